This is an optimization exercise on Yosys and OpenROAD, whose aim is small area, a short achievable clock period and few clock cycles per item, not a production implementation. In this exercise RTL edits were held to simulation tests only and were not proved equivalent to the original. The runs stand in the order in which they began. Some may have run side by side, so a run need not build on the results above it, and the first need not be the original design. Not every run is shown, and edits may drop behaviour that the tests do not exercise. Power figures rest on the tool's default switching activity, not on a simulated workload.

==> flow/design.v <==
module mix_unit (
    input  wire        clk,
    input  wire        rst,         
    input  wire        in_valid,
    output wire        in_ready,
    input  wire        in_last,     
    input  wire [23:0] in_x,        
    input  wire [23:0] in_g,        
    input  wire [1:0]  in_op,       
    input  wire [4:0]  in_sink,
    output reg         out_valid,
    output reg  [4:0]  out_sink,
    output reg  [23:0] out_value,   
    output reg         out_sat,     
    output reg         out_aov      
);
    localparam OP_SET    = 2'b00;
    localparam OP_ACC    = 2'b01;
    localparam OP_ACCNEG = 2'b10;
    reg [39:0] acc [0:31];          
    reg [31:0] written;             
    reg        aov;
    reg        reading;             
    reg [4:0]  rd_sink;
    assign in_ready = ~reading;
    wire accept = in_valid & in_ready & ~rst;
    wire signed [47:0] full = $signed(in_x) * $signed(in_g);
    wire signed [27:0] prod = full[47:20];
    wire signed [39:0] prod40 = {{12{prod[27]}}, prod};
    wire signed [39:0] cur  = written[in_sink] ? acc[in_sink] : 40'sd0;
    wire signed [40:0] sum  = (in_op == OP_ACCNEG)
                            ? {cur[39], cur} - {prod40[39], prod40}
                            : {cur[39], cur} + {prod40[39], prod40};
    wire               wrap = (sum[40] != sum[39]);
    wire               upd  = (in_op == OP_ACC) | (in_op == OP_ACCNEG);
    wire signed [39:0] rd_val = written[rd_sink] ? acc[rd_sink] : 40'sd0;
    wire               rd_hi  = (rd_val > 40'sh00_007F_FFFF);
    wire               rd_lo  = (rd_val < -40'sh00_0080_0000);
    always @(posedge clk) begin
        if (accept) begin
            if (in_op == OP_SET)
                acc[in_sink] <= prod40;
            else if (upd)
                acc[in_sink] <= sum[39:0];
        end
    end
    always @(posedge clk) begin
        if (rst) begin
            written   <= 32'd0;
            aov       <= 1'b0;
            reading   <= 1'b0;
            rd_sink   <= 5'd0;
            out_valid <= 1'b0;
        end else begin
            out_valid <= reading;
            if (accept) begin
                if (in_op != 2'b11)
                    written[in_sink] <= 1'b1;
                if (upd & wrap)
                    aov <= 1'b1;
                if (in_last) begin
                    reading <= 1'b1;
                    rd_sink <= 5'd0;
                end
            end
            if (reading) begin
                rd_sink <= rd_sink + 5'd1;
                if (rd_sink == 5'd31) begin
                    reading <= 1'b0;
                    written <= 32'd0;
                    aov     <= 1'b0;
                end
            end
        end
    end
    always @(posedge clk) begin
        if (reading) begin
            out_sink  <= rd_sink;
            out_value <= rd_hi ? 24'h7F_FFFF :
                         rd_lo ? 24'h80_0000 : rd_val[23:0];
            out_sat   <= rd_hi | rd_lo;
            out_aov   <= aov;
        end
    end
endmodule
==> flow/run.sh <==
#!/bin/bash
# synth_recipe.tcl (not shown) runs the flow's synth.tcl, then flattens the netlist and writes it again
# the make line also repeats each setting of config.mk as NAME=value (left out here)
make -C /OpenROAD-flow-scripts/flow DESIGN_CONFIG=/design/flow/config.mk WORK_HOME=/design/flow/orfs CLKGATE_MAP_FILE= SYNTH_SCRIPT=/design/flow/synth_recipe.tcl finish
==> flow/config.mk <==
export PLATFORM = sky130hd
export DESIGN_NAME = mix_unit
export DESIGN_NICKNAME = mix_unit
export VERILOG_FILES = /design/flow/design.v
export SDC_FILE = /design/flow/constraint.sdc
export NUM_CORES = 4
export LEC_CHECK = 0
export CAP_MARGIN = 20
export CORE_MARGIN = 2
export CORE_UTILIZATION = 40
export PLACE_DENSITY = 0.6
export SLEW_MARGIN = 20
==> flow/constraint.sdc <==
create_clock -name core_clock -period 13.0 [get_ports {clk}]
set_input_delay 2.6000 -clock core_clock [delete_from_list [all_inputs] [get_ports {clk}]]
set_output_delay 2.6000 -clock core_clock [all_outputs]
set_load 0.01 [all_outputs]
==> results of run 1 <==
==> worst register-to-register path, delay by kind of cell, from the launching register on <==
kind	cells	cell delay, ps
AO/OA/AOI/OAI	12	2590
adder cells (fa/ha/maj)	2	640
flip-flops	1	320
multiplexers	1	510
AND/OR/NAND/NOR	1	870
XOR/XNOR	1	190
buffers and inverters	6	1140
==> cell families after synthesis <==
logic type | after synthesis | synth area share
and+or+nand+nor | 971 | 0.0572
muxes | 796 | 0.201
DFF | 1356 | 0.471
AOI/OAI and AO/OA | 592 | 0.0482
buffers and inverters | 989 | 0.0437
xor gates and xnor gates | 94 | 0.00979
adders and majority gates | 788 | 0.169
==> final timing paths <==
check / from / to / slack [ps]
max: in_x[6] / acc[5][38] / 310
min: rd_sink[3] / out_sink[3] / 480
min reg2reg: rd_sink[3] / out_sink[3] / 480
max reg2reg: written[7] / acc[5][38] / 6480
==> timing repair <==
action | in CTS | in global routing
gates resized for setup | 0 | 19
hold endpoints to repair | 0 | 0
setup endpoints to repair | 0 | 185
setup buffers | 0 | 1
==> per-layer routing <==
metal,routed length [um],part of all wire
met1,100000,0.39
met2,123000,0.48
met3,23100,0.090
met4,9550,0.037
met5,27,0.00011
==> layout make-up <==
cell class	instances	area (um^2)
antenna	1	2.50
clock buffer	157	3530
clock inverter	83	818
fill	18396	114000
inverter	642	2410
multi-input combinational	3241	42000
sequential	1356	40300
tap	2821	3530
timing repair buffer	659	5780
==> flip-flops by register name, summed over array words and instances, names as in the netlist, named ones only <==
| signal | flops |
|---|---|
| acc | 1280 |
| aov | 1 |
| out_aov | 1 |
| out_sat | 1 |
| out_sink | 5 |
| out_valid | 1 |
| out_value | 24 |
| rd_sink | 5 |
| reading | 1 |
| written | 32 |
==> cell usage in the layout (no fill, tap or decap), types with 39 or more instances in the layout <==
master and instances:
buf_4 518, clkbuf_16 138, mux4_2 738, nand2_1 349, mux2i_1 50, buf_12 46, a22o_1 39, o21ai_0 62
a21o_1 40, a22oi_1 86, clkdlybuf4s50_1 88, ha_1 181, a31oi_1 56, dfxtp_1 39, a221oi_1 42, a21oi_1 111
and2_1 298, inv_1 641, nor2_1 111, edfxtp_1 1311, fa_1 607, xnor2_1 63
==> per-stage QoR <==
stage                     cells   util  cell area, um^2
after detailed placement   8718  0.442            93900
after floorplan            5586      -            85500
after CTS                  8958  0.463            98200
after global placement     8718  0.442            93900
after global routing       8959  0.463            98400
final                      8960  0.463            98400
==> run notes, run 1 <==
outcome finished clean; first drt pass iteration count 7; # rows between 150 and 200; clock skew about 34 ps; initial antenna violation count 5; post-DP HPWL 161000 um; Worst EP required 13520 ps; CTS root buf clkbuf_16; Reg2Reg Depth 23; DRC 0; post-synthesis cell area roughly 85000 um^2; fin crit share 0.977; CP most frequent cell fa_1; Final setup viols 0; RSZ-0062 raised after global routing false; fraction of registers with async set/reset 0; max_cap viols 0; largest net degree at the start of global routing roughly 140; wire length per cell between 20 and 30 um; Buffers on Ports just over 90; count leader, synth edfxtp_1; ANT nets after route 0; Post-synth top flop edfxtp_1; dpl ws -609 ps; Yosys cell types between 90 and 100; Vias per Instance around 6; setup TNS 0 ps; final hold slack about 480 ps; global-route wire length before repair 380000 um; Mean Syn Cell Area approximately 15 um^2; clk sinks approximately 1400; Die Y-Extent around 470 um; Syn Nets about 6400; measured slew at the worst slew-check pin between 1000 and 1500 ps; total track usage 0.239; Iter 0 DRT Violations between 5000 and 6000; WL final about 260000 um; number of global-route vias before repair 55411; slowest CP cell fa_1; largest area contributor in the synthesized netlist edfxtp_1; met3 Track Usage GR 0.0337; clock latency (worst-skew pair) about 800 ps; Worst path max stage delay 570 ps; met1 Usage GRT 0.329; full die area between 200000 and 250000 um^2; area grow syn2layout 15.1%; CTS clk-pin slew, worst paths roughly 60 ps; hold depth 0; io pins slightly above 90; Final Net Count just under 7000; FMAX between 0.07 and 0.08 GHz; startpoint types input port; Post-synth EDFFs 1311; Max Root-Sink Buffers 3; critical path type input port to flip-flop; routed vias 52959; Worst Hold Class flip-flop to flip-flop; Slew Limit Fails 0; crit path max fanout 32; cells after synthesis about 5600; Ys Warns 1; ratio of cells with drive above 1 in the final layout 0.267; CTS Hold Bufs 0; share of the synthesized area in the top cell type 0.461; Post-synth top cells edfxtp_1 (1311), mux4_2 (738), inv_1 (641), fa_1 (607), nand2_1 (350); sequential fraction of the synthesis area 0.471; number of stages on the worst setup path 40; die width about 470 um; Top Usage Layer GRT met2; Placeable Area 212000 um^2; # H-tree levels 4; post-synthesis register bit count about 1400; CTS Buf Count roughly 130; met2 Track Usage GR 0.391; Slew Limit Headroom 0.185; GPL Wtd Cong 0.879; CTS tree built; CP arrival approximately 13000 ps; crit path time final between 10000 and 15000 ps; Synth area leaders edfxtp_1 (46%), mux4_2 (19%), fa_1 (14%); Starting Density 0.403; total grt overflow 0; final hold violations 0; post-layout worst setup margin between 300 and 400 ps; crit-path leading delay family adder cells; CP Capture Type flip-flop; WP buf/inv 10
Testbench counts, summed over its fixed seeds: cycles 36,083, items 25,835.
Power of run 1 is left out: the tool's default activity adds up to more than one toggle a clock period on the data nets, which glitch-free logic cannot reach.
==> run 2, diff against run 1 <==
==> flow/design.v (replaced) <==
module mix_unit (
    input  wire        clk,
    input  wire        rst,         
    input  wire        in_valid,
    output reg         in_ready,
    input  wire        in_last,     
    input  wire [23:0] in_x,        
    input  wire [23:0] in_g,        
    input  wire [1:0]  in_op,       
    input  wire [4:0]  in_sink,
    output reg         out_valid,
    output reg  [4:0]  out_sink,
    output reg  [23:0] out_value,   
    output reg         out_sat,     
    output reg         out_aov      
);
    localparam OP_SET    = 2'b00;
    localparam OP_ACC    = 2'b01;
    localparam OP_ACCNEG = 2'b10;
    wire accept = in_valid & in_ready & ~rst;
    reg        s0_v;
    reg        s0_last;
    reg [23:0] s0_x, s0_g;
    reg [1:0]  s0_op;
    reg [4:0]  s0_sink;
    always @(posedge clk) begin
        s0_v    <= accept;
        s0_last <= in_last;
        s0_x    <= in_x;
        s0_g    <= in_g;
        s0_op   <= in_op;
        s0_sink <= in_sink;
    end
    wire [47:0] mul_s, mul_c;
    mix_unit_mul u_mul (.x(s0_x), .g(s0_g), .s(mul_s), .c(mul_c));
    reg        s1_v;              
    reg        s1_rd;             
    reg        s1_last;
    reg [1:0]  s1_op;
    reg [4:0]  s1_sink;
    reg [47:0] s1_ps, s1_pc;
    wire rd_start = s1_v & s1_last;
    wire rd_more  = s1_rd & (s1_sink != 5'd31);
    always @(posedge clk) begin
        s1_last <= s0_last;
        s1_op   <= s0_op;
        s1_ps   <= mul_s;
        s1_pc   <= mul_c;
        if (rd_start)
            s1_sink <= 5'd0;
        else if (rd_more)
            s1_sink <= s1_sink + 5'd1;
        else
            s1_sink <= s0_sink;
    end
    reg [39:0] acc [0:31];
    reg [31:0] written;
    reg [39:0] cur;
    reg [4:0]  cur_sink;
    reg        cur_valid;
    reg        aov;
    wire [47:0] psum = s1_ps + s1_pc;
    wire [27:0] prod = psum[47:20];
    wire        neg  = (s1_op == OP_ACCNEG);
    reg        s2_v;
    reg        s2_rd;
    reg [4:0]  s2_sink;
    reg [27:0] s2_b;
    reg        s2_cin;
    reg        s2_same;           
    reg        s2_zero;           
    reg [39:0] s2_a;              
    wire        fwd      = cur_valid & (s1_sink == cur_sink);
    wire [39:0] rd_val   = fwd ? cur : (written[s1_sink] ? acc[s1_sink] : 40'd0);
    wire [4:0]  nxt_sink = s2_v ? s2_sink : cur_sink;
    wire        nxt_vld  = s2_v | cur_valid;
    always @(posedge clk) begin
        s2_sink <= s1_sink;
        s2_b    <= (s1_op == 2'b11) ? 28'd0 : (neg ? ~prod : prod);
        s2_cin  <= neg;
        s2_same <= nxt_vld & (s1_sink == nxt_sink) & (s1_op != OP_SET);
        s2_zero <= (s1_op == OP_SET);
        s2_a    <= rd_val;
    end
    wire [39:0] a_op = s2_same ? cur : (s2_zero ? 40'd0 : s2_a);
    wire [39:0] b_op = {{12{s2_b[27]}}, s2_b};
    wire [39:0] sum  = a_op + b_op + {39'd0, s2_cin};
    wire        ovf  = (a_op[39] == b_op[39]) & (sum[39] != a_op[39]);
    wire rd_end = s1_rd & (s1_sink == 5'd31);      
    always @(posedge clk) begin
        if (s2_v) begin
            cur      <= sum;
            cur_sink <= s2_sink;
        end
        if (cur_valid)
            acc[cur_sink] <= cur;
    end
    wire [39:0] ro_val = (s2_sink == cur_sink) ? cur : s2_a;
    wire        ro_hi  = ~ro_val[39] & (|ro_val[38:23]);
    wire        ro_lo  =  ro_val[39] & ~(&ro_val[38:23]);
    always @(posedge clk) begin
        out_sink  <= s2_sink;
        out_value <= ro_hi ? 24'h7F_FFFF : ro_lo ? 24'h80_0000 : ro_val[23:0];
        out_sat   <= ro_hi | ro_lo;
        out_aov   <= aov;
    end
    always @(posedge clk) begin
        if (rst) begin
            in_ready  <= 1'b1;
            s1_v      <= 1'b0;
            s1_rd     <= 1'b0;
            s2_v      <= 1'b0;
            s2_rd     <= 1'b0;
            out_valid <= 1'b0;
            cur_valid <= 1'b0;
            written   <= 32'd0;
            aov       <= 1'b0;
        end else begin
            s1_v      <= s0_v;
            s1_rd     <= rd_start | rd_more;
            s2_v      <= s1_v;
            s2_rd     <= s1_rd;
            out_valid <= s2_rd;
            if (accept & in_last)
                in_ready <= 1'b0;
            else if (s1_rd & (s1_sink == 5'd29))
                in_ready <= 1'b1;
            if (cur_valid)
                written[cur_sink] <= 1'b1;
            if (s2_v) begin
                cur_valid <= 1'b1;
                if (ovf)
                    aov <= 1'b1;
            end
            if (rd_end) begin
                written   <= 32'd0;
                cur_valid <= 1'b0;
            end
            if (s2_rd & (s2_sink == 5'd31))
                aov <= 1'b0;
        end
    end
endmodule
module mix_unit_mul (
    input  wire [23:0] x,
    input  wire [23:0] g,
    output wire [47:0] s,
    output wire [47:0] c
);
    wire b_neg0 = g[1];
    wire b_one0 = g[0] ^ 1'b0;
    wire b_two0 = (g[1] & ~g[0] & ~1'b0) | (~g[1] & g[0] & 1'b0);
    wire pp0_0 = ((b_one0 & x[0]) | (b_two0 & 1'b0)) ^ b_neg0;
    wire pp0_1 = ((b_one0 & x[1]) | (b_two0 & x[0])) ^ b_neg0;
    wire pp0_2 = ((b_one0 & x[2]) | (b_two0 & x[1])) ^ b_neg0;
    wire pp0_3 = ((b_one0 & x[3]) | (b_two0 & x[2])) ^ b_neg0;
    wire pp0_4 = ((b_one0 & x[4]) | (b_two0 & x[3])) ^ b_neg0;
    wire pp0_5 = ((b_one0 & x[5]) | (b_two0 & x[4])) ^ b_neg0;
    wire pp0_6 = ((b_one0 & x[6]) | (b_two0 & x[5])) ^ b_neg0;
    wire pp0_7 = ((b_one0 & x[7]) | (b_two0 & x[6])) ^ b_neg0;
    wire pp0_8 = ((b_one0 & x[8]) | (b_two0 & x[7])) ^ b_neg0;
    wire pp0_9 = ((b_one0 & x[9]) | (b_two0 & x[8])) ^ b_neg0;
    wire pp0_10 = ((b_one0 & x[10]) | (b_two0 & x[9])) ^ b_neg0;
    wire pp0_11 = ((b_one0 & x[11]) | (b_two0 & x[10])) ^ b_neg0;
    wire pp0_12 = ((b_one0 & x[12]) | (b_two0 & x[11])) ^ b_neg0;
    wire pp0_13 = ((b_one0 & x[13]) | (b_two0 & x[12])) ^ b_neg0;
    wire pp0_14 = ((b_one0 & x[14]) | (b_two0 & x[13])) ^ b_neg0;
    wire pp0_15 = ((b_one0 & x[15]) | (b_two0 & x[14])) ^ b_neg0;
    wire pp0_16 = ((b_one0 & x[16]) | (b_two0 & x[15])) ^ b_neg0;
    wire pp0_17 = ((b_one0 & x[17]) | (b_two0 & x[16])) ^ b_neg0;
    wire pp0_18 = ((b_one0 & x[18]) | (b_two0 & x[17])) ^ b_neg0;
    wire pp0_19 = ((b_one0 & x[19]) | (b_two0 & x[18])) ^ b_neg0;
    wire pp0_20 = ((b_one0 & x[20]) | (b_two0 & x[19])) ^ b_neg0;
    wire pp0_21 = ((b_one0 & x[21]) | (b_two0 & x[20])) ^ b_neg0;
    wire pp0_22 = ((b_one0 & x[22]) | (b_two0 & x[21])) ^ b_neg0;
    wire pp0_23 = ((b_one0 & x[23]) | (b_two0 & x[22])) ^ b_neg0;
    wire pp0_24 = ((b_one0 & x[23]) | (b_two0 & x[23])) ^ b_neg0;
    wire pps0 = ~pp0_24;
    wire b_neg1 = g[3];
    wire b_one1 = g[2] ^ g[1];
    wire b_two1 = (g[3] & ~g[2] & ~g[1]) | (~g[3] & g[2] & g[1]);
    wire pp1_0 = ((b_one1 & x[0]) | (b_two1 & 1'b0)) ^ b_neg1;
    wire pp1_1 = ((b_one1 & x[1]) | (b_two1 & x[0])) ^ b_neg1;
    wire pp1_2 = ((b_one1 & x[2]) | (b_two1 & x[1])) ^ b_neg1;
    wire pp1_3 = ((b_one1 & x[3]) | (b_two1 & x[2])) ^ b_neg1;
    wire pp1_4 = ((b_one1 & x[4]) | (b_two1 & x[3])) ^ b_neg1;
    wire pp1_5 = ((b_one1 & x[5]) | (b_two1 & x[4])) ^ b_neg1;
    wire pp1_6 = ((b_one1 & x[6]) | (b_two1 & x[5])) ^ b_neg1;
    wire pp1_7 = ((b_one1 & x[7]) | (b_two1 & x[6])) ^ b_neg1;
    wire pp1_8 = ((b_one1 & x[8]) | (b_two1 & x[7])) ^ b_neg1;
    wire pp1_9 = ((b_one1 & x[9]) | (b_two1 & x[8])) ^ b_neg1;
    wire pp1_10 = ((b_one1 & x[10]) | (b_two1 & x[9])) ^ b_neg1;
    wire pp1_11 = ((b_one1 & x[11]) | (b_two1 & x[10])) ^ b_neg1;
    wire pp1_12 = ((b_one1 & x[12]) | (b_two1 & x[11])) ^ b_neg1;
    wire pp1_13 = ((b_one1 & x[13]) | (b_two1 & x[12])) ^ b_neg1;
    wire pp1_14 = ((b_one1 & x[14]) | (b_two1 & x[13])) ^ b_neg1;
    wire pp1_15 = ((b_one1 & x[15]) | (b_two1 & x[14])) ^ b_neg1;
    wire pp1_16 = ((b_one1 & x[16]) | (b_two1 & x[15])) ^ b_neg1;
    wire pp1_17 = ((b_one1 & x[17]) | (b_two1 & x[16])) ^ b_neg1;
    wire pp1_18 = ((b_one1 & x[18]) | (b_two1 & x[17])) ^ b_neg1;
    wire pp1_19 = ((b_one1 & x[19]) | (b_two1 & x[18])) ^ b_neg1;
    wire pp1_20 = ((b_one1 & x[20]) | (b_two1 & x[19])) ^ b_neg1;
    wire pp1_21 = ((b_one1 & x[21]) | (b_two1 & x[20])) ^ b_neg1;
    wire pp1_22 = ((b_one1 & x[22]) | (b_two1 & x[21])) ^ b_neg1;
    wire pp1_23 = ((b_one1 & x[23]) | (b_two1 & x[22])) ^ b_neg1;
    wire pp1_24 = ((b_one1 & x[23]) | (b_two1 & x[23])) ^ b_neg1;
    wire pps1 = ~pp1_24;
    wire b_neg2 = g[5];
    wire b_one2 = g[4] ^ g[3];
    wire b_two2 = (g[5] & ~g[4] & ~g[3]) | (~g[5] & g[4] & g[3]);
    wire pp2_0 = ((b_one2 & x[0]) | (b_two2 & 1'b0)) ^ b_neg2;
    wire pp2_1 = ((b_one2 & x[1]) | (b_two2 & x[0])) ^ b_neg2;
    wire pp2_2 = ((b_one2 & x[2]) | (b_two2 & x[1])) ^ b_neg2;
    wire pp2_3 = ((b_one2 & x[3]) | (b_two2 & x[2])) ^ b_neg2;
    wire pp2_4 = ((b_one2 & x[4]) | (b_two2 & x[3])) ^ b_neg2;
    wire pp2_5 = ((b_one2 & x[5]) | (b_two2 & x[4])) ^ b_neg2;
    wire pp2_6 = ((b_one2 & x[6]) | (b_two2 & x[5])) ^ b_neg2;
    wire pp2_7 = ((b_one2 & x[7]) | (b_two2 & x[6])) ^ b_neg2;
    wire pp2_8 = ((b_one2 & x[8]) | (b_two2 & x[7])) ^ b_neg2;
    wire pp2_9 = ((b_one2 & x[9]) | (b_two2 & x[8])) ^ b_neg2;
    wire pp2_10 = ((b_one2 & x[10]) | (b_two2 & x[9])) ^ b_neg2;
    wire pp2_11 = ((b_one2 & x[11]) | (b_two2 & x[10])) ^ b_neg2;
    wire pp2_12 = ((b_one2 & x[12]) | (b_two2 & x[11])) ^ b_neg2;
    wire pp2_13 = ((b_one2 & x[13]) | (b_two2 & x[12])) ^ b_neg2;
    wire pp2_14 = ((b_one2 & x[14]) | (b_two2 & x[13])) ^ b_neg2;
    wire pp2_15 = ((b_one2 & x[15]) | (b_two2 & x[14])) ^ b_neg2;
    wire pp2_16 = ((b_one2 & x[16]) | (b_two2 & x[15])) ^ b_neg2;
    wire pp2_17 = ((b_one2 & x[17]) | (b_two2 & x[16])) ^ b_neg2;
    wire pp2_18 = ((b_one2 & x[18]) | (b_two2 & x[17])) ^ b_neg2;
    wire pp2_19 = ((b_one2 & x[19]) | (b_two2 & x[18])) ^ b_neg2;
    wire pp2_20 = ((b_one2 & x[20]) | (b_two2 & x[19])) ^ b_neg2;
    wire pp2_21 = ((b_one2 & x[21]) | (b_two2 & x[20])) ^ b_neg2;
    wire pp2_22 = ((b_one2 & x[22]) | (b_two2 & x[21])) ^ b_neg2;
    wire pp2_23 = ((b_one2 & x[23]) | (b_two2 & x[22])) ^ b_neg2;
    wire pp2_24 = ((b_one2 & x[23]) | (b_two2 & x[23])) ^ b_neg2;
    wire pps2 = ~pp2_24;
    wire b_neg3 = g[7];
    wire b_one3 = g[6] ^ g[5];
    wire b_two3 = (g[7] & ~g[6] & ~g[5]) | (~g[7] & g[6] & g[5]);
    wire pp3_0 = ((b_one3 & x[0]) | (b_two3 & 1'b0)) ^ b_neg3;
    wire pp3_1 = ((b_one3 & x[1]) | (b_two3 & x[0])) ^ b_neg3;
    wire pp3_2 = ((b_one3 & x[2]) | (b_two3 & x[1])) ^ b_neg3;
    wire pp3_3 = ((b_one3 & x[3]) | (b_two3 & x[2])) ^ b_neg3;
    wire pp3_4 = ((b_one3 & x[4]) | (b_two3 & x[3])) ^ b_neg3;
    wire pp3_5 = ((b_one3 & x[5]) | (b_two3 & x[4])) ^ b_neg3;
    wire pp3_6 = ((b_one3 & x[6]) | (b_two3 & x[5])) ^ b_neg3;
    wire pp3_7 = ((b_one3 & x[7]) | (b_two3 & x[6])) ^ b_neg3;
    wire pp3_8 = ((b_one3 & x[8]) | (b_two3 & x[7])) ^ b_neg3;
    wire pp3_9 = ((b_one3 & x[9]) | (b_two3 & x[8])) ^ b_neg3;
    wire pp3_10 = ((b_one3 & x[10]) | (b_two3 & x[9])) ^ b_neg3;
    wire pp3_11 = ((b_one3 & x[11]) | (b_two3 & x[10])) ^ b_neg3;
    wire pp3_12 = ((b_one3 & x[12]) | (b_two3 & x[11])) ^ b_neg3;
    wire pp3_13 = ((b_one3 & x[13]) | (b_two3 & x[12])) ^ b_neg3;
    wire pp3_14 = ((b_one3 & x[14]) | (b_two3 & x[13])) ^ b_neg3;
    wire pp3_15 = ((b_one3 & x[15]) | (b_two3 & x[14])) ^ b_neg3;
    wire pp3_16 = ((b_one3 & x[16]) | (b_two3 & x[15])) ^ b_neg3;
    wire pp3_17 = ((b_one3 & x[17]) | (b_two3 & x[16])) ^ b_neg3;
    wire pp3_18 = ((b_one3 & x[18]) | (b_two3 & x[17])) ^ b_neg3;
    wire pp3_19 = ((b_one3 & x[19]) | (b_two3 & x[18])) ^ b_neg3;
    wire pp3_20 = ((b_one3 & x[20]) | (b_two3 & x[19])) ^ b_neg3;
    wire pp3_21 = ((b_one3 & x[21]) | (b_two3 & x[20])) ^ b_neg3;
    wire pp3_22 = ((b_one3 & x[22]) | (b_two3 & x[21])) ^ b_neg3;
    wire pp3_23 = ((b_one3 & x[23]) | (b_two3 & x[22])) ^ b_neg3;
    wire pp3_24 = ((b_one3 & x[23]) | (b_two3 & x[23])) ^ b_neg3;
    wire pps3 = ~pp3_24;
    wire b_neg4 = g[9];
    wire b_one4 = g[8] ^ g[7];
    wire b_two4 = (g[9] & ~g[8] & ~g[7]) | (~g[9] & g[8] & g[7]);
    wire pp4_0 = ((b_one4 & x[0]) | (b_two4 & 1'b0)) ^ b_neg4;
    wire pp4_1 = ((b_one4 & x[1]) | (b_two4 & x[0])) ^ b_neg4;
    wire pp4_2 = ((b_one4 & x[2]) | (b_two4 & x[1])) ^ b_neg4;
    wire pp4_3 = ((b_one4 & x[3]) | (b_two4 & x[2])) ^ b_neg4;
    wire pp4_4 = ((b_one4 & x[4]) | (b_two4 & x[3])) ^ b_neg4;
    wire pp4_5 = ((b_one4 & x[5]) | (b_two4 & x[4])) ^ b_neg4;
    wire pp4_6 = ((b_one4 & x[6]) | (b_two4 & x[5])) ^ b_neg4;
    wire pp4_7 = ((b_one4 & x[7]) | (b_two4 & x[6])) ^ b_neg4;
    wire pp4_8 = ((b_one4 & x[8]) | (b_two4 & x[7])) ^ b_neg4;
    wire pp4_9 = ((b_one4 & x[9]) | (b_two4 & x[8])) ^ b_neg4;
    wire pp4_10 = ((b_one4 & x[10]) | (b_two4 & x[9])) ^ b_neg4;
    wire pp4_11 = ((b_one4 & x[11]) | (b_two4 & x[10])) ^ b_neg4;
    wire pp4_12 = ((b_one4 & x[12]) | (b_two4 & x[11])) ^ b_neg4;
    wire pp4_13 = ((b_one4 & x[13]) | (b_two4 & x[12])) ^ b_neg4;
    wire pp4_14 = ((b_one4 & x[14]) | (b_two4 & x[13])) ^ b_neg4;
    wire pp4_15 = ((b_one4 & x[15]) | (b_two4 & x[14])) ^ b_neg4;
    wire pp4_16 = ((b_one4 & x[16]) | (b_two4 & x[15])) ^ b_neg4;
    wire pp4_17 = ((b_one4 & x[17]) | (b_two4 & x[16])) ^ b_neg4;
    wire pp4_18 = ((b_one4 & x[18]) | (b_two4 & x[17])) ^ b_neg4;
    wire pp4_19 = ((b_one4 & x[19]) | (b_two4 & x[18])) ^ b_neg4;
    wire pp4_20 = ((b_one4 & x[20]) | (b_two4 & x[19])) ^ b_neg4;
    wire pp4_21 = ((b_one4 & x[21]) | (b_two4 & x[20])) ^ b_neg4;
    wire pp4_22 = ((b_one4 & x[22]) | (b_two4 & x[21])) ^ b_neg4;
    wire pp4_23 = ((b_one4 & x[23]) | (b_two4 & x[22])) ^ b_neg4;
    wire pp4_24 = ((b_one4 & x[23]) | (b_two4 & x[23])) ^ b_neg4;
    wire pps4 = ~pp4_24;
    wire b_neg5 = g[11];
    wire b_one5 = g[10] ^ g[9];
    wire b_two5 = (g[11] & ~g[10] & ~g[9]) | (~g[11] & g[10] & g[9]);
    wire pp5_0 = ((b_one5 & x[0]) | (b_two5 & 1'b0)) ^ b_neg5;
    wire pp5_1 = ((b_one5 & x[1]) | (b_two5 & x[0])) ^ b_neg5;
    wire pp5_2 = ((b_one5 & x[2]) | (b_two5 & x[1])) ^ b_neg5;
    wire pp5_3 = ((b_one5 & x[3]) | (b_two5 & x[2])) ^ b_neg5;
    wire pp5_4 = ((b_one5 & x[4]) | (b_two5 & x[3])) ^ b_neg5;
    wire pp5_5 = ((b_one5 & x[5]) | (b_two5 & x[4])) ^ b_neg5;
    wire pp5_6 = ((b_one5 & x[6]) | (b_two5 & x[5])) ^ b_neg5;
    wire pp5_7 = ((b_one5 & x[7]) | (b_two5 & x[6])) ^ b_neg5;
    wire pp5_8 = ((b_one5 & x[8]) | (b_two5 & x[7])) ^ b_neg5;
    wire pp5_9 = ((b_one5 & x[9]) | (b_two5 & x[8])) ^ b_neg5;
    wire pp5_10 = ((b_one5 & x[10]) | (b_two5 & x[9])) ^ b_neg5;
    wire pp5_11 = ((b_one5 & x[11]) | (b_two5 & x[10])) ^ b_neg5;
    wire pp5_12 = ((b_one5 & x[12]) | (b_two5 & x[11])) ^ b_neg5;
    wire pp5_13 = ((b_one5 & x[13]) | (b_two5 & x[12])) ^ b_neg5;
    wire pp5_14 = ((b_one5 & x[14]) | (b_two5 & x[13])) ^ b_neg5;
    wire pp5_15 = ((b_one5 & x[15]) | (b_two5 & x[14])) ^ b_neg5;
    wire pp5_16 = ((b_one5 & x[16]) | (b_two5 & x[15])) ^ b_neg5;
    wire pp5_17 = ((b_one5 & x[17]) | (b_two5 & x[16])) ^ b_neg5;
    wire pp5_18 = ((b_one5 & x[18]) | (b_two5 & x[17])) ^ b_neg5;
    wire pp5_19 = ((b_one5 & x[19]) | (b_two5 & x[18])) ^ b_neg5;
    wire pp5_20 = ((b_one5 & x[20]) | (b_two5 & x[19])) ^ b_neg5;
    wire pp5_21 = ((b_one5 & x[21]) | (b_two5 & x[20])) ^ b_neg5;
    wire pp5_22 = ((b_one5 & x[22]) | (b_two5 & x[21])) ^ b_neg5;
    wire pp5_23 = ((b_one5 & x[23]) | (b_two5 & x[22])) ^ b_neg5;
    wire pp5_24 = ((b_one5 & x[23]) | (b_two5 & x[23])) ^ b_neg5;
    wire pps5 = ~pp5_24;
    wire b_neg6 = g[13];
    wire b_one6 = g[12] ^ g[11];
    wire b_two6 = (g[13] & ~g[12] & ~g[11]) | (~g[13] & g[12] & g[11]);
    wire pp6_0 = ((b_one6 & x[0]) | (b_two6 & 1'b0)) ^ b_neg6;
    wire pp6_1 = ((b_one6 & x[1]) | (b_two6 & x[0])) ^ b_neg6;
    wire pp6_2 = ((b_one6 & x[2]) | (b_two6 & x[1])) ^ b_neg6;
    wire pp6_3 = ((b_one6 & x[3]) | (b_two6 & x[2])) ^ b_neg6;
    wire pp6_4 = ((b_one6 & x[4]) | (b_two6 & x[3])) ^ b_neg6;
    wire pp6_5 = ((b_one6 & x[5]) | (b_two6 & x[4])) ^ b_neg6;
    wire pp6_6 = ((b_one6 & x[6]) | (b_two6 & x[5])) ^ b_neg6;
    wire pp6_7 = ((b_one6 & x[7]) | (b_two6 & x[6])) ^ b_neg6;
    wire pp6_8 = ((b_one6 & x[8]) | (b_two6 & x[7])) ^ b_neg6;
    wire pp6_9 = ((b_one6 & x[9]) | (b_two6 & x[8])) ^ b_neg6;
    wire pp6_10 = ((b_one6 & x[10]) | (b_two6 & x[9])) ^ b_neg6;
    wire pp6_11 = ((b_one6 & x[11]) | (b_two6 & x[10])) ^ b_neg6;
    wire pp6_12 = ((b_one6 & x[12]) | (b_two6 & x[11])) ^ b_neg6;
    wire pp6_13 = ((b_one6 & x[13]) | (b_two6 & x[12])) ^ b_neg6;
    wire pp6_14 = ((b_one6 & x[14]) | (b_two6 & x[13])) ^ b_neg6;
    wire pp6_15 = ((b_one6 & x[15]) | (b_two6 & x[14])) ^ b_neg6;
    wire pp6_16 = ((b_one6 & x[16]) | (b_two6 & x[15])) ^ b_neg6;
    wire pp6_17 = ((b_one6 & x[17]) | (b_two6 & x[16])) ^ b_neg6;
    wire pp6_18 = ((b_one6 & x[18]) | (b_two6 & x[17])) ^ b_neg6;
    wire pp6_19 = ((b_one6 & x[19]) | (b_two6 & x[18])) ^ b_neg6;
    wire pp6_20 = ((b_one6 & x[20]) | (b_two6 & x[19])) ^ b_neg6;
    wire pp6_21 = ((b_one6 & x[21]) | (b_two6 & x[20])) ^ b_neg6;
    wire pp6_22 = ((b_one6 & x[22]) | (b_two6 & x[21])) ^ b_neg6;
    wire pp6_23 = ((b_one6 & x[23]) | (b_two6 & x[22])) ^ b_neg6;
    wire pp6_24 = ((b_one6 & x[23]) | (b_two6 & x[23])) ^ b_neg6;
    wire pps6 = ~pp6_24;
    wire b_neg7 = g[15];
    wire b_one7 = g[14] ^ g[13];
    wire b_two7 = (g[15] & ~g[14] & ~g[13]) | (~g[15] & g[14] & g[13]);
    wire pp7_0 = ((b_one7 & x[0]) | (b_two7 & 1'b0)) ^ b_neg7;
    wire pp7_1 = ((b_one7 & x[1]) | (b_two7 & x[0])) ^ b_neg7;
    wire pp7_2 = ((b_one7 & x[2]) | (b_two7 & x[1])) ^ b_neg7;
    wire pp7_3 = ((b_one7 & x[3]) | (b_two7 & x[2])) ^ b_neg7;
    wire pp7_4 = ((b_one7 & x[4]) | (b_two7 & x[3])) ^ b_neg7;
    wire pp7_5 = ((b_one7 & x[5]) | (b_two7 & x[4])) ^ b_neg7;
    wire pp7_6 = ((b_one7 & x[6]) | (b_two7 & x[5])) ^ b_neg7;
    wire pp7_7 = ((b_one7 & x[7]) | (b_two7 & x[6])) ^ b_neg7;
    wire pp7_8 = ((b_one7 & x[8]) | (b_two7 & x[7])) ^ b_neg7;
    wire pp7_9 = ((b_one7 & x[9]) | (b_two7 & x[8])) ^ b_neg7;
    wire pp7_10 = ((b_one7 & x[10]) | (b_two7 & x[9])) ^ b_neg7;
    wire pp7_11 = ((b_one7 & x[11]) | (b_two7 & x[10])) ^ b_neg7;
    wire pp7_12 = ((b_one7 & x[12]) | (b_two7 & x[11])) ^ b_neg7;
    wire pp7_13 = ((b_one7 & x[13]) | (b_two7 & x[12])) ^ b_neg7;
    wire pp7_14 = ((b_one7 & x[14]) | (b_two7 & x[13])) ^ b_neg7;
    wire pp7_15 = ((b_one7 & x[15]) | (b_two7 & x[14])) ^ b_neg7;
    wire pp7_16 = ((b_one7 & x[16]) | (b_two7 & x[15])) ^ b_neg7;
    wire pp7_17 = ((b_one7 & x[17]) | (b_two7 & x[16])) ^ b_neg7;
    wire pp7_18 = ((b_one7 & x[18]) | (b_two7 & x[17])) ^ b_neg7;
    wire pp7_19 = ((b_one7 & x[19]) | (b_two7 & x[18])) ^ b_neg7;
    wire pp7_20 = ((b_one7 & x[20]) | (b_two7 & x[19])) ^ b_neg7;
    wire pp7_21 = ((b_one7 & x[21]) | (b_two7 & x[20])) ^ b_neg7;
    wire pp7_22 = ((b_one7 & x[22]) | (b_two7 & x[21])) ^ b_neg7;
    wire pp7_23 = ((b_one7 & x[23]) | (b_two7 & x[22])) ^ b_neg7;
    wire pp7_24 = ((b_one7 & x[23]) | (b_two7 & x[23])) ^ b_neg7;
    wire pps7 = ~pp7_24;
    wire b_neg8 = g[17];
    wire b_one8 = g[16] ^ g[15];
    wire b_two8 = (g[17] & ~g[16] & ~g[15]) | (~g[17] & g[16] & g[15]);
    wire pp8_0 = ((b_one8 & x[0]) | (b_two8 & 1'b0)) ^ b_neg8;
    wire pp8_1 = ((b_one8 & x[1]) | (b_two8 & x[0])) ^ b_neg8;
    wire pp8_2 = ((b_one8 & x[2]) | (b_two8 & x[1])) ^ b_neg8;
    wire pp8_3 = ((b_one8 & x[3]) | (b_two8 & x[2])) ^ b_neg8;
    wire pp8_4 = ((b_one8 & x[4]) | (b_two8 & x[3])) ^ b_neg8;
    wire pp8_5 = ((b_one8 & x[5]) | (b_two8 & x[4])) ^ b_neg8;
    wire pp8_6 = ((b_one8 & x[6]) | (b_two8 & x[5])) ^ b_neg8;
    wire pp8_7 = ((b_one8 & x[7]) | (b_two8 & x[6])) ^ b_neg8;
    wire pp8_8 = ((b_one8 & x[8]) | (b_two8 & x[7])) ^ b_neg8;
    wire pp8_9 = ((b_one8 & x[9]) | (b_two8 & x[8])) ^ b_neg8;
    wire pp8_10 = ((b_one8 & x[10]) | (b_two8 & x[9])) ^ b_neg8;
    wire pp8_11 = ((b_one8 & x[11]) | (b_two8 & x[10])) ^ b_neg8;
    wire pp8_12 = ((b_one8 & x[12]) | (b_two8 & x[11])) ^ b_neg8;
    wire pp8_13 = ((b_one8 & x[13]) | (b_two8 & x[12])) ^ b_neg8;
    wire pp8_14 = ((b_one8 & x[14]) | (b_two8 & x[13])) ^ b_neg8;
    wire pp8_15 = ((b_one8 & x[15]) | (b_two8 & x[14])) ^ b_neg8;
    wire pp8_16 = ((b_one8 & x[16]) | (b_two8 & x[15])) ^ b_neg8;
    wire pp8_17 = ((b_one8 & x[17]) | (b_two8 & x[16])) ^ b_neg8;
    wire pp8_18 = ((b_one8 & x[18]) | (b_two8 & x[17])) ^ b_neg8;
    wire pp8_19 = ((b_one8 & x[19]) | (b_two8 & x[18])) ^ b_neg8;
    wire pp8_20 = ((b_one8 & x[20]) | (b_two8 & x[19])) ^ b_neg8;
    wire pp8_21 = ((b_one8 & x[21]) | (b_two8 & x[20])) ^ b_neg8;
    wire pp8_22 = ((b_one8 & x[22]) | (b_two8 & x[21])) ^ b_neg8;
    wire pp8_23 = ((b_one8 & x[23]) | (b_two8 & x[22])) ^ b_neg8;
    wire pp8_24 = ((b_one8 & x[23]) | (b_two8 & x[23])) ^ b_neg8;
    wire pps8 = ~pp8_24;
    wire b_neg9 = g[19];
    wire b_one9 = g[18] ^ g[17];
    wire b_two9 = (g[19] & ~g[18] & ~g[17]) | (~g[19] & g[18] & g[17]);
    wire pp9_0 = ((b_one9 & x[0]) | (b_two9 & 1'b0)) ^ b_neg9;
    wire pp9_1 = ((b_one9 & x[1]) | (b_two9 & x[0])) ^ b_neg9;
    wire pp9_2 = ((b_one9 & x[2]) | (b_two9 & x[1])) ^ b_neg9;
    wire pp9_3 = ((b_one9 & x[3]) | (b_two9 & x[2])) ^ b_neg9;
    wire pp9_4 = ((b_one9 & x[4]) | (b_two9 & x[3])) ^ b_neg9;
    wire pp9_5 = ((b_one9 & x[5]) | (b_two9 & x[4])) ^ b_neg9;
    wire pp9_6 = ((b_one9 & x[6]) | (b_two9 & x[5])) ^ b_neg9;
    wire pp9_7 = ((b_one9 & x[7]) | (b_two9 & x[6])) ^ b_neg9;
    wire pp9_8 = ((b_one9 & x[8]) | (b_two9 & x[7])) ^ b_neg9;
    wire pp9_9 = ((b_one9 & x[9]) | (b_two9 & x[8])) ^ b_neg9;
    wire pp9_10 = ((b_one9 & x[10]) | (b_two9 & x[9])) ^ b_neg9;
    wire pp9_11 = ((b_one9 & x[11]) | (b_two9 & x[10])) ^ b_neg9;
    wire pp9_12 = ((b_one9 & x[12]) | (b_two9 & x[11])) ^ b_neg9;
    wire pp9_13 = ((b_one9 & x[13]) | (b_two9 & x[12])) ^ b_neg9;
    wire pp9_14 = ((b_one9 & x[14]) | (b_two9 & x[13])) ^ b_neg9;
    wire pp9_15 = ((b_one9 & x[15]) | (b_two9 & x[14])) ^ b_neg9;
    wire pp9_16 = ((b_one9 & x[16]) | (b_two9 & x[15])) ^ b_neg9;
    wire pp9_17 = ((b_one9 & x[17]) | (b_two9 & x[16])) ^ b_neg9;
    wire pp9_18 = ((b_one9 & x[18]) | (b_two9 & x[17])) ^ b_neg9;
    wire pp9_19 = ((b_one9 & x[19]) | (b_two9 & x[18])) ^ b_neg9;
    wire pp9_20 = ((b_one9 & x[20]) | (b_two9 & x[19])) ^ b_neg9;
    wire pp9_21 = ((b_one9 & x[21]) | (b_two9 & x[20])) ^ b_neg9;
    wire pp9_22 = ((b_one9 & x[22]) | (b_two9 & x[21])) ^ b_neg9;
    wire pp9_23 = ((b_one9 & x[23]) | (b_two9 & x[22])) ^ b_neg9;
    wire pp9_24 = ((b_one9 & x[23]) | (b_two9 & x[23])) ^ b_neg9;
    wire pps9 = ~pp9_24;
    wire b_neg10 = g[21];
    wire b_one10 = g[20] ^ g[19];
    wire b_two10 = (g[21] & ~g[20] & ~g[19]) | (~g[21] & g[20] & g[19]);
    wire pp10_0 = ((b_one10 & x[0]) | (b_two10 & 1'b0)) ^ b_neg10;
    wire pp10_1 = ((b_one10 & x[1]) | (b_two10 & x[0])) ^ b_neg10;
    wire pp10_2 = ((b_one10 & x[2]) | (b_two10 & x[1])) ^ b_neg10;
    wire pp10_3 = ((b_one10 & x[3]) | (b_two10 & x[2])) ^ b_neg10;
    wire pp10_4 = ((b_one10 & x[4]) | (b_two10 & x[3])) ^ b_neg10;
    wire pp10_5 = ((b_one10 & x[5]) | (b_two10 & x[4])) ^ b_neg10;
    wire pp10_6 = ((b_one10 & x[6]) | (b_two10 & x[5])) ^ b_neg10;
    wire pp10_7 = ((b_one10 & x[7]) | (b_two10 & x[6])) ^ b_neg10;
    wire pp10_8 = ((b_one10 & x[8]) | (b_two10 & x[7])) ^ b_neg10;
    wire pp10_9 = ((b_one10 & x[9]) | (b_two10 & x[8])) ^ b_neg10;
    wire pp10_10 = ((b_one10 & x[10]) | (b_two10 & x[9])) ^ b_neg10;
    wire pp10_11 = ((b_one10 & x[11]) | (b_two10 & x[10])) ^ b_neg10;
    wire pp10_12 = ((b_one10 & x[12]) | (b_two10 & x[11])) ^ b_neg10;
    wire pp10_13 = ((b_one10 & x[13]) | (b_two10 & x[12])) ^ b_neg10;
    wire pp10_14 = ((b_one10 & x[14]) | (b_two10 & x[13])) ^ b_neg10;
    wire pp10_15 = ((b_one10 & x[15]) | (b_two10 & x[14])) ^ b_neg10;
    wire pp10_16 = ((b_one10 & x[16]) | (b_two10 & x[15])) ^ b_neg10;
    wire pp10_17 = ((b_one10 & x[17]) | (b_two10 & x[16])) ^ b_neg10;
    wire pp10_18 = ((b_one10 & x[18]) | (b_two10 & x[17])) ^ b_neg10;
    wire pp10_19 = ((b_one10 & x[19]) | (b_two10 & x[18])) ^ b_neg10;
    wire pp10_20 = ((b_one10 & x[20]) | (b_two10 & x[19])) ^ b_neg10;
    wire pp10_21 = ((b_one10 & x[21]) | (b_two10 & x[20])) ^ b_neg10;
    wire pp10_22 = ((b_one10 & x[22]) | (b_two10 & x[21])) ^ b_neg10;
    wire pp10_23 = ((b_one10 & x[23]) | (b_two10 & x[22])) ^ b_neg10;
    wire pp10_24 = ((b_one10 & x[23]) | (b_two10 & x[23])) ^ b_neg10;
    wire pps10 = ~pp10_24;
    wire b_neg11 = g[23];
    wire b_one11 = g[22] ^ g[21];
    wire b_two11 = (g[23] & ~g[22] & ~g[21]) | (~g[23] & g[22] & g[21]);
    wire pp11_0 = ((b_one11 & x[0]) | (b_two11 & 1'b0)) ^ b_neg11;
    wire pp11_1 = ((b_one11 & x[1]) | (b_two11 & x[0])) ^ b_neg11;
    wire pp11_2 = ((b_one11 & x[2]) | (b_two11 & x[1])) ^ b_neg11;
    wire pp11_3 = ((b_one11 & x[3]) | (b_two11 & x[2])) ^ b_neg11;
    wire pp11_4 = ((b_one11 & x[4]) | (b_two11 & x[3])) ^ b_neg11;
    wire pp11_5 = ((b_one11 & x[5]) | (b_two11 & x[4])) ^ b_neg11;
    wire pp11_6 = ((b_one11 & x[6]) | (b_two11 & x[5])) ^ b_neg11;
    wire pp11_7 = ((b_one11 & x[7]) | (b_two11 & x[6])) ^ b_neg11;
    wire pp11_8 = ((b_one11 & x[8]) | (b_two11 & x[7])) ^ b_neg11;
    wire pp11_9 = ((b_one11 & x[9]) | (b_two11 & x[8])) ^ b_neg11;
    wire pp11_10 = ((b_one11 & x[10]) | (b_two11 & x[9])) ^ b_neg11;
    wire pp11_11 = ((b_one11 & x[11]) | (b_two11 & x[10])) ^ b_neg11;
    wire pp11_12 = ((b_one11 & x[12]) | (b_two11 & x[11])) ^ b_neg11;
    wire pp11_13 = ((b_one11 & x[13]) | (b_two11 & x[12])) ^ b_neg11;
    wire pp11_14 = ((b_one11 & x[14]) | (b_two11 & x[13])) ^ b_neg11;
    wire pp11_15 = ((b_one11 & x[15]) | (b_two11 & x[14])) ^ b_neg11;
    wire pp11_16 = ((b_one11 & x[16]) | (b_two11 & x[15])) ^ b_neg11;
    wire pp11_17 = ((b_one11 & x[17]) | (b_two11 & x[16])) ^ b_neg11;
    wire pp11_18 = ((b_one11 & x[18]) | (b_two11 & x[17])) ^ b_neg11;
    wire pp11_19 = ((b_one11 & x[19]) | (b_two11 & x[18])) ^ b_neg11;
    wire pp11_20 = ((b_one11 & x[20]) | (b_two11 & x[19])) ^ b_neg11;
    wire pp11_21 = ((b_one11 & x[21]) | (b_two11 & x[20])) ^ b_neg11;
    wire pp11_22 = ((b_one11 & x[22]) | (b_two11 & x[21])) ^ b_neg11;
    wire pp11_23 = ((b_one11 & x[23]) | (b_two11 & x[22])) ^ b_neg11;
    wire pp11_24 = ((b_one11 & x[23]) | (b_two11 & x[23])) ^ b_neg11;
    wire pps11 = ~pp11_24;
    wire hs1 = pp0_16 ^ pp1_14;
    wire hc2 = pp0_16 & pp1_14;
    wire hs3 = pp0_17 ^ pp1_15;
    wire hc4 = pp0_17 & pp1_15;
    wire fs5 = pp0_18 ^ pp1_16 ^ pp2_14;
    wire fc6 = (pp0_18 & pp1_16) | (pp0_18 & pp2_14) | (pp1_16 & pp2_14);
    wire hs7 = pp3_12 ^ pp4_10;
    wire hc8 = pp3_12 & pp4_10;
    wire fs9 = pp0_19 ^ pp1_17 ^ pp2_15;
    wire fc10 = (pp0_19 & pp1_17) | (pp0_19 & pp2_15) | (pp1_17 & pp2_15);
    wire hs11 = pp3_13 ^ pp4_11;
    wire hc12 = pp3_13 & pp4_11;
    wire fs13 = pp0_20 ^ pp1_18 ^ pp2_16;
    wire fc14 = (pp0_20 & pp1_18) | (pp0_20 & pp2_16) | (pp1_18 & pp2_16);
    wire fs15 = pp3_14 ^ pp4_12 ^ pp5_10;
    wire fc16 = (pp3_14 & pp4_12) | (pp3_14 & pp5_10) | (pp4_12 & pp5_10);
    wire hs17 = pp6_8 ^ pp7_6;
    wire hc18 = pp6_8 & pp7_6;
    wire fs19 = pp0_21 ^ pp1_19 ^ pp2_17;
    wire fc20 = (pp0_21 & pp1_19) | (pp0_21 & pp2_17) | (pp1_19 & pp2_17);
    wire fs21 = pp3_15 ^ pp4_13 ^ pp5_11;
    wire fc22 = (pp3_15 & pp4_13) | (pp3_15 & pp5_11) | (pp4_13 & pp5_11);
    wire hs23 = pp6_9 ^ pp7_7;
    wire hc24 = pp6_9 & pp7_7;
    wire fs25 = pp0_22 ^ pp1_20 ^ pp2_18;
    wire fc26 = (pp0_22 & pp1_20) | (pp0_22 & pp2_18) | (pp1_20 & pp2_18);
    wire fs27 = pp3_16 ^ pp4_14 ^ pp5_12;
    wire fc28 = (pp3_16 & pp4_14) | (pp3_16 & pp5_12) | (pp4_14 & pp5_12);
    wire fs29 = pp6_10 ^ pp7_8 ^ pp8_6;
    wire fc30 = (pp6_10 & pp7_8) | (pp6_10 & pp8_6) | (pp7_8 & pp8_6);
    wire hs31 = pp9_4 ^ pp10_2;
    wire hc32 = pp9_4 & pp10_2;
    wire fs33 = pp0_23 ^ pp1_21 ^ pp2_19;
    wire fc34 = (pp0_23 & pp1_21) | (pp0_23 & pp2_19) | (pp1_21 & pp2_19);
    wire fs35 = pp3_17 ^ pp4_15 ^ pp5_13;
    wire fc36 = (pp3_17 & pp4_15) | (pp3_17 & pp5_13) | (pp4_15 & pp5_13);
    wire fs37 = pp6_11 ^ pp7_9 ^ pp8_7;
    wire fc38 = (pp6_11 & pp7_9) | (pp6_11 & pp8_7) | (pp7_9 & pp8_7);
    wire hs39 = pp9_5 ^ pp10_3;
    wire hc40 = pp9_5 & pp10_3;
    wire fs41 = pps0 ^ pp1_22 ^ pp2_20;
    wire fc42 = (pps0 & pp1_22) | (pps0 & pp2_20) | (pp1_22 & pp2_20);
    wire fs43 = pp3_18 ^ pp4_16 ^ pp5_14;
    wire fc44 = (pp3_18 & pp4_16) | (pp3_18 & pp5_14) | (pp4_16 & pp5_14);
    wire fs45 = pp6_12 ^ pp7_10 ^ pp8_8;
    wire fc46 = (pp6_12 & pp7_10) | (pp6_12 & pp8_8) | (pp7_10 & pp8_8);
    wire fs47 = pp9_6 ^ pp10_4 ^ pp11_2;
    wire fc48 = (pp9_6 & pp10_4) | (pp9_6 & pp11_2) | (pp10_4 & pp11_2);
    wire fs49 = pp1_23 ^ pp2_21 ^ pp3_19;
    wire fc50 = (pp1_23 & pp2_21) | (pp1_23 & pp3_19) | (pp2_21 & pp3_19);
    wire fs51 = pp4_17 ^ pp5_15 ^ pp6_13;
    wire fc52 = (pp4_17 & pp5_15) | (pp4_17 & pp6_13) | (pp5_15 & pp6_13);
    wire fs53 = pp7_11 ^ pp8_9 ^ pp9_7;
    wire fc54 = (pp7_11 & pp8_9) | (pp7_11 & pp9_7) | (pp8_9 & pp9_7);
    wire hs55 = pp10_5 ^ pp11_3;
    wire hc56 = pp10_5 & pp11_3;
    wire fs57 = pps1 ^ pp2_22 ^ pp3_20;
    wire fc58 = (pps1 & pp2_22) | (pps1 & pp3_20) | (pp2_22 & pp3_20);
    wire fs59 = pp4_18 ^ pp5_16 ^ pp6_14;
    wire fc60 = (pp4_18 & pp5_16) | (pp4_18 & pp6_14) | (pp5_16 & pp6_14);
    wire fs61 = pp7_12 ^ pp8_10 ^ pp9_8;
    wire fc62 = (pp7_12 & pp8_10) | (pp7_12 & pp9_8) | (pp8_10 & pp9_8);
    wire fs63 = pp2_23 ^ pp3_21 ^ pp4_19;
    wire fc64 = (pp2_23 & pp3_21) | (pp2_23 & pp4_19) | (pp3_21 & pp4_19);
    wire fs65 = pp5_17 ^ pp6_15 ^ pp7_13;
    wire fc66 = (pp5_17 & pp6_15) | (pp5_17 & pp7_13) | (pp6_15 & pp7_13);
    wire hs67 = pp8_11 ^ pp9_9;
    wire hc68 = pp8_11 & pp9_9;
    wire fs69 = pps2 ^ pp3_22 ^ pp4_20;
    wire fc70 = (pps2 & pp3_22) | (pps2 & pp4_20) | (pp3_22 & pp4_20);
    wire fs71 = pp5_18 ^ pp6_16 ^ pp7_14;
    wire fc72 = (pp5_18 & pp6_16) | (pp5_18 & pp7_14) | (pp6_16 & pp7_14);
    wire fs73 = pp3_23 ^ pp4_21 ^ pp5_19;
    wire fc74 = (pp3_23 & pp4_21) | (pp3_23 & pp5_19) | (pp4_21 & pp5_19);
    wire hs75 = pp6_17 ^ pp7_15;
    wire hc76 = pp6_17 & pp7_15;
    wire fs77 = pps3 ^ pp4_22 ^ pp5_20;
    wire fc78 = (pps3 & pp4_22) | (pps3 & pp5_20) | (pp4_22 & pp5_20);
    wire hs79 = pp4_23 ^ pp5_21;
    wire hc80 = pp4_23 & pp5_21;
    wire hs81 = pp0_10 ^ pp1_8;
    wire hc82 = pp0_10 & pp1_8;
    wire hs83 = pp0_11 ^ pp1_9;
    wire hc84 = pp0_11 & pp1_9;
    wire fs85 = pp0_12 ^ pp1_10 ^ pp2_8;
    wire fc86 = (pp0_12 & pp1_10) | (pp0_12 & pp2_8) | (pp1_10 & pp2_8);
    wire hs87 = pp3_6 ^ pp4_4;
    wire hc88 = pp3_6 & pp4_4;
    wire fs89 = pp0_13 ^ pp1_11 ^ pp2_9;
    wire fc90 = (pp0_13 & pp1_11) | (pp0_13 & pp2_9) | (pp1_11 & pp2_9);
    wire hs91 = pp3_7 ^ pp4_5;
    wire hc92 = pp3_7 & pp4_5;
    wire fs93 = pp0_14 ^ pp1_12 ^ pp2_10;
    wire fc94 = (pp0_14 & pp1_12) | (pp0_14 & pp2_10) | (pp1_12 & pp2_10);
    wire fs95 = pp3_8 ^ pp4_6 ^ pp5_4;
    wire fc96 = (pp3_8 & pp4_6) | (pp3_8 & pp5_4) | (pp4_6 & pp5_4);
    wire hs97 = pp6_2 ^ pp7_0;
    wire hc98 = pp6_2 & pp7_0;
    wire fs99 = pp0_15 ^ pp1_13 ^ pp2_11;
    wire fc100 = (pp0_15 & pp1_13) | (pp0_15 & pp2_11) | (pp1_13 & pp2_11);
    wire fs101 = pp3_9 ^ pp4_7 ^ pp5_5;
    wire fc102 = (pp3_9 & pp4_7) | (pp3_9 & pp5_5) | (pp4_7 & pp5_5);
    wire hs103 = pp6_3 ^ pp7_1;
    wire hc104 = pp6_3 & pp7_1;
    wire fs105 = pp2_12 ^ pp3_10 ^ pp4_8;
    wire fc106 = (pp2_12 & pp3_10) | (pp2_12 & pp4_8) | (pp3_10 & pp4_8);
    wire fs107 = pp5_6 ^ pp6_4 ^ pp7_2;
    wire fc108 = (pp5_6 & pp6_4) | (pp5_6 & pp7_2) | (pp6_4 & pp7_2);
    wire fs109 = pp8_0 ^ b_neg8 ^ hs1;
    wire fc110 = (pp8_0 & b_neg8) | (pp8_0 & hs1) | (b_neg8 & hs1);
    wire fs111 = pp2_13 ^ pp3_11 ^ pp4_9;
    wire fc112 = (pp2_13 & pp3_11) | (pp2_13 & pp4_9) | (pp3_11 & pp4_9);
    wire fs113 = pp5_7 ^ pp6_5 ^ pp7_3;
    wire fc114 = (pp5_7 & pp6_5) | (pp5_7 & pp7_3) | (pp6_5 & pp7_3);
    wire fs115 = pp8_1 ^ hs3 ^ hc2;
    wire fc116 = (pp8_1 & hs3) | (pp8_1 & hc2) | (hs3 & hc2);
    wire fs117 = pp5_8 ^ pp6_6 ^ pp7_4;
    wire fc118 = (pp5_8 & pp6_6) | (pp5_8 & pp7_4) | (pp6_6 & pp7_4);
    wire fs119 = pp8_2 ^ pp9_0 ^ b_neg9;
    wire fc120 = (pp8_2 & pp9_0) | (pp8_2 & b_neg9) | (pp9_0 & b_neg9);
    wire fs121 = fs5 ^ hs7 ^ hc4;
    wire fc122 = (fs5 & hs7) | (fs5 & hc4) | (hs7 & hc4);
    wire fs123 = pp5_9 ^ pp6_7 ^ pp7_5;
    wire fc124 = (pp5_9 & pp6_7) | (pp5_9 & pp7_5) | (pp6_7 & pp7_5);
    wire fs125 = pp8_3 ^ pp9_1 ^ fs9;
    wire fc126 = (pp8_3 & pp9_1) | (pp8_3 & fs9) | (pp9_1 & fs9);
    wire fs127 = hs11 ^ fc6 ^ hc8;
    wire fc128 = (hs11 & fc6) | (hs11 & hc8) | (fc6 & hc8);
    wire fs129 = pp8_4 ^ pp9_2 ^ pp10_0;
    wire fc130 = (pp8_4 & pp9_2) | (pp8_4 & pp10_0) | (pp9_2 & pp10_0);
    wire fs131 = b_neg10 ^ fs13 ^ fs15;
    wire fc132 = (b_neg10 & fs13) | (b_neg10 & fs15) | (fs13 & fs15);
    wire fs133 = hs17 ^ fc10 ^ hc12;
    wire fc134 = (hs17 & fc10) | (hs17 & hc12) | (fc10 & hc12);
    wire fs135 = pp8_5 ^ pp9_3 ^ pp10_1;
    wire fc136 = (pp8_5 & pp9_3) | (pp8_5 & pp10_1) | (pp9_3 & pp10_1);
    wire fs137 = fs19 ^ fs21 ^ hs23;
    wire fc138 = (fs19 & fs21) | (fs19 & hs23) | (fs21 & hs23);
    wire fs139 = fc14 ^ fc16 ^ hc18;
    wire fc140 = (fc14 & fc16) | (fc14 & hc18) | (fc16 & hc18);
    wire fs141 = pp11_0 ^ b_neg11 ^ fs25;
    wire fc142 = (pp11_0 & b_neg11) | (pp11_0 & fs25) | (b_neg11 & fs25);
    wire fs143 = fs27 ^ fs29 ^ hs31;
    wire fc144 = (fs27 & fs29) | (fs27 & hs31) | (fs29 & hs31);
    wire fs145 = fc20 ^ fc22 ^ hc24;
    wire fc146 = (fc20 & fc22) | (fc20 & hc24) | (fc22 & hc24);
    wire fs147 = pp11_1 ^ fs33 ^ fs35;
    wire fc148 = (pp11_1 & fs33) | (pp11_1 & fs35) | (fs33 & fs35);
    wire fs149 = fs37 ^ hs39 ^ fc26;
    wire fc150 = (fs37 & hs39) | (fs37 & fc26) | (hs39 & fc26);
    wire fs151 = fc28 ^ fc30 ^ hc32;
    wire fc152 = (fc28 & fc30) | (fc28 & hc32) | (fc30 & hc32);
    wire fs153 = 1'b1 ^ fs41 ^ fs43;
    wire fc154 = (1'b1 & fs41) | (1'b1 & fs43) | (fs41 & fs43);
    wire fs155 = fs45 ^ fs47 ^ fc34;
    wire fc156 = (fs45 & fs47) | (fs45 & fc34) | (fs47 & fc34);
    wire fs157 = fc36 ^ fc38 ^ hc40;
    wire fc158 = (fc36 & fc38) | (fc36 & hc40) | (fc38 & hc40);
    wire fs159 = 1'b1 ^ fs49 ^ fs51;
    wire fc160 = (1'b1 & fs49) | (1'b1 & fs51) | (fs49 & fs51);
    wire fs161 = fs53 ^ hs55 ^ fc42;
    wire fc162 = (fs53 & hs55) | (fs53 & fc42) | (hs55 & fc42);
    wire fs163 = fc44 ^ fc46 ^ fc48;
    wire fc164 = (fc44 & fc46) | (fc44 & fc48) | (fc46 & fc48);
    wire fs165 = pp10_6 ^ pp11_4 ^ fs57;
    wire fc166 = (pp10_6 & pp11_4) | (pp10_6 & fs57) | (pp11_4 & fs57);
    wire fs167 = fs59 ^ fs61 ^ fc50;
    wire fc168 = (fs59 & fs61) | (fs59 & fc50) | (fs61 & fc50);
    wire fs169 = fc52 ^ fc54 ^ hc56;
    wire fc170 = (fc52 & fc54) | (fc52 & hc56) | (fc54 & hc56);
    wire fs171 = pp10_7 ^ pp11_5 ^ 1'b1;
    wire fc172 = (pp10_7 & pp11_5) | (pp10_7 & 1'b1) | (pp11_5 & 1'b1);
    wire fs173 = fs63 ^ fs65 ^ hs67;
    wire fc174 = (fs63 & fs65) | (fs63 & hs67) | (fs65 & hs67);
    wire fs175 = fc58 ^ fc60 ^ fc62;
    wire fc176 = (fc58 & fc60) | (fc58 & fc62) | (fc60 & fc62);
    wire fs177 = pp8_12 ^ pp9_10 ^ pp10_8;
    wire fc178 = (pp8_12 & pp9_10) | (pp8_12 & pp10_8) | (pp9_10 & pp10_8);
    wire fs179 = pp11_6 ^ fs69 ^ fs71;
    wire fc180 = (pp11_6 & fs69) | (pp11_6 & fs71) | (fs69 & fs71);
    wire fs181 = fc64 ^ fc66 ^ hc68;
    wire fc182 = (fc64 & fc66) | (fc64 & hc68) | (fc66 & hc68);
    wire fs183 = pp8_13 ^ pp9_11 ^ pp10_9;
    wire fc184 = (pp8_13 & pp9_11) | (pp8_13 & pp10_9) | (pp9_11 & pp10_9);
    wire fs185 = pp11_7 ^ 1'b1 ^ fs73;
    wire fc186 = (pp11_7 & 1'b1) | (pp11_7 & fs73) | (1'b1 & fs73);
    wire fs187 = hs75 ^ fc70 ^ fc72;
    wire fc188 = (hs75 & fc70) | (hs75 & fc72) | (fc70 & fc72);
    wire fs189 = pp6_18 ^ pp7_16 ^ pp8_14;
    wire fc190 = (pp6_18 & pp7_16) | (pp6_18 & pp8_14) | (pp7_16 & pp8_14);
    wire fs191 = pp9_12 ^ pp10_10 ^ pp11_8;
    wire fc192 = (pp9_12 & pp10_10) | (pp9_12 & pp11_8) | (pp10_10 & pp11_8);
    wire fs193 = fs77 ^ fc74 ^ hc76;
    wire fc194 = (fs77 & fc74) | (fs77 & hc76) | (fc74 & hc76);
    wire fs195 = pp6_19 ^ pp7_17 ^ pp8_15;
    wire fc196 = (pp6_19 & pp7_17) | (pp6_19 & pp8_15) | (pp7_17 & pp8_15);
    wire fs197 = pp9_13 ^ pp10_11 ^ pp11_9;
    wire fc198 = (pp9_13 & pp10_11) | (pp9_13 & pp11_9) | (pp10_11 & pp11_9);
    wire fs199 = 1'b1 ^ hs79 ^ fc78;
    wire fc200 = (1'b1 & hs79) | (1'b1 & fc78) | (hs79 & fc78);
    wire fs201 = pps4 ^ pp5_22 ^ pp6_20;
    wire fc202 = (pps4 & pp5_22) | (pps4 & pp6_20) | (pp5_22 & pp6_20);
    wire fs203 = pp7_18 ^ pp8_16 ^ pp9_14;
    wire fc204 = (pp7_18 & pp8_16) | (pp7_18 & pp9_14) | (pp8_16 & pp9_14);
    wire fs205 = pp10_12 ^ pp11_10 ^ hc80;
    wire fc206 = (pp10_12 & pp11_10) | (pp10_12 & hc80) | (pp11_10 & hc80);
    wire fs207 = pp5_23 ^ pp6_21 ^ pp7_19;
    wire fc208 = (pp5_23 & pp6_21) | (pp5_23 & pp7_19) | (pp6_21 & pp7_19);
    wire fs209 = pp8_17 ^ pp9_15 ^ pp10_13;
    wire fc210 = (pp8_17 & pp9_15) | (pp8_17 & pp10_13) | (pp9_15 & pp10_13);
    wire hs211 = pp11_11 ^ 1'b1;
    wire hc212 = pp11_11 & 1'b1;
    wire fs213 = pps5 ^ pp6_22 ^ pp7_20;
    wire fc214 = (pps5 & pp6_22) | (pps5 & pp7_20) | (pp6_22 & pp7_20);
    wire fs215 = pp8_18 ^ pp9_16 ^ pp10_14;
    wire fc216 = (pp8_18 & pp9_16) | (pp8_18 & pp10_14) | (pp9_16 & pp10_14);
    wire fs217 = pp6_23 ^ pp7_21 ^ pp8_19;
    wire fc218 = (pp6_23 & pp7_21) | (pp6_23 & pp8_19) | (pp7_21 & pp8_19);
    wire hs219 = pp9_17 ^ pp10_15;
    wire hc220 = pp9_17 & pp10_15;
    wire fs221 = pps6 ^ pp7_22 ^ pp8_20;
    wire fc222 = (pps6 & pp7_22) | (pps6 & pp8_20) | (pp7_22 & pp8_20);
    wire hs223 = pp7_23 ^ pp8_21;
    wire hc224 = pp7_23 & pp8_21;
    wire hs225 = pp0_6 ^ pp1_4;
    wire hc226 = pp0_6 & pp1_4;
    wire hs227 = pp0_7 ^ pp1_5;
    wire hc228 = pp0_7 & pp1_5;
    wire fs229 = pp0_8 ^ pp1_6 ^ pp2_4;
    wire fc230 = (pp0_8 & pp1_6) | (pp0_8 & pp2_4) | (pp1_6 & pp2_4);
    wire hs231 = pp3_2 ^ pp4_0;
    wire hc232 = pp3_2 & pp4_0;
    wire fs233 = pp0_9 ^ pp1_7 ^ pp2_5;
    wire fc234 = (pp0_9 & pp1_7) | (pp0_9 & pp2_5) | (pp1_7 & pp2_5);
    wire hs235 = pp3_3 ^ pp4_1;
    wire hc236 = pp3_3 & pp4_1;
    wire fs237 = pp2_6 ^ pp3_4 ^ pp4_2;
    wire fc238 = (pp2_6 & pp3_4) | (pp2_6 & pp4_2) | (pp3_4 & pp4_2);
    wire fs239 = pp5_0 ^ b_neg5 ^ hs81;
    wire fc240 = (pp5_0 & b_neg5) | (pp5_0 & hs81) | (b_neg5 & hs81);
    wire fs241 = pp2_7 ^ pp3_5 ^ pp4_3;
    wire fc242 = (pp2_7 & pp3_5) | (pp2_7 & pp4_3) | (pp3_5 & pp4_3);
    wire fs243 = pp5_1 ^ hs83 ^ hc82;
    wire fc244 = (pp5_1 & hs83) | (pp5_1 & hc82) | (hs83 & hc82);
    wire fs245 = pp5_2 ^ pp6_0 ^ b_neg6;
    wire fc246 = (pp5_2 & pp6_0) | (pp5_2 & b_neg6) | (pp6_0 & b_neg6);
    wire fs247 = fs85 ^ hs87 ^ hc84;
    wire fc248 = (fs85 & hs87) | (fs85 & hc84) | (hs87 & hc84);
    wire fs249 = pp5_3 ^ pp6_1 ^ fs89;
    wire fc250 = (pp5_3 & pp6_1) | (pp5_3 & fs89) | (pp6_1 & fs89);
    wire fs251 = hs91 ^ fc86 ^ hc88;
    wire fc252 = (hs91 & fc86) | (hs91 & hc88) | (fc86 & hc88);
    wire fs253 = b_neg7 ^ fs93 ^ fs95;
    wire fc254 = (b_neg7 & fs93) | (b_neg7 & fs95) | (fs93 & fs95);
    wire fs255 = hs97 ^ fc90 ^ hc92;
    wire fc256 = (hs97 & fc90) | (hs97 & hc92) | (fc90 & hc92);
    wire fs257 = fs99 ^ fs101 ^ hs103;
    wire fc258 = (fs99 & fs101) | (fs99 & hs103) | (fs101 & hs103);
    wire fs259 = fc94 ^ fc96 ^ hc98;
    wire fc260 = (fc94 & fc96) | (fc94 & hc98) | (fc96 & hc98);
    wire fs261 = fs105 ^ fs107 ^ fs109;
    wire fc262 = (fs105 & fs107) | (fs105 & fs109) | (fs107 & fs109);
    wire fs263 = fc100 ^ fc102 ^ hc104;
    wire fc264 = (fc100 & fc102) | (fc100 & hc104) | (fc102 & hc104);
    wire fs265 = fs111 ^ fs113 ^ fs115;
    wire fc266 = (fs111 & fs113) | (fs111 & fs115) | (fs113 & fs115);
    wire fs267 = fc106 ^ fc108 ^ fc110;
    wire fc268 = (fc106 & fc108) | (fc106 & fc110) | (fc108 & fc110);
    wire fs269 = fs117 ^ fs119 ^ fs121;
    wire fc270 = (fs117 & fs119) | (fs117 & fs121) | (fs119 & fs121);
    wire fs271 = fc112 ^ fc114 ^ fc116;
    wire fc272 = (fc112 & fc114) | (fc112 & fc116) | (fc114 & fc116);
    wire fs273 = fs123 ^ fs125 ^ fs127;
    wire fc274 = (fs123 & fs125) | (fs123 & fs127) | (fs125 & fs127);
    wire fs275 = fc118 ^ fc120 ^ fc122;
    wire fc276 = (fc118 & fc120) | (fc118 & fc122) | (fc120 & fc122);
    wire fs277 = fs129 ^ fs131 ^ fs133;
    wire fc278 = (fs129 & fs131) | (fs129 & fs133) | (fs131 & fs133);
    wire fs279 = fc124 ^ fc126 ^ fc128;
    wire fc280 = (fc124 & fc126) | (fc124 & fc128) | (fc126 & fc128);
    wire fs281 = fs135 ^ fs137 ^ fs139;
    wire fc282 = (fs135 & fs137) | (fs135 & fs139) | (fs137 & fs139);
    wire fs283 = fc130 ^ fc132 ^ fc134;
    wire fc284 = (fc130 & fc132) | (fc130 & fc134) | (fc132 & fc134);
    wire fs285 = fs141 ^ fs143 ^ fs145;
    wire fc286 = (fs141 & fs143) | (fs141 & fs145) | (fs143 & fs145);
    wire fs287 = fc136 ^ fc138 ^ fc140;
    wire fc288 = (fc136 & fc138) | (fc136 & fc140) | (fc138 & fc140);
    wire fs289 = fs147 ^ fs149 ^ fs151;
    wire fc290 = (fs147 & fs149) | (fs147 & fs151) | (fs149 & fs151);
    wire fs291 = fc142 ^ fc144 ^ fc146;
    wire fc292 = (fc142 & fc144) | (fc142 & fc146) | (fc144 & fc146);
    wire fs293 = fs153 ^ fs155 ^ fs157;
    wire fc294 = (fs153 & fs155) | (fs153 & fs157) | (fs155 & fs157);
    wire fs295 = fc148 ^ fc150 ^ fc152;
    wire fc296 = (fc148 & fc150) | (fc148 & fc152) | (fc150 & fc152);
    wire fs297 = fs159 ^ fs161 ^ fs163;
    wire fc298 = (fs159 & fs161) | (fs159 & fs163) | (fs161 & fs163);
    wire fs299 = fc154 ^ fc156 ^ fc158;
    wire fc300 = (fc154 & fc156) | (fc154 & fc158) | (fc156 & fc158);
    wire fs301 = fs165 ^ fs167 ^ fs169;
    wire fc302 = (fs165 & fs167) | (fs165 & fs169) | (fs167 & fs169);
    wire fs303 = fc160 ^ fc162 ^ fc164;
    wire fc304 = (fc160 & fc162) | (fc160 & fc164) | (fc162 & fc164);
    wire fs305 = fs171 ^ fs173 ^ fs175;
    wire fc306 = (fs171 & fs173) | (fs171 & fs175) | (fs173 & fs175);
    wire fs307 = fc166 ^ fc168 ^ fc170;
    wire fc308 = (fc166 & fc168) | (fc166 & fc170) | (fc168 & fc170);
    wire fs309 = fs177 ^ fs179 ^ fs181;
    wire fc310 = (fs177 & fs179) | (fs177 & fs181) | (fs179 & fs181);
    wire fs311 = fc172 ^ fc174 ^ fc176;
    wire fc312 = (fc172 & fc174) | (fc172 & fc176) | (fc174 & fc176);
    wire fs313 = fs183 ^ fs185 ^ fs187;
    wire fc314 = (fs183 & fs185) | (fs183 & fs187) | (fs185 & fs187);
    wire fs315 = fc178 ^ fc180 ^ fc182;
    wire fc316 = (fc178 & fc180) | (fc178 & fc182) | (fc180 & fc182);
    wire fs317 = fs189 ^ fs191 ^ fs193;
    wire fc318 = (fs189 & fs191) | (fs189 & fs193) | (fs191 & fs193);
    wire fs319 = fc184 ^ fc186 ^ fc188;
    wire fc320 = (fc184 & fc186) | (fc184 & fc188) | (fc186 & fc188);
    wire fs321 = fs195 ^ fs197 ^ fs199;
    wire fc322 = (fs195 & fs197) | (fs195 & fs199) | (fs197 & fs199);
    wire fs323 = fc190 ^ fc192 ^ fc194;
    wire fc324 = (fc190 & fc192) | (fc190 & fc194) | (fc192 & fc194);
    wire fs325 = fs201 ^ fs203 ^ fs205;
    wire fc326 = (fs201 & fs203) | (fs201 & fs205) | (fs203 & fs205);
    wire fs327 = fc196 ^ fc198 ^ fc200;
    wire fc328 = (fc196 & fc198) | (fc196 & fc200) | (fc198 & fc200);
    wire fs329 = fs207 ^ fs209 ^ hs211;
    wire fc330 = (fs207 & fs209) | (fs207 & hs211) | (fs209 & hs211);
    wire fs331 = fc202 ^ fc204 ^ fc206;
    wire fc332 = (fc202 & fc204) | (fc202 & fc206) | (fc204 & fc206);
    wire fs333 = pp11_12 ^ fs213 ^ fs215;
    wire fc334 = (pp11_12 & fs213) | (pp11_12 & fs215) | (fs213 & fs215);
    wire fs335 = fc208 ^ fc210 ^ hc212;
    wire fc336 = (fc208 & fc210) | (fc208 & hc212) | (fc210 & hc212);
    wire fs337 = pp11_13 ^ 1'b1 ^ fs217;
    wire fc338 = (pp11_13 & 1'b1) | (pp11_13 & fs217) | (1'b1 & fs217);
    wire fs339 = hs219 ^ fc214 ^ fc216;
    wire fc340 = (hs219 & fc214) | (hs219 & fc216) | (fc214 & fc216);
    wire fs341 = pp9_18 ^ pp10_16 ^ pp11_14;
    wire fc342 = (pp9_18 & pp10_16) | (pp9_18 & pp11_14) | (pp10_16 & pp11_14);
    wire fs343 = fs221 ^ fc218 ^ hc220;
    wire fc344 = (fs221 & fc218) | (fs221 & hc220) | (fc218 & hc220);
    wire fs345 = pp9_19 ^ pp10_17 ^ pp11_15;
    wire fc346 = (pp9_19 & pp10_17) | (pp9_19 & pp11_15) | (pp10_17 & pp11_15);
    wire fs347 = 1'b1 ^ hs223 ^ fc222;
    wire fc348 = (1'b1 & hs223) | (1'b1 & fc222) | (hs223 & fc222);
    wire fs349 = pps7 ^ pp8_22 ^ pp9_20;
    wire fc350 = (pps7 & pp8_22) | (pps7 & pp9_20) | (pp8_22 & pp9_20);
    wire fs351 = pp10_18 ^ pp11_16 ^ hc224;
    wire fc352 = (pp10_18 & pp11_16) | (pp10_18 & hc224) | (pp11_16 & hc224);
    wire fs353 = pp8_23 ^ pp9_21 ^ pp10_19;
    wire fc354 = (pp8_23 & pp9_21) | (pp8_23 & pp10_19) | (pp9_21 & pp10_19);
    wire hs355 = pp11_17 ^ 1'b1;
    wire hc356 = pp11_17 & 1'b1;
    wire fs357 = pps8 ^ pp9_22 ^ pp10_20;
    wire fc358 = (pps8 & pp9_22) | (pps8 & pp10_20) | (pp9_22 & pp10_20);
    wire hs359 = pp9_23 ^ pp10_21;
    wire hc360 = pp9_23 & pp10_21;
    wire hs361 = pp0_4 ^ pp1_2;
    wire hc362 = pp0_4 & pp1_2;
    wire hs363 = pp0_5 ^ pp1_3;
    wire hc364 = pp0_5 & pp1_3;
    wire fs365 = pp2_2 ^ pp3_0 ^ b_neg3;
    wire fc366 = (pp2_2 & pp3_0) | (pp2_2 & b_neg3) | (pp3_0 & b_neg3);
    wire fs367 = pp2_3 ^ pp3_1 ^ hs227;
    wire fc368 = (pp2_3 & pp3_1) | (pp2_3 & hs227) | (pp3_1 & hs227);
    wire fs369 = b_neg4 ^ fs229 ^ hs231;
    wire fc370 = (b_neg4 & fs229) | (b_neg4 & hs231) | (fs229 & hs231);
    wire fs371 = fs233 ^ hs235 ^ fc230;
    wire fc372 = (fs233 & hs235) | (fs233 & fc230) | (hs235 & fc230);
    wire fs373 = fs237 ^ fs239 ^ fc234;
    wire fc374 = (fs237 & fs239) | (fs237 & fc234) | (fs239 & fc234);
    wire fs375 = fs241 ^ fs243 ^ fc238;
    wire fc376 = (fs241 & fs243) | (fs241 & fc238) | (fs243 & fc238);
    wire fs377 = fs245 ^ fs247 ^ fc242;
    wire fc378 = (fs245 & fs247) | (fs245 & fc242) | (fs247 & fc242);
    wire fs379 = fs249 ^ fs251 ^ fc246;
    wire fc380 = (fs249 & fs251) | (fs249 & fc246) | (fs251 & fc246);
    wire fs381 = fs253 ^ fs255 ^ fc250;
    wire fc382 = (fs253 & fs255) | (fs253 & fc250) | (fs255 & fc250);
    wire fs383 = fs257 ^ fs259 ^ fc254;
    wire fc384 = (fs257 & fs259) | (fs257 & fc254) | (fs259 & fc254);
    wire fs385 = fs261 ^ fs263 ^ fc258;
    wire fc386 = (fs261 & fs263) | (fs261 & fc258) | (fs263 & fc258);
    wire fs387 = fs265 ^ fs267 ^ fc262;
    wire fc388 = (fs265 & fs267) | (fs265 & fc262) | (fs267 & fc262);
    wire fs389 = fs269 ^ fs271 ^ fc266;
    wire fc390 = (fs269 & fs271) | (fs269 & fc266) | (fs271 & fc266);
    wire fs391 = fs273 ^ fs275 ^ fc270;
    wire fc392 = (fs273 & fs275) | (fs273 & fc270) | (fs275 & fc270);
    wire fs393 = fs277 ^ fs279 ^ fc274;
    wire fc394 = (fs277 & fs279) | (fs277 & fc274) | (fs279 & fc274);
    wire fs395 = fs281 ^ fs283 ^ fc278;
    wire fc396 = (fs281 & fs283) | (fs281 & fc278) | (fs283 & fc278);
    wire fs397 = fs285 ^ fs287 ^ fc282;
    wire fc398 = (fs285 & fs287) | (fs285 & fc282) | (fs287 & fc282);
    wire fs399 = fs289 ^ fs291 ^ fc286;
    wire fc400 = (fs289 & fs291) | (fs289 & fc286) | (fs291 & fc286);
    wire fs401 = fs293 ^ fs295 ^ fc290;
    wire fc402 = (fs293 & fs295) | (fs293 & fc290) | (fs295 & fc290);
    wire fs403 = fs297 ^ fs299 ^ fc294;
    wire fc404 = (fs297 & fs299) | (fs297 & fc294) | (fs299 & fc294);
    wire fs405 = fs301 ^ fs303 ^ fc298;
    wire fc406 = (fs301 & fs303) | (fs301 & fc298) | (fs303 & fc298);
    wire fs407 = fs305 ^ fs307 ^ fc302;
    wire fc408 = (fs305 & fs307) | (fs305 & fc302) | (fs307 & fc302);
    wire fs409 = fs309 ^ fs311 ^ fc306;
    wire fc410 = (fs309 & fs311) | (fs309 & fc306) | (fs311 & fc306);
    wire fs411 = fs313 ^ fs315 ^ fc310;
    wire fc412 = (fs313 & fs315) | (fs313 & fc310) | (fs315 & fc310);
    wire fs413 = fs317 ^ fs319 ^ fc314;
    wire fc414 = (fs317 & fs319) | (fs317 & fc314) | (fs319 & fc314);
    wire fs415 = fs321 ^ fs323 ^ fc318;
    wire fc416 = (fs321 & fs323) | (fs321 & fc318) | (fs323 & fc318);
    wire fs417 = fs325 ^ fs327 ^ fc322;
    wire fc418 = (fs325 & fs327) | (fs325 & fc322) | (fs327 & fc322);
    wire fs419 = fs329 ^ fs331 ^ fc326;
    wire fc420 = (fs329 & fs331) | (fs329 & fc326) | (fs331 & fc326);
    wire fs421 = fs333 ^ fs335 ^ fc330;
    wire fc422 = (fs333 & fs335) | (fs333 & fc330) | (fs335 & fc330);
    wire fs423 = fs337 ^ fs339 ^ fc334;
    wire fc424 = (fs337 & fs339) | (fs337 & fc334) | (fs339 & fc334);
    wire fs425 = fs341 ^ fs343 ^ fc338;
    wire fc426 = (fs341 & fs343) | (fs341 & fc338) | (fs343 & fc338);
    wire fs427 = fs345 ^ fs347 ^ fc342;
    wire fc428 = (fs345 & fs347) | (fs345 & fc342) | (fs347 & fc342);
    wire fs429 = fs349 ^ fs351 ^ fc346;
    wire fc430 = (fs349 & fs351) | (fs349 & fc346) | (fs351 & fc346);
    wire fs431 = fs353 ^ hs355 ^ fc350;
    wire fc432 = (fs353 & hs355) | (fs353 & fc350) | (hs355 & fc350);
    wire fs433 = pp11_18 ^ fs357 ^ fc354;
    wire fc434 = (pp11_18 & fs357) | (pp11_18 & fc354) | (fs357 & fc354);
    wire fs435 = pp11_19 ^ 1'b1 ^ hs359;
    wire fc436 = (pp11_19 & 1'b1) | (pp11_19 & hs359) | (1'b1 & hs359);
    wire fs437 = pps9 ^ pp10_22 ^ pp11_20;
    wire fc438 = (pps9 & pp10_22) | (pps9 & pp11_20) | (pp10_22 & pp11_20);
    wire hs439 = pp10_23 ^ pp11_21;
    wire hc440 = pp10_23 & pp11_21;
    wire hs441 = pp0_2 ^ pp1_0;
    wire hc442 = pp0_2 & pp1_0;
    wire hs443 = pp0_3 ^ pp1_1;
    wire hc444 = pp0_3 & pp1_1;
    wire fs445 = pp2_0 ^ b_neg2 ^ hs361;
    wire fc446 = (pp2_0 & b_neg2) | (pp2_0 & hs361) | (b_neg2 & hs361);
    wire fs447 = pp2_1 ^ hs363 ^ hc362;
    wire fc448 = (pp2_1 & hs363) | (pp2_1 & hc362) | (hs363 & hc362);
    wire fs449 = hs225 ^ fs365 ^ hc364;
    wire fc450 = (hs225 & fs365) | (hs225 & hc364) | (fs365 & hc364);
    wire fs451 = hc226 ^ fs367 ^ fc366;
    wire fc452 = (hc226 & fs367) | (hc226 & fc366) | (fs367 & fc366);
    wire fs453 = hc228 ^ fs369 ^ fc368;
    wire fc454 = (hc228 & fs369) | (hc228 & fc368) | (fs369 & fc368);
    wire fs455 = hc232 ^ fs371 ^ fc370;
    wire fc456 = (hc232 & fs371) | (hc232 & fc370) | (fs371 & fc370);
    wire fs457 = hc236 ^ fs373 ^ fc372;
    wire fc458 = (hc236 & fs373) | (hc236 & fc372) | (fs373 & fc372);
    wire fs459 = fc240 ^ fs375 ^ fc374;
    wire fc460 = (fc240 & fs375) | (fc240 & fc374) | (fs375 & fc374);
    wire fs461 = fc244 ^ fs377 ^ fc376;
    wire fc462 = (fc244 & fs377) | (fc244 & fc376) | (fs377 & fc376);
    wire fs463 = fc248 ^ fs379 ^ fc378;
    wire fc464 = (fc248 & fs379) | (fc248 & fc378) | (fs379 & fc378);
    wire fs465 = fc252 ^ fs381 ^ fc380;
    wire fc466 = (fc252 & fs381) | (fc252 & fc380) | (fs381 & fc380);
    wire fs467 = fc256 ^ fs383 ^ fc382;
    wire fc468 = (fc256 & fs383) | (fc256 & fc382) | (fs383 & fc382);
    wire fs469 = fc260 ^ fs385 ^ fc384;
    wire fc470 = (fc260 & fs385) | (fc260 & fc384) | (fs385 & fc384);
    wire fs471 = fc264 ^ fs387 ^ fc386;
    wire fc472 = (fc264 & fs387) | (fc264 & fc386) | (fs387 & fc386);
    wire fs473 = fc268 ^ fs389 ^ fc388;
    wire fc474 = (fc268 & fs389) | (fc268 & fc388) | (fs389 & fc388);
    wire fs475 = fc272 ^ fs391 ^ fc390;
    wire fc476 = (fc272 & fs391) | (fc272 & fc390) | (fs391 & fc390);
    wire fs477 = fc276 ^ fs393 ^ fc392;
    wire fc478 = (fc276 & fs393) | (fc276 & fc392) | (fs393 & fc392);
    wire fs479 = fc280 ^ fs395 ^ fc394;
    wire fc480 = (fc280 & fs395) | (fc280 & fc394) | (fs395 & fc394);
    wire fs481 = fc284 ^ fs397 ^ fc396;
    wire fc482 = (fc284 & fs397) | (fc284 & fc396) | (fs397 & fc396);
    wire fs483 = fc288 ^ fs399 ^ fc398;
    wire fc484 = (fc288 & fs399) | (fc288 & fc398) | (fs399 & fc398);
    wire fs485 = fc292 ^ fs401 ^ fc400;
    wire fc486 = (fc292 & fs401) | (fc292 & fc400) | (fs401 & fc400);
    wire fs487 = fc296 ^ fs403 ^ fc402;
    wire fc488 = (fc296 & fs403) | (fc296 & fc402) | (fs403 & fc402);
    wire fs489 = fc300 ^ fs405 ^ fc404;
    wire fc490 = (fc300 & fs405) | (fc300 & fc404) | (fs405 & fc404);
    wire fs491 = fc304 ^ fs407 ^ fc406;
    wire fc492 = (fc304 & fs407) | (fc304 & fc406) | (fs407 & fc406);
    wire fs493 = fc308 ^ fs409 ^ fc408;
    wire fc494 = (fc308 & fs409) | (fc308 & fc408) | (fs409 & fc408);
    wire fs495 = fc312 ^ fs411 ^ fc410;
    wire fc496 = (fc312 & fs411) | (fc312 & fc410) | (fs411 & fc410);
    wire fs497 = fc316 ^ fs413 ^ fc412;
    wire fc498 = (fc316 & fs413) | (fc316 & fc412) | (fs413 & fc412);
    wire fs499 = fc320 ^ fs415 ^ fc414;
    wire fc500 = (fc320 & fs415) | (fc320 & fc414) | (fs415 & fc414);
    wire fs501 = fc324 ^ fs417 ^ fc416;
    wire fc502 = (fc324 & fs417) | (fc324 & fc416) | (fs417 & fc416);
    wire fs503 = fc328 ^ fs419 ^ fc418;
    wire fc504 = (fc328 & fs419) | (fc328 & fc418) | (fs419 & fc418);
    wire fs505 = fc332 ^ fs421 ^ fc420;
    wire fc506 = (fc332 & fs421) | (fc332 & fc420) | (fs421 & fc420);
    wire fs507 = fc336 ^ fs423 ^ fc422;
    wire fc508 = (fc336 & fs423) | (fc336 & fc422) | (fs423 & fc422);
    wire fs509 = fc340 ^ fs425 ^ fc424;
    wire fc510 = (fc340 & fs425) | (fc340 & fc424) | (fs425 & fc424);
    wire fs511 = fc344 ^ fs427 ^ fc426;
    wire fc512 = (fc344 & fs427) | (fc344 & fc426) | (fs427 & fc426);
    wire fs513 = fc348 ^ fs429 ^ fc428;
    wire fc514 = (fc348 & fs429) | (fc348 & fc428) | (fs429 & fc428);
    wire fs515 = fc352 ^ fs431 ^ fc430;
    wire fc516 = (fc352 & fs431) | (fc352 & fc430) | (fs431 & fc430);
    wire fs517 = hc356 ^ fs433 ^ fc432;
    wire fc518 = (hc356 & fs433) | (hc356 & fc432) | (fs433 & fc432);
    wire fs519 = fc358 ^ fs435 ^ fc434;
    wire fc520 = (fc358 & fs435) | (fc358 & fc434) | (fs435 & fc434);
    wire fs521 = hc360 ^ fs437 ^ fc436;
    wire fc522 = (hc360 & fs437) | (hc360 & fc436) | (fs437 & fc436);
    wire fs523 = 1'b1 ^ hs439 ^ fc438;
    wire fc524 = (1'b1 & hs439) | (1'b1 & fc438) | (hs439 & fc438);
    wire fs525 = pps10 ^ pp11_22 ^ hc440;
    wire fc526 = (pps10 & pp11_22) | (pps10 & hc440) | (pp11_22 & hc440);
    wire hs527 = pp11_23 ^ 1'b1;
    wire hc528 = pp11_23 & 1'b1;
    assign s[0] = pp0_0;
    assign c[0] = b_neg0;
    assign s[1] = pp0_1;
    assign c[1] = 1'b0;
    assign s[2] = b_neg1;
    assign c[2] = hs441;
    assign s[3] = hs443;
    assign c[3] = hc442;
    assign s[4] = fs445;
    assign c[4] = hc444;
    assign s[5] = fs447;
    assign c[5] = fc446;
    assign s[6] = fs449;
    assign c[6] = fc448;
    assign s[7] = fs451;
    assign c[7] = fc450;
    assign s[8] = fs453;
    assign c[8] = fc452;
    assign s[9] = fs455;
    assign c[9] = fc454;
    assign s[10] = fs457;
    assign c[10] = fc456;
    assign s[11] = fs459;
    assign c[11] = fc458;
    assign s[12] = fs461;
    assign c[12] = fc460;
    assign s[13] = fs463;
    assign c[13] = fc462;
    assign s[14] = fs465;
    assign c[14] = fc464;
    assign s[15] = fs467;
    assign c[15] = fc466;
    assign s[16] = fs469;
    assign c[16] = fc468;
    assign s[17] = fs471;
    assign c[17] = fc470;
    assign s[18] = fs473;
    assign c[18] = fc472;
    assign s[19] = fs475;
    assign c[19] = fc474;
    assign s[20] = fs477;
    assign c[20] = fc476;
    assign s[21] = fs479;
    assign c[21] = fc478;
    assign s[22] = fs481;
    assign c[22] = fc480;
    assign s[23] = fs483;
    assign c[23] = fc482;
    assign s[24] = fs485;
    assign c[24] = fc484;
    assign s[25] = fs487;
    assign c[25] = fc486;
    assign s[26] = fs489;
    assign c[26] = fc488;
    assign s[27] = fs491;
    assign c[27] = fc490;
    assign s[28] = fs493;
    assign c[28] = fc492;
    assign s[29] = fs495;
    assign c[29] = fc494;
    assign s[30] = fs497;
    assign c[30] = fc496;
    assign s[31] = fs499;
    assign c[31] = fc498;
    assign s[32] = fs501;
    assign c[32] = fc500;
    assign s[33] = fs503;
    assign c[33] = fc502;
    assign s[34] = fs505;
    assign c[34] = fc504;
    assign s[35] = fs507;
    assign c[35] = fc506;
    assign s[36] = fs509;
    assign c[36] = fc508;
    assign s[37] = fs511;
    assign c[37] = fc510;
    assign s[38] = fs513;
    assign c[38] = fc512;
    assign s[39] = fs515;
    assign c[39] = fc514;
    assign s[40] = fs517;
    assign c[40] = fc516;
    assign s[41] = fs519;
    assign c[41] = fc518;
    assign s[42] = fs521;
    assign c[42] = fc520;
    assign s[43] = fs523;
    assign c[43] = fc522;
    assign s[44] = fs525;
    assign c[44] = fc524;
    assign s[45] = hs527;
    assign c[45] = fc526;
    assign s[46] = pps11;
    assign c[46] = hc528;
    assign s[47] = 1'b1;
    assign c[47] = 1'b0;
endmodule
==> run 2 against run 1 <==
Sequential share of layout area up 11 points; routed wire length decreased by 12%; largest cell class is now sequential cells; fmax increased to 2.5 times the previous value; die area down 7.2%; highest routed layer unchanged.
==> run notes, run 2 <==
outcome finished clean; Slew Limit Fails 0 (unchanged); number of global-route vias before repair 47913 (-14%); fraction of registers with async set/reset 0 (unchanged); met1 Usage GRT 0.294 (-0.0359); total grt overflow 0 (unchanged); Mean Syn Cell Area 13.8 um^2 (-10%); Top Usage Layer GRT met2; measured slew at the worst slew-check pin 1180 ps (-42.2 ps); crit path max fanout 50 (+56%); Synth area leaders edfxtp_1 (50%), mux4_2 (12%), dfxtp_1 (7.8%); Starting Density 0.402 (-0.000638); GPL Wtd Cong 0.896 (+1.9%); ANT nets after route 0 (unchanged); max_cap viols 0 (unchanged); Internal between 10 and 15 mW; FMAX 0.200 GHz (+150%); full die area 202000 um^2 (-7.2%); routed vias 50073 (-5.4%); Post-synth top cells edfxtp_1 (1320), a21oi_1 (414), mux4_2 (410), nor2_1 (401), clkbuf_1 (373); ratio of cells with drive above 1 in the final layout 0.157 (-0.110); die width 449 um (-3.7%); CTS Hold Bufs 0 (unchanged); Comb power frac 0.253; final hold violations 0 (unchanged); setup TNS 0 ps (unchanged); Placed Instances 8121 (-6.8%); DRC 0 (unchanged); largest net degree at the start of global routing 113 (-21%); Resize count post-CTS 0 (unchanged); total track usage 0.219 (-0.0198); sequential fraction of the synthesis area 0.578 (+0.107); # H-tree levels 4 (unchanged); largest area contributor in the synthesized netlist edfxtp_1; Worst IR Drop VDD 0.142 mV; met2 Track Usage GR 0.361 (-0.0292); CTS Buf Count 168 (+25%); Yosys cell types 77 (-19%); Final setup viols 0 (unchanged); first drt pass iteration count 6 (-1); Reg with most FFs acc; Slew Limit Headroom 0.213 (+0.0281); post-synthesis register bit count 1630 (+20%); Placeable Area 197000 um^2 (-7.1%); commonest cells after routing, fill and taps aside edfxtp_1 (1320), a21oi_1 (414), mux4_2 (410); diode count 0 (-1); startpoint types flip-flop; Post-synth top flop edfxtp_1; cells after synthesis 5761 (+3.1%); CP Capture Type flip-flop; clock network fraction of total power 0.331; clock skew 67.8 ps (+34.0 ps); WL final 226000 um (-12%); clock latency (worst-skew pair) 830 ps (+30 ps); switch share 0.309; Ys Warns 1 (unchanged); wire length per cell 26.7 um (-6.7%); CP arrival 5680 ps (-7530 ps); Final Net Count 6076 (-12%); clk sinks 1630 (+20%); count leader, synth edfxtp_1; initial antenna violation count 6 (+1); Max Root-Sink Buffers 3 (unchanged); # rows 163 (-3.6%); Buffers on Ports 91 (unchanged); Leakage roughly 30 nW; CTS root buf clkbuf_16; RSZ-0062 raised after global routing false; global-route wire length before repair 330000 um (-13%); Die Y-Extent 449 um (-3.7%); area grow syn2layout 12.0%; Post-synth EDFFs 1320 (+0.69%); max reg flops 1280 (unchanged); pwr/cell area ~170 nW/um^2; crit path time final 5010 ps (-7690 ps); Worst Hold Class flip-flop to flip-flop; post-DP HPWL 129000 um (-20%); io pins 92 (unchanged); Layout Cells excl Fill 8457 (-5.6%); CTS clk-pin slew, worst paths 60 ps (about the same); Syn Nets 6166 (-4.2%); Worst EP required 13670 ps (+150 ps); Iter 0 DRT Violations 6087 (+4.7%); share of the synthesized area in the top cell type 0.500 (+0.0394); setup bufs post-CTS 0 (unchanged); sequential share of power 0.417; critical path type flip-flop to flip-flop; CTS tree built; fin crit share 0.385 (-0.591); met3 Track Usage GR 0.0364 (+0.00268); NetSw about 4.5 mW; Vias per Instance 5.92 (+0.17%); most common cell after layout, fill and taps aside edfxtp_1; post-synthesis cell area 79300 um^2 (-7.3%)
==> run 2: cell types whose count changed after synthesis, moves of 51 or more <==
| cell | delta |
|---|---|
| inv_1 | -400 |
| fa_1 | -390 |
| mux4_2 | -328 |
| a21oi_1 | +300 |
| and2_1 | -275 |
| dfxtp_1 | +265 |
| nor2_1 | +254 |
| o21ai_0 | +213 |
| clkbuf_1 | +109 |
| o22ai_1 | +109 |
| a211oi_1 | +94 |
| ha_1 | -52 |
| maj3_1 | +51 |
==> run 2: power groups by stage <==
stage | clock (mW) | combinational (mW) | sequential [mW]
floorplan | 0 | 2.69 | 6.12
global route | 5.16 | 4.19 | 6.15
finish | 4.87 | 3.72 | 6.14
CTS | 4.96 | 3.71 | 6.14
detailed placement | 0 | 3.69 | 6.25
global placement | 0 | 3.61 | 6.25
==> run 2: area by class of cell <==
cell class                      instances  area, um^2
Clock inverter                         83         953
Sequential cell                      1630       45900
Clock buffer                          233        4670
Tap cell                             2640        3300
Timing Repair Buffer                  243        2190
Fill cell                           17339      108000
Multi-Input combinational cell       3380       30800
Inverter                              248         931
==> run 2: worst max-delay path, stage by stage (launching register included) <==
cell and delay (ps):
dfxtp_1 310, buf_4 450, clkinv_1 170, nor2_1 670, buf_4 330, a21oi_1 100, o22ai_1 170, a21oi_1 90
fa_1 550, fa_1 520, inv_1 50, fa_1 460, fa_1 500, inv_1 50, fa_1 430
==> run 2: final timing paths <==
path	start	end	slack, ps	cells after the start
max	s0_g[2]	s1_ps[23]	7990	14
max reg2reg	s0_g[2]	s1_ps[23]	7990	14
min	s0_op[1]	s1_op[1]	330	0
min reg2reg	s0_op[1]	s1_op[1]	330	0
==> run 2: through the flow <==
stage | cell area, um^2 | worst slack [ps] | power [mW] | util | hold slack [ps]
floorplan | 79300 | 8760 | 8.81 | - | 310
global placement | 82900 | 8160 | 9.87 | 0.420 | 314
detailed placement | 82900 | 8110 | 9.94 | 0.420 | 314
CTS | 88500 | 8090 | 14.8 | 0.449 | 328
global route | 88800 | 7710 | 15.5 | 0.450 | 331
finish | 88800 | 7990 | 14.7 | 0.450 | 325
==> run 2: layer usage <==
metal,share of wire,vias up
met1,0.40,25623
met5,0.00011,-
met4,0.037,4
met2,0.48,2278
li1,-,21741
met3,0.079,427
==> run 2: kinds of logic (layout without fill, tap and decap cells) <==
group / Yosys count / after routing / synth area share
DFF: 1630 / 1630 / 0.578
buffers and inverters: 751 / 807 / 0.0364
adders and majority gates: 397 / 397 / 0.0816
xor gates and xnor gates: 125 / 125 / 0.0138
muxes: 500 / 500 / 0.128
AOI/OAI and AO/OA: 1360 / 1360 / 0.108
and+or+nand+nor: 998 / 998 / 0.0545
Testbench counts for the RTL of run 2, summed over its fixed seeds: cycles 36,107, items 25,835.
==> run 3, diff against run 2 <==
--- a/flow/config.mk
+++ b/flow/config.mk
@@ -5,8 +5,8 @@
 export SDC_FILE = /design/flow/constraint.sdc
 export NUM_CORES = 4
 export LEC_CHECK = 0
-export CAP_MARGIN = 20
+export CAP_MARGIN = 50
 export CORE_MARGIN = 2
 export CORE_UTILIZATION = 40
 export PLACE_DENSITY = 0.6
-export SLEW_MARGIN = 20
+export SLEW_MARGIN = 70
==> run 3 against run 2 <==
Total power grew 2.1%; critical path depth is 2 lower; worst hold slack better by 1.6 ps; register-to-register slack better by 310 ps; final cell count increased by 2.7%; cell area grew 4.5%; critical path type unchanged; highest routed layer unchanged.
==> run notes, run 3 <==
largest net degree at the start of global routing 74 (-35%); ANT nets after route 0 (unchanged); Ys Warns 1 (unchanged); clk sinks 1630 (unchanged); initial antenna violation count 3 (-3); count leader, synth edfxtp_1; wire length per cell 26.4 um (-1.3%); pwr/cell area 162 nW/um^2 (-2.3%); setup bufs post-CTS 0 (unchanged); CTS clk-pin slew, worst paths 70 ps (about the same); Reg2Reg Depth 12 (-2); first drt pass iteration count 9 (+3); Worst path max stage delay 600 ps (-70 ps); Die Y-Extent 449 um (unchanged); crit path max fanout 53 (+6.0%); routed vias 51133 (+2.1%); Post-synth top cells edfxtp_1 (1320), a21oi_1 (414), mux4_2 (410), nor2_1 (401), clkbuf_1 (373); Placeable Area 197000 um^2 (unchanged); FF-to-FF Start s0_g[11]; FF-to-FF setup slack 8310 ps (+310 ps); most common cell after layout, fill and taps aside edfxtp_1; CP arrival 5390 ps (-290 ps); hold_sp s0_op[1]; Max Root-Sink Buffers 3 (unchanged); GPL Wtd Cong 0.896 (unchanged); commonest cells after routing, fill and taps aside edfxtp_1 (1320), mux4_2 (410), a21oi_1 (408); io pins 92 (unchanged); global-route wire length before repair 336000 um (+1.9%); met2 Track Usage GR 0.369 (+0.00731); ratio of cells with drive above 1 in the final layout 0.202 (+0.0451); total track usage 0.223 (+0.00360); Worst EP required 13700 ps (+30 ps); Final Net Count 6310 (+3.9%); post-DP HPWL 150000 um (+16%); startpoint types flip-flop; measured slew at the worst slew-check pin 494 ps (-687 ps); met1 Usage GRT 0.297 (+0.00351); slowest CP cell dfxtp_2; Starting Density 0.402 (unchanged); Vias per Instance 5.89 (-0.59%); hold depth 0 (unchanged); post-layout worst setup margin 8310 ps (+312 ps); RR Endpoint s1_ps[27]; RSZ-0062 raised after global routing false; number of global-route vias before repair 49240 (+2.8%); Top Usage Layer GRT met2; CP Capture Type flip-flop; Buffers on Ports 91 (unchanged); post-synthesis cell area 79300 um^2 (unchanged); critical path type flip-flop to flip-flop; final hold violations 0 (unchanged); share of the synthesized area in the top cell type 0.500 (unchanged); Mean Syn Cell Area 13.8 um^2 (unchanged); post-synthesis register bit count 1630 (unchanged); outcome finished clean; Reg with most FFs acc; post-route design area 92700 um^2 (+4.5%); met3 Track Usage GR 0.0352 (-0.00114); Yosys cell types 77 (unchanged); dpl ws 8380 ps (+273 ps); setup TNS 0 ps (unchanged); clock latency (worst-skew pair) 820 ps (about the same); FMAX 0.213 GHz (+6.6%); CTS Buf Count 168 (unchanged); Post-synth EDFFs 1320 (unchanged); # rows 163 (unchanged); fraction of registers with async set/reset 0 (unchanged); Resize count post-CTS 0 (unchanged); Worst Hold Class flip-flop to flip-flop; fin crit share 0.361 (-0.0240); crit path time final 4690 ps (-312 ps); Slew Limit Headroom 0.667 (+0.454); CTS Hold Bufs 0 (unchanged); placed cell area 86700 um^2 (+4.7%); crit-path leading delay family adder cells; area grow syn2layout 17.0%; Syn Nets 6166 (unchanged); CTS tree built; DRC 0 (unchanged); Leakage 32.1 nW (+6.0%); CTS root buf clkbuf_16; Cell Chain, Critical Path buf_6 -> xor2_1 -> and2_1 -> buf_4 -> a22oi_1 -> o21ai_0 -> fa_1 -> fa_1 -> fa_1 -> fa_1 -> inv_1 -> fa_1; Iter 0 DRT Violations 5724 (-6.0%); Final setup viols 0 (unchanged); diode count 0 (unchanged); full die area 202000 um^2 (unchanged); WHS Endpoint s1_op[1]; Synth area leaders edfxtp_1 (50%), mux4_2 (12%), dfxtp_1 (7.8%); Worst IR Drop VDD 0.151 mV (+6.3%); largest area contributor in the synthesized netlist edfxtp_1; max_cap viols 0 (unchanged); clock skew 38.7 ps (-29.2 ps); Post-synth top flop edfxtp_1; max reg flops 1280 (unchanged); Slew Limit Fails 0 (unchanged); WL final 229000 um (+1.4%); total grt overflow 0 (unchanged); die width 449 um (unchanged); sequential fraction of the synthesis area 0.578 (unchanged); # H-tree levels 4 (unchanged); total power 15.0 mW (+2.1%); WP buf/inv 3 (-2); CP most frequent cell fa_1; cells after synthesis 5761 (unchanged); final hold slack 327 ps (+1.63 ps)
run 3: cell counts after synthesis:
Identical to the previous run, type by type.
run 3: kinds of logic after synthesis:
| logic type | after synthesis | share of synthesized area |
|---|---|---|
| compound gates | 1360 | 0.108 |
| xor+xnor | 125 | 0.0138 |
| fa+ha+maj | 397 | 0.0816 |
| buf+inv | 751 | 0.0364 |
| flops | 1630 | 0.578 |
| mux | 500 | 0.128 |
| simple gates | 998 | 0.0545 |
run 3: area by class of cell:
type	instances	area, um^2
inverters	248	948
well taps	2640	3300
clock inverters	90	1070
clock buffers	222	4680
repair buffers	477	5670
fillers	16950	104000
multi-input cells	3380	31100
flip-flops and latches	1630	45900
run 3: power breakdown:
part / internal (mW) / total [mW] / switching [mW]
clock network: 2.91 / 4.98 / 2.07
logic: 1.63 / 3.95 / 2.32
registers: 5.92 / 6.10 / 0.184
run 3: worst reg2reg max path, stage by stage (launching register included):
cell and delay, ps:
dfxtp_2 600, buf_6 440, xor2_1 260, and2_1 150, buf_4 320, a22oi_1 120, o21ai_0 150, fa_1 490
fa_1 550, fa_1 450, fa_1 540, inv_1 50, fa_1 460
run 3: routing by layer:
metal	vias to the layer above	wire, um
met3	478	17500
met4	2	8770
met2	2369	111000
met5	-	20
met1	26069	91600
li1	22215	-
run 3: worst max-delay path by stage:
stage | start | to | slack (ps) | cells past startpoint
after global routing | s0_g[11] | s1_ps[27] | 8170 | 12
after detailed placement | s0_g[11] | s1_ps[27] | 8380 | 12
after global placement | s0_g[2] | s1_ps[23] | 8160 | 14
after floorplan | s0_g[3] | s1_ps[26] | 8760 | 13
after CTS | s0_g[11] | s1_ps[27] | 8340 | 12
final | s0_g[11] | s1_ps[27] | 8310 | 12
run 3: per-stage QoR:
stage,std cells,util
3_3_place_gp,8121,0.420
3_5_place_dp,8360,0.440
6_report,8687,0.470
2_1_floorplan,5761,-
5_1_grt,8687,0.470
4_1_cts,8672,0.469
==> run 4, diff against run 3 <==
==> flow/design.v (replaced) <==
module mix_unit (
    input  wire        clk,
    input  wire        rst,         
    input  wire        in_valid,
    output reg         in_ready,
    input  wire        in_last,     
    input  wire [23:0] in_x,        
    input  wire [23:0] in_g,        
    input  wire [1:0]  in_op,       
    input  wire [4:0]  in_sink,
    output reg         out_valid,
    output reg  [4:0]  out_sink,
    output reg  [23:0] out_value,   
    output reg         out_sat,     
    output reg         out_aov      
);
    localparam OP_SET    = 2'b00;
    localparam OP_ACC    = 2'b01;
    localparam OP_ACCNEG = 2'b10;
    wire accept = in_valid & in_ready & ~rst;
    wire [24:0] g_ext = {in_g, 1'b0};
    wire [11:0] bd_neg, bd_one, bd_two;
    genvar gi;
    generate
        for (gi = 0; gi < 12; gi = gi + 1) begin : g_booth
            assign bd_neg[gi] = g_ext[2*gi+2];
            assign bd_one[gi] = g_ext[2*gi+1] ^ g_ext[2*gi];
            assign bd_two[gi] = ( g_ext[2*gi+2] & ~g_ext[2*gi+1] & ~g_ext[2*gi]) |
                                (~g_ext[2*gi+2] &  g_ext[2*gi+1] &  g_ext[2*gi]);
        end
    endgenerate
    reg        s0_v;
    reg        s0_last;
    reg [23:0] s0_x;
    reg [11:0] s0_neg, s0_one, s0_two;
    reg [1:0]  s0_op;
    reg [4:0]  s0_sink;
    always @(posedge clk) begin
        s0_v    <= accept;
        s0_last <= in_last;
        s0_x    <= in_x;
        s0_neg  <= bd_neg;
        s0_one  <= bd_one;
        s0_two  <= bd_two;
        s0_op   <= in_op;
        s0_sink <= in_sink;
    end
    wire [143:0] mul_rows;
    mix_unit_mul u_mul (.x(s0_x), .neg(s0_neg), .one(s0_one), .two(s0_two),
                        .rows(mul_rows));
    reg         s1_v;             
    reg         s1_rd;            
    reg         s1_last;
    reg [1:0]   s1_op;
    reg [4:0]   s1_sink;
    reg [143:0] s1_rows;
    wire rd_start = s1_v & s1_last;
    wire rd_more  = s1_rd & (s1_sink != 5'd31);
    always @(posedge clk) begin
        s1_last <= s0_last;
        s1_op   <= s0_op;
        s1_rows <= mul_rows;
        if (rd_start)
            s1_sink <= 5'd0;
        else if (rd_more)
            s1_sink <= s1_sink + 5'd1;
        else
            s1_sink <= s0_sink;
    end
    reg [39:0] acc [0:31];
    reg [31:0] written;
    reg [39:0] cur, wb;
    reg [4:0]  cur_sink, wb_sink;
    reg        cur_valid, wb_valid;
    reg        aov;
    wire [47:0] r0 = s1_rows[47:0];
    wire [47:0] r1 = s1_rows[95:48];
    wire [47:0] r2 = s1_rows[143:96];
    wire [47:0] cs_s = r0 ^ r1 ^ r2;
    wire [47:0] cs_c = {(r0[46:0] & r1[46:0]) | (r0[46:0] & r2[46:0]) |
                        (r1[46:0] & r2[46:0]), 1'b0};
    wire [47:0] psum = cs_s + cs_c;
    wire [27:0] prod = psum[47:20];
    wire        neg  = (s1_op == OP_ACCNEG);
    wire        nop  = ~s1_v | (s1_op == 2'b11);
    reg        s2_v;
    reg        s2_rd;
    reg [4:0]  s2_sink;
    reg [27:0] s2_b;
    reg        s2_cin;
    reg        s2_same;           
    reg [39:0] s2_a;              
    wire        fwd_c    = cur_valid & (s1_sink == cur_sink);
    wire        fwd_w    = wb_valid & (s1_sink == wb_sink);
    wire [39:0] rd_val   = fwd_c ? cur : fwd_w ? wb :
                           (written[s1_sink] ? acc[s1_sink] : 40'd0);
    wire [4:0]  nxt_sink = s2_v ? s2_sink : cur_sink;
    wire        nxt_vld  = s2_v | cur_valid;
    wire        is_set   = s1_v & (s1_op == OP_SET);
    always @(posedge clk) begin
        s2_sink <= s1_sink;
        s2_b    <= nop ? 28'd0 : (neg ? ~prod : prod);
        s2_cin  <= s1_v & neg;
        s2_same <= ~s1_v | (nxt_vld & (s1_sink == nxt_sink) & ~is_set);
        s2_a    <= is_set ? 40'd0 : rd_val;
    end
    wire [40:0] b_op  = {{12{s2_b[27]}}, s2_b, s2_cin};
    wire [40:0] sum_c = {cur,  1'b1} + b_op;
    wire [40:0] sum_a = {s2_a, 1'b1} + b_op;
    wire        ovf_c = (cur[39]  == s2_b[27]) & (sum_c[40] != cur[39]);
    wire        ovf_a = (s2_a[39] == s2_b[27]) & (sum_a[40] != s2_a[39]);
    wire rd_end = s1_rd & (s1_sink == 5'd31);      
    always @(posedge clk) begin
        cur <= s2_same ? sum_c[40:1] : sum_a[40:1];
        wb  <= cur;
        wb_sink <= cur_sink;
        if (s2_v)
            cur_sink <= s2_sink;
        if (wb_valid)
            acc[wb_sink] <= wb;
    end
    wire [39:0] ro_val = (s2_sink == cur_sink) ? cur : s2_a;
    wire        ro_hi  = ~ro_val[39] & (|ro_val[38:23]);
    wire        ro_lo  =  ro_val[39] & ~(&ro_val[38:23]);
    always @(posedge clk) begin
        out_sink  <= s2_sink;
        out_value <= ro_hi ? 24'h7F_FFFF : ro_lo ? 24'h80_0000 : ro_val[23:0];
        out_sat   <= ro_hi | ro_lo;
        out_aov   <= aov;
    end
    always @(posedge clk) begin
        if (rst) begin
            in_ready  <= 1'b1;
            s1_v      <= 1'b0;
            s1_rd     <= 1'b0;
            s2_v      <= 1'b0;
            s2_rd     <= 1'b0;
            out_valid <= 1'b0;
            cur_valid <= 1'b0;
            wb_valid  <= 1'b0;
            written   <= 32'd0;
            aov       <= 1'b0;
        end else begin
            s1_v      <= s0_v;
            s1_rd     <= rd_start | rd_more;
            s2_v      <= s1_v;
            s2_rd     <= s1_rd;
            out_valid <= s2_rd;
            wb_valid  <= cur_valid;
            if (accept & in_last)
                in_ready <= 1'b0;
            else if (s1_rd & (s1_sink == 5'd29))
                in_ready <= 1'b1;
            if (wb_valid)
                written[wb_sink] <= 1'b1;
            if (s2_v)
                cur_valid <= 1'b1;
            if (s2_same ? ovf_c : ovf_a)
                aov <= 1'b1;
            if (rd_end) begin
                written   <= 32'd0;
                cur_valid <= 1'b0;
                wb_valid  <= 1'b0;
            end
            if (s2_rd & (s2_sink == 5'd31))
                aov <= 1'b0;
        end
    end
endmodule
module mix_unit_mul (
    input  wire [23:0] x,
    input  wire [11:0] neg,
    input  wire [11:0] one,
    input  wire [11:0] two,
    output wire [143:0] rows
);
    wire pp0_0 = ((one[0] & x[0]) | (two[0] & 1'b0)) ^ neg[0];
    wire pp0_1 = ((one[0] & x[1]) | (two[0] & x[0])) ^ neg[0];
    wire pp0_2 = ((one[0] & x[2]) | (two[0] & x[1])) ^ neg[0];
    wire pp0_3 = ((one[0] & x[3]) | (two[0] & x[2])) ^ neg[0];
    wire pp0_4 = ((one[0] & x[4]) | (two[0] & x[3])) ^ neg[0];
    wire pp0_5 = ((one[0] & x[5]) | (two[0] & x[4])) ^ neg[0];
    wire pp0_6 = ((one[0] & x[6]) | (two[0] & x[5])) ^ neg[0];
    wire pp0_7 = ((one[0] & x[7]) | (two[0] & x[6])) ^ neg[0];
    wire pp0_8 = ((one[0] & x[8]) | (two[0] & x[7])) ^ neg[0];
    wire pp0_9 = ((one[0] & x[9]) | (two[0] & x[8])) ^ neg[0];
    wire pp0_10 = ((one[0] & x[10]) | (two[0] & x[9])) ^ neg[0];
    wire pp0_11 = ((one[0] & x[11]) | (two[0] & x[10])) ^ neg[0];
    wire pp0_12 = ((one[0] & x[12]) | (two[0] & x[11])) ^ neg[0];
    wire pp0_13 = ((one[0] & x[13]) | (two[0] & x[12])) ^ neg[0];
    wire pp0_14 = ((one[0] & x[14]) | (two[0] & x[13])) ^ neg[0];
    wire pp0_15 = ((one[0] & x[15]) | (two[0] & x[14])) ^ neg[0];
    wire pp0_16 = ((one[0] & x[16]) | (two[0] & x[15])) ^ neg[0];
    wire pp0_17 = ((one[0] & x[17]) | (two[0] & x[16])) ^ neg[0];
    wire pp0_18 = ((one[0] & x[18]) | (two[0] & x[17])) ^ neg[0];
    wire pp0_19 = ((one[0] & x[19]) | (two[0] & x[18])) ^ neg[0];
    wire pp0_20 = ((one[0] & x[20]) | (two[0] & x[19])) ^ neg[0];
    wire pp0_21 = ((one[0] & x[21]) | (two[0] & x[20])) ^ neg[0];
    wire pp0_22 = ((one[0] & x[22]) | (two[0] & x[21])) ^ neg[0];
    wire pp0_23 = ((one[0] & x[23]) | (two[0] & x[22])) ^ neg[0];
    wire pp0_24 = ((one[0] & x[23]) | (two[0] & x[23])) ^ neg[0];
    wire pps0 = ~pp0_24;
    wire pp1_0 = ((one[1] & x[0]) | (two[1] & 1'b0)) ^ neg[1];
    wire pp1_1 = ((one[1] & x[1]) | (two[1] & x[0])) ^ neg[1];
    wire pp1_2 = ((one[1] & x[2]) | (two[1] & x[1])) ^ neg[1];
    wire pp1_3 = ((one[1] & x[3]) | (two[1] & x[2])) ^ neg[1];
    wire pp1_4 = ((one[1] & x[4]) | (two[1] & x[3])) ^ neg[1];
    wire pp1_5 = ((one[1] & x[5]) | (two[1] & x[4])) ^ neg[1];
    wire pp1_6 = ((one[1] & x[6]) | (two[1] & x[5])) ^ neg[1];
    wire pp1_7 = ((one[1] & x[7]) | (two[1] & x[6])) ^ neg[1];
    wire pp1_8 = ((one[1] & x[8]) | (two[1] & x[7])) ^ neg[1];
    wire pp1_9 = ((one[1] & x[9]) | (two[1] & x[8])) ^ neg[1];
    wire pp1_10 = ((one[1] & x[10]) | (two[1] & x[9])) ^ neg[1];
    wire pp1_11 = ((one[1] & x[11]) | (two[1] & x[10])) ^ neg[1];
    wire pp1_12 = ((one[1] & x[12]) | (two[1] & x[11])) ^ neg[1];
    wire pp1_13 = ((one[1] & x[13]) | (two[1] & x[12])) ^ neg[1];
    wire pp1_14 = ((one[1] & x[14]) | (two[1] & x[13])) ^ neg[1];
    wire pp1_15 = ((one[1] & x[15]) | (two[1] & x[14])) ^ neg[1];
    wire pp1_16 = ((one[1] & x[16]) | (two[1] & x[15])) ^ neg[1];
    wire pp1_17 = ((one[1] & x[17]) | (two[1] & x[16])) ^ neg[1];
    wire pp1_18 = ((one[1] & x[18]) | (two[1] & x[17])) ^ neg[1];
    wire pp1_19 = ((one[1] & x[19]) | (two[1] & x[18])) ^ neg[1];
    wire pp1_20 = ((one[1] & x[20]) | (two[1] & x[19])) ^ neg[1];
    wire pp1_21 = ((one[1] & x[21]) | (two[1] & x[20])) ^ neg[1];
    wire pp1_22 = ((one[1] & x[22]) | (two[1] & x[21])) ^ neg[1];
    wire pp1_23 = ((one[1] & x[23]) | (two[1] & x[22])) ^ neg[1];
    wire pp1_24 = ((one[1] & x[23]) | (two[1] & x[23])) ^ neg[1];
    wire pps1 = ~pp1_24;
    wire pp2_0 = ((one[2] & x[0]) | (two[2] & 1'b0)) ^ neg[2];
    wire pp2_1 = ((one[2] & x[1]) | (two[2] & x[0])) ^ neg[2];
    wire pp2_2 = ((one[2] & x[2]) | (two[2] & x[1])) ^ neg[2];
    wire pp2_3 = ((one[2] & x[3]) | (two[2] & x[2])) ^ neg[2];
    wire pp2_4 = ((one[2] & x[4]) | (two[2] & x[3])) ^ neg[2];
    wire pp2_5 = ((one[2] & x[5]) | (two[2] & x[4])) ^ neg[2];
    wire pp2_6 = ((one[2] & x[6]) | (two[2] & x[5])) ^ neg[2];
    wire pp2_7 = ((one[2] & x[7]) | (two[2] & x[6])) ^ neg[2];
    wire pp2_8 = ((one[2] & x[8]) | (two[2] & x[7])) ^ neg[2];
    wire pp2_9 = ((one[2] & x[9]) | (two[2] & x[8])) ^ neg[2];
    wire pp2_10 = ((one[2] & x[10]) | (two[2] & x[9])) ^ neg[2];
    wire pp2_11 = ((one[2] & x[11]) | (two[2] & x[10])) ^ neg[2];
    wire pp2_12 = ((one[2] & x[12]) | (two[2] & x[11])) ^ neg[2];
    wire pp2_13 = ((one[2] & x[13]) | (two[2] & x[12])) ^ neg[2];
    wire pp2_14 = ((one[2] & x[14]) | (two[2] & x[13])) ^ neg[2];
    wire pp2_15 = ((one[2] & x[15]) | (two[2] & x[14])) ^ neg[2];
    wire pp2_16 = ((one[2] & x[16]) | (two[2] & x[15])) ^ neg[2];
    wire pp2_17 = ((one[2] & x[17]) | (two[2] & x[16])) ^ neg[2];
    wire pp2_18 = ((one[2] & x[18]) | (two[2] & x[17])) ^ neg[2];
    wire pp2_19 = ((one[2] & x[19]) | (two[2] & x[18])) ^ neg[2];
    wire pp2_20 = ((one[2] & x[20]) | (two[2] & x[19])) ^ neg[2];
    wire pp2_21 = ((one[2] & x[21]) | (two[2] & x[20])) ^ neg[2];
    wire pp2_22 = ((one[2] & x[22]) | (two[2] & x[21])) ^ neg[2];
    wire pp2_23 = ((one[2] & x[23]) | (two[2] & x[22])) ^ neg[2];
    wire pp2_24 = ((one[2] & x[23]) | (two[2] & x[23])) ^ neg[2];
    wire pps2 = ~pp2_24;
    wire pp3_0 = ((one[3] & x[0]) | (two[3] & 1'b0)) ^ neg[3];
    wire pp3_1 = ((one[3] & x[1]) | (two[3] & x[0])) ^ neg[3];
    wire pp3_2 = ((one[3] & x[2]) | (two[3] & x[1])) ^ neg[3];
    wire pp3_3 = ((one[3] & x[3]) | (two[3] & x[2])) ^ neg[3];
    wire pp3_4 = ((one[3] & x[4]) | (two[3] & x[3])) ^ neg[3];
    wire pp3_5 = ((one[3] & x[5]) | (two[3] & x[4])) ^ neg[3];
    wire pp3_6 = ((one[3] & x[6]) | (two[3] & x[5])) ^ neg[3];
    wire pp3_7 = ((one[3] & x[7]) | (two[3] & x[6])) ^ neg[3];
    wire pp3_8 = ((one[3] & x[8]) | (two[3] & x[7])) ^ neg[3];
    wire pp3_9 = ((one[3] & x[9]) | (two[3] & x[8])) ^ neg[3];
    wire pp3_10 = ((one[3] & x[10]) | (two[3] & x[9])) ^ neg[3];
    wire pp3_11 = ((one[3] & x[11]) | (two[3] & x[10])) ^ neg[3];
    wire pp3_12 = ((one[3] & x[12]) | (two[3] & x[11])) ^ neg[3];
    wire pp3_13 = ((one[3] & x[13]) | (two[3] & x[12])) ^ neg[3];
    wire pp3_14 = ((one[3] & x[14]) | (two[3] & x[13])) ^ neg[3];
    wire pp3_15 = ((one[3] & x[15]) | (two[3] & x[14])) ^ neg[3];
    wire pp3_16 = ((one[3] & x[16]) | (two[3] & x[15])) ^ neg[3];
    wire pp3_17 = ((one[3] & x[17]) | (two[3] & x[16])) ^ neg[3];
    wire pp3_18 = ((one[3] & x[18]) | (two[3] & x[17])) ^ neg[3];
    wire pp3_19 = ((one[3] & x[19]) | (two[3] & x[18])) ^ neg[3];
    wire pp3_20 = ((one[3] & x[20]) | (two[3] & x[19])) ^ neg[3];
    wire pp3_21 = ((one[3] & x[21]) | (two[3] & x[20])) ^ neg[3];
    wire pp3_22 = ((one[3] & x[22]) | (two[3] & x[21])) ^ neg[3];
    wire pp3_23 = ((one[3] & x[23]) | (two[3] & x[22])) ^ neg[3];
    wire pp3_24 = ((one[3] & x[23]) | (two[3] & x[23])) ^ neg[3];
    wire pps3 = ~pp3_24;
    wire pp4_0 = ((one[4] & x[0]) | (two[4] & 1'b0)) ^ neg[4];
    wire pp4_1 = ((one[4] & x[1]) | (two[4] & x[0])) ^ neg[4];
    wire pp4_2 = ((one[4] & x[2]) | (two[4] & x[1])) ^ neg[4];
    wire pp4_3 = ((one[4] & x[3]) | (two[4] & x[2])) ^ neg[4];
    wire pp4_4 = ((one[4] & x[4]) | (two[4] & x[3])) ^ neg[4];
    wire pp4_5 = ((one[4] & x[5]) | (two[4] & x[4])) ^ neg[4];
    wire pp4_6 = ((one[4] & x[6]) | (two[4] & x[5])) ^ neg[4];
    wire pp4_7 = ((one[4] & x[7]) | (two[4] & x[6])) ^ neg[4];
    wire pp4_8 = ((one[4] & x[8]) | (two[4] & x[7])) ^ neg[4];
    wire pp4_9 = ((one[4] & x[9]) | (two[4] & x[8])) ^ neg[4];
    wire pp4_10 = ((one[4] & x[10]) | (two[4] & x[9])) ^ neg[4];
    wire pp4_11 = ((one[4] & x[11]) | (two[4] & x[10])) ^ neg[4];
    wire pp4_12 = ((one[4] & x[12]) | (two[4] & x[11])) ^ neg[4];
    wire pp4_13 = ((one[4] & x[13]) | (two[4] & x[12])) ^ neg[4];
    wire pp4_14 = ((one[4] & x[14]) | (two[4] & x[13])) ^ neg[4];
    wire pp4_15 = ((one[4] & x[15]) | (two[4] & x[14])) ^ neg[4];
    wire pp4_16 = ((one[4] & x[16]) | (two[4] & x[15])) ^ neg[4];
    wire pp4_17 = ((one[4] & x[17]) | (two[4] & x[16])) ^ neg[4];
    wire pp4_18 = ((one[4] & x[18]) | (two[4] & x[17])) ^ neg[4];
    wire pp4_19 = ((one[4] & x[19]) | (two[4] & x[18])) ^ neg[4];
    wire pp4_20 = ((one[4] & x[20]) | (two[4] & x[19])) ^ neg[4];
    wire pp4_21 = ((one[4] & x[21]) | (two[4] & x[20])) ^ neg[4];
    wire pp4_22 = ((one[4] & x[22]) | (two[4] & x[21])) ^ neg[4];
    wire pp4_23 = ((one[4] & x[23]) | (two[4] & x[22])) ^ neg[4];
    wire pp4_24 = ((one[4] & x[23]) | (two[4] & x[23])) ^ neg[4];
    wire pps4 = ~pp4_24;
    wire pp5_0 = ((one[5] & x[0]) | (two[5] & 1'b0)) ^ neg[5];
    wire pp5_1 = ((one[5] & x[1]) | (two[5] & x[0])) ^ neg[5];
    wire pp5_2 = ((one[5] & x[2]) | (two[5] & x[1])) ^ neg[5];
    wire pp5_3 = ((one[5] & x[3]) | (two[5] & x[2])) ^ neg[5];
    wire pp5_4 = ((one[5] & x[4]) | (two[5] & x[3])) ^ neg[5];
    wire pp5_5 = ((one[5] & x[5]) | (two[5] & x[4])) ^ neg[5];
    wire pp5_6 = ((one[5] & x[6]) | (two[5] & x[5])) ^ neg[5];
    wire pp5_7 = ((one[5] & x[7]) | (two[5] & x[6])) ^ neg[5];
    wire pp5_8 = ((one[5] & x[8]) | (two[5] & x[7])) ^ neg[5];
    wire pp5_9 = ((one[5] & x[9]) | (two[5] & x[8])) ^ neg[5];
    wire pp5_10 = ((one[5] & x[10]) | (two[5] & x[9])) ^ neg[5];
    wire pp5_11 = ((one[5] & x[11]) | (two[5] & x[10])) ^ neg[5];
    wire pp5_12 = ((one[5] & x[12]) | (two[5] & x[11])) ^ neg[5];
    wire pp5_13 = ((one[5] & x[13]) | (two[5] & x[12])) ^ neg[5];
    wire pp5_14 = ((one[5] & x[14]) | (two[5] & x[13])) ^ neg[5];
    wire pp5_15 = ((one[5] & x[15]) | (two[5] & x[14])) ^ neg[5];
    wire pp5_16 = ((one[5] & x[16]) | (two[5] & x[15])) ^ neg[5];
    wire pp5_17 = ((one[5] & x[17]) | (two[5] & x[16])) ^ neg[5];
    wire pp5_18 = ((one[5] & x[18]) | (two[5] & x[17])) ^ neg[5];
    wire pp5_19 = ((one[5] & x[19]) | (two[5] & x[18])) ^ neg[5];
    wire pp5_20 = ((one[5] & x[20]) | (two[5] & x[19])) ^ neg[5];
    wire pp5_21 = ((one[5] & x[21]) | (two[5] & x[20])) ^ neg[5];
    wire pp5_22 = ((one[5] & x[22]) | (two[5] & x[21])) ^ neg[5];
    wire pp5_23 = ((one[5] & x[23]) | (two[5] & x[22])) ^ neg[5];
    wire pp5_24 = ((one[5] & x[23]) | (two[5] & x[23])) ^ neg[5];
    wire pps5 = ~pp5_24;
    wire pp6_0 = ((one[6] & x[0]) | (two[6] & 1'b0)) ^ neg[6];
    wire pp6_1 = ((one[6] & x[1]) | (two[6] & x[0])) ^ neg[6];
    wire pp6_2 = ((one[6] & x[2]) | (two[6] & x[1])) ^ neg[6];
    wire pp6_3 = ((one[6] & x[3]) | (two[6] & x[2])) ^ neg[6];
    wire pp6_4 = ((one[6] & x[4]) | (two[6] & x[3])) ^ neg[6];
    wire pp6_5 = ((one[6] & x[5]) | (two[6] & x[4])) ^ neg[6];
    wire pp6_6 = ((one[6] & x[6]) | (two[6] & x[5])) ^ neg[6];
    wire pp6_7 = ((one[6] & x[7]) | (two[6] & x[6])) ^ neg[6];
    wire pp6_8 = ((one[6] & x[8]) | (two[6] & x[7])) ^ neg[6];
    wire pp6_9 = ((one[6] & x[9]) | (two[6] & x[8])) ^ neg[6];
    wire pp6_10 = ((one[6] & x[10]) | (two[6] & x[9])) ^ neg[6];
    wire pp6_11 = ((one[6] & x[11]) | (two[6] & x[10])) ^ neg[6];
    wire pp6_12 = ((one[6] & x[12]) | (two[6] & x[11])) ^ neg[6];
    wire pp6_13 = ((one[6] & x[13]) | (two[6] & x[12])) ^ neg[6];
    wire pp6_14 = ((one[6] & x[14]) | (two[6] & x[13])) ^ neg[6];
    wire pp6_15 = ((one[6] & x[15]) | (two[6] & x[14])) ^ neg[6];
    wire pp6_16 = ((one[6] & x[16]) | (two[6] & x[15])) ^ neg[6];
    wire pp6_17 = ((one[6] & x[17]) | (two[6] & x[16])) ^ neg[6];
    wire pp6_18 = ((one[6] & x[18]) | (two[6] & x[17])) ^ neg[6];
    wire pp6_19 = ((one[6] & x[19]) | (two[6] & x[18])) ^ neg[6];
    wire pp6_20 = ((one[6] & x[20]) | (two[6] & x[19])) ^ neg[6];
    wire pp6_21 = ((one[6] & x[21]) | (two[6] & x[20])) ^ neg[6];
    wire pp6_22 = ((one[6] & x[22]) | (two[6] & x[21])) ^ neg[6];
    wire pp6_23 = ((one[6] & x[23]) | (two[6] & x[22])) ^ neg[6];
    wire pp6_24 = ((one[6] & x[23]) | (two[6] & x[23])) ^ neg[6];
    wire pps6 = ~pp6_24;
    wire pp7_0 = ((one[7] & x[0]) | (two[7] & 1'b0)) ^ neg[7];
    wire pp7_1 = ((one[7] & x[1]) | (two[7] & x[0])) ^ neg[7];
    wire pp7_2 = ((one[7] & x[2]) | (two[7] & x[1])) ^ neg[7];
    wire pp7_3 = ((one[7] & x[3]) | (two[7] & x[2])) ^ neg[7];
    wire pp7_4 = ((one[7] & x[4]) | (two[7] & x[3])) ^ neg[7];
    wire pp7_5 = ((one[7] & x[5]) | (two[7] & x[4])) ^ neg[7];
    wire pp7_6 = ((one[7] & x[6]) | (two[7] & x[5])) ^ neg[7];
    wire pp7_7 = ((one[7] & x[7]) | (two[7] & x[6])) ^ neg[7];
    wire pp7_8 = ((one[7] & x[8]) | (two[7] & x[7])) ^ neg[7];
    wire pp7_9 = ((one[7] & x[9]) | (two[7] & x[8])) ^ neg[7];
    wire pp7_10 = ((one[7] & x[10]) | (two[7] & x[9])) ^ neg[7];
    wire pp7_11 = ((one[7] & x[11]) | (two[7] & x[10])) ^ neg[7];
    wire pp7_12 = ((one[7] & x[12]) | (two[7] & x[11])) ^ neg[7];
    wire pp7_13 = ((one[7] & x[13]) | (two[7] & x[12])) ^ neg[7];
    wire pp7_14 = ((one[7] & x[14]) | (two[7] & x[13])) ^ neg[7];
    wire pp7_15 = ((one[7] & x[15]) | (two[7] & x[14])) ^ neg[7];
    wire pp7_16 = ((one[7] & x[16]) | (two[7] & x[15])) ^ neg[7];
    wire pp7_17 = ((one[7] & x[17]) | (two[7] & x[16])) ^ neg[7];
    wire pp7_18 = ((one[7] & x[18]) | (two[7] & x[17])) ^ neg[7];
    wire pp7_19 = ((one[7] & x[19]) | (two[7] & x[18])) ^ neg[7];
    wire pp7_20 = ((one[7] & x[20]) | (two[7] & x[19])) ^ neg[7];
    wire pp7_21 = ((one[7] & x[21]) | (two[7] & x[20])) ^ neg[7];
    wire pp7_22 = ((one[7] & x[22]) | (two[7] & x[21])) ^ neg[7];
    wire pp7_23 = ((one[7] & x[23]) | (two[7] & x[22])) ^ neg[7];
    wire pp7_24 = ((one[7] & x[23]) | (two[7] & x[23])) ^ neg[7];
    wire pps7 = ~pp7_24;
    wire pp8_0 = ((one[8] & x[0]) | (two[8] & 1'b0)) ^ neg[8];
    wire pp8_1 = ((one[8] & x[1]) | (two[8] & x[0])) ^ neg[8];
    wire pp8_2 = ((one[8] & x[2]) | (two[8] & x[1])) ^ neg[8];
    wire pp8_3 = ((one[8] & x[3]) | (two[8] & x[2])) ^ neg[8];
    wire pp8_4 = ((one[8] & x[4]) | (two[8] & x[3])) ^ neg[8];
    wire pp8_5 = ((one[8] & x[5]) | (two[8] & x[4])) ^ neg[8];
    wire pp8_6 = ((one[8] & x[6]) | (two[8] & x[5])) ^ neg[8];
    wire pp8_7 = ((one[8] & x[7]) | (two[8] & x[6])) ^ neg[8];
    wire pp8_8 = ((one[8] & x[8]) | (two[8] & x[7])) ^ neg[8];
    wire pp8_9 = ((one[8] & x[9]) | (two[8] & x[8])) ^ neg[8];
    wire pp8_10 = ((one[8] & x[10]) | (two[8] & x[9])) ^ neg[8];
    wire pp8_11 = ((one[8] & x[11]) | (two[8] & x[10])) ^ neg[8];
    wire pp8_12 = ((one[8] & x[12]) | (two[8] & x[11])) ^ neg[8];
    wire pp8_13 = ((one[8] & x[13]) | (two[8] & x[12])) ^ neg[8];
    wire pp8_14 = ((one[8] & x[14]) | (two[8] & x[13])) ^ neg[8];
    wire pp8_15 = ((one[8] & x[15]) | (two[8] & x[14])) ^ neg[8];
    wire pp8_16 = ((one[8] & x[16]) | (two[8] & x[15])) ^ neg[8];
    wire pp8_17 = ((one[8] & x[17]) | (two[8] & x[16])) ^ neg[8];
    wire pp8_18 = ((one[8] & x[18]) | (two[8] & x[17])) ^ neg[8];
    wire pp8_19 = ((one[8] & x[19]) | (two[8] & x[18])) ^ neg[8];
    wire pp8_20 = ((one[8] & x[20]) | (two[8] & x[19])) ^ neg[8];
    wire pp8_21 = ((one[8] & x[21]) | (two[8] & x[20])) ^ neg[8];
    wire pp8_22 = ((one[8] & x[22]) | (two[8] & x[21])) ^ neg[8];
    wire pp8_23 = ((one[8] & x[23]) | (two[8] & x[22])) ^ neg[8];
    wire pp8_24 = ((one[8] & x[23]) | (two[8] & x[23])) ^ neg[8];
    wire pps8 = ~pp8_24;
    wire pp9_0 = ((one[9] & x[0]) | (two[9] & 1'b0)) ^ neg[9];
    wire pp9_1 = ((one[9] & x[1]) | (two[9] & x[0])) ^ neg[9];
    wire pp9_2 = ((one[9] & x[2]) | (two[9] & x[1])) ^ neg[9];
    wire pp9_3 = ((one[9] & x[3]) | (two[9] & x[2])) ^ neg[9];
    wire pp9_4 = ((one[9] & x[4]) | (two[9] & x[3])) ^ neg[9];
    wire pp9_5 = ((one[9] & x[5]) | (two[9] & x[4])) ^ neg[9];
    wire pp9_6 = ((one[9] & x[6]) | (two[9] & x[5])) ^ neg[9];
    wire pp9_7 = ((one[9] & x[7]) | (two[9] & x[6])) ^ neg[9];
    wire pp9_8 = ((one[9] & x[8]) | (two[9] & x[7])) ^ neg[9];
    wire pp9_9 = ((one[9] & x[9]) | (two[9] & x[8])) ^ neg[9];
    wire pp9_10 = ((one[9] & x[10]) | (two[9] & x[9])) ^ neg[9];
    wire pp9_11 = ((one[9] & x[11]) | (two[9] & x[10])) ^ neg[9];
    wire pp9_12 = ((one[9] & x[12]) | (two[9] & x[11])) ^ neg[9];
    wire pp9_13 = ((one[9] & x[13]) | (two[9] & x[12])) ^ neg[9];
    wire pp9_14 = ((one[9] & x[14]) | (two[9] & x[13])) ^ neg[9];
    wire pp9_15 = ((one[9] & x[15]) | (two[9] & x[14])) ^ neg[9];
    wire pp9_16 = ((one[9] & x[16]) | (two[9] & x[15])) ^ neg[9];
    wire pp9_17 = ((one[9] & x[17]) | (two[9] & x[16])) ^ neg[9];
    wire pp9_18 = ((one[9] & x[18]) | (two[9] & x[17])) ^ neg[9];
    wire pp9_19 = ((one[9] & x[19]) | (two[9] & x[18])) ^ neg[9];
    wire pp9_20 = ((one[9] & x[20]) | (two[9] & x[19])) ^ neg[9];
    wire pp9_21 = ((one[9] & x[21]) | (two[9] & x[20])) ^ neg[9];
    wire pp9_22 = ((one[9] & x[22]) | (two[9] & x[21])) ^ neg[9];
    wire pp9_23 = ((one[9] & x[23]) | (two[9] & x[22])) ^ neg[9];
    wire pp9_24 = ((one[9] & x[23]) | (two[9] & x[23])) ^ neg[9];
    wire pps9 = ~pp9_24;
    wire pp10_0 = ((one[10] & x[0]) | (two[10] & 1'b0)) ^ neg[10];
    wire pp10_1 = ((one[10] & x[1]) | (two[10] & x[0])) ^ neg[10];
    wire pp10_2 = ((one[10] & x[2]) | (two[10] & x[1])) ^ neg[10];
    wire pp10_3 = ((one[10] & x[3]) | (two[10] & x[2])) ^ neg[10];
    wire pp10_4 = ((one[10] & x[4]) | (two[10] & x[3])) ^ neg[10];
    wire pp10_5 = ((one[10] & x[5]) | (two[10] & x[4])) ^ neg[10];
    wire pp10_6 = ((one[10] & x[6]) | (two[10] & x[5])) ^ neg[10];
    wire pp10_7 = ((one[10] & x[7]) | (two[10] & x[6])) ^ neg[10];
    wire pp10_8 = ((one[10] & x[8]) | (two[10] & x[7])) ^ neg[10];
    wire pp10_9 = ((one[10] & x[9]) | (two[10] & x[8])) ^ neg[10];
    wire pp10_10 = ((one[10] & x[10]) | (two[10] & x[9])) ^ neg[10];
    wire pp10_11 = ((one[10] & x[11]) | (two[10] & x[10])) ^ neg[10];
    wire pp10_12 = ((one[10] & x[12]) | (two[10] & x[11])) ^ neg[10];
    wire pp10_13 = ((one[10] & x[13]) | (two[10] & x[12])) ^ neg[10];
    wire pp10_14 = ((one[10] & x[14]) | (two[10] & x[13])) ^ neg[10];
    wire pp10_15 = ((one[10] & x[15]) | (two[10] & x[14])) ^ neg[10];
    wire pp10_16 = ((one[10] & x[16]) | (two[10] & x[15])) ^ neg[10];
    wire pp10_17 = ((one[10] & x[17]) | (two[10] & x[16])) ^ neg[10];
    wire pp10_18 = ((one[10] & x[18]) | (two[10] & x[17])) ^ neg[10];
    wire pp10_19 = ((one[10] & x[19]) | (two[10] & x[18])) ^ neg[10];
    wire pp10_20 = ((one[10] & x[20]) | (two[10] & x[19])) ^ neg[10];
    wire pp10_21 = ((one[10] & x[21]) | (two[10] & x[20])) ^ neg[10];
    wire pp10_22 = ((one[10] & x[22]) | (two[10] & x[21])) ^ neg[10];
    wire pp10_23 = ((one[10] & x[23]) | (two[10] & x[22])) ^ neg[10];
    wire pp10_24 = ((one[10] & x[23]) | (two[10] & x[23])) ^ neg[10];
    wire pps10 = ~pp10_24;
    wire pp11_0 = ((one[11] & x[0]) | (two[11] & 1'b0)) ^ neg[11];
    wire pp11_1 = ((one[11] & x[1]) | (two[11] & x[0])) ^ neg[11];
    wire pp11_2 = ((one[11] & x[2]) | (two[11] & x[1])) ^ neg[11];
    wire pp11_3 = ((one[11] & x[3]) | (two[11] & x[2])) ^ neg[11];
    wire pp11_4 = ((one[11] & x[4]) | (two[11] & x[3])) ^ neg[11];
    wire pp11_5 = ((one[11] & x[5]) | (two[11] & x[4])) ^ neg[11];
    wire pp11_6 = ((one[11] & x[6]) | (two[11] & x[5])) ^ neg[11];
    wire pp11_7 = ((one[11] & x[7]) | (two[11] & x[6])) ^ neg[11];
    wire pp11_8 = ((one[11] & x[8]) | (two[11] & x[7])) ^ neg[11];
    wire pp11_9 = ((one[11] & x[9]) | (two[11] & x[8])) ^ neg[11];
    wire pp11_10 = ((one[11] & x[10]) | (two[11] & x[9])) ^ neg[11];
    wire pp11_11 = ((one[11] & x[11]) | (two[11] & x[10])) ^ neg[11];
    wire pp11_12 = ((one[11] & x[12]) | (two[11] & x[11])) ^ neg[11];
    wire pp11_13 = ((one[11] & x[13]) | (two[11] & x[12])) ^ neg[11];
    wire pp11_14 = ((one[11] & x[14]) | (two[11] & x[13])) ^ neg[11];
    wire pp11_15 = ((one[11] & x[15]) | (two[11] & x[14])) ^ neg[11];
    wire pp11_16 = ((one[11] & x[16]) | (two[11] & x[15])) ^ neg[11];
    wire pp11_17 = ((one[11] & x[17]) | (two[11] & x[16])) ^ neg[11];
    wire pp11_18 = ((one[11] & x[18]) | (two[11] & x[17])) ^ neg[11];
    wire pp11_19 = ((one[11] & x[19]) | (two[11] & x[18])) ^ neg[11];
    wire pp11_20 = ((one[11] & x[20]) | (two[11] & x[19])) ^ neg[11];
    wire pp11_21 = ((one[11] & x[21]) | (two[11] & x[20])) ^ neg[11];
    wire pp11_22 = ((one[11] & x[22]) | (two[11] & x[21])) ^ neg[11];
    wire pp11_23 = ((one[11] & x[23]) | (two[11] & x[22])) ^ neg[11];
    wire pp11_24 = ((one[11] & x[23]) | (two[11] & x[23])) ^ neg[11];
    wire pps11 = ~pp11_24;
    wire hs1 = pp0_16 ^ pp1_14;
    wire hc2 = pp0_16 & pp1_14;
    wire hs3 = pp0_17 ^ pp1_15;
    wire hc4 = pp0_17 & pp1_15;
    wire fs5 = pp0_18 ^ pp1_16 ^ pp2_14;
    wire fc6 = (pp0_18 & pp1_16) | (pp0_18 & pp2_14) | (pp1_16 & pp2_14);
    wire hs7 = pp3_12 ^ pp4_10;
    wire hc8 = pp3_12 & pp4_10;
    wire fs9 = pp0_19 ^ pp1_17 ^ pp2_15;
    wire fc10 = (pp0_19 & pp1_17) | (pp0_19 & pp2_15) | (pp1_17 & pp2_15);
    wire hs11 = pp3_13 ^ pp4_11;
    wire hc12 = pp3_13 & pp4_11;
    wire fs13 = pp0_20 ^ pp1_18 ^ pp2_16;
    wire fc14 = (pp0_20 & pp1_18) | (pp0_20 & pp2_16) | (pp1_18 & pp2_16);
    wire fs15 = pp3_14 ^ pp4_12 ^ pp5_10;
    wire fc16 = (pp3_14 & pp4_12) | (pp3_14 & pp5_10) | (pp4_12 & pp5_10);
    wire hs17 = pp6_8 ^ pp7_6;
    wire hc18 = pp6_8 & pp7_6;
    wire fs19 = pp0_21 ^ pp1_19 ^ pp2_17;
    wire fc20 = (pp0_21 & pp1_19) | (pp0_21 & pp2_17) | (pp1_19 & pp2_17);
    wire fs21 = pp3_15 ^ pp4_13 ^ pp5_11;
    wire fc22 = (pp3_15 & pp4_13) | (pp3_15 & pp5_11) | (pp4_13 & pp5_11);
    wire hs23 = pp6_9 ^ pp7_7;
    wire hc24 = pp6_9 & pp7_7;
    wire fs25 = pp0_22 ^ pp1_20 ^ pp2_18;
    wire fc26 = (pp0_22 & pp1_20) | (pp0_22 & pp2_18) | (pp1_20 & pp2_18);
    wire fs27 = pp3_16 ^ pp4_14 ^ pp5_12;
    wire fc28 = (pp3_16 & pp4_14) | (pp3_16 & pp5_12) | (pp4_14 & pp5_12);
    wire fs29 = pp6_10 ^ pp7_8 ^ pp8_6;
    wire fc30 = (pp6_10 & pp7_8) | (pp6_10 & pp8_6) | (pp7_8 & pp8_6);
    wire hs31 = pp9_4 ^ pp10_2;
    wire hc32 = pp9_4 & pp10_2;
    wire fs33 = pp0_23 ^ pp1_21 ^ pp2_19;
    wire fc34 = (pp0_23 & pp1_21) | (pp0_23 & pp2_19) | (pp1_21 & pp2_19);
    wire fs35 = pp3_17 ^ pp4_15 ^ pp5_13;
    wire fc36 = (pp3_17 & pp4_15) | (pp3_17 & pp5_13) | (pp4_15 & pp5_13);
    wire fs37 = pp6_11 ^ pp7_9 ^ pp8_7;
    wire fc38 = (pp6_11 & pp7_9) | (pp6_11 & pp8_7) | (pp7_9 & pp8_7);
    wire hs39 = pp9_5 ^ pp10_3;
    wire hc40 = pp9_5 & pp10_3;
    wire fs41 = pps0 ^ pp1_22 ^ pp2_20;
    wire fc42 = (pps0 & pp1_22) | (pps0 & pp2_20) | (pp1_22 & pp2_20);
    wire fs43 = pp3_18 ^ pp4_16 ^ pp5_14;
    wire fc44 = (pp3_18 & pp4_16) | (pp3_18 & pp5_14) | (pp4_16 & pp5_14);
    wire fs45 = pp6_12 ^ pp7_10 ^ pp8_8;
    wire fc46 = (pp6_12 & pp7_10) | (pp6_12 & pp8_8) | (pp7_10 & pp8_8);
    wire fs47 = pp9_6 ^ pp10_4 ^ pp11_2;
    wire fc48 = (pp9_6 & pp10_4) | (pp9_6 & pp11_2) | (pp10_4 & pp11_2);
    wire fs49 = pp1_23 ^ pp2_21 ^ pp3_19;
    wire fc50 = (pp1_23 & pp2_21) | (pp1_23 & pp3_19) | (pp2_21 & pp3_19);
    wire fs51 = pp4_17 ^ pp5_15 ^ pp6_13;
    wire fc52 = (pp4_17 & pp5_15) | (pp4_17 & pp6_13) | (pp5_15 & pp6_13);
    wire fs53 = pp7_11 ^ pp8_9 ^ pp9_7;
    wire fc54 = (pp7_11 & pp8_9) | (pp7_11 & pp9_7) | (pp8_9 & pp9_7);
    wire hs55 = pp10_5 ^ pp11_3;
    wire hc56 = pp10_5 & pp11_3;
    wire fs57 = pps1 ^ pp2_22 ^ pp3_20;
    wire fc58 = (pps1 & pp2_22) | (pps1 & pp3_20) | (pp2_22 & pp3_20);
    wire fs59 = pp4_18 ^ pp5_16 ^ pp6_14;
    wire fc60 = (pp4_18 & pp5_16) | (pp4_18 & pp6_14) | (pp5_16 & pp6_14);
    wire fs61 = pp7_12 ^ pp8_10 ^ pp9_8;
    wire fc62 = (pp7_12 & pp8_10) | (pp7_12 & pp9_8) | (pp8_10 & pp9_8);
    wire fs63 = pp2_23 ^ pp3_21 ^ pp4_19;
    wire fc64 = (pp2_23 & pp3_21) | (pp2_23 & pp4_19) | (pp3_21 & pp4_19);
    wire fs65 = pp5_17 ^ pp6_15 ^ pp7_13;
    wire fc66 = (pp5_17 & pp6_15) | (pp5_17 & pp7_13) | (pp6_15 & pp7_13);
    wire hs67 = pp8_11 ^ pp9_9;
    wire hc68 = pp8_11 & pp9_9;
    wire fs69 = pps2 ^ pp3_22 ^ pp4_20;
    wire fc70 = (pps2 & pp3_22) | (pps2 & pp4_20) | (pp3_22 & pp4_20);
    wire fs71 = pp5_18 ^ pp6_16 ^ pp7_14;
    wire fc72 = (pp5_18 & pp6_16) | (pp5_18 & pp7_14) | (pp6_16 & pp7_14);
    wire fs73 = pp3_23 ^ pp4_21 ^ pp5_19;
    wire fc74 = (pp3_23 & pp4_21) | (pp3_23 & pp5_19) | (pp4_21 & pp5_19);
    wire hs75 = pp6_17 ^ pp7_15;
    wire hc76 = pp6_17 & pp7_15;
    wire fs77 = pps3 ^ pp4_22 ^ pp5_20;
    wire fc78 = (pps3 & pp4_22) | (pps3 & pp5_20) | (pp4_22 & pp5_20);
    wire hs79 = pp4_23 ^ pp5_21;
    wire hc80 = pp4_23 & pp5_21;
    wire hs81 = pp0_10 ^ pp1_8;
    wire hc82 = pp0_10 & pp1_8;
    wire hs83 = pp0_11 ^ pp1_9;
    wire hc84 = pp0_11 & pp1_9;
    wire fs85 = pp0_12 ^ pp1_10 ^ pp2_8;
    wire fc86 = (pp0_12 & pp1_10) | (pp0_12 & pp2_8) | (pp1_10 & pp2_8);
    wire hs87 = pp3_6 ^ pp4_4;
    wire hc88 = pp3_6 & pp4_4;
    wire fs89 = pp0_13 ^ pp1_11 ^ pp2_9;
    wire fc90 = (pp0_13 & pp1_11) | (pp0_13 & pp2_9) | (pp1_11 & pp2_9);
    wire hs91 = pp3_7 ^ pp4_5;
    wire hc92 = pp3_7 & pp4_5;
    wire fs93 = pp0_14 ^ pp1_12 ^ pp2_10;
    wire fc94 = (pp0_14 & pp1_12) | (pp0_14 & pp2_10) | (pp1_12 & pp2_10);
    wire fs95 = pp3_8 ^ pp4_6 ^ pp5_4;
    wire fc96 = (pp3_8 & pp4_6) | (pp3_8 & pp5_4) | (pp4_6 & pp5_4);
    wire hs97 = pp6_2 ^ pp7_0;
    wire hc98 = pp6_2 & pp7_0;
    wire fs99 = pp0_15 ^ pp1_13 ^ pp2_11;
    wire fc100 = (pp0_15 & pp1_13) | (pp0_15 & pp2_11) | (pp1_13 & pp2_11);
    wire fs101 = pp3_9 ^ pp4_7 ^ pp5_5;
    wire fc102 = (pp3_9 & pp4_7) | (pp3_9 & pp5_5) | (pp4_7 & pp5_5);
    wire hs103 = pp6_3 ^ pp7_1;
    wire hc104 = pp6_3 & pp7_1;
    wire fs105 = pp2_12 ^ pp3_10 ^ pp4_8;
    wire fc106 = (pp2_12 & pp3_10) | (pp2_12 & pp4_8) | (pp3_10 & pp4_8);
    wire fs107 = pp5_6 ^ pp6_4 ^ pp7_2;
    wire fc108 = (pp5_6 & pp6_4) | (pp5_6 & pp7_2) | (pp6_4 & pp7_2);
    wire fs109 = pp8_0 ^ neg[8] ^ hs1;
    wire fc110 = (pp8_0 & neg[8]) | (pp8_0 & hs1) | (neg[8] & hs1);
    wire fs111 = pp2_13 ^ pp3_11 ^ pp4_9;
    wire fc112 = (pp2_13 & pp3_11) | (pp2_13 & pp4_9) | (pp3_11 & pp4_9);
    wire fs113 = pp5_7 ^ pp6_5 ^ pp7_3;
    wire fc114 = (pp5_7 & pp6_5) | (pp5_7 & pp7_3) | (pp6_5 & pp7_3);
    wire fs115 = pp8_1 ^ hs3 ^ hc2;
    wire fc116 = (pp8_1 & hs3) | (pp8_1 & hc2) | (hs3 & hc2);
    wire fs117 = pp5_8 ^ pp6_6 ^ pp7_4;
    wire fc118 = (pp5_8 & pp6_6) | (pp5_8 & pp7_4) | (pp6_6 & pp7_4);
    wire fs119 = pp8_2 ^ pp9_0 ^ neg[9];
    wire fc120 = (pp8_2 & pp9_0) | (pp8_2 & neg[9]) | (pp9_0 & neg[9]);
    wire fs121 = fs5 ^ hs7 ^ hc4;
    wire fc122 = (fs5 & hs7) | (fs5 & hc4) | (hs7 & hc4);
    wire fs123 = pp5_9 ^ pp6_7 ^ pp7_5;
    wire fc124 = (pp5_9 & pp6_7) | (pp5_9 & pp7_5) | (pp6_7 & pp7_5);
    wire fs125 = pp8_3 ^ pp9_1 ^ fs9;
    wire fc126 = (pp8_3 & pp9_1) | (pp8_3 & fs9) | (pp9_1 & fs9);
    wire fs127 = hs11 ^ fc6 ^ hc8;
    wire fc128 = (hs11 & fc6) | (hs11 & hc8) | (fc6 & hc8);
    wire fs129 = pp8_4 ^ pp9_2 ^ pp10_0;
    wire fc130 = (pp8_4 & pp9_2) | (pp8_4 & pp10_0) | (pp9_2 & pp10_0);
    wire fs131 = neg[10] ^ fs13 ^ fs15;
    wire fc132 = (neg[10] & fs13) | (neg[10] & fs15) | (fs13 & fs15);
    wire fs133 = hs17 ^ fc10 ^ hc12;
    wire fc134 = (hs17 & fc10) | (hs17 & hc12) | (fc10 & hc12);
    wire fs135 = pp8_5 ^ pp9_3 ^ pp10_1;
    wire fc136 = (pp8_5 & pp9_3) | (pp8_5 & pp10_1) | (pp9_3 & pp10_1);
    wire fs137 = fs19 ^ fs21 ^ hs23;
    wire fc138 = (fs19 & fs21) | (fs19 & hs23) | (fs21 & hs23);
    wire fs139 = fc14 ^ fc16 ^ hc18;
    wire fc140 = (fc14 & fc16) | (fc14 & hc18) | (fc16 & hc18);
    wire fs141 = pp11_0 ^ neg[11] ^ fs25;
    wire fc142 = (pp11_0 & neg[11]) | (pp11_0 & fs25) | (neg[11] & fs25);
    wire fs143 = fs27 ^ fs29 ^ hs31;
    wire fc144 = (fs27 & fs29) | (fs27 & hs31) | (fs29 & hs31);
    wire fs145 = fc20 ^ fc22 ^ hc24;
    wire fc146 = (fc20 & fc22) | (fc20 & hc24) | (fc22 & hc24);
    wire fs147 = pp11_1 ^ fs33 ^ fs35;
    wire fc148 = (pp11_1 & fs33) | (pp11_1 & fs35) | (fs33 & fs35);
    wire fs149 = fs37 ^ hs39 ^ fc26;
    wire fc150 = (fs37 & hs39) | (fs37 & fc26) | (hs39 & fc26);
    wire fs151 = fc28 ^ fc30 ^ hc32;
    wire fc152 = (fc28 & fc30) | (fc28 & hc32) | (fc30 & hc32);
    wire fs153 = 1'b1 ^ fs41 ^ fs43;
    wire fc154 = (1'b1 & fs41) | (1'b1 & fs43) | (fs41 & fs43);
    wire fs155 = fs45 ^ fs47 ^ fc34;
    wire fc156 = (fs45 & fs47) | (fs45 & fc34) | (fs47 & fc34);
    wire fs157 = fc36 ^ fc38 ^ hc40;
    wire fc158 = (fc36 & fc38) | (fc36 & hc40) | (fc38 & hc40);
    wire fs159 = 1'b1 ^ fs49 ^ fs51;
    wire fc160 = (1'b1 & fs49) | (1'b1 & fs51) | (fs49 & fs51);
    wire fs161 = fs53 ^ hs55 ^ fc42;
    wire fc162 = (fs53 & hs55) | (fs53 & fc42) | (hs55 & fc42);
    wire fs163 = fc44 ^ fc46 ^ fc48;
    wire fc164 = (fc44 & fc46) | (fc44 & fc48) | (fc46 & fc48);
    wire fs165 = pp10_6 ^ pp11_4 ^ fs57;
    wire fc166 = (pp10_6 & pp11_4) | (pp10_6 & fs57) | (pp11_4 & fs57);
    wire fs167 = fs59 ^ fs61 ^ fc50;
    wire fc168 = (fs59 & fs61) | (fs59 & fc50) | (fs61 & fc50);
    wire fs169 = fc52 ^ fc54 ^ hc56;
    wire fc170 = (fc52 & fc54) | (fc52 & hc56) | (fc54 & hc56);
    wire fs171 = pp10_7 ^ pp11_5 ^ 1'b1;
    wire fc172 = (pp10_7 & pp11_5) | (pp10_7 & 1'b1) | (pp11_5 & 1'b1);
    wire fs173 = fs63 ^ fs65 ^ hs67;
    wire fc174 = (fs63 & fs65) | (fs63 & hs67) | (fs65 & hs67);
    wire fs175 = fc58 ^ fc60 ^ fc62;
    wire fc176 = (fc58 & fc60) | (fc58 & fc62) | (fc60 & fc62);
    wire fs177 = pp8_12 ^ pp9_10 ^ pp10_8;
    wire fc178 = (pp8_12 & pp9_10) | (pp8_12 & pp10_8) | (pp9_10 & pp10_8);
    wire fs179 = pp11_6 ^ fs69 ^ fs71;
    wire fc180 = (pp11_6 & fs69) | (pp11_6 & fs71) | (fs69 & fs71);
    wire fs181 = fc64 ^ fc66 ^ hc68;
    wire fc182 = (fc64 & fc66) | (fc64 & hc68) | (fc66 & hc68);
    wire fs183 = pp8_13 ^ pp9_11 ^ pp10_9;
    wire fc184 = (pp8_13 & pp9_11) | (pp8_13 & pp10_9) | (pp9_11 & pp10_9);
    wire fs185 = pp11_7 ^ 1'b1 ^ fs73;
    wire fc186 = (pp11_7 & 1'b1) | (pp11_7 & fs73) | (1'b1 & fs73);
    wire fs187 = hs75 ^ fc70 ^ fc72;
    wire fc188 = (hs75 & fc70) | (hs75 & fc72) | (fc70 & fc72);
    wire fs189 = pp6_18 ^ pp7_16 ^ pp8_14;
    wire fc190 = (pp6_18 & pp7_16) | (pp6_18 & pp8_14) | (pp7_16 & pp8_14);
    wire fs191 = pp9_12 ^ pp10_10 ^ pp11_8;
    wire fc192 = (pp9_12 & pp10_10) | (pp9_12 & pp11_8) | (pp10_10 & pp11_8);
    wire fs193 = fs77 ^ fc74 ^ hc76;
    wire fc194 = (fs77 & fc74) | (fs77 & hc76) | (fc74 & hc76);
    wire fs195 = pp6_19 ^ pp7_17 ^ pp8_15;
    wire fc196 = (pp6_19 & pp7_17) | (pp6_19 & pp8_15) | (pp7_17 & pp8_15);
    wire fs197 = pp9_13 ^ pp10_11 ^ pp11_9;
    wire fc198 = (pp9_13 & pp10_11) | (pp9_13 & pp11_9) | (pp10_11 & pp11_9);
    wire fs199 = 1'b1 ^ hs79 ^ fc78;
    wire fc200 = (1'b1 & hs79) | (1'b1 & fc78) | (hs79 & fc78);
    wire fs201 = pps4 ^ pp5_22 ^ pp6_20;
    wire fc202 = (pps4 & pp5_22) | (pps4 & pp6_20) | (pp5_22 & pp6_20);
    wire fs203 = pp7_18 ^ pp8_16 ^ pp9_14;
    wire fc204 = (pp7_18 & pp8_16) | (pp7_18 & pp9_14) | (pp8_16 & pp9_14);
    wire fs205 = pp10_12 ^ pp11_10 ^ hc80;
    wire fc206 = (pp10_12 & pp11_10) | (pp10_12 & hc80) | (pp11_10 & hc80);
    wire fs207 = pp5_23 ^ pp6_21 ^ pp7_19;
    wire fc208 = (pp5_23 & pp6_21) | (pp5_23 & pp7_19) | (pp6_21 & pp7_19);
    wire fs209 = pp8_17 ^ pp9_15 ^ pp10_13;
    wire fc210 = (pp8_17 & pp9_15) | (pp8_17 & pp10_13) | (pp9_15 & pp10_13);
    wire hs211 = pp11_11 ^ 1'b1;
    wire hc212 = pp11_11 & 1'b1;
    wire fs213 = pps5 ^ pp6_22 ^ pp7_20;
    wire fc214 = (pps5 & pp6_22) | (pps5 & pp7_20) | (pp6_22 & pp7_20);
    wire fs215 = pp8_18 ^ pp9_16 ^ pp10_14;
    wire fc216 = (pp8_18 & pp9_16) | (pp8_18 & pp10_14) | (pp9_16 & pp10_14);
    wire fs217 = pp6_23 ^ pp7_21 ^ pp8_19;
    wire fc218 = (pp6_23 & pp7_21) | (pp6_23 & pp8_19) | (pp7_21 & pp8_19);
    wire hs219 = pp9_17 ^ pp10_15;
    wire hc220 = pp9_17 & pp10_15;
    wire fs221 = pps6 ^ pp7_22 ^ pp8_20;
    wire fc222 = (pps6 & pp7_22) | (pps6 & pp8_20) | (pp7_22 & pp8_20);
    wire hs223 = pp7_23 ^ pp8_21;
    wire hc224 = pp7_23 & pp8_21;
    wire hs225 = pp0_6 ^ pp1_4;
    wire hc226 = pp0_6 & pp1_4;
    wire hs227 = pp0_7 ^ pp1_5;
    wire hc228 = pp0_7 & pp1_5;
    wire fs229 = pp0_8 ^ pp1_6 ^ pp2_4;
    wire fc230 = (pp0_8 & pp1_6) | (pp0_8 & pp2_4) | (pp1_6 & pp2_4);
    wire hs231 = pp3_2 ^ pp4_0;
    wire hc232 = pp3_2 & pp4_0;
    wire fs233 = pp0_9 ^ pp1_7 ^ pp2_5;
    wire fc234 = (pp0_9 & pp1_7) | (pp0_9 & pp2_5) | (pp1_7 & pp2_5);
    wire hs235 = pp3_3 ^ pp4_1;
    wire hc236 = pp3_3 & pp4_1;
    wire fs237 = pp2_6 ^ pp3_4 ^ pp4_2;
    wire fc238 = (pp2_6 & pp3_4) | (pp2_6 & pp4_2) | (pp3_4 & pp4_2);
    wire fs239 = pp5_0 ^ neg[5] ^ hs81;
    wire fc240 = (pp5_0 & neg[5]) | (pp5_0 & hs81) | (neg[5] & hs81);
    wire fs241 = pp2_7 ^ pp3_5 ^ pp4_3;
    wire fc242 = (pp2_7 & pp3_5) | (pp2_7 & pp4_3) | (pp3_5 & pp4_3);
    wire fs243 = pp5_1 ^ hs83 ^ hc82;
    wire fc244 = (pp5_1 & hs83) | (pp5_1 & hc82) | (hs83 & hc82);
    wire fs245 = pp5_2 ^ pp6_0 ^ neg[6];
    wire fc246 = (pp5_2 & pp6_0) | (pp5_2 & neg[6]) | (pp6_0 & neg[6]);
    wire fs247 = fs85 ^ hs87 ^ hc84;
    wire fc248 = (fs85 & hs87) | (fs85 & hc84) | (hs87 & hc84);
    wire fs249 = pp5_3 ^ pp6_1 ^ fs89;
    wire fc250 = (pp5_3 & pp6_1) | (pp5_3 & fs89) | (pp6_1 & fs89);
    wire fs251 = hs91 ^ fc86 ^ hc88;
    wire fc252 = (hs91 & fc86) | (hs91 & hc88) | (fc86 & hc88);
    wire fs253 = neg[7] ^ fs93 ^ fs95;
    wire fc254 = (neg[7] & fs93) | (neg[7] & fs95) | (fs93 & fs95);
    wire fs255 = hs97 ^ fc90 ^ hc92;
    wire fc256 = (hs97 & fc90) | (hs97 & hc92) | (fc90 & hc92);
    wire fs257 = fs99 ^ fs101 ^ hs103;
    wire fc258 = (fs99 & fs101) | (fs99 & hs103) | (fs101 & hs103);
    wire fs259 = fc94 ^ fc96 ^ hc98;
    wire fc260 = (fc94 & fc96) | (fc94 & hc98) | (fc96 & hc98);
    wire fs261 = fs105 ^ fs107 ^ fs109;
    wire fc262 = (fs105 & fs107) | (fs105 & fs109) | (fs107 & fs109);
    wire fs263 = fc100 ^ fc102 ^ hc104;
    wire fc264 = (fc100 & fc102) | (fc100 & hc104) | (fc102 & hc104);
    wire fs265 = fs111 ^ fs113 ^ fs115;
    wire fc266 = (fs111 & fs113) | (fs111 & fs115) | (fs113 & fs115);
    wire fs267 = fc106 ^ fc108 ^ fc110;
    wire fc268 = (fc106 & fc108) | (fc106 & fc110) | (fc108 & fc110);
    wire fs269 = fs117 ^ fs119 ^ fs121;
    wire fc270 = (fs117 & fs119) | (fs117 & fs121) | (fs119 & fs121);
    wire fs271 = fc112 ^ fc114 ^ fc116;
    wire fc272 = (fc112 & fc114) | (fc112 & fc116) | (fc114 & fc116);
    wire fs273 = fs123 ^ fs125 ^ fs127;
    wire fc274 = (fs123 & fs125) | (fs123 & fs127) | (fs125 & fs127);
    wire fs275 = fc118 ^ fc120 ^ fc122;
    wire fc276 = (fc118 & fc120) | (fc118 & fc122) | (fc120 & fc122);
    wire fs277 = fs129 ^ fs131 ^ fs133;
    wire fc278 = (fs129 & fs131) | (fs129 & fs133) | (fs131 & fs133);
    wire fs279 = fc124 ^ fc126 ^ fc128;
    wire fc280 = (fc124 & fc126) | (fc124 & fc128) | (fc126 & fc128);
    wire fs281 = fs135 ^ fs137 ^ fs139;
    wire fc282 = (fs135 & fs137) | (fs135 & fs139) | (fs137 & fs139);
    wire fs283 = fc130 ^ fc132 ^ fc134;
    wire fc284 = (fc130 & fc132) | (fc130 & fc134) | (fc132 & fc134);
    wire fs285 = fs141 ^ fs143 ^ fs145;
    wire fc286 = (fs141 & fs143) | (fs141 & fs145) | (fs143 & fs145);
    wire fs287 = fc136 ^ fc138 ^ fc140;
    wire fc288 = (fc136 & fc138) | (fc136 & fc140) | (fc138 & fc140);
    wire fs289 = fs147 ^ fs149 ^ fs151;
    wire fc290 = (fs147 & fs149) | (fs147 & fs151) | (fs149 & fs151);
    wire fs291 = fc142 ^ fc144 ^ fc146;
    wire fc292 = (fc142 & fc144) | (fc142 & fc146) | (fc144 & fc146);
    wire fs293 = fs153 ^ fs155 ^ fs157;
    wire fc294 = (fs153 & fs155) | (fs153 & fs157) | (fs155 & fs157);
    wire fs295 = fc148 ^ fc150 ^ fc152;
    wire fc296 = (fc148 & fc150) | (fc148 & fc152) | (fc150 & fc152);
    wire fs297 = fs159 ^ fs161 ^ fs163;
    wire fc298 = (fs159 & fs161) | (fs159 & fs163) | (fs161 & fs163);
    wire fs299 = fc154 ^ fc156 ^ fc158;
    wire fc300 = (fc154 & fc156) | (fc154 & fc158) | (fc156 & fc158);
    wire fs301 = fs165 ^ fs167 ^ fs169;
    wire fc302 = (fs165 & fs167) | (fs165 & fs169) | (fs167 & fs169);
    wire fs303 = fc160 ^ fc162 ^ fc164;
    wire fc304 = (fc160 & fc162) | (fc160 & fc164) | (fc162 & fc164);
    wire fs305 = fs171 ^ fs173 ^ fs175;
    wire fc306 = (fs171 & fs173) | (fs171 & fs175) | (fs173 & fs175);
    wire fs307 = fc166 ^ fc168 ^ fc170;
    wire fc308 = (fc166 & fc168) | (fc166 & fc170) | (fc168 & fc170);
    wire fs309 = fs177 ^ fs179 ^ fs181;
    wire fc310 = (fs177 & fs179) | (fs177 & fs181) | (fs179 & fs181);
    wire fs311 = fc172 ^ fc174 ^ fc176;
    wire fc312 = (fc172 & fc174) | (fc172 & fc176) | (fc174 & fc176);
    wire fs313 = fs183 ^ fs185 ^ fs187;
    wire fc314 = (fs183 & fs185) | (fs183 & fs187) | (fs185 & fs187);
    wire fs315 = fc178 ^ fc180 ^ fc182;
    wire fc316 = (fc178 & fc180) | (fc178 & fc182) | (fc180 & fc182);
    wire fs317 = fs189 ^ fs191 ^ fs193;
    wire fc318 = (fs189 & fs191) | (fs189 & fs193) | (fs191 & fs193);
    wire fs319 = fc184 ^ fc186 ^ fc188;
    wire fc320 = (fc184 & fc186) | (fc184 & fc188) | (fc186 & fc188);
    wire fs321 = fs195 ^ fs197 ^ fs199;
    wire fc322 = (fs195 & fs197) | (fs195 & fs199) | (fs197 & fs199);
    wire fs323 = fc190 ^ fc192 ^ fc194;
    wire fc324 = (fc190 & fc192) | (fc190 & fc194) | (fc192 & fc194);
    wire fs325 = fs201 ^ fs203 ^ fs205;
    wire fc326 = (fs201 & fs203) | (fs201 & fs205) | (fs203 & fs205);
    wire fs327 = fc196 ^ fc198 ^ fc200;
    wire fc328 = (fc196 & fc198) | (fc196 & fc200) | (fc198 & fc200);
    wire fs329 = fs207 ^ fs209 ^ hs211;
    wire fc330 = (fs207 & fs209) | (fs207 & hs211) | (fs209 & hs211);
    wire fs331 = fc202 ^ fc204 ^ fc206;
    wire fc332 = (fc202 & fc204) | (fc202 & fc206) | (fc204 & fc206);
    wire fs333 = pp11_12 ^ fs213 ^ fs215;
    wire fc334 = (pp11_12 & fs213) | (pp11_12 & fs215) | (fs213 & fs215);
    wire fs335 = fc208 ^ fc210 ^ hc212;
    wire fc336 = (fc208 & fc210) | (fc208 & hc212) | (fc210 & hc212);
    wire fs337 = pp11_13 ^ 1'b1 ^ fs217;
    wire fc338 = (pp11_13 & 1'b1) | (pp11_13 & fs217) | (1'b1 & fs217);
    wire fs339 = hs219 ^ fc214 ^ fc216;
    wire fc340 = (hs219 & fc214) | (hs219 & fc216) | (fc214 & fc216);
    wire fs341 = pp9_18 ^ pp10_16 ^ pp11_14;
    wire fc342 = (pp9_18 & pp10_16) | (pp9_18 & pp11_14) | (pp10_16 & pp11_14);
    wire fs343 = fs221 ^ fc218 ^ hc220;
    wire fc344 = (fs221 & fc218) | (fs221 & hc220) | (fc218 & hc220);
    wire fs345 = pp9_19 ^ pp10_17 ^ pp11_15;
    wire fc346 = (pp9_19 & pp10_17) | (pp9_19 & pp11_15) | (pp10_17 & pp11_15);
    wire fs347 = 1'b1 ^ hs223 ^ fc222;
    wire fc348 = (1'b1 & hs223) | (1'b1 & fc222) | (hs223 & fc222);
    wire fs349 = pps7 ^ pp8_22 ^ pp9_20;
    wire fc350 = (pps7 & pp8_22) | (pps7 & pp9_20) | (pp8_22 & pp9_20);
    wire fs351 = pp10_18 ^ pp11_16 ^ hc224;
    wire fc352 = (pp10_18 & pp11_16) | (pp10_18 & hc224) | (pp11_16 & hc224);
    wire fs353 = pp8_23 ^ pp9_21 ^ pp10_19;
    wire fc354 = (pp8_23 & pp9_21) | (pp8_23 & pp10_19) | (pp9_21 & pp10_19);
    wire hs355 = pp11_17 ^ 1'b1;
    wire hc356 = pp11_17 & 1'b1;
    wire fs357 = pps8 ^ pp9_22 ^ pp10_20;
    wire fc358 = (pps8 & pp9_22) | (pps8 & pp10_20) | (pp9_22 & pp10_20);
    wire hs359 = pp9_23 ^ pp10_21;
    wire hc360 = pp9_23 & pp10_21;
    wire hs361 = pp0_4 ^ pp1_2;
    wire hc362 = pp0_4 & pp1_2;
    wire hs363 = pp0_5 ^ pp1_3;
    wire hc364 = pp0_5 & pp1_3;
    wire fs365 = pp2_2 ^ pp3_0 ^ neg[3];
    wire fc366 = (pp2_2 & pp3_0) | (pp2_2 & neg[3]) | (pp3_0 & neg[3]);
    wire fs367 = pp2_3 ^ pp3_1 ^ hs227;
    wire fc368 = (pp2_3 & pp3_1) | (pp2_3 & hs227) | (pp3_1 & hs227);
    wire fs369 = neg[4] ^ fs229 ^ hs231;
    wire fc370 = (neg[4] & fs229) | (neg[4] & hs231) | (fs229 & hs231);
    wire fs371 = fs233 ^ hs235 ^ fc230;
    wire fc372 = (fs233 & hs235) | (fs233 & fc230) | (hs235 & fc230);
    wire fs373 = fs237 ^ fs239 ^ fc234;
    wire fc374 = (fs237 & fs239) | (fs237 & fc234) | (fs239 & fc234);
    wire fs375 = fs241 ^ fs243 ^ fc238;
    wire fc376 = (fs241 & fs243) | (fs241 & fc238) | (fs243 & fc238);
    wire fs377 = fs245 ^ fs247 ^ fc242;
    wire fc378 = (fs245 & fs247) | (fs245 & fc242) | (fs247 & fc242);
    wire fs379 = fs249 ^ fs251 ^ fc246;
    wire fc380 = (fs249 & fs251) | (fs249 & fc246) | (fs251 & fc246);
    wire fs381 = fs253 ^ fs255 ^ fc250;
    wire fc382 = (fs253 & fs255) | (fs253 & fc250) | (fs255 & fc250);
    wire fs383 = fs257 ^ fs259 ^ fc254;
    wire fc384 = (fs257 & fs259) | (fs257 & fc254) | (fs259 & fc254);
    wire fs385 = fs261 ^ fs263 ^ fc258;
    wire fc386 = (fs261 & fs263) | (fs261 & fc258) | (fs263 & fc258);
    wire fs387 = fs265 ^ fs267 ^ fc262;
    wire fc388 = (fs265 & fs267) | (fs265 & fc262) | (fs267 & fc262);
    wire fs389 = fs269 ^ fs271 ^ fc266;
    wire fc390 = (fs269 & fs271) | (fs269 & fc266) | (fs271 & fc266);
    wire fs391 = fs273 ^ fs275 ^ fc270;
    wire fc392 = (fs273 & fs275) | (fs273 & fc270) | (fs275 & fc270);
    wire fs393 = fs277 ^ fs279 ^ fc274;
    wire fc394 = (fs277 & fs279) | (fs277 & fc274) | (fs279 & fc274);
    wire fs395 = fs281 ^ fs283 ^ fc278;
    wire fc396 = (fs281 & fs283) | (fs281 & fc278) | (fs283 & fc278);
    wire fs397 = fs285 ^ fs287 ^ fc282;
    wire fc398 = (fs285 & fs287) | (fs285 & fc282) | (fs287 & fc282);
    wire fs399 = fs289 ^ fs291 ^ fc286;
    wire fc400 = (fs289 & fs291) | (fs289 & fc286) | (fs291 & fc286);
    wire fs401 = fs293 ^ fs295 ^ fc290;
    wire fc402 = (fs293 & fs295) | (fs293 & fc290) | (fs295 & fc290);
    wire fs403 = fs297 ^ fs299 ^ fc294;
    wire fc404 = (fs297 & fs299) | (fs297 & fc294) | (fs299 & fc294);
    wire fs405 = fs301 ^ fs303 ^ fc298;
    wire fc406 = (fs301 & fs303) | (fs301 & fc298) | (fs303 & fc298);
    wire fs407 = fs305 ^ fs307 ^ fc302;
    wire fc408 = (fs305 & fs307) | (fs305 & fc302) | (fs307 & fc302);
    wire fs409 = fs309 ^ fs311 ^ fc306;
    wire fc410 = (fs309 & fs311) | (fs309 & fc306) | (fs311 & fc306);
    wire fs411 = fs313 ^ fs315 ^ fc310;
    wire fc412 = (fs313 & fs315) | (fs313 & fc310) | (fs315 & fc310);
    wire fs413 = fs317 ^ fs319 ^ fc314;
    wire fc414 = (fs317 & fs319) | (fs317 & fc314) | (fs319 & fc314);
    wire fs415 = fs321 ^ fs323 ^ fc318;
    wire fc416 = (fs321 & fs323) | (fs321 & fc318) | (fs323 & fc318);
    wire fs417 = fs325 ^ fs327 ^ fc322;
    wire fc418 = (fs325 & fs327) | (fs325 & fc322) | (fs327 & fc322);
    wire fs419 = fs329 ^ fs331 ^ fc326;
    wire fc420 = (fs329 & fs331) | (fs329 & fc326) | (fs331 & fc326);
    wire fs421 = fs333 ^ fs335 ^ fc330;
    wire fc422 = (fs333 & fs335) | (fs333 & fc330) | (fs335 & fc330);
    wire fs423 = fs337 ^ fs339 ^ fc334;
    wire fc424 = (fs337 & fs339) | (fs337 & fc334) | (fs339 & fc334);
    wire fs425 = fs341 ^ fs343 ^ fc338;
    wire fc426 = (fs341 & fs343) | (fs341 & fc338) | (fs343 & fc338);
    wire fs427 = fs345 ^ fs347 ^ fc342;
    wire fc428 = (fs345 & fs347) | (fs345 & fc342) | (fs347 & fc342);
    wire fs429 = fs349 ^ fs351 ^ fc346;
    wire fc430 = (fs349 & fs351) | (fs349 & fc346) | (fs351 & fc346);
    wire fs431 = fs353 ^ hs355 ^ fc350;
    wire fc432 = (fs353 & hs355) | (fs353 & fc350) | (hs355 & fc350);
    wire fs433 = pp11_18 ^ fs357 ^ fc354;
    wire fc434 = (pp11_18 & fs357) | (pp11_18 & fc354) | (fs357 & fc354);
    wire fs435 = pp11_19 ^ 1'b1 ^ hs359;
    wire fc436 = (pp11_19 & 1'b1) | (pp11_19 & hs359) | (1'b1 & hs359);
    wire fs437 = pps9 ^ pp10_22 ^ pp11_20;
    wire fc438 = (pps9 & pp10_22) | (pps9 & pp11_20) | (pp10_22 & pp11_20);
    wire hs439 = pp10_23 ^ pp11_21;
    wire hc440 = pp10_23 & pp11_21;
    assign rows[0] = pp0_0;
    assign rows[48] = neg[0];
    assign rows[96] = 1'b0;
    assign rows[1] = pp0_1;
    assign rows[49] = 1'b0;
    assign rows[97] = 1'b0;
    assign rows[2] = pp0_2;
    assign rows[50] = pp1_0;
    assign rows[98] = neg[1];
    assign rows[3] = pp0_3;
    assign rows[51] = pp1_1;
    assign rows[99] = 1'b0;
    assign rows[4] = pp2_0;
    assign rows[52] = neg[2];
    assign rows[100] = hs361;
    assign rows[5] = pp2_1;
    assign rows[53] = hs363;
    assign rows[101] = hc362;
    assign rows[6] = hs225;
    assign rows[54] = fs365;
    assign rows[102] = hc364;
    assign rows[7] = hc226;
    assign rows[55] = fs367;
    assign rows[103] = fc366;
    assign rows[8] = hc228;
    assign rows[56] = fs369;
    assign rows[104] = fc368;
    assign rows[9] = hc232;
    assign rows[57] = fs371;
    assign rows[105] = fc370;
    assign rows[10] = hc236;
    assign rows[58] = fs373;
    assign rows[106] = fc372;
    assign rows[11] = fc240;
    assign rows[59] = fs375;
    assign rows[107] = fc374;
    assign rows[12] = fc244;
    assign rows[60] = fs377;
    assign rows[108] = fc376;
    assign rows[13] = fc248;
    assign rows[61] = fs379;
    assign rows[109] = fc378;
    assign rows[14] = fc252;
    assign rows[62] = fs381;
    assign rows[110] = fc380;
    assign rows[15] = fc256;
    assign rows[63] = fs383;
    assign rows[111] = fc382;
    assign rows[16] = fc260;
    assign rows[64] = fs385;
    assign rows[112] = fc384;
    assign rows[17] = fc264;
    assign rows[65] = fs387;
    assign rows[113] = fc386;
    assign rows[18] = fc268;
    assign rows[66] = fs389;
    assign rows[114] = fc388;
    assign rows[19] = fc272;
    assign rows[67] = fs391;
    assign rows[115] = fc390;
    assign rows[20] = fc276;
    assign rows[68] = fs393;
    assign rows[116] = fc392;
    assign rows[21] = fc280;
    assign rows[69] = fs395;
    assign rows[117] = fc394;
    assign rows[22] = fc284;
    assign rows[70] = fs397;
    assign rows[118] = fc396;
    assign rows[23] = fc288;
    assign rows[71] = fs399;
    assign rows[119] = fc398;
    assign rows[24] = fc292;
    assign rows[72] = fs401;
    assign rows[120] = fc400;
    assign rows[25] = fc296;
    assign rows[73] = fs403;
    assign rows[121] = fc402;
    assign rows[26] = fc300;
    assign rows[74] = fs405;
    assign rows[122] = fc404;
    assign rows[27] = fc304;
    assign rows[75] = fs407;
    assign rows[123] = fc406;
    assign rows[28] = fc308;
    assign rows[76] = fs409;
    assign rows[124] = fc408;
    assign rows[29] = fc312;
    assign rows[77] = fs411;
    assign rows[125] = fc410;
    assign rows[30] = fc316;
    assign rows[78] = fs413;
    assign rows[126] = fc412;
    assign rows[31] = fc320;
    assign rows[79] = fs415;
    assign rows[127] = fc414;
    assign rows[32] = fc324;
    assign rows[80] = fs417;
    assign rows[128] = fc416;
    assign rows[33] = fc328;
    assign rows[81] = fs419;
    assign rows[129] = fc418;
    assign rows[34] = fc332;
    assign rows[82] = fs421;
    assign rows[130] = fc420;
    assign rows[35] = fc336;
    assign rows[83] = fs423;
    assign rows[131] = fc422;
    assign rows[36] = fc340;
    assign rows[84] = fs425;
    assign rows[132] = fc424;
    assign rows[37] = fc344;
    assign rows[85] = fs427;
    assign rows[133] = fc426;
    assign rows[38] = fc348;
    assign rows[86] = fs429;
    assign rows[134] = fc428;
    assign rows[39] = fc352;
    assign rows[87] = fs431;
    assign rows[135] = fc430;
    assign rows[40] = hc356;
    assign rows[88] = fs433;
    assign rows[136] = fc432;
    assign rows[41] = fc358;
    assign rows[89] = fs435;
    assign rows[137] = fc434;
    assign rows[42] = hc360;
    assign rows[90] = fs437;
    assign rows[138] = fc436;
    assign rows[43] = 1'b1;
    assign rows[91] = hs439;
    assign rows[139] = fc438;
    assign rows[44] = pps10;
    assign rows[92] = pp11_22;
    assign rows[140] = hc440;
    assign rows[45] = pp11_23;
    assign rows[93] = 1'b1;
    assign rows[141] = 1'b0;
    assign rows[46] = pps11;
    assign rows[94] = 1'b0;
    assign rows[142] = 1'b0;
    assign rows[47] = 1'b1;
    assign rows[95] = 1'b0;
    assign rows[143] = 1'b0;
endmodule
--- a/flow/config.mk
+++ b/flow/config.mk
@@ -5,8 +5,8 @@
 export SDC_FILE = /design/flow/constraint.sdc
 export NUM_CORES = 4
 export LEC_CHECK = 0
-export CAP_MARGIN = 50
+export CAP_MARGIN = 20
 export CORE_MARGIN = 2
 export CORE_UTILIZATION = 40
 export PLACE_DENSITY = 0.6
-export SLEW_MARGIN = 70
+export SLEW_MARGIN = 20
==> run 4 against run 3 <==
Clock power rose by 4%; core utilization fell by 1.5 points; global-route usage fell by 0.75 points; worst hold slack better by 3.4 ps; register-to-register slack improved by 140 ps; total power increased by 19%; critical path depth down 5; cell area decreased by 4.2%; clock skew is 34 ps higher; synthesized cell count shrank 12%; critical path type unchanged; critical endpoint is now s2_a[28]; highest routed layer is now met4.
==> run notes, run 4 <==
Post-synth top cells edfxtp_1 (1280), dfxtp_1 (446), mux4_2 (410), a22oi_1 (317), xnor2_1 (252); startpoint types flip-flop; largest net degree at the start of global routing 90 (+22%); Die Y-Extent 448 um (-0.35%); final hold violations 0 (unchanged); Mean Syn Cell Area 15.6 um^2 (+13%); Ys Warns 1 (unchanged); Final Net Count 5548 (-12%); commonest cells after routing, fill and taps aside edfxtp_1 (1280), dfxtp_1 (438), mux4_2 (410); GPL Wtd Cong 0.878 (-2.0%); WP buf/inv 2 (-1); Syn Nets 5495 (-11%); Placeable Area 195000 um^2 (-1.0%); CTS tree built; crit path time final 4550 ps (-141 ps); CP arrival 5210 ps (-180 ps); placed cell area 82800 um^2 (-4.5%); die width 448 um (-0.35%); total track usage 0.215 (-0.00746); full die area 200000 um^2 (-0.71%); FMAX 0.220 GHz (+3.1%); ANT nets after route 0 (unchanged); CTS Hold Bufs 0 (unchanged); crit path max fanout 49 (-7.5%); Slew Limit Headroom 0.133 (-0.534); max reg flops 1280 (unchanged); first drt pass iteration count 6 (-3); pwr/cell area 201 nW/um^2 (+24%); most common cell after layout, fill and taps aside edfxtp_1; ratio of cells with drive above 1 in the final layout 0.175 (-0.0272); Reg with most FFs acc; Resize count post-CTS 0 (unchanged); CP Capture Type flip-flop; Vias per Instance 5.72 (-2.8%); Post-synth EDFFs 1280 (-3.0%); global-route wire length before repair 315000 um (-6.2%); Starting Density 0.403 (+0.00127); CTS Buf Count 174 (+3.6%); wire length per cell 27.5 um (+4.2%); Post-synth top flop edfxtp_1; Worst IR Drop VDD 0.139 mV (-7.7%); hold depth 0 (unchanged); register area 47400 um^2 (+3.2%); slowest CP cell buf_4; crit-path leading delay family buffers and inverters; Iter 0 DRT Violations 5233 (-8.6%); CTS root buf clkbuf_16; routed vias 45098 (-12%); DRC 0 (unchanged); Max Root-Sink Buffers 3 (unchanged); post-route design area 88800 um^2 (-4.2%); fraction of registers with async set/reset 0 (unchanged); Synth area leaders edfxtp_1 (49%), mux4_2 (12%), dfxtp_1 (11%); WL final 217000 um (-5.4%); post-synthesis register bit count 1726 (+5.9%); area of the multi-input gates 29500 um^2 (-5.4%); Leakage 30.9 nW (-3.8%); share of the synthesized area in the top cell type 0.488 (-0.0117); Buffers on Ports 91 (unchanged); area grow syn2layout 12.8%; Worst EP required 13650 ps (-50 ps); Worst path max stage delay 910 ps (+310 ps); Yosys cell types 81 (+5.2%); initial antenna violation count 2 (-1); Final setup viols 0 (unchanged); Worst Hold Class flip-flop to flip-flop; critical path type flip-flop to flip-flop; final core occ 0.455 (-0.0153); io pins 92 (unchanged); Reg2Reg Depth 7 (-5); Slew Limit Fails 0 (unchanged); sequential fraction of the synthesis area 0.602 (+0.0235); max_cap viols 0 (unchanged); clk sinks 1726 (+5.9%); cells after synthesis 5050 (-12%); total grt overflow 0 (unchanged); largest area contributor in the synthesized netlist edfxtp_1; CTS clk-pin slew, worst paths 60 ps (about the same); # H-tree levels 4 (unchanged); setup bufs post-CTS 0 (unchanged); number of stages on the worst setup path 7 (-5); clock latency (worst-skew pair) 830 ps (about the same); FILL cells 16778 (-1.0%); post-synthesis cell area 78700 um^2 (-0.71%); # rows 162 (-0.61%); RSZ-0062 raised after global routing false; setup TNS 0 ps (unchanged); post-DP HPWL 122000 um (-19%); clock skew 73.1 ps (+34.4 ps); fin crit share 0.350 (-0.0109); final hold slack 330 ps (+3.39 ps); Cell Chain, Critical Path buf_4 -> buf_4 -> mux4_2 -> mux4_2 -> mux2_2 -> a22oi_1 -> a211oi_1; outcome finished clean; count leader, synth edfxtp_1; number of global-route vias before repair 45412 (-7.8%); measured slew at the worst slew-check pin 1300 ps (+805 ps)
==> run 4: area by class of cell <==
type / count / area share
flip-flops and latches: 1726 / 0.534
multi-input cells: 2760 / 0.332
clock buffers: 254 / 0.0555
well taps: 2624 / 0.0370
repair buffers: 206 / 0.0200
clock inverters: 75 / 0.0120
inverters: 235 / 0.00999
diodes: 3 / 0.0000845
==> run 4: logic make-up (layout without fill, tap and decap cells) <==
logic type	Yosys count	after routing	share of synthesized area
buf+inv	564	770	0.0275
compound gates	874	874	0.0758
other cells	0	3	0
xor+xnor	443	443	0.0493
simple gates	555	555	0.0335
fa+ha+maj	386	386	0.0822
mux	502	502	0.130
flops	1726	1726	0.602
==> run 4: worst reg2reg max path: stages, from the launching register on <==
cell and delay (ps):
dfxtp_4 820, buf_4 950, buf_4 860, mux4_2 700, mux4_2 480, mux2_2 280
a22oi_1 180, a211oi_1 100
==> run 4: final timing paths <==
check	to	start	slack [ps]
max	s2_a[28]	s1_sink[0]	8450
max reg2reg	s2_a[28]	s1_sink[0]	8450
min reg2reg	s1_op[1]	s0_op[1]	330
min	s1_op[1]	s0_op[1]	330
==> run 4: power by group <==
part / leakage (nW) / internal, mW / switching, mW
Clock: 2.90 / 2.95 / 2.21
Combinational: 12.7 / 2.14 / 2.85
Sequential: 15.3 / 6.86 / 0.826
Total: 30.9 / 12.0 / 5.89
==> run 4: layer usage <==
| metal | part of all wire | track usage |
|---|---|---|
| met1 | 0.41 | 0.291 |
| met2 | 0.48 | 0.352 |
| met3 | 0.070 | 0.0334 |
| met4 | 0.038 | 0.0798 |
| met5 | 0 | 0 |
==> run 4: per-stage QoR <==
stage               std cells  setup slack, ps  total power [mW]
finish                   7883             8450              17.8
global route             7880             8010              18.8
CTS                      7880             8340              17.9
detailed placement       7551             8340              12.8
global placement         7551             8350              12.7
floorplan                5050             9590              11.0
Testbench counts for the RTL of run 4, summed over its fixed seeds: cycles 36,107, items 25,835.
==> run 5, diff against run 4 <==
==> flow/flow/run.sh (new file) <==
#!/bin/bash
# Standard layout, with timing repair aimed below the clock period: repair
# treats any path slower than (period - SETUP_SLACK_MARGIN) as failing.
set -euo pipefail
bash standard.sh SETUP_SLACK_MARGIN=9.0 finish > flow.log 2>&1
==> flow/standard.sh (new file) <==
#!/bin/bash
# synth_recipe.tcl (not shown) runs the flow's synth.tcl, then flattens the netlist and writes it again
# the make line also repeats each setting of config.mk as NAME=value (left out here)
make -C /OpenROAD-flow-scripts/flow DESIGN_CONFIG=/design/flow/config.mk WORK_HOME=/design/flow/orfs CLKGATE_MAP_FILE= SYNTH_SCRIPT=/design/flow/synth_recipe.tcl "${@:-finish}"
removed: flow/run.sh
==> run 5 against run 4 <==
Global-route usage is essentially flat; die area is the same; combinational power is essentially flat; routed wire length shrank 0.14%; register-to-register slack gained 630 ps; clock skew grew 2.4 ps; critical endpoint is now out_value[21]; critical path depth shrank 6; still clean; largest power group unchanged; sequential cell count is the same; total power is essentially flat.
==> run notes, run 5 <==
Reg with most FFs acc; CTS root buf clkbuf_16; hold_sp s0_op[1]; Worst path max stage delay 290 ps (-620 ps); FF-to-FF Start s1_sink[1]; crit-path leading delay family flip-flops; count leader, synth edfxtp_1; Ys Warns 1 (unchanged); crit path max fanout 1 (-98%); routed vias 45098 (unchanged); die width 448 um (unchanged); Yosys cell types 81 (unchanged); hold depth 0 (unchanged); cells after synthesis 5050 (unchanged); critical path type flip-flop to primary output; FMAX 0.254 GHz (+16%); Slew Limit Headroom 0.177 (+0.0436); pwr/cell area 201 nW/um^2 (about the same); Buffers on Ports 91 (unchanged); DRC 0 (unchanged); max reg flops 1280 (unchanged); Mean Syn Cell Area 15.6 um^2 (unchanged); share of the synthesized area in the top cell type 0.488 (unchanged); # rows 162 (unchanged); number of stages on the worst setup path 1 (-6); total track usage 0.216 (+0.000263); full die area 200000 um^2 (unchanged); Placeable Area 195000 um^2 (unchanged); CP arrival 1340 ps (-3870 ps); first drt pass iteration count 6 (unchanged); Worst EP required 10400 ps (-3250 ps); post-synthesis cell area 78700 um^2 (unchanged); Slew Limit Fails 0 (unchanged); Cell Chain, Critical Path dlygate4sd2_1; startpoint types flip-flop; most common cell after layout, fill and taps aside edfxtp_1; global-route wire length before repair 315000 um (about the same); largest net degree at the start of global routing 90 (unchanged); post-DP HPWL 122000 um (unchanged); clock skew 75.5 ps (+2.38 ps); start point of the critical path out_value[21]; met2 wire len 104000 um (about the same); Final setup viols 0 (unchanged); final hold violations 0 (unchanged); CTS clk-pin slew, worst paths 50 ps (about the same); CTS tree built; final core occ 0.455 (about the same); ANT nets after route 0 (unchanged); number of global-route vias before repair 45431 (+0.042%); Synth area leaders edfxtp_1 (49%), mux4_2 (12%), dfxtp_1 (11%); # H-tree levels 4 (unchanged); largest area contributor in the synthesized netlist edfxtp_1; Syn Nets 5495 (unchanged); max_cap viols 0 (unchanged); fin crit share 0.303 (-0.0473); setup TNS 0 ps (unchanged); total grt overflow 0 (unchanged); post-synthesis register bit count 1726 (unchanged); measured slew at the worst slew-check pin 1230 ps (-65.3 ps); crit path time final 3940 ps (-615 ps); clock latency (worst-skew pair) 840 ps (about the same); commonest cells after routing, fill and taps aside edfxtp_1 (1280), dfxtp_1 (437), mux4_2 (410); CTS Buf Count 174 (unchanged); CP Capture Type primary output; Leakage 31.0 nW (+0.23%); RSZ-0062 raised after global routing true; Die Y-Extent 448 um (unchanged); GPL Wtd Cong 0.878 (unchanged); wire length per cell 27.4 um (-0.14%); area grow syn2layout 12.8% (about the same); initial antenna violation count 2 (unchanged); Post-synth EDFFs 1280 (unchanged); slowest CP cell dfxtp_1; WL final 216000 um (-0.14%); Final Net Count 5549 (+0.018%); Post-synth top flop edfxtp_1; met3 routed WL 14600 um (-4.3%); Worst Hold Class flip-flop to flip-flop; io pins 92 (unchanged); ratio of cells with drive above 1 in the final layout 0.180 (+0.00472); Worst IR Drop VDD 0.140 mV (+0.75%); outcome finished clean; wl on met1 89200 um (+0.33%); fraction of registers with async set/reset 0 (unchanged); sequential fraction of the synthesis area 0.602 (unchanged); CTS Hold Bufs 0 (unchanged); WP buf/inv 1 (-1); Post-synth top cells edfxtp_1 (1280), dfxtp_1 (446), mux4_2 (410), a22oi_1 (317), xnor2_1 (252); Vias per Instance 5.72 (unchanged); DR top layer met4; clk sinks 1726 (unchanged); Max Root-Sink Buffers 3 (unchanged); Reg2Reg Depth 7 (unchanged); Starting Density 0.403 (unchanged); Iter 0 DRT Violations 5281 (+0.92%)
## run 5: cells by family (layout without fill, tap and decap cells)
group / after synthesis / count (layout) / synth area share
flops: 1726 / 1726 / 0.602
compound gates: 874 / 874 / 0.0758
buf+inv: 564 / 771 / 0.0275
simple gates: 555 / 555 / 0.0335
mux: 502 / 502 / 0.130
xor+xnor: 443 / 443 / 0.0493
fa+ha+maj: 386 / 386 / 0.0822
other cells: 0 / 2 / 0
## run 5: final timing paths
path                   endpoint  slack [ps]
hold / removal         s1_op[1]         330
hold reg to reg        s1_op[1]         330
setup / recovery  out_value[21]        9060
setup reg to reg       s2_a[19]        9080
## run 5: stage by stage
stage | worst slack, ps | instances | hold slack (ps) | total power, mW | cell area [um^2]
after detailed placement | 8340 | 7551 | 315 | 12.8 | 82800
final | 9060 | 7883 | 330 | 17.8 | 88800
after global placement | 8350 | 7551 | 311 | 12.7 | 82800
after floorplan | 9590 | 5050 | 310 | 11.0 | 78700
after CTS | 9000 | 7881 | 332 | 17.9 | 88800
after global routing | 8970 | 7881 | 339 | 18.8 | 88800
## run 5: per-layer routing
layer | vias to the layer above | global-route usage
met5 | - | 0
met4 | 0 | 0.0812
met3 | 391 | 0.0331
met2 | 1846 | 0.352
met1 | 23497 | 0.292
li1 | 19364 | -
## run 5: where the power goes
group | internal (mW) | switching [mW] | leakage (nW) | total, mW
Clock | 2.95 | 2.21 | 2.90 | 5.16
Sequential | 6.86 | 0.822 | 15.3 | 7.68
Combinational | 2.13 | 2.86 | 12.8 | 4.99
Total | 11.9 | 5.89 | 31.0 | 17.8
## run 5: area by class of cell
type / instances / area (um^2)
clock inverters: 75 / 1070
inverters: 235 / 887
diodes: 2 / 5.00
well taps: 2624 / 3280
flip-flops and latches: 1726 / 47400
fillers: 16792 / 106000
clock buffers: 254 / 4930
repair buffers: 207 / 1730
multi-input cells: 2760 / 29500
## run 5: timing repair
item | 4_1_cts | 5_1_grt
cloned | 0 | 0
pin swaps | 0 | 1
gates resized for setup | 119 | 5
setup buffers | 1 | 0
setup endpoints to repair | 65 | 11
hold endpoints to repair | 0 | 0
==> run 6, diff against run 5 <==
--- a/flow/design.v
+++ b/flow/design.v
@@ -53,6 +53,7 @@
     reg         s1_last;
     reg [1:0]   s1_op;
     reg [4:0]   s1_sink;
+    reg [31:0]  s1_sel;           
     reg [143:0] s1_rows;
     wire rd_start = s1_v & s1_last;
     wire rd_more  = s1_rd & (s1_sink != 5'd31);
@@ -60,12 +61,16 @@
         s1_last <= s0_last;
         s1_op   <= s0_op;
         s1_rows <= mul_rows;
-        if (rd_start)
+        if (rd_start) begin
             s1_sink <= 5'd0;
-        else if (rd_more)
+            s1_sel  <= 32'd1;
+        end else if (rd_more) begin
             s1_sink <= s1_sink + 5'd1;
-        else
+            s1_sel  <= {s1_sel[30:0], 1'b0};
+        end else begin
             s1_sink <= s0_sink;
+            s1_sel  <= 32'd1 << s0_sink;
+        end
     end
     reg [39:0] acc [0:31];
     reg [31:0] written;
@@ -92,8 +97,15 @@
     reg [39:0] s2_a;              
     wire        fwd_c    = cur_valid & (s1_sink == cur_sink);
     wire        fwd_w    = wb_valid & (s1_sink == wb_sink);
-    wire [39:0] rd_val   = fwd_c ? cur : fwd_w ? wb :
-                           (written[s1_sink] ? acc[s1_sink] : 40'd0);
+    wire [31:0] rd_sel   = s1_sel & written;
+    reg  [39:0] rd_file;
+    integer ri;
+    always @(*) begin
+        rd_file = 40'd0;
+        for (ri = 0; ri < 32; ri = ri + 1)
+            rd_file = rd_file | (acc[ri] & {40{rd_sel[ri]}});
+    end
+    wire [39:0] rd_val   = fwd_c ? cur : fwd_w ? wb : rd_file;
     wire [4:0]  nxt_sink = s2_v ? s2_sink : cur_sink;
     wire        nxt_vld  = s2_v | cur_valid;
     wire        is_set   = s1_v & (s1_op == OP_SET);
==> run 6 against run 5 <==
Die area down 3.2%; clock-buffer cell count grew 8; critical path type unchanged; via count rose by 13%; sequential cell count grew 32; cell area decreased by 2.8%; still clean on timing, DRC and antenna; worst hold slack lost 3.4 ps; register-to-register slack better by 100 ps; final cell count increased by 4.4%; routed wire length rose by 19%; sequential power hardly changed; worst setup slack got worse by 1.8 ps.
==> run notes, run 6 <==
Post-synth EDFFs 1280 (unchanged); count leader, synth edfxtp_1; post-route design area 86200 um^2 (-2.8%); FILL cells 16606 (-1.1%); routed vias 50792 (+13%); critical path type flip-flop to primary output; RSZ-0062 raised after global routing false; measured slew at the worst slew-check pin 1230 ps (+1.09 ps); max_cap viols 0 (unchanged); slowest CP cell dfxtp_1; Reg with most FFs acc; final hold violations 0 (unchanged); Max Root-Sink Buffers 3 (unchanged); post-layout worst setup margin 9060 ps (-1.79 ps); commonest cells after routing, fill and taps aside edfxtp_1 (1280), a22oi_1 (753), dfxtp_1 (468); CTS Buf Count 178 (+2.3%); clk sinks 1758 (+1.9%); Iter 0 DRT Violations 7459 (+41%); dpl ws 8510 ps (+168 ps); GPL Wtd Cong 0.907 (+3.3%); share of the synthesized area in the top cell type 0.505 (+0.0165); total grt overflow 0 (unchanged); # H-tree levels 4 (unchanged); crit-path leading delay family flip-flops; final core occ 0.455 (about the same); number of global-route vias before repair 49730 (+9.5%); Worst IR Drop VDD 0.149 mV (+6.3%); Yosys cell types 81 (unchanged); initial antenna violation count 3 (+1); Worst path max stage delay 300 ps (about the same); cells after synthesis 5523 (+9.4%); Vias per Instance 6.17 (+7.9%); pwr/cell area 203 nW/um^2 (+1.2%); sequential fraction of the synthesis area 0.631 (+0.0288); WP buf/inv 1 (unchanged); Slew Limit Fails 0 (unchanged); ratio of cells with drive above 1 in the final layout 0.101 (-0.0794); CTS clk-pin slew, worst paths 60 ps (about the same); FMAX 0.254 GHz (about the same); die width 440 um (-1.6%); Post-synth top cells edfxtp_1 (1280), a22oi_1 (753), dfxtp_1 (478), clkbuf_1 (330), xnor2_1 (248); crit path max fanout 1 (unchanged); post-synthesis register bit count 1758 (+1.9%); area grow syn2layout 13.3%; total track usage 0.262 (+0.0464); clock latency (worst-skew pair) 860 ps (+20 ps); Mean Syn Cell Area 13.8 um^2 (-12%); clock skew 97.6 ps (+22.1 ps); ANT nets after route 0 (unchanged); placed cell area 80200 um^2 (-3.1%); Syn Nets 5968 (+8.6%); switch share 0.324 (-0.00674); register area 48000 um^2 (+1.3%); Slew Limit Headroom 0.173 (-0.00344); Synth area leaders edfxtp_1 (50%), dfxtp_1 (13%), a22oi_1 (7.4%); CP arrival 1340 ps (about the same); area of the multi-input gates 26300 um^2 (-11%); sequential share of power 0.438 (+0.007); outcome finished clean; startpoint types flip-flop; post-synthesis cell area 76100 um^2 (-3.3%); CTS tree built; crit path time final 3940 ps (+1.79 ps); Worst EP required 10400 ps (about the same); wire length per cell 31.3 um (+14%); largest net degree at the start of global routing 73 (-19%); fraction of registers with async set/reset 0 (unchanged); DRC 0 (unchanged); Ys Warns 1 (unchanged); full die area 194000 um^2 (-3.2%); CP Capture Type primary output; io pins 92 (unchanged); Die Y-Extent 440 um (-1.6%); NetSw 5.67 mW (-3.7%); Internal 11.9 mW (-0.73%); Leakage 30.4 nW (-2.0%); # rows 160 (-1.2%); clock network fraction of total power 0.302 (+0.013); CTS root buf clkbuf_16; Final setup viols 0 (unchanged); largest area contributor in the synthesized netlist edfxtp_1; Comb power frac 0.260 (-0.020); post-DP HPWL 144000 um (+19%); Cell Chain, Critical Path clkdlybuf4s15_2; max reg flops 1280 (unchanged); Placeable Area 190000 um^2 (-2.9%); global-route wire length before repair 365000 um (+16%); most common cell after layout, fill and taps aside edfxtp_1; Post-synth top flop edfxtp_1; WL final 258000 um (+19%); Starting Density 0.402 (-0.00167); fin crit share 0.303 (about the same); Worst Hold Class flip-flop to flip-flop; setup TNS 0 ps (unchanged); first drt pass iteration count 8 (+2); Buffers on Ports 91 (unchanged); Final Net Count 6013 (+8.4%)
run 6: cell types whose count changed in the layout (fill, tap and decap cells not counted), sizes merged, moves of 33 or more:
cell    previous run  this run
a221oi             2        85
nor3              11        60
nor2             229       168
a211oi            57        16
inv              239       204
a22oi            317       753
o211ai            12        48
buf              136       176
nand4             26       197
mux4             410         0
and2               8        41
a22o               0        94
nand2            120       158
mux2              49        11
run 6: cell type report:
class	count	area share
timing repair buffer	241	0.0223
multi-input combinational	3188	0.305
antenna	3	0.0000870
clock inverter	68	0.0106
inverter	201	0.00875
clock buffer	262	0.0600
sequential	1758	0.557
tap	2511	0.0364
run 6: stage by stage:
stage	hold WS (ps)	cells	power, mW
after global placement	314	7898	12.2
after CTS	332	8228	17.5
after global routing	334	8231	18.4
final	327	8232	17.5
after detailed placement	318	7898	12.3
after floorplan	310	5523	10.7
run 6: path summary, 6_finish.rpt:
| kind | startpoint | end | slack (ps) | depth (start not counted) |
|---|---|---|---|---|
| max | out_value[1] | out_value[1] | 9060 | 1 |
| min | s0_op[1] | s1_op[1] | 330 | 0 |
| max reg2reg | s0_neg[7] | r1[28] | 9180 | 7 |
| min reg2reg | s0_op[1] | s1_op[1] | 330 | 0 |
run 6: timing repair:
action / 4_1_cts / 5_1_grt
hold buffers: 0 / 0
endpoints found under the setup margin: 33 / 12
setup buffers: 0 / 0
resized for setup: 121 / 6
run 6: routing by layer:
| metal | vias up | global-route usage | part of all wire |
|---|---|---|---|
| met5 | - | 0 | 0 |
| met4 | 0 | 0.104 | 0.043 |
| met3 | 607 | 0.0498 | 0.10 |
| met2 | 3031 | 0.423 | 0.47 |
| met1 | 25944 | 0.349 | 0.39 |
| li1 | 21210 | - | - |
run 6: logic make-up after synthesis:
logic type	share of synthesized area
flip-flops	0.631
AO/OA/AOI/OAI	0.143
AND/OR/NAND/NOR	0.0535
buffers and inverters	0.0285
XOR/XNOR	0.0530
adder cells (fa/ha/maj)	0.0850
multiplexers	0.00583
run 6: power groups by stage:
| stage | logic [mW] | registers (mW) | clock network, mW |
|---|---|---|---|
| after floorplan | 3.32 | 7.42 | 0 |
| after global placement | 4.48 | 7.73 | 0 |
| after detailed placement | 4.51 | 7.77 | 0 |
| after CTS | 4.54 | 7.65 | 5.34 |
| after global routing | 5.08 | 7.73 | 5.56 |
| final | 4.56 | 7.67 | 5.29 |
run 6: worst reg2reg max path: cells and delay by family (launching register included):
family / cells / cell delay, ps
adders and majority gates: 4 / 2020
buffers and inverters: 2 / 570
DFF: 1 / 820
xor gates and xnor gates: 1 / 300
Testbench counts for the RTL of run 6, summed over its fixed seeds: cycles 36,107, items 25,835.
==> run 7, diff against run 6 <==
--- a/flow/design.v
+++ b/flow/design.v
@@ -17,6 +17,7 @@
     localparam OP_SET    = 2'b00;
     localparam OP_ACC    = 2'b01;
     localparam OP_ACCNEG = 2'b10;
+    localparam NV        = 8;       
     wire accept = in_valid & in_ready & ~rst;
     wire [24:0] g_ext = {in_g, 1'b0};
     wire [11:0] bd_neg, bd_one, bd_two;
@@ -35,7 +36,17 @@
     reg [11:0] s0_neg, s0_one, s0_two;
     reg [1:0]  s0_op;
     reg [4:0]  s0_sink;
+    reg        s0_same;           
+    reg [4:0]  prev_sink;         
+    reg        prev_valid;        
     always @(posedge clk) begin
+        if (rst)
+            prev_valid <= 1'b0;
+        else if (accept)
+            prev_valid <= ~in_last;
+        if (accept)
+            prev_sink <= in_sink;
+        s0_same <= prev_valid & (in_sink == prev_sink);
         s0_v    <= accept;
         s0_last <= in_last;
         s0_x    <= in_x;
@@ -48,36 +59,32 @@
     wire [143:0] mul_rows;
     mix_unit_mul u_mul (.x(s0_x), .neg(s0_neg), .one(s0_one), .two(s0_two),
                         .rows(mul_rows));
-    reg         s1_v;             
-    reg         s1_rd;            
+    reg         s1_v;
     reg         s1_last;
+    reg         s1_same;
     reg [1:0]   s1_op;
     reg [4:0]   s1_sink;
     reg [31:0]  s1_sel;           
     reg [143:0] s1_rows;
-    wire rd_start = s1_v & s1_last;
-    wire rd_more  = s1_rd & (s1_sink != 5'd31);
     always @(posedge clk) begin
         s1_last <= s0_last;
+        s1_same <= s0_same;
         s1_op   <= s0_op;
+        s1_sink <= s0_sink;
+        s1_sel  <= 32'd1 << s0_sink;
         s1_rows <= mul_rows;
-        if (rd_start) begin
-            s1_sink <= 5'd0;
-            s1_sel  <= 32'd1;
-        end else if (rd_more) begin
-            s1_sink <= s1_sink + 5'd1;
-            s1_sel  <= {s1_sel[30:0], 1'b0};
-        end else begin
-            s1_sink <= s0_sink;
-            s1_sel  <= 32'd1 << s0_sink;
-        end
     end
     reg [39:0] acc [0:31];
-    reg [31:0] written;
+    reg [31:0] wn;                
+    reg [31:0] wo;                
     reg [39:0] cur, wb;
     reg [4:0]  cur_sink, wb_sink;
     reg        cur_valid, wb_valid;
-    reg        aov;
+    reg        cur_last, wb_last;
+    reg        aov_n, aov_o;
+    reg        ro_act;
+    reg [4:0]  rp;                
+    reg [31:0] rp_sel;            
     wire [47:0] r0 = s1_rows[47:0];
     wire [47:0] r1 = s1_rows[95:48];
     wire [47:0] r2 = s1_rows[143:96];
@@ -89,93 +96,178 @@
     wire        neg  = (s1_op == OP_ACCNEG);
     wire        nop  = ~s1_v | (s1_op == 2'b11);
     reg        s2_v;
-    reg        s2_rd;
+    reg        s2_last;
     reg [4:0]  s2_sink;
     reg [27:0] s2_b;
     reg        s2_cin;
     reg        s2_same;           
+    reg        s2_az;             
+    reg        s2_cap;            
+    reg        s2_vgt;            
+    reg        s2_veq;            
     reg [39:0] s2_a;              
     wire        fwd_c    = cur_valid & (s1_sink == cur_sink);
     wire        fwd_w    = wb_valid & (s1_sink == wb_sink);
-    wire [31:0] rd_sel   = s1_sel & written;
-    reg  [39:0] rd_file;
-    integer ri;
+    wire        w_need   = s1_v & ~s1_same;
+    wire        ro_go    = ro_act & ~(w_need & (s1_sink[0] == rp[0]));
+    wire        wsel0    = w_need & ~s1_sink[0];
+    wire        wsel1    = w_need &  s1_sink[0];
+    reg  [39:0] bank0, bank1;
+    integer bi;
     always @(*) begin
-        rd_file = 40'd0;
-        for (ri = 0; ri < 32; ri = ri + 1)
-            rd_file = rd_file | (acc[ri] & {40{rd_sel[ri]}});
-    end
-    wire [39:0] rd_val   = fwd_c ? cur : fwd_w ? wb : rd_file;
-    wire [4:0]  nxt_sink = s2_v ? s2_sink : cur_sink;
-    wire        nxt_vld  = s2_v | cur_valid;
-    wire        is_set   = s1_v & (s1_op == OP_SET);
+        bank0 = 40'd0;
+        bank1 = 40'd0;
+        for (bi = 0; bi < 16; bi = bi + 1) begin
+            bank0 = bank0 | (acc[2*bi] & {40{wsel0 ? s1_sel[2*bi] : rp_sel[2*bi]}});
+            bank1 = bank1 | (acc[2*bi+1] & {40{wsel1 ? s1_sel[2*bi+1] : rp_sel[2*bi+1]}});
+        end
+    end
+    wire [39:0] port1    = s1_sink[0] ? bank1 : bank0;
+    wire [39:0] port2    = rp[0] ? bank1 : bank0;
+    wire [39:0] rd_val   = fwd_c ? cur : fwd_w ? wb : port1;
+    wire        first    = ~s1_same & ~fwd_c & ~fwd_w & ~wn[s1_sink];
+    wire        is_set   = s1_op == OP_SET;
     always @(posedge clk) begin
+        s2_last <= s1_last;
         s2_sink <= s1_sink;
         s2_b    <= nop ? 28'd0 : (neg ? ~prod : prod);
         s2_cin  <= s1_v & neg;
-        s2_same <= ~s1_v | (nxt_vld & (s1_sink == nxt_sink) & ~is_set);
-        s2_a    <= is_set ? 40'd0 : rd_val;
+        s2_same <= ~s1_v | (s1_same & ~is_set);
+        s2_az   <= is_set | first;
+        s2_cap  <= s1_v & first & ro_act & wo[s1_sink];
+        s2_vgt  <= {1'b0, s1_sink} > ({1'b0, rp} + {5'd0, ro_go});
+        s2_veq  <= {1'b0, s1_sink} == ({1'b0, rp} + {5'd0, ro_go});
+        s2_a    <= rd_val;
     end
+    wire [39:0] a_new = s2_a & {40{~s2_az}};
     wire [40:0] b_op  = {{12{s2_b[27]}}, s2_b, s2_cin};
-    wire [40:0] sum_c = {cur,  1'b1} + b_op;
-    wire [40:0] sum_a = {s2_a, 1'b1} + b_op;
-    wire        ovf_c = (cur[39]  == s2_b[27]) & (sum_c[40] != cur[39]);
-    wire        ovf_a = (s2_a[39] == s2_b[27]) & (sum_a[40] != s2_a[39]);
-    wire rd_end = s1_rd & (s1_sink == 5'd31);      
+    wire [40:0] sum_c = {cur,   1'b1} + b_op;
+    wire [40:0] sum_a = {a_new, 1'b1} + b_op;
+    wire        ovf_c = (cur[39]   == s2_b[27]) & (sum_c[40] != cur[39]);
+    wire        ovf_a = (a_new[39] == s2_b[27]) & (sum_a[40] != a_new[39]);
     always @(posedge clk) begin
         cur <= s2_same ? sum_c[40:1] : sum_a[40:1];
         wb  <= cur;
         wb_sink <= cur_sink;
-        if (s2_v)
+        wb_last <= cur_last;
+        if (s2_v) begin
             cur_sink <= s2_sink;
+            cur_last <= s2_last;
+        end
         if (wb_valid)
             acc[wb_sink] <= wb;
     end
-    wire [39:0] ro_val = (s2_sink == cur_sink) ? cur : s2_a;
-    wire        ro_hi  = ~ro_val[39] & (|ro_val[38:23]);
-    wire        ro_lo  =  ro_val[39] & ~(&ro_val[38:23]);
-    always @(posedge clk) begin
-        out_sink  <= s2_sink;
-        out_value <= ro_hi ? 24'h7F_FFFF : ro_lo ? 24'h80_0000 : ro_val[23:0];
-        out_sat   <= ro_hi | ro_lo;
-        out_aov   <= aov;
+    function [24:0] sat25;        
+        input [39:0] v;
+        reg hi, lo;
+        begin
+            hi = ~v[39] & (|v[38:23]);
+            lo =  v[39] & ~(&v[38:23]);
+            sat25 = {hi | lo, hi ? 24'h7F_FFFF : lo ? 24'h80_0000 : v[23:0]};
+        end
+    endfunction
+    reg [NV-1:0] vv;
+    reg [4:0]    vt [0:NV-1];
+    reg [24:0]   vd [0:NV-1];
+    reg [NV-1:0] v_alloc;
+    integer vi;
+    always @(*) begin
+        v_alloc = {NV{1'b0}};
+        for (vi = NV - 1; vi >= 0; vi = vi - 1)
+            if (!vv[vi]) v_alloc = {NV{1'b0}} | ({{(NV-1){1'b0}}, 1'b1} << vi);
+    end
+    reg [NV-1:0] v_hit;
+    reg [24:0]   v_hd;
+    always @(*) begin
+        v_hd = 25'd0;
+        for (vi = 0; vi < NV; vi = vi + 1) begin
+            v_hit[vi] = vv[vi] & (vt[vi] == rp);
+            v_hd = v_hd | (v_hit[vi] ? vd[vi] : 25'd0);
+        end
+    end
+    wire        v_keep = s2_cap & ro_act & (s2_vgt | (s2_veq & ~ro_go));
+    wire [24:0] s2_sat = sat25(s2_a);
+    always @(posedge clk) begin
+        for (vi = 0; vi < NV; vi = vi + 1)
+            if (v_keep & v_alloc[vi]) begin
+                vt[vi] <= s2_sink;
+                vd[vi] <= s2_sat;
+            end
+    end
+    reg [3:0] v_used;
+    always @(*) begin
+        v_used = 4'd0;
+        for (vi = 0; vi < NV; vi = vi + 1)
+            v_used = v_used + {3'd0, vv[vi]};
+    end
+    wire [3:0] v_need = {3'd0, s2_cap} + {3'd0, s1_v & ~s1_same} +
+                        {3'd0, s0_v & ~s0_same} + 4'd2;
+    wire v_room = (v_used + v_need <= NV);
+    wire [24:0] r_sat = (|v_hit) ? v_hd : sat25(wo[rp] ? port2 : 40'd0);
+    always @(posedge clk) begin
+        out_sink  <= rp;
+        out_value <= r_sat[23:0];
+        out_sat   <= r_sat[24];
+        out_aov   <= aov_o;
     end
+    reg  pdone;                   
+    reg  block;                   
+    wire done_now = pdone | (wb_valid & wb_last);
+    wire swap     = done_now & (~ro_act | (ro_go & (rp == 5'd31)));
+    wire lw_s2    = s2_v & s2_last;
+    wire early    = lw_s2 & ~ro_act & ~done_now & ~(cur_valid & cur_last);
+    wire young    = (s0_v & s0_last) | (s1_v & s1_last);
+    wire unblock  = ~young & ((swap & ~lw_s2) | early);
+    wire block_n  = (accept & in_last) | (block & ~unblock);
     always @(posedge clk) begin
         if (rst) begin
             in_ready  <= 1'b1;
             s1_v      <= 1'b0;
-            s1_rd     <= 1'b0;
             s2_v      <= 1'b0;
-            s2_rd     <= 1'b0;
-            out_valid <= 1'b0;
             cur_valid <= 1'b0;
             wb_valid  <= 1'b0;
-            written   <= 32'd0;
-            aov       <= 1'b0;
+            wn        <= 32'd0;
+            aov_n     <= 1'b0;
+            pdone     <= 1'b0;
+            block     <= 1'b0;
+            ro_act    <= 1'b0;
+            out_valid <= 1'b0;
+            vv        <= {NV{1'b0}};
         end else begin
             s1_v      <= s0_v;
-            s1_rd     <= rd_start | rd_more;
             s2_v      <= s1_v;
-            s2_rd     <= s1_rd;
-            out_valid <= s2_rd;
+            out_valid <= ro_go;
+            block     <= block_n;
+            in_ready  <= ~block_n & v_room;
             wb_valid  <= cur_valid;
-            if (accept & in_last)
-                in_ready <= 1'b0;
-            else if (s1_rd & (s1_sink == 5'd29))
-                in_ready <= 1'b1;
-            if (wb_valid)
-                written[wb_sink] <= 1'b1;
             if (s2_v)
                 cur_valid <= 1'b1;
+            if (wb_valid)
+                wn[wb_sink] <= 1'b1;
             if (s2_same ? ovf_c : ovf_a)
-                aov <= 1'b1;
-            if (rd_end) begin
-                written   <= 32'd0;
+                aov_n <= 1'b1;
+            if (wb_valid & wb_last)
+                pdone <= 1'b1;
+            if (ro_go) begin
+                rp <= rp + 5'd1;
+                rp_sel <= {rp_sel[30:0], rp_sel[31]};
+                if (rp == 5'd31)
+                    ro_act <= 1'b0;
+            end
+            vv <= (vv & ~(ro_go ? v_hit : {NV{1'b0}})) |
+                  (v_keep ? v_alloc : {NV{1'b0}});
+            if (swap) begin
+                wo        <= wn | (wb_valid ? (32'd1 << wb_sink) : 32'd0);
+                wn        <= 32'd0;
+                aov_o     <= aov_n;
+                aov_n     <= 1'b0;
+                pdone     <= 1'b0;
                 cur_valid <= 1'b0;
                 wb_valid  <= 1'b0;
+                ro_act    <= 1'b1;
+                rp        <= 5'd0;
+                rp_sel    <= 32'd1;
             end
-            if (s2_rd & (s2_sink == 5'd31))
-                aov <= 1'b0;
         end
     end
 endmodule
--- a/flow/config.mk
+++ b/flow/config.mk
@@ -7,6 +7,8 @@
 export LEC_CHECK = 0
 export CAP_MARGIN = 20
 export CORE_MARGIN = 2
-export CORE_UTILIZATION = 40
-export PLACE_DENSITY = 0.6
+export CORE_UTILIZATION = 55
+export CTS_CLUSTER_DIAMETER = 100
+export CTS_CLUSTER_SIZE = 25
+export PLACE_DENSITY = 0.7
 export SLEW_MARGIN = 20
==> run 7 against run 6 <==
Synthesized area is 19% higher; critical path type is now flip-flop to flip-flop; sequential share of layout area is 3.8 points higher; critical path depth is 12 higher; total power is 4.6% lower; fmax is 1.5% lower; critical endpoint is now out_value[13]; largest power group unchanged; die area is 13% lower.
==> run notes, run 7 <==
outcome finished clean; Final Net Count 6804 (+13%); largest net degree at the start of global routing 82 (+12%); switch share 0.319 (-0.00493); setup TNS 0 ps (unchanged); WL final 259000 um (+0.44%); ratio of cells with drive above 1 in the final layout 0.0858 (-0.0148); share of the synthesized area in the top cell type 0.531 (+0.0259); Slew Limit Headroom 0.185 (+0.0114); total grt overflow 0 (unchanged); sequential share of power 0.524 (+0.086); number of global-route vias before repair 55265 (+11%); Placeable Area 163000 um^2 (-14%); final core occ 0.598 (+0.143); CTS tree built; cells after synthesis 6390 (+16%); Reg2Reg Depth 13 (+6); DRC 0 (unchanged); measured slew at the worst slew-check pin 1220 ps (-13.0 ps); max reg flops 1280 (unchanged); CTS Buf Count 96 (-46%); crit path time final 4000 ps (+59.6 ps); Starting Density 0.555 (+0.154); Post-synth EDFFs 1601 (+25%); crit-path leading delay family simple AND/OR/NAND/NOR gates; Final setup viols 0 (unchanged); Internal 11.4 mW (-3.9%); startpoint types flip-flop; CP arrival 4700 ps (+3360 ps); post-layout worst setup margin 9000 ps (-59.6 ps); slowest CP cell nor4_1; sequential fraction of the synthesis area 0.639 (+0.00868); CP most frequent cell buf_6; Post-synth top flop edfxtp_1; FILL cells 12273 (-26%); post-route design area 97500 um^2 (+13%); die width 410 um (-6.9%); critical path type flip-flop to flip-flop; most common cell after layout, fill and taps aside edfxtp_1; Ys Warns 3 (+2); count leader, synth edfxtp_1; hold_sp s0_op[1]; GPL Wtd Cong 0.931 (+2.7%); Worst Hold Class flip-flop to flip-flop; fraction of registers with async set/reset 0 (unchanged); register area 58000 um^2 (+21%); placed cell area 93800 um^2 (+17%); fin crit share 0.308 (+0.00458); NetSw 5.33 mW (-6.1%); final hold violations 0 (unchanged); initial antenna violation count 10 (+7); largest area contributor in the synthesized netlist edfxtp_1; RR Endpoint out_value[13]; Worst path max stage delay 600 ps (+300 ps); clk sinks 2092 (+19%); FMAX 0.250 GHz (-1.5%); Iter 0 DRT Violations 8251 (+11%); Yosys cell types 81 (unchanged); number of stages on the worst setup path 13 (+12); start point of the critical path s1_sink[0]; Buffers on Ports 91 (unchanged); Post-synth top cells edfxtp_1 (1601), a22oi_1 (614), dfxtp_1 (491), nor2_1 (300), xnor2_1 (260); Vias per Instance 6.61 (+7.1%); post-synthesis cell area 90600 um^2 (+19%); max_cap viols 0 (unchanged); area of the multi-input gates 30800 um^2 (+17%); RSZ-0062 raised after global routing false; post-DP HPWL 152000 um (+5.4%); WP buf/inv 3 (+2); clock network fraction of total power 0.212 (-0.090); first drt pass iteration count 6 (-2); Worst EP required 13700 ps (+3300 ps); FF-to-FF setup slack 9000 ps (-180 ps); # H-tree levels 3 (-1); clock latency (worst-skew pair) 790 ps (-70 ps); global-route wire length before repair 374000 um (+2.4%); area grow syn2layout 7.69%; dpl ws 8150 ps (-362 ps); Die Y-Extent 410 um (-6.9%); commonest cells after routing, fill and taps aside edfxtp_1 (1601), a22oi_1 (613), dfxtp_1 (441); Synth area leaders edfxtp_1 (53%), dfxtp_1 (11%), a22oi_1 (5.1%); full die area 168000 um^2 (-13%); crit path max fanout 40 (+39); total track usage 0.302 (+0.0395); pwr/cell area 171 nW/um^2 (-16%); CP Capture Type flip-flop; Max Root-Sink Buffers 3 (unchanged); CTS Hold Bufs 0 (unchanged); io pins 92 (unchanged); final hold slack 355 ps (+28.4 ps); Slew Limit Fails 0 (unchanged); clock skew 78.9 ps (-18.6 ps); CTS root buf clkbuf_16; Cell Chain, Critical Path nand3b_4 -> buf_12 -> mux2_2 -> buf_6 -> a22o_1 -> a221oi_1 -> and4_1 -> nor4_1 -> mux2i_1 -> nor3_2 -> a31oi_2 -> buf_6 -> o2111ai_1; Mean Syn Cell Area 14.2 um^2 (+2.8%); Comb power frac 0.263 (+0.003); Leakage 34.1 nW (+12%); # rows 148 (-7.5%); CTS clk-pin slew, worst paths 100 ps (+40 ps); post-synthesis register bit count 2092 (+19%); Worst Setup EP out_value[13]; routed vias 56810 (+12%); FF-to-FF Start s1_sink[0]; Reg with most FFs acc; wire length per cell 30.1 um (-3.9%); Worst IR Drop VDD 0.148 mV (-0.55%); ANT nets after route 0 (unchanged); Syn Nets 6852 (+15%)
==> run 7: cell count changes in the layout (fill, tap and decap cells not counted), moves of 39 or more <==
cell	delta
edfxtp_1	+321
nand4_1	-152
a22oi_1	-140
nor2_1	+131
a221oi_1	+129
a22o_1	+117
nand3_1	+117
clkbuf_16	-88
nor2b_1	+74
nand2_1	+68
o21ai_0	-51
a31oi_1	+39
==> run 7: area by class of cell <==
type	instances	share of cell area
Sequential cell	2092	0.594
Tap cell	2175	0.0279
Multi-Input combinational cell	3679	0.316
Clock buffer	165	0.0275
Clock inverter	14	0.00255
Antenna cell	2	0.0000513
Inverter	229	0.00881
Timing Repair Buffer	244	0.0226
==> run 7: kinds of logic (layout without fill, tap and decap cells) <==
kind of cell             Yosys count  count (layout)  share of synthesized area
AND/OR/NAND/NOR                 1053            1055                     0.0576
other                              0               2                          0
AO/OA/AOI/OAI                   1590            1592                      0.131
adder cells (fa/ha/maj)          403             403                     0.0744
buffers and inverters            627             652                     0.0294
XOR/XNOR                         487             487                     0.0471
flip-flops                      2092            2092                      0.639
multiplexers                     138             142                     0.0208
==> run 7: metrics by stage <==
step,instances,power [mW]
after global routing,8599,17.5
after detailed placement,8390,13.2
after CTS,8588,16.7
final,8600,16.7
after floorplan,6390,11.7
after global placement,8390,13.0
==> run 7: worst min-delay path by stage <==
stage                to  slack (ps)  cells past startpoint
6_report       s1_op[1]         360                      0
3_3_place_gp   s1_op[1]         330                      0
2_1_floorplan  s1_op[0]         310                      0
4_1_cts        s1_op[1]         350                      0
5_1_grt        s1_op[1]         360                      0
3_5_place_dp   s1_op[1]         310                      0
==> run 7: timing repair <==
action                                 CTS  global route
setup endpoints to repair              148           161
setup buffers                           16             5
pin swaps                                7             4
endpoints found under the hold margin    0             0
resized for setup                      174            39
cloned                                   3             5
==> run 7: power groups by stage <==
stage | Clock (mW) | Combinational (mW) | Sequential (mW)
after floorplan | 0 | 3.09 | 8.63
after global placement | 0 | 4.18 | 8.87
after detailed placement | 0 | 4.30 | 8.90
after CTS | 3.57 | 4.34 | 8.74
after global routing | 3.79 | 4.93 | 8.81
final | 3.55 | 4.40 | 8.76
==> run 7: routing by layer <==
metal  track usage  vias up  share of wire
met1         0.421    28649           0.39
met3        0.0433      532           0.10
met5             0        -        0.00018
met2         0.484     3447           0.47
met4         0.110        6          0.042
li1              -    24176              -
Testbench counts for the RTL of run 7, summed over its fixed seeds: cycles 28,021, items 25,835.
==> run 8, diff against run 7 <==
==> flow/design.v: back to that of run 6 <==
==> run 8 against run 7 <==
Clock power decreased by 14%; register-to-register slack improved by 40 ps; total power decreased by 8.8%; critical path type unchanged; global-route usage increased by 3.4 points; largest cell class unchanged; still clean; via count decreased by 12%; largest power group unchanged; highest routed layer unchanged; worst hold slack got worse by 4.3 ps.
==> run notes, run 8 <==
DRC 0 (unchanged); critical path type flip-flop to flip-flop; outcome finished clean; RSZ-0062 raised after global routing false; largest net degree at the start of global routing 47 (-43%); cells after synthesis 5523 (-14%); Max Root-Sink Buffers 3 (unchanged); Post-synth top cells edfxtp_1 (1280), a22oi_1 (753), dfxtp_1 (478), clkbuf_1 (330), xnor2_1 (248); Final Net Count 5902 (-13%); Iter 0 DRT Violations 8032 (-2.7%); Die Y-Extent 376 um (-8.2%); sequential fraction of the synthesis area 0.631 (-0.00868); # H-tree levels 3 (unchanged); GPL Wtd Cong 0.903 (-3.0%); FF-to-FF setup slack 9040 ps (+40 ps); Worst Hold Class flip-flop to flip-flop; full die area 141000 um^2 (-16%); post-DP HPWL 136000 um (-10%); number of global-route vias before repair 48536 (-12%); Starting Density 0.554 (-0.00153); measured slew at the worst slew-check pin 1250 ps (+29.0 ps); initial antenna violation count 7 (-3); Ys Warns 1 (-2); post-synthesis cell area 76100 um^2 (-16%); CTS clk-pin slew, worst paths 90 ps (about the same); first drt pass iteration count 6 (unchanged); Post-synth EDFFs 1280 (-20%); Final setup viols 0 (unchanged); routed vias 50239 (-12%); Top Usage Layer GRT met2; largest area contributor in the synthesized netlist edfxtp_1; setup bufs post-CTS 0 (-16); met3 Track Usage GR 0.0658 (+0.0225); wire length per cell 32.9 um (+9.2%); Worst EP required 13600 ps (-100 ps); Worst IR Drop VDD 0.152 mV (+3.1%); total track usage 0.336 (+0.0341); setup TNS 0 ps (unchanged); crit path max fanout 18 (-55%); die width 376 um (-8.2%); most common cell after layout, fill and taps aside edfxtp_1; final hold slack 351 ps (-4.28 ps); Syn Nets 5968 (-13%); Placed Instances 7166 (-15%); clk sinks 1758 (-16%); total grt overflow 0 (unchanged); global-route wire length before repair 342000 um (-8.5%); clock skew 60.2 ps (-18.8 ps); fin crit share 0.304 (-0.00322); max_cap viols 0 (unchanged); Placeable Area 137000 um^2 (-16%); met2 Track Usage GR 0.528 (+0.0440); area grow syn2layout 7.47%; count leader, synth edfxtp_1; CP arrival 4560 ps (-140 ps); Vias per Instance 6.86 (+3.9%); Synth area leaders edfxtp_1 (50%), dfxtp_1 (13%), a22oi_1 (7.4%); Post-synth top flop edfxtp_1; fraction of registers with async set/reset 0 (unchanged); Yosys cell types 81 (unchanged); Layout Cells excl Fill 7320 (-15%); CP Capture Type flip-flop; Leakage 28.6 nW (-16%); commonest cells after routing, fill and taps aside edfxtp_1 (1280), a22oi_1 (753), dfxtp_1 (462); ratio of cells with drive above 1 in the final layout 0.0659 (-0.0198); pwr/cell area 186 nW/um^2 (+8.7%); Slew Limit Headroom 0.165 (-0.0194); Worst path max stage delay 890 ps (+290 ps); # rows 136 (-8.1%); Slew Limit Fails 0 (unchanged); Mean Syn Cell Area 13.8 um^2 (-2.8%); slowest CP cell dfxtp_1; share of the synthesized area in the top cell type 0.505 (-0.0259); CTS Buf Count 82 (-15%); Cell Chain, Critical Path inv_2 -> xnor2_1 -> fa_1 -> fa_1 -> inv_1 -> fa_1 -> fa_1; crit path time final 3960 ps (-41.8 ps); clock latency (worst-skew pair) 770 ps (-20 ps); WL final 241000 um (-7.0%); post-synthesis register bit count 1758 (-16%); CTS tree built; io pins 92 (unchanged); max reg flops 1280 (unchanged); Buffers on Ports 91 (unchanged); Reg with most FFs acc; total power 15.2 mW (-8.8%); met1 Usage GRT 0.447 (+0.0260); FMAX 0.253 GHz (+1.1%); startpoint types flip-flop; final hold violations 0 (unchanged); CTS root buf clkbuf_16; CP most frequent cell fa_1; ANT nets after route 0 (unchanged)
[run 8: cell count changes after synthesis, sizes merged, moves of 58 or more]
| cell | before | now |
|---|---|---|
| edfxtp | 1601 | 1280 |
| a22oi | 614 | 753 |
| nand4 | 45 | 197 |
| nor2 | 301 | 168 |
| o21ai | 93 | 151 |
| buf | 150 | 46 |
| a22o | 211 | 94 |
| clkbuf | 248 | 330 |
| nor2b | 99 | 23 |
| nand2 | 226 | 158 |
| nand3 | 145 | 30 |
| a221oi | 217 | 85 |
[run 8: worst paths after layout]
check             cells past startpoint       to  startpoint
setup / recovery                      7   r1[28]   s0_neg[7]
hold / removal                        0  s1_last     s0_last
setup reg to reg                      7   r1[28]   s0_neg[7]
hold reg to reg                       0  s1_last     s0_last
[run 8: logic make-up (layout without fill, tap and decap cells)]
kind of cell             Yosys count  count (layout)  share of synthesized area
flip-flops                      1758            1758                      0.631
AO/OA/AOI/OAI                   1515            1515                      0.143
AND/OR/NAND/NOR                  783             783                     0.0535
XOR/XNOR                         461             461                     0.0530
adder cells (fa/ha/maj)          386             386                     0.0850
buffers and inverters            577             574                     0.0285
multiplexers                      43              43                    0.00583
other                              0               6                          0
[run 8: metrics by stage]
step | worst slack (ps) | cell area (um^2) | util
2_1_floorplan | 9480 | 76100 | -
3_5_place_dp | 8520 | 79300 | 0.577
3_3_place_gp | 8090 | 79200 | 0.576
4_1_cts | 8870 | 81800 | 0.595
6_report | 9040 | 81800 | 0.595
5_1_grt | 9000 | 81800 | 0.595
[run 8: final cells by class]
cell class	count	area, um^2
antenna	6	15.0
sequential	1758	48000
tap	1794	2240
multi-input combinational	3188	26300
timing repair buffer	226	1940
fill	10650	55700
clock inverter	14	268
inverter	201	754
clock buffer	133	2260
[run 8: routing by layer]
| metal | part of all wire | vias up |
|---|---|---|
| met5 | 0.00012 | - |
| met4 | 0.060 | 6 |
| met3 | 0.13 | 721 |
| met2 | 0.46 | 3724 |
| met1 | 0.36 | 24938 |
| li1 | - | 20850 |
[run 8: what timing repair did]
action / in CTS / in global routing
hold buffers: 0 / 0
endpoints found under the setup margin: 33 / 4
resized for setup: 35 / 6
pin swaps: 0 / 0
[run 8: where the power goes]
part	switching, mW	internal [mW]	leakage, nW
logic	2.62	1.91	11.8
registers	0.787	6.89	15.6
clock network	1.78	1.26	1.20
[run 8: worst max-delay path: cells and delay by family (launching register included)]
family,cells,cell delay [ps]
adder cells (fa/ha/maj),4,1940
buffers and inverters,2,610
flip-flops,1,890
XOR/XNOR,1,400
Testbench counts for the RTL of run 8, summed over its fixed seeds: cycles 36,107, items 25,835.
==> run 9, diff against run 8 <==
--- a/flow/design.v
+++ b/flow/design.v
@@ -17,6 +17,7 @@
     localparam OP_SET    = 2'b00;
     localparam OP_ACC    = 2'b01;
     localparam OP_ACCNEG = 2'b10;
+    localparam NV        = 8;       
     wire accept = in_valid & in_ready & ~rst;
     wire [24:0] g_ext = {in_g, 1'b0};
     wire [11:0] bd_neg, bd_one, bd_two;
@@ -35,7 +36,17 @@
     reg [11:0] s0_neg, s0_one, s0_two;
     reg [1:0]  s0_op;
     reg [4:0]  s0_sink;
+    reg        s0_same;           
+    reg [4:0]  prev_sink;         
+    reg        prev_valid;        
     always @(posedge clk) begin
+        if (rst)
+            prev_valid <= 1'b0;
+        else if (accept)
+            prev_valid <= ~in_last;
+        if (accept)
+            prev_sink <= in_sink;
+        s0_same <= prev_valid & (in_sink == prev_sink);
         s0_v    <= accept;
         s0_last <= in_last;
         s0_x    <= in_x;
@@ -48,36 +59,32 @@
     wire [143:0] mul_rows;
     mix_unit_mul u_mul (.x(s0_x), .neg(s0_neg), .one(s0_one), .two(s0_two),
                         .rows(mul_rows));
-    reg         s1_v;             
-    reg         s1_rd;            
+    reg         s1_v;
     reg         s1_last;
+    reg         s1_same;
     reg [1:0]   s1_op;
     reg [4:0]   s1_sink;
     reg [31:0]  s1_sel;           
     reg [143:0] s1_rows;
-    wire rd_start = s1_v & s1_last;
-    wire rd_more  = s1_rd & (s1_sink != 5'd31);
     always @(posedge clk) begin
         s1_last <= s0_last;
+        s1_same <= s0_same;
         s1_op   <= s0_op;
+        s1_sink <= s0_sink;
+        s1_sel  <= 32'd1 << s0_sink;
         s1_rows <= mul_rows;
-        if (rd_start) begin
-            s1_sink <= 5'd0;
-            s1_sel  <= 32'd1;
-        end else if (rd_more) begin
-            s1_sink <= s1_sink + 5'd1;
-            s1_sel  <= {s1_sel[30:0], 1'b0};
-        end else begin
-            s1_sink <= s0_sink;
-            s1_sel  <= 32'd1 << s0_sink;
-        end
     end
     reg [39:0] acc [0:31];
-    reg [31:0] written;
+    reg [31:0] wn;                
+    reg [31:0] wo;                
     reg [39:0] cur, wb;
     reg [4:0]  cur_sink, wb_sink;
     reg        cur_valid, wb_valid;
-    reg        aov;
+    reg        cur_last, wb_last;
+    reg        aov_n, aov_o;
+    reg        ro_act;
+    reg [4:0]  rp;                
+    reg [31:0] rp_sel;            
     wire [47:0] r0 = s1_rows[47:0];
     wire [47:0] r1 = s1_rows[95:48];
     wire [47:0] r2 = s1_rows[143:96];
@@ -89,93 +96,193 @@
     wire        neg  = (s1_op == OP_ACCNEG);
     wire        nop  = ~s1_v | (s1_op == 2'b11);
     reg        s2_v;
-    reg        s2_rd;
+    reg        s2_last;
     reg [4:0]  s2_sink;
     reg [27:0] s2_b;
     reg        s2_cin;
     reg        s2_same;           
+    reg        s2_az;             
+    reg        s2_cap;            
+    reg        s2_vgt;            
+    reg        s2_veq;            
     reg [39:0] s2_a;              
     wire        fwd_c    = cur_valid & (s1_sink == cur_sink);
     wire        fwd_w    = wb_valid & (s1_sink == wb_sink);
-    wire [31:0] rd_sel   = s1_sel & written;
-    reg  [39:0] rd_file;
-    integer ri;
+    wire        w_need   = s1_v & ~s1_same;
+    wire        ro_go    = ro_act & ~(w_need & (s1_sink[0] == rp[0]));
+    wire        wsel0    = w_need & ~s1_sink[0];
+    wire        wsel1    = w_need &  s1_sink[0];
+    reg  [39:0] bank0, bank1;
+    integer bi;
     always @(*) begin
-        rd_file = 40'd0;
-        for (ri = 0; ri < 32; ri = ri + 1)
-            rd_file = rd_file | (acc[ri] & {40{rd_sel[ri]}});
-    end
-    wire [39:0] rd_val   = fwd_c ? cur : fwd_w ? wb : rd_file;
-    wire [4:0]  nxt_sink = s2_v ? s2_sink : cur_sink;
-    wire        nxt_vld  = s2_v | cur_valid;
-    wire        is_set   = s1_v & (s1_op == OP_SET);
+        bank0 = 40'd0;
+        bank1 = 40'd0;
+        for (bi = 0; bi < 16; bi = bi + 1) begin
+            bank0 = bank0 | (acc[2*bi] & {40{wsel0 ? s1_sel[2*bi] : rp_sel[2*bi]}});
+            bank1 = bank1 | (acc[2*bi+1] & {40{wsel1 ? s1_sel[2*bi+1] : rp_sel[2*bi+1]}});
+        end
+    end
+    wire [39:0] port1    = s1_sink[0] ? bank1 : bank0;
+    wire [39:0] port2    = rp[0] ? bank1 : bank0;
+    wire [39:0] rd_val   = fwd_c ? cur : fwd_w ? wb : port1;
+    wire        first    = ~s1_same & ~fwd_c & ~fwd_w & ~wn[s1_sink];
+    wire        is_set   = s1_op == OP_SET;
     always @(posedge clk) begin
+        s2_last <= s1_last;
         s2_sink <= s1_sink;
         s2_b    <= nop ? 28'd0 : (neg ? ~prod : prod);
         s2_cin  <= s1_v & neg;
-        s2_same <= ~s1_v | (nxt_vld & (s1_sink == nxt_sink) & ~is_set);
-        s2_a    <= is_set ? 40'd0 : rd_val;
+        s2_same <= ~s1_v | (s1_same & ~is_set);
+        s2_az   <= is_set | first;
+        s2_cap  <= s1_v & first & ro_act & wo[s1_sink];
+        s2_vgt  <= {1'b0, s1_sink} > ({1'b0, rp} + {5'd0, ro_go});
+        s2_veq  <= {1'b0, s1_sink} == ({1'b0, rp} + {5'd0, ro_go});
+        s2_a    <= rd_val;
     end
+    wire [39:0] a_new = s2_a & {40{~s2_az}};
     wire [40:0] b_op  = {{12{s2_b[27]}}, s2_b, s2_cin};
-    wire [40:0] sum_c = {cur,  1'b1} + b_op;
-    wire [40:0] sum_a = {s2_a, 1'b1} + b_op;
-    wire        ovf_c = (cur[39]  == s2_b[27]) & (sum_c[40] != cur[39]);
-    wire        ovf_a = (s2_a[39] == s2_b[27]) & (sum_a[40] != s2_a[39]);
-    wire rd_end = s1_rd & (s1_sink == 5'd31);      
+    wire [40:0] sum_c = {cur,   1'b1} + b_op;
+    wire [40:0] sum_a = {a_new, 1'b1} + b_op;
+    wire        ovf_c = (cur[39]   == s2_b[27]) & (sum_c[40] != cur[39]);
+    wire        ovf_a = (a_new[39] == s2_b[27]) & (sum_a[40] != a_new[39]);
     always @(posedge clk) begin
         cur <= s2_same ? sum_c[40:1] : sum_a[40:1];
         wb  <= cur;
         wb_sink <= cur_sink;
-        if (s2_v)
+        wb_last <= cur_last;
+        if (s2_v) begin
             cur_sink <= s2_sink;
+            cur_last <= s2_last;
+        end
         if (wb_valid)
             acc[wb_sink] <= wb;
     end
-    wire [39:0] ro_val = (s2_sink == cur_sink) ? cur : s2_a;
-    wire        ro_hi  = ~ro_val[39] & (|ro_val[38:23]);
-    wire        ro_lo  =  ro_val[39] & ~(&ro_val[38:23]);
-    always @(posedge clk) begin
-        out_sink  <= s2_sink;
-        out_value <= ro_hi ? 24'h7F_FFFF : ro_lo ? 24'h80_0000 : ro_val[23:0];
-        out_sat   <= ro_hi | ro_lo;
-        out_aov   <= aov;
+    function [24:0] sat25;        
+        input [39:0] v;
+        reg hi, lo;
+        begin
+            hi = ~v[39] & (|v[38:23]);
+            lo =  v[39] & ~(&v[38:23]);
+            sat25 = {hi | lo, hi ? 24'h7F_FFFF : lo ? 24'h80_0000 : v[23:0]};
+        end
+    endfunction
+    reg [NV-1:0] vv;
+    reg [4:0]    vt [0:NV-1];
+    reg [24:0]   vd [0:NV-1];
+    reg [NV-1:0] v_alloc;
+    integer vi;
+    always @(*) begin
+        v_alloc = {NV{1'b0}};
+        for (vi = NV - 1; vi >= 0; vi = vi - 1)
+            if (!vv[vi]) v_alloc = {NV{1'b0}} | ({{(NV-1){1'b0}}, 1'b1} << vi);
+    end
+    reg [NV-1:0] v_hit;
+    reg [24:0]   v_hd;
+    always @(*) begin
+        v_hd = 25'd0;
+        for (vi = 0; vi < NV; vi = vi + 1) begin
+            v_hit[vi] = vv[vi] & (vt[vi] == rp);
+            v_hd = v_hd | (v_hit[vi] ? vd[vi] : 25'd0);
+        end
+    end
+    wire        v_keep = s2_cap & ro_act & (s2_vgt | (s2_veq & ~ro_go));
+    wire [24:0] s2_sat = sat25(s2_a);
+    always @(posedge clk) begin
+        for (vi = 0; vi < NV; vi = vi + 1)
+            if (v_keep & v_alloc[vi]) begin
+                vt[vi] <= s2_sink;
+                vd[vi] <= s2_sat;
+            end
+    end
+    reg [3:0] v_used;
+    always @(*) begin
+        v_used = 4'd0;
+        for (vi = 0; vi < NV; vi = vi + 1)
+            v_used = v_used + {3'd0, vv[vi]};
+    end
+    wire [3:0] v_need = {3'd0, s2_cap} + {3'd0, s1_v & ~s1_same} +
+                        {3'd0, s0_v & ~s0_same} + 4'd2;
+    wire v_room = (v_used + v_need <= NV);
+    reg        r_v;
+    reg [4:0]  r_sink;
+    reg        r_aov;
+    reg        r_hit;
+    reg [24:0] r_hd;
+    reg [39:0] r_raw;
+    always @(posedge clk) begin
+        r_sink <= rp;
+        r_aov  <= aov_o;
+        r_hit  <= |v_hit;
+        r_hd   <= v_hd;
+        r_raw  <= wo[rp] ? port2 : 40'd0;
+    end
+    wire [24:0] r_sat = r_hit ? r_hd : sat25(r_raw);
+    always @(posedge clk) begin
+        out_sink  <= r_sink;
+        out_value <= r_sat[23:0];
+        out_sat   <= r_sat[24];
+        out_aov   <= r_aov;
     end
+    reg  pdone;                   
+    reg  block;                   
+    wire done_now = pdone | (wb_valid & wb_last);
+    wire swap     = done_now & (~ro_act | (ro_go & (rp == 5'd31)));
+    wire lw_s2    = s2_v & s2_last;
+    wire early    = lw_s2 & ~ro_act & ~done_now & ~(cur_valid & cur_last);
+    wire young    = (s0_v & s0_last) | (s1_v & s1_last);
+    wire unblock  = ~young & ((swap & ~lw_s2) | early);
+    wire block_n  = (accept & in_last) | (block & ~unblock);
     always @(posedge clk) begin
         if (rst) begin
             in_ready  <= 1'b1;
             s1_v      <= 1'b0;
-            s1_rd     <= 1'b0;
             s2_v      <= 1'b0;
-            s2_rd     <= 1'b0;
-            out_valid <= 1'b0;
             cur_valid <= 1'b0;
             wb_valid  <= 1'b0;
-            written   <= 32'd0;
-            aov       <= 1'b0;
+            wn        <= 32'd0;
+            aov_n     <= 1'b0;
+            pdone     <= 1'b0;
+            block     <= 1'b0;
+            ro_act    <= 1'b0;
+            r_v       <= 1'b0;
+            out_valid <= 1'b0;
+            vv        <= {NV{1'b0}};
         end else begin
             s1_v      <= s0_v;
-            s1_rd     <= rd_start | rd_more;
             s2_v      <= s1_v;
-            s2_rd     <= s1_rd;
-            out_valid <= s2_rd;
+            r_v       <= ro_go;
+            out_valid <= r_v;
+            block     <= block_n;
+            in_ready  <= ~block_n & v_room;
             wb_valid  <= cur_valid;
-            if (accept & in_last)
-                in_ready <= 1'b0;
-            else if (s1_rd & (s1_sink == 5'd29))
-                in_ready <= 1'b1;
-            if (wb_valid)
-                written[wb_sink] <= 1'b1;
             if (s2_v)
                 cur_valid <= 1'b1;
+            if (wb_valid)
+                wn[wb_sink] <= 1'b1;
             if (s2_same ? ovf_c : ovf_a)
-                aov <= 1'b1;
-            if (rd_end) begin
-                written   <= 32'd0;
+                aov_n <= 1'b1;
+            if (wb_valid & wb_last)
+                pdone <= 1'b1;
+            if (ro_go) begin
+                rp <= rp + 5'd1;
+                rp_sel <= {rp_sel[30:0], rp_sel[31]};
+                if (rp == 5'd31)
+                    ro_act <= 1'b0;
+            end
+            vv <= (vv & ~(ro_go ? v_hit : {NV{1'b0}})) |
+                  (v_keep ? v_alloc : {NV{1'b0}});
+            if (swap) begin
+                wo        <= wn | (wb_valid ? (32'd1 << wb_sink) : 32'd0);
+                wn        <= 32'd0;
+                aov_o     <= aov_n;
+                aov_n     <= 1'b0;
+                pdone     <= 1'b0;
                 cur_valid <= 1'b0;
                 wb_valid  <= 1'b0;
+                ro_act    <= 1'b1;
+                rp        <= 5'd0;
+                rp_sel    <= 32'd1;
             end
-            if (s2_rd & (s2_sink == 5'd31))
-                aov <= 1'b0;
         end
     end
 endmodule
==> flow/flow/run.sh (replaced) <==
#!/bin/bash
# Standard layout, with timing repair aimed below the clock period: repair
# treats any path slower than (period - SETUP_SLACK_MARGIN) as failing.
set -euo pipefail
bash standard.sh SETUP_SLACK_MARGIN=9.3 finish > flow.log 2>&1
--- a/flow/config.mk
+++ b/flow/config.mk
@@ -7,8 +7,8 @@
 export LEC_CHECK = 0
 export CAP_MARGIN = 20
 export CORE_MARGIN = 2
-export CORE_UTILIZATION = 55
+export CORE_UTILIZATION = 65
 export CTS_CLUSTER_DIAMETER = 100
 export CTS_CLUSTER_SIZE = 25
-export PLACE_DENSITY = 0.7
+export PLACE_DENSITY = 0.78
 export SLEW_MARGIN = 20
==> run 9 against run 8 <==
Clock power up 17%; sequential cell count increased by 407; synthesized cell count grew 19%; largest power group unchanged; sequential share of layout area up 1.6 points; worst setup slack better by 140 ps; register-to-register slack improved by 140 ps; clock skew down 22 ps; first-iteration DRC count rose by 3.4%; non-clock buffer count grew 15; synthesized area rose by 21%.
==> run notes, run 9 <==
total power 17.3 mW (+13%); number of global-route vias before repair 57494 (+18%); Worst Hold Class flip-flop to flip-flop; critical path type flip-flop to flip-flop; CTS Buf Count 98 (+20%); Buffers on Ports 91 (unchanged); xor/xnor share of the synthesized area 0.0462 (-0.00684); Final Net Count 6967 (+18%); Syn Nets 7028 (+18%); DRC 0 (unchanged); Final setup viols 0 (unchanged); clk sinks 2165 (+23%); total grt overflow 0 (unchanged); dpl ws 8000 ps (-519 ps); Mean Syn Cell Area 14.0 um^2 (+1.6%); area grow syn2layout 7.16%; Slew Limit Fails 0 (unchanged); crit path max fanout 4 (-14); fraction of registers with async set/reset 0 (unchanged); post-layout worst setup margin 9180 ps (+142 ps); FMAX 0.262 GHz (+3.7%); clock latency (worst-skew pair) 760 ps (about the same); WP buf/inv 2 (unchanged); max reg flops 1280 (unchanged); Post-synth EDFFs 1601 (+25%); clock skew 38.4 ps (-21.8 ps); ratio of cells with drive above 1 in the final layout 0.0855 (+0.0195); Worst EP required 13570 ps (-30 ps); # rows 138 (+1.5%); commonest cells after routing, fill and taps aside edfxtp_1 (1601), a22oi_1 (696), dfxtp_1 (514); routed vias 58703 (+17%); crit path time final 3820 ps (-142 ps); post-synthesis cell area 92000 um^2 (+21%); io pins 92 (unchanged); final hold violations 0 (unchanged); WL final 255000 um (+5.9%); total track usage 0.346 (+0.0106); Adder-Cell Fraction of Synth Area 0.0733 (-0.0118); post-DP HPWL 144000 um (+5.9%); Max Root-Sink Buffers 3 (unchanged); sequential fraction of the synthesis area 0.646 (+0.0150); Yosys cell types 79 (-2.5%); full die area 144000 um^2 (+2.2%); pwr/cell area 175 nW/um^2 (-6.1%); Synth area leaders edfxtp_1 (52%), dfxtp_1 (12%), a22oi_1 (5.7%); measured slew at the worst slew-check pin 1230 ps (-23.8 ps); fin crit share 0.294 (-0.0109); slowest CP cell fa_1; die width 380 um (+1.1%); ANT nets after route 0 (unchanged); CP Capture Type flip-flop; Iter 0 DRT Violations 8305 (+3.4%); CTS clk-pin slew, worst paths 90 ps (about the same); FILL cells 9312 (-13%); Starting Density 0.652 (+0.0982); max_cap viols 0 (unchanged); mux cell area share after synthesis 0.0170 (+0.0111); GPL Wtd Cong 0.935 (+3.5%); RSZ-0062 raised after global routing true; CTS Hold Bufs 0 (unchanged); cells after synthesis 6566 (+19%); outcome finished clean; wire length per cell 30.1 um (-8.4%); CTS tree built; CP arrival 4380 ps (-180 ps); largest area contributor in the synthesized netlist edfxtp_1; largest family of logic cells by synthesized area compound AO/OA/AOI/OAI gates; share of the synthesized area in the top cell type 0.523 (+0.0179); Vias per Instance 6.93 (+1.0%); largest net degree at the start of global routing 82 (+74%); global-route wire length before repair 371000 um (+8.5%); CTS root buf clkbuf_16; Cell Chain, Critical Path fa_1 -> ha_1 -> a21o_1 -> a211o_1 -> o311a_4 -> or3_4 -> a211o_4 -> buf_4 -> buf_6 -> a41o_1 -> a31oi_1 -> xnor2_1 -> nor2_1; Post-synth top flop edfxtp_1; Worst IR Drop VDD 0.146 mV (-4.4%); Slew Limit Headroom 0.181 (+0.0159); post-synthesis simple-gate area fraction 0.0576 (+0.00414); initial antenna violation count 6 (-1); Post-synth top cells edfxtp_1 (1601), a22oi_1 (697), dfxtp_1 (564), nor2_1 (333), clkbuf_1 (286); Worst path max stage delay 490 ps (-400 ps); most common cell after layout, fill and taps aside edfxtp_1; setup TNS 0 ps (unchanged); Leakage 34.5 nW (+21%); Placeable Area 141000 um^2 (+2.6%); post-synthesis register bit count 2165 (+23%); first drt pass iteration count 9 (+3); count leader, synth edfxtp_1; startpoint types flip-flop; # H-tree levels 3 (unchanged); Reg with most FFs acc; post-synthesis compound-gate area fraction 0.134 (-0.00966); Ys Warns 3 (+2); Die Y-Extent 380 um (+1.1%); crit-path leading delay family compound AO/OA/AOI/OAI gates
## run 9: cell count changes in the layout (fill, tap and decap cells not counted), moves of 57 or more
cell | before | now
nand2_1 | 158 | 257
nor2b_1 | 22 | 95
a221oi_1 | 85 | 164
nand4_1 | 197 | 45
a22o_1 | 94 | 161
nor2_1 | 135 | 289
nand3_1 | 26 | 188
edfxtp_1 | 1280 | 1601
a22oi_1 | 753 | 696
## run 9: final timing paths
path,cells after the start,end,start,slack [ps]
min reg2reg,0,s1_op[0],s0_op[0],330
min,0,s1_op[0],s0_op[0],330
max reg2reg,13,s2_b[14],r0[4],9180
max,13,s2_b[14],r0[4],9180
## run 9: layer usage
layer | GRT usage | vias up | wire (um)
li1 | - | 24713 | -
met1 | 0.474 | 28975 | 92000
met2 | 0.538 | 4273 | 116000
met3 | 0.0634 | 736 | 32000
met4 | 0.175 | 6 | 14500
met5 | 0 | - | 44
## run 9: per-stage QoR
step	cells	hold WS [ps]	util	area, um^2
final	8467	332	0.699	98500
after CTS	8458	333	0.696	98100
after floorplan	6566	310	-	92000
after global routing	8465	336	0.699	98500
after global placement	8274	313	0.674	95000
after detailed placement	8274	312	0.674	95000
## run 9: repair_timing
item	in CTS	in global routing
setup buffers	10	3
resized for setup	197	59
gates cloned	4	1
setup endpoints to repair	365	245
pin swaps	11	17
## run 9: power by group
part	leakage (nW)	switching, mW	internal (mW)
registers	19.2	0.773	8.32
clock network	1.37	2.08	1.47
logic	13.9	2.58	2.03
## run 9: area by class of cell
class | count | area [um^2] | share of cell area
Antenna cell | 2 | 5.00 | 0.0000508
Tap cell | 1890 | 2360 | 0.0240
Clock buffer | 160 | 2730 | 0.0277
Inverter | 213 | 800 | 0.00811
Timing Repair Buffer | 241 | 2110 | 0.0214
Clock inverter | 10 | 144 | 0.00146
Sequential cell | 2165 | 59400 | 0.603
Multi-Input combinational cell | 3786 | 31000 | 0.314
## run 9: worst reg2reg max path, delay by kind of cell, from the launching register on
kind	cells	cell delay, ps
buffers and inverters	2	270
adder cells (fa/ha/maj)	2	810
AND/OR/NAND/NOR	2	460
AO/OA/AOI/OAI	6	1640
XOR/XNOR	1	160
flip-flops	1	330
## run 9: cell families after synthesis
group           Yosys count
fa+ha+maj               403
compound gates         1652
mux                     121
buf+inv                 619
simple gates           1121
xor+xnor                485
flops                  2165
Testbench counts for the RTL of run 9, summed over its fixed seeds: cycles 28,029, items 25,835.
==> run 10, diff against run 9 <==
--- a/flow/design.v
+++ b/flow/design.v
@@ -224,6 +224,8 @@
         out_aov   <= r_aov;
     end
     reg  pdone;                   
+    reg  [6:0] ro_age;            
+    wire ro_late  = ro_act & ro_age[6] & ro_age[4];
     reg  block;                   
     wire done_now = pdone | (wb_valid & wb_last);
     wire swap     = done_now & (~ro_act | (ro_go & (rp == 5'd31)));
@@ -253,7 +255,9 @@
             r_v       <= ro_go;
             out_valid <= r_v;
             block     <= block_n;
-            in_ready  <= ~block_n & v_room;
+            in_ready  <= ~block_n & v_room & ~ro_late;
+            if (ro_act & ~ro_late)
+                ro_age <= ro_age + 7'd1;
             wb_valid  <= cur_valid;
             if (s2_v)
                 cur_valid <= 1'b1;
@@ -280,6 +284,7 @@
                 cur_valid <= 1'b0;
                 wb_valid  <= 1'b0;
                 ro_act    <= 1'b1;
+                ro_age    <= 7'd0;
                 rp        <= 5'd0;
                 rp_sel    <= 32'd1;
             end
==> flow/flow/run.sh (replaced) <==
#!/bin/bash
# Standard layout, with timing repair aimed below the clock period: repair
# treats any path slower than (period - SETUP_SLACK_MARGIN) as failing.
set -euo pipefail
bash standard.sh SETUP_SLACK_MARGIN=9.0 finish > flow.log 2>&1
--- a/flow/config.mk
+++ b/flow/config.mk
@@ -7,8 +7,8 @@
 export LEC_CHECK = 0
 export CAP_MARGIN = 20
 export CORE_MARGIN = 2
-export CORE_UTILIZATION = 65
+export CORE_UTILIZATION = 55
 export CTS_CLUSTER_DIAMETER = 100
 export CTS_CLUSTER_SIZE = 25
-export PLACE_DENSITY = 0.78
+export PLACE_DENSITY = 0.7
 export SLEW_MARGIN = 20
==> run 10 against run 9 <==
Core utilization decreased by 11 points; synthesized cell count increased by 1.0%; register-to-register slack got worse by 40 ps; die area increased by 18%; critical path type is now flip-flop to primary output; cell area increased by 0.35%; first-iteration DRC count increased by 2.8%; clock-buffer cell count increased by 10; still clean on timing, DRC and antenna; total power decreased by 1.2%; highest routed layer is now met4; critical path depth decreased by 12; sequential share of layout area about the same.
==> run notes, run 10 <==
count leader, synth edfxtp_1; final hold violations 0 (unchanged); startpoint types flip-flop; Post-synth top cells edfxtp_1 (1608), a22oi_1 (697), dfxtp_1 (564), nor2_1 (375), clkbuf_1 (278); Placeable Area 167000 um^2 (+18%); io pins 92 (unchanged); Post-synth top flop edfxtp_1; crit-path leading delay family flip-flops; Post-synth EDFFs 1608 (+0.44%); max_cap viols 0 (unchanged); Slew Limit Fails 0 (unchanged); GPL Wtd Cong 0.949 (+1.5%); wire length per cell 29.8 um (-0.99%); die width 414 um (+8.9%); post-DP HPWL 149000 um (+3.5%); post-synthesis register bit count 2172 (+0.32%); ratio of cells with drive above 1 in the final layout 0.0710 (-0.0144); post-synthesis cell area 92400 um^2 (+0.43%); Mean Syn Cell Area 13.9 um^2 (-0.57%); clk sinks 2172 (+0.32%); Worst path max stage delay 310 ps (-180 ps); CP Capture Type primary output; slowest CP cell dfxtp_1; WP buf/inv 1 (-1); Yosys cell types 79 (unchanged); Reg with most FFs acc; pwr/cell area 172 nW/um^2 (-1.5%); Layout Cells excl Fill 8837 (+4.4%); measured slew at the worst slew-check pin 1210 ps (-17.6 ps); # H-tree levels 3 (unchanged); CTS Hold Bufs 0 (unchanged); Final Net Count 7012 (+0.65%); DRC 0 (unchanged); CTS root buf clkbuf_16; Buffers on Ports 91 (unchanged); Worst Hold Class flip-flop to flip-flop; CP arrival 1350 ps (-3030 ps); Final setup viols 0 (unchanged); setup TNS 0 ps (unchanged); clock skew 32.5 ps (-5.95 ps); share of the synthesized area in the top cell type 0.523 (about the same); largest area contributor in the synthesized netlist edfxtp_1; clock latency (worst-skew pair) 760 ps (about the same); outcome finished clean; total track usage 0.303 (-0.0437); Cell Chain, Critical Path dlygate4sd2_1; cells after synthesis 6632 (+1.0%); CTS clk-pin slew, worst paths 100 ps (about the same); full die area 171000 um^2 (+18%); Max Root-Sink Buffers 3 (unchanged); fin crit share 0.304 (+0.0102); Leakage 34.4 nW (about the same); Worst EP required 10400 ps (-3170 ps); crit path max fanout 1 (-3); Slew Limit Headroom 0.193 (+0.0118); commonest cells after routing, fill and taps aside edfxtp_1 (1608), a22oi_1 (697), dfxtp_1 (530); fraction of registers with async set/reset 0 (unchanged); FMAX 0.253 GHz (-3.4%); first drt pass iteration count 7 (-2); Vias per Instance 6.62 (-4.6%); CTS Buf Count 98 (unchanged); Die Y-Extent 414 um (+8.9%); crit path time final 3950 ps (+133 ps); Syn Nets 7095 (+0.95%); sequential fraction of the synthesis area 0.645 (about the same); Iter 0 DRT Violations 8536 (+2.8%); routed vias 58467 (-0.40%); largest net degree at the start of global routing 82 (unchanged); max reg flops 1280 (unchanged); total grt overflow 0 (unchanged); Placed Instances 8650 (+4.5%); global-route wire length before repair 380000 um (+2.5%); RSZ-0062 raised after global routing false; ANT nets after route 0 (unchanged); Synth area leaders edfxtp_1 (52%), dfxtp_1 (12%), a22oi_1 (5.7%); number of global-route vias before repair 55963 (-2.7%); CTS tree built; most common cell after layout, fill and taps aside edfxtp_1; WL final 263000 um (+3.3%); # rows 150 (+8.7%); FF-to-FF setup slack 9140 ps (-40 ps); Starting Density 0.553 (-0.0990); area grow syn2layout 7.07% (about the same); Worst IR Drop VDD 0.185 mV (+27%); Ys Warns 3 (unchanged); critical path type flip-flop to primary output; initial antenna violation count 2 (-4)
run 10: logic make-up after synthesis:
logic type	synth area share
buffers and inverters	0.0269
DFF	0.645
AOI/OAI and AO/OA	0.130
xor gates and xnor gates	0.0474
and+or+nand+nor	0.0610
muxes	0.0167
adders and majority gates	0.0731
run 10: worst reg2reg max path: cells and delay by family (launching register included):
family	cells	cell delay [ps]
DFF	1	460
adders and majority gates	5	2200
and+or+nand+nor	1	220
buffers and inverters	4	280
AOI/OAI and AO/OA	3	610
run 10: stage by stage:
step	area, um^2	hold slack (ps)	util	setup WS [ps]	total power [mW]
floorplan	92400	310	-	9030	12.0
global placement	95800	311	0.574	8530	13.4
detailed placement	95900	312	0.574	8490	13.5
CTS	98800	330	0.591	8980	17.0
global route	98900	341	0.592	8980	17.8
finish	98900	335	0.592	9050	17.1
run 10: area by class of cell:
class                   count  area (um^2)
diodes                      2         5.00
clock buffers             170         2750
clock inverters            12          189
fillers                 12781        68100
inverters                 213          801
multi-input cells        3832        30800
flip-flops and latches   2172        59600
well taps                2204         2760
repair buffers            232         1990
run 10: worst paths after layout:
| path | from | to | cells after the start |
|---|---|---|---|
| setup reg to reg | s1_same | in_ready | 13 |
| hold reg to reg | r_sink[3] | out_sink[3] | 0 |
| hold / removal | r_sink[3] | out_sink[3] | 0 |
| setup / recovery | out_value[6] | out_value[6] | 1 |
run 10: metal layers:
metal	routed length [um]	up-vias	track usage
li1	-	24842	-
met1	101000	29412	0.416
met2	123000	3634	0.482
met3	27500	579	0.0513
met4	12200	0	0.121
met5	0	-	0
run 10: repair_timing:
item | CTS | global route
setup buffers | 0 | 1
resized for setup | 54 | 26
gates cloned | 0 | 1
setup endpoints to repair | 51 | 99
run 10: report_power, final:
part / switching, mW / total [mW] / internal [mW] / leakage (nW)
registers: 0.794 / 9.14 / 8.34 / 19.2
logic: 2.46 / 4.29 / 1.83 / 13.8
clock network: 2.15 / 3.62 / 1.48 / 1.39
Testbench counts for the RTL of run 10, summed over its fixed seeds: cycles 28,029, items 25,835.
==> run 11, diff against run 10 <==
--- a/flow/design.v
+++ b/flow/design.v
@@ -85,6 +85,8 @@
     reg        ro_act;
     reg [4:0]  rp;                
     reg [31:0] rp_sel;            
+    reg        pdone;             
+    wire       done_now = pdone | (wb_valid & wb_last);
     wire [47:0] r0 = s1_rows[47:0];
     wire [47:0] r1 = s1_rows[95:48];
     wire [47:0] r2 = s1_rows[143:96];
@@ -125,7 +127,10 @@
     wire [39:0] port1    = s1_sink[0] ? bank1 : bank0;
     wire [39:0] port2    = rp[0] ? bank1 : bank0;
     wire [39:0] rd_val   = fwd_c ? cur : fwd_w ? wb : port1;
-    wire        first    = ~s1_same & ~fwd_c & ~fwd_w & ~wn[s1_sink];
+    wire [31:0] wb_bit   = wb_valid ? (32'd1 << wb_sink) : 32'd0;
+    wire [31:0] wo_nxt   = wn | wb_bit;
+    wire        xp       = s1_v & done_now;
+    wire        first    = ~s1_same & ((~fwd_c & ~fwd_w & ~wn[s1_sink]) | xp);
     wire        is_set   = s1_op == OP_SET;
     always @(posedge clk) begin
         s2_last <= s1_last;
@@ -134,9 +139,11 @@
         s2_cin  <= s1_v & neg;
         s2_same <= ~s1_v | (s1_same & ~is_set);
         s2_az   <= is_set | first;
-        s2_cap  <= s1_v & first & ro_act & wo[s1_sink];
-        s2_vgt  <= {1'b0, s1_sink} > ({1'b0, rp} + {5'd0, ro_go});
-        s2_veq  <= {1'b0, s1_sink} == ({1'b0, rp} + {5'd0, ro_go});
+        s2_cap  <= s1_v & first & (xp ? (wn[s1_sink] | fwd_w) : (ro_act & wo[s1_sink]));
+        s2_vgt  <= xp ? (s1_sink != 5'd0) :
+                   ({1'b0, s1_sink} > ({1'b0, rp} + {5'd0, ro_go}));
+        s2_veq  <= xp ? (s1_sink == 5'd0) :
+                   ({1'b0, s1_sink} == ({1'b0, rp} + {5'd0, ro_go}));
         s2_a    <= rd_val;
     end
     wire [39:0] a_new = s2_a & {40{~s2_az}};
@@ -223,16 +230,14 @@
         out_sat   <= r_sat[24];
         out_aov   <= r_aov;
     end
-    reg  pdone;                   
     reg  [6:0] ro_age;            
     wire ro_late  = ro_act & ro_age[6] & ro_age[4];
     reg  block;                   
-    wire done_now = pdone | (wb_valid & wb_last);
     wire swap     = done_now & (~ro_act | (ro_go & (rp == 5'd31)));
+    wire lw_s1    = s1_v & s1_last;
     wire lw_s2    = s2_v & s2_last;
-    wire early    = lw_s2 & ~ro_act & ~done_now & ~(cur_valid & cur_last);
-    wire young    = (s0_v & s0_last) | (s1_v & s1_last);
-    wire unblock  = ~young & ((swap & ~lw_s2) | early);
+    wire early    = lw_s1 & ~lw_s2 & ~ro_act & ~done_now & ~(cur_valid & cur_last);
+    wire unblock  = ~(s0_v & s0_last) & ((swap & ~lw_s1 & ~lw_s2) | early);
     wire block_n  = (accept & in_last) | (block & ~unblock);
     always @(posedge clk) begin
         if (rst) begin
@@ -276,7 +281,7 @@
             vv <= (vv & ~(ro_go ? v_hit : {NV{1'b0}})) |
                   (v_keep ? v_alloc : {NV{1'b0}});
             if (swap) begin
-                wo        <= wn | (wb_valid ? (32'd1 << wb_sink) : 32'd0);
+                wo        <= wo_nxt;
                 wn        <= 32'd0;
                 aov_o     <= aov_n;
                 aov_n     <= 1'b0;
==> flow/flow/run.sh (replaced) <==
#!/bin/bash
# Standard layout, with timing repair aimed below the clock period: repair
# treats any path slower than (period - SETUP_SLACK_MARGIN) as failing.
set -euo pipefail
bash standard.sh SETUP_SLACK_MARGIN=9.3 finish > flow.log 2>&1
==> run 11 against run 10 <==
Still clean on timing, DRC and antenna; register-to-register slack better by 210 ps; sequential cell count stayed put; clock-buffer cell count is 5 lower; worst setup slack better by 100 ps; global-route usage is 0.43 points higher; largest power group unchanged.
==> run notes, run 11 <==
outcome finished clean; Starting Density 0.553 (about the same); critical path type flip-flop to primary output; fraction of registers with async set/reset 0 (unchanged); Final setup viols 0 (unchanged); fin crit share 0.296 (-0.00783); max reg flops 1280 (unchanged); FF-to-FF setup slack 9350 ps (+210 ps); max_cap viols 0 (unchanged); GPL Wtd Cong 0.919 (-3.2%); slowest CP cell dfxtp_2; Reg with most FFs acc; Cell Chain, Critical Path buf_6; global-route wire length before repair 385000 um (+1.2%); count leader, synth edfxtp_1; measured slew at the worst slew-check pin 1150 ps (-61.9 ps); Vias per Instance 6.61 (-0.13%); CTS clk-pin slew, worst paths 100 ps (about the same); Iter 0 DRT Violations 8264 (-3.2%); final core occ 0.595 (+0.00288); number of global-route vias before repair 56409 (+0.80%); startpoint types flip-flop; total grt overflow 0 (unchanged); largest area contributor in the synthesized netlist edfxtp_1; crit-path leading delay family flip-flops; wire length per cell 30.2 um (+1.2%); WP buf/inv 1 (unchanged); Ys Warns 3 (unchanged); Die Y-Extent 414 um (about the same); share of the synthesized area in the top cell type 0.523 (about the same); post-synthesis register bit count 2172 (unchanged); CTS Buf Count 98 (unchanged); Worst Hold Class flip-flop to flip-flop; RSZ-0062 raised after global routing true; clock skew 43.4 ps (+11.0 ps); hold_sp r_sink[0]; Reg2Reg Depth 14 (+1); CTS root buf clkbuf_16; Post-synth top flop edfxtp_1; die width 414 um (about the same); total track usage 0.307 (+0.00428); area grow syn2layout 7.54%; post-synthesis cell area 92400 um^2 (about the same); ratio of cells with drive above 1 in the final layout 0.0864 (+0.0154); Mean Syn Cell Area 13.9 um^2 (about the same); ANT nets after route 0 (unchanged); clk sinks 2172 (unchanged); Post-synth EDFFs 1608 (unchanged); pwr/cell area 174 nW/um^2 (+1.0%); Placeable Area 167000 um^2 (unchanged); WL final 267000 um (+1.3%); Slew Limit Headroom 0.234 (+0.0413); first drt pass iteration count 6 (-1); largest net degree at the start of global routing 81 (-1.2%); Yosys cell types 83 (+5.1%); FF-to-FF Start r0[14]; Final Net Count 7033 (+0.30%); cells after synthesis 6632 (unchanged); io pins 92 (unchanged); hold depth 0 (unchanged); Layout Cells excl Fill 8852 (+0.17%); DRC 0 (unchanged); WHS Endpoint out_sink[0]; Slew Limit Fails 0 (unchanged); Leakage 34.5 nW (+0.11%); Placed Instances 8658 (+0.092%); CTS tree built; final hold violations 0 (unchanged); Buffers on Ports 91 (unchanged); # rows 150 (unchanged); post-DP HPWL 151000 um (+0.97%); most common cell after layout, fill and taps aside edfxtp_1; sequential fraction of the synthesis area 0.645 (about the same); CTS Hold Bufs 0 (unchanged); total power 17.3 mW (+1.5%); Worst IR Drop VDD 0.160 mV (-13%); Synth area leaders edfxtp_1 (52%), dfxtp_1 (12%), a22oi_1 (5.7%); CP Capture Type primary output; Max Root-Sink Buffers 3 (unchanged); clock latency (worst-skew pair) 780 ps (+20 ps); CP arrival 1250 ps (-100 ps); # H-tree levels 3 (unchanged); crit path time final 3850 ps (-102 ps); routed vias 58490 (+0.039%); Worst path max stage delay 380 ps (+70 ps); setup TNS 0 ps (unchanged); Worst EP required 10400 ps (about the same); crit path max fanout 1 (unchanged); initial antenna violation count 5 (+3); RR Endpoint s2_b[25]; commonest cells after routing, fill and taps aside edfxtp_1 (1608), a22oi_1 (698), dfxtp_1 (501); Syn Nets 7095 (unchanged); FMAX 0.260 GHz (+2.6%); Post-synth top cells edfxtp_1 (1608), a22oi_1 (698), dfxtp_1 (564), nor2_1 (349), clkbuf_1 (302); full die area 171000 um^2 (about the same)
run 11: cell types whose count changed in the layout (fill, tap and decap cells not counted), moves of 13 or more:
cell | before | now
dfxtp_2 | 34 | 59
dlygate4sd2_1 | 13 | 0
nor2_1 | 345 | 308
xor2_1 | 233 | 220
o21ai_0 | 105 | 136
buf_4 | 136 | 153
dfxtp_1 | 530 | 501
buf_6 | 2 | 23
a31oi_1 | 65 | 49
run 11: timing repair:
item / in CTS / in global routing
gates resized for setup: 197 / 48
setup endpoints to repair: 274 / 274
pin swaps: 7 / 13
setup buffers: 3 / 8
cloned: 1 / 2
run 11: logic make-up (layout without fill, tap and decap cells):
logic type / Yosys count / after routing / share of synthesized area
fa+ha+maj: 404 / 404 / 0.0731
xor+xnor: 491 / 491 / 0.0465
buf+inv: 635 / 646 / 0.0266
simple gates: 1148 / 1150 / 0.0590
compound gates: 1664 / 1664 / 0.133
mux: 118 / 118 / 0.0170
flops: 2172 / 2172 / 0.645
other cells: 0 / 3 / 0
run 11: metal layers:
metal | wire length (um) | track usage | vias up
li1 | - | - | 24894
met1 | 104000 | 0.428 | 29392
met2 | 123000 | 0.481 | 3591
met3 | 26800 | 0.0440 | 607
met4 | 13500 | 0.138 | 6
met5 | 46 | 0 | -
run 11: worst max path at each step:
stage                              from             to  slack, ps  depth (start not counted)
after floorplan                     rst          rp[0]       9170                          3
after global placement              rst     rp_sel[10]       8550                          3
after detailed placement            rst     rp_sel[12]       8500                          3
after CTS                  out_value[2]   out_value[2]       9100                          1
after global routing       out_value[2]   out_value[2]       9130                          1
final                     out_value[23]  out_value[23]       9150                          1
run 11: through the flow:
stage                     area [um^2]  hold slack [ps]  setup slack (ps)
after detailed placement        96000              312              8500
final                           99400              331              9150
after global routing            99400              341              9130
after CTS                       99000              334              9100
after global placement          96000              311              8550
after floorplan                 92500              310              9170
run 11: layout make-up:
| cell class | count | area (um^2) |
|---|---|---|
| clock buffers | 165 | 2770 |
| repair buffers | 252 | 2150 |
| multi-input cells | 3827 | 31100 |
| fillers | 12740 | 67700 |
| diodes | 3 | 7.51 |
| flip-flops and latches | 2172 | 59700 |
| inverters | 219 | 823 |
| well taps | 2204 | 2760 |
| clock inverters | 10 | 135 |
run 11: power by group:
group	switching, mW	internal, mW
sequential	0.777	8.34
combinational	2.64	1.94
clock	2.13	1.48
total	5.55	11.8
Testbench counts for the RTL of run 11, summed over its fixed seeds: cycles 27,833, items 25,835.
==> run 12, diff against run 11 <==
--- a/flow/config.mk
+++ b/flow/config.mk
@@ -7,8 +7,8 @@
 export LEC_CHECK = 0
 export CAP_MARGIN = 20
 export CORE_MARGIN = 2
-export CORE_UTILIZATION = 55
+export CORE_UTILIZATION = 65
 export CTS_CLUSTER_DIAMETER = 100
 export CTS_CLUSTER_SIZE = 25
-export PLACE_DENSITY = 0.7
+export PLACE_DENSITY = 0.78
 export SLEW_MARGIN = 20
==> run 12 against run 11 <==
Worst hold slack got worse by 4.5 ps; clock power decreased by 1%; core utilization increased by 11 points; combinational power about the same; sequential share of layout area increased by 0.24 points; sequential cell count unchanged; first-iteration DRC count increased by 6.7%; cell area decreased by 0.40%; worst setup slack improved by 6.1 ps; total power decreased by 0.29%; critical endpoint is now in_ready; largest power group unchanged; highest routed layer unchanged.
==> run notes, run 12 <==
outcome finished clean; first drt pass iteration count 8 (+2); WP buf/inv 1 (unchanged); dpl ws 8540 ps (+41.8 ps); total track usage 0.355 (+0.0482); crit path time final 3840 ps (-6.15 ps); Die Y-Extent 381 um (-7.9%); FMAX 0.260 GHz (+0.16%); Layout Cells excl Fill 8535 (-3.6%); final hold slack 327 ps (-4.48 ps); Synth area leaders edfxtp_1 (52%), dfxtp_1 (12%), a22oi_1 (5.7%); wire length per cell 30.6 um (+1.5%); area of the multi-input gates 31100 um^2 (about the same); share of the synthesized area in the top cell type 0.523 (unchanged); Syn Nets 7095 (unchanged); CP Capture Type primary output; Final setup viols 0 (unchanged); number of global-route vias before repair 58064 (+2.9%); final hold violations 0 (unchanged); Post-synth top flop edfxtp_1; CTS tree built; fraction of registers with async set/reset 0 (unchanged); sequential fraction of the synthesis area 0.645 (unchanged); FILL cells 9222 (-28%); Mean Syn Cell Area 13.9 um^2 (unchanged); # rows 138 (-8.0%); CTS Hold Bufs 0 (unchanged); CTS clk-pin slew, worst paths 100 ps (about the same); post-synthesis cell area 92400 um^2 (unchanged); area grow syn2layout 7.11%; Buffers on Ports 91 (unchanged); Post-synth EDFFs 1608 (unchanged); RSZ-0062 raised after global routing true; measured slew at the worst slew-check pin 1180 ps (+31.2 ps); post-layout worst setup margin 9160 ps (+6.15 ps); clock latency (worst-skew pair) 770 ps (about the same); register area 59700 um^2 (about the same); ratio of cells with drive above 1 in the final layout 0.0870 (+0.000615); io pins 92 (unchanged); # H-tree levels 3 (unchanged); Slew Limit Headroom 0.214 (-0.0208); setup TNS 0 ps (unchanged); Post-synth top cells edfxtp_1 (1608), a22oi_1 (698), dfxtp_1 (564), nor2_1 (349), clkbuf_1 (302); full die area 145000 um^2 (-15%); most common cell after layout, fill and taps aside edfxtp_1; clock skew 48.6 ps (+5.18 ps); CTS Buf Count 98 (unchanged); WL final 261000 um (-2.2%); initial antenna violation count 5 (unchanged); largest net degree at the start of global routing 67 (-17%); Final Net Count 7033 (unchanged); Iter 0 DRT Violations 8818 (+6.7%); Worst path max stage delay 370 ps (about the same); CTS root buf clkbuf_16; CP arrival 1240 ps (about the same); DRC 0 (unchanged); fin crit share 0.295 (-0.000473); cells after synthesis 6632 (unchanged); GPL Wtd Cong 0.956 (+4.0%); hold depth 0 (unchanged); Reg with most FFs acc; max_cap viols 0 (unchanged); Max Root-Sink Buffers 3 (unchanged); Worst IR Drop VDD 0.165 mV (+3.4%); critical path type flip-flop to primary output; Cell Chain, Critical Path buf_6; Starting Density 0.654 (+0.101); largest area contributor in the synthesized netlist edfxtp_1; ANT nets after route 0 (unchanged); slowest CP cell dfxtp_4; count leader, synth edfxtp_1; Yosys cell types 83 (unchanged); Vias per Instance 6.96 (+5.4%); commonest cells after routing, fill and taps aside edfxtp_1 (1608), a22oi_1 (698), dfxtp_1 (501); pwr/cell area 174 nW/um^2 (+0.11%); Worst EP required 10400 ps (about the same); post-synthesis register bit count 2172 (unchanged); Reg2Reg Depth 7 (-7); post-DP HPWL 149000 um (-0.97%); clk sinks 2172 (unchanged); Placed Instances 8340 (-3.7%); Leakage 34.5 nW (about the same); die width 381 um (-7.9%); startpoint types flip-flop; total grt overflow 0 (unchanged); crit path max fanout 3 (+2); Worst Hold Class flip-flop to flip-flop; crit-path leading delay family flip-flops; number of stages on the worst setup path 1 (unchanged); Ys Warns 3 (unchanged); max reg flops 1280 (unchanged); Placeable Area 141000 um^2 (-15%); routed vias 59415 (+1.6%); Slew Limit Fails 0 (unchanged); global-route wire length before repair 381000 um (-1.0%)
-- run 12: final timing paths --
path | from | slack [ps] | to
max reg2reg | rp[0] | 9330 | r_raw[18]
max | in_ready | 9160 | in_ready
min reg2reg | s0_op[1] | 330 | s1_op[1]
min | s0_op[1] | 330 | s1_op[1]
-- run 12: timing repair --
action	4_1_cts	5_1_grt
gates cloned	3	1
setup buffers	3	12
setup endpoints to repair	228	239
pin swaps	4	18
gates resized for setup	187	66
-- run 12: power breakdown --
part	switching [mW]	internal, mW	leakage (nW)	total, mW
logic	2.62	1.94	13.9	4.56
registers	0.801	8.34	19.2	9.14
clock network	2.09	1.47	1.36	3.56
total	5.51	11.8	34.5	17.3
-- run 12: kinds of logic (layout without fill, tap and decap cells) --
logic type / Yosys count / after routing / share of synthesized area
flops: 2172 / 2172 / 0.645
compound gates: 1664 / 1664 / 0.133
simple gates: 1148 / 1151 / 0.0590
buf+inv: 635 / 644 / 0.0266
xor+xnor: 491 / 491 / 0.0465
fa+ha+maj: 404 / 404 / 0.0731
mux: 118 / 118 / 0.0170
other cells: 0 / 1 / 0
-- run 12: stage by stage --
step / total power, mW / util / instance area, um^2
4_1_cts: 17.1 / 0.698 / 98600
3_3_place_gp: 13.5 / 0.676 / 95500
3_5_place_dp: 13.6 / 0.677 / 95600
6_report: 17.3 / 0.701 / 99000
2_1_floorplan: 12.1 / - / 92500
5_1_grt: 18.0 / 0.701 / 99000
-- run 12: final cells by class --
| type | instances | share of cell area |
|---|---|---|
| Multi-Input combinational cell | 3828 | 0.314 |
| Clock buffer | 163 | 0.0277 |
| Clock inverter | 11 | 0.00131 |
| Antenna cell | 1 | 0.0000253 |
| Inverter | 219 | 0.00833 |
| Sequential cell | 2172 | 0.603 |
| Timing Repair Buffer | 251 | 0.0219 |
| Tap cell | 1890 | 0.0239 |
-- run 12: worst reg2reg max path: stages (launching register included) --
cell	delay, ps
edfxtp_1	430
buf_6	480
buf_8	520
mux4_2	630
mux4_2	470
mux2_2	280
buf_4	350
o311a_1	380
-- run 12: layer usage --
layer / vias up / track usage / part of all wire
li1: 24883 / - / -
met4: 8 / 0.175 / 0.059
met1: 29198 / 0.488 / 0.36
met5: - / 0 / 0.00020
met3: 803 / 0.0656 / 0.13
met2: 4523 / 0.550 / 0.46
==> run 13, diff against run 12 <==
==> flow/flow/run.sh (replaced) <==
#!/bin/bash
# Standard layout, with timing repair aimed below the clock period: repair
# treats any path slower than (period - SETUP_SLACK_MARGIN) as failing.
set -euo pipefail
bash standard.sh SETUP_SLACK_MARGIN=9.4 finish > flow.log 2>&1
--- a/flow/config.mk
+++ b/flow/config.mk
@@ -7,8 +7,8 @@
 export LEC_CHECK = 0
 export CAP_MARGIN = 20
 export CORE_MARGIN = 2
-export CORE_UTILIZATION = 65
-export CTS_CLUSTER_DIAMETER = 100
-export CTS_CLUSTER_SIZE = 25
-export PLACE_DENSITY = 0.78
+export CORE_UTILIZATION = 60
+export CTS_CLUSTER_DIAMETER = 80
+export CTS_CLUSTER_SIZE = 20
+export PLACE_DENSITY = 0.75
 export SLEW_MARGIN = 20
==> run 13 against run 12 <==
Clock skew shrank 1.5 ps; total power is 5.0% higher; largest power group unchanged; synthesized area unchanged; register-to-register slack gained 30 ps; highest routed layer is now met4; die area is 8.2% higher; still clean; via count grew 0.18%.
==> run notes, run 13 <==
outcome finished clean; Worst path max stage delay 350 ps (-20 ps); count leader, synth edfxtp_1; CTS Buf Count 133 (+36%); CP arrival 1240 ps (about the same); Mean Syn Cell Area 13.9 um^2 (unchanged); Slew Limit Fails 0 (unchanged); post-synthesis cell area 92400 um^2 (unchanged); post-route design area 100000 um^2 (+1.5%); RSZ-0062 raised after global routing true; Post-synth EDFFs 1608 (unchanged); fin crit share 0.296 (about the same); Worst EP required 10400 ps (about the same); placed cell area 95800 um^2 (+0.20%); max_cap viols 0 (unchanged); Max Root-Sink Buffers 3 (unchanged); CTS root buf clkbuf_16; # rows 144 (+4.3%); start point of the critical path out_value[7]; global-route wire length before repair 380000 um (-0.29%); most common cell after layout, fill and taps aside edfxtp_1; Syn Nets 7095 (unchanged); largest net degree at the start of global routing 82 (+22%); Post-synth top cells edfxtp_1 (1608), a22oi_1 (698), dfxtp_1 (564), nor2_1 (349), clkbuf_1 (302); ANT nets after route 0 (unchanged); Worst IR Drop VDD 0.172 mV (+3.8%); Cell Chain, Critical Path buf_6; io pins 92 (unchanged); share of the synthesized area in the top cell type 0.523 (unchanged); Worst Hold Class flip-flop to flip-flop; post-synthesis register bit count 2172 (unchanged); critical path type flip-flop to primary output; ratio of cells with drive above 1 in the final layout 0.0974 (+0.0104); full die area 157000 um^2 (+8.2%); hold_sp r_sink[2]; # H-tree levels 4 (+1); initial antenna violation count 1 (-4); Iter 0 DRT Violations 8483 (-3.8%); routed vias 59520 (+0.18%); dpl ws 8440 ps (-97.6 ps); WP buf/inv 1 (unchanged); GPL Wtd Cong 0.980 (+2.5%); Leakage 35.1 nW (+1.7%); clk sinks 2172 (unchanged); clock latency (worst-skew pair) 790 ps (+20 ps); Yosys cell types 83 (unchanged); diode count 0 (-1); Starting Density 0.602 (-0.0523); number of global-route vias before repair 58075 (+0.019%); Post-synth top flop edfxtp_1; fraction of registers with async set/reset 0 (unchanged); Die Y-Extent 396 um (+4.0%); Final setup viols 0 (unchanged); cells after synthesis 6632 (unchanged); commonest cells after routing, fill and taps aside edfxtp_1 (1608), a22oi_1 (698), dfxtp_1 (509); post-DP HPWL 147000 um (-1.8%); DRC 0 (unchanged); Placeable Area 154000 um^2 (+8.7%); total track usage 0.329 (-0.0262); FF-to-FF Start r0[7]; CTS tree built; max reg flops 1280 (unchanged); CP Capture Type primary output; Slew Limit Headroom 0.225 (+0.0113); CTS clk-pin slew, worst paths 80 ps (-20 ps); slowest CP cell dfxtp_2; clock skew 47.1 ps (-1.50 ps); total grt overflow 0 (unchanged); crit-path leading delay family flip-flops; Synth area leaders edfxtp_1 (52%), dfxtp_1 (12%), a22oi_1 (5.7%); FILL cells 10882 (+18%); Vias per Instance 6.80 (-2.3%); pwr/cell area 180 nW/um^2 (+3.5%); die width 396 um (+4.0%); Buffers on Ports 91 (unchanged); first drt pass iteration count 7 (-1); wire length per cell 30.0 um (-1.9%); area grow syn2layout 8.67%; Ys Warns 3 (unchanged); crit path time final 3840 ps (+2.24 ps); FMAX 0.260 GHz (about the same); WL final 263000 um (+0.57%); crit path max fanout 1 (-2); final hold violations 0 (unchanged); measured slew at the worst slew-check pin 1160 ps (-16.9 ps); startpoint types flip-flop; largest area contributor in the synthesized netlist edfxtp_1; post-layout worst setup margin 9160 ps (-2.24 ps); Final Net Count 7078 (+0.64%); sequential fraction of the synthesis area 0.645 (unchanged); setup TNS 0 ps (unchanged); Reg with most FFs acc
[run 13: cell counts after synthesis]
No cell type changed its count.
[run 13: layer usage]
metal  up-vias  track usage  part of all wire
li1      25016            -                 -
met1     29599        0.443              0.37
met2      4182        0.518              0.46
met3       723       0.0658              0.12
met4         0        0.155             0.052
met5         -     0.000924                 0
[run 13: layout make-up]
class,instances,area (um^2),area share
inverters,219,827,0.00824
clock inverters,25,290,0.00289
well taps,2044,2560,0.0255
multi-input cells,3828,31200,0.311
clock buffers,199,3650,0.0363
flip-flops and latches,2172,59700,0.594
repair buffers,261,2240,0.0223
[run 13: logic make-up (layout without fill, tap and decap cells)]
family	count (synthesis)	after routing	share of synthesized area
simple gates	1148	1151	0.0590
xor+xnor	491	491	0.0465
flops	2172	2172	0.645
buf+inv	635	704	0.0266
mux	118	118	0.0170
fa+ha+maj	404	404	0.0731
compound gates	1664	1664	0.133
[run 13: power by group]
| group | internal (mW) | switching [mW] |
|---|---|---|
| registers | 8.34 | 0.785 |
| clock network | 1.99 | 2.26 |
| logic | 2.05 | 2.70 |
[run 13: what timing repair did]
item                                    CTS  global route
gates cloned                              3             1
setup buffers                            15             7
hold buffers                              0             0
gates resized for setup                 194            71
endpoints found under the setup margin  264           235
pin swaps                                13            34
[run 13: final timing paths]
| path | endpoint | slack (ps) | cells after the start |
|---|---|---|---|
| worst max-delay path | out_value[7] | 9160 | 1 |
| worst min-delay path | out_sink[2] | 330 | 0 |
| worst max register to register | s2_b[25] | 9360 | 13 |
| worst min register to register | out_sink[2] | 330 | 0 |
[run 13: per-stage QoR]
stage / utilization / cells / power [mW] / hold WS [ps]
after detailed placement: 0.624 / 8495 / 13.6 / 315
after floorplan: - / 6632 / 12.1 / 310
after CTS: 0.651 / 8737 / 17.9 / 332
after global placement: 0.624 / 8495 / 13.5 / 312
final: 0.654 / 8748 / 18.1 / 331
after global routing: 0.654 / 8748 / 18.9 / 340

-- static timing again, ports no longer ideal --
The results above use ideal ports. As a check the final layouts listed here were re-extracted and re-timed, cells and wires unchanged. Step 1 assumes that a clkbuf_16 drives the clock port and a buf_2 every other input. Step 2 also shifts input and output timing later by t, the mid clock arrival at the registers, as if the neighbouring blocks saw the same clock. a / b / c = no drivers / after step 1 / after step 2; a / b = the first two.
run | t, ns | slack for setup (ns) | hold slack, ns
run 1 | 0.861 | 0.305 / 0.360 / -0.500 | 0.480 / 0.480 / 0.480
run 2 | 0.883 | 7.994 / 7.994 / 7.994 | 0.325 / 0.325 / 0.325
run 3 | 0.891 | 8.305 / 8.305 / 8.305 | 0.327 / 0.327 / 0.327
run 4 | 0.879 | 8.446 / 8.406 / 8.446 | 0.330 / 0.330 / 0.330
run 5 | 0.883 | 9.062 / 8.978 / 8.527 | 0.330 / 0.330 / 0.330
run 6 | 0.910 | 9.060 / 8.966 / 8.473 | 0.327 / 0.327 / 0.327
run 7 | 0.850 | 9.000 / 8.948 / 8.447 | 0.355 / 0.355 / 0.355
run 8 | 0.834 | 9.042 / 8.971 / 8.832 | 0.351 / 0.351 / 0.351
run 9 | 0.828 | 9.184 / 9.101 / 8.649 | 0.332 / 0.332 / 0.332
run 10 | 0.828 | 9.051 / 8.973 / 8.485 | 0.335 / 0.335 / 0.335
run 11 | 0.842 | 9.153 / 9.063 / 8.675 | 0.331 / 0.331 / 0.331
run 12 | 0.836 | 9.159 / 9.072 / 8.601 | 0.327 / 0.327 / 0.327
run 13 | 0.851 | 9.157 / 9.079 / 8.662 | 0.331 / 0.331 / 0.331
Met with ideal ports but missed after step 2: setup timing in run 1. The setup slack of run 1, which loses most, moves by +0.055 ns with the drivers and by -0.805 ns with both steps.
